From an optimization exercise on the open Yosys and OpenROAD flow, aimed at small area, a short achievable clock period and few clock cycles; shortcuts taken in it are not production practice.
RTL that was checked went through simulation tests only; none was proved equivalent to the original.
Order is by start time. A run may have started before the one above it ended, and the first run may already hold edits.
The series may have gaps, and a smaller design here may also do less where the tests do not look.
Only the layout flow was run in runs 1, 4 to 11, 15 to 18, 24 and 28; the RTL was not checked for function there.

File: design/flow/design.v
module fp32_add (
    input  wire [31:0] a,
    input  wire [31:0] b,
    output reg  [31:0] y
);
    wire        sa = a[31], sb = b[31];
    wire [7:0]  ea = a[30:23], eb = b[30:23];
    wire [22:0] fa = a[22:0],  fb = b[22:0];
    wire a_nan  = (ea == 8'hff) && (fa != 0);
    wire b_nan  = (eb == 8'hff) && (fb != 0);
    wire a_inf  = (ea == 8'hff) && (fa == 0);
    wire b_inf  = (eb == 8'hff) && (fb == 0);
    wire a_zero = (ea == 8'h00);
    wire b_zero = (eb == 8'h00);
    wire        swap = {eb, fb} > {ea, fa};
    wire        sx   = swap ? sb : sa;
    wire        sy   = swap ? sa : sb;
    wire [7:0]  ex   = swap ? eb : ea;
    wire [7:0]  ey   = swap ? ea : eb;
    wire [23:0] mx   = {1'b1, swap ? fb : fa};
    wire [23:0] my   = {1'b1, swap ? fa : fb};
    wire [7:0]  d    = ex - ey;
    wire [26:0] xm = {mx, 3'b000};
    reg  [26:0] ym;
    reg  [49:0] ysh;
    always @(*) begin
        ysh = {my, 26'd0} >> ((d > 8'd26) ? 8'd26 : d);
        ym  = {ysh[49:24], |ysh[23:0]};
        if (d > 8'd26) ym = 27'd1;
    end
    wire        sub = sx ^ sy;
    wire [27:0] sum = sub ? ({1'b0, xm} - {1'b0, ym}) : ({1'b0, xm} + {1'b0, ym});
    reg  [4:0]  lz;
    integer k;
    always @(*) begin
        lz = 5'd27;
        for (k = 0; k <= 26; k = k + 1)
            if (sum[k]) lz = 5'd26 - k[4:0];
    end
    reg [9:0]  e_n;           
    reg [27:0] m_n;           
    reg [24:0] m_r;
    reg        g, s_b, lsb, up;
    reg [9:0]  e_r;
    always @(*) begin
        if (sum[27]) begin
            m_n = {1'b0, sum[27:2], sum[1] | sum[0]};
            e_n = {2'b00, ex} + 10'd1;
        end else begin
            m_n = sum << lz;
            e_n = {2'b00, ex} - {5'd0, lz};
        end
        lsb = m_n[3];
        g   = m_n[2];
        s_b = m_n[1] | m_n[0];
        up  = g && (s_b || lsb);
        m_r = {1'b0, m_n[26:3]} + {24'd0, up};
        e_r = e_n;
        if (m_r[24]) begin
            m_r = m_r >> 1;
            e_r = e_n + 10'd1;
        end
    end
    always @(*) begin
        if (a_nan || b_nan || (a_inf && b_inf && (sa != sb)))
            y = 32'h7fc00000;
        else if (a_inf)
            y = {sa, 8'hff, 23'd0};
        else if (b_inf)
            y = {sb, 8'hff, 23'd0};
        else if (a_zero && b_zero)
            y = {sa & sb, 31'd0};
        else if (a_zero)
            y = b;
        else if (b_zero)
            y = a;
        else if (sum == 28'd0)
            y = 32'h00000000;                        
        else if ($signed(e_r) >= 10'sd255)
            y = {sx, 8'hff, 23'd0};
        else if ($signed(e_r) <= 10'sd0)
            y = {sx, 31'd0};                         
        else
            y = {sx, e_r[7:0], m_r[22:0]};
    end
endmodule
module fp32_mul (
    input  wire [31:0] a,
    input  wire [31:0] b,
    output reg  [31:0] y
);
    wire        sa = a[31], sb = b[31];
    wire [7:0]  ea = a[30:23], eb = b[30:23];
    wire [22:0] fa = a[22:0],  fb = b[22:0];
    wire        s  = sa ^ sb;
    wire a_nan  = (ea == 8'hff) && (fa != 0);
    wire b_nan  = (eb == 8'hff) && (fb != 0);
    wire a_inf  = (ea == 8'hff) && (fa == 0);
    wire b_inf  = (eb == 8'hff) && (fb == 0);
    wire a_zero = (ea == 8'h00);
    wire b_zero = (eb == 8'h00);
    wire [47:0] p = {1'b1, fa} * {1'b1, fb};
    reg  [9:0]  e_n;           
    reg  [23:0] m;             
    reg         g, s_b, up;
    reg  [24:0] m_r;
    reg  [9:0]  e_r;
    always @(*) begin
        if (p[47]) begin
            m   = p[47:24];
            g   = p[23];
            s_b = |p[22:0];
            e_n = {2'b00, ea} + {2'b00, eb} - 10'd126;
        end else begin
            m   = p[46:23];
            g   = p[22];
            s_b = |p[21:0];
            e_n = {2'b00, ea} + {2'b00, eb} - 10'd127;
        end
        up  = g && (s_b || m[0]);
        m_r = {1'b0, m} + {24'd0, up};
        e_r = e_n;
        if (m_r[24]) begin
            m_r = m_r >> 1;
            e_r = e_n + 10'd1;
        end
    end
    always @(*) begin
        if (a_nan || b_nan || (a_inf && b_zero) || (b_inf && a_zero))
            y = 32'h7fc00000;
        else if (a_inf || b_inf)
            y = {s, 8'hff, 23'd0};
        else if (a_zero || b_zero)
            y = {s, 31'd0};
        else if ($signed(e_n) == 10'sd0 && m == 24'hffffff)
            y = {s, 8'h01, 23'd0};                   
        else if ($signed(e_n) <= 10'sd0)
            y = {s, 31'd0};                          
        else if ($signed(e_r) >= 10'sd255)
            y = {s, 8'hff, 23'd0};
        else
            y = {s, e_r[7:0], m_r[22:0]};
    end
endmodule
module cc_pi (
    input  wire        clk,
    input  wire        rst,           
    input  wire        in_valid,
    output wire        in_ready,
    input  wire [31:0] in_e,
    input  wire [31:0] in_ff,
    input  wire [31:0] in_r,          
    input  wire [31:0] in_kp,
    input  wire [31:0] in_kit,
    input  wire [31:0] in_lo,
    input  wire [31:0] in_hi,
    input  wire [31:0] in_i0,
    output reg         out_valid,
    output reg  [31:0] out_y,
    output reg  [31:0] out_i,
    output reg         out_held
);
    localparam S_IDLE = 3'd0;
    localparam S_M1   = 3'd1;      
    localparam S_M2   = 3'd2;      
    localparam S_A1   = 3'd3;      
    localparam S_A2   = 3'd4;      
    localparam S_A3   = 3'd5;      
    localparam S_R1   = 3'd6;      
    function [31:0] flush(input [31:0] x);
        if (x[30:23] == 8'h00)                     flush = {x[31], 31'd0};
        else if (x[30:23] == 8'hff && x[22:0] != 0) flush = 32'h7fc00000;
        else                                        flush = x;
    endfunction
    function is_nan(input [31:0] x);
        is_nan = (x[30:23] == 8'hff) && (x[22:0] != 0);
    endfunction
    function is_fin(input [31:0] x);
        is_fin = (x[30:23] != 8'hff);
    endfunction
    function lt(input [31:0] a, input [31:0] b);
        if (is_nan(a) || is_nan(b))                  lt = 1'b0;
        else if (a[30:0] == 0 && b[30:0] == 0)       lt = 1'b0;
        else if (a[31] != b[31])                     lt = a[31];
        else if (!a[31])                             lt = a[30:0] < b[30:0];
        else                                         lt = a[30:0] > b[30:0];
    endfunction
    reg [2:0]  state;
    reg [31:0] e, ff, kp, kit, lo, hi, i0;
    reg [31:0] st_i;                
    reg [31:0] p, t;                
    reg [31:0] inew;
    reg  [31:0] ma, mb, aa, ab;
    wire [31:0] mr, ar;
    fp32_mul u_mul (.a(ma), .b(mb), .y(mr));
    fp32_add u_add (.a(aa), .b(ab), .y(ar));
    always @(*) begin
        ma = kp;
        mb = e;
        aa = st_i;
        ab = t;
        case (state)
            S_M1: begin ma = kp;  mb = e; end
            S_M2: begin ma = kit; mb = e; end
            S_A1: begin aa = st_i; ab = t; end
            S_A2: begin aa = p;    ab = inew; end
            S_A3: begin aa = t;    ab = ff; end
            S_R1: begin aa = i0;   ab = ff; end
            default: ;
        endcase
    end
    wire r_true = !in_r[31] && !is_nan(in_r) && (in_r[30:0] >= 31'h3f000000);
    wire e_neg  = lt(e, 32'h00000000);
    wire e_pos  = lt(32'h00000000, e);
    reg [31:0] y_new, i_new;
    reg        keep;
    always @(*) begin
        y_new = out_y;
        i_new = st_i;
        keep  = 1'b0;
        if (state == S_R1) begin
            y_new = lt(hi, ar) ? hi : ar;
            y_new = lt(y_new, lo) ? lo : y_new;
            i_new = i0;
        end else begin
            if (lt(hi, ar)) begin
                y_new = hi;
                i_new = e_neg ? inew : st_i;
            end else if (lt(ar, lo)) begin
                y_new = lo;
                i_new = e_pos ? inew : st_i;
            end else begin
                y_new = ar;
                i_new = inew;
            end
        end
        if (!is_fin(i_new)) keep = 1'b1;
        if (is_nan(y_new)) y_new = 32'h7fc00000;
    end
    assign in_ready = (state == S_IDLE);
    always @(posedge clk) begin
        if (rst) begin
            state     <= S_IDLE;
            st_i      <= 32'h00000000;
            out_y     <= 32'h00000000;
            out_i     <= 32'h00000000;
            out_valid <= 1'b0;
            out_held  <= 1'b0;
        end else begin
            out_valid <= 1'b0;
            case (state)
                S_IDLE: if (in_valid) begin
                    e   <= flush(in_e);
                    ff  <= flush(in_ff);
                    kp  <= flush(in_kp);
                    kit <= flush(in_kit);
                    lo  <= flush(in_lo);
                    hi  <= flush(in_hi);
                    i0  <= flush(in_i0);
                    if (r_true) begin
                        state <= S_R1;
                    end else if (is_nan(in_e) || is_nan(in_ff)) begin
                        out_valid <= 1'b1;           
                        out_held  <= 1'b1;
                    end else begin
                        state <= S_M1;
                    end
                end
                S_M1: begin p <= mr;    state <= S_M2; end
                S_M2: begin t <= mr;    state <= S_A1; end
                S_A1: begin inew <= ar; state <= S_A2; end
                S_A2: begin t <= ar;    state <= S_A3; end
                S_A3, S_R1: begin
                    out_valid <= 1'b1;
                    out_held  <= keep;
                    if (!keep) begin
                        st_i  <= i_new;
                        out_y <= y_new;
                        out_i <= i_new;
                    end
                    state <= S_IDLE;
                end
                default: state <= S_IDLE;
            endcase
        end
    end
endmodule
File: design/flow/run.sh
#!/bin/bash
# synth_recipe.tcl (not shown) runs the flow's synth.tcl, then flattens the netlist and writes it again
# the make line also repeats each setting of config.mk as NAME=value (left out here)
make -C /OpenROAD-flow-scripts/flow DESIGN_CONFIG=/design/flow/config.mk WORK_HOME=/design/flow/orfs CLKGATE_MAP_FILE= SYNTH_SCRIPT=/design/flow/synth_recipe.tcl finish
File: design/flow/config.mk
export PLATFORM = sky130hd
export DESIGN_NAME = cc_pi
export DESIGN_NICKNAME = cc_pi
export VERILOG_FILES = /design/flow/design.v
export SDC_FILE = /design/flow/constraint.sdc
export NUM_CORES = 4
export LEC_CHECK = 0
export CAP_MARGIN = 20
export CORE_MARGIN = 2
export CORE_UTILIZATION = 40
export SLEW_MARGIN = 20
File: design/flow/constraint.sdc
create_clock -name core_clock -period 30.0 [get_ports {clk}]
set_input_delay 6.0000 -clock core_clock [delete_from_list [all_inputs] [get_ports {clk}]]
set_output_delay 6.0000 -clock core_clock [all_outputs]
set_load 0.01 [all_outputs]
==> out/metrics.cfg, run 1 <==
[run_status]
outcome = timing/DRC/antenna clean

[worst_setup_path]
critical_path.max_fanout = 91
crit_type = reg2reg
cp.arrival_ns = 27.84
crit_family = compound AO/OA/AOI/OAI gates
cell_seen_most_often_among_critical_path_stages = sky130_fd_sc_hd__a21oi_1
path_buf_inv = 10
cp-end-kind = flop
slowest_delay_ns = 0.86
start_kind = flop
crit_slowest_cell = sky130_fd_sc_hd__or2_2
worst_ep_required_time_ns = 30.52

[cells_and_area]
register_area_um2 = 11000
multi_input_comb_area_um2 = 38630
drive_above_1_share = 0.05591
layout_net_count = 7690
syn2layout_area_growth_pct = 11.99
fin_cells = 8391
n_fill_cell = 13180

[placed_design]
placement_setup_slack_ns = 3.488
dpl.cell_count = 8308
number_of_port_buffers = 325
globalplace.congestion = 1.036
dp.final_hpwl_mm = 178.0

[clock_tree]
clkTransAtPathRegs_ns = 0.06
cts_buffers = 42
post_cts_resized = 0
cts_max_level = 2
hold_buffers = 0
clkLatencyLatePin_ns = 0.64
clock_path_buffers = 3
tritoncts = done
cts_post_setup_buffers_inserted = 0
clock_root_buffer = sky130_fd_sc_hd__clkbuf_16
cts_num_sinks = 389

[die]
boundaryPins = 326
fp.dieW_um = 371.1
initial_core_util = 0.4035
fp.dieArea_um2 = 137700
rows = 134
core_region_area_um2 = 133600
die_height_um = 371.1

[synth]
synthDominantAreaCellType = sky130_fd_sc_hd__fa_1
synth_mux_area_frac = 0.03265
area_fraction_in_compound_gates_after_synthesis = 0.1855
yosys-top-cells-area = sky130_fd_sc_hd__fa_1, sky130_fd_sc_hd__edfxtp_1, sky130_fd_sc_hd__ha_1
synthAdderAreaFrac = 0.2645
post_synth_xor_area_fraction = 0.02627
synth_simple_gate_area_frac = 0.2051
ys_warn_count = 3
post_synth_inst_count = 6495
postSynthRegisterBits = 389
synth_area_um2 = 53920
syn_avg_cell_area_um2 = 8.301
synth-main-ff-cell = sky130_fd_sc_hd__edfxtp_1
synth-edff-count = 320
synth_seq_area_share = 0.2038
synth_cell_types = 118
async_reset_ff_frac = 0
combinational_family_with_the_most_area_after_synthesis = adder cells
synth_top_area_share = 0.1801

[sta]
worst_slack_ns = 2.683
setup_tns_ns = 0
layout_worst_path_cycle_share = 0.9106
drv_slew = 0
timing_hold_violations_final = 0
grt_setup_unrepaired = false
clock_skew_ns = 0.09572
timing.hold.ws_ns = 0.4710
normalized_max_slew_margin = 0.1834
max_freq_mhz = 36.61
worstMarginPinSlew_ns = 1.208
timing.final.setup_violations = 0
final_period_minus_worst_setup_slack_ns = 27.32

[global_route]
global_route.usage.met1 = 0.4643
grt_first_pass_wirelength_mm = 332.1
grt.busiest_layer = met2
first_global_vias = 49690
grt-ovfl-total = 0
gr-usage-met2 = 0.4750
track_usage = 0.3212
grt_start_max_net_pins = 92
antenna_found_initial = 10
grt_use_met3 = 0.07102

[route]
drt-pass1-iter-count = 8
routed_via_density = 6.202
totalWireLength_mm = 226.0
vias = 52040
drt-initial-drc-count = 6604
wl_per_cell_um = 26.93
drcViolationCount = 0
drtAntennaViolNets = 0

[hold_path]
hold_path.class = reg2reg

[flow_run]
drv.max_cap_violation_count = 0

==> worst reg2reg max path: cells and delay by family (launching register included) <==
family	cells	cell delay [ns]
simple gates	31	8.82
fa+ha+maj	5	1.53
mux	5	1.53
flops	1	0.31
buf+inv	10	4.05
compound gates	39	11.05
==> cell type report <==
type                            count  area share
Multi-Input combinational cell   4962      0.6398
Sequential cell                   389      0.1821
Timing Repair Buffer              474     0.07232
Inverter                          715     0.04445
Tap cell                         1768     0.03664
Clock buffer                       50     0.01842
Clock inverter                     28    0.006051
Antenna cell                        5   0.0002072
==> flip-flops by register name (all words and copies together) (netlist names) <==
register / cells
e: 32
ff: 32
hi: 32
i0: 32
inew: 32
kit: 32
kp: 32
lo: 32
out_held: 1
out_i: 32
out_valid: 1
out_y: 32
p: 32
state: 3
t: 32
==> layer usage <==
layer	part of all wire	up-vias
li1	-	22940
met3	0.11	439
met2	0.42	3132
met1	0.43	25520
met5	0.00024	-
met4	0.036	8
==> cell families (layout without fill, tap and decap cells) <==
group | after synthesis | count (layout)
xor gates and xnor gates | 160 | 160
other | 0 | 5
adders and majority gates | 849 | 849
and+or+nand+nor | 2263 | 2263
DFF | 389 | 389
buffers and inverters | 1144 | 1267
muxes | 168 | 168
AOI/OAI and AO/OA | 1522 | 1522
==> worst paths after layout <==
| check | start | endpoint | slack [ns] | cells past startpoint |
|---|---|---|---|---|
| worst min-delay path | out_held | out_held | 0.47 | 2 |
| worst min register to register | out_held | out_held | 0.47 | 2 |
| worst max-delay path | state[0] | out_y[0] | 2.68 | 90 |
| worst max register to register | state[0] | out_y[0] | 2.68 | 90 |
==> stage by stage <==
stage	cell area [um2]	utilization
after global routing	60370	0.4518
after detailed placement	58880	0.4406
after global placement	58880	0.4406
final	60380	0.4519
after floorplan	53920	-
after CTS	60350	0.4517
==> synthesized netlist by cell type (50+ instances only) <==
cell                       number
sky130_fd_sc_hd__a211oi_1      98
sky130_fd_sc_hd__a21o_1        65
sky130_fd_sc_hd__a21oi_1      395
sky130_fd_sc_hd__and2_1       164
sky130_fd_sc_hd__and3_1       196
sky130_fd_sc_hd__clkbuf_1     345
sky130_fd_sc_hd__dfxtp_1       69
sky130_fd_sc_hd__edfxtp_1     320
sky130_fd_sc_hd__fa_1         485
sky130_fd_sc_hd__ha_1         362
sky130_fd_sc_hd__inv_1        708
sky130_fd_sc_hd__mux2i_1      123
sky130_fd_sc_hd__nand2_1      739
sky130_fd_sc_hd__nand3_1      141
sky130_fd_sc_hd__nand4_1       96
sky130_fd_sc_hd__nor2_1       445
sky130_fd_sc_hd__nor3_1       116
sky130_fd_sc_hd__nor4_1       125
sky130_fd_sc_hd__o211ai_1      50
sky130_fd_sc_hd__o21ai_0      341
sky130_fd_sc_hd__or3_1         62
sky130_fd_sc_hd__xnor2_1      108
sky130_fd_sc_hd__xor2_1        50
==> layout by cell type, fill, tap and decap left out, types with 24 or more instances in the layout <==
cell type	Yosys	final
sky130_fd_sc_hd__ha_1	362	362
sky130_fd_sc_hd__edfxtp_1	320	320
sky130_fd_sc_hd__or3_1	62	62
sky130_fd_sc_hd__nor2b_1	40	40
sky130_fd_sc_hd__nand2_1	739	737
sky130_fd_sc_hd__xor2_1	50	48
sky130_fd_sc_hd__a22oi_1	47	47
sky130_fd_sc_hd__buf_4	6	149
sky130_fd_sc_hd__mux2_2	37	37
sky130_fd_sc_hd__inv_1	708	708
sky130_fd_sc_hd__o22ai_1	35	35
sky130_fd_sc_hd__a21o_1	65	65
sky130_fd_sc_hd__nand4_1	96	96
sky130_fd_sc_hd__nor2_1	445	441
sky130_fd_sc_hd__mux2i_1	123	123
sky130_fd_sc_hd__a221o_1	24	24
sky130_fd_sc_hd__fa_1	485	485
sky130_fd_sc_hd__o21a_1	31	31
sky130_fd_sc_hd__a21oi_1	395	394
sky130_fd_sc_hd__clkdlybuf4s50_1	0	324
sky130_fd_sc_hd__dfxtp_1	69	67
sky130_fd_sc_hd__a211oi_1	98	97
sky130_fd_sc_hd__o21ai_0	341	334
sky130_fd_sc_hd__a31oi_1	45	45
sky130_fd_sc_hd__nand2b_1	42	42
sky130_fd_sc_hd__nor3_1	116	113
sky130_fd_sc_hd__xnor2_1	108	106
sky130_fd_sc_hd__o21bai_1	37	37
sky130_fd_sc_hd__o21ai_1	43	45
sky130_fd_sc_hd__and2_1	164	163
sky130_fd_sc_hd__clkbuf_16	0	43
sky130_fd_sc_hd__o211ai_1	50	50
sky130_fd_sc_hd__nand3_1	141	141
sky130_fd_sc_hd__and3_1	196	195
sky130_fd_sc_hd__o31ai_1	25	25
sky130_fd_sc_hd__nor4_1	125	124
Power of run 1 is left out: the tool's default activity adds up to more than one toggle a clock period on the data nets, which glitch-free logic cannot reach.
==> inputs of run 2 (changes only) <==
==> design/flow/design.v (replaced) <==
module fp32_add (
    input  wire [31:0] a,
    input  wire [31:0] b,
    output reg  [31:0] y
);
    wire        sa = a[31], sb = b[31];
    wire [7:0]  ea = a[30:23], eb = b[30:23];
    wire [22:0] fa = a[22:0],  fb = b[22:0];
    wire a_max  = (ea == 8'hff);
    wire b_max  = (eb == 8'hff);
    wire a_nan  = a_max && (fa != 0);
    wire b_nan  = b_max && (fb != 0);
    wire a_inf  = a_max && (fa == 0);
    wire b_inf  = b_max && (fb == 0);
    wire a_zero = (ea == 8'h00);
    wire b_zero = (eb == 8'h00);
    wire [8:0]  dab  = {1'b0, ea} - {1'b0, eb};
    wire [8:0]  dba  = {1'b0, eb} - {1'b0, ea};
    wire        swap = {eb, fb} > {ea, fa};
    wire        sx   = swap ? sb : sa;
    wire [7:0]  ex   = swap ? eb : ea;
    wire [7:0]  d    = swap ? dba[7:0] : dab[7:0];
    wire [23:0] mx   = swap ? {~b_zero, fb} : {~a_zero, fa};
    wire [23:0] my   = swap ? {~a_zero, fa} : {~b_zero, fb};
    wire        sub  = sa ^ sb;
    reg  [25:0] sh;
    reg         st;
    always @(*) begin
        sh = {my, 2'b00};
        st = 1'b0;
        if (d[0]) begin st = st | sh[0];      sh = {1'b0,  sh[25:1]};  end
        if (d[1]) begin st = st | (|sh[1:0]);  sh = {2'b0,  sh[25:2]};  end
        if (d[2]) begin st = st | (|sh[3:0]);  sh = {4'b0,  sh[25:4]};  end
        if (d[3]) begin st = st | (|sh[7:0]);  sh = {8'b0,  sh[25:8]};  end
        if (d[4]) begin st = st | (|sh[15:0]); sh = {16'b0, sh[25:16]}; end
        if (d[7:5] != 3'b000) begin st = |my; sh = 26'd0; end
    end
    wire [26:0] xm  = {mx, 3'b000};
    wire [26:0] ym  = {sh, st};
    wire [27:0] sum = sub ? ({1'b0, xm} - {1'b0, ym}) : ({1'b0, xm} + {1'b0, ym});
    reg  [23:0] fm;
    reg         fg, fs;
    reg  [9:0]  fe;
    always @(*) begin
        if (sum[27]) begin
            fm = sum[27:4]; fg = sum[3]; fs = |sum[2:0];
            fe = {2'b00, ex} + 10'd1;
        end else if (sum[26]) begin
            fm = sum[26:3]; fg = sum[2]; fs = |sum[1:0];
            fe = {2'b00, ex};
        end else begin
            fm = sum[25:2]; fg = sum[1]; fs = sum[0];
            fe = {2'b00, ex} - 10'd1;
        end
    end
    wire        fup  = fg && (fs || fm[0]);
    wire [24:0] fr   = {1'b0, fm} + {24'd0, fup};
    wire [22:0] fman = fr[22:0];
    wire [9:0]  fer  = fe + {9'd0, fr[24]};
    wire [24:0] xn   = {mx, 1'b0};
    wire [24:0] yn   = d[0] ? {1'b0, my} : {my, 1'b0};
    wire [24:0] dn   = xn - yn;
    reg  [4:0]  lz;
    integer k;
    always @(*) begin
        lz = 5'd25;
        for (k = 0; k <= 24; k = k + 1)
            if (dn[k]) lz = 5'd24 - k[4:0];
    end
    wire [24:0] nsh  = dn << lz;
    wire [9:0]  ne   = {2'b00, ex} - {5'd0, lz};
    wire        near = sub && (d[7:1] == 7'd0) && !(d[0] && dn[24]);
    always @(*) begin
        if (a_nan || b_nan || (a_inf && b_inf && (sa != sb)))
            y = 32'h7fc00000;
        else if (a_inf)
            y = {sa, 8'hff, 23'd0};
        else if (b_inf)
            y = {sb, 8'hff, 23'd0};
        else if (a_zero && b_zero)
            y = {sa & sb, 31'd0};
        else if (near) begin
            if (dn == 25'd0)
                y = 32'h00000000;                    
            else if ($signed(ne) <= 10'sd0)
                y = {sx, 31'd0};                     
            else
                y = {sx, ne[7:0], nsh[23:1]};
        end else begin
            if ($signed(fer) >= 10'sd255)
                y = {sx, 8'hff, 23'd0};
            else if ($signed(fer) <= 10'sd0)
                y = {sx, 31'd0};                     
            else
                y = {sx, fer[7:0], fman};
        end
    end
endmodule
module fp32_mul (
    input  wire [31:0] a,
    input  wire [31:0] b,
    output reg  [31:0] y
);
    wire        sa = a[31], sb = b[31];
    wire [7:0]  ea = a[30:23], eb = b[30:23];
    wire [22:0] fa = a[22:0],  fb = b[22:0];
    wire        s  = sa ^ sb;
    wire a_nan  = (ea == 8'hff) && (fa != 0);
    wire b_nan  = (eb == 8'hff) && (fb != 0);
    wire a_inf  = (ea == 8'hff) && (fa == 0);
    wire b_inf  = (eb == 8'hff) && (fb == 0);
    wire a_zero = (ea == 8'h00);
    wire b_zero = (eb == 8'h00);
    wire [47:0] p = {1'b1, fa} * {1'b1, fb};
    reg  [9:0]  e_n;           
    reg  [23:0] m;             
    reg         g, s_b, up;
    reg  [24:0] m_r;
    reg  [9:0]  e_r;
    always @(*) begin
        if (p[47]) begin
            m   = p[47:24];
            g   = p[23];
            s_b = |p[22:0];
            e_n = {2'b00, ea} + {2'b00, eb} - 10'd126;
        end else begin
            m   = p[46:23];
            g   = p[22];
            s_b = |p[21:0];
            e_n = {2'b00, ea} + {2'b00, eb} - 10'd127;
        end
        up  = g && (s_b || m[0]);
        m_r = {1'b0, m} + {24'd0, up};
        e_r = e_n;
        if (m_r[24]) begin
            m_r = m_r >> 1;
            e_r = e_n + 10'd1;
        end
    end
    always @(*) begin
        if (a_nan || b_nan || (a_inf && b_zero) || (b_inf && a_zero))
            y = 32'h7fc00000;
        else if (a_inf || b_inf)
            y = {s, 8'hff, 23'd0};
        else if (a_zero || b_zero)
            y = {s, 31'd0};
        else if ($signed(e_n) == 10'sd0 && m == 24'hffffff)
            y = {s, 8'h01, 23'd0};                   
        else if ($signed(e_n) <= 10'sd0)
            y = {s, 31'd0};                          
        else if ($signed(e_r) >= 10'sd255)
            y = {s, 8'hff, 23'd0};
        else
            y = {s, e_r[7:0], m_r[22:0]};
    end
endmodule
module cc_pi (
    input  wire        clk,
    input  wire        rst,           
    input  wire        in_valid,
    output wire        in_ready,
    input  wire [31:0] in_e,
    input  wire [31:0] in_ff,
    input  wire [31:0] in_r,          
    input  wire [31:0] in_kp,
    input  wire [31:0] in_kit,
    input  wire [31:0] in_lo,
    input  wire [31:0] in_hi,
    input  wire [31:0] in_i0,
    output reg         out_valid,
    output wire [31:0] out_y,
    output wire [31:0] out_i,
    output reg         out_held
);
    function [31:0] flush(input [31:0] x);
        flush = (x[30:23] == 8'h00) ? {x[31], 31'd0} : x;
    endfunction
    function is_nan(input [31:0] x);
        is_nan = (x[30:23] == 8'hff) && (x[22:0] != 0);
    endfunction
    function is_fin(input [31:0] x);
        is_fin = (x[30:23] != 8'hff);
    endfunction
    function lt(input [31:0] a, input [31:0] b);
        if (is_nan(a) || is_nan(b))                  lt = 1'b0;
        else if (a[30:0] == 0 && b[30:0] == 0)       lt = 1'b0;
        else if (a[31] != b[31])                     lt = a[31];
        else if (!a[31])                             lt = a[30:0] < b[30:0];
        else                                         lt = a[30:0] > b[30:0];
    endfunction
    reg        rdy;
    reg [31:0] e, kp, kit, ff1, lo1, hi1, i01;
    reg        r1;
    wire       acc_in = in_valid && rdy;
    wire       r_true = !in_r[31] && (in_r[30:23] >= 8'h7e) &&
                        !((in_r[30:23] == 8'hff) && (in_r[22:0] != 0));
    always @(posedge clk) begin
        if (rdy) begin
            e   <= in_e;
            kp  <= in_kp;
            kit <= in_kit;
            ff1 <= in_ff;
            lo1 <= in_lo;
            hi1 <= in_hi;
            i01 <= in_i0;
            r1  <= r_true;
        end
    end
    reg  vA, vB, vC, vD;
    reg  rB, rC, rD;            
    reg  hB, hC, hD;            
    reg  negD, posD, crossD;    
    wire nanA = is_nan(e) || is_nan(ff1);
    reg  [31:0] m, acc, inew, st_i, y_r;
    reg  [31:0] lo2, hi2;
    wire [31:0] mr, ar;
    fp32_mul u_mul (.a(flush(vA ? kit : kp)), .b(flush(e)), .y(mr));
    wire        x_st = vB && !rB;
    wire [31:0] ax   = x_st ? st_i : acc;
    fp32_add u_add (.a(ax), .b(m), .y(ar));
    wire gt_hi = lt(hi2, ar);
    wire lt_lo = lt(ar, lo2);
    reg  [31:0] y_new, i_new;
    always @(*) begin
        if (rD) begin
            i_new = inew;
            if (gt_hi)      y_new = crossD ? lo2 : hi2;
            else if (lt_lo) y_new = lo2;
            else            y_new = ar;
        end else if (gt_hi) begin
            y_new = hi2;
            i_new = negD ? inew : st_i;
        end else if (lt_lo) begin
            y_new = lo2;
            i_new = posD ? inew : st_i;
        end else begin
            y_new = ar;
            i_new = inew;
        end
    end
    wire keep = hD || !is_fin(i_new);
    always @(posedge clk) begin
        if (rst) begin
            rdy       <= 1'b1;
            vA        <= 1'b0;
            vB        <= 1'b0;
            vC        <= 1'b0;
            vD        <= 1'b0;
            st_i      <= 32'h00000000;
            y_r       <= 32'h00000000;
            out_valid <= 1'b0;
            out_held  <= 1'b0;
        end else begin
            rdy <= !acc_in && !vA;
            vA  <= acc_in;
            vB  <= vA;
            vC  <= vB;
            vD  <= vC;
            out_valid <= vD;
            out_held  <= keep;
            if (vD && !keep) begin
                st_i <= i_new;
                y_r  <= y_new;
            end
        end
    end
    always @(posedge clk) begin
        if (vA) begin
            rB <= r1;
            hB <= !r1 && nanA;
            if (r1) begin
                m    <= flush(ff1);
                acc  <= flush(i01);
                inew <= flush(i01);
            end else begin
                m    <= mr;
            end
        end
        if (vB) begin
            rC <= rB;
            hC <= hB;
            m  <= mr;
            acc <= ar;
            if (!rB) inew <= ar;
        end
        if (vC) begin
            rD     <= rC;
            hD     <= hC;
            negD   <= e[31] && (e[30:23] != 8'h00);
            posD   <= !e[31] && (e[30:23] != 8'h00);
            crossD <= lt(flush(hi1), flush(lo1));
            lo2    <= flush(lo1);
            hi2    <= flush(hi1);
            m      <= rC ? 32'h80000000 : flush(ff1);
            if (!rC) acc <= ar;
        end
    end
    assign in_ready = rdy;
    assign out_y    = y_r;
    assign out_i    = st_i;
endmodule
==> run 2 against run 1 <==
Critical endpoint is now st_i[11]. Core utilization down 0.12 points. Non-clock buffer count down 4. Register-to-register slack better by 5.0 ns. Synthesized area up 7.6%. Clock skew down 0.023 ns. Via count up 4.8%. Global-route usage down 0.75 points. Still clean on timing, DRC and antenna. Fmax up 22%. Sequential share of layout area up 1.3 points.
==> out/metrics.cfg, run 2 <==
[die]
boundaryPins = 326  ; unchanged
fp.dieArea_um2 = 148100  ; +7.5%
die_height_um = 384.8  ; +3.7%
core_region_area_um2 = 143800  ; +7.6%
fp.dieW_um = 384.8  ; +3.7%
initial_core_util = 0.4032  ; about the same
rows = 139  ; +3.7%

[sta]
grt_setup_unrepaired = false
timing_hold_violations_final = 0  ; unchanged
worst_slack_ns = 7.697  ; +5.013 ns
layout_worst_path_cycle_share = 0.7434  ; -0.1671
worstMarginPinSlew_ns = 1.317  ; +0.1087 ns
final_period_minus_worst_setup_slack_ns = 22.30  ; -5.013 ns
clock_skew_ns = 0.07270  ; -0.02302 ns
timing.final.setup_violations = 0  ; unchanged
normalized_max_slew_margin = 0.1156  ; -0.06784
max_freq_mhz = 44.84  ; +22%
setup_tns_ns = 0  ; unchanged
drv_slew = 0  ; unchanged

[route]
totalWireLength_mm = 238.5  ; +5.6%
drcViolationCount = 0  ; unchanged
wl_per_cell_um = 26.71  ; -0.79%
drtAntennaViolNets = 0  ; unchanged
vias = 54530  ; +4.8%
drt-pass1-iter-count = 9  ; +1
routed_via_density = 6.108  ; -1.5%
drt-initial-drc-count = 5987  ; -9.3%

[worst_setup_path]
path_buf_inv = 6  ; -4
cp-end-kind = flop
start_kind = flop
worst_ep_required_time_ns = 30.53  ; about the same
crit_slowest_cell = sky130_fd_sc_hd__nor3b_1
crit_family = compound AO/OA/AOI/OAI gates
cell_seen_most_often_among_critical_path_stages = sky130_fd_sc_hd__o21ai_0
cp.arrival_ns = 22.84  ; -5.00 ns
crit_type = reg2reg
critical_path.max_fanout = 66  ; -27%
slowest_delay_ns = 0.80  ; -0.06 ns

[hold_path]
hold_path.class = reg2reg

[clock_tree]
tritoncts = done
cts_post_setup_buffers_inserted = 0  ; unchanged
clock_path_buffers = 3  ; unchanged
post_cts_resized = 0  ; unchanged
clock_root_buffer = sky130_fd_sc_hd__clkbuf_16
cts_num_sinks = 465  ; +20%
hold_buffers = 0  ; unchanged
cts_buffers = 53  ; +26%
clkLatencyLatePin_ns = 0.69  ; +0.05 ns
clkTransAtPathRegs_ns = 0.06  ; about the same
cts_max_level = 2  ; unchanged

[placed_design]
number_of_port_buffers = 325  ; unchanged
globalplace.congestion = 1.039  ; +0.32%
dpl.cell_count = 8823  ; +6.2%
placement_setup_slack_ns = 8.253  ; +4.766 ns
dp.final_hpwl_mm = 189.7  ; +6.6%

[synth]
postSynthRegisterBits = 465  ; +20%
synth_cell_types = 141  ; +19%
synth-edff-count = 330  ; +3.1%
syn_avg_cell_area_um2 = 8.457  ; +1.9%
synth_area_um2 = 58000  ; +7.6%
ys_warn_count = 3  ; unchanged
post_synth_inst_count = 6858  ; +5.6%
async_reset_ff_frac = 0  ; unchanged
yosys-top-cells-area = sky130_fd_sc_hd__edfxtp_1, sky130_fd_sc_hd__fa_1, sky130_fd_sc_hd__ha_1
synth.cells.most_frequent = sky130_fd_sc_hd__nand2_1, sky130_fd_sc_hd__inv_1, sky130_fd_sc_hd__nor2_1, sky130_fd_sc_hd__fa_1, sky130_fd_sc_hd__a21oi_1
synth_seq_area_share = 0.2175  ; +0.01361
synth_top_area_share = 0.1709  ; -0.009225
synthMostInstantiatedCell = sky130_fd_sc_hd__nand2_1
synthDominantAreaCellType = sky130_fd_sc_hd__edfxtp_1
synth-main-ff-cell = sky130_fd_sc_hd__edfxtp_1

[cells_and_area]
layout.cells.most_common_list = sky130_fd_sc_hd__nand2_1, sky130_fd_sc_hd__inv_1, sky130_fd_sc_hd__nor2_1
drive_above_1_share = 0.06124  ; +0.005328
layout_net_count = 8107  ; +5.4%
syn2layout_area_growth_pct = 11.75
fin_cells = 8928  ; +6.4%
n_fill_cell = 14120  ; +7.1%
final_common_cell = sky130_fd_sc_hd__nand2_1

[global_route]
grt-ovfl-total = 0  ; unchanged
antenna_found_initial = 10  ; unchanged
grt_first_pass_wirelength_mm = 348.0  ; +4.8%
track_usage = 0.3138  ; -0.007458
grt_start_max_net_pins = 101  ; +9.8%
first_global_vias = 52380  ; +5.4%

[flow_run]
drv.max_cap_violation_count = 0  ; unchanged

[run_status]
outcome = timing/DRC/antenna clean

==> run 2: final cells by class <==
class                      instances  area (um2)  area share
antenna                            3       7.507   0.0001158
clock buffer                      67        1429     0.02205
clock inverter                    33       341.6    0.005270
inverter                         782        2935     0.04529
multi-input combinational       5205       40770      0.6290
sequential                       465       12620      0.1947
tap                             1903        2381     0.03674
timing repair buffer             470        4334     0.06687
==> run 2: routing by layer <==
metal,routed length (um),GRT usage,up-vias
li1,-,-,24330
met1,94790,0.4109,26790
met2,105400,0.4892,2864
met3,23740,0.06474,545
met4,14490,0.1615,6
met5,42,0,-
==> run 2: cell families after synthesis <==
group | after synthesis | synth area share
compound gates | 1567 | 0.1855
xor+xnor | 179 | 0.02761
fa+ha+maj | 876 | 0.2518
buf+inv | 1188 | 0.08114
flops | 465 | 0.2175
mux | 189 | 0.03581
simple gates | 2394 | 0.2006
==> run 2: through the flow <==
step	util	hold slack, ns	instance area (um2)
after floorplan	-	0.4003	58000
after CTS	0.4505	0.4181	64800
after global placement	0.4382	0.4256	63030
after global routing	0.4506	0.4313	64810
after detailed placement	0.4382	0.4126	63030
final	0.4506	0.4190	64810
==> run 2: worst paths after layout <==
kind              slack (ns)  from  cells past startpoint       end
setup / recovery        7.70    vB                     73  st_i[11]
hold / removal          0.42    hB                      0        hC
setup reg to reg        7.70    vB                     73  st_i[11]
hold reg to reg         0.42    hB                      0        hC
==> run 2: worst reg2reg max path: cells and delay by family, from the launching register on <==
family,cells,cell delay [ns]
AOI/OAI and AO/OA,33,8.24
buffers and inverters,6,1.61
adders and majority gates,7,2.57
muxes,3,1.42
DFF,1,0.67
and+or+nand+nor,24,7.72
Testbench counts for the RTL of run 2, summed over its fixed seeds: cycles 9,624.
Power of run 2 is left out for the same reason.
==> inputs of run 3 (changes only) <==
==> design/flow/flow/run.sh (new file) <==
#!/bin/bash
# Standard layout (standard.sh, unchanged synthesis and steps), with
# repair_timing asked to aim for a larger setup slack than the clock needs,
# so that it shortens the critical paths. Constraints are the design's.
set -euo pipefail
MARGIN=${MARGIN:-$(cat flow/margin.txt)}
bash standard.sh finish SETUP_SLACK_MARGIN=$MARGIN > flow_make.log 2>&1
==> design/flow/flow/margin.txt (new file) <==
16
==> design/flow/standard.sh (new file) <==
#!/bin/bash
# synth_recipe.tcl (not shown) runs the flow's synth.tcl, then flattens the netlist and writes it again
# the make line also repeats each setting of config.mk as NAME=value (left out here)
make -C /OpenROAD-flow-scripts/flow DESIGN_CONFIG=/design/flow/config.mk WORK_HOME=/design/flow/orfs CLKGATE_MAP_FILE= SYNTH_SCRIPT=/design/flow/synth_recipe.tcl "${@:-finish}"
removed: design/flow/run.sh
==> run 3 against run 2 <==
Still clean on timing, DRC and antenna. Setup slack better by 6.3 ns. Synthesized cell count stayed put. Global-route usage is 2.4 points higher. Register-to-register slack better by 6.3 ns. Synthesized area stayed put. Via count is 5.4% higher. Final area is 9.7% higher. Sequential share of layout area is 1.7 points lower. Critical path type unchanged.
==> out/metrics.cfg, run 3 <==
[sta]
final_period_minus_worst_setup_slack_ns = 15.98  ; -6.318 ns
clock_skew_ns = 0.03763  ; -0.03508 ns
max_freq_mhz = 62.56  ; +40%
setup_tns_ns = 0  ; unchanged
drv_slew = 0  ; unchanged
layout_worst_path_cycle_share = 0.5328  ; -0.2106
timing.hold.ws_ns = 0.3845  ; -0.03450 ns
normalized_max_slew_margin = 0.09730  ; -0.01826
worstMarginPinSlew_ns = 1.342  ; +0.02515 ns
grt_setup_unrepaired = true
timing.final.setup_violations = 0  ; unchanged
timing_hold_violations_final = 0  ; unchanged

[synth]
post_synth_inst_count = 6858  ; unchanged
ys_warn_count = 3  ; unchanged
async_reset_ff_frac = 0  ; unchanged
synth_cell_types = 141  ; unchanged
postSynthRegisterBits = 465  ; unchanged
synthMostInstantiatedCell = sky130_fd_sc_hd__nand2_1
synth-main-ff-cell = sky130_fd_sc_hd__edfxtp_1
synth-edff-count = 330  ; unchanged
syn_avg_cell_area_um2 = 8.457  ; unchanged
yosys-top-cells-area = sky130_fd_sc_hd__edfxtp_1, sky130_fd_sc_hd__fa_1, sky130_fd_sc_hd__ha_1
synth_seq_area_share = 0.2175  ; unchanged
synth.cells.most_frequent = sky130_fd_sc_hd__nand2_1, sky130_fd_sc_hd__inv_1, sky130_fd_sc_hd__nor2_1, sky130_fd_sc_hd__fa_1, sky130_fd_sc_hd__a21oi_1
synthDominantAreaCellType = sky130_fd_sc_hd__edfxtp_1
synth_area_um2 = 58000  ; unchanged
synth_top_area_share = 0.1709  ; unchanged

[worst_setup_path]
crit-reg2reg-launch = rB
crit_type = reg2reg
critical_path.max_fanout = 17  ; -74%
worst_ep_required_time_ns = 30.60  ; +0.07 ns
crit_family = simple AND/OR/NAND/NOR gates
cell_seen_most_often_among_critical_path_stages = sky130_fd_sc_hd__buf_12
start_kind = flop
crit_path_start = rB
crit_slowest_cell = sky130_fd_sc_hd__or4_1
path_buf_inv = 14  ; +8
slowest_delay_ns = 0.57  ; -0.23 ns
cp.arrival_ns = 16.59  ; -6.25 ns
cp-end-kind = flop

[clock_tree]
clock_root_buffer = sky130_fd_sc_hd__clkbuf_16
tritoncts = done
clkTransAtPathRegs_ns = 0.07  ; about the same
cts_num_sinks = 465  ; unchanged
cts_buffers = 54  ; +1.9%
cts_max_level = 2  ; unchanged
clkLatencyLatePin_ns = 0.67  ; -0.02 ns
hold_buffers = 0  ; unchanged
clock_path_buffers = 3  ; unchanged

[route]
drt-pass1-iter-count = 12  ; +3
drt-initial-drc-count = 7053  ; +18%
vias = 57460  ; +5.4%
wl_per_cell_um = 28.05  ; +5.0%
totalWireLength_mm = 260.1  ; +9.0%
drcViolationCount = 0  ; unchanged
routed_via_density = 6.198  ; +1.5%
drtAntennaViolNets = 0  ; unchanged

[placed_design]
dp.final_hpwl_mm = 194.3  ; +2.5%
globalplace.congestion = 1.018  ; -2.0%
number_of_port_buffers = 325  ; unchanged

[die]
core_region_area_um2 = 143800  ; unchanged
fp.dieW_um = 384.8  ; unchanged
rows = 139  ; unchanged
initial_core_util = 0.4032  ; unchanged
fp.dieArea_um2 = 148100  ; unchanged
die_height_um = 384.8  ; unchanged
boundaryPins = 326  ; unchanged

[cells_and_area]
layout_net_count = 8441  ; +4.1%
layout.cells.most_common_list = sky130_fd_sc_hd__nand2_1, sky130_fd_sc_hd__inv_1, sky130_fd_sc_hd__nor2_1
final_common_cell = sky130_fd_sc_hd__nand2_1
drive_above_1_share = 0.1492  ; +0.08801
n_fill_cell = 13630  ; -3.4%
syn2layout_area_growth_pct = 22.64
finalCoreUtilization = 0.4946  ; +0.04391

[run_status]
outcome = timing/DRC/antenna clean

[global_route]
grt-ovfl-total = 0  ; unchanged
first_global_vias = 55040  ; +5.1%
grt_start_max_net_pins = 76  ; -25%
antenna_found_initial = 16  ; +6
grt_first_pass_wirelength_mm = 370.8  ; +6.5%
track_usage = 0.3375  ; +0.02378

[flow_run]
drv.max_cap_violation_count = 0  ; unchanged

[hold_path]
hold_path.class = reg2reg
min_from = hB

## run 3: path summary, 6_finish.rpt
path | slack [ns] | cells after the start | endpoint
min reg2reg | 0.38 | 0 | hC
max reg2reg | 14.02 | 71 | y_r[28]
min | 0.38 | 0 | hC
max | 14.02 | 71 | y_r[28]
## run 3: repair_timing
action,in CTS,in global routing
pin swaps,135,122
cloned,31,5
setup buffers,217,98
resized for setup,420,128
setup endpoints to repair,158,96
## run 3: area by class of cell
class | count | area (um2) | area share
repair buffers | 796 | 8056 | 0.1133
multi-input cells | 5212 | 43230 | 0.6078
clock buffers | 78 | 1572 | 0.02209
inverters | 782 | 2992 | 0.04206
clock inverters | 24 | 242.7 | 0.003412
well taps | 1903 | 2381 | 0.03347
flip-flops and latches | 465 | 12630 | 0.1775
diodes | 11 | 27.53 | 0.0003870
## run 3: metal layers
| metal | global-route usage | wire length (um) | vias up | part of all wire |
|---|---|---|---|---|
| li1 | - | - | 25030 | - |
| met1 | 0.4359 | 102900 | 28250 | 0.40 |
| met2 | 0.5184 | 112200 | 3325 | 0.43 |
| met3 | 0.08468 | 26540 | 847 | 0.10 |
| met4 | 0.1814 | 18310 | 6 | 0.070 |
| met5 | 0.002924 | 83 | - | 0.00032 |
## run 3: through the flow
step / instances / setup WS, ns / area, um2
final: 9271 / 14.02 / 71130
after global routing: 9262 / 13.49 / 71110
after CTS: 9156 / 14.62 / 69620
after detailed placement: 8806 / 9.724 / 63220
after global placement: 8806 / 10.16 / 63220
after floorplan: 6858 / 14.67 / 58550
## run 3: logic make-up (layout without fill, tap and decap cells)
kind of cell	Yosys count	after routing	share of synthesized area
adders and majority gates	876	876	0.2518
buffers and inverters	1188	1680	0.08114
other	0	11	0
AOI/OAI and AO/OA	1567	1571	0.1855
DFF	465	465	0.2175
muxes	189	189	0.03581
and+or+nand+nor	2394	2397	0.2006
xor gates and xnor gates	179	179	0.02761
Power of run 3 is left out for the same reason.
==> inputs of run 4 (changes only) <==
--- a/design/flow/design.v
+++ b/design/flow/design.v
@@ -113,3 +113,643 @@
     wire b_zero = (eb == 8'h00);
-    wire [47:0] p = {1'b1, fa} * {1'b1, fb};
+    wire [23:0] ma = {1'b1, fa};
+    wire [23:0] mb = {1'b1, fb};
+    wire [27:0] bx = {2'b00, mb, 1'b0};
+    wire [12:0] ng;
+    wire [25:0] pp0;
+    wire [25:0] pp1;
+    wire [25:0] pp2;
+    wire [25:0] pp3;
+    wire [25:0] pp4;
+    wire [25:0] pp5;
+    wire [25:0] pp6;
+    wire [25:0] pp7;
+    wire [25:0] pp8;
+    wire [25:0] pp9;
+    wire [25:0] pp10;
+    wire [25:0] pp11;
+    wire [25:0] pp12;
+    genvar gj;
+    generate
+        for (gj = 0; gj < 13; gj = gj + 1) begin : g_booth
+            wire one = bx[2*gj] ^ bx[2*gj+1];
+            wire two = (bx[2*gj+2] & ~bx[2*gj+1] & ~bx[2*gj]) | (~bx[2*gj+2] & bx[2*gj+1] & bx[2*gj]);
+            wire [24:0] mag = ({25{one}} & {1'b0, ma}) | ({25{two}} & {ma, 1'b0});
+            wire [25:0] row = {1'b0, mag} ^ {26{bx[2*gj+2]}};
+            assign ng[gj] = bx[2*gj+2];
+        end
+    endgenerate
+    assign pp0 = {~g_booth[0].row[25], g_booth[0].row[24:0]};
+    assign pp1 = {~g_booth[1].row[25], g_booth[1].row[24:0]};
+    assign pp2 = {~g_booth[2].row[25], g_booth[2].row[24:0]};
+    assign pp3 = {~g_booth[3].row[25], g_booth[3].row[24:0]};
+    assign pp4 = {~g_booth[4].row[25], g_booth[4].row[24:0]};
+    assign pp5 = {~g_booth[5].row[25], g_booth[5].row[24:0]};
+    assign pp6 = {~g_booth[6].row[25], g_booth[6].row[24:0]};
+    assign pp7 = {~g_booth[7].row[25], g_booth[7].row[24:0]};
+    assign pp8 = {~g_booth[8].row[25], g_booth[8].row[24:0]};
+    assign pp9 = {~g_booth[9].row[25], g_booth[9].row[24:0]};
+    assign pp10 = {~g_booth[10].row[25], g_booth[10].row[24:0]};
+    assign pp11 = {~g_booth[11].row[25], g_booth[11].row[24:0]};
+    assign pp12 = {~g_booth[12].row[25], g_booth[12].row[24:0]};
+    wire s1 = pp0[24] ^ pp1[22];
+    wire c2 = pp0[24] & pp1[22];
+    wire s3 = pp0[25] ^ pp1[23] ^ pp2[21];
+    wire c4 = (pp0[25] & pp1[23]) | (pp0[25] & pp2[21]) | (pp1[23] & pp2[21]);
+    wire s5 = pp1[24] ^ pp2[22];
+    wire c6 = pp1[24] & pp2[22];
+    wire s7 = pp0[16] ^ pp1[14];
+    wire c8 = pp0[16] & pp1[14];
+    wire s9 = pp0[17] ^ pp1[15];
+    wire c10 = pp0[17] & pp1[15];
+    wire s11 = pp0[18] ^ pp1[16] ^ pp2[14];
+    wire c12 = (pp0[18] & pp1[16]) | (pp0[18] & pp2[14]) | (pp1[16] & pp2[14]);
+    wire s13 = pp3[12] ^ pp4[10];
+    wire c14 = pp3[12] & pp4[10];
+    wire s15 = pp0[19] ^ pp1[17] ^ pp2[15];
+    wire c16 = (pp0[19] & pp1[17]) | (pp0[19] & pp2[15]) | (pp1[17] & pp2[15]);
+    wire s17 = pp3[13] ^ pp4[11];
+    wire c18 = pp3[13] & pp4[11];
+    wire s19 = pp0[20] ^ pp1[18] ^ pp2[16];
+    wire c20 = (pp0[20] & pp1[18]) | (pp0[20] & pp2[16]) | (pp1[18] & pp2[16]);
+    wire s21 = pp3[14] ^ pp4[12] ^ pp5[10];
+    wire c22 = (pp3[14] & pp4[12]) | (pp3[14] & pp5[10]) | (pp4[12] & pp5[10]);
+    wire s23 = pp6[8] ^ pp7[6];
+    wire c24 = pp6[8] & pp7[6];
+    wire s25 = pp0[21] ^ pp1[19] ^ pp2[17];
+    wire c26 = (pp0[21] & pp1[19]) | (pp0[21] & pp2[17]) | (pp1[19] & pp2[17]);
+    wire s27 = pp3[15] ^ pp4[13] ^ pp5[11];
+    wire c28 = (pp3[15] & pp4[13]) | (pp3[15] & pp5[11]) | (pp4[13] & pp5[11]);
+    wire s29 = pp6[9] ^ pp7[7];
+    wire c30 = pp6[9] & pp7[7];
+    wire s31 = pp0[22] ^ pp1[20] ^ pp2[18];
+    wire c32 = (pp0[22] & pp1[20]) | (pp0[22] & pp2[18]) | (pp1[20] & pp2[18]);
+    wire s33 = pp3[16] ^ pp4[14] ^ pp5[12];
+    wire c34 = (pp3[16] & pp4[14]) | (pp3[16] & pp5[12]) | (pp4[14] & pp5[12]);
+    wire s35 = pp6[10] ^ pp7[8] ^ pp8[6];
+    wire c36 = (pp6[10] & pp7[8]) | (pp6[10] & pp8[6]) | (pp7[8] & pp8[6]);
+    wire s37 = pp9[4] ^ pp10[2];
+    wire c38 = pp9[4] & pp10[2];
+    wire s39 = pp0[23] ^ pp1[21] ^ pp2[19];
+    wire c40 = (pp0[23] & pp1[21]) | (pp0[23] & pp2[19]) | (pp1[21] & pp2[19]);
+    wire s41 = pp3[17] ^ pp4[15] ^ pp5[13];
+    wire c42 = (pp3[17] & pp4[15]) | (pp3[17] & pp5[13]) | (pp4[15] & pp5[13]);
+    wire s43 = pp6[11] ^ pp7[9] ^ pp8[7];
+    wire c44 = (pp6[11] & pp7[9]) | (pp6[11] & pp8[7]) | (pp7[9] & pp8[7]);
+    wire s45 = pp9[5] ^ pp10[3];
+    wire c46 = pp9[5] & pp10[3];
+    wire s47 = pp2[20] ^ pp3[18] ^ pp4[16];
+    wire c48 = (pp2[20] & pp3[18]) | (pp2[20] & pp4[16]) | (pp3[18] & pp4[16]);
+    wire s49 = pp5[14] ^ pp6[12] ^ pp7[10];
+    wire c50 = (pp5[14] & pp6[12]) | (pp5[14] & pp7[10]) | (pp6[12] & pp7[10]);
+    wire s51 = pp8[8] ^ pp9[6] ^ pp10[4];
+    wire c52 = (pp8[8] & pp9[6]) | (pp8[8] & pp10[4]) | (pp9[6] & pp10[4]);
+    wire s53 = pp11[2] ^ pp12[0] ^ ng[12];
+    wire c54 = (pp11[2] & pp12[0]) | (pp11[2] & ng[12]) | (pp12[0] & ng[12]);
+    wire s55 = pp3[19] ^ pp4[17] ^ pp5[15];
+    wire c56 = (pp3[19] & pp4[17]) | (pp3[19] & pp5[15]) | (pp4[17] & pp5[15]);
+    wire s57 = pp6[13] ^ pp7[11] ^ pp8[9];
+    wire c58 = (pp6[13] & pp7[11]) | (pp6[13] & pp8[9]) | (pp7[11] & pp8[9]);
+    wire s59 = pp9[7] ^ pp10[5] ^ pp11[3];
+    wire c60 = (pp9[7] & pp10[5]) | (pp9[7] & pp11[3]) | (pp10[5] & pp11[3]);
+    wire s61 = pp12[1] ^ 1'b1 ^ s3;
+    wire c62 = (pp12[1] & 1'b1) | (pp12[1] & s3) | (1'b1 & s3);
+    wire s63 = pp3[20] ^ pp4[18] ^ pp5[16];
+    wire c64 = (pp3[20] & pp4[18]) | (pp3[20] & pp5[16]) | (pp4[18] & pp5[16]);
+    wire s65 = pp6[14] ^ pp7[12] ^ pp8[10];
+    wire c66 = (pp6[14] & pp7[12]) | (pp6[14] & pp8[10]) | (pp7[12] & pp8[10]);
+    wire s67 = pp9[8] ^ pp10[6] ^ pp11[4];
+    wire c68 = (pp9[8] & pp10[6]) | (pp9[8] & pp11[4]) | (pp10[6] & pp11[4]);
+    wire s69 = pp12[2] ^ 1'b1 ^ s5;
+    wire c70 = (pp12[2] & 1'b1) | (pp12[2] & s5) | (1'b1 & s5);
+    wire s71 = pp1[25] ^ pp2[23] ^ pp3[21];
+    wire c72 = (pp1[25] & pp2[23]) | (pp1[25] & pp3[21]) | (pp2[23] & pp3[21]);
+    wire s73 = pp4[19] ^ pp5[17] ^ pp6[15];
+    wire c74 = (pp4[19] & pp5[17]) | (pp4[19] & pp6[15]) | (pp5[17] & pp6[15]);
+    wire s75 = pp7[13] ^ pp8[11] ^ pp9[9];
+    wire c76 = (pp7[13] & pp8[11]) | (pp7[13] & pp9[9]) | (pp8[11] & pp9[9]);
+    wire s77 = pp10[7] ^ pp11[5] ^ pp12[3];
+    wire c78 = (pp10[7] & pp11[5]) | (pp10[7] & pp12[3]) | (pp11[5] & pp12[3]);
+    wire s79 = pp2[24] ^ pp3[22] ^ pp4[20];
+    wire c80 = (pp2[24] & pp3[22]) | (pp2[24] & pp4[20]) | (pp3[22] & pp4[20]);
+    wire s81 = pp5[18] ^ pp6[16] ^ pp7[14];
+    wire c82 = (pp5[18] & pp6[16]) | (pp5[18] & pp7[14]) | (pp6[16] & pp7[14]);
+    wire s83 = pp8[12] ^ pp9[10] ^ pp10[8];
+    wire c84 = (pp8[12] & pp9[10]) | (pp8[12] & pp10[8]) | (pp9[10] & pp10[8]);
+    wire s85 = pp11[6] ^ pp12[4];
+    wire c86 = pp11[6] & pp12[4];
+    wire s87 = pp2[25] ^ pp3[23] ^ pp4[21];
+    wire c88 = (pp2[25] & pp3[23]) | (pp2[25] & pp4[21]) | (pp3[23] & pp4[21]);
+    wire s89 = pp5[19] ^ pp6[17] ^ pp7[15];
+    wire c90 = (pp5[19] & pp6[17]) | (pp5[19] & pp7[15]) | (pp6[17] & pp7[15]);
+    wire s91 = pp8[13] ^ pp9[11] ^ pp10[9];
+    wire c92 = (pp8[13] & pp9[11]) | (pp8[13] & pp10[9]) | (pp9[11] & pp10[9]);
+    wire s93 = pp3[24] ^ pp4[22] ^ pp5[20];
+    wire c94 = (pp3[24] & pp4[22]) | (pp3[24] & pp5[20]) | (pp4[22] & pp5[20]);
+    wire s95 = pp6[18] ^ pp7[16] ^ pp8[14];
+    wire c96 = (pp6[18] & pp7[16]) | (pp6[18] & pp8[14]) | (pp7[16] & pp8[14]);
+    wire s97 = pp9[12] ^ pp10[10];
+    wire c98 = pp9[12] & pp10[10];
+    wire s99 = pp3[25] ^ pp4[23] ^ pp5[21];
+    wire c100 = (pp3[25] & pp4[23]) | (pp3[25] & pp5[21]) | (pp4[23] & pp5[21]);
+    wire s101 = pp6[19] ^ pp7[17] ^ pp8[15];
+    wire c102 = (pp6[19] & pp7[17]) | (pp6[19] & pp8[15]) | (pp7[17] & pp8[15]);
+    wire s103 = pp4[24] ^ pp5[22] ^ pp6[20];
+    wire c104 = (pp4[24] & pp5[22]) | (pp4[24] & pp6[20]) | (pp5[22] & pp6[20]);
+    wire s105 = pp7[18] ^ pp8[16];
+    wire c106 = pp7[18] & pp8[16];
+    wire s107 = pp4[25] ^ pp5[23] ^ pp6[21];
+    wire c108 = (pp4[25] & pp5[23]) | (pp4[25] & pp6[21]) | (pp5[23] & pp6[21]);
+    wire s109 = pp5[24] ^ pp6[22];
+    wire c110 = pp5[24] & pp6[22];
+    wire s111 = pp0[10] ^ pp1[8];
+    wire c112 = pp0[10] & pp1[8];
+    wire s113 = pp0[11] ^ pp1[9];
+    wire c114 = pp0[11] & pp1[9];
+    wire s115 = pp0[12] ^ pp1[10] ^ pp2[8];
+    wire c116 = (pp0[12] & pp1[10]) | (pp0[12] & pp2[8]) | (pp1[10] & pp2[8]);
+    wire s117 = pp3[6] ^ pp4[4];
+    wire c118 = pp3[6] & pp4[4];
+    wire s119 = pp0[13] ^ pp1[11] ^ pp2[9];
+    wire c120 = (pp0[13] & pp1[11]) | (pp0[13] & pp2[9]) | (pp1[11] & pp2[9]);
+    wire s121 = pp3[7] ^ pp4[5];
+    wire c122 = pp3[7] & pp4[5];
+    wire s123 = pp0[14] ^ pp1[12] ^ pp2[10];
+    wire c124 = (pp0[14] & pp1[12]) | (pp0[14] & pp2[10]) | (pp1[12] & pp2[10]);
+    wire s125 = pp3[8] ^ pp4[6] ^ pp5[4];
+    wire c126 = (pp3[8] & pp4[6]) | (pp3[8] & pp5[4]) | (pp4[6] & pp5[4]);
+    wire s127 = pp6[2] ^ pp7[0];
+    wire c128 = pp6[2] & pp7[0];
+    wire s129 = pp0[15] ^ pp1[13] ^ pp2[11];
+    wire c130 = (pp0[15] & pp1[13]) | (pp0[15] & pp2[11]) | (pp1[13] & pp2[11]);
+    wire s131 = pp3[9] ^ pp4[7] ^ pp5[5];
+    wire c132 = (pp3[9] & pp4[7]) | (pp3[9] & pp5[5]) | (pp4[7] & pp5[5]);
+    wire s133 = pp6[3] ^ pp7[1];
+    wire c134 = pp6[3] & pp7[1];
+    wire s135 = pp2[12] ^ pp3[10] ^ pp4[8];
+    wire c136 = (pp2[12] & pp3[10]) | (pp2[12] & pp4[8]) | (pp3[10] & pp4[8]);
+    wire s137 = pp5[6] ^ pp6[4] ^ pp7[2];
+    wire c138 = (pp5[6] & pp6[4]) | (pp5[6] & pp7[2]) | (pp6[4] & pp7[2]);
+    wire s139 = pp8[0] ^ ng[8] ^ s7;
+    wire c140 = (pp8[0] & ng[8]) | (pp8[0] & s7) | (ng[8] & s7);
+    wire s141 = pp2[13] ^ pp3[11] ^ pp4[9];
+    wire c142 = (pp2[13] & pp3[11]) | (pp2[13] & pp4[9]) | (pp3[11] & pp4[9]);
+    wire s143 = pp5[7] ^ pp6[5] ^ pp7[3];
+    wire c144 = (pp5[7] & pp6[5]) | (pp5[7] & pp7[3]) | (pp6[5] & pp7[3]);
+    wire s145 = pp8[1] ^ s9 ^ c8;
+    wire c146 = (pp8[1] & s9) | (pp8[1] & c8) | (s9 & c8);
+    wire s147 = pp5[8] ^ pp6[6] ^ pp7[4];
+    wire c148 = (pp5[8] & pp6[6]) | (pp5[8] & pp7[4]) | (pp6[6] & pp7[4]);
+    wire s149 = pp8[2] ^ pp9[0] ^ ng[9];
+    wire c150 = (pp8[2] & pp9[0]) | (pp8[2] & ng[9]) | (pp9[0] & ng[9]);
+    wire s151 = s11 ^ s13 ^ c10;
+    wire c152 = (s11 & s13) | (s11 & c10) | (s13 & c10);
+    wire s153 = pp5[9] ^ pp6[7] ^ pp7[5];
+    wire c154 = (pp5[9] & pp6[7]) | (pp5[9] & pp7[5]) | (pp6[7] & pp7[5]);
+    wire s155 = pp8[3] ^ pp9[1] ^ s15;
+    wire c156 = (pp8[3] & pp9[1]) | (pp8[3] & s15) | (pp9[1] & s15);
+    wire s157 = s17 ^ c12 ^ c14;
+    wire c158 = (s17 & c12) | (s17 & c14) | (c12 & c14);
+    wire s159 = pp8[4] ^ pp9[2] ^ pp10[0];
+    wire c160 = (pp8[4] & pp9[2]) | (pp8[4] & pp10[0]) | (pp9[2] & pp10[0]);
+    wire s161 = ng[10] ^ s19 ^ s21;
+    wire c162 = (ng[10] & s19) | (ng[10] & s21) | (s19 & s21);
+    wire s163 = s23 ^ c16 ^ c18;
+    wire c164 = (s23 & c16) | (s23 & c18) | (c16 & c18);
+    wire s165 = pp8[5] ^ pp9[3] ^ pp10[1];
+    wire c166 = (pp8[5] & pp9[3]) | (pp8[5] & pp10[1]) | (pp9[3] & pp10[1]);
+    wire s167 = s25 ^ s27 ^ s29;
+    wire c168 = (s25 & s27) | (s25 & s29) | (s27 & s29);
+    wire s169 = c20 ^ c22 ^ c24;
+    wire c170 = (c20 & c22) | (c20 & c24) | (c22 & c24);
+    wire s171 = pp11[0] ^ ng[11] ^ s31;
+    wire c172 = (pp11[0] & ng[11]) | (pp11[0] & s31) | (ng[11] & s31);
+    wire s173 = s33 ^ s35 ^ s37;
+    wire c174 = (s33 & s35) | (s33 & s37) | (s35 & s37);
+    wire s175 = c26 ^ c28 ^ c30;
+    wire c176 = (c26 & c28) | (c26 & c30) | (c28 & c30);
+    wire s177 = pp11[1] ^ s39 ^ s41;
+    wire c178 = (pp11[1] & s39) | (pp11[1] & s41) | (s39 & s41);
+    wire s179 = s43 ^ s45 ^ c32;
+    wire c180 = (s43 & s45) | (s43 & c32) | (s45 & c32);
+    wire s181 = c34 ^ c36 ^ c38;
+    wire c182 = (c34 & c36) | (c34 & c38) | (c36 & c38);
+    wire s183 = s1 ^ s47 ^ s49;
+    wire c184 = (s1 & s47) | (s1 & s49) | (s47 & s49);
+    wire s185 = s51 ^ s53 ^ c40;
+    wire c186 = (s51 & s53) | (s51 & c40) | (s53 & c40);
+    wire s187 = c42 ^ c44 ^ c46;
+    wire c188 = (c42 & c44) | (c42 & c46) | (c44 & c46);
+    wire s189 = c2 ^ s55 ^ s57;
+    wire c190 = (c2 & s55) | (c2 & s57) | (s55 & s57);
+    wire s191 = s59 ^ s61 ^ c48;
+    wire c192 = (s59 & s61) | (s59 & c48) | (s61 & c48);
+    wire s193 = c50 ^ c52 ^ c54;
+    wire c194 = (c50 & c52) | (c50 & c54) | (c52 & c54);
+    wire s195 = c4 ^ s63 ^ s65;
+    wire c196 = (c4 & s63) | (c4 & s65) | (s63 & s65);
+    wire s197 = s67 ^ s69 ^ c56;
+    wire c198 = (s67 & s69) | (s67 & c56) | (s69 & c56);
+    wire s199 = c58 ^ c60 ^ c62;
+    wire c200 = (c58 & c60) | (c58 & c62) | (c60 & c62);
+    wire s201 = c6 ^ s71 ^ s73;
+    wire c202 = (c6 & s71) | (c6 & s73) | (s71 & s73);
+    wire s203 = s75 ^ s77 ^ c64;
+    wire c204 = (s75 & s77) | (s75 & c64) | (s77 & c64);
+    wire s205 = c66 ^ c68 ^ c70;
+    wire c206 = (c66 & c68) | (c66 & c70) | (c68 & c70);
+    wire s207 = 1'b1 ^ s79 ^ s81;
+    wire c208 = (1'b1 & s79) | (1'b1 & s81) | (s79 & s81);
+    wire s209 = s83 ^ s85 ^ c72;
+    wire c210 = (s83 & s85) | (s83 & c72) | (s85 & c72);
+    wire s211 = c74 ^ c76 ^ c78;
+    wire c212 = (c74 & c76) | (c74 & c78) | (c76 & c78);
+    wire s213 = pp11[7] ^ pp12[5] ^ s87;
+    wire c214 = (pp11[7] & pp12[5]) | (pp11[7] & s87) | (pp12[5] & s87);
+    wire s215 = s89 ^ s91 ^ c80;
+    wire c216 = (s89 & s91) | (s89 & c80) | (s91 & c80);
+    wire s217 = c82 ^ c84 ^ c86;
+    wire c218 = (c82 & c84) | (c82 & c86) | (c84 & c86);
+    wire s219 = pp11[8] ^ pp12[6] ^ 1'b1;
+    wire c220 = (pp11[8] & pp12[6]) | (pp11[8] & 1'b1) | (pp12[6] & 1'b1);
+    wire s221 = s93 ^ s95 ^ s97;
+    wire c222 = (s93 & s95) | (s93 & s97) | (s95 & s97);
+    wire s223 = c88 ^ c90 ^ c92;
+    wire c224 = (c88 & c90) | (c88 & c92) | (c90 & c92);
+    wire s225 = pp9[13] ^ pp10[11] ^ pp11[9];
+    wire c226 = (pp9[13] & pp10[11]) | (pp9[13] & pp11[9]) | (pp10[11] & pp11[9]);
+    wire s227 = pp12[7] ^ s99 ^ s101;
+    wire c228 = (pp12[7] & s99) | (pp12[7] & s101) | (s99 & s101);
+    wire s229 = c94 ^ c96 ^ c98;
+    wire c230 = (c94 & c96) | (c94 & c98) | (c96 & c98);
+    wire s231 = pp9[14] ^ pp10[12] ^ pp11[10];
+    wire c232 = (pp9[14] & pp10[12]) | (pp9[14] & pp11[10]) | (pp10[12] & pp11[10]);
+    wire s233 = pp12[8] ^ 1'b1 ^ s103;
+    wire c234 = (pp12[8] & 1'b1) | (pp12[8] & s103) | (1'b1 & s103);
+    wire s235 = s105 ^ c100 ^ c102;
+    wire c236 = (s105 & c100) | (s105 & c102) | (c100 & c102);
+    wire s237 = pp7[19] ^ pp8[17] ^ pp9[15];
+    wire c238 = (pp7[19] & pp8[17]) | (pp7[19] & pp9[15]) | (pp8[17] & pp9[15]);
+    wire s239 = pp10[13] ^ pp11[11] ^ pp12[9];
+    wire c240 = (pp10[13] & pp11[11]) | (pp10[13] & pp12[9]) | (pp11[11] & pp12[9]);
+    wire s241 = s107 ^ c104 ^ c106;
+    wire c242 = (s107 & c104) | (s107 & c106) | (c104 & c106);
+    wire s243 = pp7[20] ^ pp8[18] ^ pp9[16];
+    wire c244 = (pp7[20] & pp8[18]) | (pp7[20] & pp9[16]) | (pp8[18] & pp9[16]);
+    wire s245 = pp10[14] ^ pp11[12] ^ pp12[10];
+    wire c246 = (pp10[14] & pp11[12]) | (pp10[14] & pp12[10]) | (pp11[12] & pp12[10]);
+    wire s247 = 1'b1 ^ s109 ^ c108;
+    wire c248 = (1'b1 & s109) | (1'b1 & c108) | (s109 & c108);
+    wire s249 = pp5[25] ^ pp6[23] ^ pp7[21];
+    wire c250 = (pp5[25] & pp6[23]) | (pp5[25] & pp7[21]) | (pp6[23] & pp7[21]);
+    wire s251 = pp8[19] ^ pp9[17] ^ pp10[15];
+    wire c252 = (pp8[19] & pp9[17]) | (pp8[19] & pp10[15]) | (pp9[17] & pp10[15]);
+    wire s253 = pp11[13] ^ pp12[11] ^ c110;
+    wire c254 = (pp11[13] & pp12[11]) | (pp11[13] & c110) | (pp12[11] & c110);
+    wire s255 = pp6[24] ^ pp7[22] ^ pp8[20];
+    wire c256 = (pp6[24] & pp7[22]) | (pp6[24] & pp8[20]) | (pp7[22] & pp8[20]);
+    wire s257 = pp9[18] ^ pp10[16] ^ pp11[14];
+    wire c258 = (pp9[18] & pp10[16]) | (pp9[18] & pp11[14]) | (pp10[16] & pp11[14]);
+    wire s259 = pp12[12] ^ 1'b1;
+    wire c260 = pp12[12] & 1'b1;
+    wire s261 = pp6[25] ^ pp7[23] ^ pp8[21];
+    wire c262 = (pp6[25] & pp7[23]) | (pp6[25] & pp8[21]) | (pp7[23] & pp8[21]);
+    wire s263 = pp9[19] ^ pp10[17] ^ pp11[15];
+    wire c264 = (pp9[19] & pp10[17]) | (pp9[19] & pp11[15]) | (pp10[17] & pp11[15]);
+    wire s265 = pp7[24] ^ pp8[22] ^ pp9[20];
+    wire c266 = (pp7[24] & pp8[22]) | (pp7[24] & pp9[20]) | (pp8[22] & pp9[20]);
+    wire s267 = pp10[18] ^ pp11[16];
+    wire c268 = pp10[18] & pp11[16];
+    wire s269 = pp7[25] ^ pp8[23] ^ pp9[21];
+    wire c270 = (pp7[25] & pp8[23]) | (pp7[25] & pp9[21]) | (pp8[23] & pp9[21]);
+    wire s271 = pp8[24] ^ pp9[22];
+    wire c272 = pp8[24] & pp9[22];
+    wire s273 = pp0[6] ^ pp1[4];
+    wire c274 = pp0[6] & pp1[4];
+    wire s275 = pp0[7] ^ pp1[5];
+    wire c276 = pp0[7] & pp1[5];
+    wire s277 = pp0[8] ^ pp1[6] ^ pp2[4];
+    wire c278 = (pp0[8] & pp1[6]) | (pp0[8] & pp2[4]) | (pp1[6] & pp2[4]);
+    wire s279 = pp3[2] ^ pp4[0];
+    wire c280 = pp3[2] & pp4[0];
+    wire s281 = pp0[9] ^ pp1[7] ^ pp2[5];
+    wire c282 = (pp0[9] & pp1[7]) | (pp0[9] & pp2[5]) | (pp1[7] & pp2[5]);
+    wire s283 = pp3[3] ^ pp4[1];
+    wire c284 = pp3[3] & pp4[1];
+    wire s285 = pp2[6] ^ pp3[4] ^ pp4[2];
+    wire c286 = (pp2[6] & pp3[4]) | (pp2[6] & pp4[2]) | (pp3[4] & pp4[2]);
+    wire s287 = pp5[0] ^ ng[5] ^ s111;
+    wire c288 = (pp5[0] & ng[5]) | (pp5[0] & s111) | (ng[5] & s111);
+    wire s289 = pp2[7] ^ pp3[5] ^ pp4[3];
+    wire c290 = (pp2[7] & pp3[5]) | (pp2[7] & pp4[3]) | (pp3[5] & pp4[3]);
+    wire s291 = pp5[1] ^ s113 ^ c112;
+    wire c292 = (pp5[1] & s113) | (pp5[1] & c112) | (s113 & c112);
+    wire s293 = pp5[2] ^ pp6[0] ^ ng[6];
+    wire c294 = (pp5[2] & pp6[0]) | (pp5[2] & ng[6]) | (pp6[0] & ng[6]);
+    wire s295 = s115 ^ s117 ^ c114;
+    wire c296 = (s115 & s117) | (s115 & c114) | (s117 & c114);
+    wire s297 = pp5[3] ^ pp6[1] ^ s119;
+    wire c298 = (pp5[3] & pp6[1]) | (pp5[3] & s119) | (pp6[1] & s119);
+    wire s299 = s121 ^ c116 ^ c118;
+    wire c300 = (s121 & c116) | (s121 & c118) | (c116 & c118);
+    wire s301 = ng[7] ^ s123 ^ s125;
+    wire c302 = (ng[7] & s123) | (ng[7] & s125) | (s123 & s125);
+    wire s303 = s127 ^ c120 ^ c122;
+    wire c304 = (s127 & c120) | (s127 & c122) | (c120 & c122);
+    wire s305 = s129 ^ s131 ^ s133;
+    wire c306 = (s129 & s131) | (s129 & s133) | (s131 & s133);
+    wire s307 = c124 ^ c126 ^ c128;
+    wire c308 = (c124 & c126) | (c124 & c128) | (c126 & c128);
+    wire s309 = s135 ^ s137 ^ s139;
+    wire c310 = (s135 & s137) | (s135 & s139) | (s137 & s139);
+    wire s311 = c130 ^ c132 ^ c134;
+    wire c312 = (c130 & c132) | (c130 & c134) | (c132 & c134);
+    wire s313 = s141 ^ s143 ^ s145;
+    wire c314 = (s141 & s143) | (s141 & s145) | (s143 & s145);
+    wire s315 = c136 ^ c138 ^ c140;
+    wire c316 = (c136 & c138) | (c136 & c140) | (c138 & c140);
+    wire s317 = s147 ^ s149 ^ s151;
+    wire c318 = (s147 & s149) | (s147 & s151) | (s149 & s151);
+    wire s319 = c142 ^ c144 ^ c146;
+    wire c320 = (c142 & c144) | (c142 & c146) | (c144 & c146);
+    wire s321 = s153 ^ s155 ^ s157;
+    wire c322 = (s153 & s155) | (s153 & s157) | (s155 & s157);
+    wire s323 = c148 ^ c150 ^ c152;
+    wire c324 = (c148 & c150) | (c148 & c152) | (c150 & c152);
+    wire s325 = s159 ^ s161 ^ s163;
+    wire c326 = (s159 & s161) | (s159 & s163) | (s161 & s163);
+    wire s327 = c154 ^ c156 ^ c158;
+    wire c328 = (c154 & c156) | (c154 & c158) | (c156 & c158);
+    wire s329 = s165 ^ s167 ^ s169;
+    wire c330 = (s165 & s167) | (s165 & s169) | (s167 & s169);
+    wire s331 = c160 ^ c162 ^ c164;
+    wire c332 = (c160 & c162) | (c160 & c164) | (c162 & c164);
+    wire s333 = s171 ^ s173 ^ s175;
+    wire c334 = (s171 & s173) | (s171 & s175) | (s173 & s175);
+    wire s335 = c166 ^ c168 ^ c170;
+    wire c336 = (c166 & c168) | (c166 & c170) | (c168 & c170);
+    wire s337 = s177 ^ s179 ^ s181;
+    wire c338 = (s177 & s179) | (s177 & s181) | (s179 & s181);
+    wire s339 = c172 ^ c174 ^ c176;
+    wire c340 = (c172 & c174) | (c172 & c176) | (c174 & c176);
+    wire s341 = s183 ^ s185 ^ s187;
+    wire c342 = (s183 & s185) | (s183 & s187) | (s185 & s187);
+    wire s343 = c178 ^ c180 ^ c182;
+    wire c344 = (c178 & c180) | (c178 & c182) | (c180 & c182);
+    wire s345 = s189 ^ s191 ^ s193;
+    wire c346 = (s189 & s191) | (s189 & s193) | (s191 & s193);
+    wire s347 = c184 ^ c186 ^ c188;
+    wire c348 = (c184 & c186) | (c184 & c188) | (c186 & c188);
+    wire s349 = s195 ^ s197 ^ s199;
+    wire c350 = (s195 & s197) | (s195 & s199) | (s197 & s199);
+    wire s351 = c190 ^ c192 ^ c194;
+    wire c352 = (c190 & c192) | (c190 & c194) | (c192 & c194);
+    wire s353 = s201 ^ s203 ^ s205;
+    wire c354 = (s201 & s203) | (s201 & s205) | (s203 & s205);
+    wire s355 = c196 ^ c198 ^ c200;
+    wire c356 = (c196 & c198) | (c196 & c200) | (c198 & c200);
+    wire s357 = s207 ^ s209 ^ s211;
+    wire c358 = (s207 & s209) | (s207 & s211) | (s209 & s211);
+    wire s359 = c202 ^ c204 ^ c206;
+    wire c360 = (c202 & c204) | (c202 & c206) | (c204 & c206);
+    wire s361 = s213 ^ s215 ^ s217;
+    wire c362 = (s213 & s215) | (s213 & s217) | (s215 & s217);
+    wire s363 = c208 ^ c210 ^ c212;
+    wire c364 = (c208 & c210) | (c208 & c212) | (c210 & c212);
+    wire s365 = s219 ^ s221 ^ s223;
+    wire c366 = (s219 & s221) | (s219 & s223) | (s221 & s223);
+    wire s367 = c214 ^ c216 ^ c218;
+    wire c368 = (c214 & c216) | (c214 & c218) | (c216 & c218);
+    wire s369 = s225 ^ s227 ^ s229;
+    wire c370 = (s225 & s227) | (s225 & s229) | (s227 & s229);
+    wire s371 = c220 ^ c222 ^ c224;
+    wire c372 = (c220 & c222) | (c220 & c224) | (c222 & c224);
+    wire s373 = s231 ^ s233 ^ s235;
+    wire c374 = (s231 & s233) | (s231 & s235) | (s233 & s235);
+    wire s375 = c226 ^ c228 ^ c230;
+    wire c376 = (c226 & c228) | (c226 & c230) | (c228 & c230);
+    wire s377 = s237 ^ s239 ^ s241;
+    wire c378 = (s237 & s239) | (s237 & s241) | (s239 & s241);
+    wire s379 = c232 ^ c234 ^ c236;
+    wire c380 = (c232 & c234) | (c232 & c236) | (c234 & c236);
+    wire s381 = s243 ^ s245 ^ s247;
+    wire c382 = (s243 & s245) | (s243 & s247) | (s245 & s247);
+    wire s383 = c238 ^ c240 ^ c242;
+    wire c384 = (c238 & c240) | (c238 & c242) | (c240 & c242);
+    wire s385 = s249 ^ s251 ^ s253;
+    wire c386 = (s249 & s251) | (s249 & s253) | (s251 & s253);
+    wire s387 = c244 ^ c246 ^ c248;
+    wire c388 = (c244 & c246) | (c244 & c248) | (c246 & c248);
+    wire s389 = s255 ^ s257 ^ s259;
+    wire c390 = (s255 & s257) | (s255 & s259) | (s257 & s259);
+    wire s391 = c250 ^ c252 ^ c254;
+    wire c392 = (c250 & c252) | (c250 & c254) | (c252 & c254);
+    wire s393 = pp12[13] ^ s261 ^ s263;
+    wire c394 = (pp12[13] & s261) | (pp12[13] & s263) | (s261 & s263);
+    wire s395 = c256 ^ c258 ^ c260;
+    wire c396 = (c256 & c258) | (c256 & c260) | (c258 & c260);
+    wire s397 = pp12[14] ^ 1'b1 ^ s265;
+    wire c398 = (pp12[14] & 1'b1) | (pp12[14] & s265) | (1'b1 & s265);
+    wire s399 = s267 ^ c262 ^ c264;
+    wire c400 = (s267 & c262) | (s267 & c264) | (c262 & c264);
+    wire s401 = pp10[19] ^ pp11[17] ^ pp12[15];
+    wire c402 = (pp10[19] & pp11[17]) | (pp10[19] & pp12[15]) | (pp11[17] & pp12[15]);
+    wire s403 = s269 ^ c266 ^ c268;
+    wire c404 = (s269 & c266) | (s269 & c268) | (c266 & c268);
+    wire s405 = pp10[20] ^ pp11[18] ^ pp12[16];
+    wire c406 = (pp10[20] & pp11[18]) | (pp10[20] & pp12[16]) | (pp11[18] & pp12[16]);
+    wire s407 = 1'b1 ^ s271 ^ c270;
+    wire c408 = (1'b1 & s271) | (1'b1 & c270) | (s271 & c270);
+    wire s409 = pp8[25] ^ pp9[23] ^ pp10[21];
+    wire c410 = (pp8[25] & pp9[23]) | (pp8[25] & pp10[21]) | (pp9[23] & pp10[21]);
+    wire s411 = pp11[19] ^ pp12[17] ^ c272;
+    wire c412 = (pp11[19] & pp12[17]) | (pp11[19] & c272) | (pp12[17] & c272);
+    wire s413 = pp9[24] ^ pp10[22] ^ pp11[20];
+    wire c414 = (pp9[24] & pp10[22]) | (pp9[24] & pp11[20]) | (pp10[22] & pp11[20]);
+    wire s415 = pp12[18] ^ 1'b1;
+    wire c416 = pp12[18] & 1'b1;
+    wire s417 = pp9[25] ^ pp10[23] ^ pp11[21];
+    wire c418 = (pp9[25] & pp10[23]) | (pp9[25] & pp11[21]) | (pp10[23] & pp11[21]);
+    wire s419 = pp10[24] ^ pp11[22];
+    wire c420 = pp10[24] & pp11[22];
+    wire s421 = pp0[4] ^ pp1[2];
+    wire c422 = pp0[4] & pp1[2];
+    wire s423 = pp0[5] ^ pp1[3];
+    wire c424 = pp0[5] & pp1[3];
+    wire s425 = pp2[2] ^ pp3[0] ^ ng[3];
+    wire c426 = (pp2[2] & pp3[0]) | (pp2[2] & ng[3]) | (pp3[0] & ng[3]);
+    wire s427 = pp2[3] ^ pp3[1] ^ s275;
+    wire c428 = (pp2[3] & pp3[1]) | (pp2[3] & s275) | (pp3[1] & s275);
+    wire s429 = ng[4] ^ s277 ^ s279;
+    wire c430 = (ng[4] & s277) | (ng[4] & s279) | (s277 & s279);
+    wire s431 = s281 ^ s283 ^ c278;
+    wire c432 = (s281 & s283) | (s281 & c278) | (s283 & c278);
+    wire s433 = s285 ^ s287 ^ c282;
+    wire c434 = (s285 & s287) | (s285 & c282) | (s287 & c282);
+    wire s435 = s289 ^ s291 ^ c286;
+    wire c436 = (s289 & s291) | (s289 & c286) | (s291 & c286);
+    wire s437 = s293 ^ s295 ^ c290;
+    wire c438 = (s293 & s295) | (s293 & c290) | (s295 & c290);
+    wire s439 = s297 ^ s299 ^ c294;
+    wire c440 = (s297 & s299) | (s297 & c294) | (s299 & c294);
+    wire s441 = s301 ^ s303 ^ c298;
+    wire c442 = (s301 & s303) | (s301 & c298) | (s303 & c298);
+    wire s443 = s305 ^ s307 ^ c302;
+    wire c444 = (s305 & s307) | (s305 & c302) | (s307 & c302);
+    wire s445 = s309 ^ s311 ^ c306;
+    wire c446 = (s309 & s311) | (s309 & c306) | (s311 & c306);
+    wire s447 = s313 ^ s315 ^ c310;
+    wire c448 = (s313 & s315) | (s313 & c310) | (s315 & c310);
+    wire s449 = s317 ^ s319 ^ c314;
+    wire c450 = (s317 & s319) | (s317 & c314) | (s319 & c314);
+    wire s451 = s321 ^ s323 ^ c318;
+    wire c452 = (s321 & s323) | (s321 & c318) | (s323 & c318);
+    wire s453 = s325 ^ s327 ^ c322;
+    wire c454 = (s325 & s327) | (s325 & c322) | (s327 & c322);
+    wire s455 = s329 ^ s331 ^ c326;
+    wire c456 = (s329 & s331) | (s329 & c326) | (s331 & c326);
+    wire s457 = s333 ^ s335 ^ c330;
+    wire c458 = (s333 & s335) | (s333 & c330) | (s335 & c330);
+    wire s459 = s337 ^ s339 ^ c334;
+    wire c460 = (s337 & s339) | (s337 & c334) | (s339 & c334);
+    wire s461 = s341 ^ s343 ^ c338;
+    wire c462 = (s341 & s343) | (s341 & c338) | (s343 & c338);
+    wire s463 = s345 ^ s347 ^ c342;
+    wire c464 = (s345 & s347) | (s345 & c342) | (s347 & c342);
+    wire s465 = s349 ^ s351 ^ c346;
+    wire c466 = (s349 & s351) | (s349 & c346) | (s351 & c346);
+    wire s467 = s353 ^ s355 ^ c350;
+    wire c468 = (s353 & s355) | (s353 & c350) | (s355 & c350);
+    wire s469 = s357 ^ s359 ^ c354;
+    wire c470 = (s357 & s359) | (s357 & c354) | (s359 & c354);
+    wire s471 = s361 ^ s363 ^ c358;
+    wire c472 = (s361 & s363) | (s361 & c358) | (s363 & c358);
+    wire s473 = s365 ^ s367 ^ c362;
+    wire c474 = (s365 & s367) | (s365 & c362) | (s367 & c362);
+    wire s475 = s369 ^ s371 ^ c366;
+    wire c476 = (s369 & s371) | (s369 & c366) | (s371 & c366);
+    wire s477 = s373 ^ s375 ^ c370;
+    wire c478 = (s373 & s375) | (s373 & c370) | (s375 & c370);
+    wire s479 = s377 ^ s379 ^ c374;
+    wire c480 = (s377 & s379) | (s377 & c374) | (s379 & c374);
+    wire s481 = s381 ^ s383 ^ c378;
+    wire c482 = (s381 & s383) | (s381 & c378) | (s383 & c378);
+    wire s483 = s385 ^ s387 ^ c382;
+    wire c484 = (s385 & s387) | (s385 & c382) | (s387 & c382);
+    wire s485 = s389 ^ s391 ^ c386;
+    wire c486 = (s389 & s391) | (s389 & c386) | (s391 & c386);
+    wire s487 = s393 ^ s395 ^ c390;
+    wire c488 = (s393 & s395) | (s393 & c390) | (s395 & c390);
+    wire s489 = s397 ^ s399 ^ c394;
+    wire c490 = (s397 & s399) | (s397 & c394) | (s399 & c394);
+    wire s491 = s401 ^ s403 ^ c398;
+    wire c492 = (s401 & s403) | (s401 & c398) | (s403 & c398);
+    wire s493 = s405 ^ s407 ^ c402;
+    wire c494 = (s405 & s407) | (s405 & c402) | (s407 & c402);
+    wire s495 = s409 ^ s411 ^ c406;
+    wire c496 = (s409 & s411) | (s409 & c406) | (s411 & c406);
+    wire s497 = s413 ^ s415 ^ c410;
+    wire c498 = (s413 & s415) | (s413 & c410) | (s415 & c410);
+    wire s499 = pp12[19] ^ s417 ^ c414;
+    wire c500 = (pp12[19] & s417) | (pp12[19] & c414) | (s417 & c414);
+    wire s501 = pp12[20] ^ 1'b1 ^ s419;
+    wire c502 = (pp12[20] & 1'b1) | (pp12[20] & s419) | (1'b1 & s419);
+    wire s503 = pp10[25] ^ pp11[23] ^ pp12[21];
+    wire c504 = (pp10[25] & pp11[23]) | (pp10[25] & pp12[21]) | (pp11[23] & pp12[21]);
+    wire s505 = pp11[24] ^ pp12[22];
+    wire c506 = pp11[24] & pp12[22];
+    wire s507 = pp0[2] ^ pp1[0];
+    wire c508 = pp0[2] & pp1[0];
+    wire s509 = pp0[3] ^ pp1[1];
+    wire c510 = pp0[3] & pp1[1];
+    wire s511 = pp2[0] ^ ng[2] ^ s421;
+    wire c512 = (pp2[0] & ng[2]) | (pp2[0] & s421) | (ng[2] & s421);
+    wire s513 = pp2[1] ^ s423 ^ c422;
+    wire c514 = (pp2[1] & s423) | (pp2[1] & c422) | (s423 & c422);
+    wire s515 = s273 ^ s425 ^ c424;
+    wire c516 = (s273 & s425) | (s273 & c424) | (s425 & c424);
+    wire s517 = c274 ^ s427 ^ c426;
+    wire c518 = (c274 & s427) | (c274 & c426) | (s427 & c426);
+    wire s519 = c276 ^ s429 ^ c428;
+    wire c520 = (c276 & s429) | (c276 & c428) | (s429 & c428);
+    wire s521 = c280 ^ s431 ^ c430;
+    wire c522 = (c280 & s431) | (c280 & c430) | (s431 & c430);
+    wire s523 = c284 ^ s433 ^ c432;
+    wire c524 = (c284 & s433) | (c284 & c432) | (s433 & c432);
+    wire s525 = c288 ^ s435 ^ c434;
+    wire c526 = (c288 & s435) | (c288 & c434) | (s435 & c434);
+    wire s527 = c292 ^ s437 ^ c436;
+    wire c528 = (c292 & s437) | (c292 & c436) | (s437 & c436);
+    wire s529 = c296 ^ s439 ^ c438;
+    wire c530 = (c296 & s439) | (c296 & c438) | (s439 & c438);
+    wire s531 = c300 ^ s441 ^ c440;
+    wire c532 = (c300 & s441) | (c300 & c440) | (s441 & c440);
+    wire s533 = c304 ^ s443 ^ c442;
+    wire c534 = (c304 & s443) | (c304 & c442) | (s443 & c442);
+    wire s535 = c308 ^ s445 ^ c444;
+    wire c536 = (c308 & s445) | (c308 & c444) | (s445 & c444);
+    wire s537 = c312 ^ s447 ^ c446;
+    wire c538 = (c312 & s447) | (c312 & c446) | (s447 & c446);
+    wire s539 = c316 ^ s449 ^ c448;
+    wire c540 = (c316 & s449) | (c316 & c448) | (s449 & c448);
+    wire s541 = c320 ^ s451 ^ c450;
+    wire c542 = (c320 & s451) | (c320 & c450) | (s451 & c450);
+    wire s543 = c324 ^ s453 ^ c452;
+    wire c544 = (c324 & s453) | (c324 & c452) | (s453 & c452);
+    wire s545 = c328 ^ s455 ^ c454;
+    wire c546 = (c328 & s455) | (c328 & c454) | (s455 & c454);
+    wire s547 = c332 ^ s457 ^ c456;
+    wire c548 = (c332 & s457) | (c332 & c456) | (s457 & c456);
+    wire s549 = c336 ^ s459 ^ c458;
+    wire c550 = (c336 & s459) | (c336 & c458) | (s459 & c458);
+    wire s551 = c340 ^ s461 ^ c460;
+    wire c552 = (c340 & s461) | (c340 & c460) | (s461 & c460);
+    wire s553 = c344 ^ s463 ^ c462;
+    wire c554 = (c344 & s463) | (c344 & c462) | (s463 & c462);
+    wire s555 = c348 ^ s465 ^ c464;
+    wire c556 = (c348 & s465) | (c348 & c464) | (s465 & c464);
+    wire s557 = c352 ^ s467 ^ c466;
+    wire c558 = (c352 & s467) | (c352 & c466) | (s467 & c466);
+    wire s559 = c356 ^ s469 ^ c468;
+    wire c560 = (c356 & s469) | (c356 & c468) | (s469 & c468);
+    wire s561 = c360 ^ s471 ^ c470;
+    wire c562 = (c360 & s471) | (c360 & c470) | (s471 & c470);
+    wire s563 = c364 ^ s473 ^ c472;
+    wire c564 = (c364 & s473) | (c364 & c472) | (s473 & c472);
+    wire s565 = c368 ^ s475 ^ c474;
+    wire c566 = (c368 & s475) | (c368 & c474) | (s475 & c474);
+    wire s567 = c372 ^ s477 ^ c476;
+    wire c568 = (c372 & s477) | (c372 & c476) | (s477 & c476);
+    wire s569 = c376 ^ s479 ^ c478;
+    wire c570 = (c376 & s479) | (c376 & c478) | (s479 & c478);
+    wire s571 = c380 ^ s481 ^ c480;
+    wire c572 = (c380 & s481) | (c380 & c480) | (s481 & c480);
+    wire s573 = c384 ^ s483 ^ c482;
+    wire c574 = (c384 & s483) | (c384 & c482) | (s483 & c482);
+    wire s575 = c388 ^ s485 ^ c484;
+    wire c576 = (c388 & s485) | (c388 & c484) | (s485 & c484);
+    wire s577 = c392 ^ s487 ^ c486;
+    wire c578 = (c392 & s487) | (c392 & c486) | (s487 & c486);
+    wire s579 = c396 ^ s489 ^ c488;
+    wire c580 = (c396 & s489) | (c396 & c488) | (s489 & c488);
+    wire s581 = c400 ^ s491 ^ c490;
+    wire c582 = (c400 & s491) | (c400 & c490) | (s491 & c490);
+    wire s583 = c404 ^ s493 ^ c492;
+    wire c584 = (c404 & s493) | (c404 & c492) | (s493 & c492);
+    wire s585 = c408 ^ s495 ^ c494;
+    wire c586 = (c408 & s495) | (c408 & c494) | (s495 & c494);
+    wire s587 = c412 ^ s497 ^ c496;
+    wire c588 = (c412 & s497) | (c412 & c496) | (s497 & c496);
+    wire s589 = c416 ^ s499 ^ c498;
+    wire c590 = (c416 & s499) | (c416 & c498) | (s499 & c498);
+    wire s591 = c418 ^ s501 ^ c500;
+    wire c592 = (c418 & s501) | (c418 & c500) | (s501 & c500);
+    wire s593 = c420 ^ s503 ^ c502;
+    wire c594 = (c420 & s503) | (c420 & c502) | (s503 & c502);
+    wire s595 = 1'b1 ^ s505 ^ c504;
+    wire c596 = (1'b1 & s505) | (1'b1 & c504) | (s505 & c504);
+    wire s597 = pp11[25] ^ pp12[23] ^ c506;
+    wire c598 = (pp11[25] & pp12[23]) | (pp11[25] & c506) | (pp12[23] & c506);
+    wire [47:0] ra = {s597, s595, s593, s591, s589, s587, s585, s583, s581, s579, s577, s575, s573, s571, s569, s567, s565, s563, s561, s559, s557, s555, s553, s551, s549, s547, s545, s543, s541, s539, s537, s535, s533, s531, s529, s527, s525, s523, s521, s519, s517, s515, s513, s511, s509, ng[1], pp0[1], pp0[0]};
+    wire [47:0] rb = {c596, c594, c592, c590, c588, c586, c584, c582, c580, c578, c576, c574, c572, c570, c568, c566, c564, c562, c560, c558, c556, c554, c552, c550, c548, c546, c544, c542, c540, c538, c536, c534, c532, c530, c528, c526, c524, c522, c520, c518, c516, c514, c512, c510, c508, s507, 1'b0, ng[0]};
+    wire [47:0] p  = ra + rb;
     reg  [9:0]  e_n;           
@@ -192,3 +832,3 @@
     reg [31:0] e, kp, kit, ff1, lo1, hi1, i01;
-    reg        r1;
+    reg        r1, n1;
     wire       acc_in = in_valid && rdy;
@@ -196,2 +836,4 @@
                         !((in_r[30:23] == 8'hff) && (in_r[22:0] != 0));
+    wire       nan_in = is_nan(in_e) || is_nan(in_ff);
+    wire       short  = r_true || nan_in;
     always @(posedge clk) begin
@@ -206,9 +848,10 @@
             r1  <= r_true;
+            n1  <= nan_in;
         end
     end
-    reg  vA, vB, vC, vD;
-    reg  rB, rC, rD;            
-    reg  hB, hC, hD;            
+    reg  vA, vB, vC, vD;        
+    reg  sA;                    
+    reg  rD;                    
+    reg  hD;                    
     reg  negD, posD, crossD;    
-    wire nanA = is_nan(e) || is_nan(ff1);
     reg  [31:0] m, acc, inew, st_i, y_r;
@@ -217,3 +860,3 @@
     fp32_mul u_mul (.a(flush(vA ? kit : kp)), .b(flush(e)), .y(mr));
-    wire        x_st = vB && !rB;
+    wire        x_st = vB;
     wire [31:0] ax   = x_st ? st_i : acc;
@@ -245,2 +888,3 @@
             vA        <= 1'b0;
+            sA        <= 1'b0;
             vB        <= 1'b0;
@@ -253,7 +897,8 @@
         end else begin
-            rdy <= !acc_in && !vA;
-            vA  <= acc_in;
+            rdy <= !(acc_in && !short) && !vA;
+            vA  <= acc_in && !short;
+            sA  <= acc_in && short;
             vB  <= vA;
             vC  <= vB;
-            vD  <= vC;
+            vD  <= vC || sA;
             out_valid <= vD;
@@ -267,23 +912,12 @@
     always @(posedge clk) begin
-        if (vA) begin
-            rB <= r1;
-            hB <= !r1 && nanA;
-            if (r1) begin
-                m    <= flush(ff1);
-                acc  <= flush(i01);
-                inew <= flush(i01);
-            end else begin
-                m    <= mr;
-            end
-        end
+        if (vA)
+            m <= mr;
         if (vB) begin
-            rC <= rB;
-            hC <= hB;
-            m  <= mr;
-            acc <= ar;
-            if (!rB) inew <= ar;
+            m    <= mr;
+            acc  <= ar;
+            inew <= ar;
         end
-        if (vC) begin
-            rD     <= rC;
-            hD     <= hC;
+        if (vC || sA) begin
+            rD     <= sA && r1;
+            hD     <= sA && !r1;
             negD   <= e[31] && (e[30:23] != 8'h00);
@@ -293,4 +927,9 @@
             hi2    <= flush(hi1);
-            m      <= rC ? 32'h80000000 : flush(ff1);
-            if (!rC) acc <= ar;
+            m      <= flush(ff1);
+        end
+        if (vC)
+            acc <= ar;
+        if (sA) begin
+            acc  <= flush(i01);
+            inew <= flush(i01);
         end
--- a/design/flow/config.mk
+++ b/design/flow/config.mk
@@ -7,2 +7,3 @@
 export LEC_CHECK = 0
+export ABC_AREA = 1
 export CAP_MARGIN = 20
==> run 4 against run 3 <==
Synthesized area decreased by 14%. Worst hold slack improved by 0.080 ns. Setup slack improved by 2.7 ns. Still clean on timing, DRC and antenna. Global-route usage decreased by 3.7 points. Critical path depth increased by 14. Cell count decreased by 5.7%. Sequential share of layout area increased by 4.7 points. Clock skew decreased by 0.011 ns. Die area decreased by 13%. Via count decreased by 14%. Wire length decreased by 24%.
==> out/metrics.cfg, run 4 <==
[synth]
area_fraction_in_compound_gates_after_synthesis = 0.1327  ; -0.05280
synthAdderAreaFrac = 0.1791  ; -0.07276
yosys-top-cells-area = sky130_fd_sc_hd__edfxtp_1, sky130_fd_sc_hd__nand2_1, sky130_fd_sc_hd__fa_1
ys_warn_count = 3  ; unchanged
synth-edff-count = 390  ; +18%
synth.cells.most_frequent = sky130_fd_sc_hd__nand2_1, sky130_fd_sc_hd__inv_1, sky130_fd_sc_hd__nand3_1, sky130_fd_sc_hd__nor2_1, sky130_fd_sc_hd__edfxtp_1
synth_mux_area_frac = 0.0004244  ; -0.03539
postSynthRegisterBits = 462  ; -0.65%
async_reset_ff_frac = 0  ; unchanged
synth_simple_gate_area_frac = 0.2518  ; +0.05122
post_synth_inst_count = 6795  ; -0.92%
syn_avg_cell_area_um2 = 7.375  ; -13%
synth_seq_area_share = 0.2625  ; +0.04500
synthMostInstantiatedCell = sky130_fd_sc_hd__nand2_1
post_synth_xor_area_fraction = 0.06951  ; +0.04190
synth_area_um2 = 50110  ; -14%
synthDominantAreaCellType = sky130_fd_sc_hd__edfxtp_1
synth_top_area_share = 0.2337  ; +0.06284
combinational_family_with_the_most_area_after_synthesis = simple AND/OR/NAND/NOR gates
synth_cell_types = 75  ; -47%
synth-main-ff-cell = sky130_fd_sc_hd__edfxtp_1

[route]
drt-initial-drc-count = 5069  ; -28%
routed_via_density = 5.658  ; -8.7%
drtAntennaViolNets = 0  ; unchanged
vias = 49490  ; -14%
route.met2.wl_mm = 86.56  ; -23%
drt-met1-wl_mm = 85.20  ; -17%
drt-pass1-iter-count = 6  ; -6
drcViolationCount = 0  ; unchanged
routed.top_layer = met5
totalWireLength_mm = 197.9  ; -24%
wl_per_cell_um = 22.62  ; -19%
wl_met3_mm = 17.52  ; -34%

[clock_tree]
clock_root_buffer = sky130_fd_sc_hd__clkbuf_16
clkLatencyLatePin_ns = 0.68  ; about the same
cts_num_sinks = 462  ; -0.65%
clock_path_buffers = 3  ; unchanged
cts_max_level = 2  ; unchanged
tritoncts = done
clkTransAtPathRegs_ns = 0.06  ; about the same
cts_buffers = 53  ; -1.9%

[sta]
worst_slack_ns = 16.67  ; +2.659 ns
clock_skew_ns = 0.02654  ; -0.01109 ns
max_freq_mhz = 75.04  ; +20%
worstMarginPinSlew_ns = 1.185  ; -0.1569 ns
timing.final.setup_violations = 0  ; unchanged
grt_setup_unrepaired = false
timing_hold_violations_final = 0  ; unchanged
drv_slew = 0  ; unchanged
final_period_minus_worst_setup_slack_ns = 13.33  ; -2.659 ns
layout_worst_path_cycle_share = 0.4442  ; -0.08863
setup_tns_ns = 0  ; unchanged
normalized_max_slew_margin = 0.2093  ; +0.1120

[die]
die_height_um = 358.0  ; -7.0%
rows = 129  ; -7.2%
boundaryPins = 326  ; unchanged
fp.dieArea_um2 = 128100  ; -13%
core_region_area_um2 = 124000  ; -14%
initial_core_util = 0.4043  ; +0.001029
fp.dieW_um = 358.0  ; -7.0%

[worst_setup_path]
worst_ep_required_time_ns = 30.51  ; -0.09 ns
cp-end-kind = flop
crit-reg2reg-launch = vB
crit_type = reg2reg
crit_path_start = vB
cell_seen_most_often_among_critical_path_stages = sky130_fd_sc_hd__nand2_1
start_kind = flop
critical_path.max_fanout = 31  ; +14
slowest_delay_ns = 0.56  ; about the same
crit_slowest_cell = sky130_fd_sc_hd__a2111oi_0
cp.arrival_ns = 13.84  ; -2.75 ns

[cells_and_area]
n_fill_cell = 12420  ; -8.9%
drive_above_1_share = 0.08256  ; -0.06669
layout.cells.most_common_list = sky130_fd_sc_hd__nand2_1, sky130_fd_sc_hd__inv_1, sky130_fd_sc_hd__nor2_1
syn2layout_area_growth_pct = 17.06
multi_input_comb_area_um2 = 32920  ; -24%
final_common_cell = sky130_fd_sc_hd__nand2_1
layout_net_count = 7891  ; -6.5%
insertedDiodeCount = 0  ; -11
register_area_um2 = 13160  ; +4.2%

[hold_path]
min_from = y_r[1]
hold_path.class = reg2reg

[global_route]
track_usage = 0.3005  ; -0.03704
antenna_found_initial = 6  ; -10
grt_first_pass_wirelength_mm = 293.6  ; -21%
grt-ovfl-total = 0  ; unchanged
first_global_vias = 47330  ; -14%
grt_start_max_net_pins = 73  ; -3.9%

[run_status]
outcome = timing/DRC/antenna clean

[placed_design]
globalplace.congestion = 0.9903  ; -2.7%
placement_setup_slack_ns = 10.61  ; +0.8818 ns
dp.final_hpwl_mm = 149.2  ; -23%
number_of_port_buffers = 325  ; unchanged

[flow_run]
drv.max_cap_violation_count = 0  ; unchanged

run 4: changes by cell type after synthesis, sizes merged, moves of 116 or more:
cell,before,now
nand2,785,1568
fa,487,252
nand3,139,543
a21oi,420,304
o21ai,269,385
mux2i,131,1
o22ai,65,305
nand2b,129,0
xor2,54,364
inv,770,968
run 4: final timing paths:
path	to	slack (ns)	cells past startpoint
worst min register to register	y_r[1]	0.46	2
worst max-delay path	out_held	16.67	85
worst min-delay path	y_r[1]	0.46	2
worst max register to register	out_held	16.67	85
run 4: logic make-up after synthesis:
logic type / after synthesis
buffers and inverters: 1300
AND/OR/NAND/NOR: 2914
XOR/XNOR: 396
AO/OA/AOI/OAI: 1155
multiplexers: 2
adder cells (fa/ha/maj): 566
flip-flops: 462
run 4: cell type report:
| type | instances | area share |
|---|---|---|
| repair buffers | 520 | 0.08575 |
| clock inverters | 28 | 0.005055 |
| well taps | 1637 | 0.03492 |
| flip-flops and latches | 462 | 0.2244 |
| clock buffers | 71 | 0.02425 |
| inverters | 978 | 0.06412 |
| multi-input cells | 5049 | 0.5612 |
| repair inverters | 2 | 0.0002986 |
run 4: critical path, delay by kind of cell, from the launching register on:
kind	cells	cell delay (ns)
and+or+nand+nor	45	5.68
AOI/OAI and AO/OA	19	3.81
buffers and inverters	16	1.89
adders and majority gates	5	1.33
DFF	1	0.40
run 4: what timing repair did:
action,CTS,global route
endpoints found under the setup margin,89,84
cloned,19,6
endpoints found under the hold margin,0,0
pin swaps,16,58
setup buffers,27,50
resized for setup,102,169
hold buffers,0,0
run 4: per-layer routing:
| metal | up-vias | GRT usage |
|---|---|---|
| li1 | 23140 | - |
| met1 | 23540 | 0.4151 |
| met2 | 2391 | 0.4682 |
| met3 | 421 | 0.05201 |
| met4 | 4 | 0.1156 |
| met5 | - | 0 |
run 4: metrics by stage:
stage | area [um2] | util | std cells | hold WS [ns]
detailed placement | 54730 | 0.4415 | 8546 | 0.4571
global placement | 54730 | 0.4415 | 8546 | 0.4513
finish | 58660 | 0.4732 | 8747 | 0.4648
floorplan | 50110 | - | 6795 | 0.4264
global route | 58660 | 0.4732 | 8747 | 0.4884
CTS | 57390 | 0.4630 | 8691 | 0.4663
Power of run 4 is left out for the same reason.
==> inputs of run 5 (changes only) <==
==> design/flow/flow/margin.txt (replaced) <==
18
--- a/design/flow/config.mk
+++ b/design/flow/config.mk
@@ -10,3 +10,3 @@
 export CORE_MARGIN = 2
-export CORE_UTILIZATION = 40
+export CORE_UTILIZATION = 60
 export SLEW_MARGIN = 20
==> run 5 against run 4 <==
Sequential share of layout area decreased by 1.4 points. Cell count decreased by 3.7%. Wire length increased by 2.1%. Still clean. Critical path type unchanged. Count of clock-buffer cells in the layout decreased by 2. Final area increased by 6.4%. Critical endpoint is now st_i[23]. Via count increased by 9.3%.
==> out/metrics.cfg, run 5 <==
[run_status]
outcome = timing/DRC/antenna clean

[cells_and_area]
layout.cells.most_common_list = sky130_fd_sc_hd__nand2_1, sky130_fd_sc_hd__inv_1, sky130_fd_sc_hd__nor2_1
layout_net_count = 8139  ; +3.1%
syn2layout_area_growth_pct = 24.56
final_common_cell = sky130_fd_sc_hd__nand2_1
drive_above_1_share = 0.1608  ; +0.07826
n_fill_cell = 5908  ; -52%
insertedDiodeCount = 0  ; unchanged
register_area_um2 = 13160  ; unchanged
multi_input_comb_area_um2 = 35080  ; +6.5%

[synth]
synth_area_um2 = 50110  ; unchanged
synth-main-ff-cell = sky130_fd_sc_hd__edfxtp_1
post_synth_inst_count = 6795  ; unchanged
synth-edff-count = 390  ; unchanged
synth_cell_types = 75  ; unchanged
syn_avg_cell_area_um2 = 7.375  ; unchanged
synth.cells.most_frequent = sky130_fd_sc_hd__nand2_1, sky130_fd_sc_hd__inv_1, sky130_fd_sc_hd__nand3_1, sky130_fd_sc_hd__nor2_1, sky130_fd_sc_hd__edfxtp_1
synth_top_area_share = 0.2337  ; unchanged
synthDominantAreaCellType = sky130_fd_sc_hd__edfxtp_1
ys_warn_count = 3  ; unchanged
synth_seq_area_share = 0.2625  ; unchanged
yosys-top-cells-area = sky130_fd_sc_hd__edfxtp_1, sky130_fd_sc_hd__nand2_1, sky130_fd_sc_hd__fa_1
postSynthRegisterBits = 462  ; unchanged
synthMostInstantiatedCell = sky130_fd_sc_hd__nand2_1
async_reset_ff_frac = 0  ; unchanged

[sta]
final_period_minus_worst_setup_slack_ns = 13.20  ; -0.1220 ns
max_freq_mhz = 75.73  ; +0.92%
setup_tns_ns = 0  ; unchanged
grt_setup_unrepaired = true
layout_worst_path_cycle_share = 0.4401  ; -0.004067
worstMarginPinSlew_ns = 1.148  ; -0.03682 ns
timing.final.setup_violations = 0  ; unchanged
drv_slew = 0  ; unchanged
normalized_max_slew_margin = 0.2347  ; +0.02534
timing_hold_violations_final = 0  ; unchanged
clock_skew_ns = 0.05821  ; +0.03168 ns

[clock_tree]
cts_max_level = 2  ; unchanged
cts_num_sinks = 462  ; unchanged
clkTransAtPathRegs_ns = 0.07  ; about the same
cts_buffers = 50  ; -5.7%
tritoncts = done
clock_path_buffers = 3  ; unchanged
clock_root_buffer = sky130_fd_sc_hd__clkbuf_16
clkLatencyLatePin_ns = 0.67  ; about the same

[worst_setup_path]
slowest_delay_ns = 0.40  ; -0.16 ns
start_kind = flop
crit_family = buffers and inverters
cp-end-kind = flop
worst_ep_required_time_ns = 30.56  ; +0.05 ns
cell_seen_most_often_among_critical_path_stages = sky130_fd_sc_hd__buf_4
crit_slowest_cell = sky130_fd_sc_hd__dfxtp_4
timing.reg2reg.worst_path_depth = 97  ; +14%
crit_type = reg2reg
critical_path.max_fanout = 10  ; -68%
cp.arrival_ns = 13.76  ; -0.08 ns
timing.critical_path.depth = 97  ; +14%
path_buf_inv = 36  ; +20

[die]
fp.dieArea_um2 = 85850  ; -33%
fp.dieW_um = 293  ; -18%
rows = 105  ; -19%
die_height_um = 293  ; -18%
boundaryPins = 326  ; unchanged
core_region_area_um2 = 82370  ; -34%
initial_core_util = 0.6084  ; +0.2041

[route]
drtAntennaViolNets = 0  ; unchanged
routed_via_density = 6.418  ; +13%
totalWireLength_mm = 202.1  ; +2.1%
wl_per_cell_um = 23.98  ; +6.0%
drt-pass1-iter-count = 9  ; +3
drt-initial-drc-count = 7556  ; +49%
vias = 54080  ; +9.3%
drcViolationCount = 0  ; unchanged

[hold_path]
hold_path.class = reg2reg
min_path_cells = 0  ; -2

[global_route]
first_global_vias = 51160  ; +8.1%
grt_start_max_net_pins = 71  ; -2.7%
grt_first_pass_wirelength_mm = 297.3  ; +1.3%
grt-ovfl-total = 0  ; unchanged
antenna_found_initial = 5  ; -1
track_usage = 0.4489  ; +0.1484

[placed_design]
globalplace.congestion = 1.066  ; +7.7%
number_of_port_buffers = 325  ; unchanged
dp.final_hpwl_mm = 138.0  ; -7.5%

[flow_run]
drv.max_cap_violation_count = 0  ; unchanged

==> run 5: cell counts after synthesis <==
Identical to the previous run, type by type.
==> run 5: worst paths after layout <==
kind / start / to / slack, ns
max: vB / st_i[23] / 16.80
min: lo1[31] / lo2[31] / 0.45
max reg2reg: vB / st_i[23] / 16.80
min reg2reg: lo1[31] / lo2[31] / 0.45
==> run 5: final cells by class <==
| type | instances | area share |
|---|---|---|
| repair buffers | 755 | 0.1161 |
| clock inverters | 25 | 0.004791 |
| flip-flops and latches | 462 | 0.2109 |
| inverters | 978 | 0.06094 |
| repair inverters | 9 | 0.001584 |
| well taps | 1070 | 0.02145 |
| clock buffers | 69 | 0.02233 |
| multi-input cells | 5058 | 0.5620 |
==> run 5: logic make-up (layout without fill, tap and decap cells) <==
| kind of cell | after synthesis | count (layout) | share of synthesized area |
|---|---|---|---|
| buf+inv | 1300 | 1836 | 0.1040 |
| xor+xnor | 396 | 396 | 0.06951 |
| flops | 462 | 462 | 0.2625 |
| compound gates | 1155 | 1157 | 0.1327 |
| mux | 2 | 2 | 0.0004244 |
| fa+ha+maj | 566 | 566 | 0.1791 |
| simple gates | 2914 | 2937 | 0.2518 |
==> run 5: what timing repair did <==
item | in CTS | in global routing
setup endpoints to repair | 158 | 96
setup buffers | 233 | 83
hold buffers | 0 | 0
gates cloned | 46 | 4
resized for setup | 531 | 309
pin swaps | 149 | 141
==> run 5: stage by stage <==
stage | util | worst slack, ns | cells | area [um2] | hold WS, ns
global route | 0.7578 | 16.30 | 8426 | 62420 | 0.4756
global placement | 0.6546 | 10.64 | 7966 | 53920 | 0.4360
detailed placement | 0.6546 | 10.34 | 7966 | 53920 | 0.4397
floorplan | - | 18.04 | 6795 | 50120 | 0.4264
CTS | 0.7345 | 17.40 | 8339 | 60500 | 0.4546
finish | 0.7578 | 16.80 | 8426 | 62420 | 0.4549
==> run 5: layer usage <==
metal / part of all wire / GRT usage / up-vias / wire length [um]
li1: - / - / 23650 / -
met5: 0.00034 / 0 / - / 69
met2: 0.42 / 0.6896 / 4345 / 85490
met1: 0.35 / 0.5657 / 24920 / 70600
met4: 0.083 / 0.2637 / 10 / 16700
met3: 0.14 / 0.1264 / 1156 / 29210
Power of run 5 is left out for the same reason.
==> inputs of run 6 (changes only) <==
--- a/design/flow/design.v
+++ b/design/flow/design.v
@@ -865,21 +865,18 @@
     wire lt_lo = lt(ar, lo2);
-    reg  [31:0] y_new, i_new;
-    always @(*) begin
-        if (rD) begin
-            i_new = inew;
-            if (gt_hi)      y_new = crossD ? lo2 : hi2;
-            else if (lt_lo) y_new = lo2;
-            else            y_new = ar;
-        end else if (gt_hi) begin
-            y_new = hi2;
-            i_new = negD ? inew : st_i;
-        end else if (lt_lo) begin
-            y_new = lo2;
-            i_new = posD ? inew : st_i;
-        end else begin
-            y_new = ar;
-            i_new = inew;
-        end
-    end
-    wire keep = hD || !is_fin(i_new);
+    wire fin_n = is_fin(inew);
+    wire live  = vD && !hD;
+    wire tk_g  = rD || negD;                  
+    wire tk_l  = rD || posD;                  
+    wire upd_g = live && (fin_n || !tk_g);    
+    wire upd_l = live && (fin_n || !tk_l);
+    wire upd_e = live && fin_n;
+    wire [31:0] hsel = (rD && crossD) ? lo2 : hi2;
+    wire [31:0] y_g  = upd_g ? hsel : y_r;
+    wire [31:0] y_l  = upd_l ? lo2 : y_r;
+    wire [31:0] i_g  = (upd_g && tk_g) ? inew : st_i;
+    wire [31:0] i_l  = (upd_l && tk_l) ? inew : st_i;
+    wire [31:0] i_e  = upd_e ? inew : st_i;
+    wire [31:0] y_nx = gt_hi ? y_g : (lt_lo ? y_l : (upd_e ? ar : y_r));
+    wire [31:0] i_nx = gt_hi ? i_g : (lt_lo ? i_l : i_e);
+    wire        keep = gt_hi ? !upd_g : (lt_lo ? !upd_l : !upd_e);
     always @(posedge clk) begin
@@ -905,6 +902,4 @@
             out_held  <= keep;
-            if (vD && !keep) begin
-                st_i <= i_new;
-                y_r  <= y_new;
-            end
+            st_i      <= i_nx;
+            y_r       <= y_nx;
         end
==> design/flow/flow/margin.txt (replaced) <==
16
--- a/design/flow/config.mk
+++ b/design/flow/config.mk
@@ -10,3 +10,3 @@
 export CORE_MARGIN = 2
-export CORE_UTILIZATION = 60
+export CORE_UTILIZATION = 40
 export SLEW_MARGIN = 20
==> run 6 against run 5 <==
Still clean on timing, DRC and antenna. Final area down 6.5%. Clock skew down 0.021 ns. Register-to-register slack worse by 0.12 ns. Critical path type unchanged. Critical endpoint is now y_r[9]. Highest routed layer unchanged.
==> out/metrics.cfg, run 6 <==
[run_status]
outcome = timing/DRC/antenna clean

[cells_and_area]
insertedDiodeCount = 0  ; unchanged
drive_above_1_share = 0.08154  ; -0.07928
syn2layout_area_growth_pct = 17.04
layout.cells.most_common_list = sky130_fd_sc_hd__nand2_1, sky130_fd_sc_hd__inv_1, sky130_fd_sc_hd__nand3_1
final_common_cell = sky130_fd_sc_hd__nand2_1
layout_net_count = 7880  ; -3.2%

[global_route]
first_global_vias = 47060  ; -8.0%
grt_first_pass_wirelength_mm = 294.9  ; -0.78%
grt_start_max_net_pins = 74  ; +4.2%
grt-ovfl-total = 0  ; unchanged
track_usage = 0.3035  ; -0.1454
antenna_found_initial = 5  ; unchanged

[clock_tree]
clock_path_buffers = 3  ; unchanged
cts_buffers = 51  ; +2.0%
clkTransAtPathRegs_ns = 0.07  ; about the same
clkLatencyLatePin_ns = 0.65  ; -0.02 ns
cts_num_sinks = 462  ; unchanged
clock_root_buffer = sky130_fd_sc_hd__clkbuf_16
cts_max_level = 2  ; unchanged
tritoncts = done

[route]
drt-initial-drc-count = 6063  ; -20%
routed_via_density = 5.655  ; -12%
drt-pass1-iter-count = 6  ; -3
wl_per_cell_um = 22.86  ; -4.7%
drcViolationCount = 0  ; unchanged
vias = 49410  ; -8.6%
drtAntennaViolNets = 0  ; unchanged
totalWireLength_mm = 199.8  ; -1.1%

[sta]
clock_skew_ns = 0.03697  ; -0.02124 ns
worstMarginPinSlew_ns = 1.183  ; +0.03516 ns
timing.final.setup_violations = 0  ; unchanged
grt_setup_unrepaired = false
final_period_minus_worst_setup_slack_ns = 13.32  ; +0.1152 ns
setup_tns_ns = 0  ; unchanged
timing_hold_violations_final = 0  ; unchanged
drv_slew = 0  ; unchanged
max_freq_mhz = 75.08  ; -0.86%
normalized_max_slew_margin = 0.2039  ; -0.03072
layout_worst_path_cycle_share = 0.4440  ; +0.003840
timing.hold.ws_ns = 0.4662  ; +0.01128 ns

[synth]
postSynthRegisterBits = 462  ; unchanged
synth_top_area_share = 0.2350  ; +0.001279
post_synth_inst_count = 6779  ; -0.24%
synth-edff-count = 390  ; unchanged
synthMostInstantiatedCell = sky130_fd_sc_hd__nand2_1
syn_avg_cell_area_um2 = 7.352  ; -0.31%
ys_warn_count = 3  ; unchanged
synth_seq_area_share = 0.2639  ; +0.001436
async_reset_ff_frac = 0  ; unchanged
synth_area_um2 = 49840  ; -0.54%
synthDominantAreaCellType = sky130_fd_sc_hd__edfxtp_1
synth.cells.most_frequent = sky130_fd_sc_hd__nand2_1, sky130_fd_sc_hd__inv_1, sky130_fd_sc_hd__nand3_1, sky130_fd_sc_hd__nor2_1, sky130_fd_sc_hd__edfxtp_1
synth-main-ff-cell = sky130_fd_sc_hd__edfxtp_1
synth_cell_types = 77  ; +2.7%
yosys-top-cells-area = sky130_fd_sc_hd__edfxtp_1, sky130_fd_sc_hd__nand2_1, sky130_fd_sc_hd__fa_1

[worst_setup_path]
critical_path.max_fanout = 21  ; +11
cp.arrival_ns = 13.86  ; +0.10 ns
crit_slowest_cell = sky130_fd_sc_hd__dfxtp_4
start_kind = flop
cp-end-kind = flop
worst_ep_required_time_ns = 30.54  ; -0.02 ns
slowest_delay_ns = 0.47  ; +0.07 ns
cell_seen_most_often_among_critical_path_stages = sky130_fd_sc_hd__nand2_1
crit_type = reg2reg
ff2ff_setup_slack_ns = 16.68  ; -0.12 ns

[placed_design]
globalplace.congestion = 1.036  ; -2.8%
dp.final_hpwl_mm = 151.0  ; +9.4%
number_of_port_buffers = 325  ; unchanged

[die]
fp.dieArea_um2 = 127400  ; +48%
boundaryPins = 326  ; unchanged
rows = 129  ; +23%
core_region_area_um2 = 123600  ; +50%
die_height_um = 357.0  ; +22%
initial_core_util = 0.4031  ; -0.2052
fp.dieW_um = 357.0  ; +22%

[flow_run]
drv.max_cap_violation_count = 0  ; unchanged

[hold_path]
hold_path.class = reg2reg

## run 6: changes by cell type after synthesis, moves of 10 or more
cell	before	now
sky130_fd_sc_hd__a21oi_1	302	259
sky130_fd_sc_hd__buf_1	24	36
sky130_fd_sc_hd__buf_2	54	44
sky130_fd_sc_hd__inv_1	930	959
sky130_fd_sc_hd__nand2_2	23	37
sky130_fd_sc_hd__nand3_1	526	595
sky130_fd_sc_hd__nand3b_1	12	22
sky130_fd_sc_hd__o21ai_0	321	280
sky130_fd_sc_hd__o21ai_1	54	42
sky130_fd_sc_hd__o21bai_1	18	7
sky130_fd_sc_hd__o22ai_1	305	280
sky130_fd_sc_hd__xor2_1	362	339
## run 6: final timing paths
kind / startpoint / end / cells after the start
hold / removal: inew[31] / st_i[31] / 2
hold reg to reg: inew[31] / st_i[31] / 2
setup reg to reg: vB / y_r[9] / 88
setup / recovery: vB / y_r[9] / 88
## run 6: layout make-up
cell class	instances	area [um2]
Clock inverter	31	351.6
Timing Repair inverter	2	20.02
Fill cell	12570	65300
Timing Repair Buffer	515	4910
Inverter	1014	3867
Sequential cell	462	13160
Clock buffer	64	1420
Tap cell	1637	2048
Multi-Input combinational cell	5013	32560
## run 6: critical path, delay by kind of cell, from the launching register on
kind                       cells  cell delay (ns)
AOI/OAI and AO/OA             19             3.58
adders and majority gates      6             1.68
buffers and inverters          9             1.29
DFF                            1             0.47
and+or+nand+nor               54             6.17
## run 6: what timing repair did
| item | CTS | global route |
|---|---|---|
| cloned | 25 | 12 |
| resized for setup | 99 | 114 |
| hold endpoints to repair | 0 | 0 |
| setup buffers | 30 | 47 |
| endpoints found under the setup margin | 69 | 86 |
| hold buffers | 0 | 0 |
| pin swaps | 27 | 39 |
## run 6: through the flow
| step | setup WS, ns | util | instance area (um2) | cells |
|---|---|---|---|---|
| 4_1_cts | 16.03 | 0.4636 | 57310 | 8679 |
| 5_1_grt | 15.92 | 0.4718 | 58330 | 8738 |
| 2_1_floorplan | 17.80 | - | 49840 | 6779 |
| 3_5_place_dp | 12.00 | 0.4408 | 54490 | 8529 |
| 6_report | 16.68 | 0.4718 | 58330 | 8738 |
| 3_3_place_gp | 12.54 | 0.4408 | 54490 | 8529 |
## run 6: cells by family after synthesis
| logic type | Yosys count | share of synthesized area |
|---|---|---|
| AO/OA/AOI/OAI | 1034 | 0.1209 |
| adder cells (fa/ha/maj) | 562 | 0.1790 |
| XOR/XNOR | 371 | 0.06535 |
| buffers and inverters | 1334 | 0.1062 |
| flip-flops | 462 | 0.2639 |
| AND/OR/NAND/NOR | 3015 | 0.2644 |
| multiplexers | 1 | 0.0002259 |
## run 6: metal layers
layer / global-route usage / up-vias / wire length, um / part of all wire
li1: - / 23060 / - / -
met1: 0.4100 / 23310 / 83040 / 0.42
met2: 0.4749 / 2507 / 87230 / 0.44
met3: 0.05398 / 520 / 18630 / 0.093
met4: 0.1352 / 8 / 10840 / 0.054
met5: 0 / - / 56 / 0.00028
Power of run 6 is left out for the same reason.
==> inputs of run 7 (changes only) <==
--- a/design/flow/design.v
+++ b/design/flow/design.v
@@ -842,3 +842,2 @@
             kp  <= in_kp;
-            kit <= in_kit;
             ff1 <= in_ff;
@@ -846,6 +845,7 @@
             hi1 <= in_hi;
-            i01 <= in_i0;
-            r1  <= r_true;
-            n1  <= nan_in;
         end
+        kit <= in_kit;
+        i01 <= in_i0;
+        r1  <= r_true;
+        n1  <= nan_in;
     end
@@ -906,26 +906,14 @@
     end
+    wire ld_d = vC || sA;
     always @(posedge clk) begin
-        if (vA)
-            m <= mr;
-        if (vB) begin
-            m    <= mr;
-            acc  <= ar;
-            inew <= ar;
-        end
-        if (vC || sA) begin
-            rD     <= sA && r1;
-            hD     <= sA && !r1;
-            negD   <= e[31] && (e[30:23] != 8'h00);
-            posD   <= !e[31] && (e[30:23] != 8'h00);
-            crossD <= lt(flush(hi1), flush(lo1));
-            lo2    <= flush(lo1);
-            hi2    <= flush(hi1);
-            m      <= flush(ff1);
-        end
-        if (vC)
-            acc <= ar;
-        if (sA) begin
-            acc  <= flush(i01);
-            inew <= flush(i01);
-        end
+        m      <= ld_d ? flush(ff1) : mr;
+        acc    <= sA ? flush(i01) : ar;
+        inew   <= sA ? flush(i01) : acc;
+        rD     <= sA && r1;
+        hD     <= sA && !r1;
+        negD   <= e[31] && (e[30:23] != 8'h00);
+        posD   <= !e[31] && (e[30:23] != 8'h00);
+        crossD <= lt(flush(hi1), flush(lo1));
+        lo2    <= flush(lo1);
+        hi2    <= flush(hi1);
     end
==> run 7 against run 6 <==
Cell count fell by 0.22%. Die area fell by 3.4%. Via count fell by 1.1%. Synthesized cell count is 0.81% higher. Global-route usage increased by 2.0 points. Worst hold slack worse by 0.074 ns. Still clean. Non-clock buffer count shrank 20. Setup slack better by 0.24 ns. Sequential cell count is the same. Sequential share of layout area is 3.3 points lower. Critical endpoint is now y_r[16]. Count of clock-buffer cells in the layout is 1 higher.
==> out/metrics.cfg, run 7 <==
[hold_path]
hold_path.class = reg2reg
min_from = hi1[31]
min_path_cells = 0  ; -2
hold_ep = hi2[31]

[cells_and_area]
syn2layout_area_growth_pct = 17.01  ; about the same
register_area_um2 = 10860  ; -17%
layout.cells.most_common_list = sky130_fd_sc_hd__nand2_1, sky130_fd_sc_hd__inv_1, sky130_fd_sc_hd__nor2_1
layout_net_count = 7884  ; +0.051%
n_fill_cell = 12270  ; -2.4%
drive_above_1_share = 0.07925  ; -0.002287
multi_input_comb_area_um2 = 33120  ; +1.7%
final_common_cell = sky130_fd_sc_hd__nand2_1

[sta]
normalized_max_slew_margin = 0.2575  ; +0.05352
clock_skew_ns = 0.02381  ; -0.01315 ns
setup_tns_ns = 0  ; unchanged
grt_setup_unrepaired = false
final_period_minus_worst_setup_slack_ns = 13.08  ; -0.2386 ns
layout_worst_path_cycle_share = 0.4360  ; -0.007953
max_freq_mhz = 76.45  ; +1.8%
worstMarginPinSlew_ns = 1.102  ; -0.08101 ns
timing_hold_violations_final = 0  ; unchanged
timing.final.setup_violations = 0  ; unchanged
drv_slew = 0  ; unchanged
worst_slack_ns = 16.92  ; +0.2386 ns

[route]
drt-pass1-iter-count = 6  ; unchanged
drt-initial-drc-count = 5035  ; -17%
wl_per_cell_um = 23.53  ; +2.9%
drcViolationCount = 0  ; unchanged
totalWireLength_mm = 205.2  ; +2.7%
drtAntennaViolNets = 0  ; unchanged
vias = 48890  ; -1.1%
routed_via_density = 5.607  ; -0.85%

[clock_tree]
clkLatencyLatePin_ns = 0.63  ; -0.02 ns
clock_root_buffer = sky130_fd_sc_hd__clkbuf_16
hold_buffers = 0  ; unchanged
cts_num_sinks = 462  ; unchanged
tritoncts = done
cts_max_level = 2  ; unchanged
clkTransAtPathRegs_ns = 0.07  ; about the same
clock_path_buffers = 3  ; unchanged
cts_buffers = 49  ; -3.9%

[flow_run]
drv.max_cap_violation_count = 0  ; unchanged

[global_route]
grt_start_max_net_pins = 77  ; +4.1%
antenna_found_initial = 13  ; +8
grt-ovfl-total = 0  ; unchanged
track_usage = 0.3231  ; +0.01961
grt_first_pass_wirelength_mm = 301.5  ; +2.2%
first_global_vias = 46860  ; -0.42%

[synth]
syn_avg_cell_area_um2 = 7.040  ; -4.2%
synth-main-ff-cell = sky130_fd_sc_hd__dfxtp_1
synth_seq_area_share = 0.2255  ; -0.03836
yosys-top-cells-area = sky130_fd_sc_hd__dfxtp_1, sky130_fd_sc_hd__nand2_1, sky130_fd_sc_hd__fa_1
synthMostInstantiatedCell = sky130_fd_sc_hd__nand2_1
synth_cell_types = 71  ; -7.8%
synth-edff-count = 160  ; -59%
async_reset_ff_frac = 0  ; unchanged
postSynthRegisterBits = 462  ; unchanged
ys_warn_count = 3  ; unchanged
synth_top_area_share = 0.1257  ; -0.1093
synth_area_um2 = 48110  ; -3.5%
post_synth_inst_count = 6834  ; +0.81%
synth.cells.most_frequent = sky130_fd_sc_hd__nand2_1, sky130_fd_sc_hd__inv_1, sky130_fd_sc_hd__nor2_1, sky130_fd_sc_hd__nand3_1, sky130_fd_sc_hd__xor2_1
synthDominantAreaCellType = sky130_fd_sc_hd__dfxtp_1

[worst_setup_path]
worst_ep_required_time_ns = 30.51  ; -0.03 ns
regToRegEndpoint = y_r[16]
cell_seen_most_often_among_critical_path_stages = sky130_fd_sc_hd__nand2_1
cp-end-kind = flop
timing.reg2reg.worst_path_depth = 95  ; +8.0%
start_kind = flop
slowest_delay_ns = 0.46  ; about the same
crit-reg2reg-launch = vB
ff2ff_setup_slack_ns = 16.92  ; +0.24 ns
crit_family = simple AND/OR/NAND/NOR gates
cp.arrival_ns = 13.59  ; -0.27 ns
critical_path.max_fanout = 22  ; +4.8%
crit_type = reg2reg
crit_slowest_cell = sky130_fd_sc_hd__fa_1
path_buf_inv = 11  ; +2

[die]
fp.dieArea_um2 = 123100  ; -3.4%
fp.dieW_um = 350.8  ; -1.7%
rows = 127  ; -1.6%
boundaryPins = 326  ; unchanged
initial_core_util = 0.4021  ; -0.001044
die_height_um = 350.8  ; -1.7%
core_region_area_um2 = 119700  ; -3.2%

[run_status]
outcome = timing/DRC/antenna clean

[placed_design]
globalplace.congestion = 1.043  ; +0.63%
dp.final_hpwl_mm = 158.9  ; +5.2%
placement_setup_slack_ns = 11.43  ; -0.5698 ns
number_of_port_buffers = 325  ; unchanged

run 7: cell types whose count changed in the layout (fill, tap and decap cells not counted), sizes merged, moves of 29 or more:
cell	change
dfxtp	+230
edfxtp	-230
nand2	-73
nand3	-68
inv	-62
nor2	+38
xor2	+37
nand3b	+29
o21ai	+29
run 7: worst max path at each step:
stage | depth (start not counted) | end | start | slack (ns)
after floorplan | 95 | st_i[10] | vB | 17.94
after global placement | 93 | y_r[14] | vB | 11.85
after detailed placement | 86 | y_r[23] | vB | 11.43
after CTS | 97 | st_i[2] | vB | 16.03
after global routing | 93 | y_r[29] | vB | 15.90
final | 95 | y_r[16] | vB | 16.92
run 7: cell type report:
class	instances	area share
flip-flops and latches	462	0.1929
repair buffers	495	0.08577
inverters	961	0.06552
clock buffers	65	0.02585
diodes	3	0.0001334
well taps	1612	0.03583
repair inverters	3	0.0004668
multi-input cells	5091	0.5883
clock inverters	27	0.005179
run 7: what timing repair did:
action	in CTS	in global routing
setup endpoints to repair	75	65
endpoints found under the hold margin	0	0
pin swaps	15	34
resized for setup	86	151
setup buffers	30	45
gates cloned	15	12
run 7: per-stage QoR:
step           utilization  cell area, um2  cells  hold WS (ns)
2_1_floorplan            -           48110   6834        0.3480
3_3_place_gp        0.4390           52530   8521        0.3593
3_5_place_dp        0.4391           52540   8521        0.3700
4_1_cts             0.4607           55120   8658        0.3876
5_1_grt             0.4704           56290   8716        0.4028
6_report            0.4705           56290   8719        0.3924
run 7: cell families (layout without fill, tap and decap cells):
group | Yosys count | in the layout | synth area share
muxes | 5 | 5 | 0.001066
adders and majority gates | 562 | 562 | 0.1855
other | 0 | 3 | 0
AOI/OAI and AO/OA | 1088 | 1088 | 0.1322
xor gates and xnor gates | 418 | 418 | 0.07625
buffers and inverters | 1297 | 1551 | 0.1065
DFF | 462 | 462 | 0.2255
and+or+nand+nor | 3002 | 3018 | 0.2730
run 7: routing by layer:
layer	vias to the layer above	GRT usage	share of wire	wire, um
met5	-	0	0.00062	127
met4	18	0.1497	0.058	11960
met3	455	0.05404	0.086	17550
met2	2385	0.5138	0.44	89990
met1	23010	0.4281	0.42	85530
li1	23020	-	-	-
Power of run 7 is left out for the same reason.
==> inputs of run 8 (changes only) <==
==> design/flow/flow/margin.txt (replaced) <==
14
==> run 8 against run 7 <==
Register-to-register slack lost 1.6 ns. Count of clock-buffer cells in the layout is the same. Setup slack worse by 1.6 ns. Synthesized area is the same. Synthesized cell count unchanged. Critical path depth is 1 higher. Largest cell class unchanged. Via count fell by 1.1%. Final area down 2.5%. Global-route usage decreased by 0.52 points. Clock skew grew 0.0038 ns.
==> out/metrics.cfg, run 8 <==
[synth]
synth_top_area_share = 0.1257  ; unchanged
post_synth_xor_area_fraction = 0.07625  ; unchanged
synth_simple_gate_area_frac = 0.2730  ; unchanged
synth_cell_types = 71  ; unchanged
ys_warn_count = 3  ; unchanged
synthDominantAreaCellType = sky130_fd_sc_hd__dfxtp_1
synth.cells.most_frequent = sky130_fd_sc_hd__nand2_1, sky130_fd_sc_hd__inv_1, sky130_fd_sc_hd__nor2_1, sky130_fd_sc_hd__nand3_1, sky130_fd_sc_hd__xor2_1
syn_avg_cell_area_um2 = 7.040  ; unchanged
combinational_family_with_the_most_area_after_synthesis = simple AND/OR/NAND/NOR gates
yosys-top-cells-area = sky130_fd_sc_hd__dfxtp_1, sky130_fd_sc_hd__nand2_1, sky130_fd_sc_hd__fa_1
post_synth_inst_count = 6834  ; unchanged
postSynthRegisterBits = 462  ; unchanged
synthMostInstantiatedCell = sky130_fd_sc_hd__nand2_1
synth-edff-count = 160  ; unchanged
synthAdderAreaFrac = 0.1855  ; unchanged
synth_seq_area_share = 0.2255  ; unchanged
area_fraction_in_compound_gates_after_synthesis = 0.1322  ; unchanged
synth_mux_area_frac = 0.001066  ; unchanged
async_reset_ff_frac = 0  ; unchanged
synth_area_um2 = 48110  ; unchanged
synth-main-ff-cell = sky130_fd_sc_hd__dfxtp_1

[clock_tree]
clkTransAtPathRegs_ns = 0.07  ; about the same
clock_path_buffers = 3  ; unchanged
clkLatencyLatePin_ns = 0.63  ; about the same
cts_buffers = 49  ; unchanged
cts_num_sinks = 462  ; unchanged
tritoncts = done
cts_max_level = 2  ; unchanged
clock_root_buffer = sky130_fd_sc_hd__clkbuf_16

[die]
initial_core_util = 0.4021  ; unchanged
boundaryPins = 326  ; unchanged
die_height_um = 350.8  ; unchanged
rows = 127  ; unchanged
core_region_area_um2 = 119700  ; unchanged
fp.dieW_um = 350.8  ; unchanged
fp.dieArea_um2 = 123100  ; unchanged

[worst_setup_path]
cp-end-kind = flop
crit_slowest_cell = sky130_fd_sc_hd__dfxtp_4
worst_ep_required_time_ns = 30.57  ; +0.06 ns
cp.arrival_ns = 15.25  ; +1.66 ns
slowest_delay_ns = 0.46  ; about the same
crit_type = reg2reg
timing.reg2reg.worst_path_depth = 96  ; +1.1%
ff2ff_setup_slack_ns = 15.32  ; -1.60 ns
cell_seen_most_often_among_critical_path_stages = sky130_fd_sc_hd__nand2_1
crit-reg2reg-launch = vB
regToRegEndpoint = y_r[23]
start_kind = flop
critical_path.max_fanout = 48  ; +120%

[global_route]
track_usage = 0.3179  ; -0.005212
grt_start_max_net_pins = 77  ; unchanged
grt-ovfl-total = 0  ; unchanged
antenna_found_initial = 12  ; -1
first_global_vias = 46180  ; -1.4%
grt_first_pass_wirelength_mm = 296.8  ; -1.6%

[sta]
layout_worst_path_cycle_share = 0.4893  ; +0.05323
timing_hold_violations_final = 0  ; unchanged
worstMarginPinSlew_ns = 1.211  ; +0.1091 ns
max_freq_mhz = 68.13  ; -11%
normalized_max_slew_margin = 0.1871  ; -0.07040
timing.final.setup_violations = 0  ; unchanged
drv_slew = 0  ; unchanged
setup_tns_ns = 0  ; unchanged
final_period_minus_worst_setup_slack_ns = 14.68  ; +1.597 ns
grt_setup_unrepaired = false
clock_skew_ns = 0.02761  ; +0.003790 ns

[route]
vias = 48350  ; -1.1%
drtAntennaViolNets = 0  ; unchanged
totalWireLength_mm = 201.2  ; -1.9%
drcViolationCount = 0  ; unchanged
wl_per_cell_um = 23.27  ; -1.1%
drt-initial-drc-count = 4785  ; -5.0%
drt-pass1-iter-count = 8  ; +2
routed_via_density = 5.593  ; -0.24%

[placed_design]
dp.final_hpwl_mm = 158.9  ; unchanged
number_of_port_buffers = 325  ; unchanged
globalplace.congestion = 1.043  ; unchanged

[cells_and_area]
multi_input_comb_area_um2 = 32500  ; -1.9%
finalCoreUtilization = 0.4587  ; -0.01181
final_common_cell = sky130_fd_sc_hd__nand2_1
layout_net_count = 7813  ; -0.90%
drive_above_1_share = 0.05659  ; -0.02266
syn2layout_area_growth_pct = 14.07
layout.cells.most_common_list = sky130_fd_sc_hd__nand2_1, sky130_fd_sc_hd__inv_1, sky130_fd_sc_hd__nor2_1
insertedDiodeCount = 0  ; -3
register_area_um2 = 10860  ; unchanged
n_fill_cell = 12370  ; +0.82%

[flow_run]
drv.max_cap_violation_count = 0  ; unchanged

[hold_path]
hold_path.class = reg2reg
min_path_cells = 0  ; unchanged
min_from = hi1[31]
hold_ep = hi2[31]

[run_status]
outcome = timing/DRC/antenna clean

[run 8: cell families after synthesis]
family / Yosys count
multiplexers: 5
buffers and inverters: 1297
AND/OR/NAND/NOR: 3002
flip-flops: 462
XOR/XNOR: 418
AO/OA/AOI/OAI: 1088
adder cells (fa/ha/maj): 562
[run 8: worst max-delay path, delay by kind of cell, from the launching register on]
kind / cells / cell delay (ns)
buffers and inverters: 14 / 1.79
flip-flops: 1 / 0.46
AO/OA/AOI/OAI: 19 / 3.22
AND/OR/NAND/NOR: 57 / 7.40
adder cells (fa/ha/maj): 6 / 1.64
[run 8: worst max path at each step]
stage / from / to / cells past startpoint
5_1_grt: vB / y_r[23] / 96
6_report: vB / y_r[23] / 96
3_5_place_dp: vB / y_r[23] / 86
2_1_floorplan: vB / st_i[10] / 95
3_3_place_gp: vB / y_r[14] / 93
4_1_cts: vB / y_r[23] / 98
[run 8: per-stage QoR]
step / setup slack [ns] / instance area (um2) / hold slack [ns] / instances
after floorplan: 17.94 / 48110 / 0.3480 / 6834
after global placement: 11.85 / 52530 / 0.3593 / 8521
after detailed placement: 11.43 / 52540 / 0.3700 / 8521
after CTS: 14.02 / 54410 / 0.3876 / 8615
after global routing: 13.99 / 54880 / 0.4028 / 8645
final: 15.32 / 54880 / 0.3910 / 8645
[run 8: cell type report]
cell class              instances  area share
inverters                     961     0.06646
well taps                    1612     0.03675
flip-flops and latches        462      0.1979
repair buffers                431     0.07457
repair inverters                2   0.0002280
clock inverters                27    0.005312
clock buffers                  65     0.02652
multi-input cells            5085      0.5923
[run 8: what timing repair did]
item / 4_1_cts / 5_1_grt
setup endpoints to repair: 65 / 65
resized for setup: 22 / 55
pin swaps: 2 / 8
setup buffers: 0 / 20
hold buffers: 0 / 0
gates cloned: 2 / 10
[run 8: routing by layer]
metal / vias up / global-route usage / share of wire
met5: - / 0 / 0.00063
met4: 18 / 0.1389 / 0.052
met3: 389 / 0.04971 / 0.080
met2: 2271 / 0.5083 / 0.44
met1: 22840 / 0.4242 / 0.42
li1: 22830 / - / -
Power of run 8 is left out for the same reason.
==> inputs of run 9 (changes only) <==
==> design/flow/flow/margin.txt (replaced) <==
16
--- a/design/flow/config.mk
+++ b/design/flow/config.mk
@@ -12 +12,2 @@
 export SLEW_MARGIN = 20
+export TNS_END_PERCENT = 20
==> run 9 against run 8 <==
Setup slack better by 1.6 ns. Critical path type unchanged. Wire length is 2.0% higher. First-iteration DRC count is 3.8% higher. Register-to-register slack better by 1.6 ns. Synthesized area stayed put. Highest routed layer unchanged. Sequential cell count stayed put. Worst hold slack hardly changed. Count of clock-buffer cells in the layout stayed put. Core utilization is 1.1 points higher. Largest cell class unchanged.
==> out/metrics.cfg, run 9 <==
[worst_setup_path]
critical_path.max_fanout = 22  ; -54%
start_kind = flop
cell_seen_most_often_among_critical_path_stages = sky130_fd_sc_hd__nand2_1
slowest_delay_ns = 0.45  ; about the same
crit_slowest_cell = sky130_fd_sc_hd__fa_1
worst_ep_required_time_ns = 30.50  ; -0.07 ns
cp.arrival_ns = 13.59  ; -1.66 ns
crit_type = reg2reg
cp-end-kind = flop

[synth]
async_reset_ff_frac = 0  ; unchanged
synthDominantAreaCellType = sky130_fd_sc_hd__dfxtp_1
post_synth_inst_count = 6834  ; unchanged
synth-edff-count = 160  ; unchanged
synth-main-ff-cell = sky130_fd_sc_hd__dfxtp_1
syn_avg_cell_area_um2 = 7.040  ; unchanged
synth_cell_types = 71  ; unchanged
synth_area_um2 = 48110  ; unchanged
synth_seq_area_share = 0.2255  ; unchanged
postSynthRegisterBits = 462  ; unchanged
synth.cells.most_frequent = sky130_fd_sc_hd__nand2_1, sky130_fd_sc_hd__inv_1, sky130_fd_sc_hd__nor2_1, sky130_fd_sc_hd__nand3_1, sky130_fd_sc_hd__xor2_1
synthMostInstantiatedCell = sky130_fd_sc_hd__nand2_1
ys_warn_count = 3  ; unchanged
synth_top_area_share = 0.1257  ; unchanged
yosys-top-cells-area = sky130_fd_sc_hd__dfxtp_1, sky130_fd_sc_hd__nand2_1, sky130_fd_sc_hd__fa_1

[cells_and_area]
final_common_cell = sky130_fd_sc_hd__nand2_1
insertedDiodeCount = 0  ; unchanged
layout_net_count = 7879  ; +0.84%
syn2layout_area_growth_pct = 16.87
layout.cells.most_common_list = sky130_fd_sc_hd__nand2_1, sky130_fd_sc_hd__inv_1, sky130_fd_sc_hd__nor2_1
drive_above_1_share = 0.07832  ; +0.02173
n_fill_cell = 12270  ; -0.82%
multi_input_comb_area_um2 = 33110  ; +1.8%
register_area_um2 = 10860  ; unchanged

[route]
drtAntennaViolNets = 0  ; unchanged
drt-initial-drc-count = 4967  ; +3.8%
routed_via_density = 5.621  ; +0.50%
totalWireLength_mm = 205.3  ; +2.0%
drcViolationCount = 0  ; unchanged
vias = 48960  ; +1.3%
wl_per_cell_um = 23.57  ; +1.3%
drt-pass1-iter-count = 8  ; unchanged

[clock_tree]
clock_root_buffer = sky130_fd_sc_hd__clkbuf_16
clkLatencyLatePin_ns = 0.63  ; about the same
cts_buffers = 49  ; unchanged
clock_path_buffers = 3  ; unchanged
cts_num_sinks = 462  ; unchanged
cts_max_level = 2  ; unchanged
clkTransAtPathRegs_ns = 0.07  ; about the same
tritoncts = done

[sta]
layout_worst_path_cycle_share = 0.4363  ; -0.05291
timing.final.setup_violations = 0  ; unchanged
worstMarginPinSlew_ns = 1.121  ; -0.09018 ns
drv_slew = 0  ; unchanged
final_period_minus_worst_setup_slack_ns = 13.09  ; -1.587 ns
clock_skew_ns = 0.02638  ; -0.001228 ns
timing_hold_violations_final = 0  ; unchanged
normalized_max_slew_margin = 0.2447  ; +0.05764
grt_setup_unrepaired = true
setup_tns_ns = 0  ; unchanged
max_freq_mhz = 76.39  ; +12%

[die]
rows = 127  ; unchanged
fp.dieArea_um2 = 123100  ; unchanged
boundaryPins = 326  ; unchanged
core_region_area_um2 = 119700  ; unchanged
initial_core_util = 0.4021  ; unchanged
die_height_um = 350.8  ; unchanged
fp.dieW_um = 350.8  ; unchanged

[global_route]
grt-ovfl-total = 0  ; unchanged
grt_start_max_net_pins = 77  ; unchanged
antenna_found_initial = 13  ; +1
track_usage = 0.3231  ; +0.005212
grt_first_pass_wirelength_mm = 301.5  ; +1.6%
first_global_vias = 46860  ; +1.5%

[placed_design]
globalplace.congestion = 1.043  ; unchanged
dp.final_hpwl_mm = 158.9  ; unchanged
number_of_port_buffers = 325  ; unchanged

[hold_path]
hold_path.class = reg2reg

[run_status]
outcome = timing/DRC/antenna clean

[flow_run]
drv.max_cap_violation_count = 0  ; unchanged

==> run 9: area by class of cell <==
| class | count | share of cell area |
|---|---|---|
| multi-input combinational | 5090 | 0.5888 |
| inverter | 961 | 0.06552 |
| clock buffer | 65 | 0.02588 |
| clock inverter | 27 | 0.005185 |
| timing repair inverter | 3 | 0.0004673 |
| timing repair buffer | 491 | 0.08512 |
| tap | 1612 | 0.03587 |
| sequential | 462 | 0.1931 |
==> run 9: through the flow <==
stage / instance area (um2) / setup WS, ns / cells / hold slack [ns] / utilization
finish: 56220 / 16.91 / 8711 / 0.3908 / 0.4699
global route: 56220 / 15.85 / 8711 / 0.4028 / 0.4699
CTS: 55120 / 16.03 / 8658 / 0.3876 / 0.4607
detailed placement: 52540 / 11.43 / 8521 / 0.3700 / 0.4391
global placement: 52530 / 11.85 / 8521 / 0.3593 / 0.4390
floorplan: 48110 / 17.94 / 6834 / 0.3480 / -
==> run 9: logic make-up (layout without fill, tap and decap cells) <==
| group | Yosys count | in the layout | synth area share |
|---|---|---|---|
| fa+ha+maj | 562 | 562 | 0.1855 |
| xor+xnor | 418 | 418 | 0.07625 |
| compound gates | 1088 | 1088 | 0.1322 |
| simple gates | 3002 | 3017 | 0.2730 |
| flops | 462 | 462 | 0.2255 |
| mux | 5 | 5 | 0.001066 |
| buf+inv | 1297 | 1547 | 0.1065 |
==> run 9: repair_timing <==
| item | in CTS | in global routing |
|---|---|---|
| setup buffers | 30 | 41 |
| hold buffers | 0 | 0 |
| gates resized for setup | 86 | 148 |
| pin swaps | 15 | 34 |
| endpoints found under the setup margin | 75 | 65 |
| cloned | 15 | 11 |
==> run 9: final timing paths <==
path,from,end,slack (ns),depth (start not counted)
max,vB,y_r[17],16.91,98
min,hi1[31],hi2[31],0.39,0
max reg2reg,vB,y_r[17],16.91,98
min reg2reg,hi1[31],hi2[31],0.39,0
==> run 9: routing by layer <==
metal  GRT usage  wire, um
met5           0       141
met4      0.1497     11690
met3     0.05404     17210
met2      0.5138     90320
met1      0.4281     85950
==> run 9: worst max-delay path, delay by kind of cell (launching register included) <==
| family | cells | cell delay (ns) |
|---|---|---|
| DFF | 1 | 0.42 |
| buffers and inverters | 12 | 1.57 |
| AOI/OAI and AO/OA | 16 | 2.47 |
| and+or+nand+nor | 63 | 6.56 |
| adders and majority gates | 7 | 1.92 |
Power of run 9 is left out for the same reason.
==> inputs of run 10 (changes only) <==
--- a/design/flow/design.v
+++ b/design/flow/design.v
@@ -859,3 +859,3 @@
     wire [31:0] mr, ar;
-    fp32_mul u_mul (.a(flush(vA ? kit : kp)), .b(flush(e)), .y(mr));
+    fp32_mul u_mul (.a(vA ? kit : kp), .b(e), .y(mr));
     wire        x_st = vB;
==> design/flow/flow/margin.txt (replaced) <==
17.5
--- a/design/flow/config.mk
+++ b/design/flow/config.mk
@@ -12,2 +12 @@
 export SLEW_MARGIN = 20
-export TNS_END_PERCENT = 20
==> run 10 against run 9 <==
Non-clock buffer count up 139. Core utilization up 3.4 points. Synthesized cell count up 0.56%. Count of clock-buffer cells in the layout up 3. Worst hold slack better by 0.021 ns. Via count up 4.3%. Setup slack better by 0.74 ns. Still clean. Sequential share of layout area down 1.3 points. Fmax up 6.0%.
==> out/metrics.cfg, run 10 <==
[synth]
postSynthRegisterBits = 462  ; unchanged
synth.cells.most_frequent = sky130_fd_sc_hd__nand2_1, sky130_fd_sc_hd__inv_1, sky130_fd_sc_hd__nand3_1, sky130_fd_sc_hd__nor2_1, sky130_fd_sc_hd__xor2_1
async_reset_ff_frac = 0  ; unchanged
synth_cell_types = 68  ; -4.2%
ys_warn_count = 3  ; unchanged
yosys-top-cells-area = sky130_fd_sc_hd__dfxtp_1, sky130_fd_sc_hd__nand2_1, sky130_fd_sc_hd__fa_1
synthDominantAreaCellType = sky130_fd_sc_hd__dfxtp_1
synthMostInstantiatedCell = sky130_fd_sc_hd__nand2_1
post_synth_inst_count = 6872  ; +0.56%
synth-main-ff-cell = sky130_fd_sc_hd__dfxtp_1
synth_area_um2 = 48130  ; about the same
synth-edff-count = 160  ; unchanged
syn_avg_cell_area_um2 = 7.004  ; -0.51%
synth_top_area_share = 0.1256  ; about the same
synth_seq_area_share = 0.2254  ; about the same

[die]
fp.dieW_um = 350.9  ; about the same
initial_core_util = 0.4023  ; about the same
core_region_area_um2 = 119700  ; unchanged
rows = 127  ; unchanged
die_height_um = 350.9  ; about the same
fp.dieArea_um2 = 123100  ; about the same
boundaryPins = 326  ; unchanged

[sta]
worst_slack_ns = 17.65  ; +0.7429 ns
timing.final.setup_violations = 0  ; unchanged
timing_hold_violations_final = 0  ; unchanged
final_period_minus_worst_setup_slack_ns = 12.35  ; -0.7429 ns
clock_skew_ns = 0.1069  ; +0.08048 ns
normalized_max_slew_margin = 0.09995  ; -0.1447
worstMarginPinSlew_ns = 1.347  ; +0.2257 ns
max_freq_mhz = 80.99  ; +6.0%
layout_worst_path_cycle_share = 0.4116  ; -0.02476
drv_slew = 0  ; unchanged
setup_tns_ns = 0  ; unchanged
grt_setup_unrepaired = true

[clock_tree]
cts_num_sinks = 462  ; unchanged
cts_max_level = 2  ; unchanged
clock_root_buffer = sky130_fd_sc_hd__clkbuf_16
clkLatencyLatePin_ns = 0.72  ; +0.09 ns
cts_buffers = 54  ; +10%
clock_path_buffers = 3  ; unchanged
hold_buffers = 0  ; unchanged
tritoncts = done
clkTransAtPathRegs_ns = 0.08  ; about the same

[global_route]
grt_first_pass_wirelength_mm = 298.6  ; -0.95%
track_usage = 0.3191  ; -0.003976
antenna_found_initial = 6  ; -7
first_global_vias = 47160  ; +0.65%
grt_start_max_net_pins = 65  ; -16%
grt-ovfl-total = 0  ; unchanged

[worst_setup_path]
critical_path.max_fanout = 10  ; -55%
cell_seen_most_often_among_critical_path_stages = sky130_fd_sc_hd__nand2_1
cp-end-kind = flop
path_buf_inv = 11  ; -1
slowest_delay_ns = 0.44  ; about the same
crit_slowest_cell = sky130_fd_sc_hd__xor2_1
crit_family = simple AND/OR/NAND/NOR gates
timing.critical_path.depth = 86  ; -12%
timing.reg2reg.worst_path_depth = 86  ; -12%
cp.arrival_ns = 12.91  ; -0.68 ns
start_kind = flop
crit_type = reg2reg
worst_ep_required_time_ns = 30.57  ; +0.07 ns

[run_status]
outcome = timing/DRC/antenna clean

[route]
drt-pass1-iter-count = 9  ; +1
drtAntennaViolNets = 0  ; unchanged
totalWireLength_mm = 207.4  ; +1.0%
drt-initial-drc-count = 6659  ; +34%
vias = 51050  ; +4.3%
routed_via_density = 5.720  ; +1.8%
wl_per_cell_um = 23.24  ; -1.4%
drcViolationCount = 0  ; unchanged

[cells_and_area]
n_fill_cell = 11700  ; -4.6%
final_common_cell = sky130_fd_sc_hd__nand2_1
insertedDiodeCount = 0  ; unchanged
layout.cells.most_common_list = sky130_fd_sc_hd__nand2_1, sky130_fd_sc_hd__inv_1, sky130_fd_sc_hd__nand3_1
syn2layout_area_growth_pct = 25.30
layout_net_count = 8089  ; +2.7%
drive_above_1_share = 0.1436  ; +0.06526

[hold_path]
min_path_cells = 1  ; +1
hold_path.class = reg2reg

[placed_design]
placement_setup_slack_ns = 11.85  ; +0.4214 ns
globalplace.congestion = 1.072  ; +2.9%
number_of_port_buffers = 325  ; unchanged
dp.final_hpwl_mm = 151.9  ; -4.4%

[flow_run]
drv.max_cap_violation_count = 0  ; unchanged

## run 10: final cells by class
type | instances | area, um2 | share of cell area
well taps | 1612 | 2017 | 0.03344
inverters | 1005 | 3869 | 0.06415
clock inverters | 32 | 364.1 | 0.006037
repair inverters | 6 | 46.29 | 0.0007676
multi-input cells | 5110 | 35440 | 0.5876
clock buffers | 68 | 1549 | 0.02568
repair buffers | 630 | 6161 | 0.1022
flip-flops and latches | 462 | 10860 | 0.1801
## run 10: logic make-up (layout without fill, tap and decap cells)
group | Yosys count | count (layout) | synth area share
compound gates | 1062 | 1064 | 0.1264
xor+xnor | 392 | 392 | 0.07149
fa+ha+maj | 561 | 561 | 0.1850
buf+inv | 1334 | 1741 | 0.1100
flops | 462 | 462 | 0.2254
mux | 25 | 25 | 0.005199
simple gates | 3036 | 3068 | 0.2765
## run 10: stage by stage
stage               hold WS, ns  utilization  std cells  area (um2)
floorplan                0.3480            -       6872       48130
global placement         0.3976       0.4402       8567       52670
detailed placement       0.3964       0.4402       8567       52670
CTS                      0.4115       0.4726       8777       56550
global route             0.4302       0.5040       8925       60310
finish                   0.4114       0.5040       8925       60310
## run 10: path summary, 6_finish.rpt
path | start | end | slack (ns)
max | vB | st_i[18] | 17.65
min | r1 | hD | 0.41
max reg2reg | vB | st_i[18] | 17.65
min reg2reg | r1 | hD | 0.41
## run 10: worst register-to-register path, delay by kind of cell (launching register included)
kind | cells | cell delay, ns
AND/OR/NAND/NOR | 55 | 6.32
flip-flops | 1 | 0.42
buffers and inverters | 11 | 1.65
XOR/XNOR | 1 | 0.44
AO/OA/AOI/OAI | 13 | 2.11
adder cells (fa/ha/maj) | 6 | 1.36
## run 10: layer usage
| layer | vias up | track usage | part of all wire |
|---|---|---|---|
| met5 | - | 0 | 0.00030 |
| met4 | 10 | 0.1486 | 0.054 |
| met3 | 519 | 0.06451 | 0.10 |
| met2 | 2889 | 0.4774 | 0.43 |
| met1 | 24150 | 0.4400 | 0.42 |
| li1 | 23480 | - | - |
## run 10: what timing repair did
item                                    4_1_cts  5_1_grt
endpoints found under the setup margin      100       96
setup buffers                                76      132
gates cloned                                 34       16
pin swaps                                    42      190
resized for setup                           220      511
Power of run 10 is left out for the same reason.
==> inputs of run 11 (changes only) <==
==> design/flow/flow/margin.txt (replaced) <==
16
==> run 11 against run 10 <==
Final area decreased by 6.7%. Still clean on timing, DRC and antenna. Non-clock buffer count decreased by 157. Sequential share of layout area increased by 1.3 points. Synthesized area unchanged.
==> out/metrics.cfg, run 11 <==
[run_status]
outcome = timing/DRC/antenna clean

[placed_design]
globalplace.congestion = 1.072  ; unchanged
dp.final_hpwl_mm = 151.9  ; unchanged
number_of_port_buffers = 325  ; unchanged

[synth]
synthDominantAreaCellType = sky130_fd_sc_hd__dfxtp_1
async_reset_ff_frac = 0  ; unchanged
ys_warn_count = 3  ; unchanged
yosys-top-cells-area = sky130_fd_sc_hd__dfxtp_1, sky130_fd_sc_hd__nand2_1, sky130_fd_sc_hd__fa_1
postSynthRegisterBits = 462  ; unchanged
synth_top_area_share = 0.1256  ; unchanged
synth-main-ff-cell = sky130_fd_sc_hd__dfxtp_1
syn_avg_cell_area_um2 = 7.004  ; unchanged
synthMostInstantiatedCell = sky130_fd_sc_hd__nand2_1
post_synth_inst_count = 6872  ; unchanged
synth_cell_types = 68  ; unchanged
synth_seq_area_share = 0.2254  ; unchanged
synth.cells.most_frequent = sky130_fd_sc_hd__nand2_1, sky130_fd_sc_hd__inv_1, sky130_fd_sc_hd__nand3_1, sky130_fd_sc_hd__nor2_1, sky130_fd_sc_hd__xor2_1
synth_area_um2 = 48130  ; unchanged
synth-edff-count = 160  ; unchanged

[sta]
timing.final.setup_violations = 0  ; unchanged
max_freq_mhz = 74.92  ; -7.5%
normalized_max_slew_margin = 0.2324  ; +0.1325
final_period_minus_worst_setup_slack_ns = 13.35  ; +1.001 ns
layout_worst_path_cycle_share = 0.4449  ; +0.03337
worstMarginPinSlew_ns = 1.139  ; -0.2075 ns
drv_slew = 0  ; unchanged
clock_skew_ns = 0.1069  ; +0.00002200 ns
grt_setup_unrepaired = false
timing_hold_violations_final = 0  ; unchanged
setup_tns_ns = 0  ; unchanged

[route]
drtAntennaViolNets = 0  ; unchanged
drcViolationCount = 0  ; unchanged
vias = 49510  ; -3.0%
wl_per_cell_um = 22.83  ; -1.7%
totalWireLength_mm = 200.1  ; -3.5%
drt-initial-drc-count = 5983  ; -10%
drt-pass1-iter-count = 7  ; -2
routed_via_density = 5.651  ; -1.2%

[die]
die_height_um = 350.9  ; unchanged
fp.dieW_um = 350.9  ; unchanged
fp.dieArea_um2 = 123100  ; unchanged
boundaryPins = 326  ; unchanged
rows = 127  ; unchanged
initial_core_util = 0.4023  ; unchanged
core_region_area_um2 = 119700  ; unchanged

[cells_and_area]
drive_above_1_share = 0.07570  ; -0.06788
layout_net_count = 7923  ; -2.1%
layout.cells.most_common_list = sky130_fd_sc_hd__nand2_1, sky130_fd_sc_hd__inv_1, sky130_fd_sc_hd__nand3_1
final_common_cell = sky130_fd_sc_hd__nand2_1
syn2layout_area_growth_pct = 16.94

[clock_tree]
clkLatencyLatePin_ns = 0.71  ; about the same
cts_num_sinks = 462  ; unchanged
hold_buffers = 0  ; unchanged
tritoncts = done
clkTransAtPathRegs_ns = 0.06  ; -0.02 ns
clock_root_buffer = sky130_fd_sc_hd__clkbuf_16
clock_path_buffers = 3  ; unchanged
cts_buffers = 54  ; unchanged
cts_max_level = 2  ; unchanged

[global_route]
grt_first_pass_wirelength_mm = 293.5  ; -1.7%
grt-ovfl-total = 0  ; unchanged
grt_start_max_net_pins = 65  ; unchanged
first_global_vias = 46540  ; -1.3%
antenna_found_initial = 6  ; unchanged
track_usage = 0.3135  ; -0.005646

[worst_setup_path]
slowest_delay_ns = 0.42  ; -0.02 ns
cp-end-kind = flop
cp.arrival_ns = 13.99  ; +1.08 ns
worst_ep_required_time_ns = 30.65  ; +0.08 ns
crit_type = reg2reg
start_kind = flop
crit_slowest_cell = sky130_fd_sc_hd__dfxtp_4
cell_seen_most_often_among_critical_path_stages = sky130_fd_sc_hd__nand2_1
critical_path.max_fanout = 18  ; +8

[flow_run]
drv.max_cap_violation_count = 0  ; unchanged

[hold_path]
hold_path.class = reg2reg

[run 11: final cells by class]
| type | instances | area (um2) |
|---|---|---|
| Antenna cell | 2 | 5.005 |
| Clock buffer | 68 | 1549 |
| Clock inverter | 32 | 364.1 |
| Fill cell | 12050 | 63370 |
| Inverter | 1005 | 3836 |
| Multi-Input combinational cell | 5104 | 33130 |
| Sequential cell | 462 | 10860 |
| Tap cell | 1612 | 2017 |
| Timing Repair Buffer | 473 | 4502 |
| Timing Repair inverter | 3 | 21.27 |
[run 11: worst paths after layout]
path / start / end / slack [ns] / cells after the start
max: vB / y_r[24] / 16.65 / 91
min: r1 / hD / 0.41 / 1
max reg2reg: vB / y_r[24] / 16.65 / 91
min reg2reg: r1 / hD / 0.41 / 1
[run 11: routing by layer]
| metal | GRT usage | part of all wire | up-vias |
|---|---|---|---|
| met5 | 0 | 0.00034 | - |
| met4 | 0.1404 | 0.049 | 10 |
| met3 | 0.06520 | 0.097 | 417 |
| met2 | 0.4699 | 0.42 | 2553 |
| met1 | 0.4324 | 0.43 | 23410 |
| li1 | - | - | 23130 |
[run 11: what timing repair did]
| action | 4_1_cts | 5_1_grt |
|---|---|---|
| cloned | 18 | 14 |
| endpoints found under the setup margin | 65 | 65 |
| pin swaps | 13 | 23 |
| setup buffers | 26 | 34 |
| resized for setup | 69 | 127 |
[run 11: through the flow]
stage / setup WS [ns] / utilization / hold slack, ns / instance area, um2 / std cells
final: 16.65 / 0.4704 / 0.4104 / 56290 / 8761
after global routing: 15.94 / 0.4704 / 0.4302 / 56280 / 8759
after CTS: 16.00 / 0.4625 / 0.4115 / 55340 / 8711
after detailed placement: 11.85 / 0.4402 / 0.3964 / 52670 / 8567
after global placement: 11.95 / 0.4402 / 0.3976 / 52670 / 8567
after floorplan: 18.43 / - / 0.3480 / 48130 / 6872
[run 11: kinds of logic (layout without fill, tap and decap cells)]
logic type,count (synthesis),count (layout),synth area share
AOI/OAI and AO/OA,1062,1064,0.1264
adders and majority gates,561,561,0.1850
and+or+nand+nor,3036,3062,0.2765
xor gates and xnor gates,392,392,0.07149
other,0,2,0
muxes,25,25,0.005199
buffers and inverters,1334,1581,0.1100
DFF,462,462,0.2254
[run 11: worst max-delay path, delay by kind of cell (launching register included)]
kind | cells | cell delay (ns)
compound gates | 10 | 1.88
fa+ha+maj | 6 | 1.49
buf+inv | 13 | 1.70
flops | 1 | 0.42
simple gates | 62 | 7.76
Power of run 11 is left out for the same reason.
==> inputs of run 12 (changes only) <==
--- a/design/flow/design.v
+++ b/design/flow/design.v
@@ -831,3 +831,3 @@
     reg        rdy;
-    reg [31:0] e, kp, kit, ff1, lo1, hi1, i01;
+    reg [31:0] e, kp, ma, ff1, lo1, hi1, i01;
     reg        r1, n1;
@@ -846,3 +846,3 @@
         end
-        kit <= in_kit;
+        ma  <= vA ? kp : in_kit;
         i01 <= in_i0;
@@ -859,6 +859,4 @@
     wire [31:0] mr, ar;
-    fp32_mul u_mul (.a(vA ? kit : kp), .b(e), .y(mr));
-    wire        x_st = vB;
-    wire [31:0] ax   = x_st ? st_i : acc;
-    fp32_add u_add (.a(ax), .b(m), .y(ar));
+    fp32_mul u_mul (.a(ma), .b(e), .y(mr));
+    fp32_add u_add (.a(acc), .b(m), .y(ar));
     wire gt_hi = lt(hi2, ar);
@@ -909,3 +907,3 @@
         m      <= ld_d ? flush(ff1) : mr;
-        acc    <= sA ? flush(i01) : ar;
+        acc    <= vA ? i_nx : (sA ? flush(i01) : ar);
         inew   <= sA ? flush(i01) : acc;
==> run 12 against run 11 <==
Synthesized cell count up 4.6%. Sequential cell count did not move. Setup slack better by 0.22 ns. Still clean. Critical path depth fell by 17. Synthesized area rose by 2.2%. Sequential share of layout area is essentially flat. Clock skew down 0.030 ns. Worst hold slack got worse by 0.016 ns.
==> out/metrics.cfg, run 12 <==
[synth]
synthDominantAreaCellType = sky130_fd_sc_hd__nand2_1
synth_area_um2 = 49200  ; +2.2%
synth.cells.most_frequent = sky130_fd_sc_hd__nand2_1, sky130_fd_sc_hd__inv_1, sky130_fd_sc_hd__nand3_1, sky130_fd_sc_hd__nor2_1, sky130_fd_sc_hd__o21ai_0
async_reset_ff_frac = 0  ; unchanged
synth_cell_types = 71  ; +4.4%
yosys-top-cells-area = sky130_fd_sc_hd__nand2_1, sky130_fd_sc_hd__dfxtp_1, sky130_fd_sc_hd__fa_1
postSynthRegisterBits = 462  ; unchanged
synth_top_area_share = 0.1372  ; +0.01157
syn_avg_cell_area_um2 = 6.844  ; -2.3%
post_synth_inst_count = 7188  ; +4.6%
synth-main-ff-cell = sky130_fd_sc_hd__dfxtp_1
synth_seq_area_share = 0.2205  ; -0.004879
synth-edff-count = 160  ; unchanged
synthMostInstantiatedCell = sky130_fd_sc_hd__nand2_1
ys_warn_count = 3  ; unchanged

[sta]
timing.final.setup_violations = 0  ; unchanged
normalized_max_slew_margin = 0.1851  ; -0.04729
setup_tns_ns = 0  ; unchanged
drv_slew = 0  ; unchanged
max_freq_mhz = 76.18  ; +1.7%
timing_hold_violations_final = 0  ; unchanged
worstMarginPinSlew_ns = 1.192  ; +0.05216 ns
grt_setup_unrepaired = false
clock_skew_ns = 0.07705  ; -0.02983 ns
layout_worst_path_cycle_share = 0.4376  ; -0.007367
final_period_minus_worst_setup_slack_ns = 13.13  ; -0.2210 ns

[placed_design]
dp.final_hpwl_mm = 157.5  ; +3.7%
number_of_port_buffers = 325  ; unchanged
globalplace.congestion = 1.017  ; -5.2%

[worst_setup_path]
crit_slowest_cell = sky130_fd_sc_hd__o21ai_0
start_kind = flop
ff2ff_setup_slack_ns = 16.87  ; +0.22 ns
cell_seen_most_often_among_critical_path_stages = sky130_fd_sc_hd__nand2_1
cp-end-kind = flop
slowest_delay_ns = 0.76  ; +0.34 ns
cp.arrival_ns = 13.67  ; -0.32 ns
critical_path.max_fanout = 31  ; +13
worst_ep_required_time_ns = 30.54  ; -0.11 ns
crit_family = simple AND/OR/NAND/NOR gates
path_buf_inv = 11  ; -2
crit_path_start = acc[21]
crit_type = reg2reg
crit-reg2reg-launch = acc[21]

[route]
drtAntennaViolNets = 0  ; unchanged
drt-pass1-iter-count = 9  ; +2
totalWireLength_mm = 204.5  ; +2.2%
drt-initial-drc-count = 5787  ; -3.3%
routed_via_density = 5.615  ; -0.64%
vias = 50640  ; +2.3%
wl_per_cell_um = 22.68  ; -0.68%
drcViolationCount = 0  ; unchanged

[clock_tree]
clock_path_buffers = 3  ; unchanged
tritoncts = done
cts_buffers = 53  ; -1.9%
cts_max_level = 2  ; unchanged
clkLatencyLatePin_ns = 0.68  ; -0.03 ns
clkTransAtPathRegs_ns = 0.08  ; +0.02 ns
cts_num_sinks = 462  ; unchanged
hold_buffers = 0  ; unchanged
clock_root_buffer = sky130_fd_sc_hd__clkbuf_16

[die]
core_region_area_um2 = 121900  ; +1.9%
rows = 128  ; +0.79%
fp.dieArea_um2 = 125800  ; +2.2%
boundaryPins = 326  ; unchanged
die_height_um = 354.7  ; +1.1%
fp.dieW_um = 354.7  ; +1.1%
initial_core_util = 0.4037  ; +0.001398

[cells_and_area]
layout.cells.most_common_list = sky130_fd_sc_hd__nand2_1, sky130_fd_sc_hd__inv_1, sky130_fd_sc_hd__nand3_1
final_common_cell = sky130_fd_sc_hd__nand2_1
n_fill_cell = 12500  ; +3.7%
syn2layout_area_growth_pct = 14.33
layout_net_count = 8166  ; +3.1%
drive_above_1_share = 0.05628  ; -0.01942

[global_route]
antenna_found_initial = 6  ; unchanged
grt-ovfl-total = 0  ; unchanged
grt_first_pass_wirelength_mm = 303.3  ; +3.4%
grt_start_max_net_pins = 75  ; +15%
track_usage = 0.3145  ; +0.0009823
first_global_vias = 48030  ; +3.2%

[run_status]
outcome = timing/DRC/antenna clean

[hold_path]
hold_path.class = reg2reg
min_from = hi1[31]

[flow_run]
drv.max_cap_violation_count = 0  ; unchanged

[run 12: layer usage]
metal,wire length [um],track usage
met5,33,0
met4,9664,0.1227
met3,20390,0.05784
met2,87530,0.4818
met1,86910,0.4371
[run 12: path summary, 6_finish.rpt]
path,endpoint,cells after the start
setup / recovery,acc[10],74
hold / removal,hi2[31],0
setup reg to reg,acc[10],74
hold reg to reg,hi2[31],0
[run 12: what timing repair did]
action,4_1_cts,5_1_grt
setup buffers,11,12
gates cloned,8,6
hold endpoints to repair,0,0
pin swaps,7,11
endpoints found under the setup margin,97,97
resized for setup,31,79
[run 12: logic make-up (layout without fill, tap and decap cells)]
| logic type | count (synthesis) | in the layout | share of synthesized area |
|---|---|---|---|
| other | 0 | 1 | 0 |
| muxes | 3 | 3 | 0.0006104 |
| AOI/OAI and AO/OA | 1061 | 1061 | 0.1236 |
| and+or+nand+nor | 3332 | 3340 | 0.2914 |
| xor gates and xnor gates | 414 | 414 | 0.07401 |
| buffers and inverters | 1358 | 1554 | 0.1099 |
| adders and majority gates | 558 | 558 | 0.1799 |
| DFF | 462 | 462 | 0.2205 |
[run 12: through the flow]
stage / cells / hold WS [ns] / util / area [um2] / setup WS [ns]
after floorplan: 7188 / 0.3480 / - / 49200 / 19.25
after global placement: 8882 / 0.3647 / 0.4399 / 53620 / 13.86
after detailed placement: 8882 / 0.3763 / 0.4399 / 53620 / 13.52
after CTS: 8999 / 0.3825 / 0.4571 / 55710 / 16.03
after global routing: 9017 / 0.3826 / 0.4615 / 56250 / 15.95
final: 9018 / 0.3949 / 0.4615 / 56250 / 16.87
[run 12: area by class of cell]
type / instances / area (um2) / area share
diodes: 1 / 2.502 / 0.00004449
clock buffers: 66 / 1439 / 0.02558
clock inverters: 32 / 295.3 / 0.005250
inverters: 1008 / 3804 / 0.06762
multi-input cells: 5376 / 33370 / 0.5933
flip-flops and latches: 462 / 10870 / 0.1933
well taps: 1625 / 2033 / 0.03615
repair buffers: 447 / 4424 / 0.07866
repair inverters: 1 / 7.507 / 0.0001335
[run 12: worst reg2reg max path, delay by kind of cell, from the launching register on]
kind / cells / cell delay (ns)
compound gates: 10 / 2.52
xor+xnor: 2 / 0.76
fa+ha+maj: 5 / 1.65
buf+inv: 11 / 1.64
flops: 1 / 0.44
simple gates: 46 / 5.94
Testbench counts for the RTL of run 12, summed over its fixed seeds: cycles 9,352.
Power of run 12 is left out for the same reason.
==> inputs of run 13 (changes only) <==
==> design/flow/flow/margin.txt (replaced) <==
17
==> run 13 against run 12 <==
First-iteration DRC count up 11%. Final area grew 2.4%. Setup slack improved by 0.71 ns. Synthesized cell count did not move. Wire length up 1.7%. Fmax increased by 5.7%. Sequential share of layout area decreased by 0.36 points. Largest cell class unchanged.
==> out/metrics.cfg, run 13 <==
[worst_setup_path]
cp.arrival_ns = 12.97  ; -0.70 ns
cell_seen_most_often_among_critical_path_stages = sky130_fd_sc_hd__nand2_1
worst_ep_required_time_ns = 30.56  ; +0.02 ns
cp-end-kind = flop
crit_slowest_cell = sky130_fd_sc_hd__dfxtp_1
crit_type = reg2reg
slowest_delay_ns = 0.56  ; -0.20 ns
start_kind = flop
critical_path.max_fanout = 18  ; -42%

[synth]
synth_top_area_share = 0.1372  ; unchanged
synth.cells.most_frequent = sky130_fd_sc_hd__nand2_1, sky130_fd_sc_hd__inv_1, sky130_fd_sc_hd__nand3_1, sky130_fd_sc_hd__nor2_1, sky130_fd_sc_hd__o21ai_0
synthAdderAreaFrac = 0.1799  ; unchanged
yosys-top-cells-area = sky130_fd_sc_hd__nand2_1, sky130_fd_sc_hd__dfxtp_1, sky130_fd_sc_hd__fa_1
ys_warn_count = 3  ; unchanged
synth-main-ff-cell = sky130_fd_sc_hd__dfxtp_1
synth_area_um2 = 49200  ; unchanged
synth-edff-count = 160  ; unchanged
synth_cell_types = 71  ; unchanged
area_fraction_in_compound_gates_after_synthesis = 0.1236  ; unchanged
post_synth_xor_area_fraction = 0.07401  ; unchanged
synthMostInstantiatedCell = sky130_fd_sc_hd__nand2_1
synth_mux_area_frac = 0.0006104  ; unchanged
combinational_family_with_the_most_area_after_synthesis = simple AND/OR/NAND/NOR gates
postSynthRegisterBits = 462  ; unchanged
syn_avg_cell_area_um2 = 6.844  ; unchanged
synth_seq_area_share = 0.2205  ; unchanged
synth_simple_gate_area_frac = 0.2914  ; unchanged
async_reset_ff_frac = 0  ; unchanged
post_synth_inst_count = 7188  ; unchanged
synthDominantAreaCellType = sky130_fd_sc_hd__nand2_1

[placed_design]
placement_setup_slack_ns = 13.52  ; unchanged
dp.final_hpwl_mm = 157.5  ; unchanged
placed_cell_area_um2 = 53620  ; unchanged
number_of_port_buffers = 325  ; unchanged
globalplace.congestion = 1.017  ; unchanged

[sta]
max_freq_mhz = 80.55  ; +5.7%
final_period_minus_worst_setup_slack_ns = 12.41  ; -0.7125 ns
setup_tns_ns = 0  ; unchanged
drv_slew = 0  ; unchanged
normalized_max_slew_margin = 0.1355  ; -0.04958
clock_skew_ns = 0.07691  ; -0.0001445 ns
layout_worst_path_cycle_share = 0.4138  ; -0.02375
timing_hold_violations_final = 0  ; unchanged
worstMarginPinSlew_ns = 1.264  ; +0.07249 ns
timing.final.setup_violations = 0  ; unchanged
grt_setup_unrepaired = true
worst_slack_ns = 17.59  ; +0.7125 ns

[route]
drtAntennaViolNets = 0  ; unchanged
drt-pass1-iter-count = 9  ; unchanged
drt-initial-drc-count = 6411  ; +11%
drcViolationCount = 0  ; unchanged
vias = 51300  ; +1.3%
totalWireLength_mm = 208.1  ; +1.7%
routed_via_density = 5.645  ; +0.54%
wl_per_cell_um = 22.90  ; +0.96%

[clock_tree]
cts_buffers = 53  ; unchanged
cts_max_level = 2  ; unchanged
clkTransAtPathRegs_ns = 0.08  ; about the same
clock_root_buffer = sky130_fd_sc_hd__clkbuf_16
cts_num_sinks = 462  ; unchanged
clkLatencyLatePin_ns = 0.67  ; about the same
tritoncts = done
clock_path_buffers = 3  ; unchanged

[die]
die_height_um = 354.7  ; unchanged
core_region_area_um2 = 121900  ; unchanged
initial_core_util = 0.4037  ; unchanged
rows = 128  ; unchanged
fp.dieW_um = 354.7  ; unchanged
boundaryPins = 326  ; unchanged
fp.dieArea_um2 = 125800  ; unchanged

[global_route]
grt-ovfl-total = 0  ; unchanged
first_global_vias = 48120  ; +0.19%
grt_first_pass_wirelength_mm = 304.1  ; +0.25%
grt_start_max_net_pins = 75  ; unchanged
track_usage = 0.3153  ; +0.0008578
antenna_found_initial = 6  ; unchanged

[cells_and_area]
drive_above_1_share = 0.08111  ; +0.02483
stdcell_area_um2 = 57620  ; +2.4%
final_common_cell = sky130_fd_sc_hd__nand2_1
layout.cells.most_common_list = sky130_fd_sc_hd__nand2_1, sky130_fd_sc_hd__inv_1, sky130_fd_sc_hd__nand3_1
syn2layout_area_growth_pct = 17.11
layout_net_count = 8233  ; +0.82%
n_fill_cell = 12380  ; -0.91%

[flow_run]
drv.max_cap_violation_count = 0  ; unchanged

[run_status]
outcome = timing/DRC/antenna clean

[hold_path]
hold_path.class = reg2reg

## run 13: metrics by stage
stage	std cells	hold slack, ns	utilization
floorplan	7188	0.3480	-
global placement	8882	0.3647	0.4399
detailed placement	8882	0.3763	0.4399
CTS	9005	0.3825	0.4589
global route	9084	0.3826	0.4727
finish	9087	0.3844	0.4727
## run 13: kinds of logic (layout without fill, tap and decap cells)
logic type,Yosys count,count (layout)
buffers and inverters,1358,1619
adders and majority gates,558,558
other,0,3
AOI/OAI and AO/OA,1061,1061
xor gates and xnor gates,414,414
muxes,3,3
DFF,462,462
and+or+nand+nor,3332,3342
## run 13: path summary, 6_finish.rpt
kind	start	end	slack (ns)	cells after the start
worst max-delay path	m[20]	acc[10]	17.59	84
worst min-delay path	lo1[28]	lo2[28]	0.38	0
worst max register to register	m[20]	acc[10]	17.59	84
worst min register to register	lo1[28]	lo2[28]	0.38	0
## run 13: what timing repair did
item / in CTS / in global routing
pin swaps: 12 / 42
hold buffers: 0 / 0
gates resized for setup: 81 / 195
gates cloned: 10 / 18
setup buffers: 15 / 61
setup endpoints to repair: 97 / 128
## run 13: worst max-delay path: cells and delay by family, from the launching register on
family          cells  cell delay, ns
compound gates     15            2.62
simple gates       53            6.09
buf+inv            10            1.15
flops               1            0.56
fa+ha+maj           6            1.85
## run 13: cell type report
cell class              count  area, um2  share of cell area
well taps                1625       2033             0.03529
multi-input cells        5378      33920              0.5887
flip-flops and latches    462      10930              0.1897
clock inverters            32      295.3            0.005125
repair inverters            1      7.507           0.0001303
clock buffers              66       1439             0.02497
repair buffers            512       5155             0.08947
inverters                1008       3831             0.06650
diodes                      3      7.507           0.0001303
## run 13: metal layers
| metal | track usage | routed length, um |
|---|---|---|
| met4 | 0.1249 | 10190 |
| met1 | 0.4389 | 87730 |
| met5 | 0 | 32 |
| met3 | 0.05589 | 21130 |
| met2 | 0.4832 | 89000 |
Power of run 13 is left out for the same reason.
==> inputs of run 14 (changes only) <==
==> design/flow/flow/margin.txt (replaced) <==
16
--- a/design/flow/config.mk
+++ b/design/flow/config.mk
@@ -7,3 +7,2 @@
 export LEC_CHECK = 0
-export ABC_AREA = 1
 export CAP_MARGIN = 20
==> run 14 against run 13 <==
Register-to-register slack lost 1.8 ns. Sequential share of layout area shrank 1.9 points. Sequential cell count is the same. Final area grew 12%. Clock skew shrank 0.011 ns. Die area grew 8.7%. Cell count shrank 2.2%. Core utilization grew 1.2 points. Critical endpoint is now y_r[11]. Largest cell class unchanged.
==> out/metrics.cfg, run 14 <==
[run_status]
outcome = timing/DRC/antenna clean

[cells_and_area]
register_area_um2 = 10990  ; +0.59%
fin_cells = 8886  ; -2.2%
multi_input_comb_area_um2 = 40510  ; +19%
final_common_cell = sky130_fd_sc_hd__nor2_1
n_fill_cell = 12950  ; +4.6%
syn2layout_area_growth_pct = 20.57
stdcell_area_um2 = 64570  ; +12%
layout.cells.most_common_list = sky130_fd_sc_hd__nor2_1, sky130_fd_sc_hd__nand2_1, sky130_fd_sc_hd__inv_1
drive_above_1_share = 0.1403  ; +0.05924
layout_net_count = 7883  ; -4.3%

[sta]
clock_skew_ns = 0.06632  ; -0.01059 ns
worstMarginPinSlew_ns = 1.242  ; -0.02186 ns
layout_worst_path_cycle_share = 0.4754  ; +0.06161
setup_tns_ns = 0  ; unchanged
timing.final.setup_violations = 0  ; unchanged
drv_slew = 0  ; unchanged
worst_slack_ns = 15.74  ; -1.848 ns
normalized_max_slew_margin = 0.1505  ; +0.01495
grt_setup_unrepaired = true
timing_hold_violations_final = 0  ; unchanged
max_freq_mhz = 70.11  ; -13%
final_period_minus_worst_setup_slack_ns = 14.26  ; +1.848 ns

[placed_design]
dp.final_hpwl_mm = 190.7  ; +21%
placement_setup_slack_ns = 11.11  ; -2.410 ns
placed_cell_area_um2 = 58110  ; +8.4%
dpl.cell_count = 8562  ; -3.6%
globalplace.congestion = 1.028  ; +1.1%
number_of_port_buffers = 325  ; unchanged

[clock_tree]
cts_max_level = 2  ; unchanged
cts_buffers = 53  ; unchanged
cts_num_sinks = 462  ; unchanged
clock_path_buffers = 3  ; unchanged
clock_root_buffer = sky130_fd_sc_hd__clkbuf_16
tritoncts = done
clkLatencyLatePin_ns = 0.70  ; +0.03 ns
clkTransAtPathRegs_ns = 0.07  ; about the same

[route]
routed_via_density = 6.497  ; +15%
drt-initial-drc-count = 8226  ; +28%
drcViolationCount = 0  ; unchanged
vias = 57730  ; +13%
totalWireLength_mm = 255.3  ; +23%
drt-pass1-iter-count = 7  ; -2
drtAntennaViolNets = 0  ; unchanged
wl_per_cell_um = 28.73  ; +25%

[worst_setup_path]
start_kind = flop
slowest_delay_ns = 0.84  ; +0.28 ns
crit_slowest_cell = sky130_fd_sc_hd__o21ai_0
worst_ep_required_time_ns = 30.58  ; +0.02 ns
cp-end-kind = flop
crit_type = reg2reg
cp.arrival_ns = 14.85  ; +1.88 ns
critical_path.max_fanout = 13  ; -5
cell_seen_most_often_among_critical_path_stages = sky130_fd_sc_hd__buf_12

[synth]
synth-edff-count = 160  ; unchanged
async_reset_ff_frac = 0  ; unchanged
synth_area_um2 = 53550  ; +8.8%
syn_avg_cell_area_um2 = 7.787  ; +14%
synthDominantAreaCellType = sky130_fd_sc_hd__dfxtp_1
ys_warn_count = 3  ; unchanged
yosys-top-cells-area = sky130_fd_sc_hd__dfxtp_1, sky130_fd_sc_hd__fa_1, sky130_fd_sc_hd__edfxtp_1
post_synth_inst_count = 6877  ; -4.3%
synth_cell_types = 123  ; +73%
synth_seq_area_share = 0.2026  ; -0.01793
synth_top_area_share = 0.1129  ; -0.02428
synth-main-ff-cell = sky130_fd_sc_hd__dfxtp_1
synthMostInstantiatedCell = sky130_fd_sc_hd__nor2_1
postSynthRegisterBits = 462  ; unchanged
synth.cells.most_frequent = sky130_fd_sc_hd__nor2_1, sky130_fd_sc_hd__o21ai_0, sky130_fd_sc_hd__nand2_1, sky130_fd_sc_hd__inv_1, sky130_fd_sc_hd__clkbuf_1

[die]
rows = 134  ; +4.7%
fp.dieArea_um2 = 136800  ; +8.7%
core_region_area_um2 = 133100  ; +9.2%
die_height_um = 369.9  ; +4.3%
initial_core_util = 0.4023  ; -0.001402
fp.dieW_um = 369.9  ; +4.3%
boundaryPins = 326  ; unchanged

[hold_path]
hold_path.class = reg2reg

[global_route]
first_global_vias = 52750  ; +9.6%
track_usage = 0.3557  ; +0.04034
grt_start_max_net_pins = 80  ; +6.7%
antenna_found_initial = 18  ; +12
grt-ovfl-total = 0  ; unchanged
grt_first_pass_wirelength_mm = 364.5  ; +20%

[flow_run]
drv.max_cap_violation_count = 0  ; unchanged

-- run 14: cells by family after synthesis --
family | share of synthesized area
compound gates | 0.2808
xor+xnor | 0.03939
fa+ha+maj | 0.1660
buf+inv | 0.08068
flops | 0.2026
mux | 0.04967
simple gates | 0.1808
-- run 14: final cells by class --
type | count | share of cell area
multi-input cells | 5315 | 0.6275
flip-flops and latches | 462 | 0.1703
repair buffers | 706 | 0.1091
well taps | 1768 | 0.03426
inverters | 528 | 0.03132
clock buffers | 76 | 0.02316
clock inverters | 24 | 0.004205
diodes | 7 | 0.0002713
-- run 14: path summary, 6_finish.rpt --
path,startpoint,endpoint,slack (ns),depth (start not counted)
worst min-delay path,hi1[31],hi2[31],0.39,0
worst min register to register,hi1[31],hi2[31],0.39,0
worst max register to register,m[15],y_r[11],15.74,55
worst max-delay path,m[15],y_r[11],15.74,55
-- run 14: metrics by stage --
| stage | util | hold slack (ns) |
|---|---|---|
| 5_1_grt | 0.4849 | 0.4063 |
| 3_3_place_gp | 0.4365 | 0.3567 |
| 6_report | 0.4850 | 0.3913 |
| 2_1_floorplan | - | 0.3415 |
| 4_1_cts | 0.4695 | 0.3854 |
| 3_5_place_dp | 0.4365 | 0.3697 |
-- run 14: timing repair --
| action | in CTS | in global routing |
|---|---|---|
| gates cloned | 21 | 6 |
| hold buffers | 0 | 0 |
| endpoints found under the setup margin | 97 | 97 |
| setup buffers | 106 | 83 |
| resized for setup | 316 | 253 |
| pin swaps | 66 | 83 |
-- run 14: per-layer routing --
layer | track usage | wire, um | up-vias
met5 | 0 | 104 | -
li1 | - | - | 25390
met2 | 0.5088 | 104300 | 3773
met1 | 0.4975 | 106300 | 27960
met3 | 0.1019 | 32270 | 588
met4 | 0.1466 | 12390 | 16
-- run 14: critical path, delay by kind of cell (launching register included) --
family / cells / cell delay, ns
and+or+nand+nor: 12 / 3.53
muxes: 3 / 0.77
adders and majority gates: 4 / 1.42
DFF: 1 / 0.31
AOI/OAI and AO/OA: 20 / 5.17
xor gates and xnor gates: 2 / 0.49
buffers and inverters: 14 / 2.43
Power of run 14 is left out for the same reason.
==> inputs of run 15 (changes only) <==
--- a/design/flow/design.v
+++ b/design/flow/design.v
@@ -37,24 +37,51 @@
     end
-    wire [26:0] xm  = {mx, 3'b000};
-    wire [26:0] ym  = {sh, st};
-    wire [27:0] sum = sub ? ({1'b0, xm} - {1'b0, ym}) : ({1'b0, xm} + {1'b0, ym});
-    reg  [23:0] fm;
-    reg         fg, fs;
-    reg  [9:0]  fe;
+    wire [23:0] yh  = sh[25:2];
+    wire [2:0]  yl  = {sh[1:0], st};
+    wire        bor = sub && (yl != 3'd0);
+    wire [2:0]  lo  = sub ? (3'd0 - yl) : yl;            
+    wire [25:0] yx  = sub ? ~{2'b00, yh} : {2'b00, yh};
+    wire        cin = sub && !bor;
+    wire [25:0] t0  = {2'b00, mx} + yx + {25'd0, cin};
+    wire [25:0] t1  = {2'b00, mx} + yx + {24'd0, cin, !cin};
+    wire [25:0] t2  = {2'b00, mx} + yx + {24'd0, 1'b1, cin};
+    wire        l27 = t0[24];
+    wire        l26 = !t0[24] && t0[23];
+    reg  [22:0] fman;
+    reg         fovf;
+    reg         fup;
     always @(*) begin
-        if (sum[27]) begin
-            fm = sum[27:4]; fg = sum[3]; fs = |sum[2:0];
-            fe = {2'b00, ex} + 10'd1;
-        end else if (sum[26]) begin
-            fm = sum[26:3]; fg = sum[2]; fs = |sum[1:0];
-            fe = {2'b00, ex};
+        if (l27) begin
+            fup  = t0[0] && ((lo != 3'd0) || t0[1]);
+            fman = fup ? t2[23:1] : t0[23:1];
+            fovf = fup && t2[25];
+        end else if (l26) begin
+            fup  = lo[2] && ((lo[1:0] != 2'd0) || t0[0]);
+            fman = fup ? t1[22:0] : t0[22:0];
+            fovf = fup && t1[24];
         end else begin
-            fm = sum[25:2]; fg = sum[1]; fs = sum[0];
-            fe = {2'b00, ex} - 10'd1;
+            fup  = lo[1] && (lo[0] || lo[2]);
+            fman = !fup ? {t0[21:0], lo[2]} :
+                   (lo[2] ? {t1[21:0], 1'b0} : {t0[21:0], 1'b1});
+            fovf = fup && lo[2] && t1[23];
+        end
+    end
+    wire [7:0]  ex_p2 = ex + 8'd2;
+    wire [7:0]  ex_p1 = ex + 8'd1;
+    wire [7:0]  ex_m1 = ex - 8'd1;
+    reg  [7:0]  fexp;
+    reg         finf, fflu;
+    always @(*) begin
+        finf = 1'b0;
+        fflu = 1'b0;
+        if (l27) begin
+            fexp = fovf ? ex_p2 : ex_p1;
+            finf = fovf ? (ex >= 8'd253) : (ex >= 8'd254);
+        end else if (l26) begin
+            fexp = fovf ? ex_p1 : ex;
+            finf = fovf && (ex >= 8'd254);
+        end else begin
+            fexp = fovf ? ex : ex_m1;
+            fflu = !fovf && (ex <= 8'd1);
         end
     end
-    wire        fup  = fg && (fs || fm[0]);
-    wire [24:0] fr   = {1'b0, fm} + {24'd0, fup};
-    wire [22:0] fman = fr[22:0];
-    wire [9:0]  fer  = fe + {9'd0, fr[24]};
     wire [24:0] xn   = {mx, 1'b0};
@@ -89,8 +116,8 @@
         end else begin
-            if ($signed(fer) >= 10'sd255)
+            if (finf)
                 y = {sx, 8'hff, 23'd0};
-            else if ($signed(fer) <= 10'sd0)
+            else if (fflu)
                 y = {sx, 31'd0};                     
             else
-                y = {sx, fer[7:0], fman};
+                y = {sx, fexp, fman};
         end
==> design/flow/flow/margin.txt (replaced) <==
17
--- a/design/flow/config.mk
+++ b/design/flow/config.mk
@@ -7,2 +7,3 @@
 export LEC_CHECK = 0
+export ABC_AREA = 1
 export CAP_MARGIN = 20
==> run 15 against run 14 <==
Critical path depth down 3. Critical path type unchanged. Critical endpoint is now m[4]. Highest routed layer unchanged. First-iteration DRC count shrank 34%. Final area is 14% lower. Synthesized cell count increased by 2.2%. Clock skew is 0.0071 ns higher. Still clean on timing, DRC and antenna.
==> out/metrics.cfg, run 15 <==
[run_status]
outcome = timing/DRC/antenna clean

[synth]
postSynthRegisterBits = 462  ; unchanged
synthMostInstantiatedCell = sky130_fd_sc_hd__nand2_1
area_fraction_in_compound_gates_after_synthesis = 0.1387  ; -0.1421
synth.cells.most_frequent = sky130_fd_sc_hd__nand2_1, sky130_fd_sc_hd__inv_1, sky130_fd_sc_hd__nand3_1, sky130_fd_sc_hd__o21ai_0, sky130_fd_sc_hd__nor2_1
post_synth_xor_area_fraction = 0.08057  ; +0.04118
synth_cell_types = 73  ; -41%
synth-edff-count = 160  ; unchanged
synth-main-ff-cell = sky130_fd_sc_hd__dfxtp_1
synth_mux_area_frac = 0.001232  ; -0.04844
synth_area_um2 = 48760  ; -8.9%
syn_avg_cell_area_um2 = 6.940  ; -11%
post_synth_inst_count = 7026  ; +2.2%
ys_warn_count = 3  ; unchanged
synthAdderAreaFrac = 0.1810  ; +0.01502
async_reset_ff_frac = 0  ; unchanged
combinational_family_with_the_most_area_after_synthesis = simple AND/OR/NAND/NOR gates
synthDominantAreaCellType = sky130_fd_sc_hd__nand2_1
synth_simple_gate_area_frac = 0.2698  ; +0.08898
synth_seq_area_share = 0.2225  ; +0.01989
yosys-top-cells-area = sky130_fd_sc_hd__nand2_1, sky130_fd_sc_hd__dfxtp_1, sky130_fd_sc_hd__fa_1
synth_top_area_share = 0.1258  ; +0.01288

[die]
rows = 128  ; -4.5%
boundaryPins = 326  ; unchanged
initial_core_util = 0.4017  ; -0.0005772
die_height_um = 353.2  ; -4.5%
fp.dieArea_um2 = 124700  ; -8.8%
core_region_area_um2 = 121400  ; -8.8%
fp.dieW_um = 353.2  ; -4.5%

[route]
drt-initial-drc-count = 5422  ; -34%
wl_per_cell_um = 21.85  ; -24%
totalWireLength_mm = 193.4  ; -24%
vias = 49370  ; -14%
drcViolationCount = 0  ; unchanged
routed_via_density = 5.580  ; -14%
drtAntennaViolNets = 0  ; unchanged
drt-pass1-iter-count = 6  ; -1

[worst_setup_path]
cp.arrival_ns = 12.79  ; -2.06 ns
path_buf_inv = 16  ; +2
slowest_delay_ns = 0.55  ; -0.29 ns
crit_family = adder cells
cp-end-kind = flop
timing.reg2reg.worst_path_depth = 52  ; -5.5%
regToRegEndpoint = m[4]
worst_ep_required_time_ns = 30.51  ; -0.07 ns
crit_type = reg2reg
cell_seen_most_often_among_critical_path_stages = sky130_fd_sc_hd__inv_1
crit_slowest_cell = sky130_fd_sc_hd__fa_1
crit-reg2reg-launch = e[7]
start_kind = flop
ff2ff_setup_slack_ns = 17.72  ; +1.99 ns
critical_path.max_fanout = 27  ; +14

[cells_and_area]
multi_input_comb_area_um2 = 33000  ; -19%
drive_above_1_share = 0.05096  ; -0.08938
layout.cells.most_common_list = sky130_fd_sc_hd__nand2_1, sky130_fd_sc_hd__inv_1, sky130_fd_sc_hd__nand3_1
n_fill_cell = 12600  ; -2.7%
syn2layout_area_growth_pct = 14.20
layout_net_count = 7989  ; +1.3%
final_common_cell = sky130_fd_sc_hd__nand2_1
stdcell_area_um2 = 55690  ; -14%
fin_cells = 8848  ; -0.43%
register_area_um2 = 10860  ; -1.2%

[placed_design]
number_of_port_buffers = 325  ; unchanged
globalplace.congestion = 0.9956  ; -3.1%
placed_cell_area_um2 = 53160  ; -8.5%
dpl.cell_count = 8710  ; +1.7%
dp.final_hpwl_mm = 149.7  ; -22%

[global_route]
grt_start_max_net_pins = 104  ; +30%
first_global_vias = 46820  ; -11%
track_usage = 0.2964  ; -0.05925
grt-ovfl-total = 0  ; unchanged
antenna_found_initial = 6  ; -12
grt_first_pass_wirelength_mm = 287.8  ; -21%

[sta]
grt_setup_unrepaired = false
normalized_max_slew_margin = 0.1640  ; +0.01347
max_freq_mhz = 81.45  ; +16%
clock_skew_ns = 0.07337  ; +0.007051 ns
drv_slew = 0  ; unchanged
timing_hold_violations_final = 0  ; unchanged
timing.hold.ws_ns = 0.3900  ; -0.001236 ns
setup_tns_ns = 0  ; unchanged
timing.final.setup_violations = 0  ; unchanged
layout_worst_path_cycle_share = 0.4093  ; -0.06618
worstMarginPinSlew_ns = 1.222  ; -0.01970 ns
final_period_minus_worst_setup_slack_ns = 12.28  ; -1.986 ns

[hold_path]
min_from = lo1[26]
hold_path.class = reg2reg
min_path_cells = 0  ; unchanged
hold_ep = lo2[26]

[clock_tree]
cts_buffers = 54  ; +1.9%
hold_buffers = 0  ; unchanged
tritoncts = done
clock_path_buffers = 3  ; unchanged
cts_num_sinks = 462  ; unchanged
clock_root_buffer = sky130_fd_sc_hd__clkbuf_16
clkTransAtPathRegs_ns = 0.07  ; about the same
cts_max_level = 2  ; unchanged
clkLatencyLatePin_ns = 0.68  ; -0.02 ns

[flow_run]
drv.max_cap_violation_count = 0  ; unchanged

## run 15: final cells by class
type,count,share of cell area
well taps,1625,0.03651
flip-flops and latches,462,0.1950
clock buffers,73,0.02950
clock inverters,29,0.006089
inverters,993,0.06768
multi-input cells,5240,0.5926
repair inverters,1,0.00008988
diodes,2,0.00008988
repair buffers,423,0.07248
## run 15: how the worst max path moves through the flow
stage / from / endpoint / slack, ns / cells past startpoint
2_1_floorplan: e[7] / m[30] / 20.09 / 54
3_3_place_gp: m[23] / acc[13] / 15.01 / 71
3_5_place_dp: m[23] / acc[10] / 14.88 / 66
4_1_cts: acc[30] / y_r[8] / 17.07 / 62
5_1_grt: acc[30] / acc[10] / 16.95 / 76
6_report: e[7] / m[4] / 17.72 / 52
## run 15: logic make-up (layout without fill, tap and decap cells)
kind of cell | after synthesis | count (layout)
xor gates and xnor gates | 443 | 443
other | 0 | 2
and+or+nand+nor | 3034 | 3039
AOI/OAI and AO/OA | 1196 | 1197
DFF | 462 | 462
adders and majority gates | 555 | 555
muxes | 6 | 6
buffers and inverters | 1330 | 1519
## run 15: metrics by stage
stage | util | worst slack, ns
6_report | 0.4587 | 17.72
3_3_place_gp | 0.4379 | 15.01
3_5_place_dp | 0.4379 | 14.88
4_1_cts | 0.4554 | 17.07
2_1_floorplan | - | 20.09
5_1_grt | 0.4587 | 16.95
## run 15: layer usage
layer / vias up / wire length (um) / GRT usage
li1: 23380 / - / -
met1: 23140 / 82390 / 0.4045
met2: 2431 / 83310 / 0.4592
met3: 422 / 17870 / 0.05075
met4: 8 / 9719 / 0.1313
met5: - / 60 / 0
## run 15: worst reg2reg max path, delay by kind of cell (launching register included)
family	cells	cell delay, ns
flip-flops	1	0.35
AO/OA/AOI/OAI	11	2.57
adder cells (fa/ha/maj)	7	3.08
AND/OR/NAND/NOR	16	2.68
buffers and inverters	16	3.05
XOR/XNOR	2	0.38
## run 15: timing repair
| item | in CTS | in global routing |
|---|---|---|
| pin swaps | 1 | 8 |
| gates cloned | 2 | 6 |
| setup endpoints to repair | 98 | 128 |
| setup buffers | 4 | 22 |
| gates resized for setup | 23 | 43 |
Power of run 15 is left out for the same reason.
==> inputs of run 16 (changes only) <==
==> design/flow/flow/margin.txt (replaced) <==
18
==> run 16 against run 15 <==
Largest cell class unchanged. Via count grew 0.36%. Die area is the same. Global-route usage grew 0.15 points. Setup slack gained 0.78 ns. Register-to-register slack gained 0.78 ns. Cell count grew 0.43%. Still clean on timing, DRC and antenna. Sequential share of layout area shrank 0.22 points. Synthesized cell count is the same.
==> out/metrics.cfg, run 16 <==
[synth]
ys_warn_count = 3  ; unchanged
synth_simple_gate_area_frac = 0.2698  ; unchanged
synth_top_area_share = 0.1258  ; unchanged
synth_cell_types = 73  ; unchanged
synthDominantAreaCellType = sky130_fd_sc_hd__nand2_1
postSynthRegisterBits = 462  ; unchanged
synth.cells.most_frequent = sky130_fd_sc_hd__nand2_1, sky130_fd_sc_hd__inv_1, sky130_fd_sc_hd__nand3_1, sky130_fd_sc_hd__o21ai_0, sky130_fd_sc_hd__nor2_1
synth_area_um2 = 48760  ; unchanged
syn_avg_cell_area_um2 = 6.940  ; unchanged
synth_seq_area_share = 0.2225  ; unchanged
post_synth_inst_count = 7026  ; unchanged
area_fraction_in_compound_gates_after_synthesis = 0.1387  ; unchanged
post_synth_xor_area_fraction = 0.08057  ; unchanged
synth-main-ff-cell = sky130_fd_sc_hd__dfxtp_1
yosys-top-cells-area = sky130_fd_sc_hd__nand2_1, sky130_fd_sc_hd__dfxtp_1, sky130_fd_sc_hd__fa_1
combinational_family_with_the_most_area_after_synthesis = simple AND/OR/NAND/NOR gates
synth_mux_area_frac = 0.001232  ; unchanged
async_reset_ff_frac = 0  ; unchanged
synthAdderAreaFrac = 0.1810  ; unchanged
synth-edff-count = 160  ; unchanged
synthMostInstantiatedCell = sky130_fd_sc_hd__nand2_1

[sta]
setup_tns_ns = 0  ; unchanged
clock_skew_ns = 0.07089  ; -0.002481 ns
timing.final.setup_violations = 0  ; unchanged
layout_worst_path_cycle_share = 0.3831  ; -0.02613
max_freq_mhz = 87.00  ; +6.8%
normalized_max_slew_margin = 0.1918  ; +0.02779
final_period_minus_worst_setup_slack_ns = 11.49  ; -0.7839 ns
drv_slew = 0  ; unchanged
grt_setup_unrepaired = false
worstMarginPinSlew_ns = 1.182  ; -0.04064 ns
timing_hold_violations_final = 0  ; unchanged

[clock_tree]
cts_num_sinks = 462  ; unchanged
cts_max_level = 2  ; unchanged
cts_buffers = 54  ; unchanged
clkLatencyLatePin_ns = 0.68  ; about the same
clkTransAtPathRegs_ns = 0.07  ; about the same
clock_path_buffers = 3  ; unchanged
clock_root_buffer = sky130_fd_sc_hd__clkbuf_16
tritoncts = done

[global_route]
antenna_found_initial = 7  ; +1
grt_use_met3 = 0.05209  ; +0.001344
grt.busiest_layer = met2
first_global_vias = 46970  ; +0.33%
grt_start_max_net_pins = 74  ; -29%
grt_first_pass_wirelength_mm = 289.1  ; +0.46%
gr-usage-met2 = 0.4620  ; +0.002863
track_usage = 0.2980  ; +0.001547
global_route.usage.met1 = 0.4051  ; +0.0005980
grt-ovfl-total = 0  ; unchanged

[worst_setup_path]
critical_path.max_fanout = 52  ; +93%
cp.arrival_ns = 12.07  ; -0.72 ns
crit_slowest_cell = sky130_fd_sc_hd__o21ai_0
start_kind = flop
crit_path_start = m[25]
slowest_delay_ns = 0.77  ; +0.22 ns
crit_type = reg2reg
worst_ep_required_time_ns = 30.57  ; +0.06 ns
cell_seen_most_often_among_critical_path_stages = sky130_fd_sc_hd__nand2_1
crit-reg2reg-launch = m[25]
cp-end-kind = flop
ff2ff_setup_slack_ns = 18.51  ; +0.78 ns

[route]
totalWireLength_mm = 194.7  ; +0.71%
vias = 49550  ; +0.36%
drt-pass1-iter-count = 6  ; unchanged
wl_per_cell_um = 21.91  ; +0.28%
drtAntennaViolNets = 0  ; unchanged
drcViolationCount = 0  ; unchanged
routed_via_density = 5.576  ; about the same
drt-initial-drc-count = 5269  ; -2.8%

[hold_path]
hold_path.class = reg2reg
min_from = lo1[26]

[die]
initial_core_util = 0.4017  ; unchanged
fp.dieArea_um2 = 124700  ; unchanged
fp.dieW_um = 353.2  ; unchanged
die_height_um = 353.2  ; unchanged
boundaryPins = 326  ; unchanged
core_region_area_um2 = 121400  ; unchanged
rows = 128  ; unchanged

[cells_and_area]
layout_net_count = 8028  ; +0.49%
final_common_cell = sky130_fd_sc_hd__nand2_1
syn2layout_area_growth_pct = 15.55
layout.cells.most_common_list = sky130_fd_sc_hd__nand2_1, sky130_fd_sc_hd__inv_1, sky130_fd_sc_hd__nand3_1
drive_above_1_share = 0.06446  ; +0.01350

[placed_design]
globalplace.congestion = 0.9956  ; unchanged
dp.final_hpwl_mm = 149.7  ; unchanged
number_of_port_buffers = 325  ; unchanged

[run_status]
outcome = timing/DRC/antenna clean

[flow_run]
drv.max_cap_violation_count = 0  ; unchanged

-- run 16: cell types whose count changed in the layout (fill, tap and decap cells not counted), moves of 6 or more --
cell,delta
sky130_fd_sc_hd__a21oi_2,+9
sky130_fd_sc_hd__o21ai_0,-14
sky130_fd_sc_hd__buf_4,+23
sky130_fd_sc_hd__inv_1,-9
sky130_fd_sc_hd__nand3_1,-7
sky130_fd_sc_hd__buf_6,+8
sky130_fd_sc_hd__o21ai_2,+10
sky130_fd_sc_hd__a21oi_1,-9
sky130_fd_sc_hd__nand3_2,+6
-- run 16: cells by family after synthesis --
family | count (synthesis)
and+or+nand+nor | 3034
buffers and inverters | 1330
AOI/OAI and AO/OA | 1196
adders and majority gates | 555
DFF | 462
xor gates and xnor gates | 443
muxes | 6
-- run 16: through the flow --
step                      cell area (um2)  cells  utilization  setup slack, ns  hold slack, ns
after detailed placement            53160   8710       0.4379            14.88          0.3763
after floorplan                     48760   7026            -            20.09          0.3480
final                               56350   8886       0.4641            18.51          0.3807
after global routing                56350   8886       0.4641            17.90          0.3999
after global placement              53160   8710       0.4379            15.01          0.3678
after CTS                           55540   8829       0.4575            18.01          0.3899
-- run 16: worst paths after layout --
check,end,cells after the start
max,y_r[10],63
min reg2reg,lo2[26],0
min,lo2[26],0
max reg2reg,y_r[10],63
-- run 16: what timing repair did --
item / CTS / global route
setup buffers: 12 / 47
setup endpoints to repair: 128 / 128
resized for setup: 64 / 98
gates cloned: 5 / 9
pin swaps: 6 / 16
hold buffers: 0 / 0
-- run 16: worst max-delay path: cells and delay by family, from the launching register on --
kind            cells  cell delay, ns
compound gates     16            3.85
simple gates       29            3.17
buf+inv            12            1.83
fa+ha+maj           4            1.44
xor+xnor            2            0.58
flops               1            0.44
-- run 16: layout make-up --
class | instances | area [um2]
well taps | 1625 | 2033
diodes | 1 | 2.502
repair inverters | 3 | 15.01
fillers | 12560 | 65050
repair buffers | 457 | 4372
multi-input cells | 5243 | 33280
clock inverters | 29 | 339.1
inverters | 993 | 3799
clock buffers | 73 | 1643
flip-flops and latches | 462 | 10860
-- run 16: layer usage --
metal  up-vias  share of wire  wire, um
met5         -        0.00045        88
met4        12          0.050      9792
met3       420          0.095     18500
met2      2444           0.43     84090
met1     23210           0.42     82260
li1      23470              -         -
Power of run 16 is left out for the same reason.
==> inputs of run 17 (changes only) <==
==> design/flow/flow/margin.txt (replaced) <==
20
==> run 17 against run 16 <==
Sequential cell count did not move. Synthesized area did not move. Fmax rose by 16%. Register-to-register slack improved by 1.6 ns. Synthesized cell count did not move. Setup slack improved by 1.6 ns. Core utilization rose by 6.6 points. Highest routed layer unchanged. Cell count rose by 3.8%.
==> out/metrics.cfg, run 17 <==
[run_status]
outcome = timing/DRC/antenna clean

[synth]
postSynthRegisterBits = 462  ; unchanged
yosys-top-cells-area = sky130_fd_sc_hd__nand2_1, sky130_fd_sc_hd__dfxtp_1, sky130_fd_sc_hd__fa_1
synth_top_area_share = 0.1258  ; unchanged
post_synth_inst_count = 7026  ; unchanged
syn_avg_cell_area_um2 = 6.940  ; unchanged
synth_seq_area_share = 0.2225  ; unchanged
synth.cells.most_frequent = sky130_fd_sc_hd__nand2_1, sky130_fd_sc_hd__inv_1, sky130_fd_sc_hd__nand3_1, sky130_fd_sc_hd__o21ai_0, sky130_fd_sc_hd__nor2_1
synthDominantAreaCellType = sky130_fd_sc_hd__nand2_1
async_reset_ff_frac = 0  ; unchanged
ys_warn_count = 3  ; unchanged
synthMostInstantiatedCell = sky130_fd_sc_hd__nand2_1
synth_cell_types = 73  ; unchanged
synth-main-ff-cell = sky130_fd_sc_hd__dfxtp_1
synth-edff-count = 160  ; unchanged
synth_area_um2 = 48760  ; unchanged

[route]
drt-initial-drc-count = 5797  ; +10%
totalWireLength_mm = 209.0  ; +7.3%
drt-pass1-iter-count = 6  ; unchanged
vias = 52570  ; +6.1%
drcViolationCount = 0  ; unchanged
wl_per_cell_um = 22.66  ; +3.4%
routed_via_density = 5.699  ; +2.2%
drtAntennaViolNets = 0  ; unchanged

[sta]
timing_hold_violations_final = 0  ; unchanged
max_freq_mhz = 100.8  ; +16%
layout_worst_path_cycle_share = 0.3306  ; -0.05251
timing.final.setup_violations = 0  ; unchanged
setup_tns_ns = 0  ; unchanged
drv_slew = 0  ; unchanged
grt_setup_unrepaired = true
normalized_max_slew_margin = 0.09118  ; -0.1006
worstMarginPinSlew_ns = 1.362  ; +0.1799 ns
final_period_minus_worst_setup_slack_ns = 9.918  ; -1.575 ns
clock_skew_ns = 0.07100  ; +0.0001111 ns

[flow_run]
drv.max_cap_violation_count = 0  ; unchanged

[global_route]
grt_first_pass_wirelength_mm = 301.1  ; +4.1%
grt_start_max_net_pins = 74  ; unchanged
grt-ovfl-total = 0  ; unchanged
antenna_found_initial = 5  ; -2
first_global_vias = 48840  ; +4.0%
track_usage = 0.3110  ; +0.01301

[cells_and_area]
fin_cells = 9224  ; +3.8%
stdcell_area_um2 = 64420  ; +14%
n_fill_cell = 11690  ; -6.9%
layout.cells.most_common_list = sky130_fd_sc_hd__nand2_1, sky130_fd_sc_hd__inv_1, sky130_fd_sc_hd__nand3_1
finalCoreUtilization = 0.5306  ; +0.06648
drive_above_1_share = 0.1985  ; +0.1340
final_common_cell = sky130_fd_sc_hd__nand2_1
syn2layout_area_growth_pct = 32.10
layout_net_count = 8365  ; +4.2%

[clock_tree]
cts_num_sinks = 462  ; unchanged
clkTransAtPathRegs_ns = 0.07  ; about the same
cts_max_level = 2  ; unchanged
cts_buffers = 54  ; unchanged
clock_root_buffer = sky130_fd_sc_hd__clkbuf_16
clock_path_buffers = 3  ; unchanged
tritoncts = done
clkLatencyLatePin_ns = 0.68  ; about the same

[placed_design]
dp.final_hpwl_mm = 149.7  ; unchanged
placed_cell_area_um2 = 53160  ; unchanged
globalplace.congestion = 0.9956  ; unchanged
dpl.cell_count = 8710  ; unchanged
number_of_port_buffers = 325  ; unchanged

[worst_setup_path]
start_kind = flop
crit_slowest_cell = sky130_fd_sc_hd__xnor2_1
critical_path.max_fanout = 24  ; -54%
cp.arrival_ns = 10.45  ; -1.62 ns
path_buf_inv = 12  ; unchanged
cp-end-kind = flop
cell_seen_most_often_among_critical_path_stages = sky130_fd_sc_hd__nand2_1
slowest_delay_ns = 0.51  ; -0.26 ns
crit_type = reg2reg
crit_family = simple AND/OR/NAND/NOR gates
worst_ep_required_time_ns = 30.53  ; -0.04 ns

[die]
fp.dieW_um = 353.2  ; unchanged
initial_core_util = 0.4017  ; unchanged
die_height_um = 353.2  ; unchanged
fp.dieArea_um2 = 124700  ; unchanged
rows = 128  ; unchanged
core_region_area_um2 = 121400  ; unchanged
boundaryPins = 326  ; unchanged

[hold_path]
hold_path.class = reg2reg

-- run 17: cell types whose count changed in the layout (fill, tap and decap cells not counted), sizes merged, moves of 2 or more --
cell / change
buf: +310
bufbuf: +2
clkbuf: +14
clkinv: +2
clkinvlp: +8
inv: -6
nand2: +3
-- run 17: final timing paths --
kind                               from  endpoint  slack [ns]  cells past startpoint
worst max-delay path            acc[20]   acc[22]       20.08                     61
worst min-delay path            lo1[25]   lo2[25]        0.39                      0
worst max register to register  acc[20]   acc[22]       20.08                     61
worst min register to register  lo1[25]   lo2[25]        0.39                      0
-- run 17: repair_timing --
action                                  in CTS  in global routing
hold buffers                                 0                  0
endpoints found under the setup margin     128                128
gates cloned                                32                 20
gates resized for setup                    492                887
setup buffers                              135                223
pin swaps                                   70                377
-- run 17: kinds of logic after synthesis --
logic type / Yosys count / synth area share
buffers and inverters: 1330 / 0.1062
flip-flops: 462 / 0.2225
XOR/XNOR: 443 / 0.08057
AND/OR/NAND/NOR: 3034 / 0.2698
adder cells (fa/ha/maj): 555 / 0.1810
AO/OA/AOI/OAI: 1196 / 0.1387
multiplexers: 6 / 0.001232
-- run 17: metrics by stage --
step / hold WS (ns) / setup slack [ns]
final: 0.3933 / 20.08
after global routing: 0.3999 / 19.63
after CTS: 0.3899 / 19.92
after detailed placement: 0.3763 / 14.88
after global placement: 0.3678 / 15.01
after floorplan: 0.3480 / 20.09
-- run 17: routing by layer --
layer	wire (um)	GRT usage	vias to the layer above
met4	12710	0.1505	8
li1	-	-	24200
met3	20660	0.05669	625
met5	60	0	-
met2	90800	0.4816	2856
met1	84790	0.4175	24880
-- run 17: cell type report --
class / count / area, um2 / share of cell area
inverters: 993 / 4011 / 0.06227
well taps: 1625 / 2033 / 0.03156
multi-input cells: 5249 / 37500 / 0.5822
clock buffers: 73 / 1643 / 0.02550
repair buffers: 783 / 7818 / 0.1214
diodes: 2 / 5.005 / 0.00007770
flip-flops and latches: 462 / 10970 / 0.1703
clock inverters: 29 / 339.1 / 0.005264
repair inverters: 8 / 97.59 / 0.001515
Power of run 17 is left out for the same reason.
==> inputs of run 18 (changes only) <==
==> design/flow/flow/margin.txt (replaced) <==
19
==> run 18 against run 17 <==
Synthesized area unchanged. First-iteration DRC count decreased by 8.2%. Worst hold slack got worse by 0.014 ns. Non-clock buffer count decreased by 267. Largest cell class unchanged. Wire length decreased by 5.2%. Still clean. Critical path type unchanged. Sequential share of layout area increased by 1.7 points. Critical path depth increased by 5. Clock skew increased by 0.0032 ns. Global-route usage decreased by 0.76 points. Cell count decreased by 3.0%.
==> out/metrics.cfg, run 18 <==
[synth]
synth_top_area_share = 0.1258  ; unchanged
synth_cell_types = 73  ; unchanged
synthDominantAreaCellType = sky130_fd_sc_hd__nand2_1
syn_avg_cell_area_um2 = 6.940  ; unchanged
postSynthRegisterBits = 462  ; unchanged
async_reset_ff_frac = 0  ; unchanged
ys_warn_count = 3  ; unchanged
synthMostInstantiatedCell = sky130_fd_sc_hd__nand2_1
synth-edff-count = 160  ; unchanged
synth_area_um2 = 48760  ; unchanged
yosys-top-cells-area = sky130_fd_sc_hd__nand2_1, sky130_fd_sc_hd__dfxtp_1, sky130_fd_sc_hd__fa_1
synth_seq_area_share = 0.2225  ; unchanged
post_synth_inst_count = 7026  ; unchanged
synth-main-ff-cell = sky130_fd_sc_hd__dfxtp_1
synth.cells.most_frequent = sky130_fd_sc_hd__nand2_1, sky130_fd_sc_hd__inv_1, sky130_fd_sc_hd__nand3_1, sky130_fd_sc_hd__o21ai_0, sky130_fd_sc_hd__nor2_1

[die]
fp.dieArea_um2 = 124700  ; unchanged
rows = 128  ; unchanged
boundaryPins = 326  ; unchanged
fp.dieW_um = 353.2  ; unchanged
core_region_area_um2 = 121400  ; unchanged
die_height_um = 353.2  ; unchanged
initial_core_util = 0.4017  ; unchanged

[sta]
layout_worst_path_cycle_share = 0.3525  ; +0.02185
timing_hold_violations_final = 0  ; unchanged
worstMarginPinSlew_ns = 1.248  ; -0.1135 ns
drv_slew = 0  ; unchanged
grt_setup_unrepaired = true
normalized_max_slew_margin = 0.1463  ; +0.05516
timing.hold.ws_ns = 0.3793  ; -0.01401 ns
clock_skew_ns = 0.07422  ; +0.003216 ns
timing.final.setup_violations = 0  ; unchanged
max_freq_mhz = 94.57  ; -6.2%
final_period_minus_worst_setup_slack_ns = 10.57  ; +0.6556 ns
setup_tns_ns = 0  ; unchanged

[cells_and_area]
drive_above_1_share = 0.09174  ; -0.1068
syn2layout_area_growth_pct = 19.04
fin_cells = 8951  ; -3.0%
layout_net_count = 8093  ; -3.3%
layout.cells.most_common_list = sky130_fd_sc_hd__nand2_1, sky130_fd_sc_hd__inv_1, sky130_fd_sc_hd__nand3_1
final_common_cell = sky130_fd_sc_hd__nand2_1

[worst_setup_path]
crit_path_start = acc[13]
crit_slowest_cell = sky130_fd_sc_hd__o211ai_1
crit_family = simple AND/OR/NAND/NOR gates
cp.arrival_ns = 11.15  ; +0.70 ns
slowest_delay_ns = 0.46  ; -0.05 ns
worst_ep_required_time_ns = 30.57  ; +0.04 ns
crit-reg2reg-launch = acc[13]
critical_path.max_fanout = 27  ; +13%
crit_type = reg2reg
cell_seen_most_often_among_critical_path_stages = sky130_fd_sc_hd__nand2_1
start_kind = flop
path_buf_inv = 9  ; -3
cp-end-kind = flop

[route]
drcViolationCount = 0  ; unchanged
totalWireLength_mm = 198.2  ; -5.2%
wl_met3_mm = 19.01  ; -8.0%
wl_per_cell_um = 22.14  ; -2.3%
drtAntennaViolNets = 0  ; unchanged
drt-pass1-iter-count = 8  ; +2
drt-initial-drc-count = 5319  ; -8.2%
routed_via_density = 5.619  ; -1.4%
route.met2.wl_mm = 85.24  ; -6.1%
drt-met1-wl_mm = 83.27  ; -1.8%
routed.top_layer = met5
vias = 50300  ; -4.3%

[flow_run]
drv.max_cap_violation_count = 0  ; unchanged

[clock_tree]
cts_buffers = 54  ; unchanged
cts_num_sinks = 462  ; unchanged
clock_root_buffer = sky130_fd_sc_hd__clkbuf_16
tritoncts = done
clkTransAtPathRegs_ns = 0.07  ; about the same
cts_max_level = 2  ; unchanged
hold_buffers = 0  ; unchanged
clkLatencyLatePin_ns = 0.68  ; about the same
clock_path_buffers = 3  ; unchanged

[placed_design]
dpl.cell_count = 8710  ; unchanged
dp.final_hpwl_mm = 149.7  ; unchanged
number_of_port_buffers = 325  ; unchanged
globalplace.congestion = 0.9956  ; unchanged

[global_route]
grt_start_max_net_pins = 74  ; unchanged
grt_first_pass_wirelength_mm = 293.7  ; -2.5%
first_global_vias = 47620  ; -2.5%
antenna_found_initial = 6  ; +1
grt-ovfl-total = 0  ; unchanged
track_usage = 0.3033  ; -0.007637

[hold_path]
hold_path.class = reg2reg
min_from = lo1[26]

[run_status]
outcome = timing/DRC/antenna clean

-- run 18: layer usage --
layer,GRT usage,vias to the layer above
met2,0.4687,2550
met4,0.1432,10
li1,-,23640
met5,0,-
met3,0.05571,486
met1,0.4092,23610
-- run 18: path summary, 6_finish.rpt --
path	slack [ns]	end	cells past startpoint
worst max-delay path	19.43	y_r[1]	66
worst min-delay path	0.38	lo2[26]	0
worst max register to register	19.43	y_r[1]	66
worst min register to register	0.38	lo2[26]	0
-- run 18: final cells by class --
| cell class | instances | area [um2] |
|---|---|---|
| fillers | 12400 | 63350 |
| inverters | 993 | 3881 |
| clock buffers | 73 | 1643 |
| well taps | 1625 | 2033 |
| flip-flops and latches | 462 | 10880 |
| repair inverters | 6 | 43.79 |
| clock inverters | 29 | 339.1 |
| repair buffers | 516 | 5044 |
| multi-input cells | 5246 | 34180 |
| diodes | 1 | 2.502 |
-- run 18: timing repair --
item / 4_1_cts / 5_1_grt
setup buffers: 43 / 67
gates cloned: 17 / 11
gates resized for setup: 190 / 264
setup endpoints to repair: 128 / 128
endpoints found under the hold margin: 0 / 0
pin swaps: 24 / 52
-- run 18: cell families (layout without fill, tap and decap cells) --
family	after synthesis	in the layout	synth area share
xor+xnor	443	443	0.08057
flops	462	462	0.2225
fa+ha+maj	555	555	0.1810
other cells	0	1	0
compound gates	1196	1200	0.1387
buf+inv	1330	1617	0.1062
simple gates	3034	3042	0.2698
mux	6	6	0.001232
-- run 18: metrics by stage --
step	setup WS, ns	cell area, um2	utilization
floorplan	20.09	48760	-
global placement	15.01	53160	0.4379
detailed placement	14.88	53160	0.4379
CTS	19.00	56340	0.4641
global route	18.87	58050	0.4782
finish	19.43	58050	0.4782
Power of run 18 is left out for the same reason.
==> inputs of run 19 (changes only) <==
--- a/design/flow/design.v
+++ b/design/flow/design.v
@@ -868,3 +868,2 @@
             e   <= in_e;
-            kp  <= in_kp;
             ff1 <= in_ff;
@@ -873,2 +872,3 @@
         end
+        kp  <= in_kp;
         ma  <= vA ? kp : in_kit;
==> design/flow/flow/margin.txt (replaced) <==
20
==> run 19 against run 18 <==
Setup slack improved by 0.34 ns. Critical endpoint is now y_r[21]. Still clean on timing, DRC and antenna. Count of clock-buffer cells in the layout is 11 lower. Global-route usage up 2.5 points.
==> out/metrics.cfg, run 19 <==
[sta]
setup_tns_ns = 0  ; unchanged
final_period_minus_worst_setup_slack_ns = 10.24  ; -0.3383 ns
grt_setup_unrepaired = true
layout_worst_path_cycle_share = 0.3412  ; -0.01128
drv_slew = 0  ; unchanged
worstMarginPinSlew_ns = 1.212  ; -0.03604 ns
max_freq_mhz = 97.70  ; +3.3%
timing.hold.ws_ns = 0.3893  ; +0.01003 ns
timing.final.setup_violations = 0  ; unchanged
normalized_max_slew_margin = 0.1833  ; +0.03700
clock_skew_ns = 0.04008  ; -0.03413 ns
timing_hold_violations_final = 0  ; unchanged

[die]
boundaryPins = 326  ; unchanged
die_height_um = 352.8  ; -0.11%
core_region_area_um2 = 120300  ; -0.91%
rows = 127  ; -0.78%
initial_core_util = 0.4045  ; +0.002782
fp.dieArea_um2 = 124400  ; -0.22%
fp.dieW_um = 352.8  ; -0.11%

[worst_setup_path]
ff2ff_setup_slack_ns = 19.76  ; +0.34 ns
regToRegEndpoint = y_r[21]
worst_ep_required_time_ns = 30.58  ; about the same
crit-reg2reg-launch = acc[4]
crit_path_start = acc[4]
crit_type = reg2reg
crit_path_end = y_r[21]
critical_path.max_fanout = 32  ; +19%
cp-end-kind = flop
timing.reg2reg.worst_path_depth = 66  ; unchanged
crit_slowest_cell = sky130_fd_sc_hd__o21ai_0
cell_seen_most_often_among_critical_path_stages = sky130_fd_sc_hd__nand2_1
start_kind = flop
slowest_delay_ns = 0.86  ; +0.40 ns
cp.arrival_ns = 10.82  ; -0.33 ns

[cells_and_area]
syn2layout_area_growth_pct = 28.21
drive_above_1_share = 0.1635  ; +0.07178
final_common_cell = sky130_fd_sc_hd__nand2_1
n_fill_cell = 11710  ; -5.6%
layout.cells.most_common_list = sky130_fd_sc_hd__nand2_1, sky130_fd_sc_hd__inv_1, sky130_fd_sc_hd__nand3_1
layout_net_count = 8287  ; +2.4%

[hold_path]
hold_path.class = reg2reg

[clock_tree]
tritoncts = done
clkLatencyLatePin_ns = 0.68  ; about the same
clock_path_buffers = 3  ; unchanged
clock_root_buffer = sky130_fd_sc_hd__clkbuf_16
hold_buffers = 0  ; unchanged
cts_buffers = 51  ; -5.6%
cts_max_level = 2  ; unchanged
clkTransAtPathRegs_ns = 0.07  ; about the same
cts_num_sinks = 462  ; unchanged

[synth]
synth_area_um2 = 48650  ; -0.23%
synth_seq_area_share = 0.2164  ; -0.006080
synth-edff-count = 128  ; -20%
synthDominantAreaCellType = sky130_fd_sc_hd__dfxtp_1
synth_cell_types = 69  ; -5.5%
synth-main-ff-cell = sky130_fd_sc_hd__dfxtp_1
ys_warn_count = 3  ; unchanged
postSynthRegisterBits = 462  ; unchanged
synth_top_area_share = 0.1374  ; +0.01165
post_synth_inst_count = 7056  ; +0.43%
yosys-top-cells-area = sky130_fd_sc_hd__dfxtp_1, sky130_fd_sc_hd__nand2_1, sky130_fd_sc_hd__fa_1
synth.cells.most_frequent = sky130_fd_sc_hd__nand2_1, sky130_fd_sc_hd__inv_1, sky130_fd_sc_hd__nand3_1, sky130_fd_sc_hd__nor2_1, sky130_fd_sc_hd__o21ai_0
synthMostInstantiatedCell = sky130_fd_sc_hd__nand2_1
syn_avg_cell_area_um2 = 6.895  ; -0.65%
async_reset_ff_frac = 0  ; unchanged

[placed_design]
dp.final_hpwl_mm = 155.5  ; +3.9%
globalplace.congestion = 1.028  ; +3.2%
number_of_port_buffers = 325  ; unchanged

[route]
drt-pass1-iter-count = 7  ; -1
wl_per_cell_um = 23.78  ; +7.4%
drt-initial-drc-count = 6399  ; +20%
drtAntennaViolNets = 0  ; unchanged
drcViolationCount = 0  ; unchanged
vias = 53180  ; +5.7%
routed_via_density = 5.824  ; +3.6%
totalWireLength_mm = 217.1  ; +9.5%

[global_route]
grt_first_pass_wirelength_mm = 313.6  ; +6.8%
antenna_found_initial = 9  ; +3
grt-ovfl-total = 0  ; unchanged
first_global_vias = 49970  ; +4.9%
grt_start_max_net_pins = 76  ; +2.7%
track_usage = 0.3281  ; +0.02476

[run_status]
outcome = timing/DRC/antenna clean

[flow_run]
drv.max_cap_violation_count = 0  ; unchanged

==> run 19: changes by cell type after synthesis, sizes merged, moves of 18 or more <==
cell | previous run | this run
dfxtp | 302 | 334
o21ai | 526 | 505
edfxtp | 160 | 128
nand4 | 111 | 92
inv | 968 | 925
nor2 | 471 | 495
a21boi | 8 | 26
nand3 | 605 | 677
o211ai | 34 | 15
nand2 | 1670 | 1692
==> run 19: worst min-delay path by stage <==
stage | startpoint | endpoint | depth (start not counted)
5_1_grt | lo1[28] | lo2[28] | 0
3_3_place_gp | lo1[28] | lo2[28] | 0
4_1_cts | vB | vC | 2
3_5_place_dp | lo1[28] | lo2[28] | 0
2_1_floorplan | hi1[31] | hi2[31] | 0
6_report | vB | vC | 2
==> run 19: what timing repair did <==
action,CTS,global route
setup buffers,162,69
setup endpoints to repair,128,128
gates cloned,41,17
pin swaps,98,209
resized for setup,528,541
==> run 19: layout make-up <==
class | count | area, um2 | area share
Clock inverter | 34 | 417.9 | 0.006700
Sequential cell | 462 | 10620 | 0.1702
Clock buffer | 62 | 1348 | 0.02160
Inverter | 947 | 3701 | 0.05933
Timing Repair inverter | 5 | 36.28 | 0.0005817
Timing Repair Buffer | 682 | 7132 | 0.1143
Antenna cell | 3 | 7.507 | 0.0001204
Multi-Input combinational cell | 5324 | 37100 | 0.5948
Tap cell | 1612 | 2017 | 0.03233
==> run 19: logic make-up (layout without fill, tap and decap cells) <==
family,count (synthesis),count (layout),share of synthesized area
and+or+nand+nor,3142,3157,0.2812
muxes,4,4,0.0008230
DFF,462,462,0.2164
AOI/OAI and AO/OA,1152,1153,0.1338
buffers and inverters,1286,1730,0.1037
other,0,3,0
xor gates and xnor gates,455,455,0.08260
adders and majority gates,555,555,0.1815
==> run 19: layer usage <==
layer	up-vias	share of wire	global-route usage
met3	671	0.12	0.08212
li1	24080	-	-
met5	-	0.00041	0
met1	25210	0.41	0.4510
met4	10	0.053	0.1369
met2	3202	0.42	0.4880
==> run 19: stage by stage <==
step           cells    util  worst slack (ns)  cell area, um2
2_1_floorplan   7056       -             20.05           48660
3_3_place_gp    8743  0.4417             15.97           53130
3_5_place_dp    8743  0.4417             15.96           53130
4_1_cts         9042  0.4913             19.96           59100
5_1_grt         9130  0.5185             19.41           62370
6_report        9131  0.5186             19.76           62380
==> run 19: critical path: cells and delay by family, from the launching register on <==
| kind | cells | cell delay, ns |
|---|---|---|
| AND/OR/NAND/NOR | 35 | 3.28 |
| buffers and inverters | 15 | 2.13 |
| flip-flops | 1 | 0.37 |
| adder cells (fa/ha/maj) | 4 | 1.37 |
| AO/OA/AOI/OAI | 10 | 2.55 |
| XOR/XNOR | 2 | 0.41 |
Testbench counts for the RTL of run 19, summed over its fixed seeds: cycles 9,352.
Power of run 19 is left out for the same reason.
==> inputs of run 20 (changes only) <==
==> design/flow/flow/margin.txt (replaced) <==
19
==> run 20 against run 19 <==
Sequential cell count stayed put. Synthesized cell count stayed put. Synthesized area stayed put.
==> out/metrics.cfg, run 20 <==
[synth]
postSynthRegisterBits = 462  ; unchanged
synthDominantAreaCellType = sky130_fd_sc_hd__dfxtp_1
synth-edff-count = 128  ; unchanged
synth.cells.most_frequent = sky130_fd_sc_hd__nand2_1, sky130_fd_sc_hd__inv_1, sky130_fd_sc_hd__nand3_1, sky130_fd_sc_hd__nor2_1, sky130_fd_sc_hd__o21ai_0
async_reset_ff_frac = 0  ; unchanged
synth_seq_area_share = 0.2164  ; unchanged
synth_cell_types = 69  ; unchanged
synth_top_area_share = 0.1374  ; unchanged
syn_avg_cell_area_um2 = 6.895  ; unchanged
ys_warn_count = 3  ; unchanged
synthMostInstantiatedCell = sky130_fd_sc_hd__nand2_1
post_synth_inst_count = 7056  ; unchanged
synth_area_um2 = 48650  ; unchanged
yosys-top-cells-area = sky130_fd_sc_hd__dfxtp_1, sky130_fd_sc_hd__nand2_1, sky130_fd_sc_hd__fa_1
synth-main-ff-cell = sky130_fd_sc_hd__dfxtp_1

[route]
drt-pass1-iter-count = 9  ; +2
totalWireLength_mm = 214.1  ; -1.4%
vias = 51660  ; -2.8%
wl_per_cell_um = 23.80  ; +0.11%
routed_via_density = 5.744  ; -1.4%
drtAntennaViolNets = 0  ; unchanged
drt-initial-drc-count = 6288  ; -1.7%
drcViolationCount = 0  ; unchanged

[global_route]
grt_start_max_net_pins = 74  ; -2.6%
grt_first_pass_wirelength_mm = 309.7  ; -1.3%
first_global_vias = 47760  ; -4.4%
antenna_found_initial = 12  ; +3
track_usage = 0.3268  ; -0.001293
grt-ovfl-total = 0  ; unchanged

[run_status]
outcome = timing/DRC/antenna clean

[cells_and_area]
n_fill_cell = 12150  ; +3.7%
syn2layout_area_growth_pct = 19.32
multi_input_comb_area_um2 = 34370  ; -7.4%
layout_net_count = 8146  ; -1.7%
register_area_um2 = 10560  ; -0.55%
finalCoreUtilization = 0.4826  ; -0.03594
final_common_cell = sky130_fd_sc_hd__nand2_1
layout.cells.most_common_list = sky130_fd_sc_hd__nand2_1, sky130_fd_sc_hd__inv_1, sky130_fd_sc_hd__nand3_1
drive_above_1_share = 0.09242  ; -0.07109

[die]
boundaryPins = 326  ; unchanged
initial_core_util = 0.4045  ; unchanged
core_region_area_um2 = 120300  ; unchanged
fp.dieArea_um2 = 124400  ; unchanged
fp.dieW_um = 352.8  ; unchanged
rows = 127  ; unchanged
die_height_um = 352.8  ; unchanged

[sta]
clock_skew_ns = 0.04619  ; +0.006103 ns
timing_hold_violations_final = 0  ; unchanged
max_freq_mhz = 93.37  ; -4.4%
drv_slew = 0  ; unchanged
timing.final.setup_violations = 0  ; unchanged
grt_setup_unrepaired = false
layout_worst_path_cycle_share = 0.3570  ; +0.01582
worst_slack_ns = 19.29  ; -0.4745 ns
normalized_max_slew_margin = 0.06824  ; -0.1151
timing.hold.ws_ns = 0.3912  ; +0.001903 ns
setup_tns_ns = 0  ; unchanged
worstMarginPinSlew_ns = 1.393  ; +0.1803 ns
final_period_minus_worst_setup_slack_ns = 10.71  ; +0.4745 ns

[worst_setup_path]
cell_seen_most_often_among_critical_path_stages = sky130_fd_sc_hd__nand2_1
crit-reg2reg-launch = acc[15]
regToRegEndpoint = acc[5]
crit_type = reg2reg
worst_ep_required_time_ns = 30.61  ; +0.03 ns
ff2ff_setup_slack_ns = 19.29  ; -0.47 ns
slowest_delay_ns = 0.45  ; -0.41 ns
start_kind = flop
timing.reg2reg.worst_path_depth = 66  ; unchanged
cp.arrival_ns = 11.32  ; +0.50 ns
cp-end-kind = flop
critical_path.max_fanout = 13  ; -59%
crit_slowest_cell = sky130_fd_sc_hd__dfxtp_1

[placed_design]
placement_setup_slack_ns = 15.38  ; -0.5842 ns
dp.final_hpwl_mm = 160.4  ; +3.1%
globalplace.congestion = 1.017  ; -1.0%
number_of_port_buffers = 325  ; unchanged

[clock_tree]
tritoncts = done
cts_num_sinks = 462  ; unchanged
clkLatencyLatePin_ns = 0.70  ; +0.02 ns
cts_buffers = 56  ; +9.8%
clock_root_buffer = sky130_fd_sc_hd__clkbuf_16
hold_buffers = 0  ; unchanged
cts_max_level = 2  ; unchanged
clkTransAtPathRegs_ns = 0.07  ; about the same
clock_path_buffers = 3  ; unchanged

[hold_path]
hold_path.class = reg2reg
hold_ep = vC
min_from = vB
min_path_cells = 2  ; unchanged

[flow_run]
drv.max_cap_violation_count = 0  ; unchanged

==> run 20: changes by cell type in the layout (fill, tap and decap cells not counted), sizes merged, moves of 2 or more <==
cell	change
nand2	-4
clkbuf	+10
bufinv	+2
clkinvlp	-11
inv	+12
bufbuf	-2
buf	-140
clkinv	-4
==> run 20: area by class of cell <==
| cell class | instances | area share |
|---|---|---|
| sequential | 462 | 0.1819 |
| clock inverter | 35 | 0.008233 |
| timing repair buffer | 542 | 0.09278 |
| multi-input combinational | 5320 | 0.5920 |
| clock buffer | 70 | 0.02774 |
| timing repair inverter | 3 | 0.0003448 |
| tap | 1612 | 0.03474 |
| inverter | 947 | 0.06207 |
| antenna | 4 | 0.0001724 |
==> run 20: worst max-delay path by stage <==
stage	from	endpoint	cells past startpoint	slack [ns]
2_1_floorplan	m[25]	y_r[10]	73	19.82
6_report	acc[15]	acc[5]	66	19.29
3_3_place_gp	m[23]	acc[5]	70	15.42
4_1_cts	acc[22]	y_r[12]	60	19.00
3_5_place_dp	m[23]	acc[2]	70	15.38
5_1_grt	acc[21]	acc[5]	68	18.88
==> run 20: per-layer routing <==
layer / part of all wire / GRT usage / routed length [um] / vias to the layer above
li1: - / - / - / 23790
met1: 0.42 / 0.4578 / 90310 / 24360
met2: 0.42 / 0.4868 / 89210 / 3017
met3: 0.12 / 0.07664 / 25030 / 484
met4: 0.044 / 0.1209 / 9485 / 14
met5: 0.00041 / 0 / 88 / -
==> run 20: stage by stage <==
step                instance area (um2)  std cells
global route                      58050       8993
CTS                               56300       8900
detailed placement                53160       8748
global placement                  53160       8748
floorplan                         48650       7056
finish                            58050       8995
==> run 20: timing repair <==
item | in CTS | in global routing
setup buffers | 29 | 79
pin swaps | 19 | 58
setup endpoints to repair | 128 | 128
gates resized for setup | 150 | 234
gates cloned | 18 | 12
==> run 20: logic make-up (layout without fill, tap and decap cells) <==
group	count (synthesis)	after routing	share of synthesized area
simple gates	3142	3152	0.2812
xor+xnor	455	455	0.08260
fa+ha+maj	555	555	0.1815
buf+inv	1286	1597	0.1037
other cells	0	4	0
mux	4	4	0.0008230
compound gates	1152	1154	0.1338
flops	462	462	0.2164
==> run 20: critical path, delay by kind of cell (launching register included) <==
family          cells  cell delay (ns)
buf+inv            11             1.75
flops               1             0.45
simple gates       34             3.91
compound gates     15             2.87
xor+xnor            2             0.38
fa+ha+maj           4             1.23
Power of run 20 is left out for the same reason.
==> inputs of run 21 (changes only) <==
--- a/design/flow/config.mk
+++ b/design/flow/config.mk
@@ -10,3 +10,4 @@
 export CORE_MARGIN = 2
-export CORE_UTILIZATION = 40
+export CORE_UTILIZATION = 55
+export PLACE_DENSITY = 0.7
 export SLEW_MARGIN = 20
==> run 21 against run 20 <==
Non-clock buffer count decreased by 5. Register-to-register slack got worse by 0.02 ns. Final area fell by 1.8%. Wire length shrank 7.9%. Sequential share of layout area up 0.34 points. Setup slack got worse by 0.016 ns. Sequential cell count stayed put. First-iteration DRC count grew 1.8%. Synthesized area unchanged. Critical path type unchanged. Via count rose by 1.1%. Core utilization is 17 points higher. Fmax down 0.15%.
==> out/metrics.cfg, run 21 <==
[global_route]
gr-usage-met2 = 0.6330  ; +0.1462
global_route.usage.met1 = 0.5388  ; +0.08100
track_usage = 0.4164  ; +0.08960
first_global_vias = 48450  ; +1.4%
antenna_found_initial = 6  ; -6
grt_first_pass_wirelength_mm = 289.4  ; -6.5%
grt.busiest_layer = met2
grt_start_max_net_pins = 74  ; unchanged
grt-ovfl-total = 0  ; unchanged
grt_use_met3 = 0.1037  ; +0.02710

[placed_design]
dp.final_hpwl_mm = 146.5  ; -8.7%
number_of_port_buffers = 325  ; unchanged
globalplace.congestion = 1.103  ; +8.5%
placement_setup_slack_ns = 15.69  ; +0.3123 ns

[route]
drcViolationCount = 0  ; unchanged
wl_per_cell_um = 23.08  ; -3.0%
drt-initial-drc-count = 6403  ; +1.8%
drtAntennaViolNets = 0  ; unchanged
totalWireLength_mm = 197.2  ; -7.9%
routed_via_density = 6.112  ; +6.4%
vias = 52220  ; +1.1%
drt-pass1-iter-count = 7  ; -2

[die]
initial_core_util = 0.5531  ; +0.1486
fp.dieArea_um2 = 90850  ; -27%
fp.dieW_um = 301.4  ; -15%
die_height_um = 301.4  ; -15%
rows = 109  ; -14%
boundaryPins = 326  ; unchanged
core_region_area_um2 = 87970  ; -27%

[cells_and_area]
final_common_cell = sky130_fd_sc_hd__nand2_1
layout_net_count = 8147  ; +0.012%
syn2layout_area_growth_pct = 17.12
layout.cells.most_common_list = sky130_fd_sc_hd__nand2_1, sky130_fd_sc_hd__inv_1, sky130_fd_sc_hd__nand3_1
drive_above_1_share = 0.08679  ; -0.005633

[synth]
synth_top_area_share = 0.1374  ; unchanged
yosys-top-cells-area = sky130_fd_sc_hd__dfxtp_1, sky130_fd_sc_hd__nand2_1, sky130_fd_sc_hd__fa_1
synth.cells.most_frequent = sky130_fd_sc_hd__nand2_1, sky130_fd_sc_hd__inv_1, sky130_fd_sc_hd__nand3_1, sky130_fd_sc_hd__nor2_1, sky130_fd_sc_hd__o21ai_0
synth_area_um2 = 48650  ; unchanged
synth_seq_area_share = 0.2164  ; unchanged
synth-main-ff-cell = sky130_fd_sc_hd__dfxtp_1
async_reset_ff_frac = 0  ; unchanged
synth_cell_types = 69  ; unchanged
syn_avg_cell_area_um2 = 6.895  ; unchanged
synthMostInstantiatedCell = sky130_fd_sc_hd__nand2_1
synth-edff-count = 128  ; unchanged
postSynthRegisterBits = 462  ; unchanged
ys_warn_count = 3  ; unchanged
post_synth_inst_count = 7056  ; unchanged
synthDominantAreaCellType = sky130_fd_sc_hd__dfxtp_1

[worst_setup_path]
crit_type = reg2reg
timing.reg2reg.worst_path_depth = 65  ; -1.5%
crit_family = simple AND/OR/NAND/NOR gates
cell_seen_most_often_among_critical_path_stages = sky130_fd_sc_hd__nand2_1
slowest_delay_ns = 0.55  ; +0.10 ns
worst_ep_required_time_ns = 30.49  ; -0.12 ns
start_kind = flop
critical_path.max_fanout = 13  ; unchanged
cp.arrival_ns = 11.22  ; -0.10 ns
cp-end-kind = flop
timing.critical_path.depth = 65  ; -1.5%
path_buf_inv = 9  ; -2
crit_slowest_cell = sky130_fd_sc_hd__dfxtp_1

[hold_path]
min_path_cells = 2  ; unchanged
hold_path.class = reg2reg

[sta]
worstMarginPinSlew_ns = 1.337  ; -0.05584 ns
grt_setup_unrepaired = false
timing.final.setup_violations = 0  ; unchanged
drv_slew = 0  ; unchanged
final_period_minus_worst_setup_slack_ns = 10.73  ; +0.01620 ns
worst_slack_ns = 19.27  ; -0.01620 ns
normalized_max_slew_margin = 0.1056  ; +0.03736
layout_worst_path_cycle_share = 0.3575  ; +0.0005400
setup_tns_ns = 0  ; unchanged
timing_hold_violations_final = 0  ; unchanged
clock_skew_ns = 0.06251  ; +0.01632 ns
max_freq_mhz = 93.23  ; -0.15%

[clock_tree]
clock_root_buffer = sky130_fd_sc_hd__clkbuf_16
cts_max_level = 2  ; unchanged
cts_num_sinks = 462  ; unchanged
clock_path_buffers = 3  ; unchanged
tritoncts = done
clkTransAtPathRegs_ns = 0.06  ; about the same
cts_buffers = 51  ; -8.9%
clkLatencyLatePin_ns = 0.68  ; -0.02 ns

[run_status]
outcome = timing/DRC/antenna clean

[flow_run]
drv.max_cap_violation_count = 0  ; unchanged

run 21: layer usage:
metal  up-vias  share of wire
li1      23740              -
met1     24120           0.37
met2      3606           0.43
met3       746           0.13
met4         8          0.070
met5         -        0.00043
run 21: layout make-up:
| cell class | count | area [um2] |
|---|---|---|
| clock buffers | 68 | 1473 |
| flip-flops and latches | 462 | 10560 |
| clock inverters | 26 | 362.8 |
| multi-input cells | 5328 | 34250 |
| repair inverters | 6 | 40.04 |
| fillers | 8034 | 30980 |
| repair buffers | 537 | 5220 |
| well taps | 1165 | 1458 |
| diodes | 5 | 12.51 |
| inverters | 947 | 3607 |
run 21: logic make-up (layout without fill, tap and decap cells):
group / after synthesis / count (layout) / share of synthesized area
multiplexers: 4 / 4 / 0.0008230
AND/OR/NAND/NOR: 3142 / 3161 / 0.2812
AO/OA/AOI/OAI: 1152 / 1153 / 0.1338
XOR/XNOR: 455 / 455 / 0.08260
buffers and inverters: 1286 / 1584 / 0.1037
flip-flops: 462 / 462 / 0.2164
other: 0 / 5 / 0
adder cells (fa/ha/maj): 555 / 555 / 0.1815
run 21: worst paths after layout:
check              start  endpoint  slack (ns)
hold reg to reg   kp[19]    ma[19]        0.41
hold / removal    kp[19]    ma[19]        0.41
setup / recovery  acc[1]   acc[26]       19.27
setup reg to reg  acc[1]   acc[26]       19.27
run 21: metrics by stage:
stage	instances	utilization	hold slack [ns]	area [um2]
finish	8544	0.6478	0.4090	56980
global route	8541	0.6477	0.4166	56980
CTS	8434	0.6286	0.4001	55290
detailed placement	8287	0.5970	0.3850	52510
global placement	8286	0.5968	0.3825	52500
floorplan	7056	-	0.3480	48650
run 21: worst min-delay path: cells and delay by family, from the launching register on:
family,cells,cell delay [ns]
DFF,1,0.30
and+or+nand+nor,2,0.10
run 21: what timing repair did:
action / 4_1_cts / 5_1_grt
hold endpoints to repair: 0 / 0
gates resized for setup: 113 / 208
cloned: 23 / 16
setup buffers: 30 / 88
endpoints found under the setup margin: 128 / 128
hold buffers: 0 / 0
pin swaps: 18 / 46
Power of run 21 is left out for the same reason.
==> inputs of run 22 (changes only) <==
==> design/flow/flow/margin.txt (replaced) <==
21
--- a/design/flow/config.mk
+++ b/design/flow/config.mk
@@ -10,4 +10,4 @@
 export CORE_MARGIN = 2
-export CORE_UTILIZATION = 55
-export PLACE_DENSITY = 0.7
+export CORE_UTILIZATION = 40
 export SLEW_MARGIN = 20
+export TNS_END_PERCENT = 0
==> run 22 against run 21 <==
Synthesized cell count unchanged. Worst hold slack worse by 0.058 ns. Highest routed layer unchanged. Fmax up 5.2%. Synthesized area unchanged. Global-route usage down 8.6 points. Critical path type unchanged. Sequential cell count unchanged. Count of clock-buffer cells in the layout down 3. First-iteration DRC count down 5.0%. Cell count up 6.1%. Core utilization down 15 points. Largest cell class unchanged. Critical path depth up 7.
==> out/metrics.cfg, run 22 <==
[run_status]
outcome = timing/DRC/antenna clean

[global_route]
first_global_vias = 49980  ; +3.2%
grt_first_pass_wirelength_mm = 316.0  ; +9.2%
gr-usage-met2 = 0.4897  ; -0.1432
grt-ovfl-total = 0  ; unchanged
grt_start_max_net_pins = 74  ; unchanged
grt.busiest_layer = met2
track_usage = 0.3308  ; -0.08559
global_route.usage.met1 = 0.4503  ; -0.08841
antenna_found_initial = 14  ; +8
grt_use_met3 = 0.08289  ; -0.02084

[flow_run]
drv.max_cap_violation_count = 0  ; unchanged

[synth]
synth.cells.most_frequent = sky130_fd_sc_hd__nand2_1, sky130_fd_sc_hd__inv_1, sky130_fd_sc_hd__nand3_1, sky130_fd_sc_hd__nor2_1, sky130_fd_sc_hd__o21ai_0
synth-main-ff-cell = sky130_fd_sc_hd__dfxtp_1
synthDominantAreaCellType = sky130_fd_sc_hd__dfxtp_1
synth_seq_area_share = 0.2164  ; unchanged
syn_avg_cell_area_um2 = 6.895  ; unchanged
synth_top_area_share = 0.1374  ; unchanged
async_reset_ff_frac = 0  ; unchanged
synth_cell_types = 69  ; unchanged
synth-edff-count = 128  ; unchanged
post_synth_inst_count = 7056  ; unchanged
ys_warn_count = 3  ; unchanged
synth_area_um2 = 48650  ; unchanged
synthMostInstantiatedCell = sky130_fd_sc_hd__nand2_1
postSynthRegisterBits = 462  ; unchanged
yosys-top-cells-area = sky130_fd_sc_hd__dfxtp_1, sky130_fd_sc_hd__nand2_1, sky130_fd_sc_hd__fa_1

[sta]
normalized_max_slew_margin = 0.2277  ; +0.1221
final_period_minus_worst_setup_slack_ns = 10.20  ; -0.5302 ns
setup_tns_ns = 0  ; unchanged
max_freq_mhz = 98.08  ; +5.2%
worstMarginPinSlew_ns = 1.146  ; -0.1903 ns
timing_hold_violations_final = 0  ; unchanged
timing.final.setup_violations = 0  ; unchanged
timing.hold.ws_ns = 0.3512  ; -0.05780 ns
drv_slew = 0  ; unchanged
layout_worst_path_cycle_share = 0.3399  ; -0.01767
grt_setup_unrepaired = true
clock_skew_ns = 0.05858  ; -0.003925 ns

[worst_setup_path]
cp-end-kind = flop
crit_type = reg2reg
cell_seen_most_often_among_critical_path_stages = sky130_fd_sc_hd__nand2_2
worst_ep_required_time_ns = 30.51  ; +0.02 ns
path_buf_inv = 13  ; +4
slowest_delay_ns = 0.35  ; -0.20 ns
cp.arrival_ns = 10.71  ; -0.51 ns
critical_path.max_fanout = 7  ; -6
start_kind = flop
crit_family = simple AND/OR/NAND/NOR gates
crit_slowest_cell = sky130_fd_sc_hd__dfxtp_2

[cells_and_area]
n_fill_cell = 12010  ; +49%
finalCoreUtilization = 0.4940  ; -0.1538
layout.cells.most_common_list = sky130_fd_sc_hd__nand2_1, sky130_fd_sc_hd__inv_1, sky130_fd_sc_hd__nand3_1
final_common_cell = sky130_fd_sc_hd__nand2_1
layout_net_count = 8222  ; +0.92%
drive_above_1_share = 0.1228  ; +0.03599
fin_cells = 9066  ; +6.1%
syn2layout_area_growth_pct = 22.14

[route]
drt-initial-drc-count = 6085  ; -5.0%
drcViolationCount = 0  ; unchanged
routed_via_density = 5.774  ; -5.5%
drt-pass1-iter-count = 8  ; +1
totalWireLength_mm = 212.9  ; +7.9%
vias = 52350  ; +0.25%
drtAntennaViolNets = 0  ; unchanged
wl_per_cell_um = 23.48  ; +1.7%

[die]
initial_core_util = 0.4045  ; -0.1486
core_region_area_um2 = 120300  ; +37%
die_height_um = 352.8  ; +17%
fp.dieArea_um2 = 124400  ; +37%
fp.dieW_um = 352.8  ; +17%
rows = 127  ; +17%
boundaryPins = 326  ; unchanged

[placed_design]
dp.final_hpwl_mm = 158.2  ; +8.0%
number_of_port_buffers = 325  ; unchanged
dpl.cell_count = 8742  ; +5.5%
globalplace.congestion = 1.038  ; -5.9%

[clock_tree]
clkTransAtPathRegs_ns = 0.07  ; about the same
clock_root_buffer = sky130_fd_sc_hd__clkbuf_16
cts_max_level = 2  ; unchanged
clock_path_buffers = 3  ; unchanged
cts_num_sinks = 462  ; unchanged
cts_buffers = 52  ; +2.0%
tritoncts = done
clkLatencyLatePin_ns = 0.70  ; +0.02 ns

[hold_path]
hold_path.class = reg2reg

run 22: cell counts after synthesis:
Identical to the previous run, type by type.
run 22: cell type report:
cell class                 instances  area [um2]  area share
sequential                       462       10600      0.1784
multi-input combinational       5340       35490      0.5972
timing repair buffer             601        5866     0.09871
inverter                         947        3635     0.06116
tap                             1612        2017     0.03394
antenna                            2       5.005  0.00008422
timing repair inverter             4       26.28   0.0004422
clock inverter                    33       339.1    0.005706
clock buffer                      65        1453     0.02444
run 22: per-layer routing:
metal / vias to the layer above / routed length, um
met1: 24840 / 88940
met3: 632 / 23580
met2: 2913 / 88240
met5: - / 282
li1: 23930 / -
met4: 28 / 11820
run 22: kinds of logic after synthesis:
family	Yosys count	synth area share
flip-flops	462	0.2164
adder cells (fa/ha/maj)	555	0.1815
XOR/XNOR	455	0.08260
buffers and inverters	1286	0.1037
multiplexers	4	0.0008230
AND/OR/NAND/NOR	3142	0.2812
AO/OA/AOI/OAI	1152	0.1338
run 22: timing repair:
| action | in CTS | in global routing |
|---|---|---|
| pin swaps | 133 | 28 |
| resized for setup | 514 | 53 |
| cloned | 42 | 1 |
| endpoints found under the setup margin | 128 | 128 |
| setup buffers | 168 | 13 |
| hold buffers | 0 | 0 |
run 22: final timing paths:
path                            slack (ns)      end     from  depth (start not counted)
worst max-delay path                 19.80   acc[4]  acc[14]                         72
worst min-delay path                  0.35  lo2[30]  lo1[30]                          0
worst max register to register       19.80   acc[4]  acc[14]                         72
worst min register to register        0.35  lo2[30]  lo1[30]                          0
run 22: metrics by stage:
| step | instance area, um2 | setup WS, ns |
|---|---|---|
| after floorplan | 48930 | 20.69 |
| after global placement | 53310 | 15.44 |
| after detailed placement | 53320 | 15.51 |
| after CTS | 59070 | 20.34 |
| after global routing | 59420 | 19.35 |
| final | 59430 | 19.80 |
Power of run 22 is left out for the same reason.
==> inputs of run 23 (changes only) <==
==> design/flow/flow/margin.txt (replaced) <==
22
==> run 23 against run 22 <==
Sequential share of layout area unchanged. Largest cell class unchanged. Synthesized cell count unchanged. Count of clock-buffer cells in the layout unchanged. Highest routed layer unchanged. Core utilization unchanged. Still clean on timing, DRC and antenna.
==> out/metrics.cfg, run 23 <==
[worst_setup_path]
slowest_delay_ns = 0.35  ; about the same
critical_path.max_fanout = 7  ; unchanged
cell_seen_most_often_among_critical_path_stages = sky130_fd_sc_hd__nand2_2
timing.reg2reg.worst_path_depth = 72  ; unchanged
crit_slowest_cell = sky130_fd_sc_hd__dfxtp_2
path_buf_inv = 13  ; unchanged
timing.critical_path.depth = 72  ; unchanged
crit_family = simple AND/OR/NAND/NOR gates
crit_type = reg2reg
crit-reg2reg-launch = acc[14]
crit_path_start = acc[14]
ff2ff_setup_slack_ns = 19.80  ; about the same
worst_ep_required_time_ns = 30.51  ; about the same
regToRegEndpoint = acc[4]
start_kind = flop
crit_path_end = acc[4]
cp.arrival_ns = 10.71  ; about the same
cp-end-kind = flop

[cells_and_area]
syn2layout_area_growth_pct = 22.14  ; unchanged
drive_above_1_share = 0.1228  ; unchanged
layout_net_count = 8222  ; unchanged
register_area_um2 = 10600  ; unchanged
multi_input_comb_area_um2 = 35490  ; unchanged
n_fill_cell = 12010  ; unchanged
finalCoreUtilization = 0.4940  ; unchanged
layout.cells.most_common_list = sky130_fd_sc_hd__nand2_1, sky130_fd_sc_hd__inv_1, sky130_fd_sc_hd__nand3_1
final_common_cell = sky130_fd_sc_hd__nand2_1

[synth]
synth-edff-count = 128  ; unchanged
yosys-top-cells-area = sky130_fd_sc_hd__dfxtp_1, sky130_fd_sc_hd__nand2_1, sky130_fd_sc_hd__fa_1
synth_area_um2 = 48650  ; unchanged
synth_cell_types = 69  ; unchanged
ys_warn_count = 3  ; unchanged
synth-main-ff-cell = sky130_fd_sc_hd__dfxtp_1
async_reset_ff_frac = 0  ; unchanged
synth_seq_area_share = 0.2164  ; unchanged
synth.cells.most_frequent = sky130_fd_sc_hd__nand2_1, sky130_fd_sc_hd__inv_1, sky130_fd_sc_hd__nand3_1, sky130_fd_sc_hd__nor2_1, sky130_fd_sc_hd__o21ai_0
post_synth_inst_count = 7056  ; unchanged
synth_top_area_share = 0.1374  ; unchanged
syn_avg_cell_area_um2 = 6.895  ; unchanged
postSynthRegisterBits = 462  ; unchanged
synthMostInstantiatedCell = sky130_fd_sc_hd__nand2_1
synthDominantAreaCellType = sky130_fd_sc_hd__dfxtp_1

[sta]
grt_setup_unrepaired = true
timing.final.setup_violations = 0  ; unchanged
drv_slew = 0  ; unchanged
timing_hold_violations_final = 0  ; unchanged
worst_slack_ns = 19.80  ; unchanged
timing.hold.ws_ns = 0.3512  ; unchanged
layout_worst_path_cycle_share = 0.3399  ; unchanged
final_period_minus_worst_setup_slack_ns = 10.20  ; unchanged
clock_skew_ns = 0.05858  ; unchanged
worstMarginPinSlew_ns = 1.146  ; unchanged
max_freq_mhz = 98.08  ; unchanged
normalized_max_slew_margin = 0.2277  ; unchanged
setup_tns_ns = 0  ; unchanged

[hold_path]
hold_path.class = reg2reg

[route]
drtAntennaViolNets = 0  ; unchanged
drcViolationCount = 0  ; unchanged
wl_per_cell_um = 23.48  ; unchanged
totalWireLength_mm = 212.9  ; unchanged
drt-initial-drc-count = 6085  ; unchanged
vias = 52350  ; unchanged
drt-pass1-iter-count = 8  ; unchanged
routed_via_density = 5.774  ; unchanged

[run_status]
outcome = timing/DRC/antenna clean

[global_route]
grt_start_max_net_pins = 74  ; unchanged
first_global_vias = 49980  ; unchanged
antenna_found_initial = 14  ; unchanged
grt_first_pass_wirelength_mm = 316.0  ; unchanged
grt-ovfl-total = 0  ; unchanged
track_usage = 0.3308  ; unchanged

[placed_design]
dp.final_hpwl_mm = 158.2  ; unchanged
globalplace.congestion = 1.038  ; unchanged
placement_setup_slack_ns = 15.51  ; unchanged
number_of_port_buffers = 325  ; unchanged

[die]
fp.dieW_um = 352.8  ; unchanged
boundaryPins = 326  ; unchanged
initial_core_util = 0.4045  ; unchanged
rows = 127  ; unchanged
die_height_um = 352.8  ; unchanged
fp.dieArea_um2 = 124400  ; unchanged
core_region_area_um2 = 120300  ; unchanged

[clock_tree]
clock_root_buffer = sky130_fd_sc_hd__clkbuf_16
clkTransAtPathRegs_ns = 0.07  ; about the same
cts_max_level = 2  ; unchanged
tritoncts = done
cts_num_sinks = 462  ; unchanged
clock_path_buffers = 3  ; unchanged
clkLatencyLatePin_ns = 0.70  ; about the same
cts_buffers = 52  ; unchanged

[flow_run]
drv.max_cap_violation_count = 0  ; unchanged

run 23: cells by family (layout without fill, tap and decap cells):
kind of cell             Yosys count  in the layout  share of synthesized area
other                              0              2                          0
flip-flops                       462            462                     0.2164
XOR/XNOR                         455            455                    0.08260
buffers and inverters           1286           1650                     0.1037
multiplexers                       4              4                  0.0008230
AND/OR/NAND/NOR                 3142           3173                     0.2812
AO/OA/AOI/OAI                   1152           1153                     0.1338
adder cells (fa/ha/maj)          555            555                     0.1815
run 23: what timing repair did:
action / CTS / global route
hold buffers: 0 / 0
endpoints found under the setup margin: 131 / 132
resized for setup: 514 / 53
pin swaps: 133 / 28
gates cloned: 42 / 1
setup buffers: 168 / 13
run 23: how the worst min path moves through the flow:
stage	from	endpoint	slack, ns	cells past startpoint
after global placement	lo1[30]	lo2[30]	0.37	0
after CTS	lo1[30]	lo2[30]	0.36	0
after floorplan	hi1[31]	hi2[31]	0.35	0
after detailed placement	lo1[30]	lo2[30]	0.37	0
final	lo1[30]	lo2[30]	0.35	0
after global routing	lo1[30]	lo2[30]	0.38	0
run 23: metal layers:
metal | wire length (um) | up-vias | global-route usage
li1 | - | 23930 | -
met1 | 88940 | 24840 | 0.4503
met2 | 88240 | 2913 | 0.4897
met3 | 23580 | 632 | 0.08289
met4 | 11820 | 28 | 0.1532
met5 | 282 | - | 0.006038
run 23: worst register-to-register path: cells and delay by family, from the launching register on:
family                     cells  cell delay (ns)
and+or+nand+nor               35             3.56
AOI/OAI and AO/OA             18             3.34
buffers and inverters         13             1.44
adders and majority gates      4             1.04
DFF                            1             0.35
xor gates and xnor gates       2             0.31
run 23: area by class of cell:
cell class / instances / area share
repair buffers: 601 / 0.09871
flip-flops and latches: 462 / 0.1784
clock inverters: 33 / 0.005706
clock buffers: 65 / 0.02444
inverters: 947 / 0.06116
well taps: 1612 / 0.03394
repair inverters: 4 / 0.0004422
diodes: 2 / 0.00008422
multi-input cells: 5340 / 0.5972
run 23: metrics by stage:
stage	instance area, um2	std cells
after floorplan	48930	7056
after detailed placement	53320	8742
after global routing	59420	9064
final	59430	9066
after CTS	59070	9050
after global placement	53310	8741
Power of run 23 is left out for the same reason.
==> inputs of run 24 (changes only) <==
--- a/design/flow/design.v
+++ b/design/flow/design.v
@@ -898,10 +898,10 @@
     wire [31:0] hsel = (rD && crossD) ? lo2 : hi2;
-    wire [31:0] y_g  = upd_g ? hsel : y_r;
-    wire [31:0] y_l  = upd_l ? lo2 : y_r;
-    wire [31:0] i_g  = (upd_g && tk_g) ? inew : st_i;
-    wire [31:0] i_l  = (upd_l && tk_l) ? inew : st_i;
-    wire [31:0] i_e  = upd_e ? inew : st_i;
-    wire [31:0] y_nx = gt_hi ? y_g : (lt_lo ? y_l : (upd_e ? ar : y_r));
-    wire [31:0] i_nx = gt_hi ? i_g : (lt_lo ? i_l : i_e);
-    wire        keep = gt_hi ? !upd_g : (lt_lo ? !upd_l : !upd_e);
+    wire sy_h = gt_hi && upd_g;                        
+    wire sy_l = !gt_hi && lt_lo && upd_l;              
+    wire sy_u = !gt_hi && !lt_lo && upd_e;             
+    wire keep = !(sy_h || sy_l || sy_u);               
+    wire take = (sy_h && tk_g) || (sy_l && tk_l) || sy_u;    
+    wire [31:0] y_nx = ({32{sy_h}} & hsel) | ({32{sy_l}} & lo2) |
+                       ({32{sy_u}} & ar)   | ({32{keep}} & y_r);
+    wire [31:0] i_nx = take ? inew : st_i;
     always @(posedge clk) begin
@@ -934,3 +934,3 @@
         m      <= ld_d ? flush(ff1) : mr;
-        acc    <= vA ? i_nx : (sA ? flush(i01) : ar);
+        acc    <= (vA && take) ? inew : (vA ? st_i : (sA ? flush(i01) : ar));
         inew   <= sA ? flush(i01) : acc;
==> design/flow/flow/margin.txt (replaced) <==
20
==> run 24 against run 23 <==
Clock skew increased by 0.0016 ns. Via count decreased by 2.8%. Sequential share of layout area decreased by 0.064 points. Final area increased by 0.53%. Wire length decreased by 3.2%. Critical path depth decreased by 8. First-iteration DRC count decreased by 4.5%. Setup slack got worse by 0.078 ns. Global-route usage decreased by 0.40 points. Register-to-register slack got worse by 0.08 ns. Fmax decreased by 0.76%. Core utilization increased by 1.1 points. Critical endpoint is now acc[17].
==> out/metrics.cfg, run 24 <==
[run_status]
outcome = timing/DRC/antenna clean

[sta]
timing_hold_violations_final = 0  ; unchanged
normalized_max_slew_margin = 0.1838  ; -0.04385
layout_worst_path_cycle_share = 0.3425  ; +0.002603
worstMarginPinSlew_ns = 1.213  ; +0.06671 ns
final_period_minus_worst_setup_slack_ns = 10.27  ; +0.07810 ns
drv_slew = 0  ; unchanged
clock_skew_ns = 0.06019  ; +0.001611 ns
grt_setup_unrepaired = true
setup_tns_ns = 0  ; unchanged
timing.final.setup_violations = 0  ; unchanged
max_freq_mhz = 97.33  ; -0.76%

[placed_design]
dp.final_hpwl_mm = 150.9  ; -4.6%
number_of_port_buffers = 325  ; unchanged
globalplace.congestion = 1.054  ; +1.6%

[synth]
synthDominantAreaCellType = sky130_fd_sc_hd__dfxtp_1
yosys-top-cells-area = sky130_fd_sc_hd__dfxtp_1, sky130_fd_sc_hd__nand2_1, sky130_fd_sc_hd__fa_1
synth.cells.most_frequent = sky130_fd_sc_hd__nand2_1, sky130_fd_sc_hd__inv_1, sky130_fd_sc_hd__nand3_1, sky130_fd_sc_hd__nor2_1, sky130_fd_sc_hd__o21ai_0
synth_top_area_share = 0.1397  ; +0.002296
postSynthRegisterBits = 462  ; unchanged
post_synth_inst_count = 6880  ; -2.5%
syn_avg_cell_area_um2 = 6.955  ; +0.87%
async_reset_ff_frac = 0  ; unchanged
synth-main-ff-cell = sky130_fd_sc_hd__dfxtp_1
synth-edff-count = 128  ; unchanged
synthMostInstantiatedCell = sky130_fd_sc_hd__nand2_1
synth_cell_types = 69  ; unchanged
synth_seq_area_share = 0.2200  ; +0.003616
ys_warn_count = 3  ; unchanged
synth_area_um2 = 47850  ; -1.6%

[route]
drt-pass1-iter-count = 8  ; unchanged
drtAntennaViolNets = 0  ; unchanged
totalWireLength_mm = 206.0  ; -3.2%
routed_via_density = 5.698  ; -1.3%
drt-initial-drc-count = 5814  ; -4.5%
drcViolationCount = 0  ; unchanged
vias = 50900  ; -2.8%
wl_per_cell_um = 23.06  ; -1.8%

[cells_and_area]
layout_net_count = 8100  ; -1.5%
multi_input_comb_area_um2 = 35240  ; -0.71%
register_area_um2 = 10620  ; +0.17%
final_common_cell = sky130_fd_sc_hd__nand2_1
n_fill_cell = 11790  ; -1.8%
layout.cells.most_common_list = sky130_fd_sc_hd__nand2_1, sky130_fd_sc_hd__inv_1, sky130_fd_sc_hd__nand3_1
drive_above_1_share = 0.1430  ; +0.02023
syn2layout_area_growth_pct = 24.84

[global_route]
track_usage = 0.3268  ; -0.004024
grt_start_max_net_pins = 99  ; +34%
grt-ovfl-total = 0  ; unchanged
antenna_found_initial = 8  ; -6
first_global_vias = 48700  ; -2.6%
grt.busiest_layer = met2
grt_first_pass_wirelength_mm = 304.4  ; -3.7%
grt_use_met3 = 0.05358  ; -0.02931
gr-usage-met2 = 0.4998  ; +0.01005
global_route.usage.met1 = 0.4434  ; -0.006908

[die]
boundaryPins = 326  ; unchanged
core_region_area_um2 = 118400  ; -1.6%
fp.dieW_um = 349.9  ; -0.82%
rows = 126  ; -0.79%
initial_core_util = 0.4042  ; about the same
die_height_um = 349.9  ; -0.82%
fp.dieArea_um2 = 122400  ; -1.6%

[clock_tree]
clock_root_buffer = sky130_fd_sc_hd__clkbuf_16
hold_buffers = 0  ; unchanged
clock_path_buffers = 3  ; unchanged
clkTransAtPathRegs_ns = 0.07  ; about the same
tritoncts = done
clkLatencyLatePin_ns = 0.68  ; -0.02 ns
cts_max_level = 2  ; unchanged
cts_num_sinks = 462  ; unchanged
cts_buffers = 53  ; +1.9%

[worst_setup_path]
cp-end-kind = flop
worst_ep_required_time_ns = 30.56  ; +0.05 ns
critical_path.max_fanout = 32  ; +25
crit_slowest_cell = sky130_fd_sc_hd__dfxtp_1
start_kind = flop
slowest_delay_ns = 0.49  ; +0.14 ns
crit_type = reg2reg
cp.arrival_ns = 10.84  ; +0.13 ns
cell_seen_most_often_among_critical_path_stages = sky130_fd_sc_hd__nand2_1

[flow_run]
drv.max_cap_violation_count = 0  ; unchanged

[hold_path]
hold_path.class = reg2reg

## run 24: stage by stage
stage	util	instance area, um2	hold slack [ns]	std cells	setup slack (ns)
5_1_grt	0.5046	59740	0.3951	8932	19.21
6_report	0.5046	59740	0.3806	8933	19.73
3_3_place_gp	0.4420	52340	0.3582	8559	14.04
4_1_cts	0.4897	57980	0.3775	8867	19.97
2_1_floorplan	-	47880	0.3480	6880	20.00
3_5_place_dp	0.4421	52340	0.3624	8560	13.97
## run 24: cell type report
class                           instances  area share
Inverter                              995     0.06489
Sequential cell                       462      0.1777
Antenna cell                            5   0.0002094
Timing Repair Buffer                  638      0.1024
Tap cell                             1600     0.03351
Timing Repair inverter                  6   0.0007959
Clock buffer                           72     0.02561
Multi-Input combinational cell       5127      0.5898
Clock inverter                         28    0.005068
## run 24: worst paths after layout
kind | start | to | depth (start not counted) | slack, ns
hold / removal | lo1[27] | lo2[27] | 0 | 0.38
hold reg to reg | lo1[27] | lo2[27] | 0 | 0.38
setup / recovery | m[12] | acc[17] | 64 | 19.73
setup reg to reg | m[12] | acc[17] | 64 | 19.73
## run 24: cells by family (layout without fill, tap and decap cells)
family          Yosys count  count (layout)  synth area share
flops                   462             462            0.2200
buf+inv                1321            1739            0.1075
xor+xnor                440             440           0.08085
compound gates         1092            1094            0.1294
mux                       4               4         0.0008367
fa+ha+maj               558             558            0.1853
simple gates           3003            3031            0.2761
other cells               0               5                 0
## run 24: repair_timing
action                                  CTS  global route
setup buffers                           163            55
hold endpoints to repair                  0             0
gates resized for setup                 534           315
gates cloned                             44             6
pin swaps                                92           104
endpoints found under the setup margin  128           128
## run 24: layer usage
layer,share of wire,wire length (um)
met1,0.41,85460
met2,0.43,87910
met3,0.097,20080
met4,0.061,12480
met5,0.00019,39
## run 24: worst max-delay path: cells and delay by family (launching register included)
| kind | cells | cell delay, ns |
|---|---|---|
| compound gates | 12 | 2.34 |
| buf+inv | 9 | 1.31 |
| flops | 1 | 0.49 |
| fa+ha+maj | 4 | 1.31 |
| xor+xnor | 1 | 0.26 |
| simple gates | 38 | 4.37 |
Power of run 24 is left out for the same reason.
==> inputs of run 25 (changes only) <==
--- a/design/flow/design.v
+++ b/design/flow/design.v
@@ -898,10 +898,10 @@
     wire [31:0] hsel = (rD && crossD) ? lo2 : hi2;
-    wire sy_h = gt_hi && upd_g;                        
-    wire sy_l = !gt_hi && lt_lo && upd_l;              
-    wire sy_u = !gt_hi && !lt_lo && upd_e;             
-    wire keep = !(sy_h || sy_l || sy_u);               
-    wire take = (sy_h && tk_g) || (sy_l && tk_l) || sy_u;    
-    wire [31:0] y_nx = ({32{sy_h}} & hsel) | ({32{sy_l}} & lo2) |
-                       ({32{sy_u}} & ar)   | ({32{keep}} & y_r);
-    wire [31:0] i_nx = take ? inew : st_i;
+    wire [31:0] y_g  = upd_g ? hsel : y_r;
+    wire [31:0] y_l  = upd_l ? lo2 : y_r;
+    wire [31:0] i_g  = (upd_g && tk_g) ? inew : st_i;
+    wire [31:0] i_l  = (upd_l && tk_l) ? inew : st_i;
+    wire [31:0] i_e  = upd_e ? inew : st_i;
+    wire [31:0] y_nx = gt_hi ? y_g : (lt_lo ? y_l : (upd_e ? ar : y_r));
+    wire [31:0] i_nx = gt_hi ? i_g : (lt_lo ? i_l : i_e);
+    wire        keep = gt_hi ? !upd_g : (lt_lo ? !upd_l : !upd_e);
     always @(posedge clk) begin
@@ -934,3 +934,3 @@
         m      <= ld_d ? flush(ff1) : mr;
-        acc    <= (vA && take) ? inew : (vA ? st_i : (sA ? flush(i01) : ar));
+        acc    <= vA ? i_nx : (sA ? flush(i01) : ar);
         inew   <= sA ? flush(i01) : acc;
==> run 25 against run 24 <==
Synthesized cell count increased by 2.6%. Non-clock buffer count decreased by 76. Wire length grew 0.51%. Critical endpoint is now y_r[8]. Synthesized area grew 1.7%. Highest routed layer unchanged. Setup slack worse by 0.050 ns. Register-to-register slack got worse by 0.05 ns. Sequential share of layout area rose by 0.47 points.
==> out/metrics.cfg, run 25 <==
[synth]
synth_simple_gate_area_frac = 0.2812  ; +0.005185
synth-edff-count = 128  ; unchanged
post_synth_xor_area_fraction = 0.08260  ; +0.001757
synth.cells.most_frequent = sky130_fd_sc_hd__nand2_1, sky130_fd_sc_hd__inv_1, sky130_fd_sc_hd__nand3_1, sky130_fd_sc_hd__nor2_1, sky130_fd_sc_hd__o21ai_0
synth_area_um2 = 48650  ; +1.7%
synth_seq_area_share = 0.2164  ; -0.003616
synth_top_area_share = 0.1374  ; -0.002296
post_synth_inst_count = 7056  ; +2.6%
postSynthRegisterBits = 462  ; unchanged
synth_cell_types = 69  ; unchanged
synthAdderAreaFrac = 0.1815  ; -0.003816
synth_mux_area_frac = 0.0008229  ; -0.00001375
area_fraction_in_compound_gates_after_synthesis = 0.1338  ; +0.004380
async_reset_ff_frac = 0  ; unchanged
yosys-top-cells-area = sky130_fd_sc_hd__dfxtp_1, sky130_fd_sc_hd__nand2_1, sky130_fd_sc_hd__fa_1
ys_warn_count = 3  ; unchanged
synth-main-ff-cell = sky130_fd_sc_hd__dfxtp_1
combinational_family_with_the_most_area_after_synthesis = simple AND/OR/NAND/NOR gates
syn_avg_cell_area_um2 = 6.895  ; -0.87%
synthDominantAreaCellType = sky130_fd_sc_hd__dfxtp_1
synthMostInstantiatedCell = sky130_fd_sc_hd__nand2_1

[worst_setup_path]
worst_ep_required_time_ns = 30.61  ; +0.05 ns
critical_path.max_fanout = 20  ; -38%
crit_slowest_cell = sky130_fd_sc_hd__o21ai_0
crit_type = reg2reg
cp-end-kind = flop
slowest_delay_ns = 0.94  ; +0.45 ns
cp.arrival_ns = 10.94  ; +0.10 ns
cell_seen_most_often_among_critical_path_stages = sky130_fd_sc_hd__nand2_1
ff2ff_setup_slack_ns = 19.68  ; -0.05 ns
start_kind = flop

[route]
drtAntennaViolNets = 0  ; unchanged
routed_via_density = 5.734  ; +0.63%
drt-initial-drc-count = 6149  ; +5.8%
wl_per_cell_um = 22.99  ; -0.30%
vias = 51630  ; +1.4%
drcViolationCount = 0  ; unchanged
totalWireLength_mm = 207.0  ; +0.51%
drt-pass1-iter-count = 8  ; unchanged

[flow_run]
drv.max_cap_violation_count = 0  ; unchanged

[sta]
clock_skew_ns = 0.03356  ; -0.02664 ns
layout_worst_path_cycle_share = 0.3441  ; +0.001663
timing_hold_violations_final = 0  ; unchanged
drv_slew = 0  ; unchanged
setup_tns_ns = 0  ; unchanged
grt_setup_unrepaired = true
normalized_max_slew_margin = 0.1931  ; +0.009311
max_freq_mhz = 96.86  ; -0.48%
final_period_minus_worst_setup_slack_ns = 10.32  ; +0.04990 ns
worstMarginPinSlew_ns = 1.198  ; -0.01544 ns
timing.final.setup_violations = 0  ; unchanged

[hold_path]
hold_path.class = reg2reg

[die]
initial_core_util = 0.4045  ; about the same
core_region_area_um2 = 120300  ; +1.6%
rows = 127  ; +0.79%
fp.dieW_um = 352.8  ; +0.82%
fp.dieArea_um2 = 124400  ; +1.7%
die_height_um = 352.8  ; +0.82%
boundaryPins = 326  ; unchanged

[cells_and_area]
final_common_cell = sky130_fd_sc_hd__nand2_1
drive_above_1_share = 0.09931  ; -0.04370
layout_net_count = 8162  ; +0.77%
n_fill_cell = 12190  ; +3.4%
finalCoreUtilization = 0.4833  ; -0.02129
layout.cells.most_common_list = sky130_fd_sc_hd__nand2_1, sky130_fd_sc_hd__inv_1, sky130_fd_sc_hd__nand3_1
syn2layout_area_growth_pct = 19.49

[placed_design]
dp.final_hpwl_mm = 155.5  ; +3.1%
number_of_port_buffers = 325  ; unchanged
globalplace.congestion = 1.028  ; -2.5%

[clock_tree]
cts_num_sinks = 462  ; unchanged
clock_root_buffer = sky130_fd_sc_hd__clkbuf_16
clkLatencyLatePin_ns = 0.67  ; about the same
tritoncts = done
hold_buffers = 0  ; unchanged
cts_max_level = 2  ; unchanged
clock_path_buffers = 3  ; unchanged
clkTransAtPathRegs_ns = 0.07  ; about the same
cts_buffers = 51  ; -3.8%

[run_status]
outcome = timing/DRC/antenna clean

[global_route]
grt-ovfl-total = 0  ; unchanged
first_global_vias = 49250  ; +1.1%
track_usage = 0.3215  ; -0.005267
antenna_found_initial = 7  ; -1
grt_first_pass_wirelength_mm = 308.0  ; +1.2%
grt_start_max_net_pins = 76  ; -23%

-- run 25: layer usage --
metal	wire length, um	track usage	up-vias	part of all wire
li1	-	-	23790	-
met1	87750	0.4425	24500	0.42
met2	86550	0.4787	2835	0.42
met3	23200	0.08098	502	0.11
met4	9476	0.1308	6	0.046
met5	36	0	-	0.00017
-- run 25: through the flow --
stage	worst slack, ns	std cells	hold WS (ns)	area (um2)
global placement	15.97	8743	0.3729	53130
CTS	19.79	8983	0.3955	57660
detailed placement	15.96	8743	0.3829	53130
global route	19.11	9004	0.4032	58130
floorplan	20.05	7056	0.3480	48660
finish	19.68	9005	0.3945	58130
-- run 25: final cells by class --
cell class,instances,area [um2],area share
Multi-Input combinational cell,5322,34510,0.5936
Sequential cell,462,10600,0.1824
Timing Repair Buffer,562,5580,0.09599
Inverter,947,3642,0.06265
Tap cell,1612,2017,0.03469
Clock buffer,62,1348,0.02318
Clock inverter,34,417.9,0.007189
Timing Repair inverter,2,15.01,0.0002583
Antenna cell,2,5.005,0.00008609
-- run 25: worst paths after layout --
| check | start | end | cells past startpoint |
|---|---|---|---|
| hold reg to reg | vB | vC | 2 |
| setup / recovery | acc[12] | y_r[8] | 65 |
| hold / removal | vB | vC | 2 |
| setup reg to reg | acc[12] | y_r[8] | 65 |
-- run 25: logic make-up (layout without fill, tap and decap cells) --
family                   after synthesis  in the layout
AO/OA/AOI/OAI                       1152           1153
XOR/XNOR                             455            455
adder cells (fa/ha/maj)              555            555
buffers and inverters               1286           1607
flip-flops                           462            462
multiplexers                           4              4
other                                  0              2
AND/OR/NAND/NOR                     3142           3155
-- run 25: what timing repair did --
item                       4_1_cts  5_1_grt
pin swaps                       64       30
setup endpoints to repair      128      128
gates resized for setup        349       85
setup buffers                  120       18
gates cloned                    24        2
-- run 25: critical path: cells and delay by family, from the launching register on --
family / cells / cell delay, ns
adders and majority gates: 4 / 1.32
buffers and inverters: 12 / 1.64
DFF: 1 / 0.38
xor gates and xnor gates: 2 / 0.33
and+or+nand+nor: 33 / 3.43
AOI/OAI and AO/OA: 14 / 3.13
Testbench counts for the RTL of run 25, summed over its fixed seeds: cycles 9,352.
Power of run 25 is left out for the same reason.
==> inputs of run 26 (changes only) <==
--- a/design/flow/config.mk
+++ b/design/flow/config.mk
@@ -8,2 +8,3 @@
 export ABC_AREA = 1
+export ABC_CLOCK_PERIOD_IN_PS = 10000
 export CAP_MARGIN = 20
==> run 26 against run 25 <==
Count of clock-buffer cells in the layout unchanged. Worst hold slack unchanged. Global-route usage unchanged. Critical path depth unchanged. Setup slack unchanged. Via count unchanged. Wire length unchanged. Synthesized area unchanged. Cell count unchanged. Register-to-register slack about the same. Clock skew unchanged. Sequential cell count unchanged. Critical path type unchanged.
==> out/metrics.cfg, run 26 <==
[cells_and_area]
drive_above_1_share = 0.09931  ; unchanged
stdcell_area_um2 = 58130  ; unchanged
syn2layout_area_growth_pct = 19.49  ; unchanged
final_common_cell = sky130_fd_sc_hd__nand2_1
finalCoreUtilization = 0.4833  ; unchanged
layout_net_count = 8162  ; unchanged
layout.cells.most_common_list = sky130_fd_sc_hd__nand2_1, sky130_fd_sc_hd__inv_1, sky130_fd_sc_hd__nand3_1
n_fill_cell = 12190  ; unchanged

[sta]
layout_worst_path_cycle_share = 0.3441  ; unchanged
max_freq_mhz = 96.86  ; unchanged
setup_tns_ns = 0  ; unchanged
final_period_minus_worst_setup_slack_ns = 10.32  ; unchanged
worstMarginPinSlew_ns = 1.198  ; unchanged
timing_hold_violations_final = 0  ; unchanged
grt_setup_unrepaired = true
timing.final.setup_violations = 0  ; unchanged
clock_skew_ns = 0.03356  ; unchanged
drv_slew = 0  ; unchanged
normalized_max_slew_margin = 0.1931  ; unchanged

[worst_setup_path]
cp-end-kind = flop
slowest_delay_ns = 0.94  ; about the same
cp.arrival_ns = 10.94  ; about the same
cell_seen_most_often_among_critical_path_stages = sky130_fd_sc_hd__nand2_1
critical_path.max_fanout = 20  ; unchanged
worst_ep_required_time_ns = 30.61  ; about the same
path_buf_inv = 12  ; unchanged
crit_family = simple AND/OR/NAND/NOR gates
crit-reg2reg-launch = acc[12]
start_kind = flop
timing.reg2reg.worst_path_depth = 65  ; unchanged
crit_slowest_cell = sky130_fd_sc_hd__o21ai_0
ff2ff_setup_slack_ns = 19.68  ; about the same
crit_type = reg2reg
regToRegEndpoint = y_r[8]

[clock_tree]
cts_buffers = 51  ; unchanged
clkTransAtPathRegs_ns = 0.07  ; about the same
cts_num_sinks = 462  ; unchanged
cts_max_level = 2  ; unchanged
clock_root_buffer = sky130_fd_sc_hd__clkbuf_16
tritoncts = done
clock_path_buffers = 3  ; unchanged
clkLatencyLatePin_ns = 0.67  ; about the same

[route]
wl_per_cell_um = 22.99  ; unchanged
totalWireLength_mm = 207.0  ; unchanged
vias = 51630  ; unchanged
drt-pass1-iter-count = 8  ; unchanged
drcViolationCount = 0  ; unchanged
drtAntennaViolNets = 0  ; unchanged
routed_via_density = 5.734  ; unchanged
drt-initial-drc-count = 6149  ; unchanged

[synth]
synth-edff-count = 128  ; unchanged
synth_seq_area_share = 0.2164  ; unchanged
synthDominantAreaCellType = sky130_fd_sc_hd__dfxtp_1
synth-main-ff-cell = sky130_fd_sc_hd__dfxtp_1
ys_warn_count = 3  ; unchanged
synthMostInstantiatedCell = sky130_fd_sc_hd__nand2_1
synth_cell_types = 69  ; unchanged
syn_avg_cell_area_um2 = 6.895  ; unchanged
async_reset_ff_frac = 0  ; unchanged
synth.cells.most_frequent = sky130_fd_sc_hd__nand2_1, sky130_fd_sc_hd__inv_1, sky130_fd_sc_hd__nand3_1, sky130_fd_sc_hd__nor2_1, sky130_fd_sc_hd__o21ai_0
synth_area_um2 = 48650  ; unchanged
postSynthRegisterBits = 462  ; unchanged
yosys-top-cells-area = sky130_fd_sc_hd__dfxtp_1, sky130_fd_sc_hd__nand2_1, sky130_fd_sc_hd__fa_1
post_synth_inst_count = 7056  ; unchanged
synth_top_area_share = 0.1374  ; unchanged

[die]
die_height_um = 352.8  ; unchanged
core_region_area_um2 = 120300  ; unchanged
fp.dieW_um = 352.8  ; unchanged
fp.dieArea_um2 = 124400  ; unchanged
rows = 127  ; unchanged
initial_core_util = 0.4045  ; unchanged
boundaryPins = 326  ; unchanged

[hold_path]
min_path_cells = 2  ; unchanged
min_from = vB
hold_path.class = reg2reg
hold_ep = vC

[placed_design]
number_of_port_buffers = 325  ; unchanged
placed_cell_area_um2 = 53130  ; unchanged
globalplace.congestion = 1.028  ; unchanged
dp.final_hpwl_mm = 155.5  ; unchanged

[global_route]
first_global_vias = 49250  ; unchanged
grt_start_max_net_pins = 76  ; unchanged
grt-ovfl-total = 0  ; unchanged
grt_first_pass_wirelength_mm = 308.0  ; unchanged
antenna_found_initial = 7  ; unchanged
track_usage = 0.3215  ; unchanged

[run_status]
outcome = timing/DRC/antenna clean

[flow_run]
drv.max_cap_violation_count = 0  ; unchanged

## run 26: final cells by class
| class | instances | area [um2] | share of cell area |
|---|---|---|---|
| inverters | 947 | 3642 | 0.06265 |
| well taps | 1612 | 2017 | 0.03469 |
| flip-flops and latches | 462 | 10600 | 0.1824 |
| repair buffers | 562 | 5580 | 0.09599 |
| multi-input cells | 5322 | 34510 | 0.5936 |
| clock buffers | 62 | 1348 | 0.02318 |
| repair inverters | 2 | 15.01 | 0.0002583 |
| diodes | 2 | 5.005 | 0.00008609 |
| clock inverters | 34 | 417.9 | 0.007189 |
## run 26: worst max path at each step
stage	startpoint	slack [ns]	end	cells past startpoint
3_3_place_gp	m[23]	15.97	acc[6]	66
4_1_cts	acc[20]	19.79	y_r[18]	74
3_5_place_dp	m[23]	15.96	acc[0]	67
5_1_grt	acc[18]	19.11	acc[23]	70
6_report	acc[12]	19.68	y_r[8]	65
2_1_floorplan	m[25]	20.05	y_r[10]	72
## run 26: repair_timing
item,4_1_cts,5_1_grt
cloned,24,2
setup buffers,120,18
endpoints found under the setup margin,128,128
hold buffers,0,0
gates resized for setup,349,85
pin swaps,64,30
## run 26: worst reg2reg max path: cells and delay by family (launching register included)
| kind | cells | cell delay, ns |
|---|---|---|
| AOI/OAI and AO/OA | 14 | 3.13 |
| and+or+nand+nor | 33 | 3.46 |
| adders and majority gates | 4 | 1.33 |
| xor gates and xnor gates | 2 | 0.33 |
| buffers and inverters | 12 | 1.65 |
| DFF | 1 | 0.38 |
## run 26: layer usage
| metal | global-route usage | vias up | share of wire |
|---|---|---|---|
| li1 | - | 23790 | - |
| met1 | 0.4425 | 24500 | 0.42 |
| met2 | 0.4787 | 2835 | 0.42 |
| met3 | 0.08098 | 502 | 0.11 |
| met4 | 0.1308 | 6 | 0.046 |
| met5 | 0 | - | 0.00017 |
## run 26: logic make-up after synthesis
logic type / synth area share
and+or+nand+nor: 0.2812
AOI/OAI and AO/OA: 0.1338
DFF: 0.2164
muxes: 0.0008230
adders and majority gates: 0.1815
xor gates and xnor gates: 0.08260
buffers and inverters: 0.1037
## run 26: metrics by stage
stage | std cells | hold WS [ns] | setup WS (ns)
after detailed placement | 8743 | 0.3829 | 15.96
after global placement | 8743 | 0.3729 | 15.97
after floorplan | 7056 | 0.3480 | 20.05
after global routing | 9004 | 0.4032 | 19.11
after CTS | 8983 | 0.3955 | 19.79
final | 9005 | 0.3945 | 19.68
Power of run 26 is left out for the same reason.
==> inputs of run 27 (changes only) <==
--- a/design/flow/config.mk
+++ b/design/flow/config.mk
@@ -8,3 +8,2 @@
 export ABC_AREA = 1
-export ABC_CLOCK_PERIOD_IN_PS = 10000
 export CAP_MARGIN = 20
@@ -12,2 +11,3 @@
 export CORE_UTILIZATION = 40
+export PLACE_DENSITY = 0.72
 export SLEW_MARGIN = 20
==> run 27 against run 26 <==
Sequential share of layout area is 0.39 points lower. Setup slack better by 0.11 ns. Clock skew is 0.028 ns higher. Core utilization is 1.3 points higher. Register-to-register slack better by 0.11 ns. Cell count is 0.62% higher. Still clean. Global-route usage is 0.42 points lower. Sequential cell count stayed put. Critical path depth is 2 lower. Fmax is 1.0% higher. Largest cell class unchanged.
==> out/metrics.cfg, run 27 <==
[sta]
drv_slew = 0  ; unchanged
timing_hold_violations_final = 0  ; unchanged
clock_skew_ns = 0.06138  ; +0.02782 ns
normalized_max_slew_margin = 0.1860  ; -0.007180
max_freq_mhz = 97.86  ; +1.0%
worstMarginPinSlew_ns = 1.217  ; +0.01893 ns
timing.final.setup_violations = 0  ; unchanged
final_period_minus_worst_setup_slack_ns = 10.22  ; -0.1054 ns
layout_worst_path_cycle_share = 0.3406  ; -0.003513
grt_setup_unrepaired = true
setup_tns_ns = 0  ; unchanged

[route]
totalWireLength_mm = 208.3  ; +0.63%
drcViolationCount = 0  ; unchanged
drt-initial-drc-count = 6835  ; +11%
drtAntennaViolNets = 0  ; unchanged
drt-pass1-iter-count = 9  ; +1
wl_per_cell_um = 22.99  ; about the same
vias = 53280  ; +3.2%
routed_via_density = 5.880  ; +2.6%

[worst_setup_path]
crit-reg2reg-launch = acc[7]
slowest_delay_ns = 0.48  ; -0.46 ns
timing.reg2reg.worst_path_depth = 63  ; -3.1%
cp.arrival_ns = 10.82  ; -0.12 ns
crit_type = reg2reg
path_buf_inv = 7  ; -5
cp-end-kind = flop
critical_path.max_fanout = 22  ; +10%
regToRegEndpoint = acc[21]
start_kind = flop
crit_slowest_cell = sky130_fd_sc_hd__ha_1
cell_seen_most_often_among_critical_path_stages = sky130_fd_sc_hd__nand2_1
ff2ff_setup_slack_ns = 19.78  ; +0.11 ns
worst_ep_required_time_ns = 30.60  ; about the same
crit_family = simple AND/OR/NAND/NOR gates

[synth]
combinational_family_with_the_most_area_after_synthesis = simple AND/OR/NAND/NOR gates
synth-main-ff-cell = sky130_fd_sc_hd__dfxtp_1
yosys-top-cells-area = sky130_fd_sc_hd__dfxtp_1, sky130_fd_sc_hd__nand2_1, sky130_fd_sc_hd__fa_1
synth_seq_area_share = 0.2164  ; unchanged
synth_cell_types = 69  ; unchanged
post_synth_xor_area_fraction = 0.08260  ; unchanged
synth-edff-count = 128  ; unchanged
synthMostInstantiatedCell = sky130_fd_sc_hd__nand2_1
synth_mux_area_frac = 0.0008229  ; unchanged
synth_area_um2 = 48650  ; unchanged
synth.cells.most_frequent = sky130_fd_sc_hd__nand2_1, sky130_fd_sc_hd__inv_1, sky130_fd_sc_hd__nand3_1, sky130_fd_sc_hd__nor2_1, sky130_fd_sc_hd__o21ai_0
synth_simple_gate_area_frac = 0.2812  ; unchanged
synthAdderAreaFrac = 0.1815  ; unchanged
ys_warn_count = 3  ; unchanged
synthDominantAreaCellType = sky130_fd_sc_hd__dfxtp_1
async_reset_ff_frac = 0  ; unchanged
syn_avg_cell_area_um2 = 6.895  ; unchanged
postSynthRegisterBits = 462  ; unchanged
post_synth_inst_count = 7056  ; unchanged
synth_top_area_share = 0.1374  ; unchanged
area_fraction_in_compound_gates_after_synthesis = 0.1338  ; unchanged

[die]
fp.dieW_um = 352.8  ; unchanged
boundaryPins = 326  ; unchanged
core_region_area_um2 = 120300  ; unchanged
rows = 127  ; unchanged
fp.dieArea_um2 = 124400  ; unchanged
initial_core_util = 0.4045  ; unchanged
die_height_um = 352.8  ; unchanged

[clock_tree]
clkLatencyLatePin_ns = 0.67  ; about the same
clkTransAtPathRegs_ns = 0.07  ; about the same
hold_buffers = 0  ; unchanged
cts_buffers = 50  ; -2.0%
clock_root_buffer = sky130_fd_sc_hd__clkbuf_16
clock_path_buffers = 3  ; unchanged
cts_max_level = 2  ; unchanged
cts_num_sinks = 462  ; unchanged
tritoncts = done

[cells_and_area]
layout.cells.most_common_list = sky130_fd_sc_hd__nand2_1, sky130_fd_sc_hd__inv_1, sky130_fd_sc_hd__nand3_1
drive_above_1_share = 0.1297  ; +0.03039
final_common_cell = sky130_fd_sc_hd__nand2_1
layout_net_count = 8220  ; +0.71%
finalCoreUtilization = 0.4958  ; +0.01254
syn2layout_area_growth_pct = 22.59
stdcell_area_um2 = 59640  ; +2.6%

[global_route]
grt-ovfl-total = 0  ; unchanged
track_usage = 0.3173  ; -0.004199
first_global_vias = 49760  ; +1.0%
grt_first_pass_wirelength_mm = 306.7  ; -0.43%
antenna_found_initial = 4  ; -3
grt_start_max_net_pins = 74  ; -2.6%

[flow_run]
drv.max_cap_violation_count = 0  ; unchanged

[placed_design]
number_of_port_buffers = 325  ; unchanged
dp.final_hpwl_mm = 152.7  ; -1.8%
globalplace.congestion = 1.034  ; +0.57%
placed_cell_area_um2 = 53010  ; -0.22%

[run_status]
outcome = timing/DRC/antenna clean

[hold_path]
min_from = kp[5]
min_path_cells = 2  ; unchanged
hold_ep = ma[5]
hold_path.class = reg2reg

[run 27: cell counts after synthesis]
No cell type changed its count.
[run 27: worst min-delay path, delay by kind of cell (launching register included)]
family	cells	cell delay (ns)
DFF	1	0.31
and+or+nand+nor	2	0.09
[run 27: routing by layer]
layer  routed length [um]  vias to the layer above  track usage
li1                     -                    23920            -
met1                79900                    24860       0.4137
met4                13430                        8       0.1605
met2                89370                     3708       0.4911
met3                25520                      780      0.07318
met5                  119                        -            0
[run 27: cell families (layout without fill, tap and decap cells)]
family / Yosys count / in the layout
AND/OR/NAND/NOR: 3142 / 3167
buffers and inverters: 1286 / 1652
AO/OA/AOI/OAI: 1152 / 1153
adder cells (fa/ha/maj): 555 / 555
flip-flops: 462 / 462
XOR/XNOR: 455 / 455
multiplexers: 4 / 4
other: 0 / 1
[run 27: worst max-delay path by stage]
stage / start / end / slack [ns] / depth (start not counted)
4_1_cts: acc[20] / acc[4] / 19.99 / 70
5_1_grt: acc[9] / y_r[23] / 19.42 / 71
3_3_place_gp: m[23] / y_r[3] / 15.69 / 62
3_5_place_dp: m[23] / y_r[23] / 15.62 / 62
2_1_floorplan: m[25] / y_r[10] / 20.05 / 72
6_report: acc[7] / acc[21] / 19.78 / 63
[run 27: final cells by class]
| type | instances | area [um2] |
|---|---|---|
| clock inverter | 30 | 356.6 |
| timing repair buffer | 603 | 5909 |
| sequential | 462 | 10650 |
| multi-input combinational | 5334 | 35540 |
| timing repair inverter | 8 | 52.55 |
| inverter | 947 | 3689 |
| antenna | 1 | 2.502 |
| clock buffer | 64 | 1436 |
| tap | 1612 | 2017 |
| fill | 11590 | 60650 |
[run 27: metrics by stage]
step / instances / setup WS [ns] / hold WS (ns)
floorplan: 7056 / 20.05 / 0.3480
global placement: 8724 / 15.69 / 0.3829
detailed placement: 8724 / 15.62 / 0.3785
CTS: 8996 / 19.99 / 0.4195
global route: 9060 / 19.42 / 0.4453
finish: 9061 / 19.78 / 0.4239
[run 27: repair_timing]
| item | 4_1_cts | 5_1_grt |
|---|---|---|
| gates resized for setup | 455 | 223 |
| gates cloned | 36 | 7 |
| endpoints found under the hold margin | 0 | 0 |
| pin swaps | 105 | 86 |
| endpoints found under the setup margin | 128 | 128 |
| setup buffers | 142 | 57 |
Power of run 27 is left out for the same reason.
==> inputs of run 28 (changes only) <==
--- a/design/flow/design.v
+++ b/design/flow/design.v
@@ -43,5 +43,9 @@
     wire        cin = sub && !bor;
-    wire [25:0] t0  = {2'b00, mx} + yx + {25'd0, cin};
-    wire [25:0] t1  = {2'b00, mx} + yx + {24'd0, cin, !cin};
-    wire [25:0] t2  = {2'b00, mx} + yx + {24'd0, 1'b1, cin};
+    wire [25:0] v0  = {2'b00, mx} + yx;
+    wire [25:0] v1  = {2'b00, mx} + yx + 26'd1;
+    wire [25:0] v2  = {2'b00, mx} + yx + 26'd2;
+    wire [25:0] v3  = {2'b00, mx} + yx + 26'd3;
+    wire [25:0] t0  = cin ? v1 : v0;
+    wire [25:0] t1  = cin ? v2 : v1;
+    wire [25:0] t2  = cin ? v3 : v2;
     wire        l27 = t0[24];
@@ -99,26 +103,20 @@
     wire        near = sub && (d[7:1] == 7'd0) && !(d[0] && dn[24]);
+    wire [31:0] far_y  = finf ? {sx, 8'hff, 23'd0} :
+                         fflu ? {sx, 31'd0} :             
+                                {sx, fexp, fman};
+    wire [31:0] near_y = (dn == 25'd0)       ? 32'h00000000 :      
+                         ($signed(ne) <= 10'sd0) ? {sx, 31'd0} :   
+                                               {sx, ne[7:0], nsh[23:1]};
+    wire        spec   = a_nan || b_nan || a_inf || b_inf || (a_zero && b_zero);
+    wire [31:0] spec_y = (a_nan || b_nan || (a_inf && b_inf && (sa != sb))) ? 32'h7fc00000 :
+                         a_inf ? {sa, 8'hff, 23'd0} :
+                         b_inf ? {sb, 8'hff, 23'd0} :
+                                 {sa & sb, 31'd0};
     always @(*) begin
-        if (a_nan || b_nan || (a_inf && b_inf && (sa != sb)))
-            y = 32'h7fc00000;
-        else if (a_inf)
-            y = {sa, 8'hff, 23'd0};
-        else if (b_inf)
-            y = {sb, 8'hff, 23'd0};
-        else if (a_zero && b_zero)
-            y = {sa & sb, 31'd0};
-        else if (near) begin
-            if (dn == 25'd0)
-                y = 32'h00000000;                    
-            else if ($signed(ne) <= 10'sd0)
-                y = {sx, 31'd0};                     
-            else
-                y = {sx, ne[7:0], nsh[23:1]};
-        end else begin
-            if (finf)
-                y = {sx, 8'hff, 23'd0};
-            else if (fflu)
-                y = {sx, 31'd0};                     
-            else
-                y = {sx, fexp, fman};
-        end
+        if (spec)
+            y = spec_y;
+        else if (near)
+            y = near_y;
+        else
+            y = far_y;
     end
--- a/design/flow/config.mk
+++ b/design/flow/config.mk
@@ -11,3 +11,2 @@
 export CORE_UTILIZATION = 40
-export PLACE_DENSITY = 0.72
 export SLEW_MARGIN = 20
==> run 28 against run 27 <==
Fmax shrank 4.1%. First-iteration DRC count shrank 3.4%. Critical endpoint is now y_r[10]. Critical path type unchanged. Synthesized area shrank 0.20%. Global-route usage grew 1.4 points. Via count shrank 2.6%. Worst hold slack lost 0.018 ns. Cell count shrank 0.31%. Core utilization grew 0.97 points. Die area shrank 0.20%. Sequential share of layout area shrank 0.31 points. Register-to-register slack lost 0.44 ns. Setup slack lost 0.44 ns.
==> out/metrics.cfg, run 28 <==
[placed_design]
globalplace.congestion = 1.109  ; +7.3%
placement_setup_slack_ns = 15.44  ; -0.1872 ns
dp.final_hpwl_mm = 159.6  ; +4.5%
number_of_port_buffers = 325  ; unchanged

[route]
drtAntennaViolNets = 0  ; unchanged
vias = 51910  ; -2.6%
totalWireLength_mm = 215.3  ; +3.4%
drcViolationCount = 0  ; unchanged
drt-initial-drc-count = 6602  ; -3.4%
routed_via_density = 5.747  ; -2.3%
drt-pass1-iter-count = 9  ; unchanged
wl_per_cell_um = 23.84  ; +3.7%

[sta]
drv_slew = 0  ; unchanged
setup_tns_ns = 0  ; unchanged
timing_hold_violations_final = 0  ; unchanged
timing.final.setup_violations = 0  ; unchanged
normalized_max_slew_margin = 0.2173  ; +0.03138
layout_worst_path_cycle_share = 0.3552  ; +0.01460
worstMarginPinSlew_ns = 1.162  ; -0.05485 ns
clock_skew_ns = 0.04520  ; -0.01617 ns
final_period_minus_worst_setup_slack_ns = 10.66  ; +0.4381 ns
max_freq_mhz = 93.84  ; -4.1%
worst_slack_ns = 19.34  ; -0.4381 ns
grt_setup_unrepaired = true

[global_route]
grt_first_pass_wirelength_mm = 314.0  ; +2.4%
first_global_vias = 48970  ; -1.6%
track_usage = 0.3311  ; +0.01381
antenna_found_initial = 18  ; +14
grt-ovfl-total = 0  ; unchanged
grt_start_max_net_pins = 73  ; -1.4%

[clock_tree]
cts_buffers = 53  ; +6.0%
clkLatencyLatePin_ns = 0.67  ; about the same
clkTransAtPathRegs_ns = 0.07  ; about the same
clock_root_buffer = sky130_fd_sc_hd__clkbuf_16
tritoncts = done
cts_max_level = 2  ; unchanged
clock_path_buffers = 3  ; unchanged
cts_num_sinks = 462  ; unchanged

[synth]
yosys-top-cells-area = sky130_fd_sc_hd__dfxtp_1, sky130_fd_sc_hd__nand2_1, sky130_fd_sc_hd__fa_1
postSynthRegisterBits = 462  ; unchanged
synthMostInstantiatedCell = sky130_fd_sc_hd__nand2_1
async_reset_ff_frac = 0  ; unchanged
ys_warn_count = 3  ; unchanged
synth.cells.most_frequent = sky130_fd_sc_hd__nand2_1, sky130_fd_sc_hd__inv_1, sky130_fd_sc_hd__nand3_1, sky130_fd_sc_hd__o21ai_0, sky130_fd_sc_hd__nor2_1
synth_area_um2 = 48560  ; -0.20%
synth_top_area_share = 0.1377  ; +0.0002727
synth-edff-count = 128  ; unchanged
post_synth_inst_count = 6977  ; -1.1%
synth_cell_types = 73  ; +5.8%
synth-main-ff-cell = sky130_fd_sc_hd__dfxtp_1
syn_avg_cell_area_um2 = 6.960  ; +0.93%
synth_seq_area_share = 0.2169  ; +0.0004294
synthDominantAreaCellType = sky130_fd_sc_hd__dfxtp_1

[cells_and_area]
layout_net_count = 8190  ; -0.36%
final_common_cell = sky130_fd_sc_hd__nand2_1
n_fill_cell = 11890  ; +2.5%
drive_above_1_share = 0.1480  ; +0.01826
layout.cells.most_common_list = sky130_fd_sc_hd__nand2_1, sky130_fd_sc_hd__inv_1, sky130_fd_sc_hd__nand3_1
syn2layout_area_growth_pct = 25.06

[hold_path]
hold_path.class = reg2reg

[worst_setup_path]
crit_type = reg2reg
cp.arrival_ns = 11.25  ; +0.43 ns
critical_path.max_fanout = 13  ; -41%
slowest_delay_ns = 0.44  ; -0.04 ns
start_kind = flop
cell_seen_most_often_among_critical_path_stages = sky130_fd_sc_hd__nand2_1
cp-end-kind = flop
worst_ep_required_time_ns = 30.59  ; about the same
crit_slowest_cell = sky130_fd_sc_hd__a21oi_1

[die]
die_height_um = 352.4  ; about the same
fp.dieW_um = 352.4  ; about the same
boundaryPins = 326  ; unchanged
initial_core_util = 0.4042  ; about the same
fp.dieArea_um2 = 124200  ; -0.20%
rows = 127  ; unchanged
core_region_area_um2 = 120100  ; -0.13%

[run_status]
outcome = timing/DRC/antenna clean

[flow_run]
drv.max_cap_violation_count = 0  ; unchanged

-- run 28: changes by cell type after synthesis, sizes merged, moves of 19 or more --
| cell | before | now |
|---|---|---|
| a21oi | 221 | 252 |
| inv | 925 | 948 |
| nand2 | 1692 | 1601 |
| nand3 | 677 | 543 |
| nand3b | 26 | 7 |
| nor2 | 495 | 455 |
| o211ai | 15 | 43 |
| o21ai | 505 | 584 |
-- run 28: what timing repair did --
action                                  CTS  global route
cloned                                   32             7
resized for setup                       497           314
setup buffers                           150            90
hold buffers                              0             0
pin swaps                               118           140
endpoints found under the setup margin  128           128
-- run 28: cell families (layout without fill, tap and decap cells) --
logic type | after synthesis | count (layout) | share of synthesized area
and+or+nand+nor | 2865 | 2871 | 0.2526
buffers and inverters | 1321 | 1751 | 0.1090
AOI/OAI and AO/OA | 1293 | 1293 | 0.1516
adders and majority gates | 560 | 560 | 0.1831
xor gates and xnor gates | 467 | 468 | 0.08501
DFF | 462 | 462 | 0.2169
muxes | 9 | 9 | 0.001855
other | 0 | 7 | 0
-- run 28: final timing paths --
path	to	depth (start not counted)	from	slack [ns]
max reg2reg	y_r[10]	66	acc[9]	19.34
min reg2reg	vC	2	vB	0.41
max	y_r[10]	66	acc[9]	19.34
min	vC	2	vB	0.41
-- run 28: final cells by class --
| cell class | count | area [um2] | share of cell area |
|---|---|---|---|
| Multi-Input combinational cell | 5201 | 35540 | 0.5852 |
| Sequential cell | 462 | 10650 | 0.1754 |
| Timing Repair Buffer | 678 | 6890 | 0.1135 |
| Inverter | 968 | 3795 | 0.06249 |
| Tap cell | 1612 | 2017 | 0.03321 |
| Clock buffer | 75 | 1533 | 0.02524 |
| Clock inverter | 23 | 236.5 | 0.003894 |
| Timing Repair inverter | 7 | 48.80 | 0.0008036 |
| Antenna cell | 7 | 17.52 | 0.0002885 |
-- run 28: layer usage --
metal	wire length [um]	track usage	part of all wire	up-vias
li1	-	-	-	23790
met1	87990	0.4456	0.41	24590
met2	92030	0.5046	0.43	2935
met3	22660	0.06991	0.11	586
met4	12590	0.1580	0.058	10
met5	67	0	0.00031	-
-- run 28: stage by stage --
| step | utilization | instances | area (um2) | hold WS [ns] |
|---|---|---|---|---|
| 6_report | 0.5055 | 9033 | 60720 | 0.4057 |
| 5_1_grt | 0.5055 | 9032 | 60720 | 0.4184 |
| 4_1_cts | 0.4888 | 8929 | 58720 | 0.4039 |
| 3_5_place_dp | 0.4415 | 8649 | 53030 | 0.3845 |
| 3_3_place_gp | 0.4415 | 8649 | 53030 | 0.3763 |
| 2_1_floorplan | - | 6977 | 48770 | 0.3480 |
-- run 28: critical path: cells and delay by family, from the launching register on --
kind	cells	cell delay, ns
buffers and inverters	15	1.84
AO/OA/AOI/OAI	16	3.35
flip-flops	1	0.36
AND/OR/NAND/NOR	29	3.62
XOR/XNOR	3	0.46
adder cells (fa/ha/maj)	3	0.95
Power of run 28 is left out for the same reason.
==> inputs of run 29 (changes only) <==
--- a/design/flow/design.v
+++ b/design/flow/design.v
@@ -43,9 +43,5 @@
     wire        cin = sub && !bor;
-    wire [25:0] v0  = {2'b00, mx} + yx;
-    wire [25:0] v1  = {2'b00, mx} + yx + 26'd1;
-    wire [25:0] v2  = {2'b00, mx} + yx + 26'd2;
-    wire [25:0] v3  = {2'b00, mx} + yx + 26'd3;
-    wire [25:0] t0  = cin ? v1 : v0;
-    wire [25:0] t1  = cin ? v2 : v1;
-    wire [25:0] t2  = cin ? v3 : v2;
+    wire [25:0] t0  = {2'b00, mx} + yx + {25'd0, cin};
+    wire [25:0] t1  = {2'b00, mx} + yx + {24'd0, cin, !cin};
+    wire [25:0] t2  = {2'b00, mx} + yx + {24'd0, 1'b1, cin};
     wire        l27 = t0[24];
@@ -103,20 +99,26 @@
     wire        near = sub && (d[7:1] == 7'd0) && !(d[0] && dn[24]);
-    wire [31:0] far_y  = finf ? {sx, 8'hff, 23'd0} :
-                         fflu ? {sx, 31'd0} :             
-                                {sx, fexp, fman};
-    wire [31:0] near_y = (dn == 25'd0)       ? 32'h00000000 :      
-                         ($signed(ne) <= 10'sd0) ? {sx, 31'd0} :   
-                                               {sx, ne[7:0], nsh[23:1]};
-    wire        spec   = a_nan || b_nan || a_inf || b_inf || (a_zero && b_zero);
-    wire [31:0] spec_y = (a_nan || b_nan || (a_inf && b_inf && (sa != sb))) ? 32'h7fc00000 :
-                         a_inf ? {sa, 8'hff, 23'd0} :
-                         b_inf ? {sb, 8'hff, 23'd0} :
-                                 {sa & sb, 31'd0};
     always @(*) begin
-        if (spec)
-            y = spec_y;
-        else if (near)
-            y = near_y;
-        else
-            y = far_y;
+        if (a_nan || b_nan || (a_inf && b_inf && (sa != sb)))
+            y = 32'h7fc00000;
+        else if (a_inf)
+            y = {sa, 8'hff, 23'd0};
+        else if (b_inf)
+            y = {sb, 8'hff, 23'd0};
+        else if (a_zero && b_zero)
+            y = {sa & sb, 31'd0};
+        else if (near) begin
+            if (dn == 25'd0)
+                y = 32'h00000000;                    
+            else if ($signed(ne) <= 10'sd0)
+                y = {sx, 31'd0};                     
+            else
+                y = {sx, ne[7:0], nsh[23:1]};
+        end else begin
+            if (finf)
+                y = {sx, 8'hff, 23'd0};
+            else if (fflu)
+                y = {sx, 31'd0};                     
+            else
+                y = {sx, fexp, fman};
+        end
     end
==> design/flow/flow/run.sh (replaced) <==
#!/bin/bash
# Standard layout (standard.sh, unchanged synthesis and steps), with
# repair_timing asked to aim for a larger setup slack than the clock needs,
# so that it shortens the critical paths, and the buffers that synthesis put
# in removed before placement so that repair buffers the nets itself.
# Constraints are the design's.
set -euo pipefail
MARGIN=${MARGIN:-$(cat flow/margin.txt)}
bash standard.sh finish SETUP_SLACK_MARGIN=$MARGIN REMOVE_ABC_BUFFERS=1 > flow_make.log 2>&1
==> run 29 against run 28 <==
Register-to-register slack better by 0.12 ns. Synthesized cell count rose by 1.1%. Core utilization fell by 2.5 points. Die area is 0.20% higher. Count of clock-buffer cells in the layout fell by 1. Sequential share of layout area is 0.80 points higher. Sequential cell count unchanged. Wire length fell by 3.7%. Setup slack improved by 0.12 ns. Still clean. First-iteration DRC count fell by 13%.
==> out/metrics.cfg, run 29 <==
[run_status]
outcome = timing/DRC/antenna clean

[sta]
clock_skew_ns = 0.04976  ; +0.004551 ns
drv_slew = 0  ; unchanged
grt_setup_unrepaired = true
worstMarginPinSlew_ns = 1.209  ; +0.04725 ns
timing.final.setup_violations = 0  ; unchanged
layout_worst_path_cycle_share = 0.3512  ; -0.004063
max_freq_mhz = 94.92  ; +1.2%
final_period_minus_worst_setup_slack_ns = 10.54  ; -0.1219 ns
timing_hold_violations_final = 0  ; unchanged
setup_tns_ns = 0  ; unchanged
normalized_max_slew_margin = 0.1940  ; -0.02332

[synth]
async_reset_ff_frac = 0  ; unchanged
yosys-top-cells-area = sky130_fd_sc_hd__dfxtp_1, sky130_fd_sc_hd__nand2_1, sky130_fd_sc_hd__fa_1
syn_avg_cell_area_um2 = 6.895  ; -0.92%
synth-edff-count = 128  ; unchanged
synth-main-ff-cell = sky130_fd_sc_hd__dfxtp_1
synth_area_um2 = 48650  ; +0.20%
synth.cells.most_frequent = sky130_fd_sc_hd__nand2_1, sky130_fd_sc_hd__inv_1, sky130_fd_sc_hd__nand3_1, sky130_fd_sc_hd__nor2_1, sky130_fd_sc_hd__o21ai_0
synth_cell_types = 69  ; -5.5%
synth_top_area_share = 0.1374  ; -0.0002727
ys_warn_count = 3  ; unchanged
post_synth_inst_count = 7056  ; +1.1%
synth_seq_area_share = 0.2164  ; -0.0004294
postSynthRegisterBits = 462  ; unchanged
synthDominantAreaCellType = sky130_fd_sc_hd__dfxtp_1
synthMostInstantiatedCell = sky130_fd_sc_hd__nand2_1

[route]
totalWireLength_mm = 207.3  ; -3.7%
wl_per_cell_um = 23.10  ; -3.1%
drcViolationCount = 0  ; unchanged
routed_via_density = 5.665  ; -1.4%
drtAntennaViolNets = 0  ; unchanged
drt-pass1-iter-count = 6  ; -3
vias = 50840  ; -2.1%
drt-initial-drc-count = 5774  ; -13%

[cells_and_area]
layout.cells.most_common_list = sky130_fd_sc_hd__nand2_1, sky130_fd_sc_hd__inv_1, sky130_fd_sc_hd__nand3_1
layout_net_count = 8131  ; -0.72%
n_fill_cell = 12130  ; +2.1%
final_common_cell = sky130_fd_sc_hd__nand2_1
syn2layout_area_growth_pct = 18.75
drive_above_1_share = 0.09104  ; -0.05692

[clock_tree]
cts_max_level = 2  ; unchanged
hold_buffers = 0  ; unchanged
clkTransAtPathRegs_ns = 0.06  ; about the same
clock_root_buffer = sky130_fd_sc_hd__clkbuf_16
tritoncts = done
cts_buffers = 52  ; -1.9%
clkLatencyLatePin_ns = 0.70  ; +0.03 ns
cts_num_sinks = 462  ; unchanged
clock_path_buffers = 3  ; unchanged

[worst_setup_path]
crit_slowest_cell = sky130_fd_sc_hd__ha_1
worst_ep_required_time_ns = 30.52  ; -0.07 ns
crit_type = reg2reg
start_kind = flop
critical_path.max_fanout = 25  ; +12
slowest_delay_ns = 0.43  ; about the same
cell_seen_most_often_among_critical_path_stages = sky130_fd_sc_hd__nand2_1
cp.arrival_ns = 11.06  ; -0.19 ns
cp-end-kind = flop

[die]
fp.dieArea_um2 = 124400  ; +0.20%
core_region_area_um2 = 120300  ; +0.13%
boundaryPins = 326  ; unchanged
die_height_um = 352.8  ; about the same
rows = 127  ; unchanged
initial_core_util = 0.4045  ; about the same
fp.dieW_um = 352.8  ; about the same

[global_route]
antenna_found_initial = 8  ; -10
track_usage = 0.3208  ; -0.01036
grt-ovfl-total = 0  ; unchanged
first_global_vias = 47850  ; -2.3%
grt_start_max_net_pins = 69  ; -5.5%
grt_first_pass_wirelength_mm = 306.5  ; -2.4%

[hold_path]
hold_path.class = reg2reg

[placed_design]
dp.final_hpwl_mm = 154.8  ; -3.0%
number_of_port_buffers = 325  ; unchanged
globalplace.congestion = 1.013  ; -8.7%

[flow_run]
drv.max_cap_violation_count = 0  ; unchanged

==> run 29: cell type report <==
cell class / count / area, um2 / area share
repair buffers: 532 / 5458 / 0.09447
clock inverters: 22 / 266.5 / 0.004613
multi-input cells: 5318 / 34240 / 0.5927
well taps: 1612 / 2017 / 0.03491
flip-flops and latches: 462 / 10590 / 0.1834
clock buffers: 74 / 1536 / 0.02659
diodes: 3 / 7.507 / 0.0001299
repair inverters: 4 / 25.02 / 0.0004331
inverters: 947 / 3628 / 0.06280
==> run 29: metrics by stage <==
| step | std cells | hold WS (ns) | utilization | setup slack (ns) | area (um2) |
|---|---|---|---|---|---|
| after floorplan | 6717 | 0.3480 | - | 17.29 | 47170 |
| after global placement | 8738 | 0.3545 | 0.4415 | 15.75 | 53100 |
| after detailed placement | 8738 | 0.3561 | 0.4415 | 15.59 | 53100 |
| after CTS | 8938 | 0.3694 | 0.4748 | 19.67 | 57110 |
| after global routing | 8973 | 0.3841 | 0.4803 | 18.97 | 57770 |
| final | 8974 | 0.3663 | 0.4803 | 19.47 | 57770 |
==> run 29: timing repair <==
action | CTS | global route
gates resized for setup | 299 | 95
pin swaps | 40 | 32
setup buffers | 76 | 29
endpoints found under the setup margin | 128 | 128
cloned | 28 | 4
==> run 29: kinds of logic after synthesis <==
family / count (synthesis) / share of synthesized area
buffers and inverters: 1286 / 0.1037
DFF: 462 / 0.2164
adders and majority gates: 555 / 0.1815
muxes: 4 / 0.0008230
and+or+nand+nor: 3142 / 0.2812
xor gates and xnor gates: 455 / 0.08260
AOI/OAI and AO/OA: 1152 / 0.1338
==> run 29: final timing paths <==
path | from | end | slack, ns | depth (start not counted)
worst min-delay path | hi1[31] | hi2[31] | 0.37 | 0
worst min register to register | hi1[31] | hi2[31] | 0.37 | 0
worst max register to register | acc[18] | acc[24] | 19.47 | 71
worst max-delay path | acc[18] | acc[24] | 19.47 | 71
==> run 29: worst max-delay path, delay by kind of cell, from the launching register on <==
kind,cells,cell delay [ns]
fa+ha+maj,3,1.06
flops,1,0.38
compound gates,14,2.81
simple gates,42,4.54
buf+inv,11,1.34
xor+xnor,1,0.15
==> run 29: per-layer routing <==
layer  GRT usage  vias to the layer above  routed length (um)
li1            -                    23710                   -
met1      0.4260                    23870               85290
met2      0.5095                     2752               91280
met3     0.06300                      495               20950
met4      0.1313                        8                9722
met5           0                        -                  48
Testbench counts for the RTL of run 29, summed over its fixed seeds: cycles 9,352.
Power of run 29 is left out for the same reason.
==> inputs of run 30 (changes only) <==
==> design/flow/flow/run.sh (replaced) <==
#!/bin/bash
# Standard layout (standard.sh, unchanged synthesis and steps), with
# repair_timing asked to aim for a larger setup slack than the clock needs,
# so that it shortens the critical paths. Constraints are the design's.
set -euo pipefail
MARGIN=${MARGIN:-$(cat flow/margin.txt)}
bash standard.sh finish SETUP_SLACK_MARGIN=$MARGIN > flow_make.log 2>&1
--- a/design/flow/config.mk
+++ b/design/flow/config.mk
@@ -8,6 +8,6 @@
 export ABC_AREA = 1
-export CAP_MARGIN = 20
+export CAP_MARGIN = 5
 export CORE_MARGIN = 2
 export CORE_UTILIZATION = 40
-export SLEW_MARGIN = 20
+export SLEW_MARGIN = 5
 export TNS_END_PERCENT = 0
==> run 30 against run 29 <==
Largest cell class unchanged. Highest routed layer unchanged. Die area unchanged. Global-route usage increased by 0.075 points. Critical path type unchanged. Core utilization increased by 0.30 points. Count of clock-buffer cells in the layout decreased by 12. Cell count increased by 0.35%. Via count increased by 1.6%. Non-clock buffer count increased by 30.
==> out/metrics.cfg, run 30 <==
[run_status]
outcome = timing/DRC/antenna clean

[placed_design]
number_of_port_buffers = 325  ; unchanged
dpl.cell_count = 8743  ; +0.057%
placement_setup_slack_ns = 15.96  ; +0.3677 ns
dp.final_hpwl_mm = 155.5  ; +0.43%
globalplace.congestion = 1.028  ; +1.5%

[synth]
yosys-top-cells-area = sky130_fd_sc_hd__dfxtp_1, sky130_fd_sc_hd__nand2_1, sky130_fd_sc_hd__fa_1
postSynthRegisterBits = 462  ; unchanged
synth.cells.most_frequent = sky130_fd_sc_hd__nand2_1, sky130_fd_sc_hd__inv_1, sky130_fd_sc_hd__nand3_1, sky130_fd_sc_hd__nor2_1, sky130_fd_sc_hd__o21ai_0
synthDominantAreaCellType = sky130_fd_sc_hd__dfxtp_1
synth-main-ff-cell = sky130_fd_sc_hd__dfxtp_1
synth-edff-count = 128  ; unchanged
post_synth_inst_count = 7056  ; unchanged
synth_cell_types = 69  ; unchanged
synthMostInstantiatedCell = sky130_fd_sc_hd__nand2_1
synth_seq_area_share = 0.2164  ; unchanged
synth_top_area_share = 0.1374  ; unchanged
syn_avg_cell_area_um2 = 6.895  ; unchanged
ys_warn_count = 3  ; unchanged
synth_area_um2 = 48650  ; unchanged
async_reset_ff_frac = 0  ; unchanged

[hold_path]
hold_ep = vC
min_path_cells = 2  ; +2
hold_path.class = reg2reg
min_from = vB

[die]
initial_core_util = 0.4045  ; unchanged
fp.dieArea_um2 = 124400  ; unchanged
boundaryPins = 326  ; unchanged
core_region_area_um2 = 120300  ; unchanged
rows = 127  ; unchanged
fp.dieW_um = 352.8  ; unchanged
die_height_um = 352.8  ; unchanged

[clock_tree]
clock_path_buffers = 3  ; unchanged
cts_max_level = 2  ; unchanged
tritoncts = done
clkTransAtPathRegs_ns = 0.07  ; about the same
clock_root_buffer = sky130_fd_sc_hd__clkbuf_16
cts_num_sinks = 462  ; unchanged
cts_buffers = 51  ; -1.9%
clkLatencyLatePin_ns = 0.67  ; -0.03 ns

[global_route]
grt-ovfl-total = 0  ; unchanged
antenna_found_initial = 7  ; -1
track_usage = 0.3215  ; +0.0007493
grt_start_max_net_pins = 76  ; +10%
first_global_vias = 49250  ; +2.9%
grt_first_pass_wirelength_mm = 308.0  ; +0.50%

[sta]
clock_skew_ns = 0.03297  ; -0.01678 ns
setup_tns_ns = 0  ; unchanged
max_freq_mhz = 96.70  ; +1.9%
worstMarginPinSlew_ns = 1.355  ; +0.1456 ns
timing.hold.ws_ns = 0.3936  ; +0.02726 ns
drv_slew = 0  ; unchanged
worst_slack_ns = 19.66  ; +0.1938 ns
layout_worst_path_cycle_share = 0.3447  ; -0.006460
normalized_max_slew_margin = 0.09363  ; -0.1004
timing.final.setup_violations = 0  ; unchanged
grt_setup_unrepaired = true
timing_hold_violations_final = 0  ; unchanged
final_period_minus_worst_setup_slack_ns = 10.34  ; -0.1938 ns

[worst_setup_path]
crit_type = reg2reg
critical_path.max_fanout = 32  ; +28%
cell_seen_most_often_among_critical_path_stages = sky130_fd_sc_hd__nand2_1
timing.reg2reg.worst_path_depth = 65  ; -8.5%
cp.arrival_ns = 10.91  ; -0.15 ns
cp-end-kind = flop
crit_slowest_cell = sky130_fd_sc_hd__dfxtp_2
regToRegEndpoint = y_r[1]
worst_ep_required_time_ns = 30.57  ; +0.05 ns
ff2ff_setup_slack_ns = 19.66  ; +0.19 ns
slowest_delay_ns = 0.38  ; -0.05 ns
crit-reg2reg-launch = acc[12]
start_kind = flop

[cells_and_area]
fin_cells = 9005  ; +0.35%
layout.cells.most_common_list = sky130_fd_sc_hd__nand2_1, sky130_fd_sc_hd__inv_1, sky130_fd_sc_hd__nand3_1
n_fill_cell = 12190  ; +0.52%
syn2layout_area_growth_pct = 19.48
drive_above_1_share = 0.09917  ; +0.008130
layout_net_count = 8162  ; +0.38%
final_common_cell = sky130_fd_sc_hd__nand2_1

[route]
drt-initial-drc-count = 6142  ; +6.4%
drt-pass1-iter-count = 6  ; unchanged
drtAntennaViolNets = 0  ; unchanged
wl_per_cell_um = 22.99  ; -0.48%
drcViolationCount = 0  ; unchanged
vias = 51640  ; +1.6%
routed_via_density = 5.734  ; +1.2%
totalWireLength_mm = 207.0  ; -0.14%

[flow_run]
drv.max_cap_violation_count = 0  ; unchanged

==> run 30: what timing repair did <==
| action | in CTS | in global routing |
|---|---|---|
| gates resized for setup | 349 | 86 |
| setup buffers | 120 | 18 |
| cloned | 24 | 2 |
| endpoints found under the setup margin | 128 | 128 |
| hold endpoints to repair | 0 | 0 |
| hold buffers | 0 | 0 |
| pin swaps | 64 | 30 |
==> run 30: cell type report <==
class,count,area (um2),area share
antenna,2,5.005,0.00008609
clock buffer,62,1348,0.02318
clock inverter,34,417.9,0.007189
inverter,947,3642,0.06265
multi-input combinational,5322,34500,0.5936
sequential,462,10600,0.1824
tap,1612,2017,0.03470
timing repair buffer,562,5580,0.09599
timing repair inverter,2,15.01,0.0002583
==> run 30: worst max path at each step <==
| stage | endpoint | startpoint |
|---|---|---|
| finish | y_r[1] | acc[12] |
| global route | acc[23] | acc[18] |
| detailed placement | acc[0] | m[23] |
| floorplan | y_r[10] | m[25] |
| global placement | acc[6] | m[23] |
| CTS | y_r[18] | acc[20] |
==> run 30: cells by family after synthesis <==
logic type / after synthesis / share of synthesized area
xor gates and xnor gates: 455 / 0.08260
muxes: 4 / 0.0008230
buffers and inverters: 1286 / 0.1037
DFF: 462 / 0.2164
AOI/OAI and AO/OA: 1152 / 0.1338
and+or+nand+nor: 3142 / 0.2812
adders and majority gates: 555 / 0.1815
==> run 30: metrics by stage <==
step / cell area, um2 / utilization
2_1_floorplan: 48660 / -
3_3_place_gp: 53130 / 0.4417
3_5_place_dp: 53130 / 0.4417
4_1_cts: 57660 / 0.4794
5_1_grt: 58130 / 0.4832
6_report: 58130 / 0.4833
==> run 30: critical path, delay by kind of cell (launching register included) <==
family,cells,cell delay [ns]
xor+xnor,1,0.25
buf+inv,10,1.69
flops,1,0.38
fa+ha+maj,3,1.03
compound gates,5,0.84
simple gates,46,6.00
==> run 30: metal layers <==
metal	track usage	vias up	share of wire
li1	-	23790	-
met1	0.4425	24510	0.42
met2	0.4787	2841	0.42
met3	0.08098	497	0.11
met4	0.1308	6	0.046
met5	0	-	0.00017
Power of run 30 is left out for the same reason.

## separate check: timing with driven ports
No port has a modelled driver above. Below, the same layouts with a new extraction and two added sets of constraints. Step 1: set_driving_cell puts a clkbuf_16 on clk and a buf_2 on each other input, an assumption about the parent block. Step 2 times the ports against the registers' clock, not the clock port: input delays grow and output delays shrink by t, the midpoint of the rising clock arrivals with the driver on. Slacks: no drivers / after step 1 / after step 2; pairs: no drivers / after step 1.
run	t, ns	setup slack, ns	hold WS [ns]	worst setup path at the end	slew at the worst register clock pin (ns)
run 1	0.666	2.683 / 2.683 / 2.683	0.471 / 0.471 / 0.471	register to register	0.07 / 0.07
run 2	0.712	7.697 / 7.697 / 7.697	0.419 / 0.419 / 0.419	register to register	0.08 / 0.08
run 3	0.716	14.015 / 14.015 / 14.015	0.385 / 0.385 / 0.385	register to register	0.07 / 0.07
run 4	0.738	16.674 / 16.674 / 16.674	0.465 / 0.465 / 0.465	register to register	0.08 / 0.08
run 5	0.722	16.796 / 16.796 / 16.796	0.455 / 0.455 / 0.455	register to register	0.07 / 0.07
run 6	0.689	16.681 / 16.681 / 16.681	0.466 / 0.466 / 0.466	register to register	0.09 / 0.09
run 7	0.673	16.919 / 16.919 / 16.919	0.392 / 0.392 / 0.392	register to register	0.07 / 0.07
run 8	0.673	15.322 / 15.322 / 15.322	0.391 / 0.391 / 0.391	register to register	0.07 / 0.07
run 9	0.674	16.910 / 16.910 / 16.910	0.391 / 0.391 / 0.391	register to register	0.07 / 0.07
run 10	0.730	17.653 / 17.653 / 17.653	0.411 / 0.411 / 0.411	register to register	0.08 / 0.08
run 11	0.724	16.652 / 16.652 / 16.652	0.410 / 0.410 / 0.410	register to register	0.08 / 0.08
run 12	0.712	16.873 / 16.873 / 16.873	0.395 / 0.395 / 0.395	register to register	0.08 / 0.08
run 13	0.705	17.585 / 17.585 / 17.585	0.384 / 0.384 / 0.384	register to register	0.08 / 0.08
run 14	0.746	15.737 / 15.737 / 15.737	0.391 / 0.391 / 0.391	register to register	0.07 / 0.07
run 15	0.708	17.722 / 17.722 / 17.722	0.390 / 0.390 / 0.390	register to register	0.07 / 0.07
run 16	0.707	18.506 / 18.506 / 18.506	0.381 / 0.381 / 0.381	register to register	0.07 / 0.07
run 17	0.708	20.082 / 20.082 / 20.082	0.393 / 0.393 / 0.393	register to register	0.07 / 0.07
run 18	0.708	19.426 / 19.426 / 19.426	0.379 / 0.379 / 0.379	register to register	0.07 / 0.07
run 19	0.737	19.764 / 19.764 / 19.764	0.389 / 0.389 / 0.389	register to register	0.07 / 0.07
run 20	0.760	19.290 / 19.290 / 19.290	0.391 / 0.391 / 0.391	register to register	0.08 / 0.08
run 21	0.724	19.274 / 19.274 / 19.274	0.409 / 0.409 / 0.409	register to register	0.10 / 0.10
run 22	0.745	19.804 / 19.804 / 19.804	0.351 / 0.351 / 0.351	register to register	0.07 / 0.07
run 23	0.745	19.804 / 19.804 / 19.804	0.351 / 0.351 / 0.351	register to register	0.07 / 0.07
run 24	0.732	19.726 / 19.726 / 19.726	0.381 / 0.381 / 0.381	register to register	0.07 / 0.07
run 25	0.736	19.676 / 19.676 / 19.676	0.394 / 0.394 / 0.394	register to register	0.07 / 0.07
run 26	0.736	19.676 / 19.676 / 19.676	0.394 / 0.394 / 0.394	register to register	0.07 / 0.07
run 27	0.720	19.781 / 19.781 / 19.781	0.424 / 0.424 / 0.424	register to register	0.10 / 0.10
run 28	0.719	19.343 / 19.343 / 19.343	0.406 / 0.406 / 0.406	register to register	0.08 / 0.08
run 29	0.750	19.465 / 19.465 / 19.465	0.366 / 0.366 / 0.366	register to register	0.08 / 0.08
run 30	0.736	19.659 / 19.659 / 19.659	0.394 / 0.394 / 0.394	register to register	0.07 / 0.07
After both steps every run listed still meets setup and hold.
